Context: an optimization exercise on an open-source flow, tuned for small area, a short achievable clock period and few clock cycles. The choices shown serve that exercise and are no tape-out recipe. At most, simulation tests tie the RTL to the original design; equivalence was not proved. The runs stand in the order in which they began. Some may have run side by side, so a run need not build on the results above it, and the first need not be the original design. Some runs may be left out. An edit can pass the tests and still lose a function that they never use. Only the layout flow was run in runs 2, 5, 8 and 9; the RTL was not checked for function there. Power and IR drop assume default switching activity.

**run.sh**
```bash
#!/bin/bash
# synth_recipe.tcl (not shown) runs the flow's synth.tcl, then flattens the netlist and writes it again
# the make line also repeats each setting of config.mk as NAME=value (left out here)
make -C /OpenROAD-flow-scripts/flow DESIGN_CONFIG=/design/flow/config.mk WORK_HOME=/design/flow/orfs CLKGATE_MAP_FILE= SYNTH_SCRIPT=/design/flow/synth_recipe.tcl finish
```
**config.mk**
```make
export PLATFORM = sky130hd
export DESIGN_NAME = mcv_sinc
export DESIGN_NICKNAME = mcv_sinc
export VERILOG_FILES = /design/flow/design.v
export SDC_FILE = /design/flow/constraint.sdc
export NUM_CORES = 4
export LEC_CHECK = 0
export CAP_MARGIN = 20
export CORE_MARGIN = 2
export CORE_UTILIZATION = 40
export SLEW_MARGIN = 20
```
**constraint.sdc**
```tcl
create_clock -name core_clock -period 15.0 [get_ports {clk}]
set_input_delay 3.0000 -clock core_clock [delete_from_list [all_inputs] [get_ports {clk}]]
set_output_delay 3.0000 -clock core_clock [all_outputs]
set_load 0.01 [all_outputs]
```
**design.v**
```verilog
module mcv_sinc (
    input  wire        clk,
    input  wire        rst,
    input  wire        s_valid,
    output wire        s_ready,
    input  wire [1:0]  s_op,       
    input  wire [11:0] s_data,     
    output reg         o_valid,
    output reg  [15:0] o_filt,
    output reg         o_settled
);
    localparam OP_SAMPLE  = 2'd0;
    localparam OP_RESTART = 2'd1;
    localparam OP_CONFIG  = 2'd2;
    localparam ST_IDLE = 2'd0;
    localparam ST_DIV  = 2'd1;
    localparam ST_OUT  = 2'd2;
    reg [1:0]  state;
    reg [1:0]  ord;        
    reg [3:0]  len;        
    reg [6:0]  count;      
    reg [15:0] sum1;
    reg [19:0] sum2;
    reg [23:0] sum3;
    reg [27:0] sum4;
    reg [11:0] hist1 [0:15];
    reg [15:0] hist2 [0:15];
    reg [19:0] hist3 [0:15];
    reg [23:0] hist4 [0:15];
    reg [16:0] dk;
    reg [31:0] num;
    reg [16:0] den;
    reg [16:0] rem;
    reg [15:0] quo;
    reg [4:0]  dcnt;
    reg        w_settled;
    assign s_ready = (state == ST_IDLE);
    wire accept = s_valid && s_ready;
    wire [11:0] x     = s_data;
    wire [15:0] nsum1 = sum1 + {4'd0, x} - {4'd0, hist1[len]};
    wire [19:0] nsum2 = sum2 + {4'd0, nsum1} - {4'd0, hist2[len]};
    wire [23:0] nsum3 = sum3 + {4'd0, nsum2} - {4'd0, hist3[len]};
    wire [27:0] nsum4 = sum4 + {4'd0, nsum3} - {4'd0, hist4[len]};
    reg [27:0] sel_sum;
    always @(*) begin
        case (ord)
        2'd0: sel_sum = {12'd0, nsum1};
        2'd1: sel_sum = {8'd0, nsum2};
        2'd2: sel_sum = {4'd0, nsum3};
        default: sel_sum = nsum4;
        endcase
    end
    wire [6:0] kd = ({5'd0, ord} + 7'd1) * ({3'd0, len} + 7'd1);
    wire [4:0]  cfg_d   = {1'b0, s_data[5:2]} + 5'd1;
    wire [9:0]  cfg_d2  = cfg_d * cfg_d;
    wire [14:0] cfg_d3  = cfg_d2 * cfg_d;
    wire [19:0] cfg_d4  = cfg_d3 * cfg_d;
    reg  [16:0] cfg_dk;
    always @(*) begin
        case (s_data[1:0])
        2'd0: cfg_dk = {12'd0, cfg_d};
        2'd1: cfg_dk = {7'd0, cfg_d2};
        2'd2: cfg_dk = {2'd0, cfg_d3};
        default: cfg_dk = cfg_d4[16:0];
        endcase
    end
    wire [17:0] trial = {rem, num[31]} - {1'b0, den};
    integer i;
    always @(posedge clk) begin
        if (rst) begin
            state   <= ST_IDLE;
            o_valid <= 1'b0;
            ord     <= 2'd0;
            len     <= 4'd0;
            dk      <= 17'd1;
            count   <= 7'd0;
            sum1    <= 16'd0;
            sum2    <= 20'd0;
            sum3    <= 24'd0;
            sum4    <= 28'd0;
            for (i = 0; i < 16; i = i + 1) begin
                hist1[i] <= 12'd0;
                hist2[i] <= 16'd0;
                hist3[i] <= 20'd0;
                hist4[i] <= 24'd0;
            end
        end else begin
            o_valid <= 1'b0;
            case (state)
            ST_IDLE: begin
                if (accept) begin
                    if (s_op == OP_SAMPLE) begin
                        sum1 <= nsum1;
                        sum2 <= nsum2;
                        sum3 <= nsum3;
                        sum4 <= nsum4;
                        hist1[0] <= x;
                        hist2[0] <= nsum1;
                        hist3[0] <= nsum2;
                        hist4[0] <= nsum3;
                        for (i = 1; i < 16; i = i + 1) begin
                            hist1[i] <= hist1[i-1];
                            hist2[i] <= hist2[i-1];
                            hist3[i] <= hist3[i-1];
                            hist4[i] <= hist4[i-1];
                        end
                        if (count != 7'd64)
                            count <= count + 7'd1;
                        w_settled <= ({1'b0, count} + 8'd1) >= {1'b0, kd};
                        num   <= {sel_sum, 4'b0000};
                        den   <= dk;
                        rem   <= 17'd0;
                        dcnt  <= 5'd0;
                        state <= ST_DIV;
                    end else if (s_op == OP_RESTART || s_op == OP_CONFIG) begin
                        if (s_op == OP_CONFIG) begin
                            ord <= s_data[1:0];
                            len <= s_data[5:2];
                            dk  <= cfg_dk;
                        end
                        count <= 7'd0;
                        sum1  <= 16'd0;
                        sum2  <= 20'd0;
                        sum3  <= 24'd0;
                        sum4  <= 28'd0;
                        for (i = 0; i < 16; i = i + 1) begin
                            hist1[i] <= 12'd0;
                            hist2[i] <= 16'd0;
                            hist3[i] <= 20'd0;
                            hist4[i] <= 24'd0;
                        end
                    end
                end
            end
            ST_DIV: begin
                if (trial[17]) begin
                    rem <= {rem[15:0], num[31]};
                    quo <= {quo[14:0], 1'b0};
                end else begin
                    rem <= trial[16:0];
                    quo <= {quo[14:0], 1'b1};
                end
                num  <= {num[30:0], 1'b0};
                dcnt <= dcnt + 5'd1;
                if (dcnt == 5'd31)
                    state <= ST_OUT;
            end
            ST_OUT: begin
                o_valid   <= 1'b1;
                o_filt    <= quo;
                o_settled <= w_settled;
                state     <= ST_IDLE;
            end
            default: state <= ST_IDLE;
            endcase
        end
    end
endmodule
```
==> flow_metrics.env, run 1 <==
export IMPL_post_cts_resized=0
export IMPL_wl_met3_mm=15.10
export IMPL_rr_endpoint="num[30]"
export IMPL_critPathCaptureType="flop"
export IMPL_cts_setup_buffers=0
export IMPL_synth_edf_count=101
export IMPL_io_pins=36
export IMPL_syn_area_sq_um=64720
export IMPL_synth_cell_type_count=86
export IMPL_cp_num_buf_inv=6
export IMPL_cts_buffers=144
export IMPL_clkSlewWorstSetupHoldPaths_ns=0.06
export IMPL_grt_remaining_overflow=0
export IMPL_ys_seq_area_frac=0.4221
export IMPL_synth_largest_area_cell="dfxtp_1"
export IMPL_async_reset_ff_frac=0
export IMPL_antenna_found_initial=2
export IMPL_slew_violations=0
export IMPL_setup_violations=0
export IMPL_drc=0
export IMPL_cts_tree="done"
export IMPL_io_buffers=35
export IMPL_crit_end="dk[16]"
export IMPL_rr_worst_depth=42
export IMPL_start_util=0.4031
export IMPL_syn2layout_area_growth_pct=9.771
export IMPL_die_area_sq_um=165000
export IMPL_grt_max_degree=226
export IMPL_ant_nets=0
export IMPL_num_rows=147
export IMPL_critPathRequiredTime_ns=15.68
export IMPL_timing_fmax_mhz=76.14
export IMPL_cp_top_family="adder cells"
export IMPL_drive_gt1_frac=0.05174
export IMPL_wl_mm=202.0
export IMPL_grt_pass1_vias=53857
export IMPL_syn_nets=8279
export IMPL_start_kind="input port"
export IMPL_status="complete, no violations"
export IMPL_grt_pass1_wl_mm=314.1
export IMPL_place_gp_congestion=0.9199
export IMPL_vias=57921
export IMPL_reg2reg_setup_slack_ns=2.05
export IMPL_synthTopCellsByArea="dfxtp_1 38%, a21oi_1 9.7%, nand3_1 8.9%, nand2_1 7.3%, edfxtp_1 4.7%"
export IMPL_critPathMaxStageDelay_ns=0.69
export IMPL_min_path_type="reg -> reg"
export IMPL_cts_root_buf="clkbuf_16"
export IMPL_vias_per_cell=5.914
export IMPL_reg2reg_from="len[0]"
export IMPL_avgSynthCellArea_sq_um=8.149
export IMPL_maxCapViolCount=0
export IMPL_clock_latency_ns=0.81
export IMPL_cp_arrival_ns=13.82
export IMPL_nets=7859
export IMPL_htree_levels=4
export IMPL_grt_setup_unrepaired="false"
export IMPL_worst_pin_slew_ns=1.277
export IMPL_synthFlopType="dfxtp_1"
export IMPL_wl_per_cell_microns=20.63
export IMPL_netlist_area_leader_share=0.3752
export IMPL_ys_warn_count=5
export IMPL_fin_crit_sh=0.8756
export IMPL_maxSlewHeadroom=0.1485
export IMPL_core_area_sq_um=160600
export IMPL_crit_path_frequent_cell="fa_1"
export IMPL_cp_depth=37
export IMPL_wl_met1_mm=91.77
export IMPL_clock_skew_final_ns=0.04314
export IMPL_antenna_cells=0
export IMPL_drtIter0Drc=7385
export IMPL_critPathKind="in -> reg"
export IMPL_finalCriticalPeriod_ns=13.13
export IMPL_crit_fanout=15
export IMPL_synth_common_cells="1263 x nand2_1, 1249 x a21oi_1, 1213 x dfxtp_1"
export IMPL_holdBufCountCts=0
export IMPL_track_usage=0.2367
export IMPL_hpwl_mm=119.5
export IMPL_startpoint="s_data[3]"
export IMPL_tns_ns=0
export IMPL_post_synth_top_count_cell="nand2_1"
export IMPL_wl_met2_mm=89.39
export IMPL_dieWidth_microns=406.2
export IMPL_firstDrtPassIters=7
export IMPL_synth_seq_cells=1314
export IMPL_clockBufferDepth=3
export IMPL_die_h_microns=406.2
export IMPL_critPathSlowestCell="clkdlybuf4s50_1"
export IMPL_cts_sinks=1314
export IMPL_synthCells=7942
export IMPL_top_layer_used="met5"
export IMPL_finalHoldViolCount=0
==> layout by cell type (no fill, tap or decap), types with 78 or more instances in the layout <==
cell type  netlist  final
edfxtp_1       101    101
dfxtp_1       1213   1212
a22oi_1        248    248
fa_1           134    134
xnor2_1         78     78
nand2_1       1263   1263
clkbuf_16        0    147
buf_4            0     92
a21oi_1       1249   1249
ha_1           186    185
inv_1          263    263
nor2_1         251    249
a22o_1         133    133
a221oi_1       135    135
o21ai_0        115    115
nand3_1       1148   1148
==> flip-flops by register name, summed over array words and instances (netlist names), 5 cells and up <==
signal and cells:
sum1 16, dcnt 5, num 28, den 17, sum4 28, rem 17, quo 16, sum2 20
sum3 24, hist2 240, hist1 192, hist3 300, o_filt 16, hist4 360, count 7, dk 17
==> worst register-to-register path, delay by kind of cell (launching register included) <==
kind | cells | cell delay (ns)
flops | 1 | 0.39
buf+inv | 4 | 0.41
compound gates | 18 | 5.09
fa+ha+maj | 9 | 4.01
xor+xnor | 3 | 0.78
simple gates | 8 | 2.01
==> how the worst min path moves through the flow <==
stage                        from         end  slack (ns)  cells past startpoint
after floorplan           quo[15]  o_filt[15]        0.40                      0
after global placement    quo[15]  o_filt[15]        0.41                      0
after detailed placement  quo[15]  o_filt[15]        0.41                      0
after CTS                 quo[15]  o_filt[15]        0.42                      0
after global routing      quo[15]  o_filt[15]        0.43                      0
final                     quo[15]  o_filt[15]        0.42                      0
==> layer usage <==
layer | track usage | vias up
met5 | 0 | -
met4 | 0.07474 | 4
met3 | 0.03505 | 360
met2 | 0.3612 | 2161
met1 | 0.3419 | 28068
li1 | - | 27328
==> area by class of cell <==
cell class                      instances  area [sq um]
Clock inverter                         53         808.3
Timing Repair Buffer                  139          1269
Sequential cell                      1314         27320
Multi-Input combinational cell       5658         33850
Tap cell                             2160          2703
Fill cell                           15770         89530
Inverter                              265         997.2
Clock buffer                          205          4096
==> through the flow <==
stage | hold slack (ns) | std cells | utilization | cell area (sq um) | worst slack, ns
after global routing | 0.4312 | 9794 | 0.4424 | 71040 | 1.173
after CTS | 0.4152 | 9794 | 0.4424 | 71030 | 1.859
final | 0.4185 | 9794 | 0.4424 | 71040 | 1.865
after detailed placement | 0.4075 | 9536 | 0.4118 | 66130 | 1.023
after global placement | 0.4056 | 9536 | 0.4118 | 66130 | 1.290
after floorplan | 0.4003 | 7942 | - | 64720 | 2.523
==> kinds of logic after synthesis <==
group | after synthesis | synth area share
AOI/OAI and AO/OA | 2199 | 0.2125
xor gates and xnor gates | 140 | 0.01945
and+or+nand+nor | 2960 | 0.2057
other | 2 | 0.0001160
buffers and inverters | 970 | 0.05655
adders and majority gates | 320 | 0.07741
DFF | 1314 | 0.4221
muxes | 37 | 0.006129
Testbench counts, summed over its fixed seeds: cycles 435,272.
Power of run 1 is left out: the tool's default activity adds up to more than one toggle a clock period on the data nets, which glitch-free logic cannot reach.
==> run 2: changes to the inputs <==
==> design.v (replaced) <==
module mcv_sinc (
    input  wire        clk,
    input  wire        rst,
    input  wire        s_valid,
    output reg         s_ready,
    input  wire [1:0]  s_op,       
    input  wire [11:0] s_data,     
    output reg         o_valid,
    output reg  [15:0] o_filt,
    output reg         o_settled
);
    localparam OP_SAMPLE  = 2'd0;
    localparam OP_RESTART = 2'd1;
    localparam OP_CONFIG  = 2'd2;
    localparam OP_NOP     = 2'd3;
    function [4:0] rom_sh;       
        input [5:0] kd;
        case (kd)
        6'd0: rom_sh = 5'd0;
        6'd1: rom_sh = 5'd1;
        6'd2: rom_sh = 5'd1;
        6'd3: rom_sh = 5'd2;
        6'd4: rom_sh = 5'd2;
        6'd5: rom_sh = 5'd2;
        6'd6: rom_sh = 5'd2;
        6'd7: rom_sh = 5'd3;
        6'd8: rom_sh = 5'd3;
        6'd9: rom_sh = 5'd3;
        6'd10: rom_sh = 5'd3;
        6'd11: rom_sh = 5'd3;
        6'd12: rom_sh = 5'd3;
        6'd13: rom_sh = 5'd3;
        6'd14: rom_sh = 5'd3;
        6'd15: rom_sh = 5'd4;
        6'd16: rom_sh = 5'd0;
        6'd17: rom_sh = 5'd2;
        6'd18: rom_sh = 5'd3;
        6'd19: rom_sh = 5'd4;
        6'd20: rom_sh = 5'd4;
        6'd21: rom_sh = 5'd5;
        6'd22: rom_sh = 5'd5;
        6'd23: rom_sh = 5'd6;
        6'd24: rom_sh = 5'd6;
        6'd25: rom_sh = 5'd6;
        6'd26: rom_sh = 5'd6;
        6'd27: rom_sh = 5'd7;
        6'd28: rom_sh = 5'd7;
        6'd29: rom_sh = 5'd7;
        6'd30: rom_sh = 5'd7;
        6'd31: rom_sh = 5'd8;
        6'd32: rom_sh = 5'd0;
        6'd33: rom_sh = 5'd3;
        6'd34: rom_sh = 5'd4;
        6'd35: rom_sh = 5'd6;
        6'd36: rom_sh = 5'd6;
        6'd37: rom_sh = 5'd7;
        6'd38: rom_sh = 5'd8;
        6'd39: rom_sh = 5'd9;
        6'd40: rom_sh = 5'd9;
        6'd41: rom_sh = 5'd9;
        6'd42: rom_sh = 5'd10;
        6'd43: rom_sh = 5'd10;
        6'd44: rom_sh = 5'd11;
        6'd45: rom_sh = 5'd11;
        6'd46: rom_sh = 5'd11;
        6'd47: rom_sh = 5'd12;
        6'd48: rom_sh = 5'd0;
        6'd49: rom_sh = 5'd4;
        6'd50: rom_sh = 5'd6;
        6'd51: rom_sh = 5'd8;
        6'd52: rom_sh = 5'd9;
        6'd53: rom_sh = 5'd10;
        6'd54: rom_sh = 5'd11;
        6'd55: rom_sh = 5'd12;
        6'd56: rom_sh = 5'd12;
        6'd57: rom_sh = 5'd13;
        6'd58: rom_sh = 5'd13;
        6'd59: rom_sh = 5'd14;
        6'd60: rom_sh = 5'd14;
        6'd61: rom_sh = 5'd15;
        6'd62: rom_sh = 5'd15;
        6'd63: rom_sh = 5'd16;
        endcase
    endfunction
    function [17:0] rom_m;       
        input [5:0] kd;
        case (kd)
        6'd0: rom_m = 18'd262143;
        6'd1: rom_m = 18'd262143;
        6'd2: rom_m = 18'd174762;
        6'd3: rom_m = 18'd262143;
        6'd4: rom_m = 18'd209715;
        6'd5: rom_m = 18'd174762;
        6'd6: rom_m = 18'd149796;
        6'd7: rom_m = 18'd262143;
        6'd8: rom_m = 18'd233016;
        6'd9: rom_m = 18'd209715;
        6'd10: rom_m = 18'd190650;
        6'd11: rom_m = 18'd174762;
        6'd12: rom_m = 18'd161319;
        6'd13: rom_m = 18'd149796;
        6'd14: rom_m = 18'd139810;
        6'd15: rom_m = 18'd262143;
        6'd16: rom_m = 18'd262143;
        6'd17: rom_m = 18'd262143;
        6'd18: rom_m = 18'd233016;
        6'd19: rom_m = 18'd262143;
        6'd20: rom_m = 18'd167772;
        6'd21: rom_m = 18'd233016;
        6'd22: rom_m = 18'd171196;
        6'd23: rom_m = 18'd262143;
        6'd24: rom_m = 18'd207126;
        6'd25: rom_m = 18'd167772;
        6'd26: rom_m = 18'd138654;
        6'd27: rom_m = 18'd233016;
        6'd28: rom_m = 18'd198546;
        6'd29: rom_m = 18'd171196;
        6'd30: rom_m = 18'd149130;
        6'd31: rom_m = 18'd262143;
        6'd32: rom_m = 18'd262143;
        6'd33: rom_m = 18'd262143;
        6'd34: rom_m = 18'd155344;
        6'd35: rom_m = 18'd262143;
        6'd36: rom_m = 18'd134217;
        6'd37: rom_m = 18'd155344;
        6'd38: rom_m = 18'd195652;
        6'd39: rom_m = 18'd262143;
        6'd40: rom_m = 18'd184112;
        6'd41: rom_m = 18'd134217;
        6'd42: rom_m = 18'd201679;
        6'd43: rom_m = 18'd155344;
        6'd44: rom_m = 18'd244365;
        6'd45: rom_m = 18'd195652;
        6'd46: rom_m = 18'd159072;
        6'd47: rom_m = 18'd262143;
        6'd48: rom_m = 18'd262143;
        6'd49: rom_m = 18'd262143;
        6'd50: rom_m = 18'd207126;
        6'd51: rom_m = 18'd262143;
        6'd52: rom_m = 18'd214748;
        6'd53: rom_m = 18'd207126;
        6'd54: rom_m = 18'd223603;
        6'd55: rom_m = 18'd262143;
        6'd56: rom_m = 18'd163655;
        6'd57: rom_m = 18'd214748;
        6'd58: rom_m = 18'd146676;
        6'd59: rom_m = 18'd207126;
        6'd60: rom_m = 18'd150378;
        6'd61: rom_m = 18'd223603;
        6'd62: rom_m = 18'd169677;
        6'd63: rom_m = 18'd262143;
        endcase
    endfunction
    function [16:0] rom_d;       
        input [5:0] kd;
        case (kd)
        6'd0: rom_d = 17'd1;
        6'd1: rom_d = 17'd2;
        6'd2: rom_d = 17'd3;
        6'd3: rom_d = 17'd4;
        6'd4: rom_d = 17'd5;
        6'd5: rom_d = 17'd6;
        6'd6: rom_d = 17'd7;
        6'd7: rom_d = 17'd8;
        6'd8: rom_d = 17'd9;
        6'd9: rom_d = 17'd10;
        6'd10: rom_d = 17'd11;
        6'd11: rom_d = 17'd12;
        6'd12: rom_d = 17'd13;
        6'd13: rom_d = 17'd14;
        6'd14: rom_d = 17'd15;
        6'd15: rom_d = 17'd16;
        6'd16: rom_d = 17'd1;
        6'd17: rom_d = 17'd4;
        6'd18: rom_d = 17'd9;
        6'd19: rom_d = 17'd16;
        6'd20: rom_d = 17'd25;
        6'd21: rom_d = 17'd36;
        6'd22: rom_d = 17'd49;
        6'd23: rom_d = 17'd64;
        6'd24: rom_d = 17'd81;
        6'd25: rom_d = 17'd100;
        6'd26: rom_d = 17'd121;
        6'd27: rom_d = 17'd144;
        6'd28: rom_d = 17'd169;
        6'd29: rom_d = 17'd196;
        6'd30: rom_d = 17'd225;
        6'd31: rom_d = 17'd256;
        6'd32: rom_d = 17'd1;
        6'd33: rom_d = 17'd8;
        6'd34: rom_d = 17'd27;
        6'd35: rom_d = 17'd64;
        6'd36: rom_d = 17'd125;
        6'd37: rom_d = 17'd216;
        6'd38: rom_d = 17'd343;
        6'd39: rom_d = 17'd512;
        6'd40: rom_d = 17'd729;
        6'd41: rom_d = 17'd1000;
        6'd42: rom_d = 17'd1331;
        6'd43: rom_d = 17'd1728;
        6'd44: rom_d = 17'd2197;
        6'd45: rom_d = 17'd2744;
        6'd46: rom_d = 17'd3375;
        6'd47: rom_d = 17'd4096;
        6'd48: rom_d = 17'd1;
        6'd49: rom_d = 17'd16;
        6'd50: rom_d = 17'd81;
        6'd51: rom_d = 17'd256;
        6'd52: rom_d = 17'd625;
        6'd53: rom_d = 17'd1296;
        6'd54: rom_d = 17'd2401;
        6'd55: rom_d = 17'd4096;
        6'd56: rom_d = 17'd6561;
        6'd57: rom_d = 17'd10000;
        6'd58: rom_d = 17'd14641;
        6'd59: rom_d = 17'd20736;
        6'd60: rom_d = 17'd28561;
        6'd61: rom_d = 17'd38416;
        6'd62: rom_d = 17'd50625;
        6'd63: rom_d = 17'd65536;
        endcase
    endfunction
    reg [11:0] ring [0:63];
    reg [5:0]  phase;      
    reg        clean;      
    reg [6:0]  cnt;        
    reg [1:0]  ord;        
    reg [3:0]  len;        
    reg [15:0] lenh;       
    reg [4:1]  tm;         
    wire acc    = s_valid && s_ready && !rst;
    wire acc_s  = acc && (s_op == OP_SAMPLE);
    wire acc_rc = acc && (s_op == OP_RESTART || s_op == OP_CONFIG);
    wire [5:0] phase_n = (acc && s_op != OP_NOP) ? 6'd0 : phase + 6'd1;
    wire       clean_n = acc_rc ? 1'b1 : (acc_s ? 1'b0 : clean);
    always @(posedge clk) begin
        if (rst) begin
            s_ready <= 1'b1;
            phase   <= 6'd0;
            clean   <= 1'b1;
            cnt     <= 7'd0;
            ord     <= 2'd0;
            len     <= 4'd0;
            lenh    <= 16'd1;
            tm      <= 4'd0;
        end else begin
            s_ready <= clean_n || (phase_n == 6'd0);
            phase   <= phase_n;
            clean   <= clean_n;
            if (acc_rc)
                cnt <= 7'd0;
            else if (acc_s && cnt != 7'd64)
                cnt <= cnt + 7'd1;
            if (acc_rc)
                tm <= 4'd0;
            else if (acc_s)
                tm <= tm | {cnt == d4 - 7'd1, cnt == d3 - 7'd1, cnt == d2 - 7'd1, cnt == d1 - 7'd1};
            if (acc && s_op == OP_CONFIG) begin
                ord <= s_data[1:0];
                len <= s_data[5:2];
                lenh <= 16'd1 << s_data[5:2];
            end
        end
    end
    wire [6:0] d1 = {3'd0, len} + 7'd1;
    wire [6:0] d2 = {d1[5:0], 1'b0};
    wire [6:0] d3 = d1 + d2;
    wire [6:0] d4 = {d1[4:0], 2'b00};
    integer i;
    always @(posedge clk) begin
        ring[0] <= acc_s ? s_data : ring[63];
        for (i = 1; i < 64; i = i + 1)
            ring[i] <= ring[i-1];
    end
    wire [11:0] r1 = ({12{lenh[0]}} & ring[0])
                    | ({12{lenh[1]}} & ring[1])
                    | ({12{lenh[2]}} & ring[2])
                    | ({12{lenh[3]}} & ring[3])
                    | ({12{lenh[4]}} & ring[4])
                    | ({12{lenh[5]}} & ring[5])
                    | ({12{lenh[6]}} & ring[6])
                    | ({12{lenh[7]}} & ring[7])
                    | ({12{lenh[8]}} & ring[8])
                    | ({12{lenh[9]}} & ring[9])
                    | ({12{lenh[10]}} & ring[10])
                    | ({12{lenh[11]}} & ring[11])
                    | ({12{lenh[12]}} & ring[12])
                    | ({12{lenh[13]}} & ring[13])
                    | ({12{lenh[14]}} & ring[14])
                    | ({12{lenh[15]}} & ring[15]);
    wire [11:0] r2 = ({12{lenh[0]}} & ring[1])
                    | ({12{lenh[1]}} & ring[3])
                    | ({12{lenh[2]}} & ring[5])
                    | ({12{lenh[3]}} & ring[7])
                    | ({12{lenh[4]}} & ring[9])
                    | ({12{lenh[5]}} & ring[11])
                    | ({12{lenh[6]}} & ring[13])
                    | ({12{lenh[7]}} & ring[15])
                    | ({12{lenh[8]}} & ring[17])
                    | ({12{lenh[9]}} & ring[19])
                    | ({12{lenh[10]}} & ring[21])
                    | ({12{lenh[11]}} & ring[23])
                    | ({12{lenh[12]}} & ring[25])
                    | ({12{lenh[13]}} & ring[27])
                    | ({12{lenh[14]}} & ring[29])
                    | ({12{lenh[15]}} & ring[31]);
    wire [11:0] r3 = ({12{lenh[0]}} & ring[2])
                    | ({12{lenh[1]}} & ring[5])
                    | ({12{lenh[2]}} & ring[8])
                    | ({12{lenh[3]}} & ring[11])
                    | ({12{lenh[4]}} & ring[14])
                    | ({12{lenh[5]}} & ring[17])
                    | ({12{lenh[6]}} & ring[20])
                    | ({12{lenh[7]}} & ring[23])
                    | ({12{lenh[8]}} & ring[26])
                    | ({12{lenh[9]}} & ring[29])
                    | ({12{lenh[10]}} & ring[32])
                    | ({12{lenh[11]}} & ring[35])
                    | ({12{lenh[12]}} & ring[38])
                    | ({12{lenh[13]}} & ring[41])
                    | ({12{lenh[14]}} & ring[44])
                    | ({12{lenh[15]}} & ring[47]);
    wire [11:0] r4 = ({12{lenh[0]}} & ring[3])
                    | ({12{lenh[1]}} & ring[7])
                    | ({12{lenh[2]}} & ring[11])
                    | ({12{lenh[3]}} & ring[15])
                    | ({12{lenh[4]}} & ring[19])
                    | ({12{lenh[5]}} & ring[23])
                    | ({12{lenh[6]}} & ring[27])
                    | ({12{lenh[7]}} & ring[31])
                    | ({12{lenh[8]}} & ring[35])
                    | ({12{lenh[9]}} & ring[39])
                    | ({12{lenh[10]}} & ring[43])
                    | ({12{lenh[11]}} & ring[47])
                    | ({12{lenh[12]}} & ring[51])
                    | ({12{lenh[13]}} & ring[55])
                    | ({12{lenh[14]}} & ring[59])
                    | ({12{lenh[15]}} & ring[63]);
    wire [11:0] t1 = tm[1] ? r1 : 12'd0;
    wire [11:0] t2 = (tm[2] && ord >= 2'd1) ? r2 : 12'd0;
    wire [11:0] t3 = (tm[3] && ord >= 2'd2) ? r3 : 12'd0;
    wire [11:0] t4 = (tm[4] && ord == 2'd3) ? r4 : 12'd0;
    wire [6:0]  kd = (ord == 2'd0) ? d1 : (ord == 2'd1) ? d2 : (ord == 2'd2) ? d3 : d4;
    reg [14:0] a2a, a2b, a1a, a1b, a3;
    always @(*) begin
        case (ord)
        2'd0: begin a2a = 15'd0;            a2b = 15'd0;             a1a = {3'd0, t1};       a1b = 15'd0;             a3 = 15'd0; end
        2'd1: begin a2a = {3'd0, t2};       a2b = 15'd0;             a1a = 15'd0;            a1b = {2'd0, t1, 1'b0};  a3 = 15'd0; end
        2'd2: begin a2a = {3'd0, t2};       a2b = {2'd0, t2, 1'b0};  a1a = {3'd0, t1};       a1b = {2'd0, t1, 1'b0};  a3 = {3'd0, t3}; end
        default: begin a2a = {2'd0, t2, 1'b0}; a2b = {1'd0, t2, 2'b00}; a1a = 15'd0;         a1b = {1'd0, t1, 2'b00}; a3 = {1'd0, t3, 2'b00}; end
        endcase
    end
    wire cq_1 = ~a1a[0];
    wire cq_2 = ~a1b[0];
    wire cq_3 = ~a3[0];
    wire cq_4 = ~a1a[1];
    wire cq_5 = ~a1b[1];
    wire cq_6 = ~a3[1];
    wire cq_7 = ~a1a[2];
    wire cq_8 = ~a1b[2];
    wire cq_9 = ~a3[2];
    wire cq_10 = ~a1a[3];
    wire cq_11 = ~a1b[3];
    wire cq_12 = ~a3[3];
    wire cq_13 = ~a1a[4];
    wire cq_14 = ~a1b[4];
    wire cq_15 = ~a3[4];
    wire cq_16 = ~a1a[5];
    wire cq_17 = ~a1b[5];
    wire cq_18 = ~a3[5];
    wire cq_19 = ~a1a[6];
    wire cq_20 = ~a1b[6];
    wire cq_21 = ~a3[6];
    wire cq_22 = ~a1a[7];
    wire cq_23 = ~a1b[7];
    wire cq_24 = ~a3[7];
    wire cq_25 = ~a1a[8];
    wire cq_26 = ~a1b[8];
    wire cq_27 = ~a3[8];
    wire cq_28 = ~a1a[9];
    wire cq_29 = ~a1b[9];
    wire cq_30 = ~a3[9];
    wire cq_31 = ~a1a[10];
    wire cq_32 = ~a1b[10];
    wire cq_33 = ~a3[10];
    wire cq_34 = ~a1a[11];
    wire cq_35 = ~a1b[11];
    wire cq_36 = ~a3[11];
    wire cq_37 = ~a1a[12];
    wire cq_38 = ~a1b[12];
    wire cq_39 = ~a3[12];
    wire cq_40 = ~a1a[13];
    wire cq_41 = ~a1b[13];
    wire cq_42 = ~a3[13];
    wire cq_43 = ~a1a[14];
    wire cq_44 = ~a1b[14];
    wire cq_45 = ~a3[14];
    wire cq_46 = t4[0] ^ a2a[0];
    wire cq_47 = t4[0] & a2a[0];
    wire cq_48 = t4[1] ^ a2a[1] ^ a2b[1];
    wire cq_49 = (t4[1] & a2a[1]) | (t4[1] & a2b[1]) | (a2a[1] & a2b[1]);
    wire cq_50 = t4[2] ^ a2a[2];
    wire cq_51 = t4[2] & a2a[2];
    wire cq_52 = t4[3] ^ a2a[3];
    wire cq_53 = t4[3] & a2a[3];
    wire cq_54 = t4[4] ^ a2a[4];
    wire cq_55 = t4[4] & a2a[4];
    wire cq_56 = t4[5] ^ a2a[5];
    wire cq_57 = t4[5] & a2a[5];
    wire cq_58 = t4[6] ^ a2a[6];
    wire cq_59 = t4[6] & a2a[6];
    wire cq_60 = t4[7] ^ a2a[7];
    wire cq_61 = t4[7] & a2a[7];
    wire cq_62 = t4[8] ^ a2a[8];
    wire cq_63 = t4[8] & a2a[8];
    wire cq_64 = t4[9] ^ a2a[9];
    wire cq_65 = t4[9] & a2a[9];
    wire cq_66 = t4[10] ^ a2a[10];
    wire cq_67 = t4[10] & a2a[10];
    wire cq_68 = t4[11] ^ a2a[11];
    wire cq_69 = t4[11] & a2a[11];
    wire cq_70 = cq_46 ^ a2b[0] ^ cq_1;
    wire cq_71 = (cq_46 & a2b[0]) | (cq_46 & cq_1) | (a2b[0] & cq_1);
    wire cq_72 = cq_48 ^ cq_4 ^ cq_5;
    wire cq_73 = (cq_48 & cq_4) | (cq_48 & cq_5) | (cq_4 & cq_5);
    wire cq_74 = cq_6 ^ 1'b1;
    wire cq_75 = cq_6 & 1'b1;
    wire cq_76 = cq_50 ^ a2b[2] ^ cq_7;
    wire cq_77 = (cq_50 & a2b[2]) | (cq_50 & cq_7) | (a2b[2] & cq_7);
    wire cq_78 = cq_8 ^ cq_9 ^ cq_49;
    wire cq_79 = (cq_8 & cq_9) | (cq_8 & cq_49) | (cq_9 & cq_49);
    wire cq_80 = cq_52 ^ a2b[3] ^ cq_10;
    wire cq_81 = (cq_52 & a2b[3]) | (cq_52 & cq_10) | (a2b[3] & cq_10);
    wire cq_82 = cq_11 ^ cq_12 ^ cq_51;
    wire cq_83 = (cq_11 & cq_12) | (cq_11 & cq_51) | (cq_12 & cq_51);
    wire cq_84 = cq_54 ^ a2b[4] ^ cq_13;
    wire cq_85 = (cq_54 & a2b[4]) | (cq_54 & cq_13) | (a2b[4] & cq_13);
    wire cq_86 = cq_14 ^ cq_15 ^ cq_53;
    wire cq_87 = (cq_14 & cq_15) | (cq_14 & cq_53) | (cq_15 & cq_53);
    wire cq_88 = cq_56 ^ a2b[5] ^ cq_16;
    wire cq_89 = (cq_56 & a2b[5]) | (cq_56 & cq_16) | (a2b[5] & cq_16);
    wire cq_90 = cq_17 ^ cq_18 ^ cq_55;
    wire cq_91 = (cq_17 & cq_18) | (cq_17 & cq_55) | (cq_18 & cq_55);
    wire cq_92 = cq_58 ^ a2b[6] ^ cq_19;
    wire cq_93 = (cq_58 & a2b[6]) | (cq_58 & cq_19) | (a2b[6] & cq_19);
    wire cq_94 = cq_20 ^ cq_21 ^ cq_57;
    wire cq_95 = (cq_20 & cq_21) | (cq_20 & cq_57) | (cq_21 & cq_57);
    wire cq_96 = cq_60 ^ a2b[7] ^ cq_22;
    wire cq_97 = (cq_60 & a2b[7]) | (cq_60 & cq_22) | (a2b[7] & cq_22);
    wire cq_98 = cq_23 ^ cq_24 ^ cq_59;
    wire cq_99 = (cq_23 & cq_24) | (cq_23 & cq_59) | (cq_24 & cq_59);
    wire cq_100 = cq_62 ^ a2b[8] ^ cq_25;
    wire cq_101 = (cq_62 & a2b[8]) | (cq_62 & cq_25) | (a2b[8] & cq_25);
    wire cq_102 = cq_26 ^ cq_27 ^ cq_61;
    wire cq_103 = (cq_26 & cq_27) | (cq_26 & cq_61) | (cq_27 & cq_61);
    wire cq_104 = cq_64 ^ a2b[9] ^ cq_28;
    wire cq_105 = (cq_64 & a2b[9]) | (cq_64 & cq_28) | (a2b[9] & cq_28);
    wire cq_106 = cq_29 ^ cq_30 ^ cq_63;
    wire cq_107 = (cq_29 & cq_30) | (cq_29 & cq_63) | (cq_30 & cq_63);
    wire cq_108 = cq_66 ^ a2b[10] ^ cq_31;
    wire cq_109 = (cq_66 & a2b[10]) | (cq_66 & cq_31) | (a2b[10] & cq_31);
    wire cq_110 = cq_32 ^ cq_33 ^ cq_65;
    wire cq_111 = (cq_32 & cq_33) | (cq_32 & cq_65) | (cq_33 & cq_65);
    wire cq_112 = cq_68 ^ a2b[11] ^ cq_34;
    wire cq_113 = (cq_68 & a2b[11]) | (cq_68 & cq_34) | (a2b[11] & cq_34);
    wire cq_114 = cq_35 ^ cq_36 ^ cq_67;
    wire cq_115 = (cq_35 & cq_36) | (cq_35 & cq_67) | (cq_36 & cq_67);
    wire cq_116 = a2a[12] ^ a2b[12] ^ cq_37;
    wire cq_117 = (a2a[12] & a2b[12]) | (a2a[12] & cq_37) | (a2b[12] & cq_37);
    wire cq_118 = cq_38 ^ cq_39 ^ cq_69;
    wire cq_119 = (cq_38 & cq_39) | (cq_38 & cq_69) | (cq_39 & cq_69);
    wire cq_120 = a2a[13] ^ a2b[13] ^ cq_40;
    wire cq_121 = (a2a[13] & a2b[13]) | (a2a[13] & cq_40) | (a2b[13] & cq_40);
    wire cq_122 = cq_41 ^ cq_42;
    wire cq_123 = cq_41 & cq_42;
    wire cq_124 = a2a[14] ^ a2b[14] ^ cq_43;
    wire cq_125 = (a2a[14] & a2b[14]) | (a2a[14] & cq_43) | (a2b[14] & cq_43);
    wire cq_126 = cq_44 ^ cq_45;
    wire cq_127 = cq_44 & cq_45;
    wire cq_128 = cq_70 ^ cq_2;
    wire cq_129 = cq_70 & cq_2;
    wire cq_130 = cq_72 ^ cq_74 ^ cq_47;
    wire cq_131 = (cq_72 & cq_74) | (cq_72 & cq_47) | (cq_74 & cq_47);
    wire cq_132 = cq_76 ^ cq_78 ^ cq_73;
    wire cq_133 = (cq_76 & cq_78) | (cq_76 & cq_73) | (cq_78 & cq_73);
    wire cq_134 = cq_80 ^ cq_82 ^ cq_77;
    wire cq_135 = (cq_80 & cq_82) | (cq_80 & cq_77) | (cq_82 & cq_77);
    wire cq_136 = cq_84 ^ cq_86 ^ cq_81;
    wire cq_137 = (cq_84 & cq_86) | (cq_84 & cq_81) | (cq_86 & cq_81);
    wire cq_138 = cq_88 ^ cq_90 ^ cq_85;
    wire cq_139 = (cq_88 & cq_90) | (cq_88 & cq_85) | (cq_90 & cq_85);
    wire cq_140 = cq_92 ^ cq_94 ^ cq_89;
    wire cq_141 = (cq_92 & cq_94) | (cq_92 & cq_89) | (cq_94 & cq_89);
    wire cq_142 = cq_96 ^ cq_98 ^ cq_93;
    wire cq_143 = (cq_96 & cq_98) | (cq_96 & cq_93) | (cq_98 & cq_93);
    wire cq_144 = cq_100 ^ cq_102 ^ cq_97;
    wire cq_145 = (cq_100 & cq_102) | (cq_100 & cq_97) | (cq_102 & cq_97);
    wire cq_146 = cq_104 ^ cq_106 ^ cq_101;
    wire cq_147 = (cq_104 & cq_106) | (cq_104 & cq_101) | (cq_106 & cq_101);
    wire cq_148 = cq_108 ^ cq_110 ^ cq_105;
    wire cq_149 = (cq_108 & cq_110) | (cq_108 & cq_105) | (cq_110 & cq_105);
    wire cq_150 = cq_112 ^ cq_114 ^ cq_109;
    wire cq_151 = (cq_112 & cq_114) | (cq_112 & cq_109) | (cq_114 & cq_109);
    wire cq_152 = cq_116 ^ cq_118 ^ cq_113;
    wire cq_153 = (cq_116 & cq_118) | (cq_116 & cq_113) | (cq_118 & cq_113);
    wire cq_154 = cq_120 ^ cq_122 ^ cq_117;
    wire cq_155 = (cq_120 & cq_122) | (cq_120 & cq_117) | (cq_122 & cq_117);
    wire cq_156 = cq_124 ^ cq_126 ^ cq_121;
    wire cq_157 = (cq_124 & cq_126) | (cq_124 & cq_121) | (cq_126 & cq_121);
    wire cq_158 = 1'b1 ^ cq_125;
    wire cq_159 = 1'b1 & cq_125;
    wire cq_160 = cq_128 ^ cq_3;
    wire cq_161 = cq_128 & cq_3;
    wire cq_162 = cq_130 ^ cq_71 ^ cq_129;
    wire cq_163 = (cq_130 & cq_71) | (cq_130 & cq_129) | (cq_71 & cq_129);
    wire cq_164 = cq_132 ^ cq_75 ^ cq_131;
    wire cq_165 = (cq_132 & cq_75) | (cq_132 & cq_131) | (cq_75 & cq_131);
    wire cq_166 = cq_134 ^ cq_79 ^ cq_133;
    wire cq_167 = (cq_134 & cq_79) | (cq_134 & cq_133) | (cq_79 & cq_133);
    wire cq_168 = cq_136 ^ cq_83 ^ cq_135;
    wire cq_169 = (cq_136 & cq_83) | (cq_136 & cq_135) | (cq_83 & cq_135);
    wire cq_170 = cq_138 ^ cq_87 ^ cq_137;
    wire cq_171 = (cq_138 & cq_87) | (cq_138 & cq_137) | (cq_87 & cq_137);
    wire cq_172 = cq_140 ^ cq_91 ^ cq_139;
    wire cq_173 = (cq_140 & cq_91) | (cq_140 & cq_139) | (cq_91 & cq_139);
    wire cq_174 = cq_142 ^ cq_95 ^ cq_141;
    wire cq_175 = (cq_142 & cq_95) | (cq_142 & cq_141) | (cq_95 & cq_141);
    wire cq_176 = cq_144 ^ cq_99 ^ cq_143;
    wire cq_177 = (cq_144 & cq_99) | (cq_144 & cq_143) | (cq_99 & cq_143);
    wire cq_178 = cq_146 ^ cq_103 ^ cq_145;
    wire cq_179 = (cq_146 & cq_103) | (cq_146 & cq_145) | (cq_103 & cq_145);
    wire cq_180 = cq_148 ^ cq_107 ^ cq_147;
    wire cq_181 = (cq_148 & cq_107) | (cq_148 & cq_147) | (cq_107 & cq_147);
    wire cq_182 = cq_150 ^ cq_111 ^ cq_149;
    wire cq_183 = (cq_150 & cq_111) | (cq_150 & cq_149) | (cq_111 & cq_149);
    wire cq_184 = cq_152 ^ cq_115 ^ cq_151;
    wire cq_185 = (cq_152 & cq_115) | (cq_152 & cq_151) | (cq_115 & cq_151);
    wire cq_186 = cq_154 ^ cq_119 ^ cq_153;
    wire cq_187 = (cq_154 & cq_119) | (cq_154 & cq_153) | (cq_119 & cq_153);
    wire cq_188 = cq_156 ^ cq_123 ^ cq_155;
    wire cq_189 = (cq_156 & cq_123) | (cq_156 & cq_155) | (cq_123 & cq_155);
    wire cq_190 = cq_158 ^ cq_127 ^ cq_157;
    wire cq_191 = (cq_158 & cq_127) | (cq_158 & cq_157) | (cq_127 & cq_157);
    wire [18:0] cq_r0 = {1'b1, 1'b1, cq_159, cq_190, cq_188, cq_186, cq_184, cq_182, cq_180, cq_178, cq_176, cq_174, cq_172, cq_170, cq_168, cq_166, cq_164, cq_162, cq_160};
    wire [18:0] cq_r1 = {1'b0, 1'b0, cq_191, cq_189, cq_187, cq_185, cq_183, cq_181, cq_179, cq_177, cq_175, cq_173, cq_171, cq_169, cq_167, cq_165, cq_163, cq_161, 1'b1};
    reg        s1_v, s1_first, s1_set;
    reg [1:0]  s1_k;
    reg [3:0]  s1_d;
    reg [18:0] s1_r0, s1_r1;    
    always @(posedge clk) begin
        s1_v     <= acc_s;
        s1_first <= (cnt == 7'd0);
        s1_set   <= ({1'b0, cnt} + 8'd1 >= {1'b0, kd});
        s1_k     <= ord;
        s1_d     <= len;
        s1_r0    <= cq_r0;
        s1_r1    <= cq_r1;
    end
    reg [18:0] int1;
    reg [21:0] int2;
    reg [24:0] int3;
    reg [27:0] int4;
    reg        s2_v, s2_first, s2_set;  reg [1:0] s2_k; reg [3:0] s2_d;
    reg        s3_v, s3_first, s3_set;  reg [1:0] s3_k; reg [3:0] s3_d;
    reg        s4_v, s4_first, s4_set;  reg [1:0] s4_k; reg [3:0] s4_d;
    reg        s5_v, s5_set;            reg [1:0] s5_k; reg [3:0] s5_d;
    always @(posedge clk) begin
        if (s1_v)
            int1 <= ((s1_first || s1_k != 2'd3) ? 19'd0 : int1) + s1_r0 + s1_r1 + {7'd0, ring[0]};
        s2_v <= s1_v && !rst; s2_first <= s1_first; s2_set <= s1_set; s2_k <= s1_k; s2_d <= s1_d;
        int2 <= ((s2_v && (s2_first || s2_k < 2'd2)) ? 22'd0 : int2)
              + (s2_v ? {{3{int1[18]}}, int1} : 22'd0);
        s3_v <= s2_v && !rst; s3_first <= s2_first; s3_set <= s2_set; s3_k <= s2_k; s3_d <= s2_d;
        int3 <= ((s3_v && (s3_first || s3_k == 2'd0)) ? 25'd0 : int3)
              + (s3_v ? {{3{int2[21]}}, int2} : 25'd0);
        s4_v <= s3_v && !rst; s4_first <= s3_first; s4_set <= s3_set; s4_k <= s3_k; s4_d <= s3_d;
        int4 <= ((s4_v && s4_first) ? 28'd0 : int4)
              + (s4_v ? {{3{int3[24]}}, int3} : 28'd0);
        s5_v <= s4_v && !rst; s5_set <= s4_set; s5_k <= s4_k; s5_d <= s4_d;
    end
    wire [4:0]  shn  = rom_sh({s5_k, s5_d});
    wire [32:0] sh0  = {int4, 5'd0};
    wire [32:0] sh1  = shn[4] ? {16'd0, sh0[32:16]} : sh0;
    wire [32:0] sh2  = shn[3] ? {8'd0, sh1[32:8]} : sh1;
    wire [32:0] sh3  = shn[2] ? {4'd0, sh2[32:4]} : sh2;
    wire [32:0] sh4  = shn[1] ? {2'd0, sh3[32:2]} : sh3;
    wire [32:0] s_sh = shn[0] ? {1'd0, sh4[32:1]} : sh4;
    genvar g;
    wire [9:0] pneg, pone, ptwo;
    wire [19:0] mx = {2'b00, rom_m({s5_k, s5_d})};
    generate
        for (g = 0; g < 10; g = g + 1) begin : pdig
            wire b2 = mx[2*g+1];
            wire b1 = mx[2*g];
            wire b0 = (g > 0) ? mx[2*g-1] : 1'b0;
            assign pneg[g] = b2;
            assign pone[g] = b1 ^ b0;
            assign ptwo[g] = (b2 & ~b1 & ~b0) | (~b2 & b1 & b0);
        end
    endgenerate
    reg        s6_v, s6_set;
    reg [1:0]  s6_k;
    reg [3:0]  s6_d;
    reg [17:0] s6_hi;
    reg [13:0] s6_lo;
    reg [9:0]  s6_pneg, s6_pone, s6_ptwo;    
    always @(posedge clk) begin
        s6_v   <= s5_v && !rst;
        s6_set <= s5_set;
        s6_k   <= s5_k;
        s6_d   <= s5_d;
        s6_hi  <= s_sh[17:0];
        s6_lo  <= int4[13:0];
        s6_pneg <= pneg;
        s6_pone <= pone;
        s6_ptwo <= ptwo;
    end
    wire pq_1 = (((s6_pone[0] & s6_hi[14]) | (s6_ptwo[0] & s6_hi[13])) ^ s6_pneg[0]);
    wire pq_2 = (((s6_pone[1] & s6_hi[12]) | (s6_ptwo[1] & s6_hi[11])) ^ s6_pneg[1]);
    wire pq_3 = (((s6_pone[2] & s6_hi[10]) | (s6_ptwo[2] & s6_hi[9])) ^ s6_pneg[2]);
    wire pq_4 = (((s6_pone[3] & s6_hi[8]) | (s6_ptwo[3] & s6_hi[7])) ^ s6_pneg[3]);
    wire pq_5 = (((s6_pone[4] & s6_hi[6]) | (s6_ptwo[4] & s6_hi[5])) ^ s6_pneg[4]);
    wire pq_6 = (((s6_pone[5] & s6_hi[4]) | (s6_ptwo[5] & s6_hi[3])) ^ s6_pneg[5]);
    wire pq_7 = (((s6_pone[6] & s6_hi[2]) | (s6_ptwo[6] & s6_hi[1])) ^ s6_pneg[6]);
    wire pq_8 = (((s6_pone[7] & s6_hi[0]) | (s6_ptwo[7] & 1'b0)) ^ s6_pneg[7]);
    wire pq_9 = (((s6_pone[0] & s6_hi[15]) | (s6_ptwo[0] & s6_hi[14])) ^ s6_pneg[0]);
    wire pq_10 = (((s6_pone[1] & s6_hi[13]) | (s6_ptwo[1] & s6_hi[12])) ^ s6_pneg[1]);
    wire pq_11 = (((s6_pone[2] & s6_hi[11]) | (s6_ptwo[2] & s6_hi[10])) ^ s6_pneg[2]);
    wire pq_12 = (((s6_pone[3] & s6_hi[9]) | (s6_ptwo[3] & s6_hi[8])) ^ s6_pneg[3]);
    wire pq_13 = (((s6_pone[4] & s6_hi[7]) | (s6_ptwo[4] & s6_hi[6])) ^ s6_pneg[4]);
    wire pq_14 = (((s6_pone[5] & s6_hi[5]) | (s6_ptwo[5] & s6_hi[4])) ^ s6_pneg[5]);
    wire pq_15 = (((s6_pone[6] & s6_hi[3]) | (s6_ptwo[6] & s6_hi[2])) ^ s6_pneg[6]);
    wire pq_16 = (((s6_pone[7] & s6_hi[1]) | (s6_ptwo[7] & s6_hi[0])) ^ s6_pneg[7]);
    wire pq_17 = (((s6_pone[0] & s6_hi[16]) | (s6_ptwo[0] & s6_hi[15])) ^ s6_pneg[0]);
    wire pq_18 = (((s6_pone[1] & s6_hi[14]) | (s6_ptwo[1] & s6_hi[13])) ^ s6_pneg[1]);
    wire pq_19 = (((s6_pone[2] & s6_hi[12]) | (s6_ptwo[2] & s6_hi[11])) ^ s6_pneg[2]);
    wire pq_20 = (((s6_pone[3] & s6_hi[10]) | (s6_ptwo[3] & s6_hi[9])) ^ s6_pneg[3]);
    wire pq_21 = (((s6_pone[4] & s6_hi[8]) | (s6_ptwo[4] & s6_hi[7])) ^ s6_pneg[4]);
    wire pq_22 = (((s6_pone[5] & s6_hi[6]) | (s6_ptwo[5] & s6_hi[5])) ^ s6_pneg[5]);
    wire pq_23 = (((s6_pone[6] & s6_hi[4]) | (s6_ptwo[6] & s6_hi[3])) ^ s6_pneg[6]);
    wire pq_24 = (((s6_pone[7] & s6_hi[2]) | (s6_ptwo[7] & s6_hi[1])) ^ s6_pneg[7]);
    wire pq_25 = (((s6_pone[8] & s6_hi[0]) | (s6_ptwo[8] & 1'b0)) ^ s6_pneg[8]);
    wire pq_26 = (((s6_pone[0] & s6_hi[17]) | (s6_ptwo[0] & s6_hi[16])) ^ s6_pneg[0]);
    wire pq_27 = (((s6_pone[1] & s6_hi[15]) | (s6_ptwo[1] & s6_hi[14])) ^ s6_pneg[1]);
    wire pq_28 = (((s6_pone[2] & s6_hi[13]) | (s6_ptwo[2] & s6_hi[12])) ^ s6_pneg[2]);
    wire pq_29 = (((s6_pone[3] & s6_hi[11]) | (s6_ptwo[3] & s6_hi[10])) ^ s6_pneg[3]);
    wire pq_30 = (((s6_pone[4] & s6_hi[9]) | (s6_ptwo[4] & s6_hi[8])) ^ s6_pneg[4]);
    wire pq_31 = (((s6_pone[5] & s6_hi[7]) | (s6_ptwo[5] & s6_hi[6])) ^ s6_pneg[5]);
    wire pq_32 = (((s6_pone[6] & s6_hi[5]) | (s6_ptwo[6] & s6_hi[4])) ^ s6_pneg[6]);
    wire pq_33 = (((s6_pone[7] & s6_hi[3]) | (s6_ptwo[7] & s6_hi[2])) ^ s6_pneg[7]);
    wire pq_34 = (((s6_pone[8] & s6_hi[1]) | (s6_ptwo[8] & s6_hi[0])) ^ s6_pneg[8]);
    wire pq_35 = (((s6_pone[0] & 1'b0) | (s6_ptwo[0] & s6_hi[17])) ^ s6_pneg[0]);
    wire pq_36 = (((s6_pone[1] & s6_hi[16]) | (s6_ptwo[1] & s6_hi[15])) ^ s6_pneg[1]);
    wire pq_37 = (((s6_pone[2] & s6_hi[14]) | (s6_ptwo[2] & s6_hi[13])) ^ s6_pneg[2]);
    wire pq_38 = (((s6_pone[3] & s6_hi[12]) | (s6_ptwo[3] & s6_hi[11])) ^ s6_pneg[3]);
    wire pq_39 = (((s6_pone[4] & s6_hi[10]) | (s6_ptwo[4] & s6_hi[9])) ^ s6_pneg[4]);
    wire pq_40 = (((s6_pone[5] & s6_hi[8]) | (s6_ptwo[5] & s6_hi[7])) ^ s6_pneg[5]);
    wire pq_41 = (((s6_pone[6] & s6_hi[6]) | (s6_ptwo[6] & s6_hi[5])) ^ s6_pneg[6]);
    wire pq_42 = (((s6_pone[7] & s6_hi[4]) | (s6_ptwo[7] & s6_hi[3])) ^ s6_pneg[7]);
    wire pq_43 = (((s6_pone[8] & s6_hi[2]) | (s6_ptwo[8] & s6_hi[1])) ^ s6_pneg[8]);
    wire pq_44 = (((s6_pone[9] & s6_hi[0]) | (s6_ptwo[9] & 1'b0)) ^ s6_pneg[9]);
    wire pq_45 = ~s6_pneg[0];
    wire pq_46 = (((s6_pone[1] & s6_hi[17]) | (s6_ptwo[1] & s6_hi[16])) ^ s6_pneg[1]);
    wire pq_47 = (((s6_pone[2] & s6_hi[15]) | (s6_ptwo[2] & s6_hi[14])) ^ s6_pneg[2]);
    wire pq_48 = (((s6_pone[3] & s6_hi[13]) | (s6_ptwo[3] & s6_hi[12])) ^ s6_pneg[3]);
    wire pq_49 = (((s6_pone[4] & s6_hi[11]) | (s6_ptwo[4] & s6_hi[10])) ^ s6_pneg[4]);
    wire pq_50 = (((s6_pone[5] & s6_hi[9]) | (s6_ptwo[5] & s6_hi[8])) ^ s6_pneg[5]);
    wire pq_51 = (((s6_pone[6] & s6_hi[7]) | (s6_ptwo[6] & s6_hi[6])) ^ s6_pneg[6]);
    wire pq_52 = (((s6_pone[7] & s6_hi[5]) | (s6_ptwo[7] & s6_hi[4])) ^ s6_pneg[7]);
    wire pq_53 = (((s6_pone[8] & s6_hi[3]) | (s6_ptwo[8] & s6_hi[2])) ^ s6_pneg[8]);
    wire pq_54 = (((s6_pone[9] & s6_hi[1]) | (s6_ptwo[9] & s6_hi[0])) ^ s6_pneg[9]);
    wire pq_55 = (((s6_pone[1] & 1'b0) | (s6_ptwo[1] & s6_hi[17])) ^ s6_pneg[1]);
    wire pq_56 = (((s6_pone[2] & s6_hi[16]) | (s6_ptwo[2] & s6_hi[15])) ^ s6_pneg[2]);
    wire pq_57 = (((s6_pone[3] & s6_hi[14]) | (s6_ptwo[3] & s6_hi[13])) ^ s6_pneg[3]);
    wire pq_58 = (((s6_pone[4] & s6_hi[12]) | (s6_ptwo[4] & s6_hi[11])) ^ s6_pneg[4]);
    wire pq_59 = (((s6_pone[5] & s6_hi[10]) | (s6_ptwo[5] & s6_hi[9])) ^ s6_pneg[5]);
    wire pq_60 = (((s6_pone[6] & s6_hi[8]) | (s6_ptwo[6] & s6_hi[7])) ^ s6_pneg[6]);
    wire pq_61 = (((s6_pone[7] & s6_hi[6]) | (s6_ptwo[7] & s6_hi[5])) ^ s6_pneg[7]);
    wire pq_62 = (((s6_pone[8] & s6_hi[4]) | (s6_ptwo[8] & s6_hi[3])) ^ s6_pneg[8]);
    wire pq_63 = (((s6_pone[9] & s6_hi[2]) | (s6_ptwo[9] & s6_hi[1])) ^ s6_pneg[9]);
    wire pq_64 = ~s6_pneg[1];
    wire pq_65 = (((s6_pone[2] & s6_hi[17]) | (s6_ptwo[2] & s6_hi[16])) ^ s6_pneg[2]);
    wire pq_66 = (((s6_pone[3] & s6_hi[15]) | (s6_ptwo[3] & s6_hi[14])) ^ s6_pneg[3]);
    wire pq_67 = (((s6_pone[4] & s6_hi[13]) | (s6_ptwo[4] & s6_hi[12])) ^ s6_pneg[4]);
    wire pq_68 = (((s6_pone[5] & s6_hi[11]) | (s6_ptwo[5] & s6_hi[10])) ^ s6_pneg[5]);
    wire pq_69 = (((s6_pone[6] & s6_hi[9]) | (s6_ptwo[6] & s6_hi[8])) ^ s6_pneg[6]);
    wire pq_70 = (((s6_pone[7] & s6_hi[7]) | (s6_ptwo[7] & s6_hi[6])) ^ s6_pneg[7]);
    wire pq_71 = (((s6_pone[8] & s6_hi[5]) | (s6_ptwo[8] & s6_hi[4])) ^ s6_pneg[8]);
    wire pq_72 = (((s6_pone[9] & s6_hi[3]) | (s6_ptwo[9] & s6_hi[2])) ^ s6_pneg[9]);
    wire pq_73 = (((s6_pone[2] & 1'b0) | (s6_ptwo[2] & s6_hi[17])) ^ s6_pneg[2]);
    wire pq_74 = (((s6_pone[3] & s6_hi[16]) | (s6_ptwo[3] & s6_hi[15])) ^ s6_pneg[3]);
    wire pq_75 = (((s6_pone[4] & s6_hi[14]) | (s6_ptwo[4] & s6_hi[13])) ^ s6_pneg[4]);
    wire pq_76 = (((s6_pone[5] & s6_hi[12]) | (s6_ptwo[5] & s6_hi[11])) ^ s6_pneg[5]);
    wire pq_77 = (((s6_pone[6] & s6_hi[10]) | (s6_ptwo[6] & s6_hi[9])) ^ s6_pneg[6]);
    wire pq_78 = (((s6_pone[7] & s6_hi[8]) | (s6_ptwo[7] & s6_hi[7])) ^ s6_pneg[7]);
    wire pq_79 = (((s6_pone[8] & s6_hi[6]) | (s6_ptwo[8] & s6_hi[5])) ^ s6_pneg[8]);
    wire pq_80 = (((s6_pone[9] & s6_hi[4]) | (s6_ptwo[9] & s6_hi[3])) ^ s6_pneg[9]);
    wire pq_81 = ~s6_pneg[2];
    wire pq_82 = (((s6_pone[3] & s6_hi[17]) | (s6_ptwo[3] & s6_hi[16])) ^ s6_pneg[3]);
    wire pq_83 = (((s6_pone[4] & s6_hi[15]) | (s6_ptwo[4] & s6_hi[14])) ^ s6_pneg[4]);
    wire pq_84 = (((s6_pone[5] & s6_hi[13]) | (s6_ptwo[5] & s6_hi[12])) ^ s6_pneg[5]);
    wire pq_85 = (((s6_pone[6] & s6_hi[11]) | (s6_ptwo[6] & s6_hi[10])) ^ s6_pneg[6]);
    wire pq_86 = (((s6_pone[7] & s6_hi[9]) | (s6_ptwo[7] & s6_hi[8])) ^ s6_pneg[7]);
    wire pq_87 = (((s6_pone[8] & s6_hi[7]) | (s6_ptwo[8] & s6_hi[6])) ^ s6_pneg[8]);
    wire pq_88 = (((s6_pone[9] & s6_hi[5]) | (s6_ptwo[9] & s6_hi[4])) ^ s6_pneg[9]);
    wire pq_89 = (((s6_pone[3] & 1'b0) | (s6_ptwo[3] & s6_hi[17])) ^ s6_pneg[3]);
    wire pq_90 = (((s6_pone[4] & s6_hi[16]) | (s6_ptwo[4] & s6_hi[15])) ^ s6_pneg[4]);
    wire pq_91 = (((s6_pone[5] & s6_hi[14]) | (s6_ptwo[5] & s6_hi[13])) ^ s6_pneg[5]);
    wire pq_92 = (((s6_pone[6] & s6_hi[12]) | (s6_ptwo[6] & s6_hi[11])) ^ s6_pneg[6]);
    wire pq_93 = (((s6_pone[7] & s6_hi[10]) | (s6_ptwo[7] & s6_hi[9])) ^ s6_pneg[7]);
    wire pq_94 = (((s6_pone[8] & s6_hi[8]) | (s6_ptwo[8] & s6_hi[7])) ^ s6_pneg[8]);
    wire pq_95 = (((s6_pone[9] & s6_hi[6]) | (s6_ptwo[9] & s6_hi[5])) ^ s6_pneg[9]);
    wire pq_96 = ~s6_pneg[3];
    wire pq_97 = (((s6_pone[4] & s6_hi[17]) | (s6_ptwo[4] & s6_hi[16])) ^ s6_pneg[4]);
    wire pq_98 = (((s6_pone[5] & s6_hi[15]) | (s6_ptwo[5] & s6_hi[14])) ^ s6_pneg[5]);
    wire pq_99 = (((s6_pone[6] & s6_hi[13]) | (s6_ptwo[6] & s6_hi[12])) ^ s6_pneg[6]);
    wire pq_100 = (((s6_pone[7] & s6_hi[11]) | (s6_ptwo[7] & s6_hi[10])) ^ s6_pneg[7]);
    wire pq_101 = (((s6_pone[8] & s6_hi[9]) | (s6_ptwo[8] & s6_hi[8])) ^ s6_pneg[8]);
    wire pq_102 = (((s6_pone[9] & s6_hi[7]) | (s6_ptwo[9] & s6_hi[6])) ^ s6_pneg[9]);
    wire pq_103 = (((s6_pone[4] & 1'b0) | (s6_ptwo[4] & s6_hi[17])) ^ s6_pneg[4]);
    wire pq_104 = (((s6_pone[5] & s6_hi[16]) | (s6_ptwo[5] & s6_hi[15])) ^ s6_pneg[5]);
    wire pq_105 = (((s6_pone[6] & s6_hi[14]) | (s6_ptwo[6] & s6_hi[13])) ^ s6_pneg[6]);
    wire pq_106 = (((s6_pone[7] & s6_hi[12]) | (s6_ptwo[7] & s6_hi[11])) ^ s6_pneg[7]);
    wire pq_107 = (((s6_pone[8] & s6_hi[10]) | (s6_ptwo[8] & s6_hi[9])) ^ s6_pneg[8]);
    wire pq_108 = (((s6_pone[9] & s6_hi[8]) | (s6_ptwo[9] & s6_hi[7])) ^ s6_pneg[9]);
    wire pq_109 = ~s6_pneg[4];
    wire pq_110 = (((s6_pone[5] & s6_hi[17]) | (s6_ptwo[5] & s6_hi[16])) ^ s6_pneg[5]);
    wire pq_111 = (((s6_pone[6] & s6_hi[15]) | (s6_ptwo[6] & s6_hi[14])) ^ s6_pneg[6]);
    wire pq_112 = (((s6_pone[7] & s6_hi[13]) | (s6_ptwo[7] & s6_hi[12])) ^ s6_pneg[7]);
    wire pq_113 = (((s6_pone[8] & s6_hi[11]) | (s6_ptwo[8] & s6_hi[10])) ^ s6_pneg[8]);
    wire pq_114 = (((s6_pone[9] & s6_hi[9]) | (s6_ptwo[9] & s6_hi[8])) ^ s6_pneg[9]);
    wire pq_115 = (((s6_pone[5] & 1'b0) | (s6_ptwo[5] & s6_hi[17])) ^ s6_pneg[5]);
    wire pq_116 = (((s6_pone[6] & s6_hi[16]) | (s6_ptwo[6] & s6_hi[15])) ^ s6_pneg[6]);
    wire pq_117 = (((s6_pone[7] & s6_hi[14]) | (s6_ptwo[7] & s6_hi[13])) ^ s6_pneg[7]);
    wire pq_118 = (((s6_pone[8] & s6_hi[12]) | (s6_ptwo[8] & s6_hi[11])) ^ s6_pneg[8]);
    wire pq_119 = (((s6_pone[9] & s6_hi[10]) | (s6_ptwo[9] & s6_hi[9])) ^ s6_pneg[9]);
    wire pq_120 = ~s6_pneg[5];
    wire pq_121 = (((s6_pone[6] & s6_hi[17]) | (s6_ptwo[6] & s6_hi[16])) ^ s6_pneg[6]);
    wire pq_122 = (((s6_pone[7] & s6_hi[15]) | (s6_ptwo[7] & s6_hi[14])) ^ s6_pneg[7]);
    wire pq_123 = (((s6_pone[8] & s6_hi[13]) | (s6_ptwo[8] & s6_hi[12])) ^ s6_pneg[8]);
    wire pq_124 = (((s6_pone[9] & s6_hi[11]) | (s6_ptwo[9] & s6_hi[10])) ^ s6_pneg[9]);
    wire pq_125 = (((s6_pone[6] & 1'b0) | (s6_ptwo[6] & s6_hi[17])) ^ s6_pneg[6]);
    wire pq_126 = (((s6_pone[7] & s6_hi[16]) | (s6_ptwo[7] & s6_hi[15])) ^ s6_pneg[7]);
    wire pq_127 = (((s6_pone[8] & s6_hi[14]) | (s6_ptwo[8] & s6_hi[13])) ^ s6_pneg[8]);
    wire pq_128 = (((s6_pone[9] & s6_hi[12]) | (s6_ptwo[9] & s6_hi[11])) ^ s6_pneg[9]);
    wire pq_129 = ~s6_pneg[6];
    wire pq_130 = (((s6_pone[7] & s6_hi[17]) | (s6_ptwo[7] & s6_hi[16])) ^ s6_pneg[7]);
    wire pq_131 = (((s6_pone[8] & s6_hi[15]) | (s6_ptwo[8] & s6_hi[14])) ^ s6_pneg[8]);
    wire pq_132 = (((s6_pone[9] & s6_hi[13]) | (s6_ptwo[9] & s6_hi[12])) ^ s6_pneg[9]);
    wire pq_133 = (((s6_pone[7] & 1'b0) | (s6_ptwo[7] & s6_hi[17])) ^ s6_pneg[7]);
    wire pq_134 = (((s6_pone[8] & s6_hi[16]) | (s6_ptwo[8] & s6_hi[15])) ^ s6_pneg[8]);
    wire pq_135 = (((s6_pone[9] & s6_hi[14]) | (s6_ptwo[9] & s6_hi[13])) ^ s6_pneg[9]);
    wire pq_136 = ~s6_pneg[7];
    wire pq_137 = (((s6_pone[8] & s6_hi[17]) | (s6_ptwo[8] & s6_hi[16])) ^ s6_pneg[8]);
    wire pq_138 = (((s6_pone[9] & s6_hi[15]) | (s6_ptwo[9] & s6_hi[14])) ^ s6_pneg[9]);
    wire pq_139 = (((s6_pone[8] & 1'b0) | (s6_ptwo[8] & s6_hi[17])) ^ s6_pneg[8]);
    wire pq_140 = (((s6_pone[9] & s6_hi[16]) | (s6_ptwo[9] & s6_hi[15])) ^ s6_pneg[9]);
    wire pq_141 = ~s6_pneg[8];
    wire pq_142 = (((s6_pone[9] & s6_hi[17]) | (s6_ptwo[9] & s6_hi[16])) ^ s6_pneg[9]);
    wire pq_143 = (((s6_pone[9] & 1'b0) | (s6_ptwo[9] & s6_hi[17])) ^ s6_pneg[9]);
    wire pq_144 = pq_17 ^ pq_18;
    wire pq_145 = pq_17 & pq_18;
    wire pq_146 = pq_26 ^ pq_27;
    wire pq_147 = pq_26 & pq_27;
    wire pq_148 = pq_35 ^ pq_36 ^ pq_37;
    wire pq_149 = (pq_35 & pq_36) | (pq_35 & pq_37) | (pq_36 & pq_37);
    wire pq_150 = pq_38 ^ pq_39;
    wire pq_151 = pq_38 & pq_39;
    wire pq_152 = pq_45 ^ pq_46 ^ pq_47;
    wire pq_153 = (pq_45 & pq_46) | (pq_45 & pq_47) | (pq_46 & pq_47);
    wire pq_154 = pq_48 ^ pq_49 ^ pq_50;
    wire pq_155 = (pq_48 & pq_49) | (pq_48 & pq_50) | (pq_49 & pq_50);
    wire pq_156 = pq_55 ^ pq_56 ^ pq_57;
    wire pq_157 = (pq_55 & pq_56) | (pq_55 & pq_57) | (pq_56 & pq_57);
    wire pq_158 = pq_58 ^ pq_59;
    wire pq_159 = pq_58 & pq_59;
    wire pq_160 = pq_64 ^ pq_65 ^ pq_66;
    wire pq_161 = (pq_64 & pq_65) | (pq_64 & pq_66) | (pq_65 & pq_66);
    wire pq_162 = pq_73 ^ pq_74;
    wire pq_163 = pq_73 & pq_74;
    wire pq_164 = pq_1 ^ pq_2 ^ pq_3;
    wire pq_165 = (pq_1 & pq_2) | (pq_1 & pq_3) | (pq_2 & pq_3);
    wire pq_166 = pq_4 ^ pq_5;
    wire pq_167 = pq_4 & pq_5;
    wire pq_168 = pq_9 ^ pq_10 ^ pq_11;
    wire pq_169 = (pq_9 & pq_10) | (pq_9 & pq_11) | (pq_10 & pq_11);
    wire pq_170 = pq_12 ^ pq_13 ^ pq_14;
    wire pq_171 = (pq_12 & pq_13) | (pq_12 & pq_14) | (pq_13 & pq_14);
    wire pq_172 = pq_144 ^ pq_19 ^ pq_20;
    wire pq_173 = (pq_144 & pq_19) | (pq_144 & pq_20) | (pq_19 & pq_20);
    wire pq_174 = pq_21 ^ pq_22 ^ pq_23;
    wire pq_175 = (pq_21 & pq_22) | (pq_21 & pq_23) | (pq_22 & pq_23);
    wire pq_176 = pq_24 ^ pq_25;
    wire pq_177 = pq_24 & pq_25;
    wire pq_178 = pq_146 ^ pq_28 ^ pq_29;
    wire pq_179 = (pq_146 & pq_28) | (pq_146 & pq_29) | (pq_28 & pq_29);
    wire pq_180 = pq_30 ^ pq_31 ^ pq_32;
    wire pq_181 = (pq_30 & pq_31) | (pq_30 & pq_32) | (pq_31 & pq_32);
    wire pq_182 = pq_33 ^ pq_34 ^ pq_145;
    wire pq_183 = (pq_33 & pq_34) | (pq_33 & pq_145) | (pq_34 & pq_145);
    wire pq_184 = pq_148 ^ pq_150 ^ pq_40;
    wire pq_185 = (pq_148 & pq_150) | (pq_148 & pq_40) | (pq_150 & pq_40);
    wire pq_186 = pq_41 ^ pq_42 ^ pq_43;
    wire pq_187 = (pq_41 & pq_42) | (pq_41 & pq_43) | (pq_42 & pq_43);
    wire pq_188 = pq_44 ^ s6_pneg[9] ^ pq_147;
    wire pq_189 = (pq_44 & s6_pneg[9]) | (pq_44 & pq_147) | (s6_pneg[9] & pq_147);
    wire pq_190 = pq_152 ^ pq_154 ^ pq_51;
    wire pq_191 = (pq_152 & pq_154) | (pq_152 & pq_51) | (pq_154 & pq_51);
    wire pq_192 = pq_52 ^ pq_53 ^ pq_54;
    wire pq_193 = (pq_52 & pq_53) | (pq_52 & pq_54) | (pq_53 & pq_54);
    wire pq_194 = 1'b1 ^ pq_149 ^ pq_151;
    wire pq_195 = (1'b1 & pq_149) | (1'b1 & pq_151) | (pq_149 & pq_151);
    wire pq_196 = pq_156 ^ pq_158 ^ pq_60;
    wire pq_197 = (pq_156 & pq_158) | (pq_156 & pq_60) | (pq_158 & pq_60);
    wire pq_198 = pq_61 ^ pq_62 ^ pq_63;
    wire pq_199 = (pq_61 & pq_62) | (pq_61 & pq_63) | (pq_62 & pq_63);
    wire pq_200 = 1'b1 ^ pq_153 ^ pq_155;
    wire pq_201 = (1'b1 & pq_153) | (1'b1 & pq_155) | (pq_153 & pq_155);
    wire pq_202 = pq_160 ^ pq_67 ^ pq_68;
    wire pq_203 = (pq_160 & pq_67) | (pq_160 & pq_68) | (pq_67 & pq_68);
    wire pq_204 = pq_69 ^ pq_70 ^ pq_71;
    wire pq_205 = (pq_69 & pq_70) | (pq_69 & pq_71) | (pq_70 & pq_71);
    wire pq_206 = pq_72 ^ pq_157 ^ pq_159;
    wire pq_207 = (pq_72 & pq_157) | (pq_72 & pq_159) | (pq_157 & pq_159);
    wire pq_208 = pq_162 ^ pq_75 ^ pq_76;
    wire pq_209 = (pq_162 & pq_75) | (pq_162 & pq_76) | (pq_75 & pq_76);
    wire pq_210 = pq_77 ^ pq_78 ^ pq_79;
    wire pq_211 = (pq_77 & pq_78) | (pq_77 & pq_79) | (pq_78 & pq_79);
    wire pq_212 = pq_80 ^ 1'b1 ^ pq_161;
    wire pq_213 = (pq_80 & 1'b1) | (pq_80 & pq_161) | (1'b1 & pq_161);
    wire pq_214 = pq_81 ^ pq_82 ^ pq_83;
    wire pq_215 = (pq_81 & pq_82) | (pq_81 & pq_83) | (pq_82 & pq_83);
    wire pq_216 = pq_84 ^ pq_85 ^ pq_86;
    wire pq_217 = (pq_84 & pq_85) | (pq_84 & pq_86) | (pq_85 & pq_86);
    wire pq_218 = pq_87 ^ pq_88 ^ pq_163;
    wire pq_219 = (pq_87 & pq_88) | (pq_87 & pq_163) | (pq_88 & pq_163);
    wire pq_220 = pq_89 ^ pq_90 ^ pq_91;
    wire pq_221 = (pq_89 & pq_90) | (pq_89 & pq_91) | (pq_90 & pq_91);
    wire pq_222 = pq_92 ^ pq_93 ^ pq_94;
    wire pq_223 = (pq_92 & pq_93) | (pq_92 & pq_94) | (pq_93 & pq_94);
    wire pq_224 = pq_95 ^ 1'b1;
    wire pq_225 = pq_95 & 1'b1;
    wire pq_226 = pq_96 ^ pq_97 ^ pq_98;
    wire pq_227 = (pq_96 & pq_97) | (pq_96 & pq_98) | (pq_97 & pq_98);
    wire pq_228 = pq_99 ^ pq_100 ^ pq_101;
    wire pq_229 = (pq_99 & pq_100) | (pq_99 & pq_101) | (pq_100 & pq_101);
    wire pq_230 = pq_103 ^ pq_104 ^ pq_105;
    wire pq_231 = (pq_103 & pq_104) | (pq_103 & pq_105) | (pq_104 & pq_105);
    wire pq_232 = pq_106 ^ pq_107;
    wire pq_233 = pq_106 & pq_107;
    wire pq_234 = pq_109 ^ pq_110 ^ pq_111;
    wire pq_235 = (pq_109 & pq_110) | (pq_109 & pq_111) | (pq_110 & pq_111);
    wire pq_236 = pq_115 ^ pq_116;
    wire pq_237 = pq_115 & pq_116;
    wire pq_238 = pq_164 ^ pq_166 ^ pq_6;
    wire pq_239 = (pq_164 & pq_166) | (pq_164 & pq_6) | (pq_166 & pq_6);
    wire pq_240 = pq_168 ^ pq_170 ^ pq_15;
    wire pq_241 = (pq_168 & pq_170) | (pq_168 & pq_15) | (pq_170 & pq_15);
    wire pq_242 = pq_16 ^ pq_165;
    wire pq_243 = pq_16 & pq_165;
    wire pq_244 = pq_172 ^ pq_174 ^ pq_176;
    wire pq_245 = (pq_172 & pq_174) | (pq_172 & pq_176) | (pq_174 & pq_176);
    wire pq_246 = s6_pneg[8] ^ pq_169 ^ pq_171;
    wire pq_247 = (s6_pneg[8] & pq_169) | (s6_pneg[8] & pq_171) | (pq_169 & pq_171);
    wire pq_248 = pq_178 ^ pq_180 ^ pq_182;
    wire pq_249 = (pq_178 & pq_180) | (pq_178 & pq_182) | (pq_180 & pq_182);
    wire pq_250 = pq_173 ^ pq_175 ^ pq_177;
    wire pq_251 = (pq_173 & pq_175) | (pq_173 & pq_177) | (pq_175 & pq_177);
    wire pq_252 = pq_184 ^ pq_186 ^ pq_188;
    wire pq_253 = (pq_184 & pq_186) | (pq_184 & pq_188) | (pq_186 & pq_188);
    wire pq_254 = pq_179 ^ pq_181 ^ pq_183;
    wire pq_255 = (pq_179 & pq_181) | (pq_179 & pq_183) | (pq_181 & pq_183);
    wire pq_256 = pq_190 ^ pq_192 ^ pq_194;
    wire pq_257 = (pq_190 & pq_192) | (pq_190 & pq_194) | (pq_192 & pq_194);
    wire pq_258 = pq_185 ^ pq_187 ^ pq_189;
    wire pq_259 = (pq_185 & pq_187) | (pq_185 & pq_189) | (pq_187 & pq_189);
    wire pq_260 = pq_196 ^ pq_198 ^ pq_200;
    wire pq_261 = (pq_196 & pq_198) | (pq_196 & pq_200) | (pq_198 & pq_200);
    wire pq_262 = pq_191 ^ pq_193 ^ pq_195;
    wire pq_263 = (pq_191 & pq_193) | (pq_191 & pq_195) | (pq_193 & pq_195);
    wire pq_264 = pq_202 ^ pq_204 ^ pq_206;
    wire pq_265 = (pq_202 & pq_204) | (pq_202 & pq_206) | (pq_204 & pq_206);
    wire pq_266 = pq_197 ^ pq_199 ^ pq_201;
    wire pq_267 = (pq_197 & pq_199) | (pq_197 & pq_201) | (pq_199 & pq_201);
    wire pq_268 = pq_208 ^ pq_210 ^ pq_212;
    wire pq_269 = (pq_208 & pq_210) | (pq_208 & pq_212) | (pq_210 & pq_212);
    wire pq_270 = pq_203 ^ pq_205 ^ pq_207;
    wire pq_271 = (pq_203 & pq_205) | (pq_203 & pq_207) | (pq_205 & pq_207);
    wire pq_272 = pq_214 ^ pq_216 ^ pq_218;
    wire pq_273 = (pq_214 & pq_216) | (pq_214 & pq_218) | (pq_216 & pq_218);
    wire pq_274 = pq_209 ^ pq_211 ^ pq_213;
    wire pq_275 = (pq_209 & pq_211) | (pq_209 & pq_213) | (pq_211 & pq_213);
    wire pq_276 = pq_220 ^ pq_222 ^ pq_224;
    wire pq_277 = (pq_220 & pq_222) | (pq_220 & pq_224) | (pq_222 & pq_224);
    wire pq_278 = pq_215 ^ pq_217 ^ pq_219;
    wire pq_279 = (pq_215 & pq_217) | (pq_215 & pq_219) | (pq_217 & pq_219);
    wire pq_280 = pq_226 ^ pq_228 ^ pq_102;
    wire pq_281 = (pq_226 & pq_228) | (pq_226 & pq_102) | (pq_228 & pq_102);
    wire pq_282 = pq_221 ^ pq_223 ^ pq_225;
    wire pq_283 = (pq_221 & pq_223) | (pq_221 & pq_225) | (pq_223 & pq_225);
    wire pq_284 = pq_230 ^ pq_232 ^ pq_108;
    wire pq_285 = (pq_230 & pq_232) | (pq_230 & pq_108) | (pq_232 & pq_108);
    wire pq_286 = 1'b1 ^ pq_227 ^ pq_229;
    wire pq_287 = (1'b1 & pq_227) | (1'b1 & pq_229) | (pq_227 & pq_229);
    wire pq_288 = pq_234 ^ pq_112 ^ pq_113;
    wire pq_289 = (pq_234 & pq_112) | (pq_234 & pq_113) | (pq_112 & pq_113);
    wire pq_290 = pq_114 ^ pq_231 ^ pq_233;
    wire pq_291 = (pq_114 & pq_231) | (pq_114 & pq_233) | (pq_231 & pq_233);
    wire pq_292 = pq_236 ^ pq_117 ^ pq_118;
    wire pq_293 = (pq_236 & pq_117) | (pq_236 & pq_118) | (pq_117 & pq_118);
    wire pq_294 = pq_119 ^ 1'b1 ^ pq_235;
    wire pq_295 = (pq_119 & 1'b1) | (pq_119 & pq_235) | (1'b1 & pq_235);
    wire pq_296 = pq_120 ^ pq_121 ^ pq_122;
    wire pq_297 = (pq_120 & pq_121) | (pq_120 & pq_122) | (pq_121 & pq_122);
    wire pq_298 = pq_123 ^ pq_124 ^ pq_237;
    wire pq_299 = (pq_123 & pq_124) | (pq_123 & pq_237) | (pq_124 & pq_237);
    wire pq_300 = pq_125 ^ pq_126 ^ pq_127;
    wire pq_301 = (pq_125 & pq_126) | (pq_125 & pq_127) | (pq_126 & pq_127);
    wire pq_302 = pq_128 ^ 1'b1;
    wire pq_303 = pq_128 & 1'b1;
    wire pq_304 = pq_129 ^ pq_130 ^ pq_131;
    wire pq_305 = (pq_129 & pq_130) | (pq_129 & pq_131) | (pq_130 & pq_131);
    wire pq_306 = pq_133 ^ pq_134;
    wire pq_307 = pq_133 & pq_134;
    wire pq_308 = pq_238 ^ pq_7;
    wire pq_309 = pq_238 & pq_7;
    wire pq_310 = pq_240 ^ pq_242 ^ pq_167;
    wire pq_311 = (pq_240 & pq_242) | (pq_240 & pq_167) | (pq_242 & pq_167);
    wire pq_312 = pq_244 ^ pq_246 ^ pq_241;
    wire pq_313 = (pq_244 & pq_246) | (pq_244 & pq_241) | (pq_246 & pq_241);
    wire pq_314 = pq_248 ^ pq_250 ^ pq_245;
    wire pq_315 = (pq_248 & pq_250) | (pq_248 & pq_245) | (pq_250 & pq_245);
    wire pq_316 = pq_252 ^ pq_254 ^ pq_249;
    wire pq_317 = (pq_252 & pq_254) | (pq_252 & pq_249) | (pq_254 & pq_249);
    wire pq_318 = pq_256 ^ pq_258 ^ pq_253;
    wire pq_319 = (pq_256 & pq_258) | (pq_256 & pq_253) | (pq_258 & pq_253);
    wire pq_320 = pq_260 ^ pq_262 ^ pq_257;
    wire pq_321 = (pq_260 & pq_262) | (pq_260 & pq_257) | (pq_262 & pq_257);
    wire pq_322 = pq_264 ^ pq_266 ^ pq_261;
    wire pq_323 = (pq_264 & pq_266) | (pq_264 & pq_261) | (pq_266 & pq_261);
    wire pq_324 = pq_268 ^ pq_270 ^ pq_265;
    wire pq_325 = (pq_268 & pq_270) | (pq_268 & pq_265) | (pq_270 & pq_265);
    wire pq_326 = pq_272 ^ pq_274 ^ pq_269;
    wire pq_327 = (pq_272 & pq_274) | (pq_272 & pq_269) | (pq_274 & pq_269);
    wire pq_328 = pq_276 ^ pq_278 ^ pq_273;
    wire pq_329 = (pq_276 & pq_278) | (pq_276 & pq_273) | (pq_278 & pq_273);
    wire pq_330 = pq_280 ^ pq_282 ^ pq_277;
    wire pq_331 = (pq_280 & pq_282) | (pq_280 & pq_277) | (pq_282 & pq_277);
    wire pq_332 = pq_284 ^ pq_286 ^ pq_281;
    wire pq_333 = (pq_284 & pq_286) | (pq_284 & pq_281) | (pq_286 & pq_281);
    wire pq_334 = pq_288 ^ pq_290 ^ pq_285;
    wire pq_335 = (pq_288 & pq_290) | (pq_288 & pq_285) | (pq_290 & pq_285);
    wire pq_336 = pq_292 ^ pq_294 ^ pq_289;
    wire pq_337 = (pq_292 & pq_294) | (pq_292 & pq_289) | (pq_294 & pq_289);
    wire pq_338 = pq_296 ^ pq_298 ^ pq_293;
    wire pq_339 = (pq_296 & pq_298) | (pq_296 & pq_293) | (pq_298 & pq_293);
    wire pq_340 = pq_300 ^ pq_302 ^ pq_297;
    wire pq_341 = (pq_300 & pq_302) | (pq_300 & pq_297) | (pq_302 & pq_297);
    wire pq_342 = pq_304 ^ pq_132 ^ pq_301;
    wire pq_343 = (pq_304 & pq_132) | (pq_304 & pq_301) | (pq_132 & pq_301);
    wire pq_344 = pq_306 ^ pq_135 ^ 1'b1;
    wire pq_345 = (pq_306 & pq_135) | (pq_306 & 1'b1) | (pq_135 & 1'b1);
    wire pq_346 = pq_136 ^ pq_137 ^ pq_138;
    wire pq_347 = (pq_136 & pq_137) | (pq_136 & pq_138) | (pq_137 & pq_138);
    wire pq_348 = pq_139 ^ pq_140;
    wire pq_349 = pq_139 & pq_140;
    wire pq_350 = pq_308 ^ pq_8;
    wire pq_351 = pq_308 & pq_8;
    wire pq_352 = pq_310 ^ pq_239 ^ pq_309;
    wire pq_353 = (pq_310 & pq_239) | (pq_310 & pq_309) | (pq_239 & pq_309);
    wire pq_354 = pq_312 ^ pq_243 ^ pq_311;
    wire pq_355 = (pq_312 & pq_243) | (pq_312 & pq_311) | (pq_243 & pq_311);
    wire pq_356 = pq_314 ^ pq_247 ^ pq_313;
    wire pq_357 = (pq_314 & pq_247) | (pq_314 & pq_313) | (pq_247 & pq_313);
    wire pq_358 = pq_316 ^ pq_251 ^ pq_315;
    wire pq_359 = (pq_316 & pq_251) | (pq_316 & pq_315) | (pq_251 & pq_315);
    wire pq_360 = pq_318 ^ pq_255 ^ pq_317;
    wire pq_361 = (pq_318 & pq_255) | (pq_318 & pq_317) | (pq_255 & pq_317);
    wire pq_362 = pq_320 ^ pq_259 ^ pq_319;
    wire pq_363 = (pq_320 & pq_259) | (pq_320 & pq_319) | (pq_259 & pq_319);
    wire pq_364 = pq_322 ^ pq_263 ^ pq_321;
    wire pq_365 = (pq_322 & pq_263) | (pq_322 & pq_321) | (pq_263 & pq_321);
    wire pq_366 = pq_324 ^ pq_267 ^ pq_323;
    wire pq_367 = (pq_324 & pq_267) | (pq_324 & pq_323) | (pq_267 & pq_323);
    wire pq_368 = pq_326 ^ pq_271 ^ pq_325;
    wire pq_369 = (pq_326 & pq_271) | (pq_326 & pq_325) | (pq_271 & pq_325);
    wire pq_370 = pq_328 ^ pq_275 ^ pq_327;
    wire pq_371 = (pq_328 & pq_275) | (pq_328 & pq_327) | (pq_275 & pq_327);
    wire pq_372 = pq_330 ^ pq_279 ^ pq_329;
    wire pq_373 = (pq_330 & pq_279) | (pq_330 & pq_329) | (pq_279 & pq_329);
    wire pq_374 = pq_332 ^ pq_283 ^ pq_331;
    wire pq_375 = (pq_332 & pq_283) | (pq_332 & pq_331) | (pq_283 & pq_331);
    wire pq_376 = pq_334 ^ pq_287 ^ pq_333;
    wire pq_377 = (pq_334 & pq_287) | (pq_334 & pq_333) | (pq_287 & pq_333);
    wire pq_378 = pq_336 ^ pq_291 ^ pq_335;
    wire pq_379 = (pq_336 & pq_291) | (pq_336 & pq_335) | (pq_291 & pq_335);
    wire pq_380 = pq_338 ^ pq_295 ^ pq_337;
    wire pq_381 = (pq_338 & pq_295) | (pq_338 & pq_337) | (pq_295 & pq_337);
    wire pq_382 = pq_340 ^ pq_299 ^ pq_339;
    wire pq_383 = (pq_340 & pq_299) | (pq_340 & pq_339) | (pq_299 & pq_339);
    wire pq_384 = pq_342 ^ pq_303 ^ pq_341;
    wire pq_385 = (pq_342 & pq_303) | (pq_342 & pq_341) | (pq_303 & pq_341);
    wire pq_386 = pq_344 ^ pq_305 ^ pq_343;
    wire pq_387 = (pq_344 & pq_305) | (pq_344 & pq_343) | (pq_305 & pq_343);
    wire pq_388 = pq_346 ^ pq_307 ^ pq_345;
    wire pq_389 = (pq_346 & pq_307) | (pq_346 & pq_345) | (pq_307 & pq_345);
    wire pq_390 = pq_348 ^ 1'b1 ^ pq_347;
    wire pq_391 = (pq_348 & 1'b1) | (pq_348 & pq_347) | (1'b1 & pq_347);
    wire pq_392 = pq_141 ^ pq_142 ^ pq_349;
    wire pq_393 = (pq_141 & pq_142) | (pq_141 & pq_349) | (pq_142 & pq_349);
    wire pq_394 = pq_143 ^ 1'b1;
    wire pq_395 = pq_143 & 1'b1;
    wire [36:0] pq_r0 = {pq_394, pq_392, pq_390, pq_388, pq_386, pq_384, pq_382, pq_380, pq_378, pq_376, pq_374, pq_372, pq_370, pq_368, pq_366, pq_364, pq_362, pq_360, pq_358, pq_356, pq_354, pq_352, pq_350, 1'b0, 1'b0, 1'b0, 1'b0, 1'b0, 1'b0, 1'b0, 1'b0, 1'b0, 1'b0, 1'b0, 1'b0, 1'b0, 1'b0};
    wire [36:0] pq_r1 = {pq_393, pq_391, pq_389, pq_387, pq_385, pq_383, pq_381, pq_379, pq_377, pq_375, pq_373, pq_371, pq_369, pq_367, pq_365, pq_363, pq_361, pq_359, pq_357, pq_355, pq_353, pq_351, s6_pneg[7], 1'b0, 1'b0, 1'b0, 1'b0, 1'b0, 1'b0, 1'b0, 1'b0, 1'b0, 1'b0, 1'b0, 1'b0, 1'b0, 1'b0};
    reg        s6b_v, s6b_set;
    reg [1:0]  s6b_k;
    reg [3:0]  s6b_d;
    reg [13:0] s6b_lo;
    reg [22:0] s6b_h0, s6b_h1;
    always @(posedge clk) begin
        s6b_v   <= s6_v && !rst;
        s6b_set <= s6_set;
        s6b_k   <= s6_k;
        s6b_d   <= s6_d;
        s6b_lo  <= s6_lo;
        s6b_h0  <= pq_r0[36:14];
        s6b_h1  <= pq_r1[36:14];
    end
    wire [17:0] dx = {1'b0, rom_d({s6b_k, s6b_d})};
    wire [8:0] zneg, zone, ztwo;
    generate
        for (g = 0; g < 9; g = g + 1) begin : zdig
            wire b2 = dx[2*g+1];
            wire b1 = dx[2*g];
            wire b0 = (g > 0) ? dx[2*g-1] : 1'b0;
            assign zneg[g] = b2;
            assign zone[g] = b1 ^ b0;
            assign ztwo[g] = (b2 & ~b1 & ~b0) | (~b2 & b1 & b0);
        end
    endgenerate
    wire [22:0] qsum = s6b_h0 + s6b_h1;
    wire [17:0] qa   = qsum[22:5];
    wire [17:0] znv = {1'b0, zneg[8], 1'b0, zneg[7], 1'b0, zneg[6], 1'b0, zneg[5], 1'b0,
                       zneg[4], 1'b0, zneg[3], 1'b0, zneg[2], 1'b0, zneg[1], 1'b0, zneg[0]};
    reg        s7_v, s7_set;
    reg [17:0] s7_qa;
    reg [17:0] s7_w;
    reg [8:0]  s7_neg, s7_one, s7_two;
    always @(posedge clk) begin
        s7_v   <= s6b_v && !rst;
        s7_set <= s6b_set;
        s7_qa  <= qa;
        s7_w   <= dx + ~{s6b_lo, 4'd0} + znv + (zone[8] ? {qa[1:0], 16'd0} : 18'd0);
        s7_neg <= zneg;
        s7_one <= zone;
        s7_two <= ztwo;
    end
    wire zq_1 = (((s7_one[0] & s7_qa[0]) | (s7_two[0] & 1'b0)) ^ s7_neg[0]);
    wire zq_2 = (((s7_one[0] & s7_qa[1]) | (s7_two[0] & s7_qa[0])) ^ s7_neg[0]);
    wire zq_3 = (((s7_one[0] & s7_qa[2]) | (s7_two[0] & s7_qa[1])) ^ s7_neg[0]);
    wire zq_4 = (((s7_one[1] & s7_qa[0]) | (s7_two[1] & 1'b0)) ^ s7_neg[1]);
    wire zq_5 = (((s7_one[0] & s7_qa[3]) | (s7_two[0] & s7_qa[2])) ^ s7_neg[0]);
    wire zq_6 = (((s7_one[1] & s7_qa[1]) | (s7_two[1] & s7_qa[0])) ^ s7_neg[1]);
    wire zq_7 = (((s7_one[0] & s7_qa[4]) | (s7_two[0] & s7_qa[3])) ^ s7_neg[0]);
    wire zq_8 = (((s7_one[1] & s7_qa[2]) | (s7_two[1] & s7_qa[1])) ^ s7_neg[1]);
    wire zq_9 = (((s7_one[2] & s7_qa[0]) | (s7_two[2] & 1'b0)) ^ s7_neg[2]);
    wire zq_10 = (((s7_one[0] & s7_qa[5]) | (s7_two[0] & s7_qa[4])) ^ s7_neg[0]);
    wire zq_11 = (((s7_one[1] & s7_qa[3]) | (s7_two[1] & s7_qa[2])) ^ s7_neg[1]);
    wire zq_12 = (((s7_one[2] & s7_qa[1]) | (s7_two[2] & s7_qa[0])) ^ s7_neg[2]);
    wire zq_13 = (((s7_one[0] & s7_qa[6]) | (s7_two[0] & s7_qa[5])) ^ s7_neg[0]);
    wire zq_14 = (((s7_one[1] & s7_qa[4]) | (s7_two[1] & s7_qa[3])) ^ s7_neg[1]);
    wire zq_15 = (((s7_one[2] & s7_qa[2]) | (s7_two[2] & s7_qa[1])) ^ s7_neg[2]);
    wire zq_16 = (((s7_one[3] & s7_qa[0]) | (s7_two[3] & 1'b0)) ^ s7_neg[3]);
    wire zq_17 = (((s7_one[0] & s7_qa[7]) | (s7_two[0] & s7_qa[6])) ^ s7_neg[0]);
    wire zq_18 = (((s7_one[1] & s7_qa[5]) | (s7_two[1] & s7_qa[4])) ^ s7_neg[1]);
    wire zq_19 = (((s7_one[2] & s7_qa[3]) | (s7_two[2] & s7_qa[2])) ^ s7_neg[2]);
    wire zq_20 = (((s7_one[3] & s7_qa[1]) | (s7_two[3] & s7_qa[0])) ^ s7_neg[3]);
    wire zq_21 = (((s7_one[0] & s7_qa[8]) | (s7_two[0] & s7_qa[7])) ^ s7_neg[0]);
    wire zq_22 = (((s7_one[1] & s7_qa[6]) | (s7_two[1] & s7_qa[5])) ^ s7_neg[1]);
    wire zq_23 = (((s7_one[2] & s7_qa[4]) | (s7_two[2] & s7_qa[3])) ^ s7_neg[2]);
    wire zq_24 = (((s7_one[3] & s7_qa[2]) | (s7_two[3] & s7_qa[1])) ^ s7_neg[3]);
    wire zq_25 = (((s7_one[4] & s7_qa[0]) | (s7_two[4] & 1'b0)) ^ s7_neg[4]);
    wire zq_26 = (((s7_one[0] & s7_qa[9]) | (s7_two[0] & s7_qa[8])) ^ s7_neg[0]);
    wire zq_27 = (((s7_one[1] & s7_qa[7]) | (s7_two[1] & s7_qa[6])) ^ s7_neg[1]);
    wire zq_28 = (((s7_one[2] & s7_qa[5]) | (s7_two[2] & s7_qa[4])) ^ s7_neg[2]);
    wire zq_29 = (((s7_one[3] & s7_qa[3]) | (s7_two[3] & s7_qa[2])) ^ s7_neg[3]);
    wire zq_30 = (((s7_one[4] & s7_qa[1]) | (s7_two[4] & s7_qa[0])) ^ s7_neg[4]);
    wire zq_31 = (((s7_one[0] & s7_qa[10]) | (s7_two[0] & s7_qa[9])) ^ s7_neg[0]);
    wire zq_32 = (((s7_one[1] & s7_qa[8]) | (s7_two[1] & s7_qa[7])) ^ s7_neg[1]);
    wire zq_33 = (((s7_one[2] & s7_qa[6]) | (s7_two[2] & s7_qa[5])) ^ s7_neg[2]);
    wire zq_34 = (((s7_one[3] & s7_qa[4]) | (s7_two[3] & s7_qa[3])) ^ s7_neg[3]);
    wire zq_35 = (((s7_one[4] & s7_qa[2]) | (s7_two[4] & s7_qa[1])) ^ s7_neg[4]);
    wire zq_36 = (((s7_one[5] & s7_qa[0]) | (s7_two[5] & 1'b0)) ^ s7_neg[5]);
    wire zq_37 = (((s7_one[0] & s7_qa[11]) | (s7_two[0] & s7_qa[10])) ^ s7_neg[0]);
    wire zq_38 = (((s7_one[1] & s7_qa[9]) | (s7_two[1] & s7_qa[8])) ^ s7_neg[1]);
    wire zq_39 = (((s7_one[2] & s7_qa[7]) | (s7_two[2] & s7_qa[6])) ^ s7_neg[2]);
    wire zq_40 = (((s7_one[3] & s7_qa[5]) | (s7_two[3] & s7_qa[4])) ^ s7_neg[3]);
    wire zq_41 = (((s7_one[4] & s7_qa[3]) | (s7_two[4] & s7_qa[2])) ^ s7_neg[4]);
    wire zq_42 = (((s7_one[5] & s7_qa[1]) | (s7_two[5] & s7_qa[0])) ^ s7_neg[5]);
    wire zq_43 = (((s7_one[0] & s7_qa[12]) | (s7_two[0] & s7_qa[11])) ^ s7_neg[0]);
    wire zq_44 = (((s7_one[1] & s7_qa[10]) | (s7_two[1] & s7_qa[9])) ^ s7_neg[1]);
    wire zq_45 = (((s7_one[2] & s7_qa[8]) | (s7_two[2] & s7_qa[7])) ^ s7_neg[2]);
    wire zq_46 = (((s7_one[3] & s7_qa[6]) | (s7_two[3] & s7_qa[5])) ^ s7_neg[3]);
    wire zq_47 = (((s7_one[4] & s7_qa[4]) | (s7_two[4] & s7_qa[3])) ^ s7_neg[4]);
    wire zq_48 = (((s7_one[5] & s7_qa[2]) | (s7_two[5] & s7_qa[1])) ^ s7_neg[5]);
    wire zq_49 = (((s7_one[6] & s7_qa[0]) | (s7_two[6] & 1'b0)) ^ s7_neg[6]);
    wire zq_50 = (((s7_one[0] & s7_qa[13]) | (s7_two[0] & s7_qa[12])) ^ s7_neg[0]);
    wire zq_51 = (((s7_one[1] & s7_qa[11]) | (s7_two[1] & s7_qa[10])) ^ s7_neg[1]);
    wire zq_52 = (((s7_one[2] & s7_qa[9]) | (s7_two[2] & s7_qa[8])) ^ s7_neg[2]);
    wire zq_53 = (((s7_one[3] & s7_qa[7]) | (s7_two[3] & s7_qa[6])) ^ s7_neg[3]);
    wire zq_54 = (((s7_one[4] & s7_qa[5]) | (s7_two[4] & s7_qa[4])) ^ s7_neg[4]);
    wire zq_55 = (((s7_one[5] & s7_qa[3]) | (s7_two[5] & s7_qa[2])) ^ s7_neg[5]);
    wire zq_56 = (((s7_one[6] & s7_qa[1]) | (s7_two[6] & s7_qa[0])) ^ s7_neg[6]);
    wire zq_57 = (((s7_one[0] & s7_qa[14]) | (s7_two[0] & s7_qa[13])) ^ s7_neg[0]);
    wire zq_58 = (((s7_one[1] & s7_qa[12]) | (s7_two[1] & s7_qa[11])) ^ s7_neg[1]);
    wire zq_59 = (((s7_one[2] & s7_qa[10]) | (s7_two[2] & s7_qa[9])) ^ s7_neg[2]);
    wire zq_60 = (((s7_one[3] & s7_qa[8]) | (s7_two[3] & s7_qa[7])) ^ s7_neg[3]);
    wire zq_61 = (((s7_one[4] & s7_qa[6]) | (s7_two[4] & s7_qa[5])) ^ s7_neg[4]);
    wire zq_62 = (((s7_one[5] & s7_qa[4]) | (s7_two[5] & s7_qa[3])) ^ s7_neg[5]);
    wire zq_63 = (((s7_one[6] & s7_qa[2]) | (s7_two[6] & s7_qa[1])) ^ s7_neg[6]);
    wire zq_64 = (((s7_one[7] & s7_qa[0]) | (s7_two[7] & 1'b0)) ^ s7_neg[7]);
    wire zq_65 = (((s7_one[0] & s7_qa[15]) | (s7_two[0] & s7_qa[14])) ^ s7_neg[0]);
    wire zq_66 = (((s7_one[1] & s7_qa[13]) | (s7_two[1] & s7_qa[12])) ^ s7_neg[1]);
    wire zq_67 = (((s7_one[2] & s7_qa[11]) | (s7_two[2] & s7_qa[10])) ^ s7_neg[2]);
    wire zq_68 = (((s7_one[3] & s7_qa[9]) | (s7_two[3] & s7_qa[8])) ^ s7_neg[3]);
    wire zq_69 = (((s7_one[4] & s7_qa[7]) | (s7_two[4] & s7_qa[6])) ^ s7_neg[4]);
    wire zq_70 = (((s7_one[5] & s7_qa[5]) | (s7_two[5] & s7_qa[4])) ^ s7_neg[5]);
    wire zq_71 = (((s7_one[6] & s7_qa[3]) | (s7_two[6] & s7_qa[2])) ^ s7_neg[6]);
    wire zq_72 = (((s7_one[7] & s7_qa[1]) | (s7_two[7] & s7_qa[0])) ^ s7_neg[7]);
    wire zq_73 = (((s7_one[0] & s7_qa[16]) | (s7_two[0] & s7_qa[15])) ^ s7_neg[0]);
    wire zq_74 = (((s7_one[1] & s7_qa[14]) | (s7_two[1] & s7_qa[13])) ^ s7_neg[1]);
    wire zq_75 = (((s7_one[2] & s7_qa[12]) | (s7_two[2] & s7_qa[11])) ^ s7_neg[2]);
    wire zq_76 = (((s7_one[3] & s7_qa[10]) | (s7_two[3] & s7_qa[9])) ^ s7_neg[3]);
    wire zq_77 = (((s7_one[4] & s7_qa[8]) | (s7_two[4] & s7_qa[7])) ^ s7_neg[4]);
    wire zq_78 = (((s7_one[5] & s7_qa[6]) | (s7_two[5] & s7_qa[5])) ^ s7_neg[5]);
    wire zq_79 = (((s7_one[6] & s7_qa[4]) | (s7_two[6] & s7_qa[3])) ^ s7_neg[6]);
    wire zq_80 = (((s7_one[7] & s7_qa[2]) | (s7_two[7] & s7_qa[1])) ^ s7_neg[7]);
    wire zq_81 = (((s7_one[0] & s7_qa[17]) | (s7_two[0] & s7_qa[16])) ^ s7_neg[0]);
    wire zq_82 = (((s7_one[1] & s7_qa[15]) | (s7_two[1] & s7_qa[14])) ^ s7_neg[1]);
    wire zq_83 = (((s7_one[2] & s7_qa[13]) | (s7_two[2] & s7_qa[12])) ^ s7_neg[2]);
    wire zq_84 = (((s7_one[3] & s7_qa[11]) | (s7_two[3] & s7_qa[10])) ^ s7_neg[3]);
    wire zq_85 = (((s7_one[4] & s7_qa[9]) | (s7_two[4] & s7_qa[8])) ^ s7_neg[4]);
    wire zq_86 = (((s7_one[5] & s7_qa[7]) | (s7_two[5] & s7_qa[6])) ^ s7_neg[5]);
    wire zq_87 = (((s7_one[6] & s7_qa[5]) | (s7_two[6] & s7_qa[4])) ^ s7_neg[6]);
    wire zq_88 = (((s7_one[7] & s7_qa[3]) | (s7_two[7] & s7_qa[2])) ^ s7_neg[7]);
    wire zq_89 = zq_31 ^ zq_32;
    wire zq_90 = zq_31 & zq_32;
    wire zq_91 = zq_37 ^ zq_38 ^ zq_39;
    wire zq_92 = (zq_37 & zq_38) | (zq_37 & zq_39) | (zq_38 & zq_39);
    wire zq_93 = zq_43 ^ zq_44 ^ zq_45;
    wire zq_94 = (zq_43 & zq_44) | (zq_43 & zq_45) | (zq_44 & zq_45);
    wire zq_95 = zq_46 ^ zq_47;
    wire zq_96 = zq_46 & zq_47;
    wire zq_97 = zq_50 ^ zq_51 ^ zq_52;
    wire zq_98 = (zq_50 & zq_51) | (zq_50 & zq_52) | (zq_51 & zq_52);
    wire zq_99 = zq_53 ^ zq_54 ^ zq_55;
    wire zq_100 = (zq_53 & zq_54) | (zq_53 & zq_55) | (zq_54 & zq_55);
    wire zq_101 = zq_57 ^ zq_58 ^ zq_59;
    wire zq_102 = (zq_57 & zq_58) | (zq_57 & zq_59) | (zq_58 & zq_59);
    wire zq_103 = zq_60 ^ zq_61 ^ zq_62;
    wire zq_104 = (zq_60 & zq_61) | (zq_60 & zq_62) | (zq_61 & zq_62);
    wire zq_105 = zq_63 ^ zq_64;
    wire zq_106 = zq_63 & zq_64;
    wire zq_107 = zq_65 ^ zq_66 ^ zq_67;
    wire zq_108 = (zq_65 & zq_66) | (zq_65 & zq_67) | (zq_66 & zq_67);
    wire zq_109 = zq_68 ^ zq_69 ^ zq_70;
    wire zq_110 = (zq_68 & zq_69) | (zq_68 & zq_70) | (zq_69 & zq_70);
    wire zq_111 = zq_71 ^ zq_72 ^ s7_w[15];
    wire zq_112 = (zq_71 & zq_72) | (zq_71 & s7_w[15]) | (zq_72 & s7_w[15]);
    wire zq_113 = zq_73 ^ zq_74 ^ zq_75;
    wire zq_114 = (zq_73 & zq_74) | (zq_73 & zq_75) | (zq_74 & zq_75);
    wire zq_115 = zq_76 ^ zq_77 ^ zq_78;
    wire zq_116 = (zq_76 & zq_77) | (zq_76 & zq_78) | (zq_77 & zq_78);
    wire zq_117 = zq_79 ^ zq_80 ^ s7_w[16];
    wire zq_118 = (zq_79 & zq_80) | (zq_79 & s7_w[16]) | (zq_80 & s7_w[16]);
    wire zq_119 = zq_81 ^ zq_82 ^ zq_83;
    wire zq_120 = (zq_81 & zq_82) | (zq_81 & zq_83) | (zq_82 & zq_83);
    wire zq_121 = zq_84 ^ zq_85 ^ zq_86;
    wire zq_122 = (zq_84 & zq_85) | (zq_84 & zq_86) | (zq_85 & zq_86);
    wire zq_123 = zq_87 ^ zq_88 ^ s7_w[17];
    wire zq_124 = (zq_87 & zq_88) | (zq_87 & s7_w[17]) | (zq_88 & s7_w[17]);
    wire zq_125 = zq_13 ^ zq_14;
    wire zq_126 = zq_13 & zq_14;
    wire zq_127 = zq_17 ^ zq_18 ^ zq_19;
    wire zq_128 = (zq_17 & zq_18) | (zq_17 & zq_19) | (zq_18 & zq_19);
    wire zq_129 = zq_21 ^ zq_22 ^ zq_23;
    wire zq_130 = (zq_21 & zq_22) | (zq_21 & zq_23) | (zq_22 & zq_23);
    wire zq_131 = zq_24 ^ zq_25;
    wire zq_132 = zq_24 & zq_25;
    wire zq_133 = zq_26 ^ zq_27 ^ zq_28;
    wire zq_134 = (zq_26 & zq_27) | (zq_26 & zq_28) | (zq_27 & zq_28);
    wire zq_135 = zq_29 ^ zq_30 ^ s7_w[9];
    wire zq_136 = (zq_29 & zq_30) | (zq_29 & s7_w[9]) | (zq_30 & s7_w[9]);
    wire zq_137 = zq_89 ^ zq_33 ^ zq_34;
    wire zq_138 = (zq_89 & zq_33) | (zq_89 & zq_34) | (zq_33 & zq_34);
    wire zq_139 = zq_35 ^ zq_36 ^ s7_w[10];
    wire zq_140 = (zq_35 & zq_36) | (zq_35 & s7_w[10]) | (zq_36 & s7_w[10]);
    wire zq_141 = zq_91 ^ zq_40 ^ zq_41;
    wire zq_142 = (zq_91 & zq_40) | (zq_91 & zq_41) | (zq_40 & zq_41);
    wire zq_143 = zq_42 ^ s7_w[11] ^ zq_90;
    wire zq_144 = (zq_42 & s7_w[11]) | (zq_42 & zq_90) | (s7_w[11] & zq_90);
    wire zq_145 = zq_93 ^ zq_95 ^ zq_48;
    wire zq_146 = (zq_93 & zq_95) | (zq_93 & zq_48) | (zq_95 & zq_48);
    wire zq_147 = zq_49 ^ s7_w[12] ^ zq_92;
    wire zq_148 = (zq_49 & s7_w[12]) | (zq_49 & zq_92) | (s7_w[12] & zq_92);
    wire zq_149 = zq_97 ^ zq_99 ^ zq_56;
    wire zq_150 = (zq_97 & zq_99) | (zq_97 & zq_56) | (zq_99 & zq_56);
    wire zq_151 = s7_w[13] ^ zq_94 ^ zq_96;
    wire zq_152 = (s7_w[13] & zq_94) | (s7_w[13] & zq_96) | (zq_94 & zq_96);
    wire zq_153 = zq_101 ^ zq_103 ^ zq_105;
    wire zq_154 = (zq_101 & zq_103) | (zq_101 & zq_105) | (zq_103 & zq_105);
    wire zq_155 = s7_w[14] ^ zq_98 ^ zq_100;
    wire zq_156 = (s7_w[14] & zq_98) | (s7_w[14] & zq_100) | (zq_98 & zq_100);
    wire zq_157 = zq_107 ^ zq_109 ^ zq_111;
    wire zq_158 = (zq_107 & zq_109) | (zq_107 & zq_111) | (zq_109 & zq_111);
    wire zq_159 = zq_102 ^ zq_104 ^ zq_106;
    wire zq_160 = (zq_102 & zq_104) | (zq_102 & zq_106) | (zq_104 & zq_106);
    wire zq_161 = zq_113 ^ zq_115 ^ zq_117;
    wire zq_162 = (zq_113 & zq_115) | (zq_113 & zq_117) | (zq_115 & zq_117);
    wire zq_163 = zq_108 ^ zq_110 ^ zq_112;
    wire zq_164 = (zq_108 & zq_110) | (zq_108 & zq_112) | (zq_110 & zq_112);
    wire zq_165 = zq_119 ^ zq_121 ^ zq_123;
    wire zq_166 = (zq_119 & zq_121) | (zq_119 & zq_123) | (zq_121 & zq_123);
    wire zq_167 = zq_114 ^ zq_116 ^ zq_118;
    wire zq_168 = (zq_114 & zq_116) | (zq_114 & zq_118) | (zq_116 & zq_118);
    wire zq_169 = zq_7 ^ zq_8;
    wire zq_170 = zq_7 & zq_8;
    wire zq_171 = zq_10 ^ zq_11 ^ zq_12;
    wire zq_172 = (zq_10 & zq_11) | (zq_10 & zq_12) | (zq_11 & zq_12);
    wire zq_173 = zq_125 ^ zq_15 ^ zq_16;
    wire zq_174 = (zq_125 & zq_15) | (zq_125 & zq_16) | (zq_15 & zq_16);
    wire zq_175 = zq_127 ^ zq_20 ^ s7_w[7];
    wire zq_176 = (zq_127 & zq_20) | (zq_127 & s7_w[7]) | (zq_20 & s7_w[7]);
    wire zq_177 = zq_129 ^ zq_131 ^ s7_w[8];
    wire zq_178 = (zq_129 & zq_131) | (zq_129 & s7_w[8]) | (zq_131 & s7_w[8]);
    wire zq_179 = zq_133 ^ zq_135 ^ zq_130;
    wire zq_180 = (zq_133 & zq_135) | (zq_133 & zq_130) | (zq_135 & zq_130);
    wire zq_181 = zq_137 ^ zq_139 ^ zq_134;
    wire zq_182 = (zq_137 & zq_139) | (zq_137 & zq_134) | (zq_139 & zq_134);
    wire zq_183 = zq_141 ^ zq_143 ^ zq_138;
    wire zq_184 = (zq_141 & zq_143) | (zq_141 & zq_138) | (zq_143 & zq_138);
    wire zq_185 = zq_145 ^ zq_147 ^ zq_142;
    wire zq_186 = (zq_145 & zq_147) | (zq_145 & zq_142) | (zq_147 & zq_142);
    wire zq_187 = zq_149 ^ zq_151 ^ zq_146;
    wire zq_188 = (zq_149 & zq_151) | (zq_149 & zq_146) | (zq_151 & zq_146);
    wire zq_189 = zq_153 ^ zq_155 ^ zq_150;
    wire zq_190 = (zq_153 & zq_155) | (zq_153 & zq_150) | (zq_155 & zq_150);
    wire zq_191 = zq_157 ^ zq_159 ^ zq_154;
    wire zq_192 = (zq_157 & zq_159) | (zq_157 & zq_154) | (zq_159 & zq_154);
    wire zq_193 = zq_161 ^ zq_163 ^ zq_158;
    wire zq_194 = (zq_161 & zq_163) | (zq_161 & zq_158) | (zq_163 & zq_158);
    wire zq_195 = zq_165 ^ zq_167 ^ zq_162;
    wire zq_196 = (zq_165 & zq_167) | (zq_165 & zq_162) | (zq_167 & zq_162);
    wire zq_197 = zq_3 ^ zq_4;
    wire zq_198 = zq_3 & zq_4;
    wire zq_199 = zq_5 ^ zq_6 ^ s7_w[3];
    wire zq_200 = (zq_5 & zq_6) | (zq_5 & s7_w[3]) | (zq_6 & s7_w[3]);
    wire zq_201 = zq_169 ^ zq_9 ^ s7_w[4];
    wire zq_202 = (zq_169 & zq_9) | (zq_169 & s7_w[4]) | (zq_9 & s7_w[4]);
    wire zq_203 = zq_171 ^ s7_w[5] ^ zq_170;
    wire zq_204 = (zq_171 & s7_w[5]) | (zq_171 & zq_170) | (s7_w[5] & zq_170);
    wire zq_205 = zq_173 ^ s7_w[6] ^ zq_172;
    wire zq_206 = (zq_173 & s7_w[6]) | (zq_173 & zq_172) | (s7_w[6] & zq_172);
    wire zq_207 = zq_175 ^ zq_126 ^ zq_174;
    wire zq_208 = (zq_175 & zq_126) | (zq_175 & zq_174) | (zq_126 & zq_174);
    wire zq_209 = zq_177 ^ zq_128 ^ zq_176;
    wire zq_210 = (zq_177 & zq_128) | (zq_177 & zq_176) | (zq_128 & zq_176);
    wire zq_211 = zq_179 ^ zq_132 ^ zq_178;
    wire zq_212 = (zq_179 & zq_132) | (zq_179 & zq_178) | (zq_132 & zq_178);
    wire zq_213 = zq_181 ^ zq_136 ^ zq_180;
    wire zq_214 = (zq_181 & zq_136) | (zq_181 & zq_180) | (zq_136 & zq_180);
    wire zq_215 = zq_183 ^ zq_140 ^ zq_182;
    wire zq_216 = (zq_183 & zq_140) | (zq_183 & zq_182) | (zq_140 & zq_182);
    wire zq_217 = zq_185 ^ zq_144 ^ zq_184;
    wire zq_218 = (zq_185 & zq_144) | (zq_185 & zq_184) | (zq_144 & zq_184);
    wire zq_219 = zq_187 ^ zq_148 ^ zq_186;
    wire zq_220 = (zq_187 & zq_148) | (zq_187 & zq_186) | (zq_148 & zq_186);
    wire zq_221 = zq_189 ^ zq_152 ^ zq_188;
    wire zq_222 = (zq_189 & zq_152) | (zq_189 & zq_188) | (zq_152 & zq_188);
    wire zq_223 = zq_191 ^ zq_156 ^ zq_190;
    wire zq_224 = (zq_191 & zq_156) | (zq_191 & zq_190) | (zq_156 & zq_190);
    wire zq_225 = zq_193 ^ zq_160 ^ zq_192;
    wire zq_226 = (zq_193 & zq_160) | (zq_193 & zq_192) | (zq_160 & zq_192);
    wire zq_227 = zq_195 ^ zq_164 ^ zq_194;
    wire zq_228 = (zq_195 & zq_164) | (zq_195 & zq_194) | (zq_164 & zq_194);
    wire [17:0] zq_r0 = {zq_227, zq_225, zq_223, zq_221, zq_219, zq_217, zq_215, zq_213, zq_211, zq_209, zq_207, zq_205, zq_203, zq_201, zq_199, zq_197, zq_2, zq_1};
    wire [17:0] zq_r1 = {zq_226, zq_224, zq_222, zq_220, zq_218, zq_216, zq_214, zq_212, zq_210, zq_208, zq_206, zq_204, zq_202, zq_200, zq_198, s7_w[2], s7_w[1], s7_w[0]};
    reg        s8_v, s8_set;
    reg [15:0] s8_qa;
    reg [17:0] s8_r0, s8_r1;
    always @(posedge clk) begin
        s8_v   <= s7_v && !rst;
        s8_set <= s7_set;
        s8_qa  <= s7_qa[15:0];
        s8_r0  <= zq_r0;
        s8_r1  <= zq_r1;
    end
    wire [17:0] zsum = s8_r0 + s8_r1;
    always @(posedge clk) begin
        o_valid   <= s8_v && !rst;
        o_settled <= s8_set;
        o_filt    <= s8_qa + {15'd0, zsum[17]};
    end
endmodule
--- a/config.mk
+++ b/config.mk
@@ -9,3 +9,5 @@
 export CORE_MARGIN = 2
-export CORE_UTILIZATION = 40
+export CORE_UTILIZATION = 60
+export CTS_BUF_LIST = sky130_fd_sc_hd__clkbuf_4 sky130_fd_sc_hd__clkbuf_8
+export CTS_CLUSTER_SIZE = 30
 export SLEW_MARGIN = 20
==> run 2 against run 1 <==
Net effect: hold slack lost 0.12 ns; largest cell class is now registers; sequential share of layout area increased by 5.0 points; first-iteration DRC count is 55% lower; still clean on timing, DRC and antenna; maximum frequency increased to 2.7 times the previous value; via count fell by 35%; die area is 44% lower; critical endpoint is now s_ready; global-route usage grew 6.3 points; register-to-register slack better by 8.3 ns; area after synthesis down 17%.
==> flow_metrics.env, run 2 <==
export IMPL_cp_arrival_ns=1.82
export IMPL_synth_cell_type_count=83
export IMPL_htree_levels=4
export IMPL_crit_chain="clkdlybuf4s50_1"
export IMPL_vdd_ir_drop_max_uv=114.5
export IMPL_vias_per_cell=5.884
export IMPL_finalNonFillerCells=6364
export IMPL_rr_worst_depth=12
export IMPL_antenna_found_initial=3
export IMPL_io_buffers=35
export IMPL_grt_pass1_vias=37540
export IMPL_timing_fmax_mhz=207.5
export IMPL_ys_seq_area_frac=0.4808
export IMPL_die_area_sq_um=91750
export IMPL_power_mw=8.552
export IMPL_cts_buffers=198
export IMPL_cts_tree="done"
export IMPL_critPathKind="reg -> out"
export IMPL_clkSlewWorstSetupHoldPaths_ns=0.07
export IMPL_largest_register="ring"
export IMPL_syn_area_sq_um=53610
export IMPL_dieWidth_microns=302.9
export IMPL_track_usage=0.3001
export IMPL_drtIter0Drc=3325
export IMPL_worst_pin_slew_ns=1.110
export IMPL_wl_per_cell_microns=21.44
export IMPL_clock_latency_ns=0.90
export IMPL_start_util=0.6057
export IMPL_crit_fanout=3
export IMPL_die_h_microns=302.9
export IMPL_finalHoldViolCount=0
export IMPL_largest_reg_flops=768
export IMPL_avgSynthCellArea_sq_um=10.66
export IMPL_maxCapViolCount=0
export IMPL_io_pins=36
export IMPL_wl_mm=136.4
export IMPL_ys_warn_count=2
export IMPL_p_leak_nw=24.14
export IMPL_final_cell_mix="1243 x dfxtp_1, 378 x a22oi_1, 337 x inv_1, 279 x nand2_1, 263 x clkbuf_8"
export IMPL_nFillCells=7073
export IMPL_synthTopCellsByArea="dfxtp_1 47%, fa_1 9.1%, ha_1 6.0%, a22oi_1 5.3%, xnor2_1 3.7%"
export IMPL_synth_xor_area_frac=0.06143
export IMPL_status="complete, no violations"
export IMPL_critPathSlowestCell="clkdlybuf4s50_1"
export IMPL_post_synth_top_count_cell="dfxtp_1"
export IMPL_clock_skew_final_ns=0.05262
export IMPL_synthCells=5028
export IMPL_finalCriticalPeriod_ns=4.819
export IMPL_grt_setup_unrepaired="false"
export IMPL_cp_num_buf_inv=1
export IMPL_drive_gt1_frac=0.09565
export IMPL_vias=37443
export IMPL_async_reset_ff_frac=0
export IMPL_top_usage_layer="met2"
export IMPL_grt_remaining_overflow=0
export IMPL_synth_comb_area_leader="compound AO/OA/AOI/OAI gates"
export IMPL_reg_top3="ring x768, int4 x28, int3 x25"
export IMPL_critPathMaxStageDelay_ns=0.56
export IMPL_min_path_type="reg -> reg"
export IMPL_use_met2=0.5026
export IMPL_cts_root_buf="clkbuf_8"
export IMPL_tns_ns=0
export IMPL_synth_compound_area_frac=0.1618
export IMPL_synth_seq_cells=1278
export IMPL_setup_violations=0
export IMPL_synth_largest_area_cell="dfxtp_1"
export IMPL_yosys_area_share_simple=0.08899
export IMPL_syn_nets=5545
export IMPL_place_gp_congestion=0.8895
export IMPL_maxSlewHeadroom=0.2591
export IMPL_synth_adder_area_share=0.1510
export IMPL_grtUsageMet3=0.05535
export IMPL_clockBufferDepth=3
export IMPL_synth_common_cells="1259 x dfxtp_1, 378 x a22oi_1, 337 x inv_1"
export IMPL_slew_violations=0
export IMPL_core_area_sq_um=88510
export IMPL_critPathRequiredTime_ns=12.00
export IMPL_cp_depth=1
export IMPL_holdBufCountCts=0
export IMPL_placed_cell_area_sq_um=54710
export IMPL_hpwl_mm=93.46
export IMPL_cts_sinks=1278
export IMPL_firstDrtPassIters=26
export IMPL_grt_max_degree=54
export IMPL_reg2reg_setup_slack_ns=10.36
export IMPL_hold_depth=0
export IMPL_num_rows=109
export IMPL_cts_setup_buffers=0
export IMPL_syn2layout_area_growth_pct=10.78
export IMPL_grt_pass1_wl_mm=213.0
export IMPL_start_kind="flop"
export IMPL_post_cts_resized=0
export IMPL_netlist_area_leader_share=0.4701
export IMPL_synthFlopType="dfxtp_1"
export IMPL_layout_commonest_cell="dfxtp_1"
export IMPL_final_area_sq_um=59390
export IMPL_place_inst=5993
export IMPL_use_met1=0.3764
export IMPL_synth_mux_area_frac=0.01270
export IMPL_critPathCaptureType="output pin"
export IMPL_power_density_nw_per_um2=144.0
export IMPL_fin_crit_sh=0.3213
export IMPL_ant_nets=0
export IMPL_nets=5545
export IMPL_cp_top_family="buffers and inverters"
export IMPL_holdWs_ns=0.2957
export IMPL_synth_edf_count=19
export IMPL_drc=0
[run 2: cell count changes after synthesis, sizes merged, moves of 111 or more]
cell	delta
fa	+111
xnor2	+150
a21oi	-1066
clkbuf	-438
nand2	-984
and2	+124
a22oi	+130
nand3	-1053
[run 2: power breakdown]
| part | switching (mW) | leakage (nW) | internal [mW] |
|---|---|---|---|
| sequential | 0.246 | 10.4 | 3.70 |
| combinational | 0.724 | 11.3 | 0.613 |
| clock | 1.39 | 2.46 | 1.88 |
[run 2: worst paths after layout]
kind / from / to
setup / recovery: s_ready / s_ready
setup reg to reg: lenh[10] / s1_r0[1]
hold reg to reg: s5_k[1] / s6_k[1]
hold / removal: s5_k[1] / s6_k[1]
[run 2: through the flow]
step / setup slack (ns) / utilization
finish: 10.18 / 0.6709
global placement: 9.996 / 0.6181
CTS: 10.12 / 0.6709
detailed placement: 9.911 / 0.6182
floorplan: 10.73 / -
global route: 10.06 / 0.6709
[run 2: per-layer routing]
metal  wire length, microns  part of all wire  vias up
met3                   8841             0.065      339
met5                      0                 0        -
met2                  65650              0.48     1464
met1                  56110              0.41    18109
li1                       -                 -    17531
met4                   5829             0.043        0
[run 2: final cells by class]
| type | instances | area (sq um) | share of cell area |
|---|---|---|---|
| Antenna cell | 3 | 7.507 | 0.0001264 |
| Clock buffer | 311 | 3980 | 0.06702 |
| Clock inverter | 57 | 684.4 | 0.01152 |
| Inverter | 342 | 1284 | 0.02162 |
| Multi-Input combinational cell | 3132 | 25520 | 0.4297 |
| Sequential cell | 1278 | 25790 | 0.4344 |
| Tap cell | 1165 | 1458 | 0.02455 |
| Timing Repair Buffer | 76 | 658.1 | 0.01108 |
[run 2: kinds of logic (layout without fill, tap and decap cells)]
logic type,count (synthesis),after routing
XOR/XNOR,376,376
other,0,3
multiplexers,60,60
AND/OR/NAND/NOR,970,970
flip-flops,1278,1278
buffers and inverters,618,786
AO/OA/AOI/OAI,1226,1226
adder cells (fa/ha/maj),500,500
==> run 3: changes to the inputs <==
--- a/design.v
+++ b/design.v
@@ -17,137 +17,111 @@
         input [5:0] kd;
-        case (kd)
-        6'd0: rom_sh = 5'd0;
-        6'd1: rom_sh = 5'd1;
-        6'd2: rom_sh = 5'd1;
-        6'd3: rom_sh = 5'd2;
-        6'd4: rom_sh = 5'd2;
-        6'd5: rom_sh = 5'd2;
-        6'd6: rom_sh = 5'd2;
-        6'd7: rom_sh = 5'd3;
-        6'd8: rom_sh = 5'd3;
-        6'd9: rom_sh = 5'd3;
-        6'd10: rom_sh = 5'd3;
-        6'd11: rom_sh = 5'd3;
-        6'd12: rom_sh = 5'd3;
-        6'd13: rom_sh = 5'd3;
-        6'd14: rom_sh = 5'd3;
-        6'd15: rom_sh = 5'd4;
-        6'd16: rom_sh = 5'd0;
-        6'd17: rom_sh = 5'd2;
-        6'd18: rom_sh = 5'd3;
-        6'd19: rom_sh = 5'd4;
-        6'd20: rom_sh = 5'd4;
-        6'd21: rom_sh = 5'd5;
-        6'd22: rom_sh = 5'd5;
-        6'd23: rom_sh = 5'd6;
-        6'd24: rom_sh = 5'd6;
-        6'd25: rom_sh = 5'd6;
-        6'd26: rom_sh = 5'd6;
-        6'd27: rom_sh = 5'd7;
-        6'd28: rom_sh = 5'd7;
-        6'd29: rom_sh = 5'd7;
-        6'd30: rom_sh = 5'd7;
-        6'd31: rom_sh = 5'd8;
-        6'd32: rom_sh = 5'd0;
-        6'd33: rom_sh = 5'd3;
-        6'd34: rom_sh = 5'd4;
-        6'd35: rom_sh = 5'd6;
-        6'd36: rom_sh = 5'd6;
-        6'd37: rom_sh = 5'd7;
-        6'd38: rom_sh = 5'd8;
-        6'd39: rom_sh = 5'd9;
-        6'd40: rom_sh = 5'd9;
-        6'd41: rom_sh = 5'd9;
-        6'd42: rom_sh = 5'd10;
-        6'd43: rom_sh = 5'd10;
-        6'd44: rom_sh = 5'd11;
-        6'd45: rom_sh = 5'd11;
-        6'd46: rom_sh = 5'd11;
-        6'd47: rom_sh = 5'd12;
-        6'd48: rom_sh = 5'd0;
-        6'd49: rom_sh = 5'd4;
-        6'd50: rom_sh = 5'd6;
-        6'd51: rom_sh = 5'd8;
-        6'd52: rom_sh = 5'd9;
-        6'd53: rom_sh = 5'd10;
-        6'd54: rom_sh = 5'd11;
-        6'd55: rom_sh = 5'd12;
-        6'd56: rom_sh = 5'd12;
-        6'd57: rom_sh = 5'd13;
-        6'd58: rom_sh = 5'd13;
-        6'd59: rom_sh = 5'd14;
-        6'd60: rom_sh = 5'd14;
-        6'd61: rom_sh = 5'd15;
-        6'd62: rom_sh = 5'd15;
-        6'd63: rom_sh = 5'd16;
-        endcase
+        rom_sh = ({5{kd == 6'd0}} & 5'd0)
+            | ({5{kd == 6'd1}} & 5'd1)
+            | ({5{kd == 6'd2}} & 5'd1)
+            | ({5{kd == 6'd3}} & 5'd2)
+            | ({5{kd == 6'd4}} & 5'd2)
+            | ({5{kd == 6'd5}} & 5'd2)
+            | ({5{kd == 6'd6}} & 5'd2)
+            | ({5{kd == 6'd7}} & 5'd3)
+            | ({5{kd == 6'd8}} & 5'd3)
+            | ({5{kd == 6'd9}} & 5'd3)
+            | ({5{kd == 6'd10}} & 5'd3)
+            | ({5{kd == 6'd11}} & 5'd3)
+            | ({5{kd == 6'd12}} & 5'd3)
+            | ({5{kd == 6'd13}} & 5'd3)
+            | ({5{kd == 6'd14}} & 5'd3)
+            | ({5{kd == 6'd15}} & 5'd4)
+            | ({5{kd == 6'd16}} & 5'd0)
+            | ({5{kd == 6'd17}} & 5'd2)
+            | ({5{kd == 6'd18}} & 5'd3)
+            | ({5{kd == 6'd19}} & 5'd4)
+            | ({5{kd == 6'd20}} & 5'd4)
+            | ({5{kd == 6'd21}} & 5'd5)
+            | ({5{kd == 6'd22}} & 5'd5)
+            | ({5{kd == 6'd23}} & 5'd6)
+            | ({5{kd == 6'd24}} & 5'd6)
+            | ({5{kd == 6'd25}} & 5'd6)
+            | ({5{kd == 6'd26}} & 5'd6)
+            | ({5{kd == 6'd27}} & 5'd7)
+            | ({5{kd == 6'd28}} & 5'd7)
+            | ({5{kd == 6'd29}} & 5'd7)
+            | ({5{kd == 6'd30}} & 5'd7)
+            | ({5{kd == 6'd31}} & 5'd8)
+            | ({5{kd == 6'd32}} & 5'd0)
+            | ({5{kd == 6'd33}} & 5'd3)
+            | ({5{kd == 6'd34}} & 5'd4)
+            | ({5{kd == 6'd35}} & 5'd6)
+            | ({5{kd == 6'd36}} & 5'd6)
+            | ({5{kd == 6'd37}} & 5'd7)
+            | ({5{kd == 6'd38}} & 5'd8)
+            | ({5{kd == 6'd39}} & 5'd9)
+            | ({5{kd == 6'd40}} & 5'd9)
+            | ({5{kd == 6'd41}} & 5'd9)
+            | ({5{kd == 6'd42}} & 5'd10)
+            | ({5{kd == 6'd43}} & 5'd10)
+            | ({5{kd == 6'd44}} & 5'd11)
+            | ({5{kd == 6'd45}} & 5'd11)
+            | ({5{kd == 6'd46}} & 5'd11)
+            | ({5{kd == 6'd47}} & 5'd12)
+            | ({5{kd == 6'd48}} & 5'd0)
+            | ({5{kd == 6'd49}} & 5'd4)
+            | ({5{kd == 6'd50}} & 5'd6)
+            | ({5{kd == 6'd51}} & 5'd8)
+            | ({5{kd == 6'd52}} & 5'd9)
+            | ({5{kd == 6'd53}} & 5'd10)
+            | ({5{kd == 6'd54}} & 5'd11)
+            | ({5{kd == 6'd55}} & 5'd12)
+            | ({5{kd == 6'd56}} & 5'd12)
+            | ({5{kd == 6'd57}} & 5'd13)
+            | ({5{kd == 6'd58}} & 5'd13)
+            | ({5{kd == 6'd59}} & 5'd14)
+            | ({5{kd == 6'd60}} & 5'd14)
+            | ({5{kd == 6'd61}} & 5'd15)
+            | ({5{kd == 6'd62}} & 5'd15)
+            | ({5{kd == 6'd63}} & 5'd16);
     endfunction
     function [17:0] rom_m;       
-        input [5:0] kd;
-        case (kd)
-        6'd0: rom_m = 18'd262143;
-        6'd1: rom_m = 18'd262143;
-        6'd2: rom_m = 18'd174762;
-        6'd3: rom_m = 18'd262143;
-        6'd4: rom_m = 18'd209715;
-        6'd5: rom_m = 18'd174762;
-        6'd6: rom_m = 18'd149796;
-        6'd7: rom_m = 18'd262143;
-        6'd8: rom_m = 18'd233016;
-        6'd9: rom_m = 18'd209715;
-        6'd10: rom_m = 18'd190650;
-        6'd11: rom_m = 18'd174762;
-        6'd12: rom_m = 18'd161319;
-        6'd13: rom_m = 18'd149796;
-        6'd14: rom_m = 18'd139810;
-        6'd15: rom_m = 18'd262143;
-        6'd16: rom_m = 18'd262143;
-        6'd17: rom_m = 18'd262143;
-        6'd18: rom_m = 18'd233016;
-        6'd19: rom_m = 18'd262143;
-        6'd20: rom_m = 18'd167772;
-        6'd21: rom_m = 18'd233016;
-        6'd22: rom_m = 18'd171196;
-        6'd23: rom_m = 18'd262143;
-        6'd24: rom_m = 18'd207126;
-        6'd25: rom_m = 18'd167772;
-        6'd26: rom_m = 18'd138654;
-        6'd27: rom_m = 18'd233016;
-        6'd28: rom_m = 18'd198546;
-        6'd29: rom_m = 18'd171196;
-        6'd30: rom_m = 18'd149130;
-        6'd31: rom_m = 18'd262143;
-        6'd32: rom_m = 18'd262143;
-        6'd33: rom_m = 18'd262143;
-        6'd34: rom_m = 18'd155344;
-        6'd35: rom_m = 18'd262143;
-        6'd36: rom_m = 18'd134217;
-        6'd37: rom_m = 18'd155344;
-        6'd38: rom_m = 18'd195652;
-        6'd39: rom_m = 18'd262143;
-        6'd40: rom_m = 18'd184112;
-        6'd41: rom_m = 18'd134217;
-        6'd42: rom_m = 18'd201679;
-        6'd43: rom_m = 18'd155344;
-        6'd44: rom_m = 18'd244365;
-        6'd45: rom_m = 18'd195652;
-        6'd46: rom_m = 18'd159072;
-        6'd47: rom_m = 18'd262143;
-        6'd48: rom_m = 18'd262143;
-        6'd49: rom_m = 18'd262143;
-        6'd50: rom_m = 18'd207126;
-        6'd51: rom_m = 18'd262143;
-        6'd52: rom_m = 18'd214748;
-        6'd53: rom_m = 18'd207126;
-        6'd54: rom_m = 18'd223603;
-        6'd55: rom_m = 18'd262143;
-        6'd56: rom_m = 18'd163655;
-        6'd57: rom_m = 18'd214748;
-        6'd58: rom_m = 18'd146676;
-        6'd59: rom_m = 18'd207126;
-        6'd60: rom_m = 18'd150378;
-        6'd61: rom_m = 18'd223603;
-        6'd62: rom_m = 18'd169677;
-        6'd63: rom_m = 18'd262143;
-        endcase
+        input [4:0] ko;          
+        rom_m = ({18{ko == 5'd0}} & 18'd262143)
+            | ({18{ko == 5'd1}} & 18'd174762)
+            | ({18{ko == 5'd2}} & 18'd209715)
+            | ({18{ko == 5'd3}} & 18'd149796)
+            | ({18{ko == 5'd4}} & 18'd233016)
+            | ({18{ko == 5'd5}} & 18'd190650)
+            | ({18{ko == 5'd6}} & 18'd161319)
+            | ({18{ko == 5'd7}} & 18'd139810)
+            | ({18{ko == 5'd8}} & 18'd262143)
+            | ({18{ko == 5'd9}} & 18'd233016)
+            | ({18{ko == 5'd10}} & 18'd167772)
+            | ({18{ko == 5'd11}} & 18'd171196)
+            | ({18{ko == 5'd12}} & 18'd207126)
+            | ({18{ko == 5'd13}} & 18'd138654)
+            | ({18{ko == 5'd14}} & 18'd198546)
+            | ({18{ko == 5'd15}} & 18'd149130)
+            | ({18{ko == 5'd16}} & 18'd262143)
+            | ({18{ko == 5'd17}} & 18'd155344)
+            | ({18{ko == 5'd18}} & 18'd134217)
+            | ({18{ko == 5'd19}} & 18'd195652)
+            | ({18{ko == 5'd20}} & 18'd184112)
+            | ({18{ko == 5'd21}} & 18'd201679)
+            | ({18{ko == 5'd22}} & 18'd244365)
+            | ({18{ko == 5'd23}} & 18'd159072)
+            | ({18{ko == 5'd24}} & 18'd262143)
+            | ({18{ko == 5'd25}} & 18'd207126)
+            | ({18{ko == 5'd26}} & 18'd214748)
+            | ({18{ko == 5'd27}} & 18'd223603)
+            | ({18{ko == 5'd28}} & 18'd163655)
+            | ({18{ko == 5'd29}} & 18'd146676)
+            | ({18{ko == 5'd30}} & 18'd150378)
+            | ({18{ko == 5'd31}} & 18'd169677);
+    endfunction
+    function [2:0] odd_idx;      
+        input [3:0] dm1;         
+        odd_idx = ({3{dm1 == 4'd2 || dm1 == 4'd5 || dm1 == 4'd11}} & 3'd1)    
+                | ({3{dm1 == 4'd4 || dm1 == 4'd9}} & 3'd2)                    
+                | ({3{dm1 == 4'd6 || dm1 == 4'd13}} & 3'd3)                   
+                | ({3{dm1 == 4'd8}} & 3'd4)                                   
+                | ({3{dm1 == 4'd10}} & 3'd5)                                  
+                | ({3{dm1 == 4'd12}} & 3'd6)                                  
+                | ({3{dm1 == 4'd14}} & 3'd7);                                 
     endfunction
@@ -155,68 +129,66 @@
         input [5:0] kd;
-        case (kd)
-        6'd0: rom_d = 17'd1;
-        6'd1: rom_d = 17'd2;
-        6'd2: rom_d = 17'd3;
-        6'd3: rom_d = 17'd4;
-        6'd4: rom_d = 17'd5;
-        6'd5: rom_d = 17'd6;
-        6'd6: rom_d = 17'd7;
-        6'd7: rom_d = 17'd8;
-        6'd8: rom_d = 17'd9;
-        6'd9: rom_d = 17'd10;
-        6'd10: rom_d = 17'd11;
-        6'd11: rom_d = 17'd12;
-        6'd12: rom_d = 17'd13;
-        6'd13: rom_d = 17'd14;
-        6'd14: rom_d = 17'd15;
-        6'd15: rom_d = 17'd16;
-        6'd16: rom_d = 17'd1;
-        6'd17: rom_d = 17'd4;
-        6'd18: rom_d = 17'd9;
-        6'd19: rom_d = 17'd16;
-        6'd20: rom_d = 17'd25;
-        6'd21: rom_d = 17'd36;
-        6'd22: rom_d = 17'd49;
-        6'd23: rom_d = 17'd64;
-        6'd24: rom_d = 17'd81;
-        6'd25: rom_d = 17'd100;
-        6'd26: rom_d = 17'd121;
-        6'd27: rom_d = 17'd144;
-        6'd28: rom_d = 17'd169;
-        6'd29: rom_d = 17'd196;
-        6'd30: rom_d = 17'd225;
-        6'd31: rom_d = 17'd256;
-        6'd32: rom_d = 17'd1;
-        6'd33: rom_d = 17'd8;
-        6'd34: rom_d = 17'd27;
-        6'd35: rom_d = 17'd64;
-        6'd36: rom_d = 17'd125;
-        6'd37: rom_d = 17'd216;
-        6'd38: rom_d = 17'd343;
-        6'd39: rom_d = 17'd512;
-        6'd40: rom_d = 17'd729;
-        6'd41: rom_d = 17'd1000;
-        6'd42: rom_d = 17'd1331;
-        6'd43: rom_d = 17'd1728;
-        6'd44: rom_d = 17'd2197;
-        6'd45: rom_d = 17'd2744;
-        6'd46: rom_d = 17'd3375;
-        6'd47: rom_d = 17'd4096;
-        6'd48: rom_d = 17'd1;
-        6'd49: rom_d = 17'd16;
-        6'd50: rom_d = 17'd81;
-        6'd51: rom_d = 17'd256;
-        6'd52: rom_d = 17'd625;
-        6'd53: rom_d = 17'd1296;
-        6'd54: rom_d = 17'd2401;
-        6'd55: rom_d = 17'd4096;
-        6'd56: rom_d = 17'd6561;
-        6'd57: rom_d = 17'd10000;
-        6'd58: rom_d = 17'd14641;
-        6'd59: rom_d = 17'd20736;
-        6'd60: rom_d = 17'd28561;
-        6'd61: rom_d = 17'd38416;
-        6'd62: rom_d = 17'd50625;
-        6'd63: rom_d = 17'd65536;
-        endcase
+        rom_d = ({17{kd == 6'd0}} & 17'd1)
+            | ({17{kd == 6'd1}} & 17'd2)
+            | ({17{kd == 6'd2}} & 17'd3)
+            | ({17{kd == 6'd3}} & 17'd4)
+            | ({17{kd == 6'd4}} & 17'd5)
+            | ({17{kd == 6'd5}} & 17'd6)
+            | ({17{kd == 6'd6}} & 17'd7)
+            | ({17{kd == 6'd7}} & 17'd8)
+            | ({17{kd == 6'd8}} & 17'd9)
+            | ({17{kd == 6'd9}} & 17'd10)
+            | ({17{kd == 6'd10}} & 17'd11)
+            | ({17{kd == 6'd11}} & 17'd12)
+            | ({17{kd == 6'd12}} & 17'd13)
+            | ({17{kd == 6'd13}} & 17'd14)
+            | ({17{kd == 6'd14}} & 17'd15)
+            | ({17{kd == 6'd15}} & 17'd16)
+            | ({17{kd == 6'd16}} & 17'd1)
+            | ({17{kd == 6'd17}} & 17'd4)
+            | ({17{kd == 6'd18}} & 17'd9)
+            | ({17{kd == 6'd19}} & 17'd16)
+            | ({17{kd == 6'd20}} & 17'd25)
+            | ({17{kd == 6'd21}} & 17'd36)
+            | ({17{kd == 6'd22}} & 17'd49)
+            | ({17{kd == 6'd23}} & 17'd64)
+            | ({17{kd == 6'd24}} & 17'd81)
+            | ({17{kd == 6'd25}} & 17'd100)
+            | ({17{kd == 6'd26}} & 17'd121)
+            | ({17{kd == 6'd27}} & 17'd144)
+            | ({17{kd == 6'd28}} & 17'd169)
+            | ({17{kd == 6'd29}} & 17'd196)
+            | ({17{kd == 6'd30}} & 17'd225)
+            | ({17{kd == 6'd31}} & 17'd256)
+            | ({17{kd == 6'd32}} & 17'd1)
+            | ({17{kd == 6'd33}} & 17'd8)
+            | ({17{kd == 6'd34}} & 17'd27)
+            | ({17{kd == 6'd35}} & 17'd64)
+            | ({17{kd == 6'd36}} & 17'd125)
+            | ({17{kd == 6'd37}} & 17'd216)
+            | ({17{kd == 6'd38}} & 17'd343)
+            | ({17{kd == 6'd39}} & 17'd512)
+            | ({17{kd == 6'd40}} & 17'd729)
+            | ({17{kd == 6'd41}} & 17'd1000)
+            | ({17{kd == 6'd42}} & 17'd1331)
+            | ({17{kd == 6'd43}} & 17'd1728)
+            | ({17{kd == 6'd44}} & 17'd2197)
+            | ({17{kd == 6'd45}} & 17'd2744)
+            | ({17{kd == 6'd46}} & 17'd3375)
+            | ({17{kd == 6'd47}} & 17'd4096)
+            | ({17{kd == 6'd48}} & 17'd1)
+            | ({17{kd == 6'd49}} & 17'd16)
+            | ({17{kd == 6'd50}} & 17'd81)
+            | ({17{kd == 6'd51}} & 17'd256)
+            | ({17{kd == 6'd52}} & 17'd625)
+            | ({17{kd == 6'd53}} & 17'd1296)
+            | ({17{kd == 6'd54}} & 17'd2401)
+            | ({17{kd == 6'd55}} & 17'd4096)
+            | ({17{kd == 6'd56}} & 17'd6561)
+            | ({17{kd == 6'd57}} & 17'd10000)
+            | ({17{kd == 6'd58}} & 17'd14641)
+            | ({17{kd == 6'd59}} & 17'd20736)
+            | ({17{kd == 6'd60}} & 17'd28561)
+            | ({17{kd == 6'd61}} & 17'd38416)
+            | ({17{kd == 6'd62}} & 17'd50625)
+            | ({17{kd == 6'd63}} & 17'd65536);
     endfunction
@@ -230,2 +202,3 @@
     reg [4:1]  tm;         
+    reg        f13, f23, f3, f4;    
     wire acc    = s_valid && s_ready && !rst;
@@ -245,2 +218,6 @@
             tm      <= 4'd0;
+            f13     <= 1'b1;
+            f23     <= 1'b0;
+            f3      <= 1'b0;
+            f4      <= 1'b0;
         end else begin
@@ -256,3 +233,4 @@
             else if (acc_s)
-                tm <= tm | {cnt == d4 - 7'd1, cnt == d3 - 7'd1, cnt == d2 - 7'd1, cnt == d1 - 7'd1};
+                tm <= tm | ({cnt == d4 - 7'd1, cnt == d3 - 7'd1, cnt == d2 - 7'd1, cnt == d1 - 7'd1}
+                            & {f4, f3 | f4, !f13 | f3, 1'b1});
             if (acc && s_op == OP_CONFIG) begin
@@ -261,2 +239,6 @@
                 lenh <= 16'd1 << s_data[5:2];
+                f13 <= !s_data[0];
+                f23 <= s_data[1:0] == 2'd1 || s_data[1:0] == 2'd2;
+                f3  <= s_data[1:0] == 2'd2;
+                f4  <= s_data[1:0] == 2'd3;
             end
@@ -338,16 +320,12 @@
                     | ({12{lenh[15]}} & ring[63]);
-    wire [11:0] t1 = tm[1] ? r1 : 12'd0;
-    wire [11:0] t2 = (tm[2] && ord >= 2'd1) ? r2 : 12'd0;
-    wire [11:0] t3 = (tm[3] && ord >= 2'd2) ? r3 : 12'd0;
-    wire [11:0] t4 = (tm[4] && ord == 2'd3) ? r4 : 12'd0;
+    wire [11:0] t1 = {12{tm[1]}} & r1;
+    wire [11:0] t2 = {12{tm[2]}} & r2;
+    wire [11:0] t3 = {12{tm[3]}} & r3;
+    wire [11:0] t4 = {12{tm[4]}} & r4;
     wire [6:0]  kd = (ord == 2'd0) ? d1 : (ord == 2'd1) ? d2 : (ord == 2'd2) ? d3 : d4;
-    reg [14:0] a2a, a2b, a1a, a1b, a3;
-    always @(*) begin
-        case (ord)
-        2'd0: begin a2a = 15'd0;            a2b = 15'd0;             a1a = {3'd0, t1};       a1b = 15'd0;             a3 = 15'd0; end
-        2'd1: begin a2a = {3'd0, t2};       a2b = 15'd0;             a1a = 15'd0;            a1b = {2'd0, t1, 1'b0};  a3 = 15'd0; end
-        2'd2: begin a2a = {3'd0, t2};       a2b = {2'd0, t2, 1'b0};  a1a = {3'd0, t1};       a1b = {2'd0, t1, 1'b0};  a3 = {3'd0, t3}; end
-        default: begin a2a = {2'd0, t2, 1'b0}; a2b = {1'd0, t2, 2'b00}; a1a = 15'd0;         a1b = {1'd0, t1, 2'b00}; a3 = {1'd0, t3, 2'b00}; end
-        endcase
-    end
+    wire [14:0] a2a = ({15{!f4}} & {3'd0, t2}) | ({15{f4}} & {2'd0, t2, 1'b0});
+    wire [14:0] a2b = ({15{f3}} & {2'd0, t2, 1'b0}) | ({15{f4}} & {1'd0, t2, 2'b00});
+    wire [14:0] a1a = {15{f13}} & {3'd0, t1};
+    wire [14:0] a1b = ({15{f23}} & {2'd0, t1, 1'b0}) | ({15{f4}} & {1'd0, t1, 2'b00});
+    wire [14:0] a3  = ({15{!f4}} & {3'd0, t3}) | ({15{f4}} & {1'd0, t3, 2'b00});
     wire cq_1 = ~a1a[0];
@@ -565,3 +543,3 @@
     reg        s4_v, s4_first, s4_set;  reg [1:0] s4_k; reg [3:0] s4_d;
-    reg        s5_v, s5_set;            reg [1:0] s5_k; reg [3:0] s5_d;
+    reg        s5_v, s5_set;            reg [1:0] s5_k; reg [3:0] s5_d; reg [4:0] s5_sh;
     always @(posedge clk) begin
@@ -579,4 +557,5 @@
         s5_v <= s4_v && !rst; s5_set <= s4_set; s5_k <= s4_k; s5_d <= s4_d;
+        s5_sh <= rom_sh({s4_k, s4_d});
     end
-    wire [4:0]  shn  = rom_sh({s5_k, s5_d});
+    wire [4:0]  shn  = s5_sh;
     wire [32:0] sh0  = {int4, 5'd0};
@@ -589,3 +568,3 @@
     wire [9:0] pneg, pone, ptwo;
-    wire [19:0] mx = {2'b00, rom_m({s5_k, s5_d})};
+    wire [19:0] mx = {2'b00, rom_m({s5_k, odd_idx(s5_d)})};
     generate
@@ -1015,4 +994,3 @@
     reg        s6b_v, s6b_set;
-    reg [1:0]  s6b_k;
-    reg [3:0]  s6b_d;
+    reg [16:0] s6b_dd;
     reg [13:0] s6b_lo;
@@ -1022,4 +1000,3 @@
         s6b_set <= s6_set;
-        s6b_k   <= s6_k;
-        s6b_d   <= s6_d;
+        s6b_dd  <= rom_d({s6_k, s6_d});
         s6b_lo  <= s6_lo;
@@ -1028,3 +1005,3 @@
     end
-    wire [17:0] dx = {1'b0, rom_d({s6b_k, s6b_d})};
+    wire [17:0] dx = {1'b0, s6b_dd};
     wire [8:0] zneg, zone, ztwo;
==> flow/run.sh (new file) <==
#!/bin/bash
# The standard layout (standard.sh), with one change: the input and
# output ports are buffered with buf_4 rather than the cell buffer_ports
# picks by default. Everything else, synthesis included, is the standard flow.
set -euo pipefail
export BUFFER_PORTS_ARGS="-buffer_cell sky130_fd_sc_hd__buf_4"
bash standard.sh > standard.log 2>&1
==> standard.sh (new file) <==
#!/bin/bash
# synth_recipe.tcl (not shown) runs the flow's synth.tcl, then flattens the netlist and writes it again
# the make line also repeats each setting of config.mk as NAME=value (left out here)
make -C /OpenROAD-flow-scripts/flow DESIGN_CONFIG=/design/flow/config.mk WORK_HOME=/design/flow/orfs CLKGATE_MAP_FILE= SYNTH_SCRIPT=/design/flow/synth_recipe.tcl "${@:-finish}"
--- a/config.mk
+++ b/config.mk
@@ -10,4 +10,4 @@
 export CORE_UTILIZATION = 60
-export CTS_BUF_LIST = sky130_fd_sc_hd__clkbuf_4 sky130_fd_sc_hd__clkbuf_8
-export CTS_CLUSTER_SIZE = 30
+export CTS_BUF_LIST = sky130_fd_sc_hd__clkbuf_16
+export CTS_CLUSTER_SIZE = 20
 export SLEW_MARGIN = 20
removed: run.sh
==> run 3 against run 2 <==
Net effect: still clean; design area down 1.2%; die area up 0.13%; sequential power down 1%; wire length down 6.3%; setup slack worse by 0.0089 ns; area after synthesis up 0.13%; flip-flop and latch count down 12; critical path depth up 7; via count down 0.52%; first-iteration DRC count up 8.4%; power down 4.8%; critical path type is now in -> reg.
==> flow_metrics.env, run 3 <==
export IMPL_p_leak_nw=23.60
export IMPL_reg2reg_setup_slack_ns=10.80
export IMPL_antenna_found_initial=0
export IMPL_critPathSlowestCell="nand2_1"
export IMPL_reg_top3="ring x768, int4 x28, int3 x25"
export IMPL_synthFlopType="dfxtp_1"
export IMPL_cts_sinks=1266
export IMPL_htree_levels=3
export IMPL_drive_gt1_frac=0.06503
export IMPL_nets=5498
export IMPL_vias_per_cell=5.941
export IMPL_grt_pass1_vias=36999
export IMPL_start_kind="input port"
export IMPL_synth_adder_area_share=0.1461
export IMPL_holdCritStartpoint="ring[54][8]"
export IMPL_status="complete, no violations"
export IMPL_maxCapViolCount=0
export IMPL_synth_largest_area_cell="dfxtp_1"
export IMPL_synth_common_cells="1247 x dfxtp_1, 468 x a22oi_1, 315 x inv_1"
export IMPL_cts_setup_buffers=0
export IMPL_vias=37249
export IMPL_hpwl_mm=89.21
export IMPL_critPathKind="in -> reg"
export IMPL_crit_path_frequent_cell="nor2_1"
export IMPL_hold_depth=0
export IMPL_clock_skew_final_ns=0.02248
export IMPL_cp_depth=8
export IMPL_grt_remaining_overflow=0
export IMPL_synth_seq_cells=1266
export IMPL_critPathMaxStageDelay_ns=0.75
export IMPL_critPathCaptureType="flop"
export IMPL_layout_commonest_cell="dfxtp_1"
export IMPL_timing_fmax_mhz=207.1
export IMPL_synth_xor_area_frac=0.06331
export IMPL_async_reset_ff_frac=0
export IMPL_yosys_area_share_simple=0.09405
export IMPL_dieWidth_microns=303.1
export IMPL_synth_cell_type_count=82
export IMPL_slew_violations=0
export IMPL_vdd_ir_drop_max_uv=159.4
export IMPL_final_cell_mix="1229 x dfxtp_1, 468 x a22oi_1, 329 x inv_1, 284 x nand2_1, 245 x fa_1"
export IMPL_netlist_area_leader_share=0.4651
export IMPL_fin_crit_sh=0.3219
export IMPL_post_cts_resized=0
export IMPL_cts_tree="done"
export IMPL_die_h_microns=303.1
export IMPL_synth_comb_area_leader="compound AO/OA/AOI/OAI gates"
export IMPL_synthCells=5107
export IMPL_synth_mux_area_frac=0.01322
export IMPL_cp_num_buf_inv=2
export IMPL_syn2layout_area_growth_pct=9.284
export IMPL_cts_root_buf="clkbuf_16"
export IMPL_syn_area_sq_um=53680
export IMPL_crit_chain="buf_4 -> nor2_1 -> nand2_1 -> inv_1 -> nand4_1 -> a21oi_1 -> a31oi_1 -> nor2_1"
export IMPL_wl_per_cell_microns=20.40
export IMPL_grt_pass1_wl_mm=203.5
export IMPL_reg2reg_from="lenh[4]"
export IMPL_ant_nets=0
export IMPL_start_util=0.6065
export IMPL_crit_fanout=39
export IMPL_grt_max_degree=56
export IMPL_wl_mm=127.9
export IMPL_num_rows=109
export IMPL_cp_top_family="simple AND/OR/NAND/NOR gates"
export IMPL_core_area_sq_um=88510
export IMPL_holdBufCountCts=0
export IMPL_ys_warn_count=2
export IMPL_cp_arrival_ns=5.42
export IMPL_finalCriticalPeriod_ns=4.828
export IMPL_synth_edf_count=19
export IMPL_avgSynthCellArea_sq_um=10.51
export IMPL_io_pins=36
export IMPL_power_density_nw_per_um2=138.8
export IMPL_largest_register="ring"
export IMPL_fin_util=0.6628
export IMPL_worst_pin_slew_ns=1.070
export IMPL_worstHoldEndpoint="ring[55][8]"
export IMPL_setup_violations=0
export IMPL_antenna_cells=0
export IMPL_clockBufferDepth=3
export IMPL_clkSlewWorstSetupHoldPaths_ns=0.07
export IMPL_clock_latency_ns=0.72
export IMPL_drtIter0Drc=3604
export IMPL_grt_setup_unrepaired="false"
export IMPL_rr_endpoint="s1_r0[8]"
export IMPL_io_buffers=35
export IMPL_maxSlewHeadroom=0.2860
export IMPL_post_synth_top_count_cell="dfxtp_1"
export IMPL_synthTopCellsByArea="dfxtp_1 47%, fa_1 9.1%, a22oi_1 6.5%, ha_1 5.5%, xnor2_1 3.6%"
export IMPL_min_path_type="reg -> reg"
export IMPL_synth_compound_area_frac=0.1643
export IMPL_ys_seq_area_frac=0.4757
export IMPL_die_area_sq_um=91870
export IMPL_rr_worst_depth=12
export IMPL_place_gp_congestion=0.9336
export IMPL_drc=0
export IMPL_tns_ns=0
export IMPL_track_usage=0.2793
export IMPL_syn_nets=5604
export IMPL_finalHoldViolCount=0
export IMPL_firstDrtPassIters=7
export IMPL_cts_buffers=119
export IMPL_largest_reg_flops=768
export IMPL_critPathRequiredTime_ns=15.59
## run 3: worst max-delay path by stage
stage                       start  endpoint
after floorplan           s_op[0]   s_ready
after global placement        rst     tm[4]
after detailed placement      rst     tm[4]
after CTS                     rst     tm[4]
after global routing          rst     tm[4]
final                         rst     tm[4]
## run 3: cell type report
cell class / count / area [sq um]
clock buffers: 120 / 3003
repair buffers: 73 / 548.0
multi-input cells: 3223 / 25830
well taps: 1165 / 1458
inverters: 318 / 1194
clock inverters: 105 / 1074
flip-flops and latches: 1266 / 25560
fillers: 6986 / 29850
## run 3: power by group
part           internal, mW  total, mW  leakage [nW]  switching, mW
Combinational         0.529       1.15          11.3          0.621
Clock                  1.78       3.09          2.03           1.32
Sequential             3.65       3.90          10.3          0.245
Total                  5.96       8.14          23.6           2.18
## run 3: cells by family after synthesis
family | Yosys count
buf+inv | 618
xor+xnor | 388
flops | 1266
other cells | 1
simple gates | 1034
mux | 62
compound gates | 1258
fa+ha+maj | 480
## run 3: per-layer routing
| layer | vias up | routed length, microns | track usage |
|---|---|---|---|
| met4 | 0 | 4412 | 0.1086 |
| met2 | 1460 | 60330 | 0.4652 |
| li1 | 17627 | - | - |
| met1 | 17878 | 54470 | 0.3646 |
| met3 | 284 | 8684 | 0.04648 |
| met5 | - | 0 | 0 |
## run 3: through the flow
stage	cell area, sq um	hold WS, ns	setup WS, ns	cells	total power, mW
2_1_floorplan	53680	0.3096	10.74	5107	4.746
3_3_place_gp	54580	0.3095	9.496	6045	5.117
3_5_place_dp	54580	0.3121	9.478	6045	5.136
4_1_cts	58660	0.3004	10.21	6270	8.230
5_1_grt	58660	0.3049	10.04	6270	8.547
6_report	58660	0.3127	10.17	6270	8.142
Testbench counts for the RTL of run 3, summed over its fixed seeds: cycles 12,944.
==> run 4: changes to the inputs <==
==> run.sh (new file) <==
#!/bin/bash
# synth_recipe.tcl (not shown) runs the flow's synth.tcl, then flattens the netlist and writes it again
# the make line also repeats each setting of config.mk as NAME=value (left out here)
make -C /OpenROAD-flow-scripts/flow DESIGN_CONFIG=/design/flow/config.mk WORK_HOME=/design/flow/orfs CLKGATE_MAP_FILE= SYNTH_SCRIPT=/design/flow/synth_recipe.tcl finish
--- a/config.mk
+++ b/config.mk
@@ -11,3 +11,4 @@
 export CTS_BUF_LIST = sky130_fd_sc_hd__clkbuf_16
-export CTS_CLUSTER_SIZE = 20
+export CTS_CLUSTER_DIAMETER = 80
+export CTS_CLUSTER_SIZE = 25
 export SLEW_MARGIN = 20
removed: flow/run.sh
removed: standard.sh
==> run 4 against run 3 <==
Net effect: power down 13%; via count shrank 1.5%; count of clock-buffer cells in the layout decreased by 50; synthesized cell count unchanged; die area did not move; largest cell class unchanged.
==> flow_metrics.env, run 4 <==
export IMPL_cts_root_buf="clkbuf_16"
export IMPL_grt_remaining_overflow=0
export IMPL_slew_violations=0
export IMPL_die_area_sq_um=91870
export IMPL_min_path_type="reg -> reg"
export IMPL_layout_commonest_cell="dfxtp_1"
export IMPL_p_leak_nw=22.61
export IMPL_clockBufferDepth=3
export IMPL_cp_num_buf_inv=1
export IMPL_setup_violations=0
export IMPL_fin_util=0.6418
export IMPL_htree_levels=3
export IMPL_antenna_found_initial=1
export IMPL_die_h_microns=303.1
export IMPL_dpl_worst_slack_ns=9.795
export IMPL_clkSlewWorstSetupHoldPaths_ns=0.09
export IMPL_critPathRequiredTime_ns=12.00
export IMPL_power_density_nw_per_um2=124.9
export IMPL_crit_chain="clkdlybuf4s50_1"
export IMPL_worst_pin_slew_ns=1.025
export IMPL_drive_gt1_frac=0.04055
export IMPL_tns_ns=0
export IMPL_synthFlopType="dfxtp_1"
export IMPL_grt_pass1_wl_mm=202.3
export IMPL_ant_nets=0
export IMPL_p_clk_frac=0.288
export IMPL_p_sw_mw=1.992
export IMPL_core_area_sq_um=88510
export IMPL_ys_warn_count=2
export IMPL_track_usage=0.2774
export IMPL_synth_cell_type_count=82
export IMPL_vias=36689
export IMPL_finalCriticalPeriod_ns=4.588
export IMPL_hpwl_mm=88.83
export IMPL_internal_power_mw=5.103
export IMPL_synth_common_cells="1247 x dfxtp_1, 468 x a22oi_1, 315 x inv_1"
export IMPL_grt_pass1_vias=36610
export IMPL_largest_register="ring"
export IMPL_ys_seq_area_frac=0.4757
export IMPL_critPathCaptureType="output pin"
export IMPL_drtIter0Drc=3668
export IMPL_cp_arrival_ns=1.59
export IMPL_maxSlewHeadroom=0.3157
export IMPL_firstDrtPassIters=7
export IMPL_start_util=0.6065
export IMPL_avgSynthCellArea_sq_um=10.51
export IMPL_switching_share=0.2808
export IMPL_p_comb_frac=0.162
export IMPL_dieWidth_microns=303.1
export IMPL_timing_fmax_mhz=218.0
export IMPL_status="complete, no violations"
export IMPL_power_mw=7.095
export IMPL_synthCells=5107
export IMPL_largest_reg_flops=768
export IMPL_synthTopCellsByArea="dfxtp_1 47%, fa_1 9.1%, a22oi_1 6.5%, ha_1 5.5%, xnor2_1 3.6%"
export IMPL_seqPwrFrac=0.550
export IMPL_grt_setup_unrepaired="false"
export IMPL_holdBufCountCts=0
export IMPL_clock_skew_final_ns=0.04439
export IMPL_nFillCells=7189
export IMPL_reg_top3="ring x768, int4 x28, int3 x25"
export IMPL_async_reset_ff_frac=0
export IMPL_wl_per_cell_microns=20.66
export IMPL_drc=0
export IMPL_cts_setup_buffers=0
export IMPL_critPathSlowestCell="clkdlybuf4s50_1"
export IMPL_vias_per_cell=5.969
export IMPL_final_cell_mix="1227 x dfxtp_1, 468 x a22oi_1, 320 x inv_1, 284 x nand2_1, 245 x fa_1"
export IMPL_syn_area_sq_um=53680
export IMPL_cp_top_family="buffers and inverters"
export IMPL_nets=5449
export IMPL_netlist_area_leader_share=0.4651
export IMPL_synth_edf_count=19
export IMPL_crit_fanout=3
export IMPL_wl_mm=127.0
export IMPL_cts_sinks=1266
export IMPL_syn2layout_area_growth_pct=5.832
export IMPL_critPathKind="reg -> out"
export IMPL_setup_slack_ns=10.41
export IMPL_critPathMaxStageDelay_ns=0.56
export IMPL_maxCapViolCount=0
export IMPL_place_gp_congestion=0.9076
export IMPL_grt_max_degree=56
export IMPL_vdd_ir_drop_max_uv=110.6
export IMPL_io_pins=36
export IMPL_fin_crit_sh=0.3059
export IMPL_io_buffers=35
export IMPL_synth_seq_cells=1266
export IMPL_num_rows=109
export IMPL_cts_tree="done"
export IMPL_post_cts_resized=0
export IMPL_finalHoldViolCount=0
export IMPL_cts_buffers=67
export IMPL_start_kind="flop"
export IMPL_syn_nets=5604
export IMPL_clock_latency_ns=0.68
export IMPL_synth_largest_area_cell="dfxtp_1"
export IMPL_post_synth_top_count_cell="dfxtp_1"
## run 4: cell counts after synthesis
Identical to the previous run, type by type.
## run 4: per-stage QoR
step | cell area, sq um | instances | hold WS [ns]
2_1_floorplan | 53680 | 5107 | 0.3096
3_3_place_gp | 54690 | 6048 | 0.3095
3_5_place_dp | 54690 | 6048 | 0.3121
4_1_cts | 56810 | 6146 | 0.3089
5_1_grt | 56810 | 6146 | 0.3178
6_report | 56810 | 6147 | 0.3113
## run 4: layout make-up
type / count / area, sq um / area share
diodes: 1 / 2.502 / 0.00004405
repair buffers: 76 / 658.1 / 0.01158
clock buffers: 70 / 1752 / 0.03083
clock inverters: 28 / 362.8 / 0.006387
flip-flops and latches: 1266 / 25560 / 0.4499
inverters: 318 / 1194 / 0.02101
multi-input cells: 3223 / 25820 / 0.4546
well taps: 1165 / 1458 / 0.02566
## run 4: per-layer routing
layer | track usage | share of wire | vias to the layer above
li1 | - | - | 17414
met1 | 0.3695 | 0.43 | 17765
met2 | 0.4702 | 0.48 | 1254
met3 | 0.03691 | 0.060 | 256
met4 | 0.08761 | 0.029 | 0
met5 | 0 | 0 | -
## run 4: power by group through the flow
stage          clock network, mW  logic (mW)  registers, mW
6_report                    2.04        1.15           3.91
5_1_grt                     2.21        1.33           3.94
4_1_cts                     2.09        1.18           3.90
3_5_place_dp                   0        1.17           3.98
3_3_place_gp                   0        1.15           3.97
2_1_floorplan                  0       0.915           3.83
## run 4: kinds of logic after synthesis
kind of cell             count (synthesis)  share of synthesized area
flip-flops                            1266                     0.4757
AO/OA/AOI/OAI                         1258                     0.1643
adder cells (fa/ha/maj)                480                     0.1461
other                                    1                 0.00006986
multiplexers                            62                    0.01322
AND/OR/NAND/NOR                       1034                    0.09405
XOR/XNOR                               388                    0.06331
buffers and inverters                  618                    0.04324
## run 4: final timing paths
| check | from | slack, ns | cells past startpoint | to |
|---|---|---|---|---|
| worst max-delay path | s_ready | 10.41 | 1 | s_ready |
| worst min-delay path | ring[18][11] | 0.31 | 0 | ring[19][11] |
| worst max register to register | s1_k[0] | 10.67 | 14 | int1[18] |
| worst min register to register | ring[18][11] | 0.31 | 0 | ring[19][11] |
==> run 5: changes to the inputs <==
--- a/design.v
+++ b/design.v
@@ -203,6 +203,14 @@
     reg        f13, f23, f3, f4;    
-    wire acc    = s_valid && s_ready && !rst;
-    wire acc_s  = acc && (s_op == OP_SAMPLE);
-    wire acc_rc = acc && (s_op == OP_RESTART || s_op == OP_CONFIG);
-    wire [5:0] phase_n = (acc && s_op != OP_NOP) ? 6'd0 : phase + 6'd1;
+    reg        a_v;
+    reg [1:0]  a_op;
+    reg [11:0] a_x;
+    always @(posedge clk) begin
+        a_v  <= s_valid && s_ready && !rst;
+        a_op <= s_op;
+        a_x  <= s_data;
+    end
+    wire acc    = a_v;
+    wire acc_s  = acc && (a_op == OP_SAMPLE);
+    wire acc_rc = acc && (a_op == OP_RESTART || a_op == OP_CONFIG);
+    wire [5:0] phase_n = (acc && a_op != OP_NOP) ? 6'd0 : phase + 6'd1;
     wire       clean_n = acc_rc ? 1'b1 : (acc_s ? 1'b0 : clean);
@@ -223,3 +231,3 @@
         end else begin
-            s_ready <= clean_n || (phase_n == 6'd0);
+            s_ready <= (s_valid && s_ready && s_op != OP_NOP) || clean_n || (phase_n == 6'd63);
             phase   <= phase_n;
@@ -235,10 +243,10 @@
                             & {f4, f3 | f4, !f13 | f3, 1'b1});
-            if (acc && s_op == OP_CONFIG) begin
-                ord <= s_data[1:0];
-                len <= s_data[5:2];
-                lenh <= 16'd1 << s_data[5:2];
-                f13 <= !s_data[0];
-                f23 <= s_data[1:0] == 2'd1 || s_data[1:0] == 2'd2;
-                f3  <= s_data[1:0] == 2'd2;
-                f4  <= s_data[1:0] == 2'd3;
+            if (acc && a_op == OP_CONFIG) begin
+                ord <= a_x[1:0];
+                len <= a_x[5:2];
+                lenh <= 16'd1 << a_x[5:2];
+                f13 <= !a_x[0];
+                f23 <= a_x[1:0] == 2'd1 || a_x[1:0] == 2'd2;
+                f3  <= a_x[1:0] == 2'd2;
+                f4  <= a_x[1:0] == 2'd3;
             end
@@ -252,3 +260,3 @@
     always @(posedge clk) begin
-        ring[0] <= acc_s ? s_data : ring[63];
+        ring[0] <= acc_s ? a_x : ring[63];
         for (i = 1; i < 64; i = i + 1)
@@ -375,150 +383,174 @@
     wire cq_45 = ~a3[14];
-    wire cq_46 = t4[0] ^ a2a[0];
-    wire cq_47 = t4[0] & a2a[0];
-    wire cq_48 = t4[1] ^ a2a[1] ^ a2b[1];
-    wire cq_49 = (t4[1] & a2a[1]) | (t4[1] & a2b[1]) | (a2a[1] & a2b[1]);
-    wire cq_50 = t4[2] ^ a2a[2];
-    wire cq_51 = t4[2] & a2a[2];
-    wire cq_52 = t4[3] ^ a2a[3];
-    wire cq_53 = t4[3] & a2a[3];
-    wire cq_54 = t4[4] ^ a2a[4];
-    wire cq_55 = t4[4] & a2a[4];
-    wire cq_56 = t4[5] ^ a2a[5];
-    wire cq_57 = t4[5] & a2a[5];
-    wire cq_58 = t4[6] ^ a2a[6];
-    wire cq_59 = t4[6] & a2a[6];
-    wire cq_60 = t4[7] ^ a2a[7];
-    wire cq_61 = t4[7] & a2a[7];
-    wire cq_62 = t4[8] ^ a2a[8];
-    wire cq_63 = t4[8] & a2a[8];
-    wire cq_64 = t4[9] ^ a2a[9];
-    wire cq_65 = t4[9] & a2a[9];
-    wire cq_66 = t4[10] ^ a2a[10];
-    wire cq_67 = t4[10] & a2a[10];
-    wire cq_68 = t4[11] ^ a2a[11];
-    wire cq_69 = t4[11] & a2a[11];
-    wire cq_70 = cq_46 ^ a2b[0] ^ cq_1;
-    wire cq_71 = (cq_46 & a2b[0]) | (cq_46 & cq_1) | (a2b[0] & cq_1);
-    wire cq_72 = cq_48 ^ cq_4 ^ cq_5;
-    wire cq_73 = (cq_48 & cq_4) | (cq_48 & cq_5) | (cq_4 & cq_5);
-    wire cq_74 = cq_6 ^ 1'b1;
-    wire cq_75 = cq_6 & 1'b1;
-    wire cq_76 = cq_50 ^ a2b[2] ^ cq_7;
-    wire cq_77 = (cq_50 & a2b[2]) | (cq_50 & cq_7) | (a2b[2] & cq_7);
-    wire cq_78 = cq_8 ^ cq_9 ^ cq_49;
-    wire cq_79 = (cq_8 & cq_9) | (cq_8 & cq_49) | (cq_9 & cq_49);
-    wire cq_80 = cq_52 ^ a2b[3] ^ cq_10;
-    wire cq_81 = (cq_52 & a2b[3]) | (cq_52 & cq_10) | (a2b[3] & cq_10);
-    wire cq_82 = cq_11 ^ cq_12 ^ cq_51;
-    wire cq_83 = (cq_11 & cq_12) | (cq_11 & cq_51) | (cq_12 & cq_51);
-    wire cq_84 = cq_54 ^ a2b[4] ^ cq_13;
-    wire cq_85 = (cq_54 & a2b[4]) | (cq_54 & cq_13) | (a2b[4] & cq_13);
-    wire cq_86 = cq_14 ^ cq_15 ^ cq_53;
-    wire cq_87 = (cq_14 & cq_15) | (cq_14 & cq_53) | (cq_15 & cq_53);
-    wire cq_88 = cq_56 ^ a2b[5] ^ cq_16;
-    wire cq_89 = (cq_56 & a2b[5]) | (cq_56 & cq_16) | (a2b[5] & cq_16);
-    wire cq_90 = cq_17 ^ cq_18 ^ cq_55;
-    wire cq_91 = (cq_17 & cq_18) | (cq_17 & cq_55) | (cq_18 & cq_55);
-    wire cq_92 = cq_58 ^ a2b[6] ^ cq_19;
-    wire cq_93 = (cq_58 & a2b[6]) | (cq_58 & cq_19) | (a2b[6] & cq_19);
-    wire cq_94 = cq_20 ^ cq_21 ^ cq_57;
-    wire cq_95 = (cq_20 & cq_21) | (cq_20 & cq_57) | (cq_21 & cq_57);
-    wire cq_96 = cq_60 ^ a2b[7] ^ cq_22;
-    wire cq_97 = (cq_60 & a2b[7]) | (cq_60 & cq_22) | (a2b[7] & cq_22);
-    wire cq_98 = cq_23 ^ cq_24 ^ cq_59;
-    wire cq_99 = (cq_23 & cq_24) | (cq_23 & cq_59) | (cq_24 & cq_59);
-    wire cq_100 = cq_62 ^ a2b[8] ^ cq_25;
-    wire cq_101 = (cq_62 & a2b[8]) | (cq_62 & cq_25) | (a2b[8] & cq_25);
-    wire cq_102 = cq_26 ^ cq_27 ^ cq_61;
-    wire cq_103 = (cq_26 & cq_27) | (cq_26 & cq_61) | (cq_27 & cq_61);
-    wire cq_104 = cq_64 ^ a2b[9] ^ cq_28;
-    wire cq_105 = (cq_64 & a2b[9]) | (cq_64 & cq_28) | (a2b[9] & cq_28);
-    wire cq_106 = cq_29 ^ cq_30 ^ cq_63;
-    wire cq_107 = (cq_29 & cq_30) | (cq_29 & cq_63) | (cq_30 & cq_63);
-    wire cq_108 = cq_66 ^ a2b[10] ^ cq_31;
-    wire cq_109 = (cq_66 & a2b[10]) | (cq_66 & cq_31) | (a2b[10] & cq_31);
-    wire cq_110 = cq_32 ^ cq_33 ^ cq_65;
-    wire cq_111 = (cq_32 & cq_33) | (cq_32 & cq_65) | (cq_33 & cq_65);
-    wire cq_112 = cq_68 ^ a2b[11] ^ cq_34;
-    wire cq_113 = (cq_68 & a2b[11]) | (cq_68 & cq_34) | (a2b[11] & cq_34);
-    wire cq_114 = cq_35 ^ cq_36 ^ cq_67;
-    wire cq_115 = (cq_35 & cq_36) | (cq_35 & cq_67) | (cq_36 & cq_67);
-    wire cq_116 = a2a[12] ^ a2b[12] ^ cq_37;
-    wire cq_117 = (a2a[12] & a2b[12]) | (a2a[12] & cq_37) | (a2b[12] & cq_37);
-    wire cq_118 = cq_38 ^ cq_39 ^ cq_69;
-    wire cq_119 = (cq_38 & cq_39) | (cq_38 & cq_69) | (cq_39 & cq_69);
-    wire cq_120 = a2a[13] ^ a2b[13] ^ cq_40;
-    wire cq_121 = (a2a[13] & a2b[13]) | (a2a[13] & cq_40) | (a2b[13] & cq_40);
-    wire cq_122 = cq_41 ^ cq_42;
-    wire cq_123 = cq_41 & cq_42;
-    wire cq_124 = a2a[14] ^ a2b[14] ^ cq_43;
-    wire cq_125 = (a2a[14] & a2b[14]) | (a2a[14] & cq_43) | (a2b[14] & cq_43);
-    wire cq_126 = cq_44 ^ cq_45;
-    wire cq_127 = cq_44 & cq_45;
-    wire cq_128 = cq_70 ^ cq_2;
-    wire cq_129 = cq_70 & cq_2;
-    wire cq_130 = cq_72 ^ cq_74 ^ cq_47;
-    wire cq_131 = (cq_72 & cq_74) | (cq_72 & cq_47) | (cq_74 & cq_47);
-    wire cq_132 = cq_76 ^ cq_78 ^ cq_73;
-    wire cq_133 = (cq_76 & cq_78) | (cq_76 & cq_73) | (cq_78 & cq_73);
-    wire cq_134 = cq_80 ^ cq_82 ^ cq_77;
-    wire cq_135 = (cq_80 & cq_82) | (cq_80 & cq_77) | (cq_82 & cq_77);
-    wire cq_136 = cq_84 ^ cq_86 ^ cq_81;
-    wire cq_137 = (cq_84 & cq_86) | (cq_84 & cq_81) | (cq_86 & cq_81);
-    wire cq_138 = cq_88 ^ cq_90 ^ cq_85;
-    wire cq_139 = (cq_88 & cq_90) | (cq_88 & cq_85) | (cq_90 & cq_85);
-    wire cq_140 = cq_92 ^ cq_94 ^ cq_89;
-    wire cq_141 = (cq_92 & cq_94) | (cq_92 & cq_89) | (cq_94 & cq_89);
-    wire cq_142 = cq_96 ^ cq_98 ^ cq_93;
-    wire cq_143 = (cq_96 & cq_98) | (cq_96 & cq_93) | (cq_98 & cq_93);
-    wire cq_144 = cq_100 ^ cq_102 ^ cq_97;
-    wire cq_145 = (cq_100 & cq_102) | (cq_100 & cq_97) | (cq_102 & cq_97);
-    wire cq_146 = cq_104 ^ cq_106 ^ cq_101;
-    wire cq_147 = (cq_104 & cq_106) | (cq_104 & cq_101) | (cq_106 & cq_101);
-    wire cq_148 = cq_108 ^ cq_110 ^ cq_105;
-    wire cq_149 = (cq_108 & cq_110) | (cq_108 & cq_105) | (cq_110 & cq_105);
-    wire cq_150 = cq_112 ^ cq_114 ^ cq_109;
-    wire cq_151 = (cq_112 & cq_114) | (cq_112 & cq_109) | (cq_114 & cq_109);
-    wire cq_152 = cq_116 ^ cq_118 ^ cq_113;
-    wire cq_153 = (cq_116 & cq_118) | (cq_116 & cq_113) | (cq_118 & cq_113);
-    wire cq_154 = cq_120 ^ cq_122 ^ cq_117;
-    wire cq_155 = (cq_120 & cq_122) | (cq_120 & cq_117) | (cq_122 & cq_117);
-    wire cq_156 = cq_124 ^ cq_126 ^ cq_121;
-    wire cq_157 = (cq_124 & cq_126) | (cq_124 & cq_121) | (cq_126 & cq_121);
-    wire cq_158 = 1'b1 ^ cq_125;
-    wire cq_159 = 1'b1 & cq_125;
-    wire cq_160 = cq_128 ^ cq_3;
-    wire cq_161 = cq_128 & cq_3;
-    wire cq_162 = cq_130 ^ cq_71 ^ cq_129;
-    wire cq_163 = (cq_130 & cq_71) | (cq_130 & cq_129) | (cq_71 & cq_129);
-    wire cq_164 = cq_132 ^ cq_75 ^ cq_131;
-    wire cq_165 = (cq_132 & cq_75) | (cq_132 & cq_131) | (cq_75 & cq_131);
-    wire cq_166 = cq_134 ^ cq_79 ^ cq_133;
-    wire cq_167 = (cq_134 & cq_79) | (cq_134 & cq_133) | (cq_79 & cq_133);
-    wire cq_168 = cq_136 ^ cq_83 ^ cq_135;
-    wire cq_169 = (cq_136 & cq_83) | (cq_136 & cq_135) | (cq_83 & cq_135);
-    wire cq_170 = cq_138 ^ cq_87 ^ cq_137;
-    wire cq_171 = (cq_138 & cq_87) | (cq_138 & cq_137) | (cq_87 & cq_137);
-    wire cq_172 = cq_140 ^ cq_91 ^ cq_139;
-    wire cq_173 = (cq_140 & cq_91) | (cq_140 & cq_139) | (cq_91 & cq_139);
-    wire cq_174 = cq_142 ^ cq_95 ^ cq_141;
-    wire cq_175 = (cq_142 & cq_95) | (cq_142 & cq_141) | (cq_95 & cq_141);
-    wire cq_176 = cq_144 ^ cq_99 ^ cq_143;
-    wire cq_177 = (cq_144 & cq_99) | (cq_144 & cq_143) | (cq_99 & cq_143);
-    wire cq_178 = cq_146 ^ cq_103 ^ cq_145;
-    wire cq_179 = (cq_146 & cq_103) | (cq_146 & cq_145) | (cq_103 & cq_145);
-    wire cq_180 = cq_148 ^ cq_107 ^ cq_147;
-    wire cq_181 = (cq_148 & cq_107) | (cq_148 & cq_147) | (cq_107 & cq_147);
-    wire cq_182 = cq_150 ^ cq_111 ^ cq_149;
-    wire cq_183 = (cq_150 & cq_111) | (cq_150 & cq_149) | (cq_111 & cq_149);
-    wire cq_184 = cq_152 ^ cq_115 ^ cq_151;
-    wire cq_185 = (cq_152 & cq_115) | (cq_152 & cq_151) | (cq_115 & cq_151);
-    wire cq_186 = cq_154 ^ cq_119 ^ cq_153;
-    wire cq_187 = (cq_154 & cq_119) | (cq_154 & cq_153) | (cq_119 & cq_153);
-    wire cq_188 = cq_156 ^ cq_123 ^ cq_155;
-    wire cq_189 = (cq_156 & cq_123) | (cq_156 & cq_155) | (cq_123 & cq_155);
-    wire cq_190 = cq_158 ^ cq_127 ^ cq_157;
-    wire cq_191 = (cq_158 & cq_127) | (cq_158 & cq_157) | (cq_127 & cq_157);
-    wire [18:0] cq_r0 = {1'b1, 1'b1, cq_159, cq_190, cq_188, cq_186, cq_184, cq_182, cq_180, cq_178, cq_176, cq_174, cq_172, cq_170, cq_168, cq_166, cq_164, cq_162, cq_160};
-    wire [18:0] cq_r1 = {1'b0, 1'b0, cq_191, cq_189, cq_187, cq_185, cq_183, cq_181, cq_179, cq_177, cq_175, cq_173, cq_171, cq_169, cq_167, cq_165, cq_163, cq_161, 1'b1};
+    wire cq_46 = a_x[0] ^ t4[0] ^ a2a[0];
+    wire cq_47 = (a_x[0] & t4[0]) | (a_x[0] & a2a[0]) | (t4[0] & a2a[0]);
+    wire cq_48 = a_x[1] ^ t4[1] ^ a2a[1];
+    wire cq_49 = (a_x[1] & t4[1]) | (a_x[1] & a2a[1]) | (t4[1] & a2a[1]);
+    wire cq_50 = a2b[1] ^ cq_4;
+    wire cq_51 = a2b[1] & cq_4;
+    wire cq_52 = a_x[2] ^ t4[2] ^ a2a[2];
+    wire cq_53 = (a_x[2] & t4[2]) | (a_x[2] & a2a[2]) | (t4[2] & a2a[2]);
+    wire cq_54 = a2b[2] ^ cq_7;
+    wire cq_55 = a2b[2] & cq_7;
+    wire cq_56 = a_x[3] ^ t4[3] ^ a2a[3];
+    wire cq_57 = (a_x[3] & t4[3]) | (a_x[3] & a2a[3]) | (t4[3] & a2a[3]);
+    wire cq_58 = a2b[3] ^ cq_10;
+    wire cq_59 = a2b[3] & cq_10;
+    wire cq_60 = a_x[4] ^ t4[4] ^ a2a[4];
+    wire cq_61 = (a_x[4] & t4[4]) | (a_x[4] & a2a[4]) | (t4[4] & a2a[4]);
+    wire cq_62 = a2b[4] ^ cq_13;
+    wire cq_63 = a2b[4] & cq_13;
+    wire cq_64 = a_x[5] ^ t4[5] ^ a2a[5];
+    wire cq_65 = (a_x[5] & t4[5]) | (a_x[5] & a2a[5]) | (t4[5] & a2a[5]);
+    wire cq_66 = a2b[5] ^ cq_16;
+    wire cq_67 = a2b[5] & cq_16;
+    wire cq_68 = a_x[6] ^ t4[6] ^ a2a[6];
+    wire cq_69 = (a_x[6] & t4[6]) | (a_x[6] & a2a[6]) | (t4[6] & a2a[6]);
+    wire cq_70 = a2b[6] ^ cq_19;
+    wire cq_71 = a2b[6] & cq_19;
+    wire cq_72 = a_x[7] ^ t4[7] ^ a2a[7];
+    wire cq_73 = (a_x[7] & t4[7]) | (a_x[7] & a2a[7]) | (t4[7] & a2a[7]);
+    wire cq_74 = a2b[7] ^ cq_22;
+    wire cq_75 = a2b[7] & cq_22;
+    wire cq_76 = a_x[8] ^ t4[8] ^ a2a[8];
+    wire cq_77 = (a_x[8] & t4[8]) | (a_x[8] & a2a[8]) | (t4[8] & a2a[8]);
+    wire cq_78 = a2b[8] ^ cq_25;
+    wire cq_79 = a2b[8] & cq_25;
+    wire cq_80 = a_x[9] ^ t4[9] ^ a2a[9];
+    wire cq_81 = (a_x[9] & t4[9]) | (a_x[9] & a2a[9]) | (t4[9] & a2a[9]);
+    wire cq_82 = a2b[9] ^ cq_28;
+    wire cq_83 = a2b[9] & cq_28;
+    wire cq_84 = a_x[10] ^ t4[10] ^ a2a[10];
+    wire cq_85 = (a_x[10] & t4[10]) | (a_x[10] & a2a[10]) | (t4[10] & a2a[10]);
+    wire cq_86 = a2b[10] ^ cq_31;
+    wire cq_87 = a2b[10] & cq_31;
+    wire cq_88 = a_x[11] ^ t4[11] ^ a2a[11];
+    wire cq_89 = (a_x[11] & t4[11]) | (a_x[11] & a2a[11]) | (t4[11] & a2a[11]);
+    wire cq_90 = a2b[11] ^ cq_34;
+    wire cq_91 = a2b[11] & cq_34;
+    wire cq_92 = a2a[12] ^ a2b[12];
+    wire cq_93 = a2a[12] & a2b[12];
+    wire cq_94 = cq_46 ^ a2b[0] ^ cq_1;
+    wire cq_95 = (cq_46 & a2b[0]) | (cq_46 & cq_1) | (a2b[0] & cq_1);
+    wire cq_96 = cq_48 ^ cq_50 ^ cq_5;
+    wire cq_97 = (cq_48 & cq_50) | (cq_48 & cq_5) | (cq_50 & cq_5);
+    wire cq_98 = cq_6 ^ 1'b1;
+    wire cq_99 = cq_6 & 1'b1;
+    wire cq_100 = cq_52 ^ cq_54 ^ cq_8;
+    wire cq_101 = (cq_52 & cq_54) | (cq_52 & cq_8) | (cq_54 & cq_8);
+    wire cq_102 = cq_9 ^ cq_49 ^ cq_51;
+    wire cq_103 = (cq_9 & cq_49) | (cq_9 & cq_51) | (cq_49 & cq_51);
+    wire cq_104 = cq_56 ^ cq_58 ^ cq_11;
+    wire cq_105 = (cq_56 & cq_58) | (cq_56 & cq_11) | (cq_58 & cq_11);
+    wire cq_106 = cq_12 ^ cq_53 ^ cq_55;
+    wire cq_107 = (cq_12 & cq_53) | (cq_12 & cq_55) | (cq_53 & cq_55);
+    wire cq_108 = cq_60 ^ cq_62 ^ cq_14;
+    wire cq_109 = (cq_60 & cq_62) | (cq_60 & cq_14) | (cq_62 & cq_14);
+    wire cq_110 = cq_15 ^ cq_57 ^ cq_59;
+    wire cq_111 = (cq_15 & cq_57) | (cq_15 & cq_59) | (cq_57 & cq_59);
+    wire cq_112 = cq_64 ^ cq_66 ^ cq_17;
+    wire cq_113 = (cq_64 & cq_66) | (cq_64 & cq_17) | (cq_66 & cq_17);
+    wire cq_114 = cq_18 ^ cq_61 ^ cq_63;
+    wire cq_115 = (cq_18 & cq_61) | (cq_18 & cq_63) | (cq_61 & cq_63);
+    wire cq_116 = cq_68 ^ cq_70 ^ cq_20;
+    wire cq_117 = (cq_68 & cq_70) | (cq_68 & cq_20) | (cq_70 & cq_20);
+    wire cq_118 = cq_21 ^ cq_65 ^ cq_67;
+    wire cq_119 = (cq_21 & cq_65) | (cq_21 & cq_67) | (cq_65 & cq_67);
+    wire cq_120 = cq_72 ^ cq_74 ^ cq_23;
+    wire cq_121 = (cq_72 & cq_74) | (cq_72 & cq_23) | (cq_74 & cq_23);
+    wire cq_122 = cq_24 ^ cq_69 ^ cq_71;
+    wire cq_123 = (cq_24 & cq_69) | (cq_24 & cq_71) | (cq_69 & cq_71);
+    wire cq_124 = cq_76 ^ cq_78 ^ cq_26;
+    wire cq_125 = (cq_76 & cq_78) | (cq_76 & cq_26) | (cq_78 & cq_26);
+    wire cq_126 = cq_27 ^ cq_73 ^ cq_75;
+    wire cq_127 = (cq_27 & cq_73) | (cq_27 & cq_75) | (cq_73 & cq_75);
+    wire cq_128 = cq_80 ^ cq_82 ^ cq_29;
+    wire cq_129 = (cq_80 & cq_82) | (cq_80 & cq_29) | (cq_82 & cq_29);
+    wire cq_130 = cq_30 ^ cq_77 ^ cq_79;
+    wire cq_131 = (cq_30 & cq_77) | (cq_30 & cq_79) | (cq_77 & cq_79);
+    wire cq_132 = cq_84 ^ cq_86 ^ cq_32;
+    wire cq_133 = (cq_84 & cq_86) | (cq_84 & cq_32) | (cq_86 & cq_32);
+    wire cq_134 = cq_33 ^ cq_81 ^ cq_83;
+    wire cq_135 = (cq_33 & cq_81) | (cq_33 & cq_83) | (cq_81 & cq_83);
+    wire cq_136 = cq_88 ^ cq_90 ^ cq_35;
+    wire cq_137 = (cq_88 & cq_90) | (cq_88 & cq_35) | (cq_90 & cq_35);
+    wire cq_138 = cq_36 ^ cq_85 ^ cq_87;
+    wire cq_139 = (cq_36 & cq_85) | (cq_36 & cq_87) | (cq_85 & cq_87);
+    wire cq_140 = cq_92 ^ cq_37 ^ cq_38;
+    wire cq_141 = (cq_92 & cq_37) | (cq_92 & cq_38) | (cq_37 & cq_38);
+    wire cq_142 = cq_39 ^ cq_89 ^ cq_91;
+    wire cq_143 = (cq_39 & cq_89) | (cq_39 & cq_91) | (cq_89 & cq_91);
+    wire cq_144 = a2a[13] ^ a2b[13] ^ cq_40;
+    wire cq_145 = (a2a[13] & a2b[13]) | (a2a[13] & cq_40) | (a2b[13] & cq_40);
+    wire cq_146 = cq_41 ^ cq_42 ^ cq_93;
+    wire cq_147 = (cq_41 & cq_42) | (cq_41 & cq_93) | (cq_42 & cq_93);
+    wire cq_148 = a2a[14] ^ a2b[14] ^ cq_43;
+    wire cq_149 = (a2a[14] & a2b[14]) | (a2a[14] & cq_43) | (a2b[14] & cq_43);
+    wire cq_150 = cq_44 ^ cq_45;
+    wire cq_151 = cq_44 & cq_45;
+    wire cq_152 = cq_94 ^ cq_2;
+    wire cq_153 = cq_94 & cq_2;
+    wire cq_154 = cq_96 ^ cq_98 ^ cq_47;
+    wire cq_155 = (cq_96 & cq_98) | (cq_96 & cq_47) | (cq_98 & cq_47);
+    wire cq_156 = cq_100 ^ cq_102 ^ cq_97;
+    wire cq_157 = (cq_100 & cq_102) | (cq_100 & cq_97) | (cq_102 & cq_97);
+    wire cq_158 = cq_104 ^ cq_106 ^ cq_101;
+    wire cq_159 = (cq_104 & cq_106) | (cq_104 & cq_101) | (cq_106 & cq_101);
+    wire cq_160 = cq_108 ^ cq_110 ^ cq_105;
+    wire cq_161 = (cq_108 & cq_110) | (cq_108 & cq_105) | (cq_110 & cq_105);
+    wire cq_162 = cq_112 ^ cq_114 ^ cq_109;
+    wire cq_163 = (cq_112 & cq_114) | (cq_112 & cq_109) | (cq_114 & cq_109);
+    wire cq_164 = cq_116 ^ cq_118 ^ cq_113;
+    wire cq_165 = (cq_116 & cq_118) | (cq_116 & cq_113) | (cq_118 & cq_113);
+    wire cq_166 = cq_120 ^ cq_122 ^ cq_117;
+    wire cq_167 = (cq_120 & cq_122) | (cq_120 & cq_117) | (cq_122 & cq_117);
+    wire cq_168 = cq_124 ^ cq_126 ^ cq_121;
+    wire cq_169 = (cq_124 & cq_126) | (cq_124 & cq_121) | (cq_126 & cq_121);
+    wire cq_170 = cq_128 ^ cq_130 ^ cq_125;
+    wire cq_171 = (cq_128 & cq_130) | (cq_128 & cq_125) | (cq_130 & cq_125);
+    wire cq_172 = cq_132 ^ cq_134 ^ cq_129;
+    wire cq_173 = (cq_132 & cq_134) | (cq_132 & cq_129) | (cq_134 & cq_129);
+    wire cq_174 = cq_136 ^ cq_138 ^ cq_133;
+    wire cq_175 = (cq_136 & cq_138) | (cq_136 & cq_133) | (cq_138 & cq_133);
+    wire cq_176 = cq_140 ^ cq_142 ^ cq_137;
+    wire cq_177 = (cq_140 & cq_142) | (cq_140 & cq_137) | (cq_142 & cq_137);
+    wire cq_178 = cq_144 ^ cq_146 ^ cq_141;
+    wire cq_179 = (cq_144 & cq_146) | (cq_144 & cq_141) | (cq_146 & cq_141);
+    wire cq_180 = cq_148 ^ cq_150 ^ cq_145;
+    wire cq_181 = (cq_148 & cq_150) | (cq_148 & cq_145) | (cq_150 & cq_145);
+    wire cq_182 = 1'b1 ^ cq_149;
+    wire cq_183 = 1'b1 & cq_149;
+    wire cq_184 = cq_152 ^ cq_3;
+    wire cq_185 = cq_152 & cq_3;
+    wire cq_186 = cq_154 ^ cq_95 ^ cq_153;
+    wire cq_187 = (cq_154 & cq_95) | (cq_154 & cq_153) | (cq_95 & cq_153);
+    wire cq_188 = cq_156 ^ cq_99 ^ cq_155;
+    wire cq_189 = (cq_156 & cq_99) | (cq_156 & cq_155) | (cq_99 & cq_155);
+    wire cq_190 = cq_158 ^ cq_103 ^ cq_157;
+    wire cq_191 = (cq_158 & cq_103) | (cq_158 & cq_157) | (cq_103 & cq_157);
+    wire cq_192 = cq_160 ^ cq_107 ^ cq_159;
+    wire cq_193 = (cq_160 & cq_107) | (cq_160 & cq_159) | (cq_107 & cq_159);
+    wire cq_194 = cq_162 ^ cq_111 ^ cq_161;
+    wire cq_195 = (cq_162 & cq_111) | (cq_162 & cq_161) | (cq_111 & cq_161);
+    wire cq_196 = cq_164 ^ cq_115 ^ cq_163;
+    wire cq_197 = (cq_164 & cq_115) | (cq_164 & cq_163) | (cq_115 & cq_163);
+    wire cq_198 = cq_166 ^ cq_119 ^ cq_165;
+    wire cq_199 = (cq_166 & cq_119) | (cq_166 & cq_165) | (cq_119 & cq_165);
+    wire cq_200 = cq_168 ^ cq_123 ^ cq_167;
+    wire cq_201 = (cq_168 & cq_123) | (cq_168 & cq_167) | (cq_123 & cq_167);
+    wire cq_202 = cq_170 ^ cq_127 ^ cq_169;
+    wire cq_203 = (cq_170 & cq_127) | (cq_170 & cq_169) | (cq_127 & cq_169);
+    wire cq_204 = cq_172 ^ cq_131 ^ cq_171;
+    wire cq_205 = (cq_172 & cq_131) | (cq_172 & cq_171) | (cq_131 & cq_171);
+    wire cq_206 = cq_174 ^ cq_135 ^ cq_173;
+    wire cq_207 = (cq_174 & cq_135) | (cq_174 & cq_173) | (cq_135 & cq_173);
+    wire cq_208 = cq_176 ^ cq_139 ^ cq_175;
+    wire cq_209 = (cq_176 & cq_139) | (cq_176 & cq_175) | (cq_139 & cq_175);
+    wire cq_210 = cq_178 ^ cq_143 ^ cq_177;
+    wire cq_211 = (cq_178 & cq_143) | (cq_178 & cq_177) | (cq_143 & cq_177);
+    wire cq_212 = cq_180 ^ cq_147 ^ cq_179;
+    wire cq_213 = (cq_180 & cq_147) | (cq_180 & cq_179) | (cq_147 & cq_179);
+    wire cq_214 = cq_182 ^ cq_151 ^ cq_181;
+    wire cq_215 = (cq_182 & cq_151) | (cq_182 & cq_181) | (cq_151 & cq_181);
+    wire [18:0] cq_r0 = {1'b1, 1'b1, cq_183, cq_214, cq_212, cq_210, cq_208, cq_206, cq_204, cq_202, cq_200, cq_198, cq_196, cq_194, cq_192, cq_190, cq_188, cq_186, cq_184};
+    wire [18:0] cq_r1 = {1'b0, 1'b0, cq_215, cq_213, cq_211, cq_209, cq_207, cq_205, cq_203, cq_201, cq_199, cq_197, cq_195, cq_193, cq_191, cq_189, cq_187, cq_185, 1'b1};
     reg        s1_v, s1_first, s1_set;
@@ -528,3 +560,3 @@
     always @(posedge clk) begin
-        s1_v     <= acc_s;
+        s1_v     <= acc_s && !rst;
         s1_first <= (cnt == 7'd0);
@@ -546,3 +578,3 @@
         if (s1_v)
-            int1 <= ((s1_first || s1_k != 2'd3) ? 19'd0 : int1) + s1_r0 + s1_r1 + {7'd0, ring[0]};
+            int1 <= ((s1_first || s1_k != 2'd3) ? 19'd0 : int1) + s1_r0 + s1_r1;
         s2_v <= s1_v && !rst; s2_first <= s1_first; s2_set <= s1_set; s2_k <= s1_k; s2_d <= s1_d;
==> run 5 against run 4 <==
Net effect: maximum frequency shrank 0.44%; sequential power hardly changed; combinational power barely moved; count of clock-buffer cells in the layout is 9 lower; register-to-register slack about the same; critical path type unchanged; critical endpoint unchanged.
==> flow_metrics.env, run 5 <==
export IMPL_critPathRequiredTime_ns=12.00
export IMPL_drc=0
export IMPL_crit_chain="clkdlybuf4s50_1"
export IMPL_power_mw=6.921
export IMPL_timing_fmax_mhz=217.0
export IMPL_cts_sinks=1281
export IMPL_multi_input_area_sq_um=25490
export IMPL_grt_pass1_wl_mm=202.3
export IMPL_netlist_area_leader_share=0.4703
export IMPL_rr_worst_depth=10
export IMPL_largest_reg_flops=768
export IMPL_antenna_cells=0
export IMPL_final_cell_mix="1244 x dfxtp_1, 468 x a22oi_1, 334 x inv_1, 253 x nand2_1, 246 x fa_1"
export IMPL_synth_edf_count=19
export IMPL_setup_slack_ns=10.39
export IMPL_syn2layout_area_growth_pct=5.229
export IMPL_ys_seq_area_frac=0.4810
export IMPL_track_usage=0.2795
export IMPL_nFillCells=7293
export IMPL_dieWidth_microns=303.2
export IMPL_critPathCaptureType="output pin"
export IMPL_syn_area_sq_um=53720
export IMPL_cts_setup_buffers=0
export IMPL_htree_levels=2
export IMPL_ys_warn_count=2
export IMPL_hold_depth=0
export IMPL_critPathSlowestCell="clkdlybuf4s50_1"
export IMPL_nets=5407
export IMPL_synth_largest_area_cell="dfxtp_1"
export IMPL_setup_violations=0
export IMPL_clock_latency_ns=0.73
export IMPL_hpwl_mm=87.88
export IMPL_synth_seq_cells=1281
export IMPL_grt_setup_unrepaired="false"
export IMPL_clkSlewWorstSetupHoldPaths_ns=0.09
export IMPL_num_rows=109
export IMPL_start_kind="flop"
export IMPL_critPathKind="reg -> out"
export IMPL_die_h_microns=303.2
export IMPL_layout_commonest_cell="dfxtp_1"
export IMPL_post_cts_resized=0
export IMPL_clock_skew_final_ns=0.05146
export IMPL_placed_cell_area_sq_um=54690
export IMPL_finalNonFillerCells=6104
export IMPL_clockBufferDepth=3
export IMPL_cts_buffers=61
export IMPL_synthTopCellsByArea="dfxtp_1 47%, fa_1 9.2%, a22oi_1 6.5%, ha_1 5.3%, xnor2_1 3.4%"
export IMPL_ff_latch_area_sq_um=25860
export IMPL_power_density_nw_per_um2=122.4
export IMPL_cp_top_family="buffers and inverters"
export IMPL_critPathMaxStageDelay_ns=0.54
export IMPL_start_util=0.6069
export IMPL_avgSynthCellArea_sq_um=10.56
export IMPL_holdWs_ns=0.3026
export IMPL_wl_mm=127.5
export IMPL_drtIter0Drc=3326
export IMPL_dpl_worst_slack_ns=10.19
export IMPL_core_area_sq_um=88510
export IMPL_vias=36367
export IMPL_place_gp_congestion=0.8960
export IMPL_synth_cell_type_count=78
export IMPL_p_leak_nw=22.46
export IMPL_synthCells=5086
export IMPL_place_inst=6020
export IMPL_fin_crit_sh=0.3072
export IMPL_tns_ns=0
export IMPL_async_reset_ff_frac=0
export IMPL_synth_common_cells="1262 x dfxtp_1, 468 x a22oi_1, 329 x inv_1"
export IMPL_grt_pass1_vias=35726
export IMPL_firstDrtPassIters=6
export IMPL_fin_util=0.6386
export IMPL_wl_per_cell_microns=20.89
export IMPL_slew_violations=0
export IMPL_ant_nets=0
export IMPL_grt_max_degree=72
export IMPL_crit_fanout=2
export IMPL_holdBufCountCts=0
export IMPL_maxSlewHeadroom=0.2687
export IMPL_cp_depth=1
export IMPL_drive_gt1_frac=0.03523
export IMPL_cts_root_buf="clkbuf_16"
export IMPL_antenna_found_initial=0
export IMPL_vdd_ir_drop_max_uv=131.6
export IMPL_cts_tree="done"
export IMPL_min_path_type="reg -> reg"
export IMPL_worst_pin_slew_ns=1.095
export IMPL_finalHoldViolCount=0
export IMPL_post_synth_top_count_cell="dfxtp_1"
export IMPL_io_pins=36
export IMPL_largest_register="ring"
export IMPL_syn_nets=5575
export IMPL_vias_per_cell=5.958
export IMPL_synthFlopType="dfxtp_1"
export IMPL_cp_arrival_ns=1.61
export IMPL_grt_remaining_overflow=0
export IMPL_cp_num_buf_inv=1
export IMPL_final_area_sq_um=56520
export IMPL_finalCriticalPeriod_ns=4.608
export IMPL_status="complete, no violations"
export IMPL_reg_top3="ring x768, int4 x28, int3 x25"
export IMPL_io_buffers=35
export IMPL_maxCapViolCount=0
export IMPL_die_area_sq_um=91940
==> run 5: kinds of logic after synthesis <==
family | share of synthesized area
flops | 0.4810
compound gates | 0.1652
simple gates | 0.08735
buf+inv | 0.04458
fa+ha+maj | 0.1443
xor+xnor | 0.06375
mux | 0.01377
other cells | 0.00006981
==> run 5: path summary, 6_finish.rpt <==
| check | end | from | slack (ns) |
|---|---|---|---|
| max | s_ready | s_ready | 10.39 |
| min | ring[19][10] | ring[18][10] | 0.30 |
| max reg2reg | s1_r0[8] | lenh[13] | 10.68 |
| min reg2reg | ring[19][10] | ring[18][10] | 0.30 |
==> run 5: final cells by class <==
class                      count  share of cell area
timing repair buffer          75             0.01151
sequential                  1281              0.4575
inverter                     331             0.02198
clock inverter                23            0.005335
tap                         1165             0.02579
multi-input combinational   3168              0.4509
clock buffer                  61             0.02701
==> run 5: metal layers <==
metal | vias to the layer above | part of all wire | global-route usage
li1 | 17270 | - | -
met1 | 17542 | 0.44 | 0.3829
met2 | 1289 | 0.47 | 0.4628
met3 | 266 | 0.058 | 0.02899
met4 | 0 | 0.035 | 0.09817
met5 | - | 0 | 0
==> run 5: power breakdown <==
part           internal, mW  total [mW]  leakage (nW)  switching (mW)
Combinational         0.534        1.17          11.1           0.634
Clock                 0.789        1.87         0.888            1.08
Sequential             3.68        3.88          10.4           0.205
## Run 6: large edit since run 5, in outline
design.v: 1313 -> 1288 lines; modules unchanged: 0
  mcv_sinc: edited, 1313 -> 1288 lines, shown in part
==> module mcv_sinc, changes in run 6, first 41 of 851 lines <==
@@ -615,3 +615,3 @@
     reg [17:0] s6_hi;
-    reg [13:0] s6_lo;
+    reg [12:0] s6_lo;
     reg [9:0]  s6_pneg, s6_pone, s6_ptwo;    
@@ -623,3 +623,3 @@
         s6_hi  <= s_sh[17:0];
-        s6_lo  <= int4[13:0];
+        s6_lo  <= int4[12:0];
         s6_pneg <= pneg;
@@ -770,261 +770,258 @@
     wire pq_142 = (((s6_pone[9] & s6_hi[17]) | (s6_ptwo[9] & s6_hi[16])) ^ s6_pneg[9]);
-    wire pq_143 = (((s6_pone[9] & 1'b0) | (s6_ptwo[9] & s6_hi[17])) ^ s6_pneg[9]);
-    wire pq_144 = pq_17 ^ pq_18;
-    wire pq_145 = pq_17 & pq_18;
-    wire pq_146 = pq_26 ^ pq_27;
-    wire pq_147 = pq_26 & pq_27;
-    wire pq_148 = pq_35 ^ pq_36 ^ pq_37;
-    wire pq_149 = (pq_35 & pq_36) | (pq_35 & pq_37) | (pq_36 & pq_37);
-    wire pq_150 = pq_38 ^ pq_39;
-    wire pq_151 = pq_38 & pq_39;
-    wire pq_152 = pq_45 ^ pq_46 ^ pq_47;
-    wire pq_153 = (pq_45 & pq_46) | (pq_45 & pq_47) | (pq_46 & pq_47);
-    wire pq_154 = pq_48 ^ pq_49 ^ pq_50;
-    wire pq_155 = (pq_48 & pq_49) | (pq_48 & pq_50) | (pq_49 & pq_50);
-    wire pq_156 = pq_55 ^ pq_56 ^ pq_57;
-    wire pq_157 = (pq_55 & pq_56) | (pq_55 & pq_57) | (pq_56 & pq_57);
-    wire pq_158 = pq_58 ^ pq_59;
-    wire pq_159 = pq_58 & pq_59;
-    wire pq_160 = pq_64 ^ pq_65 ^ pq_66;
-    wire pq_161 = (pq_64 & pq_65) | (pq_64 & pq_66) | (pq_65 & pq_66);
-    wire pq_162 = pq_73 ^ pq_74;
-    wire pq_163 = pq_73 & pq_74;
-    wire pq_164 = pq_1 ^ pq_2 ^ pq_3;
-    wire pq_165 = (pq_1 & pq_2) | (pq_1 & pq_3) | (pq_2 & pq_3);
-    wire pq_166 = pq_4 ^ pq_5;
-    wire pq_167 = pq_4 & pq_5;
-    wire pq_168 = pq_9 ^ pq_10 ^ pq_11;
-    wire pq_169 = (pq_9 & pq_10) | (pq_9 & pq_11) | (pq_10 & pq_11);
-    wire pq_170 = pq_12 ^ pq_13 ^ pq_14;
-    wire pq_171 = (pq_12 & pq_13) | (pq_12 & pq_14) | (pq_13 & pq_14);
==> run 6 against run 5 <==
Net effect: setup slack improved by 0.015 ns; critical path depth increased by 11; flip-flop and latch count decreased by 7; first-iteration DRC count increased by 19%; wire length increased by 0.63%; clock power decreased by 4%; highest routed layer unchanged.
==> flow_metrics.env, run 6 <==
export IMPL_vias=36627
export IMPL_post_synth_top_count_cell="dfxtp_1"
export IMPL_maxCapViolCount=0
export IMPL_largest_reg_flops=768
export IMPL_synth_seq_cells=1274
export IMPL_wl_per_cell_microns=21.02
export IMPL_largest_register="ring"
export IMPL_ys_warn_count=2
export IMPL_seqPwrFrac=0.563
export IMPL_die_h_microns=302.8
export IMPL_antenna_found_initial=1
export IMPL_synth_cell_type_count=83
export IMPL_post_cts_resized=0
export IMPL_grt_pass1_vias=35729
export IMPL_finalCriticalPeriod_ns=4.593
export IMPL_switching_share=0.2773
export IMPL_power_mw=6.826
export IMPL_clockBufferDepth=3
export IMPL_htree_levels=2
export IMPL_p_comb_frac=0.172
export IMPL_maxSlewHeadroom=0.1760
export IMPL_tns_ns=0
export IMPL_status="complete, no violations"
export IMPL_critPathKind="reg -> reg"
export IMPL_hpwl_mm=89.40
export IMPL_reg_top3="ring x768, int4 x28, int3 x25"
export IMPL_fin_util=0.6377
export IMPL_synthTopCellsByArea="dfxtp_1 47%, fa_1 8.9%, a22oi_1 6.3%, ha_1 5.2%, xnor2_1 3.4%"
export IMPL_num_rows=109
export IMPL_cts_sinks=1274
export IMPL_grt_max_degree=72
export IMPL_syn_area_sq_um=53570
export IMPL_avgSynthCellArea_sq_um=10.56
export IMPL_internal_power_mw=4.933
export IMPL_finalHoldViolCount=0
export IMPL_synth_common_cells="1255 x dfxtp_1, 452 x a22oi_1, 326 x inv_1"
export IMPL_power_density_nw_per_um2=121.1
export IMPL_cts_setup_buffers=0
export IMPL_antenna_cells=0
export IMPL_synth_edf_count=19
export IMPL_clock_skew_final_ns=0.02954
export IMPL_synth_largest_area_cell="dfxtp_1"
export IMPL_core_area_sq_um=88370
export IMPL_netlist_area_leader_share=0.4690
export IMPL_drive_gt1_frac=0.03866
export IMPL_die_area_sq_um=91690
export IMPL_grt_pass1_wl_mm=201.5
export IMPL_clock_latency_ns=0.70
export IMPL_ys_seq_area_frac=0.4797
export IMPL_syn2layout_area_growth_pct=5.199
export IMPL_place_gp_congestion=0.8926
export IMPL_grt_remaining_overflow=0
export IMPL_cts_buffers=60
export IMPL_critPathCaptureType="flop"
export IMPL_drtIter0Drc=3974
export IMPL_final_cell_mix="1236 x dfxtp_1, 452 x a22oi_1, 328 x inv_1, 251 x nand2_1, 239 x fa_1"
export IMPL_firstDrtPassIters=7
export IMPL_drc=0
export IMPL_min_path_type="reg -> reg"
export IMPL_clkSlewWorstSetupHoldPaths_ns=0.10
export IMPL_cts_root_buf="clkbuf_16"
export IMPL_crit_fanout=30
export IMPL_dieWidth_microns=302.8
export IMPL_critPathMaxStageDelay_ns=0.70
export IMPL_worst_pin_slew_ns=1.234
export IMPL_p_clk_frac=0.264
export IMPL_nets=5401
export IMPL_wl_mm=128.3
export IMPL_critPathRequiredTime_ns=15.64
export IMPL_setup_violations=0
export IMPL_crit_chain="buf_4 -> a22o_1 -> a221oi_1 -> nand3_1 -> o21ai_0 -> nor2_1 -> nor2_1 -> fa_1 -> inv_1 -> fa_1 -> fa_1 -> fa_1"
export IMPL_p_leak_nw=22.27
export IMPL_grt_setup_unrepaired="false"
export IMPL_start_kind="flop"
export IMPL_vdd_ir_drop_max_uv=152.4
export IMPL_io_buffers=35
export IMPL_layout_commonest_cell="dfxtp_1"
export IMPL_cts_tree="done"
export IMPL_holdBufCountCts=0
export IMPL_io_pins=36
export IMPL_cp_arrival_ns=5.24
export IMPL_vias_per_cell=6.000
export IMPL_synthFlopType="dfxtp_1"
export IMPL_fin_crit_sh=0.3062
export IMPL_synthCells=5073
export IMPL_syn_nets=5552
export IMPL_crit_path_frequent_cell="fa_1"
export IMPL_critPathSlowestCell="o21ai_0"
export IMPL_slew_violations=0
export IMPL_p_sw_mw=1.893
export IMPL_ant_nets=0
export IMPL_start_util=0.6062
export IMPL_async_reset_ff_frac=0
export IMPL_timing_fmax_mhz=217.7
export IMPL_track_usage=0.2789
==> run 6: cell count changes in the layout (fill, tap and decap cells not counted), moves of 8 or more <==
cell | previous run | this run
o21ai_1 | 20 | 2
xor2_1 | 183 | 165
a22oi_1 | 468 | 452
nand3_1 | 114 | 129
nor2_1 | 213 | 225
dfxtp_1 | 1244 | 1236
==> run 6: per-layer routing <==
layer	global-route usage	share of wire
met4	0.1135	0.042
met1	0.3612	0.42
met3	0.03759	0.057
met2	0.4725	0.48
met5	0	0
==> run 6: kinds of logic after synthesis <==
| kind of cell | share of synthesized area |
|---|---|
| buf+inv | 0.04382 |
| compound gates | 0.1643 |
| flops | 0.4797 |
| simple gates | 0.09109 |
| xor+xnor | 0.06115 |
| mux | 0.01855 |
| other cells | 0.00007000 |
| fa+ha+maj | 0.1414 |
==> run 6: path summary, 6_finish.rpt <==
path / slack [ns] / to / from / cells past startpoint
min reg2reg: 0.32 / ring[59][0] / ring[58][0] / 0
min: 0.32 / ring[59][0] / ring[58][0] / 0
max reg2reg: 10.41 / s1_r0[8] / lenh[10] / 12
max: 10.41 / s1_r0[8] / lenh[10] / 12
==> run 6: worst max-delay path: cells and delay by family, from the launching register on <==
| kind | cells | cell delay, ns |
|---|---|---|
| fa+ha+maj | 4 | 1.92 |
| simple gates | 3 | 0.35 |
| flops | 1 | 0.62 |
| buf+inv | 2 | 0.49 |
| compound gates | 3 | 1.14 |
==> run 6: power groups by stage <==
stage / clock network (mW) / registers [mW] / logic, mW
floorplan: 0 / 3.83 / 0.862
global placement: 0 / 3.92 / 1.17
detailed placement: 0 / 3.93 / 1.19
CTS: 1.86 / 3.85 / 1.20
global route: 1.97 / 3.87 / 1.34
finish: 1.80 / 3.85 / 1.18
==> run 6: layout make-up <==
class                   instances  area (sq um)
clock inverters                19         190.2
well taps                    1165          1458
fillers                      7215         32020
clock buffers                  61          1526
repair buffers                 80         688.2
multi-input cells            3175         25530
inverters                     331          1242
flip-flops and latches       1274         25720
==> run 6: metrics by stage <==
stage / instances / worst slack, ns / hold WS (ns) / instance area (sq um)
2_1_floorplan: 5073 / 11.08 / 0.3096 / 53570
3_3_place_gp: 6025 / 10.32 / 0.3098 / 54630
3_5_place_dp: 6025 / 10.30 / 0.3121 / 54630
4_1_cts: 6105 / 10.38 / 0.3231 / 56350
5_1_grt: 6105 / 10.32 / 0.3277 / 56350
6_report: 6105 / 10.41 / 0.3230 / 56350
Testbench counts for the RTL of run 6, summed over its fixed seeds: cycles 12,952.
==> run 7: changes to the inputs <==
==> flow/run.sh (new file) <==
#!/bin/bash
# The standard layout (standard.sh), with one change: the input and
# output ports are buffered with buf_2 rather than the cell buffer_ports
# picks by default. Everything else, synthesis included, is the standard flow.
set -euo pipefail
export BUFFER_PORTS_ARGS="-buffer_cell sky130_fd_sc_hd__buf_2"
bash standard.sh > standard.log 2>&1
==> standard.sh (new file) <==
#!/bin/bash
# synth_recipe.tcl (not shown) runs the flow's synth.tcl, then flattens the netlist and writes it again
# the make line also repeats each setting of config.mk as NAME=value (left out here)
make -C /OpenROAD-flow-scripts/flow DESIGN_CONFIG=/design/flow/config.mk WORK_HOME=/design/flow/orfs CLKGATE_MAP_FILE= SYNTH_SCRIPT=/design/flow/synth_recipe.tcl "${@:-finish}"
removed: run.sh
==> run 7 against run 6 <==
Net effect: combinational power about the same; non-clock buffer count is 3 higher; count of clock-buffer cells in the layout is 8 higher; cell count increased by 0.25%; hold slack got worse by 0.0040 ns; synthesized cell count did not move; design area is 0.13% higher; largest cell class unchanged.
==> flow_metrics.env, run 7 <==
export IMPL_start_kind="flop"
export IMPL_reg_top3="ring x768, int4 x28, int3 x25"
export IMPL_wl_per_cell_microns=21.14
export IMPL_grt_pass1_vias=35963
export IMPL_crit_fanout=28
export IMPL_num_rows=109
export IMPL_finalHoldViolCount=0
export IMPL_clockBufferDepth=3
export IMPL_place_inst=6028
export IMPL_avgSynthCellArea_sq_um=10.56
export IMPL_vias=36821
export IMPL_crit_chain="buf_4 -> a22oi_1 -> nand3_1 -> o21ai_0 -> nor2_1 -> a21oi_1 -> fa_1 -> inv_1 -> fa_1 -> fa_1 -> fa_1"
export IMPL_syn_nets=5552
export IMPL_ys_seq_area_frac=0.4797
export IMPL_setup_slack_ns=10.61
export IMPL_cts_tree="done"
export IMPL_core_area_sq_um=88370
export IMPL_syn_area_sq_um=53570
export IMPL_synthFlopType="dfxtp_1"
export IMPL_nets=5410
export IMPL_netlist_area_leader_share=0.4690
export IMPL_track_usage=0.2814
export IMPL_rr_endpoint="s1_r0[11]"
export IMPL_holdCritStartpoint="ring[54][4]"
export IMPL_finalNonFillerCells=6120
export IMPL_synth_largest_area_cell="dfxtp_1"
export IMPL_timing_fmax_mhz=228.0
export IMPL_wl_mm=129.4
export IMPL_hpwl_mm=91.15
export IMPL_io_pins=36
export IMPL_largest_register="ring"
export IMPL_critPathMaxStageDelay_ns=0.92
export IMPL_clock_skew_final_ns=0.02967
export IMPL_clock_latency_ns=0.66
export IMPL_cp_top_family="adder cells"
export IMPL_power_mw=6.957
export IMPL_maxCapViolCount=0
export IMPL_holdBufCountCts=0
export IMPL_power_density_nw_per_um2=123.3
export IMPL_critPathKind="reg -> reg"
export IMPL_ys_warn_count=2
export IMPL_cts_sinks=1274
export IMPL_maxSlewHeadroom=0.3047
export IMPL_vdd_ir_drop_max_uv=182.8
export IMPL_reg2reg_setup_slack_ns=10.61
export IMPL_synth_edf_count=19
export IMPL_synth_seq_cells=1274
export IMPL_startpoint="lenh[11]"
export IMPL_grt_pass1_wl_mm=202.3
export IMPL_cts_root_buf="clkbuf_16"
export IMPL_worst_pin_slew_ns=1.042
export IMPL_dieWidth_microns=302.8
export IMPL_critPathSlowestCell="dfxtp_2"
export IMPL_syn2layout_area_growth_pct=5.337
export IMPL_cp_depth=11
export IMPL_drive_gt1_frac=0.04805
export IMPL_ant_nets=0
export IMPL_crit_path_frequent_cell="fa_1"
export IMPL_cp_arrival_ns=4.99
export IMPL_min_path_type="reg -> reg"
export IMPL_fin_crit_sh=0.2924
export IMPL_io_buffers=35
export IMPL_synth_common_cells="1255 x dfxtp_1, 452 x a22oi_1, 326 x inv_1"
export IMPL_post_cts_resized=0
export IMPL_fin_util=0.6385
export IMPL_htree_levels=3
export IMPL_critPathRequiredTime_ns=15.60
export IMPL_setup_violations=0
export IMPL_antenna_found_initial=2
export IMPL_vias_per_cell=6.017
export IMPL_largest_reg_flops=768
export IMPL_hold_depth=0
export IMPL_placed_cell_area_sq_um=54480
export IMPL_dpl_worst_slack_ns=10.56
export IMPL_grt_max_degree=73
export IMPL_place_gp_congestion=0.9148
export IMPL_p_leak_nw=22.39
export IMPL_start_util=0.6062
export IMPL_firstDrtPassIters=8
export IMPL_rr_worst_depth=11
export IMPL_worstHoldEndpoint="ring[55][4]"
export IMPL_grt_setup_unrepaired="false"
export IMPL_critPathCaptureType="flop"
export IMPL_holdWs_ns=0.3190
export IMPL_synthTopCellsByArea="dfxtp_1 47%, fa_1 8.9%, a22oi_1 6.3%, ha_1 5.2%, xnor2_1 3.4%"
export IMPL_tns_ns=0
export IMPL_post_synth_top_count_cell="dfxtp_1"
export IMPL_drtIter0Drc=3622
export IMPL_grt_remaining_overflow=0
export IMPL_drc=0
export IMPL_synth_cell_type_count=83
export IMPL_final_area_sq_um=56430
export IMPL_die_h_microns=302.8
export IMPL_status="complete, no violations"
export IMPL_layout_commonest_cell="dfxtp_1"
export IMPL_slew_violations=0
export IMPL_cp_num_buf_inv=2
export IMPL_async_reset_ff_frac=0
export IMPL_cts_setup_buffers=0
export IMPL_finalCriticalPeriod_ns=4.386
export IMPL_synthCells=5073
export IMPL_cts_buffers=66
export IMPL_final_cell_mix="1237 x dfxtp_1, 452 x a22oi_1, 330 x inv_1, 251 x nand2_1, 239 x fa_1"
export IMPL_die_area_sq_um=91690
export IMPL_reg2reg_from="lenh[11]"
export IMPL_clkSlewWorstSetupHoldPaths_ns=0.10
run 7: cell counts after synthesis:
Identical to the previous run, type by type.
run 7: cells by family (layout without fill, tap and decap cells):
kind of cell / after synthesis / in the layout / share of synthesized area
xor+xnor: 374 / 374 / 0.06115
other cells: 1 / 3 / 0.00007000
mux: 83 / 83 / 0.01855
fa+ha+maj: 462 / 462 / 0.1414
buf+inv: 624 / 504 / 0.04382
simple gates: 996 / 996 / 0.09109
flops: 1274 / 1274 / 0.4797
compound gates: 1259 / 1259 / 0.1643
run 7: layout make-up:
cell class / instances / area (sq um)
multi-input combinational: 3175 / 25530
clock inverter: 21 / 212.7
clock buffer: 69 / 1727
sequential: 1274 / 25720
inverter: 331 / 1242
antenna: 2 / 5.005
fill: 7179 / 31950
tap: 1165 / 1458
timing repair buffer: 83 / 535.5
run 7: report_power, final:
part / switching (mW) / internal (mW)
Clock: 1.08 / 0.868
Combinational: 0.658 / 0.507
Sequential: 0.189 / 3.65
Total: 1.93 / 5.03
run 7: worst max path at each step:
| stage | endpoint |
|---|---|
| 3_3_place_gp | tm[3] |
| 6_report | s1_r0[11] |
| 2_1_floorplan | s6b_h0[6] |
| 4_1_cts | s1_r0[11] |
| 3_5_place_dp | tm[3] |
| 5_1_grt | s1_r0[9] |
run 7: routing by layer:
layer  part of all wire  routed length, microns  up-vias  GRT usage
met5            0.00011                      14        -          0
met2               0.48                   61600     1554     0.4732
li1                   -                       -    17321          -
met4              0.047                    6075        2     0.1335
met1               0.41                   53260    17573     0.3587
met3              0.065                    8452      371    0.04003
==> run 8: changes to the inputs <==
--- a/design.v
+++ b/design.v
@@ -201,2 +201,3 @@
     reg [15:0] lenh;       
+    reg [15:0] lenhn;      
     reg [4:1]  tm;         
@@ -225,2 +226,3 @@
             lenh    <= 16'd1;
+            lenhn   <= ~16'd1;
             tm      <= 4'd0;
@@ -247,2 +249,3 @@
                 lenh <= 16'd1 << a_x[5:2];
+                lenhn <= ~(16'd1 << a_x[5:2]);
                 f13 <= !a_x[0];
@@ -296,34 +299,34 @@
                     | ({12{lenh[15]}} & ring[31]);
-    wire [11:0] r3 = ({12{lenh[0]}} & ring[2])
-                    | ({12{lenh[1]}} & ring[5])
-                    | ({12{lenh[2]}} & ring[8])
-                    | ({12{lenh[3]}} & ring[11])
-                    | ({12{lenh[4]}} & ring[14])
-                    | ({12{lenh[5]}} & ring[17])
-                    | ({12{lenh[6]}} & ring[20])
-                    | ({12{lenh[7]}} & ring[23])
-                    | ({12{lenh[8]}} & ring[26])
-                    | ({12{lenh[9]}} & ring[29])
-                    | ({12{lenh[10]}} & ring[32])
-                    | ({12{lenh[11]}} & ring[35])
-                    | ({12{lenh[12]}} & ring[38])
-                    | ({12{lenh[13]}} & ring[41])
-                    | ({12{lenh[14]}} & ring[44])
-                    | ({12{lenh[15]}} & ring[47]);
-    wire [11:0] r4 = ({12{lenh[0]}} & ring[3])
-                    | ({12{lenh[1]}} & ring[7])
-                    | ({12{lenh[2]}} & ring[11])
-                    | ({12{lenh[3]}} & ring[15])
-                    | ({12{lenh[4]}} & ring[19])
-                    | ({12{lenh[5]}} & ring[23])
-                    | ({12{lenh[6]}} & ring[27])
-                    | ({12{lenh[7]}} & ring[31])
-                    | ({12{lenh[8]}} & ring[35])
-                    | ({12{lenh[9]}} & ring[39])
-                    | ({12{lenh[10]}} & ring[43])
-                    | ({12{lenh[11]}} & ring[47])
-                    | ({12{lenh[12]}} & ring[51])
-                    | ({12{lenh[13]}} & ring[55])
-                    | ({12{lenh[14]}} & ring[59])
-                    | ({12{lenh[15]}} & ring[63]);
+    wire [11:0] r3 = ({12{~lenhn[0]}} & ring[2])
+                    | ({12{~lenhn[1]}} & ring[5])
+                    | ({12{~lenhn[2]}} & ring[8])
+                    | ({12{~lenhn[3]}} & ring[11])
+                    | ({12{~lenhn[4]}} & ring[14])
+                    | ({12{~lenhn[5]}} & ring[17])
+                    | ({12{~lenhn[6]}} & ring[20])
+                    | ({12{~lenhn[7]}} & ring[23])
+                    | ({12{~lenhn[8]}} & ring[26])
+                    | ({12{~lenhn[9]}} & ring[29])
+                    | ({12{~lenhn[10]}} & ring[32])
+                    | ({12{~lenhn[11]}} & ring[35])
+                    | ({12{~lenhn[12]}} & ring[38])
+                    | ({12{~lenhn[13]}} & ring[41])
+                    | ({12{~lenhn[14]}} & ring[44])
+                    | ({12{~lenhn[15]}} & ring[47]);
+    wire [11:0] r4 = ({12{~lenhn[0]}} & ring[3])
+                    | ({12{~lenhn[1]}} & ring[7])
+                    | ({12{~lenhn[2]}} & ring[11])
+                    | ({12{~lenhn[3]}} & ring[15])
+                    | ({12{~lenhn[4]}} & ring[19])
+                    | ({12{~lenhn[5]}} & ring[23])
+                    | ({12{~lenhn[6]}} & ring[27])
+                    | ({12{~lenhn[7]}} & ring[31])
+                    | ({12{~lenhn[8]}} & ring[35])
+                    | ({12{~lenhn[9]}} & ring[39])
+                    | ({12{~lenhn[10]}} & ring[43])
+                    | ({12{~lenhn[11]}} & ring[47])
+                    | ({12{~lenhn[12]}} & ring[51])
+                    | ({12{~lenhn[13]}} & ring[55])
+                    | ({12{~lenhn[14]}} & ring[59])
+                    | ({12{~lenhn[15]}} & ring[63]);
     wire [11:0] t1 = {12{tm[1]}} & r1;
@@ -615,2 +618,3 @@
     reg [17:0] s6_hi;
+    reg [17:0] s6_hin;     
     reg [12:0] s6_lo;
@@ -623,2 +627,3 @@
         s6_hi  <= s_sh[17:0];
+        s6_hin <= ~s_sh[17:0];
         s6_lo  <= int4[12:0];
@@ -633,5 +638,5 @@
     wire pq_5 = (((s6_pone[4] & s6_hi[6]) | (s6_ptwo[4] & s6_hi[5])) ^ s6_pneg[4]);
-    wire pq_6 = (((s6_pone[5] & s6_hi[4]) | (s6_ptwo[5] & s6_hi[3])) ^ s6_pneg[5]);
-    wire pq_7 = (((s6_pone[6] & s6_hi[2]) | (s6_ptwo[6] & s6_hi[1])) ^ s6_pneg[6]);
-    wire pq_8 = (((s6_pone[7] & s6_hi[0]) | (s6_ptwo[7] & 1'b0)) ^ s6_pneg[7]);
+    wire pq_6 = (((s6_pone[5] & ~s6_hin[4]) | (s6_ptwo[5] & ~s6_hin[3])) ^ s6_pneg[5]);
+    wire pq_7 = (((s6_pone[6] & ~s6_hin[2]) | (s6_ptwo[6] & ~s6_hin[1])) ^ s6_pneg[6]);
+    wire pq_8 = (((s6_pone[7] & ~s6_hin[0]) | (s6_ptwo[7] & 1'b0)) ^ s6_pneg[7]);
     wire pq_9 = (((s6_pone[0] & s6_hi[15]) | (s6_ptwo[0] & s6_hi[14])) ^ s6_pneg[0]);
@@ -641,5 +646,5 @@
     wire pq_13 = (((s6_pone[4] & s6_hi[7]) | (s6_ptwo[4] & s6_hi[6])) ^ s6_pneg[4]);
-    wire pq_14 = (((s6_pone[5] & s6_hi[5]) | (s6_ptwo[5] & s6_hi[4])) ^ s6_pneg[5]);
-    wire pq_15 = (((s6_pone[6] & s6_hi[3]) | (s6_ptwo[6] & s6_hi[2])) ^ s6_pneg[6]);
-    wire pq_16 = (((s6_pone[7] & s6_hi[1]) | (s6_ptwo[7] & s6_hi[0])) ^ s6_pneg[7]);
+    wire pq_14 = (((s6_pone[5] & ~s6_hin[5]) | (s6_ptwo[5] & ~s6_hin[4])) ^ s6_pneg[5]);
+    wire pq_15 = (((s6_pone[6] & ~s6_hin[3]) | (s6_ptwo[6] & ~s6_hin[2])) ^ s6_pneg[6]);
+    wire pq_16 = (((s6_pone[7] & ~s6_hin[1]) | (s6_ptwo[7] & ~s6_hin[0])) ^ s6_pneg[7]);
     wire pq_17 = (((s6_pone[0] & s6_hi[16]) | (s6_ptwo[0] & s6_hi[15])) ^ s6_pneg[0]);
@@ -649,6 +654,6 @@
     wire pq_21 = (((s6_pone[4] & s6_hi[8]) | (s6_ptwo[4] & s6_hi[7])) ^ s6_pneg[4]);
-    wire pq_22 = (((s6_pone[5] & s6_hi[6]) | (s6_ptwo[5] & s6_hi[5])) ^ s6_pneg[5]);
-    wire pq_23 = (((s6_pone[6] & s6_hi[4]) | (s6_ptwo[6] & s6_hi[3])) ^ s6_pneg[6]);
-    wire pq_24 = (((s6_pone[7] & s6_hi[2]) | (s6_ptwo[7] & s6_hi[1])) ^ s6_pneg[7]);
-    wire pq_25 = (((s6_pone[8] & s6_hi[0]) | (s6_ptwo[8] & 1'b0)) ^ s6_pneg[8]);
+    wire pq_22 = (((s6_pone[5] & ~s6_hin[6]) | (s6_ptwo[5] & ~s6_hin[5])) ^ s6_pneg[5]);
+    wire pq_23 = (((s6_pone[6] & ~s6_hin[4]) | (s6_ptwo[6] & ~s6_hin[3])) ^ s6_pneg[6]);
+    wire pq_24 = (((s6_pone[7] & ~s6_hin[2]) | (s6_ptwo[7] & ~s6_hin[1])) ^ s6_pneg[7]);
+    wire pq_25 = (((s6_pone[8] & ~s6_hin[0]) | (s6_ptwo[8] & 1'b0)) ^ s6_pneg[8]);
     wire pq_26 = (((s6_pone[0] & s6_hi[17]) | (s6_ptwo[0] & s6_hi[16])) ^ s6_pneg[0]);
@@ -658,6 +663,6 @@
     wire pq_30 = (((s6_pone[4] & s6_hi[9]) | (s6_ptwo[4] & s6_hi[8])) ^ s6_pneg[4]);
-    wire pq_31 = (((s6_pone[5] & s6_hi[7]) | (s6_ptwo[5] & s6_hi[6])) ^ s6_pneg[5]);
-    wire pq_32 = (((s6_pone[6] & s6_hi[5]) | (s6_ptwo[6] & s6_hi[4])) ^ s6_pneg[6]);
-    wire pq_33 = (((s6_pone[7] & s6_hi[3]) | (s6_ptwo[7] & s6_hi[2])) ^ s6_pneg[7]);
-    wire pq_34 = (((s6_pone[8] & s6_hi[1]) | (s6_ptwo[8] & s6_hi[0])) ^ s6_pneg[8]);
+    wire pq_31 = (((s6_pone[5] & ~s6_hin[7]) | (s6_ptwo[5] & ~s6_hin[6])) ^ s6_pneg[5]);
+    wire pq_32 = (((s6_pone[6] & ~s6_hin[5]) | (s6_ptwo[6] & ~s6_hin[4])) ^ s6_pneg[6]);
+    wire pq_33 = (((s6_pone[7] & ~s6_hin[3]) | (s6_ptwo[7] & ~s6_hin[2])) ^ s6_pneg[7]);
+    wire pq_34 = (((s6_pone[8] & ~s6_hin[1]) | (s6_ptwo[8] & ~s6_hin[0])) ^ s6_pneg[8]);
     wire pq_35 = (((s6_pone[0] & 1'b0) | (s6_ptwo[0] & s6_hi[17])) ^ s6_pneg[0]);
@@ -667,7 +672,7 @@
     wire pq_39 = (((s6_pone[4] & s6_hi[10]) | (s6_ptwo[4] & s6_hi[9])) ^ s6_pneg[4]);
-    wire pq_40 = (((s6_pone[5] & s6_hi[8]) | (s6_ptwo[5] & s6_hi[7])) ^ s6_pneg[5]);
-    wire pq_41 = (((s6_pone[6] & s6_hi[6]) | (s6_ptwo[6] & s6_hi[5])) ^ s6_pneg[6]);
-    wire pq_42 = (((s6_pone[7] & s6_hi[4]) | (s6_ptwo[7] & s6_hi[3])) ^ s6_pneg[7]);
-    wire pq_43 = (((s6_pone[8] & s6_hi[2]) | (s6_ptwo[8] & s6_hi[1])) ^ s6_pneg[8]);
-    wire pq_44 = (((s6_pone[9] & s6_hi[0]) | (s6_ptwo[9] & 1'b0)) ^ s6_pneg[9]);
+    wire pq_40 = (((s6_pone[5] & ~s6_hin[8]) | (s6_ptwo[5] & ~s6_hin[7])) ^ s6_pneg[5]);
+    wire pq_41 = (((s6_pone[6] & ~s6_hin[6]) | (s6_ptwo[6] & ~s6_hin[5])) ^ s6_pneg[6]);
+    wire pq_42 = (((s6_pone[7] & ~s6_hin[4]) | (s6_ptwo[7] & ~s6_hin[3])) ^ s6_pneg[7]);
+    wire pq_43 = (((s6_pone[8] & ~s6_hin[2]) | (s6_ptwo[8] & ~s6_hin[1])) ^ s6_pneg[8]);
+    wire pq_44 = (((s6_pone[9] & ~s6_hin[0]) | (s6_ptwo[9] & 1'b0)) ^ s6_pneg[9]);
     wire pq_45 = ~s6_pneg[0];
@@ -677,7 +682,7 @@
     wire pq_49 = (((s6_pone[4] & s6_hi[11]) | (s6_ptwo[4] & s6_hi[10])) ^ s6_pneg[4]);
-    wire pq_50 = (((s6_pone[5] & s6_hi[9]) | (s6_ptwo[5] & s6_hi[8])) ^ s6_pneg[5]);
-    wire pq_51 = (((s6_pone[6] & s6_hi[7]) | (s6_ptwo[6] & s6_hi[6])) ^ s6_pneg[6]);
-    wire pq_52 = (((s6_pone[7] & s6_hi[5]) | (s6_ptwo[7] & s6_hi[4])) ^ s6_pneg[7]);
-    wire pq_53 = (((s6_pone[8] & s6_hi[3]) | (s6_ptwo[8] & s6_hi[2])) ^ s6_pneg[8]);
-    wire pq_54 = (((s6_pone[9] & s6_hi[1]) | (s6_ptwo[9] & s6_hi[0])) ^ s6_pneg[9]);
+    wire pq_50 = (((s6_pone[5] & ~s6_hin[9]) | (s6_ptwo[5] & ~s6_hin[8])) ^ s6_pneg[5]);
+    wire pq_51 = (((s6_pone[6] & ~s6_hin[7]) | (s6_ptwo[6] & ~s6_hin[6])) ^ s6_pneg[6]);
+    wire pq_52 = (((s6_pone[7] & ~s6_hin[5]) | (s6_ptwo[7] & ~s6_hin[4])) ^ s6_pneg[7]);
+    wire pq_53 = (((s6_pone[8] & ~s6_hin[3]) | (s6_ptwo[8] & ~s6_hin[2])) ^ s6_pneg[8]);
+    wire pq_54 = (((s6_pone[9] & ~s6_hin[1]) | (s6_ptwo[9] & ~s6_hin[0])) ^ s6_pneg[9]);
     wire pq_55 = (((s6_pone[1] & 1'b0) | (s6_ptwo[1] & s6_hi[17])) ^ s6_pneg[1]);
@@ -686,7 +691,7 @@
     wire pq_58 = (((s6_pone[4] & s6_hi[12]) | (s6_ptwo[4] & s6_hi[11])) ^ s6_pneg[4]);
-    wire pq_59 = (((s6_pone[5] & s6_hi[10]) | (s6_ptwo[5] & s6_hi[9])) ^ s6_pneg[5]);
-    wire pq_60 = (((s6_pone[6] & s6_hi[8]) | (s6_ptwo[6] & s6_hi[7])) ^ s6_pneg[6]);
-    wire pq_61 = (((s6_pone[7] & s6_hi[6]) | (s6_ptwo[7] & s6_hi[5])) ^ s6_pneg[7]);
-    wire pq_62 = (((s6_pone[8] & s6_hi[4]) | (s6_ptwo[8] & s6_hi[3])) ^ s6_pneg[8]);
-    wire pq_63 = (((s6_pone[9] & s6_hi[2]) | (s6_ptwo[9] & s6_hi[1])) ^ s6_pneg[9]);
+    wire pq_59 = (((s6_pone[5] & ~s6_hin[10]) | (s6_ptwo[5] & ~s6_hin[9])) ^ s6_pneg[5]);
+    wire pq_60 = (((s6_pone[6] & ~s6_hin[8]) | (s6_ptwo[6] & ~s6_hin[7])) ^ s6_pneg[6]);
+    wire pq_61 = (((s6_pone[7] & ~s6_hin[6]) | (s6_ptwo[7] & ~s6_hin[5])) ^ s6_pneg[7]);
+    wire pq_62 = (((s6_pone[8] & ~s6_hin[4]) | (s6_ptwo[8] & ~s6_hin[3])) ^ s6_pneg[8]);
+    wire pq_63 = (((s6_pone[9] & ~s6_hin[2]) | (s6_ptwo[9] & ~s6_hin[1])) ^ s6_pneg[9]);
     wire pq_64 = ~s6_pneg[1];
@@ -695,7 +700,7 @@
     wire pq_67 = (((s6_pone[4] & s6_hi[13]) | (s6_ptwo[4] & s6_hi[12])) ^ s6_pneg[4]);
-    wire pq_68 = (((s6_pone[5] & s6_hi[11]) | (s6_ptwo[5] & s6_hi[10])) ^ s6_pneg[5]);
-    wire pq_69 = (((s6_pone[6] & s6_hi[9]) | (s6_ptwo[6] & s6_hi[8])) ^ s6_pneg[6]);
-    wire pq_70 = (((s6_pone[7] & s6_hi[7]) | (s6_ptwo[7] & s6_hi[6])) ^ s6_pneg[7]);
-    wire pq_71 = (((s6_pone[8] & s6_hi[5]) | (s6_ptwo[8] & s6_hi[4])) ^ s6_pneg[8]);
-    wire pq_72 = (((s6_pone[9] & s6_hi[3]) | (s6_ptwo[9] & s6_hi[2])) ^ s6_pneg[9]);
+    wire pq_68 = (((s6_pone[5] & ~s6_hin[11]) | (s6_ptwo[5] & ~s6_hin[10])) ^ s6_pneg[5]);
+    wire pq_69 = (((s6_pone[6] & ~s6_hin[9]) | (s6_ptwo[6] & ~s6_hin[8])) ^ s6_pneg[6]);
+    wire pq_70 = (((s6_pone[7] & ~s6_hin[7]) | (s6_ptwo[7] & ~s6_hin[6])) ^ s6_pneg[7]);
+    wire pq_71 = (((s6_pone[8] & ~s6_hin[5]) | (s6_ptwo[8] & ~s6_hin[4])) ^ s6_pneg[8]);
+    wire pq_72 = (((s6_pone[9] & ~s6_hin[3]) | (s6_ptwo[9] & ~s6_hin[2])) ^ s6_pneg[9]);
     wire pq_73 = (((s6_pone[2] & 1'b0) | (s6_ptwo[2] & s6_hi[17])) ^ s6_pneg[2]);
@@ -703,7 +708,7 @@
     wire pq_75 = (((s6_pone[4] & s6_hi[14]) | (s6_ptwo[4] & s6_hi[13])) ^ s6_pneg[4]);
-    wire pq_76 = (((s6_pone[5] & s6_hi[12]) | (s6_ptwo[5] & s6_hi[11])) ^ s6_pneg[5]);
-    wire pq_77 = (((s6_pone[6] & s6_hi[10]) | (s6_ptwo[6] & s6_hi[9])) ^ s6_pneg[6]);
-    wire pq_78 = (((s6_pone[7] & s6_hi[8]) | (s6_ptwo[7] & s6_hi[7])) ^ s6_pneg[7]);
-    wire pq_79 = (((s6_pone[8] & s6_hi[6]) | (s6_ptwo[8] & s6_hi[5])) ^ s6_pneg[8]);
-    wire pq_80 = (((s6_pone[9] & s6_hi[4]) | (s6_ptwo[9] & s6_hi[3])) ^ s6_pneg[9]);
+    wire pq_76 = (((s6_pone[5] & ~s6_hin[12]) | (s6_ptwo[5] & ~s6_hin[11])) ^ s6_pneg[5]);
+    wire pq_77 = (((s6_pone[6] & ~s6_hin[10]) | (s6_ptwo[6] & ~s6_hin[9])) ^ s6_pneg[6]);
+    wire pq_78 = (((s6_pone[7] & ~s6_hin[8]) | (s6_ptwo[7] & ~s6_hin[7])) ^ s6_pneg[7]);
+    wire pq_79 = (((s6_pone[8] & ~s6_hin[6]) | (s6_ptwo[8] & ~s6_hin[5])) ^ s6_pneg[8]);
+    wire pq_80 = (((s6_pone[9] & ~s6_hin[4]) | (s6_ptwo[9] & ~s6_hin[3])) ^ s6_pneg[9]);
     wire pq_81 = ~s6_pneg[2];
@@ -711,61 +716,61 @@
     wire pq_83 = (((s6_pone[4] & s6_hi[15]) | (s6_ptwo[4] & s6_hi[14])) ^ s6_pneg[4]);
-    wire pq_84 = (((s6_pone[5] & s6_hi[13]) | (s6_ptwo[5] & s6_hi[12])) ^ s6_pneg[5]);
-    wire pq_85 = (((s6_pone[6] & s6_hi[11]) | (s6_ptwo[6] & s6_hi[10])) ^ s6_pneg[6]);
-    wire pq_86 = (((s6_pone[7] & s6_hi[9]) | (s6_ptwo[7] & s6_hi[8])) ^ s6_pneg[7]);
-    wire pq_87 = (((s6_pone[8] & s6_hi[7]) | (s6_ptwo[8] & s6_hi[6])) ^ s6_pneg[8]);
-    wire pq_88 = (((s6_pone[9] & s6_hi[5]) | (s6_ptwo[9] & s6_hi[4])) ^ s6_pneg[9]);
+    wire pq_84 = (((s6_pone[5] & ~s6_hin[13]) | (s6_ptwo[5] & ~s6_hin[12])) ^ s6_pneg[5]);
+    wire pq_85 = (((s6_pone[6] & ~s6_hin[11]) | (s6_ptwo[6] & ~s6_hin[10])) ^ s6_pneg[6]);
+    wire pq_86 = (((s6_pone[7] & ~s6_hin[9]) | (s6_ptwo[7] & ~s6_hin[8])) ^ s6_pneg[7]);
+    wire pq_87 = (((s6_pone[8] & ~s6_hin[7]) | (s6_ptwo[8] & ~s6_hin[6])) ^ s6_pneg[8]);
+    wire pq_88 = (((s6_pone[9] & ~s6_hin[5]) | (s6_ptwo[9] & ~s6_hin[4])) ^ s6_pneg[9]);
     wire pq_89 = (((s6_pone[3] & 1'b0) | (s6_ptwo[3] & s6_hi[17])) ^ s6_pneg[3]);
     wire pq_90 = (((s6_pone[4] & s6_hi[16]) | (s6_ptwo[4] & s6_hi[15])) ^ s6_pneg[4]);
-    wire pq_91 = (((s6_pone[5] & s6_hi[14]) | (s6_ptwo[5] & s6_hi[13])) ^ s6_pneg[5]);
-    wire pq_92 = (((s6_pone[6] & s6_hi[12]) | (s6_ptwo[6] & s6_hi[11])) ^ s6_pneg[6]);
-    wire pq_93 = (((s6_pone[7] & s6_hi[10]) | (s6_ptwo[7] & s6_hi[9])) ^ s6_pneg[7]);
-    wire pq_94 = (((s6_pone[8] & s6_hi[8]) | (s6_ptwo[8] & s6_hi[7])) ^ s6_pneg[8]);
-    wire pq_95 = (((s6_pone[9] & s6_hi[6]) | (s6_ptwo[9] & s6_hi[5])) ^ s6_pneg[9]);
+    wire pq_91 = (((s6_pone[5] & ~s6_hin[14]) | (s6_ptwo[5] & ~s6_hin[13])) ^ s6_pneg[5]);
+    wire pq_92 = (((s6_pone[6] & ~s6_hin[12]) | (s6_ptwo[6] & ~s6_hin[11])) ^ s6_pneg[6]);
+    wire pq_93 = (((s6_pone[7] & ~s6_hin[10]) | (s6_ptwo[7] & ~s6_hin[9])) ^ s6_pneg[7]);
+    wire pq_94 = (((s6_pone[8] & ~s6_hin[8]) | (s6_ptwo[8] & ~s6_hin[7])) ^ s6_pneg[8]);
+    wire pq_95 = (((s6_pone[9] & ~s6_hin[6]) | (s6_ptwo[9] & ~s6_hin[5])) ^ s6_pneg[9]);
     wire pq_96 = ~s6_pneg[3];
     wire pq_97 = (((s6_pone[4] & s6_hi[17]) | (s6_ptwo[4] & s6_hi[16])) ^ s6_pneg[4]);
-    wire pq_98 = (((s6_pone[5] & s6_hi[15]) | (s6_ptwo[5] & s6_hi[14])) ^ s6_pneg[5]);
-    wire pq_99 = (((s6_pone[6] & s6_hi[13]) | (s6_ptwo[6] & s6_hi[12])) ^ s6_pneg[6]);
-    wire pq_100 = (((s6_pone[7] & s6_hi[11]) | (s6_ptwo[7] & s6_hi[10])) ^ s6_pneg[7]);
-    wire pq_101 = (((s6_pone[8] & s6_hi[9]) | (s6_ptwo[8] & s6_hi[8])) ^ s6_pneg[8]);
-    wire pq_102 = (((s6_pone[9] & s6_hi[7]) | (s6_ptwo[9] & s6_hi[6])) ^ s6_pneg[9]);
+    wire pq_98 = (((s6_pone[5] & ~s6_hin[15]) | (s6_ptwo[5] & ~s6_hin[14])) ^ s6_pneg[5]);
+    wire pq_99 = (((s6_pone[6] & ~s6_hin[13]) | (s6_ptwo[6] & ~s6_hin[12])) ^ s6_pneg[6]);
+    wire pq_100 = (((s6_pone[7] & ~s6_hin[11]) | (s6_ptwo[7] & ~s6_hin[10])) ^ s6_pneg[7]);
+    wire pq_101 = (((s6_pone[8] & ~s6_hin[9]) | (s6_ptwo[8] & ~s6_hin[8])) ^ s6_pneg[8]);
+    wire pq_102 = (((s6_pone[9] & ~s6_hin[7]) | (s6_ptwo[9] & ~s6_hin[6])) ^ s6_pneg[9]);
     wire pq_103 = (((s6_pone[4] & 1'b0) | (s6_ptwo[4] & s6_hi[17])) ^ s6_pneg[4]);
-    wire pq_104 = (((s6_pone[5] & s6_hi[16]) | (s6_ptwo[5] & s6_hi[15])) ^ s6_pneg[5]);
-    wire pq_105 = (((s6_pone[6] & s6_hi[14]) | (s6_ptwo[6] & s6_hi[13])) ^ s6_pneg[6]);
-    wire pq_106 = (((s6_pone[7] & s6_hi[12]) | (s6_ptwo[7] & s6_hi[11])) ^ s6_pneg[7]);
-    wire pq_107 = (((s6_pone[8] & s6_hi[10]) | (s6_ptwo[8] & s6_hi[9])) ^ s6_pneg[8]);
-    wire pq_108 = (((s6_pone[9] & s6_hi[8]) | (s6_ptwo[9] & s6_hi[7])) ^ s6_pneg[9]);
+    wire pq_104 = (((s6_pone[5] & ~s6_hin[16]) | (s6_ptwo[5] & ~s6_hin[15])) ^ s6_pneg[5]);
+    wire pq_105 = (((s6_pone[6] & ~s6_hin[14]) | (s6_ptwo[6] & ~s6_hin[13])) ^ s6_pneg[6]);
+    wire pq_106 = (((s6_pone[7] & ~s6_hin[12]) | (s6_ptwo[7] & ~s6_hin[11])) ^ s6_pneg[7]);
+    wire pq_107 = (((s6_pone[8] & ~s6_hin[10]) | (s6_ptwo[8] & ~s6_hin[9])) ^ s6_pneg[8]);
+    wire pq_108 = (((s6_pone[9] & ~s6_hin[8]) | (s6_ptwo[9] & ~s6_hin[7])) ^ s6_pneg[9]);
     wire pq_109 = ~s6_pneg[4];
-    wire pq_110 = (((s6_pone[5] & s6_hi[17]) | (s6_ptwo[5] & s6_hi[16])) ^ s6_pneg[5]);
-    wire pq_111 = (((s6_pone[6] & s6_hi[15]) | (s6_ptwo[6] & s6_hi[14])) ^ s6_pneg[6]);
-    wire pq_112 = (((s6_pone[7] & s6_hi[13]) | (s6_ptwo[7] & s6_hi[12])) ^ s6_pneg[7]);
-    wire pq_113 = (((s6_pone[8] & s6_hi[11]) | (s6_ptwo[8] & s6_hi[10])) ^ s6_pneg[8]);
-    wire pq_114 = (((s6_pone[9] & s6_hi[9]) | (s6_ptwo[9] & s6_hi[8])) ^ s6_pneg[9]);
-    wire pq_115 = (((s6_pone[5] & 1'b0) | (s6_ptwo[5] & s6_hi[17])) ^ s6_pneg[5]);
-    wire pq_116 = (((s6_pone[6] & s6_hi[16]) | (s6_ptwo[6] & s6_hi[15])) ^ s6_pneg[6]);
-    wire pq_117 = (((s6_pone[7] & s6_hi[14]) | (s6_ptwo[7] & s6_hi[13])) ^ s6_pneg[7]);
-    wire pq_118 = (((s6_pone[8] & s6_hi[12]) | (s6_ptwo[8] & s6_hi[11])) ^ s6_pneg[8]);
-    wire pq_119 = (((s6_pone[9] & s6_hi[10]) | (s6_ptwo[9] & s6_hi[9])) ^ s6_pneg[9]);
+    wire pq_110 = (((s6_pone[5] & ~s6_hin[17]) | (s6_ptwo[5] & ~s6_hin[16])) ^ s6_pneg[5]);
+    wire pq_111 = (((s6_pone[6] & ~s6_hin[15]) | (s6_ptwo[6] & ~s6_hin[14])) ^ s6_pneg[6]);
+    wire pq_112 = (((s6_pone[7] & ~s6_hin[13]) | (s6_ptwo[7] & ~s6_hin[12])) ^ s6_pneg[7]);
+    wire pq_113 = (((s6_pone[8] & ~s6_hin[11]) | (s6_ptwo[8] & ~s6_hin[10])) ^ s6_pneg[8]);
+    wire pq_114 = (((s6_pone[9] & ~s6_hin[9]) | (s6_ptwo[9] & ~s6_hin[8])) ^ s6_pneg[9]);
+    wire pq_115 = (((s6_pone[5] & 1'b0) | (s6_ptwo[5] & ~s6_hin[17])) ^ s6_pneg[5]);
+    wire pq_116 = (((s6_pone[6] & ~s6_hin[16]) | (s6_ptwo[6] & ~s6_hin[15])) ^ s6_pneg[6]);
+    wire pq_117 = (((s6_pone[7] & ~s6_hin[14]) | (s6_ptwo[7] & ~s6_hin[13])) ^ s6_pneg[7]);
+    wire pq_118 = (((s6_pone[8] & ~s6_hin[12]) | (s6_ptwo[8] & ~s6_hin[11])) ^ s6_pneg[8]);
+    wire pq_119 = (((s6_pone[9] & ~s6_hin[10]) | (s6_ptwo[9] & ~s6_hin[9])) ^ s6_pneg[9]);
     wire pq_120 = ~s6_pneg[5];
-    wire pq_121 = (((s6_pone[6] & s6_hi[17]) | (s6_ptwo[6] & s6_hi[16])) ^ s6_pneg[6]);
-    wire pq_122 = (((s6_pone[7] & s6_hi[15]) | (s6_ptwo[7] & s6_hi[14])) ^ s6_pneg[7]);
-    wire pq_123 = (((s6_pone[8] & s6_hi[13]) | (s6_ptwo[8] & s6_hi[12])) ^ s6_pneg[8]);
-    wire pq_124 = (((s6_pone[9] & s6_hi[11]) | (s6_ptwo[9] & s6_hi[10])) ^ s6_pneg[9]);
-    wire pq_125 = (((s6_pone[6] & 1'b0) | (s6_ptwo[6] & s6_hi[17])) ^ s6_pneg[6]);
-    wire pq_126 = (((s6_pone[7] & s6_hi[16]) | (s6_ptwo[7] & s6_hi[15])) ^ s6_pneg[7]);
-    wire pq_127 = (((s6_pone[8] & s6_hi[14]) | (s6_ptwo[8] & s6_hi[13])) ^ s6_pneg[8]);
-    wire pq_128 = (((s6_pone[9] & s6_hi[12]) | (s6_ptwo[9] & s6_hi[11])) ^ s6_pneg[9]);
+    wire pq_121 = (((s6_pone[6] & ~s6_hin[17]) | (s6_ptwo[6] & ~s6_hin[16])) ^ s6_pneg[6]);
+    wire pq_122 = (((s6_pone[7] & ~s6_hin[15]) | (s6_ptwo[7] & ~s6_hin[14])) ^ s6_pneg[7]);
+    wire pq_123 = (((s6_pone[8] & ~s6_hin[13]) | (s6_ptwo[8] & ~s6_hin[12])) ^ s6_pneg[8]);
+    wire pq_124 = (((s6_pone[9] & ~s6_hin[11]) | (s6_ptwo[9] & ~s6_hin[10])) ^ s6_pneg[9]);
+    wire pq_125 = (((s6_pone[6] & 1'b0) | (s6_ptwo[6] & ~s6_hin[17])) ^ s6_pneg[6]);
+    wire pq_126 = (((s6_pone[7] & ~s6_hin[16]) | (s6_ptwo[7] & ~s6_hin[15])) ^ s6_pneg[7]);
+    wire pq_127 = (((s6_pone[8] & ~s6_hin[14]) | (s6_ptwo[8] & ~s6_hin[13])) ^ s6_pneg[8]);
+    wire pq_128 = (((s6_pone[9] & ~s6_hin[12]) | (s6_ptwo[9] & ~s6_hin[11])) ^ s6_pneg[9]);
     wire pq_129 = ~s6_pneg[6];
-    wire pq_130 = (((s6_pone[7] & s6_hi[17]) | (s6_ptwo[7] & s6_hi[16])) ^ s6_pneg[7]);
-    wire pq_131 = (((s6_pone[8] & s6_hi[15]) | (s6_ptwo[8] & s6_hi[14])) ^ s6_pneg[8]);
-    wire pq_132 = (((s6_pone[9] & s6_hi[13]) | (s6_ptwo[9] & s6_hi[12])) ^ s6_pneg[9]);
-    wire pq_133 = (((s6_pone[7] & 1'b0) | (s6_ptwo[7] & s6_hi[17])) ^ s6_pneg[7]);
-    wire pq_134 = (((s6_pone[8] & s6_hi[16]) | (s6_ptwo[8] & s6_hi[15])) ^ s6_pneg[8]);
-    wire pq_135 = (((s6_pone[9] & s6_hi[14]) | (s6_ptwo[9] & s6_hi[13])) ^ s6_pneg[9]);
+    wire pq_130 = (((s6_pone[7] & ~s6_hin[17]) | (s6_ptwo[7] & ~s6_hin[16])) ^ s6_pneg[7]);
+    wire pq_131 = (((s6_pone[8] & ~s6_hin[15]) | (s6_ptwo[8] & ~s6_hin[14])) ^ s6_pneg[8]);
+    wire pq_132 = (((s6_pone[9] & ~s6_hin[13]) | (s6_ptwo[9] & ~s6_hin[12])) ^ s6_pneg[9]);
+    wire pq_133 = (((s6_pone[7] & 1'b0) | (s6_ptwo[7] & ~s6_hin[17])) ^ s6_pneg[7]);
+    wire pq_134 = (((s6_pone[8] & ~s6_hin[16]) | (s6_ptwo[8] & ~s6_hin[15])) ^ s6_pneg[8]);
+    wire pq_135 = (((s6_pone[9] & ~s6_hin[14]) | (s6_ptwo[9] & ~s6_hin[13])) ^ s6_pneg[9]);
     wire pq_136 = ~s6_pneg[7];
-    wire pq_137 = (((s6_pone[8] & s6_hi[17]) | (s6_ptwo[8] & s6_hi[16])) ^ s6_pneg[8]);
-    wire pq_138 = (((s6_pone[9] & s6_hi[15]) | (s6_ptwo[9] & s6_hi[14])) ^ s6_pneg[9]);
-    wire pq_139 = (((s6_pone[8] & 1'b0) | (s6_ptwo[8] & s6_hi[17])) ^ s6_pneg[8]);
-    wire pq_140 = (((s6_pone[9] & s6_hi[16]) | (s6_ptwo[9] & s6_hi[15])) ^ s6_pneg[9]);
+    wire pq_137 = (((s6_pone[8] & ~s6_hin[17]) | (s6_ptwo[8] & ~s6_hin[16])) ^ s6_pneg[8]);
+    wire pq_138 = (((s6_pone[9] & ~s6_hin[15]) | (s6_ptwo[9] & ~s6_hin[14])) ^ s6_pneg[9]);
+    wire pq_139 = (((s6_pone[8] & 1'b0) | (s6_ptwo[8] & ~s6_hin[17])) ^ s6_pneg[8]);
+    wire pq_140 = (((s6_pone[9] & ~s6_hin[16]) | (s6_ptwo[9] & ~s6_hin[15])) ^ s6_pneg[9]);
     wire pq_141 = ~s6_pneg[8];
-    wire pq_142 = (((s6_pone[9] & s6_hi[17]) | (s6_ptwo[9] & s6_hi[16])) ^ s6_pneg[9]);
+    wire pq_142 = (((s6_pone[9] & ~s6_hin[17]) | (s6_ptwo[9] & ~s6_hin[16])) ^ s6_pneg[9]);
     wire pq_143 = pq_17 ^ pq_18;
==> run 8 against run 7 <==
Net effect: still clean; count of clock-buffer cells in the layout grew 2; power grew 1.1%; flip-flop and latch count grew 29; critical path depth is the same; hold slack lost 0.0058 ns; global-route usage grew 0.62 points; setup slack lost 0.087 ns; critical path type unchanged; critical endpoint is now s1_r0[8]; largest power group unchanged.
==> flow_metrics.env, run 8 <==
export IMPL_status="complete, no violations"
export IMPL_synth_common_cells="1284 x dfxtp_1, 353 x inv_1, 276 x a22oi_1"
export IMPL_clkSlewWorstSetupHoldPaths_ns=0.10
export IMPL_holdWs_ns=0.3132
export IMPL_ys_seq_area_frac=0.4856
export IMPL_grt_max_degree=73
export IMPL_power_density_nw_per_um2=123.2
export IMPL_synth_cell_type_count=78
export IMPL_drive_gt1_frac=0.04382
export IMPL_cp_arrival_ns=5.03
export IMPL_async_reset_ff_frac=0
export IMPL_synth_largest_area_cell="dfxtp_1"
export IMPL_vdd_ir_drop_max_uv=139.4
export IMPL_min_path_type="reg -> reg"
export IMPL_die_area_sq_um=92600
export IMPL_grt_pass1_vias=36418
export IMPL_worst_pin_slew_ns=1.137
export IMPL_cts_tree="done"
export IMPL_timing_fmax_mhz=223.6
export IMPL_crit_fanout=14
export IMPL_drc=0
export IMPL_final_cell_mix="1283 x dfxtp_1, 356 x inv_1, 276 x a22oi_1, 262 x nand2_1, 239 x fa_1"
export IMPL_nFillCells=7371
export IMPL_wl_mm=135.0
export IMPL_largest_reg_flops=768
export IMPL_syn2layout_area_growth_pct=5.511
export IMPL_p_leak_nw=23.23
export IMPL_syn_area_sq_um=54110
export IMPL_finalHoldViolCount=0
export IMPL_num_rows=110
export IMPL_switching_share=0.2739
export IMPL_start_kind="flop"
export IMPL_finalNonFillerCells=6196
export IMPL_seqPwrFrac=0.563
export IMPL_dpl_worst_slack_ns=10.41
export IMPL_synthFlopType="dfxtp_1"
export IMPL_cp_top_family="adder cells"
export IMPL_synthCells=5127
export IMPL_post_synth_top_count_cell="dfxtp_1"
export IMPL_crit_chain="inv_1 -> buf_4 -> a22o_1 -> a221oi_1 -> nand3_1 -> o41ai_1 -> fa_1 -> inv_1 -> fa_1 -> fa_1 -> fa_1"
export IMPL_wl_per_cell_microns=21.78
export IMPL_grt_setup_unrepaired="false"
export IMPL_place_inst=6103
export IMPL_track_usage=0.2876
export IMPL_start_util=0.6030
export IMPL_clock_latency_ns=0.67
export IMPL_place_gp_congestion=0.9210
export IMPL_post_cts_resized=0
export IMPL_htree_levels=3
export IMPL_clock_skew_final_ns=0.03224
export IMPL_setup_slack_ns=10.53
export IMPL_critPathSlowestCell="o41ai_1"
export IMPL_antenna_cells=0
export IMPL_fin_crit_sh=0.2982
export IMPL_vias_per_cell=6.039
export IMPL_maxSlewHeadroom=0.2320
export IMPL_syn_nets=5606
export IMPL_setup_violations=0
export IMPL_critPathKind="reg -> reg"
export IMPL_cts_buffers=67
export IMPL_ant_nets=0
export IMPL_synth_seq_cells=1303
export IMPL_avgSynthCellArea_sq_um=10.55
export IMPL_firstDrtPassIters=8
export IMPL_drtIter0Drc=4100
export IMPL_synth_edf_count=19
export IMPL_largest_register="ring"
export IMPL_antenna_found_initial=0
export IMPL_ff_latch_area_sq_um=26280
export IMPL_ys_warn_count=2
export IMPL_critPathCaptureType="flop"
export IMPL_p_clk_frac=0.284
export IMPL_synthTopCellsByArea="dfxtp_1 48%, fa_1 8.8%, ha_1 5.2%, xnor2_1 3.9%, a22oi_1 3.8%"
export IMPL_dieWidth_microns=304.3
export IMPL_slew_violations=0
export IMPL_clockBufferDepth=3
export IMPL_maxCapViolCount=0
export IMPL_critPathMaxStageDelay_ns=0.71
export IMPL_crit_path_frequent_cell="fa_1"
export IMPL_internal_power_mw=5.107
export IMPL_cp_num_buf_inv=3
export IMPL_netlist_area_leader_share=0.4751
export IMPL_io_pins=36
export IMPL_cts_setup_buffers=0
export IMPL_multi_input_area_sq_um=25360
export IMPL_p_comb_frac=0.153
export IMPL_hpwl_mm=95.48
export IMPL_grt_pass1_wl_mm=209.8
export IMPL_vias=37416
export IMPL_cts_root_buf="clkbuf_16"
export IMPL_grt_remaining_overflow=0
export IMPL_finalCriticalPeriod_ns=4.473
export IMPL_tns_ns=0
export IMPL_die_h_microns=304.3
export IMPL_holdBufCountCts=0
export IMPL_io_buffers=35
export IMPL_p_sw_mw=1.926
export IMPL_critPathRequiredTime_ns=15.55
export IMPL_layout_commonest_cell="dfxtp_1"
export IMPL_core_area_sq_um=89740
export IMPL_cts_sinks=1303
export IMPL_fin_util=0.6362
export IMPL_reg_top3="ring x768, int4 x28, int3 x25"
export IMPL_nets=5476
==> run 8: changes by cell type in the layout (fill, tap and decap cells not counted), moves of 20 or more <==
cell / delta
o21ai_0: -20
inv_1: +26
dfxtp_1: +46
a21oi_1: +24
a22o_1: +69
o22ai_1: +63
xnor2_1: +29
a22oi_1: -176
nand2b_1: +20
xor2_1: -21
==> run 8: worst reg2reg max path, cell delays in order (launching register included) <==
cell,delay [ns]
dfxtp_1,0.35
inv_1,0.30
buf_4,0.35
a22o_1,0.24
a221oi_1,0.22
nand3_1,0.11
o41ai_1,0.71
fa_1,0.56
inv_1,0.09
fa_1,0.42
fa_1,0.52
fa_1,0.48
==> run 8: routing by layer <==
metal  part of all wire  up-vias  global-route usage  routed length [microns]
met4              0.044        0              0.1246                     5935
met2               0.47     1690              0.4810                    63530
met3              0.071      417             0.04436                     9609
met1               0.41    17871              0.3717                    55890
met5                  0        -                   0                        0
li1                   -    17438                   -                        -
==> run 8: cells by family after synthesis <==
| kind of cell | synth area share |
|---|---|
| buffers and inverters | 0.04565 |
| xor gates and xnor gates | 0.06184 |
| muxes | 0.01450 |
| adders and majority gates | 0.1400 |
| other | 0.00006931 |
| DFF | 0.4856 |
| AOI/OAI and AO/OA | 0.1633 |
| and+or+nand+nor | 0.08901 |
==> run 8: final timing paths <==
check | from | end | slack, ns | cells past startpoint
max | lenhn[7] | s1_r0[8] | 10.53 | 11
min reg2reg | ring[28][7] | ring[29][7] | 0.31 | 0
min | ring[28][7] | ring[29][7] | 0.31 | 0
max reg2reg | lenhn[7] | s1_r0[8] | 10.53 | 11
==> run 8: cell type report <==
class	instances	share of cell area
flip-flops and latches	1303	0.4603
multi-input cells	3166	0.4443
clock buffers	71	0.03112
well taps	1176	0.02577
inverters	366	0.02406
repair buffers	93	0.01083
clock inverters	21	0.003638
==> run 8: power by group through the flow <==
stage               Combinational (mW)  Sequential [mW]  Clock, mW
global placement                  1.06             4.04          0
floorplan                        0.859             3.92          0
detailed placement                1.09             4.04          0
global route                      1.25             3.99       2.16
finish                            1.07             3.96       2.00
CTS                               1.10             3.96       2.05
==> run 8: stage by stage <==
stage / power [mW] / area (sq um)
final: 7.033 / 57090
after global routing: 7.392 / 57090
after CTS: 7.102 / 57070
after detailed placement: 5.129 / 55090
after global placement: 5.096 / 55090
after floorplan: 4.777 / 54110
## Run 9: large edit since run 8, in outline
design.v: 1293 -> 1232 lines; modules unchanged: 0
  mcv_sinc: edited, 1293 -> 1232 lines, shown in part
==> module mcv_sinc, changes in run 9, first 44 of 735 lines <==
@@ -201,5 +201,5 @@
     reg [15:0] lenh;       
-    reg [15:0] lenhn;      
     reg [4:1]  tm;         
     reg        f13, f23, f3, f4;    
+    reg [6:0]  kd;         
     reg        a_v;
@@ -226,3 +226,2 @@
             lenh    <= 16'd1;
-            lenhn   <= ~16'd1;
             tm      <= 4'd0;
@@ -232,2 +231,3 @@
             f4      <= 1'b0;
+            kd      <= 7'd1;
         end else begin
@@ -249,3 +249,2 @@
                 lenh <= 16'd1 << a_x[5:2];
-                lenhn <= ~(16'd1 << a_x[5:2]);
                 f13 <= !a_x[0];
@@ -254,2 +253,3 @@
                 f4  <= a_x[1:0] == 2'd3;
+                kd  <= ({5'd0, a_x[1:0]} + 7'd1) * ({3'd0, a_x[5:2]} + 7'd1);
             end
@@ -299,34 +299,34 @@
                     | ({12{lenh[15]}} & ring[31]);
-    wire [11:0] r3 = ({12{~lenhn[0]}} & ring[2])
-                    | ({12{~lenhn[1]}} & ring[5])
-                    | ({12{~lenhn[2]}} & ring[8])
-                    | ({12{~lenhn[3]}} & ring[11])
-                    | ({12{~lenhn[4]}} & ring[14])
-                    | ({12{~lenhn[5]}} & ring[17])
-                    | ({12{~lenhn[6]}} & ring[20])
-                    | ({12{~lenhn[7]}} & ring[23])
-                    | ({12{~lenhn[8]}} & ring[26])
-                    | ({12{~lenhn[9]}} & ring[29])
-                    | ({12{~lenhn[10]}} & ring[32])
-                    | ({12{~lenhn[11]}} & ring[35])
-                    | ({12{~lenhn[12]}} & ring[38])
-                    | ({12{~lenhn[13]}} & ring[41])
-                    | ({12{~lenhn[14]}} & ring[44])
-                    | ({12{~lenhn[15]}} & ring[47]);
-    wire [11:0] r4 = ({12{~lenhn[0]}} & ring[3])
-                    | ({12{~lenhn[1]}} & ring[7])
-                    | ({12{~lenhn[2]}} & ring[11])
==> run 9 against run 8 <==
Net effect: still clean; wire length is 3.1% lower; die area is 0.81% lower; sequential share of layout area is 0.13 points lower; clock power hardly changed; non-clock buffer count is 19 lower; clock skew is 0.0060 ns higher; design area is 1.0% lower; power is 0.73% lower; sequential power is 2% lower; global-route usage is 0.10 points lower; maximum frequency is 3.4% higher; critical path type unchanged; largest cell class unchanged.
==> flow_metrics.env, run 9 <==
export IMPL_status="complete, no violations"
export IMPL_grt_max_degree=73
export IMPL_synth_common_cells="1266 x dfxtp_1, 459 x a22oi_1, 317 x inv_1"
export IMPL_netlist_area_leader_share=0.4723
export IMPL_cts_root_buf="clkbuf_16"
export IMPL_final_cell_mix="1248 x dfxtp_1, 459 x a22oi_1, 320 x inv_1, 255 x nand2_1, 241 x ha_1"
export IMPL_place_gp_congestion=0.9084
export IMPL_post_cts_resized=0
export IMPL_cp_arrival_ns=4.93
export IMPL_critPathKind="reg -> reg"
export IMPL_fin_crit_sh=0.2883
export IMPL_synth_seq_cells=1285
export IMPL_io_buffers=35
export IMPL_grt_remaining_overflow=0
export IMPL_wl_mm=130.7
export IMPL_ys_warn_count=2
export IMPL_worstHoldEndpoint="ring[38][6]"
export IMPL_syn_nets=5567
export IMPL_avgSynthCellArea_sq_um=10.57
export IMPL_reg2reg_setup_slack_ns=10.68
export IMPL_critPathCaptureType="flop"
export IMPL_finalHoldViolCount=0
export IMPL_tns_ns=0
export IMPL_nFillCells=7255
export IMPL_ant_nets=0
export IMPL_power_density_nw_per_um2=123.6
export IMPL_vdd_ir_drop_max_uv=122.3
export IMPL_critPathMaxStageDelay_ns=0.74
export IMPL_hpwl_mm=90.34
export IMPL_cts_tree="done"
export IMPL_critPathRequiredTime_ns=15.61
export IMPL_syn_area_sq_um=53660
export IMPL_clock_skew_final_ns=0.03825
export IMPL_nets=5415
export IMPL_setup_violations=0
export IMPL_ys_seq_area_frac=0.4829
export IMPL_maxCapViolCount=0
export IMPL_wl_per_cell_microns=21.37
export IMPL_synthFlopType="dfxtp_1"
export IMPL_synthCells=5078
export IMPL_cts_setup_buffers=0
export IMPL_drc=0
export IMPL_finalNonFillerCells=6117
export IMPL_drtIter0Drc=3493
export IMPL_largest_reg_flops=768
export IMPL_die_h_microns=303.1
export IMPL_grt_setup_unrepaired="false"
export IMPL_clkSlewWorstSetupHoldPaths_ns=0.10
export IMPL_maxSlewHeadroom=0.2780
export IMPL_crit_path_frequent_cell="a21o_1"
export IMPL_htree_levels=3
export IMPL_track_usage=0.2867
export IMPL_async_reset_ff_frac=0
export IMPL_layout_commonest_cell="dfxtp_1"
export IMPL_io_pins=36
export IMPL_rr_worst_depth=12
export IMPL_hold_depth=0
export IMPL_die_area_sq_um=91840
export IMPL_start_kind="flop"
export IMPL_cp_num_buf_inv=0
export IMPL_core_area_sq_um=88510
export IMPL_post_synth_top_count_cell="dfxtp_1"
export IMPL_clockBufferDepth=3
export IMPL_place_inst=6022
export IMPL_worst_pin_slew_ns=1.076
export IMPL_drive_gt1_frac=0.04625
export IMPL_reg_top3="ring x768, int4 x28, int3 x25"
export IMPL_reg2reg_from="s4_v"
export IMPL_rr_endpoint="int4[25]"
export IMPL_largest_register="ring"
export IMPL_vias=36659
export IMPL_holdBufCountCts=0
export IMPL_cts_buffers=67
export IMPL_cts_sinks=1285
export IMPL_dieWidth_microns=303.1
export IMPL_p_leak_nw=22.71
export IMPL_grt_pass1_wl_mm=205.4
export IMPL_vias_per_cell=5.993
export IMPL_slew_violations=0
export IMPL_num_rows=109
export IMPL_synth_cell_type_count=84
export IMPL_fin_util=0.6384
export IMPL_crit_chain="nand2_1 -> and2_1 -> ha_1 -> a21o_1 -> a21o_1 -> a21o_1 -> a221oi_1 -> o2111ai_1 -> a31oi_1 -> o21bai_1 -> a41oi_1 -> xnor2_1"
export IMPL_crit_fanout=28
export IMPL_synthTopCellsByArea="dfxtp_1 47%, fa_1 8.6%, a22oi_1 6.4%, ha_1 5.6%, xnor2_1 3.6%"
export IMPL_min_path_type="reg -> reg"
export IMPL_antenna_found_initial=0
export IMPL_firstDrtPassIters=6
export IMPL_holdWs_ns=0.3167
export IMPL_holdCritStartpoint="ring[37][6]"
export IMPL_critPathSlowestCell="dfxtp_1"
export IMPL_syn2layout_area_growth_pct=5.307
export IMPL_start_util=0.6063
export IMPL_timing_fmax_mhz=231.2
export IMPL_finalCriticalPeriod_ns=4.324
export IMPL_grt_pass1_vias=35717
export IMPL_cp_top_family="compound AO/OA/AOI/OAI gates"
export IMPL_synth_largest_area_cell="dfxtp_1"
export IMPL_clock_latency_ns=0.69
export IMPL_synth_edf_count=19
run 9: worst max path at each step:
stage / cells past startpoint / slack [ns] / startpoint / end
2_1_floorplan: 4 / 11.03 / rst / s_ready
3_3_place_gp: 4 / 10.50 / rst / s_ready
3_5_place_dp: 4 / 10.49 / rst / s_ready
4_1_cts: 12 / 10.70 / s4_v / int4[25]
5_1_grt: 13 / 10.14 / s4_v / int4[25]
6_report: 12 / 10.68 / s4_v / int4[25]
run 9: cell type report:
cell class	instances	area, sq um	area share
Inverter	323	1212	0.02146
Clock buffer	67	1677	0.02967
Clock inverter	27	330.3	0.005846
Sequential cell	1285	25940	0.4590
Timing Repair Buffer	74	467.9	0.008281
Tap cell	1165	1458	0.02580
Multi-Input combinational cell	3175	25420	0.4499
Antenna cell	1	2.502	0.00004428
run 9: per-layer routing:
layer / vias up / wire length (microns) / global-route usage
met1: 17671 / 57430 / 0.3959
met4: 0 / 4594 / 0.1008
met3: 245 / 8267 / 0.03874
met5: - / 0 / 0
li1: 17304 / - / -
met2: 1439 / 60450 / 0.4638
run 9: metrics by stage:
step | area [sq um] | worst slack, ns | power, mW
3_5_place_dp | 54500 | 10.49 | 5.070
6_report | 56510 | 10.68 | 6.982
4_1_cts | 56510 | 10.70 | 7.045
2_1_floorplan | 53660 | 11.03 | 4.707
5_1_grt | 56510 | 10.14 | 7.334
3_3_place_gp | 54490 | 10.50 | 5.048
run 9: cell families after synthesis:
kind of cell | synth area share
DFF | 0.4829
AOI/OAI and AO/OA | 0.1643
and+or+nand+nor | 0.08991
buffers and inverters | 0.04328
adders and majority gates | 0.1424
xor gates and xnor gates | 0.06464
muxes | 0.01247
other | 0.00006988
run 9: report_power, final:
part	total, mW	internal, mW	leakage, nW	switching (mW)
clock network	2.00	0.853	0.991	1.15
registers	3.89	3.68	10.5	0.206
logic	1.10	0.497	11.3	0.600
total	6.98	5.03	22.7	1.95
==> run 10: changes to the inputs <==
--- a/design.v
+++ b/design.v
@@ -201,2 +201,3 @@
     reg [15:0] lenh;       
+    reg [15:0] lenhn;      
     reg [4:1]  tm;         
@@ -226,2 +227,3 @@
             lenh    <= 16'd1;
+            lenhn   <= ~16'd1;
             tm      <= 4'd0;
@@ -249,2 +251,3 @@
                 lenh <= 16'd1 << a_x[5:2];
+                lenhn <= ~(16'd1 << a_x[5:2]);
                 f13 <= !a_x[0];
@@ -299,34 +302,34 @@
                     | ({12{lenh[15]}} & ring[31]);
-    wire [11:0] r3 = ({12{lenh[0]}} & ring[2])
-                    | ({12{lenh[1]}} & ring[5])
-                    | ({12{lenh[2]}} & ring[8])
-                    | ({12{lenh[3]}} & ring[11])
-                    | ({12{lenh[4]}} & ring[14])
-                    | ({12{lenh[5]}} & ring[17])
-                    | ({12{lenh[6]}} & ring[20])
-                    | ({12{lenh[7]}} & ring[23])
-                    | ({12{lenh[8]}} & ring[26])
-                    | ({12{lenh[9]}} & ring[29])
-                    | ({12{lenh[10]}} & ring[32])
-                    | ({12{lenh[11]}} & ring[35])
-                    | ({12{lenh[12]}} & ring[38])
-                    | ({12{lenh[13]}} & ring[41])
-                    | ({12{lenh[14]}} & ring[44])
-                    | ({12{lenh[15]}} & ring[47]);
-    wire [11:0] r4 = ({12{lenh[0]}} & ring[3])
-                    | ({12{lenh[1]}} & ring[7])
-                    | ({12{lenh[2]}} & ring[11])
-                    | ({12{lenh[3]}} & ring[15])
-                    | ({12{lenh[4]}} & ring[19])
-                    | ({12{lenh[5]}} & ring[23])
-                    | ({12{lenh[6]}} & ring[27])
-                    | ({12{lenh[7]}} & ring[31])
-                    | ({12{lenh[8]}} & ring[35])
-                    | ({12{lenh[9]}} & ring[39])
-                    | ({12{lenh[10]}} & ring[43])
-                    | ({12{lenh[11]}} & ring[47])
-                    | ({12{lenh[12]}} & ring[51])
-                    | ({12{lenh[13]}} & ring[55])
-                    | ({12{lenh[14]}} & ring[59])
-                    | ({12{lenh[15]}} & ring[63]);
+    wire [11:0] r3 = ({12{~lenhn[0]}} & ring[2])
+                    | ({12{~lenhn[1]}} & ring[5])
+                    | ({12{~lenhn[2]}} & ring[8])
+                    | ({12{~lenhn[3]}} & ring[11])
+                    | ({12{~lenhn[4]}} & ring[14])
+                    | ({12{~lenhn[5]}} & ring[17])
+                    | ({12{~lenhn[6]}} & ring[20])
+                    | ({12{~lenhn[7]}} & ring[23])
+                    | ({12{~lenhn[8]}} & ring[26])
+                    | ({12{~lenhn[9]}} & ring[29])
+                    | ({12{~lenhn[10]}} & ring[32])
+                    | ({12{~lenhn[11]}} & ring[35])
+                    | ({12{~lenhn[12]}} & ring[38])
+                    | ({12{~lenhn[13]}} & ring[41])
+                    | ({12{~lenhn[14]}} & ring[44])
+                    | ({12{~lenhn[15]}} & ring[47]);
+    wire [11:0] r4 = ({12{~lenhn[0]}} & ring[3])
+                    | ({12{~lenhn[1]}} & ring[7])
+                    | ({12{~lenhn[2]}} & ring[11])
+                    | ({12{~lenhn[3]}} & ring[15])
+                    | ({12{~lenhn[4]}} & ring[19])
+                    | ({12{~lenhn[5]}} & ring[23])
+                    | ({12{~lenhn[6]}} & ring[27])
+                    | ({12{~lenhn[7]}} & ring[31])
+                    | ({12{~lenhn[8]}} & ring[35])
+                    | ({12{~lenhn[9]}} & ring[39])
+                    | ({12{~lenhn[10]}} & ring[43])
+                    | ({12{~lenhn[11]}} & ring[47])
+                    | ({12{~lenhn[12]}} & ring[51])
+                    | ({12{~lenhn[13]}} & ring[55])
+                    | ({12{~lenhn[14]}} & ring[59])
+                    | ({12{~lenhn[15]}} & ring[63]);
     wire [11:0] t1 = {12{tm[1]}} & r1;
@@ -559,2 +562,3 @@
     reg [17:0] s6_hi;
+    reg [17:0] s6_hin;     
     reg [12:0] s6_lo;
@@ -567,2 +571,3 @@
         s6_hi  <= s_sh[17:0];
+        s6_hin <= ~s_sh[17:0];
         s6_lo  <= int4[12:0];
@@ -577,5 +582,5 @@
     wire pq_5 = (((s6_pone[4] & s6_hi[6]) | (s6_ptwo[4] & s6_hi[5])) ^ s6_pneg[4]);
-    wire pq_6 = (((s6_pone[5] & s6_hi[4]) | (s6_ptwo[5] & s6_hi[3])) ^ s6_pneg[5]);
-    wire pq_7 = (((s6_pone[6] & s6_hi[2]) | (s6_ptwo[6] & s6_hi[1])) ^ s6_pneg[6]);
-    wire pq_8 = (((s6_pone[7] & s6_hi[0]) | (s6_ptwo[7] & 1'b0)) ^ s6_pneg[7]);
+    wire pq_6 = (((s6_pone[5] & ~s6_hin[4]) | (s6_ptwo[5] & ~s6_hin[3])) ^ s6_pneg[5]);
+    wire pq_7 = (((s6_pone[6] & ~s6_hin[2]) | (s6_ptwo[6] & ~s6_hin[1])) ^ s6_pneg[6]);
+    wire pq_8 = (((s6_pone[7] & ~s6_hin[0]) | (s6_ptwo[7] & 1'b0)) ^ s6_pneg[7]);
     wire pq_9 = (((s6_pone[0] & s6_hi[15]) | (s6_ptwo[0] & s6_hi[14])) ^ s6_pneg[0]);
@@ -585,5 +590,5 @@
     wire pq_13 = (((s6_pone[4] & s6_hi[7]) | (s6_ptwo[4] & s6_hi[6])) ^ s6_pneg[4]);
-    wire pq_14 = (((s6_pone[5] & s6_hi[5]) | (s6_ptwo[5] & s6_hi[4])) ^ s6_pneg[5]);
-    wire pq_15 = (((s6_pone[6] & s6_hi[3]) | (s6_ptwo[6] & s6_hi[2])) ^ s6_pneg[6]);
-    wire pq_16 = (((s6_pone[7] & s6_hi[1]) | (s6_ptwo[7] & s6_hi[0])) ^ s6_pneg[7]);
+    wire pq_14 = (((s6_pone[5] & ~s6_hin[5]) | (s6_ptwo[5] & ~s6_hin[4])) ^ s6_pneg[5]);
+    wire pq_15 = (((s6_pone[6] & ~s6_hin[3]) | (s6_ptwo[6] & ~s6_hin[2])) ^ s6_pneg[6]);
+    wire pq_16 = (((s6_pone[7] & ~s6_hin[1]) | (s6_ptwo[7] & ~s6_hin[0])) ^ s6_pneg[7]);
     wire pq_17 = (((s6_pone[0] & s6_hi[16]) | (s6_ptwo[0] & s6_hi[15])) ^ s6_pneg[0]);
@@ -593,6 +598,6 @@
     wire pq_21 = (((s6_pone[4] & s6_hi[8]) | (s6_ptwo[4] & s6_hi[7])) ^ s6_pneg[4]);
-    wire pq_22 = (((s6_pone[5] & s6_hi[6]) | (s6_ptwo[5] & s6_hi[5])) ^ s6_pneg[5]);
-    wire pq_23 = (((s6_pone[6] & s6_hi[4]) | (s6_ptwo[6] & s6_hi[3])) ^ s6_pneg[6]);
-    wire pq_24 = (((s6_pone[7] & s6_hi[2]) | (s6_ptwo[7] & s6_hi[1])) ^ s6_pneg[7]);
-    wire pq_25 = (((s6_pone[8] & s6_hi[0]) | (s6_ptwo[8] & 1'b0)) ^ s6_pneg[8]);
+    wire pq_22 = (((s6_pone[5] & ~s6_hin[6]) | (s6_ptwo[5] & ~s6_hin[5])) ^ s6_pneg[5]);
+    wire pq_23 = (((s6_pone[6] & ~s6_hin[4]) | (s6_ptwo[6] & ~s6_hin[3])) ^ s6_pneg[6]);
+    wire pq_24 = (((s6_pone[7] & ~s6_hin[2]) | (s6_ptwo[7] & ~s6_hin[1])) ^ s6_pneg[7]);
+    wire pq_25 = (((s6_pone[8] & ~s6_hin[0]) | (s6_ptwo[8] & 1'b0)) ^ s6_pneg[8]);
     wire pq_26 = (((s6_pone[0] & s6_hi[17]) | (s6_ptwo[0] & s6_hi[16])) ^ s6_pneg[0]);
@@ -602,6 +607,6 @@
     wire pq_30 = (((s6_pone[4] & s6_hi[9]) | (s6_ptwo[4] & s6_hi[8])) ^ s6_pneg[4]);
-    wire pq_31 = (((s6_pone[5] & s6_hi[7]) | (s6_ptwo[5] & s6_hi[6])) ^ s6_pneg[5]);
-    wire pq_32 = (((s6_pone[6] & s6_hi[5]) | (s6_ptwo[6] & s6_hi[4])) ^ s6_pneg[6]);
-    wire pq_33 = (((s6_pone[7] & s6_hi[3]) | (s6_ptwo[7] & s6_hi[2])) ^ s6_pneg[7]);
-    wire pq_34 = (((s6_pone[8] & s6_hi[1]) | (s6_ptwo[8] & s6_hi[0])) ^ s6_pneg[8]);
+    wire pq_31 = (((s6_pone[5] & ~s6_hin[7]) | (s6_ptwo[5] & ~s6_hin[6])) ^ s6_pneg[5]);
+    wire pq_32 = (((s6_pone[6] & ~s6_hin[5]) | (s6_ptwo[6] & ~s6_hin[4])) ^ s6_pneg[6]);
+    wire pq_33 = (((s6_pone[7] & ~s6_hin[3]) | (s6_ptwo[7] & ~s6_hin[2])) ^ s6_pneg[7]);
+    wire pq_34 = (((s6_pone[8] & ~s6_hin[1]) | (s6_ptwo[8] & ~s6_hin[0])) ^ s6_pneg[8]);
     wire pq_35 = (((s6_pone[0] & 1'b0) | (s6_ptwo[0] & s6_hi[17])) ^ s6_pneg[0]);
@@ -611,7 +616,7 @@
     wire pq_39 = (((s6_pone[4] & s6_hi[10]) | (s6_ptwo[4] & s6_hi[9])) ^ s6_pneg[4]);
-    wire pq_40 = (((s6_pone[5] & s6_hi[8]) | (s6_ptwo[5] & s6_hi[7])) ^ s6_pneg[5]);
-    wire pq_41 = (((s6_pone[6] & s6_hi[6]) | (s6_ptwo[6] & s6_hi[5])) ^ s6_pneg[6]);
-    wire pq_42 = (((s6_pone[7] & s6_hi[4]) | (s6_ptwo[7] & s6_hi[3])) ^ s6_pneg[7]);
-    wire pq_43 = (((s6_pone[8] & s6_hi[2]) | (s6_ptwo[8] & s6_hi[1])) ^ s6_pneg[8]);
-    wire pq_44 = (((s6_pone[9] & s6_hi[0]) | (s6_ptwo[9] & 1'b0)) ^ s6_pneg[9]);
+    wire pq_40 = (((s6_pone[5] & ~s6_hin[8]) | (s6_ptwo[5] & ~s6_hin[7])) ^ s6_pneg[5]);
+    wire pq_41 = (((s6_pone[6] & ~s6_hin[6]) | (s6_ptwo[6] & ~s6_hin[5])) ^ s6_pneg[6]);
+    wire pq_42 = (((s6_pone[7] & ~s6_hin[4]) | (s6_ptwo[7] & ~s6_hin[3])) ^ s6_pneg[7]);
+    wire pq_43 = (((s6_pone[8] & ~s6_hin[2]) | (s6_ptwo[8] & ~s6_hin[1])) ^ s6_pneg[8]);
+    wire pq_44 = (((s6_pone[9] & ~s6_hin[0]) | (s6_ptwo[9] & 1'b0)) ^ s6_pneg[9]);
     wire pq_45 = ~s6_pneg[0];
@@ -621,7 +626,7 @@
     wire pq_49 = (((s6_pone[4] & s6_hi[11]) | (s6_ptwo[4] & s6_hi[10])) ^ s6_pneg[4]);
-    wire pq_50 = (((s6_pone[5] & s6_hi[9]) | (s6_ptwo[5] & s6_hi[8])) ^ s6_pneg[5]);
-    wire pq_51 = (((s6_pone[6] & s6_hi[7]) | (s6_ptwo[6] & s6_hi[6])) ^ s6_pneg[6]);
-    wire pq_52 = (((s6_pone[7] & s6_hi[5]) | (s6_ptwo[7] & s6_hi[4])) ^ s6_pneg[7]);
-    wire pq_53 = (((s6_pone[8] & s6_hi[3]) | (s6_ptwo[8] & s6_hi[2])) ^ s6_pneg[8]);
-    wire pq_54 = (((s6_pone[9] & s6_hi[1]) | (s6_ptwo[9] & s6_hi[0])) ^ s6_pneg[9]);
+    wire pq_50 = (((s6_pone[5] & ~s6_hin[9]) | (s6_ptwo[5] & ~s6_hin[8])) ^ s6_pneg[5]);
+    wire pq_51 = (((s6_pone[6] & ~s6_hin[7]) | (s6_ptwo[6] & ~s6_hin[6])) ^ s6_pneg[6]);
+    wire pq_52 = (((s6_pone[7] & ~s6_hin[5]) | (s6_ptwo[7] & ~s6_hin[4])) ^ s6_pneg[7]);
+    wire pq_53 = (((s6_pone[8] & ~s6_hin[3]) | (s6_ptwo[8] & ~s6_hin[2])) ^ s6_pneg[8]);
+    wire pq_54 = (((s6_pone[9] & ~s6_hin[1]) | (s6_ptwo[9] & ~s6_hin[0])) ^ s6_pneg[9]);
     wire pq_55 = (((s6_pone[1] & 1'b0) | (s6_ptwo[1] & s6_hi[17])) ^ s6_pneg[1]);
@@ -630,7 +635,7 @@
     wire pq_58 = (((s6_pone[4] & s6_hi[12]) | (s6_ptwo[4] & s6_hi[11])) ^ s6_pneg[4]);
-    wire pq_59 = (((s6_pone[5] & s6_hi[10]) | (s6_ptwo[5] & s6_hi[9])) ^ s6_pneg[5]);
-    wire pq_60 = (((s6_pone[6] & s6_hi[8]) | (s6_ptwo[6] & s6_hi[7])) ^ s6_pneg[6]);
-    wire pq_61 = (((s6_pone[7] & s6_hi[6]) | (s6_ptwo[7] & s6_hi[5])) ^ s6_pneg[7]);
-    wire pq_62 = (((s6_pone[8] & s6_hi[4]) | (s6_ptwo[8] & s6_hi[3])) ^ s6_pneg[8]);
-    wire pq_63 = (((s6_pone[9] & s6_hi[2]) | (s6_ptwo[9] & s6_hi[1])) ^ s6_pneg[9]);
+    wire pq_59 = (((s6_pone[5] & ~s6_hin[10]) | (s6_ptwo[5] & ~s6_hin[9])) ^ s6_pneg[5]);
+    wire pq_60 = (((s6_pone[6] & ~s6_hin[8]) | (s6_ptwo[6] & ~s6_hin[7])) ^ s6_pneg[6]);
+    wire pq_61 = (((s6_pone[7] & ~s6_hin[6]) | (s6_ptwo[7] & ~s6_hin[5])) ^ s6_pneg[7]);
+    wire pq_62 = (((s6_pone[8] & ~s6_hin[4]) | (s6_ptwo[8] & ~s6_hin[3])) ^ s6_pneg[8]);
+    wire pq_63 = (((s6_pone[9] & ~s6_hin[2]) | (s6_ptwo[9] & ~s6_hin[1])) ^ s6_pneg[9]);
     wire pq_64 = ~s6_pneg[1];
@@ -639,7 +644,7 @@
     wire pq_67 = (((s6_pone[4] & s6_hi[13]) | (s6_ptwo[4] & s6_hi[12])) ^ s6_pneg[4]);
-    wire pq_68 = (((s6_pone[5] & s6_hi[11]) | (s6_ptwo[5] & s6_hi[10])) ^ s6_pneg[5]);
-    wire pq_69 = (((s6_pone[6] & s6_hi[9]) | (s6_ptwo[6] & s6_hi[8])) ^ s6_pneg[6]);
-    wire pq_70 = (((s6_pone[7] & s6_hi[7]) | (s6_ptwo[7] & s6_hi[6])) ^ s6_pneg[7]);
-    wire pq_71 = (((s6_pone[8] & s6_hi[5]) | (s6_ptwo[8] & s6_hi[4])) ^ s6_pneg[8]);
-    wire pq_72 = (((s6_pone[9] & s6_hi[3]) | (s6_ptwo[9] & s6_hi[2])) ^ s6_pneg[9]);
+    wire pq_68 = (((s6_pone[5] & ~s6_hin[11]) | (s6_ptwo[5] & ~s6_hin[10])) ^ s6_pneg[5]);
+    wire pq_69 = (((s6_pone[6] & ~s6_hin[9]) | (s6_ptwo[6] & ~s6_hin[8])) ^ s6_pneg[6]);
+    wire pq_70 = (((s6_pone[7] & ~s6_hin[7]) | (s6_ptwo[7] & ~s6_hin[6])) ^ s6_pneg[7]);
+    wire pq_71 = (((s6_pone[8] & ~s6_hin[5]) | (s6_ptwo[8] & ~s6_hin[4])) ^ s6_pneg[8]);
+    wire pq_72 = (((s6_pone[9] & ~s6_hin[3]) | (s6_ptwo[9] & ~s6_hin[2])) ^ s6_pneg[9]);
     wire pq_73 = (((s6_pone[2] & 1'b0) | (s6_ptwo[2] & s6_hi[17])) ^ s6_pneg[2]);
@@ -647,7 +652,7 @@
     wire pq_75 = (((s6_pone[4] & s6_hi[14]) | (s6_ptwo[4] & s6_hi[13])) ^ s6_pneg[4]);
-    wire pq_76 = (((s6_pone[5] & s6_hi[12]) | (s6_ptwo[5] & s6_hi[11])) ^ s6_pneg[5]);
-    wire pq_77 = (((s6_pone[6] & s6_hi[10]) | (s6_ptwo[6] & s6_hi[9])) ^ s6_pneg[6]);
-    wire pq_78 = (((s6_pone[7] & s6_hi[8]) | (s6_ptwo[7] & s6_hi[7])) ^ s6_pneg[7]);
-    wire pq_79 = (((s6_pone[8] & s6_hi[6]) | (s6_ptwo[8] & s6_hi[5])) ^ s6_pneg[8]);
-    wire pq_80 = (((s6_pone[9] & s6_hi[4]) | (s6_ptwo[9] & s6_hi[3])) ^ s6_pneg[9]);
+    wire pq_76 = (((s6_pone[5] & ~s6_hin[12]) | (s6_ptwo[5] & ~s6_hin[11])) ^ s6_pneg[5]);
+    wire pq_77 = (((s6_pone[6] & ~s6_hin[10]) | (s6_ptwo[6] & ~s6_hin[9])) ^ s6_pneg[6]);
+    wire pq_78 = (((s6_pone[7] & ~s6_hin[8]) | (s6_ptwo[7] & ~s6_hin[7])) ^ s6_pneg[7]);
+    wire pq_79 = (((s6_pone[8] & ~s6_hin[6]) | (s6_ptwo[8] & ~s6_hin[5])) ^ s6_pneg[8]);
+    wire pq_80 = (((s6_pone[9] & ~s6_hin[4]) | (s6_ptwo[9] & ~s6_hin[3])) ^ s6_pneg[9]);
     wire pq_81 = ~s6_pneg[2];
@@ -655,61 +660,61 @@
     wire pq_83 = (((s6_pone[4] & s6_hi[15]) | (s6_ptwo[4] & s6_hi[14])) ^ s6_pneg[4]);
-    wire pq_84 = (((s6_pone[5] & s6_hi[13]) | (s6_ptwo[5] & s6_hi[12])) ^ s6_pneg[5]);
-    wire pq_85 = (((s6_pone[6] & s6_hi[11]) | (s6_ptwo[6] & s6_hi[10])) ^ s6_pneg[6]);
-    wire pq_86 = (((s6_pone[7] & s6_hi[9]) | (s6_ptwo[7] & s6_hi[8])) ^ s6_pneg[7]);
-    wire pq_87 = (((s6_pone[8] & s6_hi[7]) | (s6_ptwo[8] & s6_hi[6])) ^ s6_pneg[8]);
-    wire pq_88 = (((s6_pone[9] & s6_hi[5]) | (s6_ptwo[9] & s6_hi[4])) ^ s6_pneg[9]);
+    wire pq_84 = (((s6_pone[5] & ~s6_hin[13]) | (s6_ptwo[5] & ~s6_hin[12])) ^ s6_pneg[5]);
+    wire pq_85 = (((s6_pone[6] & ~s6_hin[11]) | (s6_ptwo[6] & ~s6_hin[10])) ^ s6_pneg[6]);
+    wire pq_86 = (((s6_pone[7] & ~s6_hin[9]) | (s6_ptwo[7] & ~s6_hin[8])) ^ s6_pneg[7]);
+    wire pq_87 = (((s6_pone[8] & ~s6_hin[7]) | (s6_ptwo[8] & ~s6_hin[6])) ^ s6_pneg[8]);
+    wire pq_88 = (((s6_pone[9] & ~s6_hin[5]) | (s6_ptwo[9] & ~s6_hin[4])) ^ s6_pneg[9]);
     wire pq_89 = (((s6_pone[3] & 1'b0) | (s6_ptwo[3] & s6_hi[17])) ^ s6_pneg[3]);
     wire pq_90 = (((s6_pone[4] & s6_hi[16]) | (s6_ptwo[4] & s6_hi[15])) ^ s6_pneg[4]);
-    wire pq_91 = (((s6_pone[5] & s6_hi[14]) | (s6_ptwo[5] & s6_hi[13])) ^ s6_pneg[5]);
-    wire pq_92 = (((s6_pone[6] & s6_hi[12]) | (s6_ptwo[6] & s6_hi[11])) ^ s6_pneg[6]);
-    wire pq_93 = (((s6_pone[7] & s6_hi[10]) | (s6_ptwo[7] & s6_hi[9])) ^ s6_pneg[7]);
-    wire pq_94 = (((s6_pone[8] & s6_hi[8]) | (s6_ptwo[8] & s6_hi[7])) ^ s6_pneg[8]);
-    wire pq_95 = (((s6_pone[9] & s6_hi[6]) | (s6_ptwo[9] & s6_hi[5])) ^ s6_pneg[9]);
+    wire pq_91 = (((s6_pone[5] & ~s6_hin[14]) | (s6_ptwo[5] & ~s6_hin[13])) ^ s6_pneg[5]);
+    wire pq_92 = (((s6_pone[6] & ~s6_hin[12]) | (s6_ptwo[6] & ~s6_hin[11])) ^ s6_pneg[6]);
+    wire pq_93 = (((s6_pone[7] & ~s6_hin[10]) | (s6_ptwo[7] & ~s6_hin[9])) ^ s6_pneg[7]);
+    wire pq_94 = (((s6_pone[8] & ~s6_hin[8]) | (s6_ptwo[8] & ~s6_hin[7])) ^ s6_pneg[8]);
+    wire pq_95 = (((s6_pone[9] & ~s6_hin[6]) | (s6_ptwo[9] & ~s6_hin[5])) ^ s6_pneg[9]);
     wire pq_96 = ~s6_pneg[3];
     wire pq_97 = (((s6_pone[4] & s6_hi[17]) | (s6_ptwo[4] & s6_hi[16])) ^ s6_pneg[4]);
-    wire pq_98 = (((s6_pone[5] & s6_hi[15]) | (s6_ptwo[5] & s6_hi[14])) ^ s6_pneg[5]);
-    wire pq_99 = (((s6_pone[6] & s6_hi[13]) | (s6_ptwo[6] & s6_hi[12])) ^ s6_pneg[6]);
-    wire pq_100 = (((s6_pone[7] & s6_hi[11]) | (s6_ptwo[7] & s6_hi[10])) ^ s6_pneg[7]);
-    wire pq_101 = (((s6_pone[8] & s6_hi[9]) | (s6_ptwo[8] & s6_hi[8])) ^ s6_pneg[8]);
-    wire pq_102 = (((s6_pone[9] & s6_hi[7]) | (s6_ptwo[9] & s6_hi[6])) ^ s6_pneg[9]);
+    wire pq_98 = (((s6_pone[5] & ~s6_hin[15]) | (s6_ptwo[5] & ~s6_hin[14])) ^ s6_pneg[5]);
+    wire pq_99 = (((s6_pone[6] & ~s6_hin[13]) | (s6_ptwo[6] & ~s6_hin[12])) ^ s6_pneg[6]);
+    wire pq_100 = (((s6_pone[7] & ~s6_hin[11]) | (s6_ptwo[7] & ~s6_hin[10])) ^ s6_pneg[7]);
+    wire pq_101 = (((s6_pone[8] & ~s6_hin[9]) | (s6_ptwo[8] & ~s6_hin[8])) ^ s6_pneg[8]);
+    wire pq_102 = (((s6_pone[9] & ~s6_hin[7]) | (s6_ptwo[9] & ~s6_hin[6])) ^ s6_pneg[9]);
     wire pq_103 = (((s6_pone[4] & 1'b0) | (s6_ptwo[4] & s6_hi[17])) ^ s6_pneg[4]);
-    wire pq_104 = (((s6_pone[5] & s6_hi[16]) | (s6_ptwo[5] & s6_hi[15])) ^ s6_pneg[5]);
-    wire pq_105 = (((s6_pone[6] & s6_hi[14]) | (s6_ptwo[6] & s6_hi[13])) ^ s6_pneg[6]);
-    wire pq_106 = (((s6_pone[7] & s6_hi[12]) | (s6_ptwo[7] & s6_hi[11])) ^ s6_pneg[7]);
-    wire pq_107 = (((s6_pone[8] & s6_hi[10]) | (s6_ptwo[8] & s6_hi[9])) ^ s6_pneg[8]);
-    wire pq_108 = (((s6_pone[9] & s6_hi[8]) | (s6_ptwo[9] & s6_hi[7])) ^ s6_pneg[9]);
+    wire pq_104 = (((s6_pone[5] & ~s6_hin[16]) | (s6_ptwo[5] & ~s6_hin[15])) ^ s6_pneg[5]);
+    wire pq_105 = (((s6_pone[6] & ~s6_hin[14]) | (s6_ptwo[6] & ~s6_hin[13])) ^ s6_pneg[6]);
+    wire pq_106 = (((s6_pone[7] & ~s6_hin[12]) | (s6_ptwo[7] & ~s6_hin[11])) ^ s6_pneg[7]);
+    wire pq_107 = (((s6_pone[8] & ~s6_hin[10]) | (s6_ptwo[8] & ~s6_hin[9])) ^ s6_pneg[8]);
+    wire pq_108 = (((s6_pone[9] & ~s6_hin[8]) | (s6_ptwo[9] & ~s6_hin[7])) ^ s6_pneg[9]);
     wire pq_109 = ~s6_pneg[4];
-    wire pq_110 = (((s6_pone[5] & s6_hi[17]) | (s6_ptwo[5] & s6_hi[16])) ^ s6_pneg[5]);
-    wire pq_111 = (((s6_pone[6] & s6_hi[15]) | (s6_ptwo[6] & s6_hi[14])) ^ s6_pneg[6]);
-    wire pq_112 = (((s6_pone[7] & s6_hi[13]) | (s6_ptwo[7] & s6_hi[12])) ^ s6_pneg[7]);
-    wire pq_113 = (((s6_pone[8] & s6_hi[11]) | (s6_ptwo[8] & s6_hi[10])) ^ s6_pneg[8]);
-    wire pq_114 = (((s6_pone[9] & s6_hi[9]) | (s6_ptwo[9] & s6_hi[8])) ^ s6_pneg[9]);
-    wire pq_115 = (((s6_pone[5] & 1'b0) | (s6_ptwo[5] & s6_hi[17])) ^ s6_pneg[5]);
-    wire pq_116 = (((s6_pone[6] & s6_hi[16]) | (s6_ptwo[6] & s6_hi[15])) ^ s6_pneg[6]);
-    wire pq_117 = (((s6_pone[7] & s6_hi[14]) | (s6_ptwo[7] & s6_hi[13])) ^ s6_pneg[7]);
-    wire pq_118 = (((s6_pone[8] & s6_hi[12]) | (s6_ptwo[8] & s6_hi[11])) ^ s6_pneg[8]);
-    wire pq_119 = (((s6_pone[9] & s6_hi[10]) | (s6_ptwo[9] & s6_hi[9])) ^ s6_pneg[9]);
+    wire pq_110 = (((s6_pone[5] & ~s6_hin[17]) | (s6_ptwo[5] & ~s6_hin[16])) ^ s6_pneg[5]);
+    wire pq_111 = (((s6_pone[6] & ~s6_hin[15]) | (s6_ptwo[6] & ~s6_hin[14])) ^ s6_pneg[6]);
+    wire pq_112 = (((s6_pone[7] & ~s6_hin[13]) | (s6_ptwo[7] & ~s6_hin[12])) ^ s6_pneg[7]);
+    wire pq_113 = (((s6_pone[8] & ~s6_hin[11]) | (s6_ptwo[8] & ~s6_hin[10])) ^ s6_pneg[8]);
+    wire pq_114 = (((s6_pone[9] & ~s6_hin[9]) | (s6_ptwo[9] & ~s6_hin[8])) ^ s6_pneg[9]);
+    wire pq_115 = (((s6_pone[5] & 1'b0) | (s6_ptwo[5] & ~s6_hin[17])) ^ s6_pneg[5]);
+    wire pq_116 = (((s6_pone[6] & ~s6_hin[16]) | (s6_ptwo[6] & ~s6_hin[15])) ^ s6_pneg[6]);
+    wire pq_117 = (((s6_pone[7] & ~s6_hin[14]) | (s6_ptwo[7] & ~s6_hin[13])) ^ s6_pneg[7]);
+    wire pq_118 = (((s6_pone[8] & ~s6_hin[12]) | (s6_ptwo[8] & ~s6_hin[11])) ^ s6_pneg[8]);
+    wire pq_119 = (((s6_pone[9] & ~s6_hin[10]) | (s6_ptwo[9] & ~s6_hin[9])) ^ s6_pneg[9]);
     wire pq_120 = ~s6_pneg[5];
-    wire pq_121 = (((s6_pone[6] & s6_hi[17]) | (s6_ptwo[6] & s6_hi[16])) ^ s6_pneg[6]);
-    wire pq_122 = (((s6_pone[7] & s6_hi[15]) | (s6_ptwo[7] & s6_hi[14])) ^ s6_pneg[7]);
-    wire pq_123 = (((s6_pone[8] & s6_hi[13]) | (s6_ptwo[8] & s6_hi[12])) ^ s6_pneg[8]);
-    wire pq_124 = (((s6_pone[9] & s6_hi[11]) | (s6_ptwo[9] & s6_hi[10])) ^ s6_pneg[9]);
-    wire pq_125 = (((s6_pone[6] & 1'b0) | (s6_ptwo[6] & s6_hi[17])) ^ s6_pneg[6]);
-    wire pq_126 = (((s6_pone[7] & s6_hi[16]) | (s6_ptwo[7] & s6_hi[15])) ^ s6_pneg[7]);
-    wire pq_127 = (((s6_pone[8] & s6_hi[14]) | (s6_ptwo[8] & s6_hi[13])) ^ s6_pneg[8]);
-    wire pq_128 = (((s6_pone[9] & s6_hi[12]) | (s6_ptwo[9] & s6_hi[11])) ^ s6_pneg[9]);
+    wire pq_121 = (((s6_pone[6] & ~s6_hin[17]) | (s6_ptwo[6] & ~s6_hin[16])) ^ s6_pneg[6]);
+    wire pq_122 = (((s6_pone[7] & ~s6_hin[15]) | (s6_ptwo[7] & ~s6_hin[14])) ^ s6_pneg[7]);
+    wire pq_123 = (((s6_pone[8] & ~s6_hin[13]) | (s6_ptwo[8] & ~s6_hin[12])) ^ s6_pneg[8]);
+    wire pq_124 = (((s6_pone[9] & ~s6_hin[11]) | (s6_ptwo[9] & ~s6_hin[10])) ^ s6_pneg[9]);
+    wire pq_125 = (((s6_pone[6] & 1'b0) | (s6_ptwo[6] & ~s6_hin[17])) ^ s6_pneg[6]);
+    wire pq_126 = (((s6_pone[7] & ~s6_hin[16]) | (s6_ptwo[7] & ~s6_hin[15])) ^ s6_pneg[7]);
+    wire pq_127 = (((s6_pone[8] & ~s6_hin[14]) | (s6_ptwo[8] & ~s6_hin[13])) ^ s6_pneg[8]);
+    wire pq_128 = (((s6_pone[9] & ~s6_hin[12]) | (s6_ptwo[9] & ~s6_hin[11])) ^ s6_pneg[9]);
     wire pq_129 = ~s6_pneg[6];
-    wire pq_130 = (((s6_pone[7] & s6_hi[17]) | (s6_ptwo[7] & s6_hi[16])) ^ s6_pneg[7]);
-    wire pq_131 = (((s6_pone[8] & s6_hi[15]) | (s6_ptwo[8] & s6_hi[14])) ^ s6_pneg[8]);
-    wire pq_132 = (((s6_pone[9] & s6_hi[13]) | (s6_ptwo[9] & s6_hi[12])) ^ s6_pneg[9]);
-    wire pq_133 = (((s6_pone[7] & 1'b0) | (s6_ptwo[7] & s6_hi[17])) ^ s6_pneg[7]);
-    wire pq_134 = (((s6_pone[8] & s6_hi[16]) | (s6_ptwo[8] & s6_hi[15])) ^ s6_pneg[8]);
-    wire pq_135 = (((s6_pone[9] & s6_hi[14]) | (s6_ptwo[9] & s6_hi[13])) ^ s6_pneg[9]);
+    wire pq_130 = (((s6_pone[7] & ~s6_hin[17]) | (s6_ptwo[7] & ~s6_hin[16])) ^ s6_pneg[7]);
+    wire pq_131 = (((s6_pone[8] & ~s6_hin[15]) | (s6_ptwo[8] & ~s6_hin[14])) ^ s6_pneg[8]);
+    wire pq_132 = (((s6_pone[9] & ~s6_hin[13]) | (s6_ptwo[9] & ~s6_hin[12])) ^ s6_pneg[9]);
+    wire pq_133 = (((s6_pone[7] & 1'b0) | (s6_ptwo[7] & ~s6_hin[17])) ^ s6_pneg[7]);
+    wire pq_134 = (((s6_pone[8] & ~s6_hin[16]) | (s6_ptwo[8] & ~s6_hin[15])) ^ s6_pneg[8]);
+    wire pq_135 = (((s6_pone[9] & ~s6_hin[14]) | (s6_ptwo[9] & ~s6_hin[13])) ^ s6_pneg[9]);
     wire pq_136 = ~s6_pneg[7];
-    wire pq_137 = (((s6_pone[8] & s6_hi[17]) | (s6_ptwo[8] & s6_hi[16])) ^ s6_pneg[8]);
-    wire pq_138 = (((s6_pone[9] & s6_hi[15]) | (s6_ptwo[9] & s6_hi[14])) ^ s6_pneg[9]);
-    wire pq_139 = (((s6_pone[8] & 1'b0) | (s6_ptwo[8] & s6_hi[17])) ^ s6_pneg[8]);
-    wire pq_140 = (((s6_pone[9] & s6_hi[16]) | (s6_ptwo[9] & s6_hi[15])) ^ s6_pneg[9]);
+    wire pq_137 = (((s6_pone[8] & ~s6_hin[17]) | (s6_ptwo[8] & ~s6_hin[16])) ^ s6_pneg[8]);
+    wire pq_138 = (((s6_pone[9] & ~s6_hin[15]) | (s6_ptwo[9] & ~s6_hin[14])) ^ s6_pneg[9]);
+    wire pq_139 = (((s6_pone[8] & 1'b0) | (s6_ptwo[8] & ~s6_hin[17])) ^ s6_pneg[8]);
+    wire pq_140 = (((s6_pone[9] & ~s6_hin[16]) | (s6_ptwo[9] & ~s6_hin[15])) ^ s6_pneg[9]);
     wire pq_141 = ~s6_pneg[8];
-    wire pq_142 = (((s6_pone[9] & s6_hi[17]) | (s6_ptwo[9] & s6_hi[16])) ^ s6_pneg[9]);
+    wire pq_142 = (((s6_pone[9] & ~s6_hin[17]) | (s6_ptwo[9] & ~s6_hin[16])) ^ s6_pneg[9]);
     wire pq_143 = pq_17 ^ pq_18;
==> run 10 against run 9 <==
Net effect: register-to-register slack improved by 0.17 ns; flip-flop and latch count up 29; power rose by 1.9%; die area grew 1.7%; global-route usage is 0.55 points lower; utilization rose by 0.079 points; area after synthesis increased by 1.8%; clock power is essentially flat; sequential power grew 2%; setup slack better by 0.021 ns; sequential share of layout area rose by 0.083 points; hold slack better by 0.0074 ns; critical endpoint is now o_valid; largest power group unchanged.
==> flow_metrics.env, run 10 <==
export IMPL_ys_warn_count=2
export IMPL_ant_nets=0
export IMPL_syn_area_sq_um=54610
export IMPL_cp_num_buf_inv=1
export IMPL_crit_chain="buf_2"
export IMPL_drtIter0Drc=3403
export IMPL_maxSlewHeadroom=0.2912
export IMPL_synth_xor_area_frac=0.06335
export IMPL_synth_comb_area_leader="compound AO/OA/AOI/OAI gates"
export IMPL_synth_largest_area_cell="dfxtp_1"
export IMPL_ys_seq_area_frac=0.4852
export IMPL_hpwl_mm=93.77
export IMPL_synth_edf_count=19
export IMPL_cts_sinks=1314
export IMPL_power_density_nw_per_um2=123.4
export IMPL_layout_commonest_cell="dfxtp_1"
export IMPL_synthFlopType="dfxtp_1"
export IMPL_grt_remaining_overflow=0
export IMPL_maxCapViolCount=0
export IMPL_io_pins=36
export IMPL_timing_fmax_mhz=232.4
export IMPL_wl_per_cell_microns=21.41
export IMPL_antenna_cells=0
export IMPL_syn_nets=5616
export IMPL_critPathMaxStageDelay_ns=0.45
export IMPL_place_gp_congestion=0.9293
export IMPL_critPathRequiredTime_ns=12.00
export IMPL_yosys_area_share_simple=0.08615
export IMPL_critPathKind="reg -> out"
export IMPL_avgSynthCellArea_sq_um=10.65
export IMPL_p_clk_frac=0.286
export IMPL_critPathCaptureType="output pin"
export IMPL_async_reset_ff_frac=0
export IMPL_use_met1=0.3570
export IMPL_switching_share=0.2767
export IMPL_drc=0
export IMPL_critPathSlowestCell="dfxtp_1"
export IMPL_dpl_worst_slack_ns=10.51
export IMPL_vdd_ir_drop_max_uv=119.2
export IMPL_start_kind="flop"
export IMPL_setup_violations=0
export IMPL_clock_latency_ns=0.68
export IMPL_dieWidth_microns=305.7
export IMPL_drive_gt1_frac=0.04779
export IMPL_track_usage=0.2811
export IMPL_grt_setup_unrepaired="false"
export IMPL_cts_buffers=68
export IMPL_grt_max_degree=63
export IMPL_p_comb_frac=0.156
export IMPL_wl_mm=132.7
export IMPL_crit_fanout=1
export IMPL_num_rows=110
export IMPL_synthCells=5127
export IMPL_internal_power_mw=5.145
export IMPL_holdBufCountCts=0
export IMPL_clock_skew_final_ns=0.02758
export IMPL_grt_pass1_vias=36487
export IMPL_top_usage_layer="met2"
export IMPL_antenna_found_initial=0
export IMPL_synth_common_cells="1295 x dfxtp_1, 341 x inv_1, 286 x a22oi_1"
export IMPL_synth_compound_area_frac=0.1650
export IMPL_vias_per_cell=5.970
export IMPL_fin_crit_sh=0.2869
export IMPL_core_area_sq_um=90150
export IMPL_cp_arrival_ns=1.30
export IMPL_use_met2=0.4782
export IMPL_post_cts_resized=0
export IMPL_slew_violations=0
export IMPL_p_sw_mw=1.968
export IMPL_cts_root_buf="clkbuf_16"
export IMPL_nFillCells=7401
export IMPL_largest_register="ring"
export IMPL_p_leak_nw=23.45
export IMPL_setup_slack_ns=10.70
export IMPL_die_area_sq_um=93440
export IMPL_status="complete, no violations"
export IMPL_synth_seq_cells=1314
export IMPL_synth_cell_type_count=90
export IMPL_clockBufferDepth=3
export IMPL_synth_adder_area_share=0.1399
export IMPL_nets=5486
export IMPL_holdWs_ns=0.3241
export IMPL_final_cell_mix="1293 x dfxtp_1, 344 x inv_1, 286 x a22oi_1, 248 x xnor2_1, 245 x nor2_1"
export IMPL_seqPwrFrac=0.558
export IMPL_post_synth_top_count_cell="dfxtp_1"
export IMPL_htree_levels=3
export IMPL_largest_reg_flops=768
export IMPL_cp_top_family="flip-flops"
export IMPL_finalHoldViolCount=0
export IMPL_clkSlewWorstSetupHoldPaths_ns=0.09
export IMPL_cts_setup_buffers=0
export IMPL_tns_ns=0
export IMPL_die_h_microns=305.7
export IMPL_grtUsageMet3=0.03931
export IMPL_synthTopCellsByArea="dfxtp_1 47%, fa_1 8.5%, ha_1 5.5%, xnor2_1 4.0%, a22oi_1 3.9%"
export IMPL_cts_tree="done"
export IMPL_min_path_type="reg -> reg"
export IMPL_io_buffers=35
export IMPL_firstDrtPassIters=6
export IMPL_grt_pass1_wl_mm=206.7
export IMPL_synth_mux_area_frac=0.01613
export IMPL_vias=37005
export IMPL_start_util=0.6057
export IMPL_netlist_area_leader_share=0.4748
export IMPL_finalCriticalPeriod_ns=4.304
export IMPL_syn2layout_area_growth_pct=5.529
export IMPL_reg_top3="ring x768, int4 x28, int3 x25"
export IMPL_worst_pin_slew_ns=1.049
run 10: cell count changes in the layout (fill, tap and decap cells not counted), sizes merged, moves of 26 or more:
cell   change
a22o      +56
a22oi    -173
dfxtp     +29
inv       +26
nand2     -46
o22ai     +63
xnor2     +27
xor2      -28
run 10: logic make-up (layout without fill, tap and decap cells):
kind of cell,count (synthesis),after routing
buffers and inverters,642,537
adder cells (fa/ha/maj),472,472
other,1,1
flip-flops,1314,1314
multiplexers,78,78
AO/OA/AOI/OAI,1267,1267
AND/OR/NAND/NOR,958,958
XOR/XNOR,395,395
run 10: final timing paths:
kind         endpoint  depth (start not counted)  startpoint  slack (ns)
min reg2reg   s3_d[1]                          0     s2_d[1]        0.32
min           s3_d[1]                          0     s2_d[1]        0.32
max reg2reg  s1_r0[9]                         11    lenhn[8]       10.85
max           o_valid                          1     o_valid       10.70
run 10: power by group through the flow:
stage	Clock [mW]	Combinational, mW	Sequential [mW]
2_1_floorplan	0	0.876	3.94
3_3_place_gp	0	1.10	4.05
3_5_place_dp	0	1.12	4.05
4_1_cts	2.08	1.13	3.97
5_1_grt	2.20	1.27	4.00
6_report	2.03	1.11	3.97
run 10: per-layer routing:
| layer | share of wire | up-vias | routed length, microns |
|---|---|---|---|
| met5 | 0 | - | 0 |
| met4 | 0.046 | 0 | 6056 |
| met3 | 0.059 | 361 | 7865 |
| met2 | 0.48 | 1345 | 63470 |
| met1 | 0.42 | 17807 | 55320 |
| li1 | - | 17492 | - |
run 10: through the flow:
step	util	total power, mW	instance area [sq um]	std cells
global placement	0.6165	5.150	55570	6102
detailed placement	0.6165	5.174	55570	6102
finish	0.6392	7.114	57630	6198
CTS	0.6391	7.187	57610	6197
floorplan	-	4.818	54610	5127
global route	0.6392	7.466	57630	6198
run 10: final cells by class:
cell class,instances,area (sq um),share of cell area
Timing Repair Buffer,91,603.1,0.01047
Multi-Input combinational cell,3171,25700,0.4460
Clock buffer,68,1702,0.02953
Clock inverter,27,334.1,0.005797
Sequential cell,1314,26500,0.4598
Inverter,351,1318,0.02286
Tap cell,1176,1471,0.02553
Testbench counts for the RTL of run 10, summed over its fixed seeds: cycles 12,952.
==> run 11: changes to the inputs <==
--- a/design.v
+++ b/design.v
@@ -517,5 +517,5 @@
     reg [27:0] int4;
-    reg        s2_v, s2_first, s2_set, s2_g;  reg [1:0] s2_k; reg [3:0] s2_d;
-    reg        s3_v, s3_first, s3_set, s3_g;  reg [1:0] s3_k; reg [3:0] s3_d;
-    reg        s4_v, s4_set, s4_g;            reg [1:0] s4_k; reg [3:0] s4_d;
+    reg        s2_v, s2_first, s2_set, s2_z;  reg [1:0] s2_k; reg [3:0] s2_d;
+    reg        s3_v, s3_first, s3_set, s3_z;  reg [1:0] s3_k; reg [3:0] s3_d;
+    reg        s4_v, s4_set, s4_z;            reg [1:0] s4_k; reg [3:0] s4_d;
     reg        s5_v, s5_set;            reg [1:0] s5_k; reg [3:0] s5_d; reg [4:0] s5_sh;
@@ -525,11 +525,11 @@
         s2_v <= s1_v && !rst; s2_first <= s1_first; s2_set <= s1_set; s2_k <= s1_k; s2_d <= s1_d;
-        s2_g <= s1_first || s1_k < 2'd2;
-        int2 <= ((s2_v && s2_g) ? 22'd0 : int2)
+        s2_z <= s1_v && (s1_first || s1_k < 2'd2) && !rst;
+        int2 <= (s2_z ? 22'd0 : int2)
               + (s2_v ? {{3{int1[18]}}, int1} : 22'd0);
         s3_v <= s2_v && !rst; s3_first <= s2_first; s3_set <= s2_set; s3_k <= s2_k; s3_d <= s2_d;
-        s3_g <= s2_first || s2_k == 2'd0;
-        int3 <= ((s3_v && s3_g) ? 25'd0 : int3)
+        s3_z <= s2_v && (s2_first || s2_k == 2'd0) && !rst;
+        int3 <= (s3_z ? 25'd0 : int3)
               + (s3_v ? {{3{int2[21]}}, int2} : 25'd0);
-        s4_v <= s3_v && !rst; s4_g <= s3_first; s4_set <= s3_set; s4_k <= s3_k; s4_d <= s3_d;
-        int4 <= ((s4_v && s4_g) ? 28'd0 : int4)
+        s4_v <= s3_v && !rst; s4_z <= s3_v && s3_first && !rst; s4_set <= s3_set; s4_k <= s3_k; s4_d <= s3_d;
+        int4 <= (s4_z ? 28'd0 : int4)
               + (s4_v ? {{3{int3[24]}}, int3} : 28'd0);
==> run 11 against run 10 <==
Net effect: still clean; critical path depth unchanged; design area increased by 0.36%; sequential power about the same; hold slack lost 0.014 ns; utilization increased by 0.13 points; power grew 1.2%; global-route usage increased by 1.9 points; cell count is 0.74% higher; clock skew grew 0.0064 ns; non-clock buffer count shrank 3; critical path type unchanged; largest power group unchanged.
==> flow_metrics.env, run 11 <==
export IMPL_die_h_microns=306.3
export IMPL_ys_seq_area_frac=0.4833
export IMPL_critPathRequiredTime_ns=12.00
export IMPL_rr_worst_depth=11
export IMPL_async_reset_ff_frac=0
export IMPL_dpl_worst_slack_ns=10.50
export IMPL_die_area_sq_um=93800
export IMPL_start_kind="flop"
export IMPL_vias_per_cell=6.093
export IMPL_critPathSlowestCell="dfxtp_1"
export IMPL_cts_tree="done"
export IMPL_largest_register="ring"
export IMPL_grt_pass1_wl_mm=218.5
export IMPL_wl_met1_mm=60.24
export IMPL_layout_commonest_cell="dfxtp_1"
export IMPL_place_gp_congestion=0.9228
export IMPL_holdWs_ns=0.3101
export IMPL_rr_endpoint="s1_r0[10]"
export IMPL_final_area_sq_um=57830
export IMPL_synth_seq_cells=1314
export IMPL_power_density_nw_per_um2=124.4
export IMPL_clkSlewWorstSetupHoldPaths_ns=0.10
export IMPL_wl_per_cell_microns=22.74
export IMPL_drive_gt1_frac=0.04816
export IMPL_reg2reg_from="lenhn[2]"
export IMPL_dieWidth_microns=306.3
export IMPL_nets=5532
export IMPL_syn_nets=5665
export IMPL_track_usage=0.2998
export IMPL_vias=38045
export IMPL_grt_pass1_vias=37040
export IMPL_min_path_type="reg -> reg"
export IMPL_crit_chain="buf_2"
export IMPL_syn_area_sq_um=54820
export IMPL_cts_buffers=67
export IMPL_netlist_area_leader_share=0.4729
export IMPL_fin_crit_sh=0.2771
export IMPL_cp_arrival_ns=1.16
export IMPL_startpoint="o_valid"
export IMPL_io_buffers=35
export IMPL_synth_largest_area_cell="dfxtp_1"
export IMPL_top_layer_used="met4"
export IMPL_synth_edf_count=19
export IMPL_firstDrtPassIters=7
export IMPL_maxCapViolCount=0
export IMPL_drtIter0Drc=3999
export IMPL_crit_end="o_valid"
export IMPL_wl_met3_mm=9.973
export IMPL_maxSlewHeadroom=0.3290
export IMPL_worst_pin_slew_ns=1.005
export IMPL_p_leak_nw=23.36
export IMPL_synthTopCellsByArea="dfxtp_1 47%, fa_1 8.4%, ha_1 5.5%, xnor2_1 3.9%, a22oi_1 3.9%"
export IMPL_grt_max_degree=73
export IMPL_ys_warn_count=2
export IMPL_start_util=0.6072
export IMPL_clockBufferDepth=3
export IMPL_cp_top_family="flip-flops"
export IMPL_crit_fanout=1
export IMPL_post_cts_resized=0
export IMPL_placed_cell_area_sq_um=55780
export IMPL_grt_setup_unrepaired="false"
export IMPL_drc=0
export IMPL_cts_root_buf="clkbuf_16"
export IMPL_status="complete, no violations"
export IMPL_finalCriticalPeriod_ns=4.157
export IMPL_timing_fmax_mhz=240.6
export IMPL_core_area_sq_um=90290
export IMPL_clock_skew_final_ns=0.03393
export IMPL_syn2layout_area_growth_pct=5.489
export IMPL_holdBufCountCts=0
export IMPL_clock_latency_ns=0.70
export IMPL_synth_common_cells="1295 x dfxtp_1, 344 x inv_1, 286 x a22oi_1"
export IMPL_reg2reg_setup_slack_ns=10.90
export IMPL_slew_violations=0
export IMPL_io_pins=36
export IMPL_synthFlopType="dfxtp_1"
export IMPL_cp_num_buf_inv=1
export IMPL_critPathCaptureType="output pin"
export IMPL_grt_remaining_overflow=0
export IMPL_avgSynthCellArea_sq_um=10.59
export IMPL_wl_met2_mm=65.55
export IMPL_critPathMaxStageDelay_ns=0.35
export IMPL_cts_setup_buffers=0
export IMPL_cp_depth=1
export IMPL_hpwl_mm=99.40
export IMPL_num_rows=110
export IMPL_wl_mm=142.0
export IMPL_synthCells=5176
export IMPL_critPathKind="reg -> out"
export IMPL_cts_sinks=1314
export IMPL_setup_violations=0
export IMPL_antenna_found_initial=2
export IMPL_synth_cell_type_count=90
export IMPL_reg_top3="ring x768, int4 x28, int3 x25"
export IMPL_ant_nets=0
export IMPL_htree_levels=3
export IMPL_post_synth_top_count_cell="dfxtp_1"
export IMPL_tns_ns=0
export IMPL_largest_reg_flops=768
export IMPL_finalHoldViolCount=0
export IMPL_setup_slack_ns=10.84
export IMPL_vdd_ir_drop_max_uv=116.2
export IMPL_final_cell_mix="1287 x dfxtp_1, 349 x inv_1, 286 x a22oi_1, 252 x nor2_1, 247 x xnor2_1"
## run 11: kinds of logic after synthesis
kind of cell	synth area share
multiplexers	0.01424
flip-flops	0.4833
other	0.00006840
XOR/XNOR	0.06215
buffers and inverters	0.04437
adder cells (fa/ha/maj)	0.1394
AND/OR/NAND/NOR	0.08997
AO/OA/AOI/OAI	0.1665
## run 11: area by class of cell
cell class,instances,area (sq um)
multi-input combinational,3216,25900
sequential,1314,26510
fill,7377,32460
inverter,356,1336
clock buffer,67,1677
antenna,2,5.005
clock inverter,25,366.6
tap,1176,1471
timing repair buffer,88,573.1
## run 11: worst min path at each step
| stage | from | to | cells past startpoint |
|---|---|---|---|
| detailed placement | ring[22][3] | ring[23][3] | 0 |
| global placement | s7_set | s8_set | 0 |
| CTS | ring[62][5] | ring[63][5] | 0 |
| finish | ring[62][5] | ring[63][5] | 0 |
| global route | ring[40][9] | ring[41][9] | 0 |
| floorplan | s8_set | o_settled | 0 |
## run 11: per-stage QoR
stage / std cells / utilization / power [mW]
3_5_place_dp: 6150 / 0.6178 / 5.244
5_1_grt: 6242 / 0.6405 / 7.547
2_1_floorplan: 5176 / - / 4.856
4_1_cts: 6242 / 0.6405 / 7.255
3_3_place_gp: 6150 / 0.6178 / 5.212
6_report: 6244 / 0.6405 / 7.196
## run 11: where the power goes
group	switching (mW)	total [mW]	internal (mW)
combinational	0.652	1.18	0.533
clock	1.16	2.04	0.878
sequential	0.211	3.97	3.76
total	2.02	7.20	5.17
## run 11: layer usage
metal  global-route usage  up-vias
li1                     -    17683
met1               0.4009    18290
met2               0.4869     1688
met3              0.04507      384
met4               0.1270        0
met5                    0        -
## run 11: worst reg2reg max path, stage by stage (launching register included)
cell and delay, ns:
dfxtp_1 0.53, inv_1 0.32, buf_4 0.33, a22o_1 0.23, a221oi_1 0.21, nand3_1 0.12, o41ai_1 0.48, a22o_1 0.24
fa_1 0.44, fa_1 0.56, inv_1 0.06, fa_1 0.52
Testbench counts for the RTL of run 11, summed over its fixed seeds: cycles 12,952.
==> run 12: changes to the inputs <==
--- a/config.mk
+++ b/config.mk
@@ -11,4 +11,4 @@
 export CTS_BUF_LIST = sky130_fd_sc_hd__clkbuf_16
-export CTS_CLUSTER_DIAMETER = 80
-export CTS_CLUSTER_SIZE = 25
+export CTS_CLUSTER_DIAMETER = 90
+export CTS_CLUSTER_SIZE = 30
 export SLEW_MARGIN = 20
==> run 12 against run 11 <==
Net effect: clock skew is 0.044 ns higher; utilization is 0.33 points lower; critical path depth stayed put; global-route usage is 0.27 points lower; die area stayed put; synthesized cell count stayed put; count of clock-buffer cells in the layout is 11 lower; maximum frequency is 0.72% lower; sequential share of layout area is 0.23 points higher; design area is 0.51% lower; area after synthesis stayed put; largest power group unchanged; highest routed layer is now met5.
==> flow_metrics.env, run 12 <==
export IMPL_status="complete, no violations"
export IMPL_synthCells=5176
export IMPL_rr_endpoint="s1_r0[10]"
export IMPL_synth_seq_cells=1314
export IMPL_vias_per_cell=6.082
export IMPL_vias=37885
export IMPL_clock_latency_ns=0.74
export IMPL_grt_max_degree=73
export IMPL_syn2layout_area_growth_pct=4.953
export IMPL_rr_worst_depth=11
export IMPL_maxSlewHeadroom=0.3429
export IMPL_synth_largest_area_cell="dfxtp_1"
export IMPL_drive_gt1_frac=0.04631
export IMPL_ys_seq_area_frac=0.4833
export IMPL_finalHoldViolCount=0
export IMPL_synthFlopType="dfxtp_1"
export IMPL_grt_pass1_wl_mm=217.5
export IMPL_cts_buffers=56
export IMPL_io_buffers=35
export IMPL_layout_commonest_cell="dfxtp_1"
export IMPL_reg_top3="ring x768, int4 x28, int3 x25"
export IMPL_reg2reg_setup_slack_ns=10.88
export IMPL_post_cts_resized=0
export IMPL_synth_edf_count=19
export IMPL_antenna_cells=0
export IMPL_synth_common_cells="1295 x dfxtp_1, 344 x inv_1, 286 x a22oi_1"
export IMPL_clkSlewWorstSetupHoldPaths_ns=0.11
export IMPL_netlist_area_leader_share=0.4729
export IMPL_grt_pass1_vias=36842
export IMPL_final_cell_mix="1287 x dfxtp_1, 346 x inv_1, 286 x a22oi_1, 252 x nor2_1, 247 x xnor2_1"
export IMPL_die_h_microns=306.3
export IMPL_syn_nets=5665
export IMPL_drtIter0Drc=4157
export IMPL_holdWs_ns=0.2880
export IMPL_ys_warn_count=2
export IMPL_die_area_sq_um=93800
export IMPL_holdBufCountCts=0
export IMPL_cp_arrival_ns=1.19
export IMPL_core_area_sq_um=90290
export IMPL_min_path_type="reg -> reg"
export IMPL_clock_skew_final_ns=0.07760
export IMPL_setup_violations=0
export IMPL_finalNonFillerCells=6229
export IMPL_cp_top_family="flip-flops"
export IMPL_grt_setup_unrepaired="false"
export IMPL_critPathCaptureType="output pin"
export IMPL_cp_num_buf_inv=1
export IMPL_slew_violations=0
export IMPL_tns_ns=0
export IMPL_cts_tree="done"
export IMPL_power_density_nw_per_um2=122.2
export IMPL_nets=5521
export IMPL_wl_per_cell_microns=22.67
export IMPL_critPathMaxStageDelay_ns=0.34
export IMPL_cts_setup_buffers=0
export IMPL_critPathKind="reg -> out"
export IMPL_worst_pin_slew_ns=0.9843
export IMPL_start_util=0.6072
export IMPL_place_gp_congestion=0.9228
export IMPL_largest_register="ring"
export IMPL_post_synth_top_count_cell="dfxtp_1"
export IMPL_synth_cell_type_count=90
export IMPL_ant_nets=0
export IMPL_track_usage=0.2971
export IMPL_crit_chain="buf_2"
export IMPL_p_leak_nw=23.22
export IMPL_async_reset_ff_frac=0
export IMPL_crit_end="s_ready"
export IMPL_antenna_found_initial=3
export IMPL_startpoint="s_ready"
export IMPL_io_pins=36
export IMPL_fin_crit_sh=0.2791
export IMPL_vdd_ir_drop_max_uv=120.4
export IMPL_grt_remaining_overflow=0
export IMPL_cp_depth=1
export IMPL_cts_sinks=1314
export IMPL_drc=0
export IMPL_avgSynthCellArea_sq_um=10.59
export IMPL_critPathSlowestCell="dfxtp_1"
export IMPL_dieWidth_microns=306.3
export IMPL_cts_root_buf="clkbuf_16"
export IMPL_finalCriticalPeriod_ns=4.187
export IMPL_reg2reg_from="lenhn[2]"
export IMPL_synthTopCellsByArea="dfxtp_1 47%, fa_1 8.4%, ha_1 5.5%, xnor2_1 3.9%, a22oi_1 3.9%"
export IMPL_start_kind="flop"
export IMPL_htree_levels=2
export IMPL_hold_depth=0
export IMPL_timing_fmax_mhz=238.8
export IMPL_hpwl_mm=99.40
export IMPL_largest_reg_flops=768
export IMPL_clockBufferDepth=3
export IMPL_wl_mm=141.2
export IMPL_syn_area_sq_um=54820
export IMPL_maxCapViolCount=0
export IMPL_crit_fanout=2
export IMPL_num_rows=110
export IMPL_place_inst=6150
export IMPL_critPathRequiredTime_ns=12.00
export IMPL_firstDrtPassIters=7
==> run 12: cell count changes in the layout (fill, tap and decap cells not counted), sizes merged <==
cell / before / now
diode: 2 / 0
inv: 357 / 361
bufinv: 2 / 0
clkinvlp: 3 / 0
clkbuf: 67 / 56
clkinv: 19 / 18
==> run 12: logic make-up after synthesis <==
group,share of synthesized area
flip-flops,0.4833
other,0.00006840
XOR/XNOR,0.06215
AND/OR/NAND/NOR,0.08997
AO/OA/AOI/OAI,0.1665
adder cells (fa/ha/maj),0.1394
buffers and inverters,0.04437
multiplexers,0.01424
==> run 12: layer usage <==
layer | vias to the layer above | share of wire | GRT usage
met5 | - | 0.00012 | 0
met4 | 2 | 0.040 | 0.1159
met3 | 349 | 0.069 | 0.04472
met2 | 1620 | 0.46 | 0.4860
met1 | 18258 | 0.43 | 0.3983
li1 | 17656 | - | -
==> run 12: how the worst min path moves through the flow <==
| stage | slack, ns | startpoint | endpoint |
|---|---|---|---|
| final | 0.29 | ring[50][4] | ring[51][4] |
| after global placement | 0.31 | s7_set | s8_set |
| after CTS | 0.30 | ring[50][4] | ring[51][4] |
| after detailed placement | 0.31 | ring[22][3] | ring[23][3] |
| after floorplan | 0.31 | s8_set | o_settled |
| after global routing | 0.32 | ring[50][4] | ring[51][4] |
==> run 12: layout make-up <==
cell class                 instances  area (sq um)
fill                            7414         32750
sequential                      1314         26510
tap                             1176          1471
clock buffer                      56          1401
multi-input combinational       3216         25900
clock inverter                    23         352.8
timing repair buffer              88         573.1
inverter                         356          1336
==> run 12: power by group <==
group | switching [mW] | internal [mW] | leakage, nW | total (mW)
Sequential | 0.210 | 3.76 | 10.7 | 3.97
Combinational | 0.653 | 0.532 | 11.7 | 1.19
Clock | 1.15 | 0.724 | 0.860 | 1.87
==> run 12: per-stage QoR <==
stage,instance area [sq um],power (mW),setup slack [ns],utilization
CTS,57540,7.086,10.77,0.6373
global route,57540,7.379,10.70,0.6373
finish,57540,7.031,10.81,0.6373
floorplan,54820,4.856,11.03,-
detailed placement,55780,5.244,10.50,0.6178
global placement,55780,5.212,10.49,0.6178

-- what the ideal ports hide --
Ports are ideal in the flow. The routed layouts listed here were re-timed in OpenROAD. Step 1, drivers: a clkbuf_16 drives clk and a buf_2 each remaining input, both assumed. Step 2 moves the port delays by t, midway between the first and last clock arrival at a register: inputs arrive t later, outputs are due t later. That takes back most of the time a late clock gives input paths. Slacks: ideal ports / drivers / drivers and shift; pairs: ideal ports / drivers.
run | t, ns | setup slack, ns | hold WS [ns] | worst register clock-pin slew, ns
run 1 | 0.876 | 1.865 / 1.914 / 1.038 | 0.419 / 0.419 / 0.419 | 0.07 / 0.07
run 2 | 0.938 | 10.181 / 10.114 / 9.905 | 0.296 / 0.296 / 0.296 | 0.07 / 0.07
run 3 | 0.774 | 10.172 / 10.214 / 9.440 | 0.313 / 0.313 / 0.313 | 0.07 / 0.07
run 4 | 0.728 | 10.412 / 10.343 / 9.791 | 0.311 / 0.311 / 0.311 | 0.10 / 0.10
run 5 | 0.774 | 10.392 / 10.322 / 10.179 | 0.303 / 0.303 / 0.303 | 0.10 / 0.10
run 6 | 0.754 | 10.407 / 10.359 / 10.299 | 0.323 / 0.323 / 0.323 | 0.10 / 0.10
run 7 | 0.717 | 10.614 / 10.614 / 10.557 | 0.319 / 0.319 / 0.319 | 0.10 / 0.10
run 8 | 0.724 | 10.527 / 10.527 / 10.430 | 0.313 / 0.313 / 0.313 | 0.10 / 0.10
run 9 | 0.743 | 10.676 / 10.676 / 10.500 | 0.317 / 0.317 / 0.317 | 0.10 / 0.10
run 10 | 0.736 | 10.697 / 10.625 / 10.530 | 0.324 / 0.324 / 0.324 | 0.10 / 0.10
run 11 | 0.754 | 10.843 / 10.769 / 10.527 | 0.310 / 0.310 / 0.310 | 0.10 / 0.10
run 12 | 0.772 | 10.813 / 10.738 / 10.559 | 0.288 / 0.288 / 0.288 | 0.12 / 0.12
After both steps every run listed still meets setup and hold. The setup slack of run 1, which loses most, moves by +0.049 ns with the drivers and by -0.827 ns with both steps.
